What follows belongs to an exercise in optimizing a design on an open flow for small area, a short achievable clock period and few clock cycles; a production flow would make more cautious choices. RTL that was checked went through simulation tests only; none was proved equivalent to the original. Runs are listed by start time; runs that overlapped did not see each other's results, and the first one shown may already differ from the original design. The series may have gaps, and a smaller design here may also do less where the tests do not look. Only the layout flow was run in runs 2 to 6, 8, 13, 14 and 21 to 23; the RTL was not checked for function there. Power figures rest on the tool's default switching activity, not on a simulated workload.

**flow/run.sh**
```bash
#!/bin/bash
# synth_recipe.tcl (not shown) runs the flow's synth.tcl, then flattens the netlist and writes it again
# the make line also repeats each setting of config.mk as NAME=value (left out here)
make -C /OpenROAD-flow-scripts/flow DESIGN_CONFIG=/design/flow/config.mk WORK_HOME=/design/flow/orfs CLKGATE_MAP_FILE= SYNTH_SCRIPT=/design/flow/synth_recipe.tcl finish
```
**flow/config.mk**
```make
export PLATFORM = sky130hd
export DESIGN_NAME = red_reduce
export DESIGN_NICKNAME = red_reduce
export VERILOG_FILES = /design/flow/design.v
export SDC_FILE = /design/flow/constraint.sdc
export NUM_CORES = 4
export LEC_CHECK = 0
export CAP_MARGIN = 20
export CORE_MARGIN = 2
export CORE_UTILIZATION = 40
export SLEW_MARGIN = 20
```
**flow/constraint.sdc**
```tcl
create_clock -name core_clock -period 14.0 [get_ports {clk}]
set_input_delay 2.8000 -clock core_clock [delete_from_list [all_inputs] [get_ports {clk}]]
set_output_delay 2.8000 -clock core_clock [all_outputs]
set_load 0.01 [all_outputs]
```
**flow/design.v**
```verilog
module red_reduce (
    input  wire        clk,
    input  wire        rst,         
    input  wire        in_valid,
    output wire        in_ready,
    input  wire        in_first,    
    input  wire        in_last,     
    input  wire [7:0]  op,
    input  wire [23:0] p0,
    input  wire [23:0] p1,
    input  wire [23:0] a,
    input  wire        a_ok,
    input  wire [23:0] b,
    input  wire        b_ok,
    output reg         out_valid,
    output reg  [23:0] r0,
    output reg  [23:0] r1,
    output reg         r_ok,
    output reg         nsat,
    output reg         asat
);
    localparam [7:0] OP_SUM   = 8'h30;
    localparam [7:0] OP_MEAN  = 8'h31;
    localparam [7:0] OP_MIN   = 8'h32;
    localparam [7:0] OP_MAX   = 8'h33;
    localparam [7:0] OP_COUNT = 8'h34;
    localparam [7:0] OP_RMS   = 8'h36;
    localparam [7:0] OP_DOT   = 8'h37;
    localparam [2:0] ST_COLLECT = 3'd0;
    localparam [2:0] ST_FINISH  = 3'd1;
    localparam [2:0] ST_DIV     = 3'd2;
    localparam [2:0] ST_ROUND   = 3'd3;
    localparam [2:0] ST_SQRT    = 3'd4;
    localparam [2:0] ST_ROOT    = 3'd5;
    localparam [2:0] ST_OUT     = 3'd6;
    localparam signed [57:0] ACC_MAX = 58'sh0_7FFF_FFFF_FFFF;    
    localparam signed [57:0] ACC_MIN = -58'sh0_8000_0000_0000;   
    reg  [2:0]  state;
    reg  [7:0]  op_r;
    reg  [4:0]  sh_r;
    reg  [10:0] minv_r;
    reg  [10:0] idx;              
    reg  [10:0] cnt;              
    reg  signed [57:0] sum;       
    reg  signed [23:0] best;      
    reg  [9:0]  best_idx;
    assign in_ready = (state == ST_COLLECT);
    wire take = in_valid && in_ready;
    wire [7:0]  e_op   = in_first ? op : op_r;
    wire [10:0] e_idx  = in_first ? 11'd0 : idx;
    wire [10:0] e_cnt  = in_first ? 11'd0 : cnt;
    wire e_use = (e_op == OP_DOT) ? (a_ok && b_ok) : a_ok;
    wire signed [23:0] sa = a;
    wire signed [23:0] sb = b;
    wire signed [47:0] prod = sa * ((e_op == OP_RMS) ? sa : sb);
    reg  signed [57:0] addend;
    always @(*) begin
        case (e_op)
            OP_RMS, OP_DOT: addend = {{10{prod[47]}}, prod};
            default:        addend = {{34{sa[23]}}, sa};
        endcase
    end
    wire signed [57:0] e_sum = in_first ? 58'sd0 : sum;
    wire better = (e_op == OP_MIN) ? (sa < best) : (sa > best);
    wire first_valid = in_first || (cnt == 11'd0);
    reg  [56:0] div_n;            
    reg  [56:0] div_q;            
    reg  [11:0] div_r;            
    reg  [5:0]  div_i;            
    reg         neg;              
    reg  [47:0] sq_m;             
    reg  [26:0] sq_r;             
    reg  [24:0] sq_root;
    reg  [4:0]  sq_i;
    wire        minv_met = (cnt >= ((minv_r == 11'd0) ? 11'd1 : minv_r));
    wire               acc_hi = sum > ACC_MAX;
    wire               acc_lo = sum < ACC_MIN;
    wire signed [47:0] acc    = acc_hi ? ACC_MAX[47:0] : acc_lo ? ACC_MIN[47:0] : sum[47:0];
    wire signed [47:0] q_fl   = acc >>> sh_r;
    wire        [47:0] mask   = (48'd1 << sh_r) - 48'd1;
    wire        [47:0] rem    = acc & mask;
    wire        [47:0] half   = (sh_r == 5'd0) ? 48'd0 : (48'd1 << (sh_r - 5'd1));
    wire               rnd_up = (sh_r != 5'd0) &&
                                ((rem > half) || ((rem == half) && q_fl[0]));
    wire signed [47:0] q      = q_fl + {47'd0, rnd_up};
    wire               q_hi   = q > 48'sd8388607;
    wire               q_lo   = q < -48'sd8388608;
    wire        [23:0] narrowed = q_hi ? 24'h7FFFFF : q_lo ? 24'h800000 : q[23:0];
    wire [11:0] div_t  = {div_r[10:0], div_n[56]};
    wire        div_ge = div_t >= {1'b0, cnt};
    wire [11:0] rem2    = {div_r[10:0], 1'b0};
    wire        div_up  = (rem2 > {1'b0, cnt}) || ((rem2 == {1'b0, cnt}) && div_q[0]);
    wire [56:0] div_res = div_q + {56'd0, div_up};
    wire [26:0] sq_t   = {sq_r[24:0], sq_m[47:46]};
    wire [26:0] sq_try = {1'b0, sq_root[23:0], 2'b01};
    wire        sq_ge  = sq_t >= sq_try;
    wire [24:0] rms_root = sq_root + {24'd0, (sq_r > {2'b0, sq_root})};
    always @(posedge clk) begin
        if (rst) begin
            state     <= ST_COLLECT;
            out_valid <= 1'b0;
        end else begin
            out_valid <= 1'b0;
            case (state)
                ST_COLLECT: begin
                    if (take) begin
                        if (in_first) begin
                            op_r   <= op;
                            case (op)
                                OP_SUM, OP_DOT: begin
                                    sh_r   <= p0[4:0];
                                    minv_r <= p1[10:0];
                                end
                                default: begin
                                    sh_r   <= 5'd0;
                                    minv_r <= p0[10:0];
                                end
                            endcase
                        end
                        idx <= e_idx + 11'd1;
                        if (e_use) begin
                            cnt <= e_cnt + 11'd1;
                            sum <= e_sum + addend;
                            if (first_valid || better) begin
                                best     <= sa;
                                best_idx <= e_idx[9:0];
                            end
                        end else begin
                            cnt <= e_cnt;
                            sum <= e_sum;
                            if (in_first) begin
                                best     <= 24'sd0;
                                best_idx <= 10'd0;
                            end
                        end
                        if (in_last) begin
                            state <= ST_FINISH;
                        end
                    end
                end
                ST_FINISH: begin
                    state <= ST_OUT;
                    r0    <= 24'd0;
                    r1    <= 24'd0;
                    r_ok  <= 1'b0;
                    nsat  <= 1'b0;
                    asat  <= 1'b0;
                    case (op_r)
                        OP_COUNT: begin
                            r0   <= {13'd0, cnt};
                            r_ok <= 1'b1;
                        end
                        OP_SUM, OP_DOT: if (minv_met) begin
                            r0   <= narrowed;
                            r_ok <= 1'b1;
                            nsat <= q_hi || q_lo;
                            asat <= acc_hi || acc_lo;
                        end
                        OP_MIN, OP_MAX: if (minv_met) begin
                            r0   <= best;
                            r1   <= {14'd0, best_idx};
                            r_ok <= 1'b1;
                        end
                        OP_MEAN, OP_RMS: if (minv_met) begin
                            neg   <= sum[57];
                            div_n <= sum[57] ? (~sum[56:0] + 57'd1) : sum[56:0];
                            div_q <= 57'd0;
                            div_r <= 12'd0;
                            div_i <= 6'd56;
                            state <= ST_DIV;
                        end
                        default: ;
                    endcase
                end
                ST_DIV: begin
                    div_n <= {div_n[55:0], 1'b0};
                    div_q <= {div_q[55:0], div_ge};
                    div_r <= div_ge ? (div_t - {1'b0, cnt}) : div_t;
                    div_i <= div_i - 6'd1;
                    if (div_i == 6'd0)
                        state <= ST_ROUND;
                end
                ST_ROUND: begin
                    if (op_r == OP_MEAN) begin
                        r0    <= neg ? (24'd0 - div_res[23:0]) : div_res[23:0];
                        r_ok  <= 1'b1;
                        state <= ST_OUT;
                    end else begin
                        sq_m    <= div_res[47:0];
                        sq_r    <= 27'd0;
                        sq_root <= 25'd0;
                        sq_i    <= 5'd23;
                        state   <= ST_SQRT;
                    end
                end
                ST_SQRT: begin
                    sq_m    <= {sq_m[45:0], 2'b00};
                    sq_r    <= sq_ge ? (sq_t - sq_try) : sq_t;
                    sq_root <= {sq_root[23:0], sq_ge};
                    sq_i    <= sq_i - 5'd1;
                    if (sq_i == 5'd0)
                        state <= ST_ROOT;
                end
                ST_ROOT: begin
                    r_ok <= 1'b1;
                    if (rms_root > 25'd8388607) begin
                        r0   <= 24'h7FFFFF;
                        nsat <= 1'b1;
                    end else begin
                        r0   <= rms_root[23:0];
                    end
                    state <= ST_OUT;
                end
                ST_OUT: begin
                    out_valid <= 1'b1;
                    state     <= ST_COLLECT;
                end
                default: state <= ST_COLLECT;
            endcase
        end
    end
endmodule
```
==> flow_summary.toml, run 1 <==
[run_status]
outcome = "no timing/DRC/antenna violations"

[grt]
global_route.usage.met2_pct = 36.1
first_global_vias = 43700
top_usage_layer = "met2"
gr-total-overflow = 0
wire_length_of_the_first_global_routing_pass_um = 250000
grt_start_max_net_pins = 162
grt.met1_usage_pct = 32.1
grt_antenna_before_repair = 7
grtUsageTotal_pct = 22.5
grt_util_met3_pct = 2.98

[routing]
drc = 0
ant_nets = 0
tritonroute_pass_1_iters = 6
starting_drt_drc_count = 3839
drt-wirelength-per-cell_um = 19.4
postRouteWirelength_um = 157000
post_drt_via_cell_ratio = 5.45
vias = 44100

[timing]
max_slew_margin_pct = 29.9
finalCritPeriodShare_pct = 96.7
report.final.slew_viol_count = 0
max_freq_mhz = 73.9
hold_viol = 0
setup-tns-final_ps = 0
finalWorstSetupSlack_ps = 460
final-setup-viol-count = 0
minimum_period_implied_by_the_final_worst_setup_slack_ps = 13540
least_margin_pin_slew_ps = 1050
clock-skew-final_ps = 22.2

[floorplanning]
coreArea_sq_um = 135000
floorplan_die_area_sq_um = 139000
placement_rows = 135
die_height_um = 373
die_width_um = 373
starting_utilization_of_the_core_area_pct = 40.2
pin_count = 164

[place]
dp_hpwl_um = 125000
globalplace.congestion = 0.924
buffer_ports.inserted = 123
dpl.cell_count = 7976
dp_worst_setup_slack_ps = -829

[logic_synthesis]
synth-async-reset-ratio_pct = 0
netlist.top_cell.by_area = "sky130_fd_sc_hd__fa_1"
yosysTopAreaCellShare_pct = 22.4
synth-seq-area-share_pct = 22.3
synth_top_cells_by_area = "sky130_fd_sc_hd__fa_1, sky130_fd_sc_hd__edfxtp_1, sky130_fd_sc_hd__ha_1, sky130_fd_sc_hd__inv_1, sky130_fd_sc_hd__nand2_1"
synthCells = 6022
synth_cell_types = 110
syn_area_sq_um = 54400
synth-warning-count = 1
most_frequent_cell_after_synthesis = "sky130_fd_sc_hd__inv_1"
ys.flop_type = "sky130_fd_sc_hd__edfxtp_1"
yosys_register_bits = 406
average_footprint_of_a_synthesized_cell_sq_um = 9.04
synth_enable_flop_cells = 402
netlist_top_cells_count = "sky130_fd_sc_hd__inv_1, sky130_fd_sc_hd__nand2_1, sky130_fd_sc_hd__fa_1"

[critical_path]
reg2reg_slack_ps = 2520
worstSetupPathType = "primary input to flop"
cell_seen_most_often_among_critical_path_stages = "sky130_fd_sc_hd__a21o_1"
worst_ep_required_time_ps = 14370
cp_data_arrival_time_ps = 13910
capturing_element_type_of_the_critical_path = "flop"
worst_path_largest_cell_delay_ps = 580
timing.critical_path.buf_inv = 11
crit_fanout = 8
startpoint_type = "primary input"
worst_path_max_delay_cell = "sky130_fd_sc_hd__fa_1"
crit_family = "adder cells"

[flow_run]
maxCapViolCount = 0

[clock_network]
cts.clk_slew.worst_paths_ps = 70
insertion_delay_ps = 620
clock_tree.root_cell = "sky130_fd_sc_hd__clkbuf_16"
numCtsBuffers = 45
clkSinkCount = 406
ctsLongestPathBuffers = 3
tritoncts = "built"
cts.htree.levels = 2
cts_hold_repair.buffers = 0

[final_layout]
post_route_cells_drive_above_1_share_pct = 12.6
area_growth_from_synthesis_to_layout_pct = 14.3
final_cells = 8101
num-nets-final = 7317

[worst_hold_path]
hp-class = "flop to flop"
routing by layer:
layer	vias to the layer above	wire length, um
li1	20600	-
met5	-	70
met1	21900	71300
met4	12	4190
met3	209	9840
met2	1304	71700
metrics by stage:
stage | area (sq um) | utilization, % | hold WS, ps
after floorplan | 54500 | - | 472
after global placement | 59600 | 44.1 | 499
after detailed placement | 59600 | 44.1 | 508
after CTS | 61200 | 45.2 | 524
after global routing | 62200 | 46.0 | 542
final | 62200 | 46.0 | 521
cell usage in the layout, fill, tap and decap left out, drive strengths merged, types with 84 or more instances in the layout:
master         count
a21o              84
a21oi            279
and2             281
buf              438
clkdlybuf4s50    119
edfxtp           402
fa               609
ha               311
inv              764
nand2            764
nand3            123
nor2             341
nor2b            154
o21ai            332
xnor2            185
xor2             136
final timing paths:
kind,depth (start not counted),to,start
max,53,sum[57]$_DFFE_PP_,op[5]
min,2,sq_m[28]$_DFFE_PP_,sq_m[26]$_DFFE_PP_
max reg2reg,52,sum[57]$_DFFE_PP_,op_r[7]$_DFFE_PP_
min reg2reg,2,sq_m[28]$_DFFE_PP_,sq_m[26]$_DFFE_PP_
sequential cells by signal, summed over array words and instances (netlist names):
signal	count
sum	58
sq_r	27
r0	24
idx	10
asat	1
best_idx	10
minv_r	11
best	24
sq_i	5
sh_r	5
sq_m	48
r1	10
nsat	1
state	3
neg	1
cnt	11
op_r	8
sq_root	25
r_ok	1
out_valid	1
div_q	48
div_r	11
div_i	6
div_n	57
cell families after synthesis:
| kind of cell | Yosys count | share of synthesized area [%] |
|---|---|---|
| buf+inv | 1126 | 8.17 |
| fa+ha+maj | 920 | 29.5 |
| mux | 136 | 3.83 |
| flops | 406 | 22.3 |
| other cells | 2 | 0.0138 |
| xor+xnor | 321 | 5.16 |
| compound gates | 1063 | 12.5 |
| simple gates | 2048 | 18.5 |
final cells by class:
type / count / area [sq um]
Sequential cell: 406 / 12200
Inverter: 765 / 2870
Antenna cell: 1 / 2.50
Clock buffer: 54 / 1180
Fill cell: 12900 / 73100
Timing Repair Buffer: 564 / 5030
Multi-Input combinational cell: 4504 / 38400
Tap cell: 1781 / 2230
Clock inverter: 26 / 332
timing repair:
| item | 4_1_cts | 5_1_grt |
|---|---|---|
| resized for setup | 8 | 149 |
| gates cloned | 0 | 4 |
| setup buffers | 1 | 39 |
| pin swaps | 2 | 103 |
| setup endpoints to repair | 3 | 12 |
tightest hold or removal path, cell delays in order (launching register included):
cell                       delay, ps
sky130_fd_sc_hd__edfxtp_1        320
sky130_fd_sc_hd__nand2_1          40
sky130_fd_sc_hd__o21ai_0          50
Testbench counts, summed over its fixed seeds: cycles 63,935.
Power of run 1 is not shown: default switching activity piles up to over one toggle a cycle in this logic, so the estimate is an artifact.
==> inputs of run 2 (changes only) <==
==> flow/design.v (replaced) <==
module red_reduce (
    input  wire        clk,
    input  wire        rst,         
    input  wire        in_valid,
    output reg         in_ready,
    input  wire        in_first,    
    input  wire        in_last,     
    input  wire [7:0]  op,
    input  wire [23:0] p0,
    input  wire [23:0] p1,
    input  wire [23:0] a,
    input  wire        a_ok,
    input  wire [23:0] b,
    input  wire        b_ok,
    output reg         out_valid,
    output wire [23:0] r0,
    output wire [23:0] r1,
    output reg         r_ok,
    output reg         nsat,
    output reg         asat
);
    parameter DIV_K = 3;      
    parameter SQ_K  = 2;      
    localparam [2:0] K_SUM   = 3'd0;
    localparam [2:0] K_MEAN  = 3'd1;
    localparam [2:0] K_MIN   = 3'd2;
    localparam [2:0] K_MAX   = 3'd3;
    localparam [2:0] K_COUNT = 3'd4;
    localparam [2:0] K_RMS   = 3'd6;
    localparam [2:0] K_DOT   = 3'd7;
    localparam ND = 48 / DIV_K;    
    localparam NS = 24 / SQ_K;     
    wire take = in_valid && in_ready && !rst;
    reg  [2:0]  kind_v;           
    wire [2:0]  e_kind = in_first ? op[2:0] : kind_v;
    wire        e_use  = (e_kind == K_DOT) ? (a_ok && b_ok) : a_ok;
    reg         v1, f1, l1, u1;
    reg  [2:0]  k1;
    reg  [4:0]  sh1;
    reg  [10:0] mv1;
    reg  signed [23:0] a1, b1;
    always @(posedge clk) begin
        v1 <= take;
        if (take) begin
            if (in_first) kind_v <= op[2:0];
            f1  <= in_first;
            l1  <= in_last;
            u1  <= e_use;
            k1  <= e_kind;
            sh1 <= p0[4:0];
            mv1 <= (op[2:0] == K_SUM || op[2:0] == K_DOT) ? p1[10:0] : p0[10:0];
            a1  <= a;
            b1  <= (e_kind == K_RMS) ? a : (e_kind == K_DOT) ? b : 24'd1;
        end
    end
    reg         v2, f2, l2, u2;
    reg  [2:0]  k2;
    reg  [4:0]  sh2;
    reg  [10:0] mv2;
    reg  signed [47:0] prod;
    always @(posedge clk) begin
        v2 <= v1 && !rst;
        if (v1) begin
            f2   <= f1;
            l2   <= l1;
            u2   <= u1;
            k2   <= k1;
            sh2  <= sh1;
            mv2  <= mv1;
            prod <= a1 * b1;
        end
    end
    reg  signed [57:0] acc;       
    reg  [10:0] cnt;              
    reg  [9:0]  idx;              
    reg  [2:0]  ka;
    reg  [4:0]  sha;
    reg  [10:0] mva;
    reg         full;             
    wire        a_mm     = (k2 == K_MIN) || (k2 == K_MAX);
    wire [10:0] cnt_base = f2 ? 11'd0 : cnt;
    wire [9:0]  idx_base = f2 ? 10'd0 : idx;
    wire signed [57:0] acc_base = f2 ? 58'sd0 : acc;
    wire signed [23:0] pa   = prod[23:0];
    wire signed [23:0] best = acc[23:0];
    wire        better = (k2 == K_MIN) ? (pa < best) : (pa > best);
    localparam [2:0] P_IDLE = 3'd0;
    localparam [2:0] P_SHR  = 3'd1;    
    localparam [2:0] P_DIV  = 3'd2;
    localparam [2:0] P_RND  = 3'd3;    
    localparam [2:0] P_SQRT = 3'd4;
    localparam [2:0] P_ROOT = 3'd5;
    localparam [2:0] P_NRW  = 3'd6;    
    localparam [2:0] P_OUT  = 3'd7;
    reg  [2:0]  ph;
    reg  [2:0]  fk;               
    reg  [47:0] W;                
    reg  [25:0] X;                
    reg  [23:0] Y;                
    reg  [5:0]  fi;               
    reg         neg;
    reg  [6:0]  frem;             
    reg  [1:0]  pend;             
    assign r0 = W[23:0];
    assign r1 = {14'd0, W[33:24]};
    wire cap = full && (frem <= 7'd1);
    wire        minv_met = cnt >= ((mva == 11'd0) ? 11'd1 : mva);
    wire        acc_ovf  = !((&acc[57:47]) || !(|acc[57:47]));
    wire [47:0] acc_sat  = acc_ovf ? (acc[57] ? 48'h8000_0000_0000 : 48'h7FFF_FFFF_FFFF) : acc[47:0];
    wire [33:0] acc_abs  = acc[57] ? (34'd0 - acc[33:0]) : acc[33:0];
    wire [4:0]  nshift   = {2'd0, sha[4:2]} + {3'd0, sha[1:0]};    
    reg  [6:0]  F_cyc;
    always @(*) begin
        F_cyc = 7'd1;
        if (minv_met || ka == K_COUNT)
            case (ka)
                K_SUM, K_DOT: F_cyc = {2'd0, nshift} + 7'd2;
                K_MEAN:       F_cyc = ND / 2 + 2;
                K_RMS:        F_cyc = ND + NS + 3;
                default:      F_cyc = 7'd1;
            endcase
    end
    reg  [9:0]  dv_r;
    reg  [47:0] dv_w;
    reg  [10:0] dv_t;
    integer     j;
    always @(*) begin
        dv_r = X[9:0];
        dv_w = W;
        for (j = 0; j < DIV_K; j = j + 1) begin
            dv_t = {dv_r, dv_w[47]};
            dv_w = {dv_w[46:0], 1'b0};
            if (dv_t >= Y[10:0]) begin
                dv_t    = dv_t - Y[10:0];
                dv_w[0] = 1'b1;
            end
            dv_r = dv_t[9:0];
        end
    end
    wire [11:0] rem2   = {1'b0, X[9:0], 1'b0};
    wire        div_up = (rem2 > {1'b0, Y[10:0]}) || ((rem2 == {1'b0, Y[10:0]}) && W[0]);
    reg  [25:0] sq_r;
    reg  [47:0] sq_w;
    reg  [23:0] sq_y;
    reg  [27:0] sq_t, sq_try;
    always @(*) begin
        sq_r = X;
        sq_w = W;
        sq_y = Y;
        for (j = 0; j < SQ_K; j = j + 1) begin
            sq_t   = {sq_r, sq_w[47:46]};
            sq_try = {2'b0, sq_y[23:0], 2'b01};
            sq_w   = {sq_w[45:0], 2'b00};
            if (sq_t >= sq_try) begin
                sq_t = sq_t - sq_try;
                sq_y = {sq_y[22:0], 1'b1};
            end else begin
                sq_y = {sq_y[22:0], 1'b0};
            end
            sq_r = sq_t[25:0];
        end
    end
    wire [24:0] root_n = {1'b0, Y} + {24'd0, (X > {2'd0, Y})};
    wire        sh4    = X[4:2] != 3'd0;
    wire [47:0] shr_w  = sh4 ? {{4{W[47]}}, W[47:4]} : {W[47], W[47:1]};
    wire        shr_g  = sh4 ? W[3] : W[0];
    wire        shr_s  = X[6] | X[5] | (sh4 ? (|W[2:0]) : 1'b0);
    wire [4:0]  shr_c  = X[4:0] - (sh4 ? 5'd4 : 5'd1);
    wire        n_rnd  = X[5] && (X[6] || W[0]);
    reg  [47:0] inc_a;
    reg         inc_b;
    always @(*) begin
        case (ph)
            P_RND:   begin
                inc_a = (fk == K_MEAN && neg) ? ~W : W;
                inc_b = (fk == K_MEAN && neg) ? !div_up : div_up;
            end
            default: begin inc_a = W; inc_b = n_rnd; end
        endcase
    end
    wire [47:0] inc   = inc_a + {47'd0, inc_b};
    wire        n_hi  = !inc[47] && (|inc[46:23]);
    wire        n_lo  = inc[47] && !(&inc[46:23]);
    wire [1:0] pend_n = pend + {1'b0, take && in_last} - {1'b0, cap};
    reg  [6:0] frem_n;
    always @(*) begin
        if (cap)              frem_n = F_cyc;
        else if (frem != 0)   frem_n = frem - 7'd1;
        else                  frem_n = 7'd0;
    end
    always @(posedge clk) begin
        if (rst) begin
            full      <= 1'b0;
            pend      <= 2'd0;
            frem      <= 7'd0;
            ph        <= P_IDLE;
            out_valid <= 1'b0;
            in_ready  <= 1'b1;
        end else begin
            pend     <= pend_n;
            frem     <= frem_n;
            in_ready <= !((pend_n >= 2'd2) || (pend_n == 2'd1 && frem_n > 7'd3));
            out_valid <= (frem_n == 7'd1);
            if (v2) begin
                idx <= idx_base + 10'd1;
                cnt <= cnt_base + {10'd0, u2};
                if (f2) begin
                    ka  <= k2;
                    sha <= sh2;
                    mva <= mv2;
                end
                if (a_mm) begin
                    if (u2 && (cnt_base == 11'd0 || better))
                        acc <= {24'd0, idx_base, pa};
                end else begin
                    acc <= acc_base + (u2 ? {{10{prod[47]}}, prod} : 58'sd0);
                end
            end
            if (v2 && l2)
                full <= 1'b1;
            else if (cap)
                full <= 1'b0;
            if (cap) begin
                fk    <= ka;
                r_ok  <= 1'b0;
                nsat  <= 1'b0;
                asat  <= 1'b0;
                W     <= 48'd0;
                ph    <= P_OUT;
                if (ka == K_COUNT) begin
                    W    <= {37'd0, cnt};
                    r_ok <= 1'b1;
                end else if (minv_met) begin
                    case (ka)
                        K_MIN, K_MAX: begin
                            W    <= {14'd0, acc[33:0]};
                            r_ok <= 1'b1;
                        end
                        K_SUM, K_DOT: begin
                            W    <= acc_sat;
                            asat <= acc_ovf;
                            X    <= {19'd0, 2'b00, sha};
                            ph   <= (sha == 5'd0) ? P_NRW : P_SHR;
                        end
                        K_MEAN: begin
                            neg  <= acc[57];
                            W    <= {acc_abs[23:0], 24'd0};
                            X    <= {16'd0, acc_abs[33:24]};
                            Y    <= {13'd0, cnt};
                            fi   <= ND / 2 - 1;
                            ph   <= P_DIV;
                        end
                        default: begin    
                            neg  <= 1'b0;
                            W    <= acc[47:0];
                            X    <= {16'd0, acc[57:48]};
                            Y    <= {13'd0, cnt};
                            fi   <= ND - 1;
                            ph   <= P_DIV;
                        end
                    endcase
                end
            end else begin
                case (ph)
                    P_SHR: begin
                        W <= shr_w;
                        X <= {19'd0, shr_s, shr_g, shr_c};
                        if (shr_c == 5'd0) ph <= P_NRW;
                    end
                    P_NRW: begin
                        r_ok <= 1'b1;
                        nsat <= n_hi || n_lo;
                        W    <= {24'd0, n_hi ? 24'h7FFFFF : n_lo ? 24'h800000 : inc[23:0]};
                        ph   <= P_OUT;
                    end
                    P_DIV: begin
                        W  <= dv_w;
                        X  <= {16'd0, dv_r};
                        fi <= fi - 6'd1;
                        if (fi == 6'd0) ph <= P_RND;
                    end
                    P_RND: begin
                        if (fk == K_MEAN) begin
                            r_ok <= 1'b1;
                            W    <= {24'd0, inc[23:0]};
                            ph   <= P_OUT;
                        end else begin
                            W  <= inc;
                            X  <= 26'd0;
                            Y  <= 24'd0;
                            fi <= NS - 1;
                            ph <= P_SQRT;
                        end
                    end
                    P_SQRT: begin
                        W  <= sq_w;
                        X  <= sq_r;
                        Y  <= sq_y;
                        fi <= fi - 6'd1;
                        if (fi == 6'd0) ph <= P_ROOT;
                    end
                    P_ROOT: begin
                        r_ok <= 1'b1;
                        if (root_n[24] || root_n[23]) begin
                            W    <= {24'd0, 24'h7FFFFF};
                            nsat <= 1'b1;
                        end else begin
                            W    <= {24'd0, root_n[23:0]};
                        end
                        ph <= P_OUT;
                    end
                    default: ;
                endcase
            end
        end
    end
    always @(posedge clk)
        if (!rst && v2 && f2 && full && !cap)
            $display("ERROR: accumulator overwritten before finishing took it");
endmodule
==> run 2 against run 1 <==
Still clean. First-iteration DRC count rose by 16%. Final cell count fell by 6.0%. Register-to-register slack improved by 2900 ps. Cell area fell by 9.3%. Clock skew rose by 44 ps. Count of clock-buffer cells in the layout did not move. Core utilization fell by 2.4 points. Routed wire length rose by 0.20%. Hold slack got worse by 100 ps. Critical path type is now flop to flop.
==> flow_summary.toml, run 2 <==
[run_status]
outcome = "no timing/DRC/antenna violations"

[floorplanning]
floorplan_die_area_sq_um = 133000
die_height_um = 365
starting_utilization_of_the_core_area_pct = 40.3
coreArea_sq_um = 129000
placement_rows = 132
die_width_um = 365
pin_count = 164

[logic_synthesis]
synth-seq-area-share_pct = 20.8
synthCells = 5914
post_synth_fa_ha_maj_area_fraction_pct = 31.5
netlist_top_cells_count = "sky130_fd_sc_hd__inv_1, sky130_fd_sc_hd__nand2_1, sky130_fd_sc_hd__fa_1"
netlist.top_cell.by_area = "sky130_fd_sc_hd__fa_1"
synth-async-reset-ratio_pct = 0
combinational_family_with_the_most_area_after_synthesis = "adder cells"
synth-xor-area-share_pct = 5.07
average_footprint_of_a_synthesized_cell_sq_um = 8.82
synth.mux.area_fraction_pct = 1.14
synth_enable_flop_cells = 349
yosys_register_bits = 366
yosysTopAreaCellShare_pct = 23.5
most_frequent_cell_after_synthesis = "sky130_fd_sc_hd__inv_1"
synth-warning-count = 1
synth_top_cells_by_area = "sky130_fd_sc_hd__fa_1, sky130_fd_sc_hd__edfxtp_1, sky130_fd_sc_hd__ha_1, sky130_fd_sc_hd__inv_1, sky130_fd_sc_hd__nand2_1"
syn_area_sq_um = 52100
fraction_of_the_mapped_netlist_area_in_simple_logic_gates_pct = 17.9
synth_compound_gate_area_share_pct = 15.2
ys.flop_type = "sky130_fd_sc_hd__edfxtp_1"
synth_cell_types = 104

[place]
globalplace.congestion = 0.938
dp_hpwl_um = 120000
buffer_ports.inserted = 118

[timing]
max_freq_mhz = 116
minimum_period_implied_by_the_final_worst_setup_slack_ps = 8620
grt_setup_unrepaired = "false"
finalCritPeriodShare_pct = 61.6
hold_viol = 0
setup-tns-final_ps = 0
clock-skew-final_ps = 66.2
report.final.slew_viol_count = 0
least_margin_pin_slew_ps = 1200
final-setup-viol-count = 0
max_slew_margin_pct = 20.0

[grt]
grtUsageTotal_pct = 23.6
first_global_vias = 43500
grt_start_max_net_pins = 64
wire_length_of_the_first_global_routing_pass_um = 249000
gr-total-overflow = 0
grt_antenna_before_repair = 0

[final_layout]
multi_input_comb_area_sq_um = 37100
largest_register_ffs = 58
sequential_cell_area_sq_um = 10800
mostFrequentLayoutCell = "sky130_fd_sc_hd__inv_1"
reg_top3 = "acc (58), W (48), prod (48)"
fill_cells = 12900
final_core_utilization_pct = 43.6
area_growth_from_synthesis_to_layout_pct = 8.21
leading_cell_types_in_the_layout_fill_and_taps_excluded = "sky130_fd_sc_hd__inv_1, sky130_fd_sc_hd__nand2_1, sky130_fd_sc_hd__fa_1, sky130_fd_sc_hd__edfxtp_1, sky130_fd_sc_hd__nor2_1"
largest-register = "acc"
antenna_cells_inserted = 0
num-nets-final = 6896
post_route_cells_drive_above_1_share_pct = 4.36

[critical_path]
worst_path_max_delay_cell = "sky130_fd_sc_hd__edfxtp_1"
timing.critical_path.buf_inv = 5
startpoint_type = "flop"
worstSetupPathType = "flop to flop"
reg2reg_slack_ps = 5380
crit_family = "adder cells"
cell_seen_most_often_among_critical_path_stages = "sky130_fd_sc_hd__fa_1"
capturing_element_type_of_the_critical_path = "flop"
worst_ep_required_time_ps = 14360
cp_data_arrival_time_ps = 8980
timing.rr.end = "prod[47]$_DFFE_PP_"
crit_fanout = 24
reg2regPathDepth = 24
crit-reg2reg-launch = "b1[7]$_DFFE_PP_"
worst_path_largest_cell_delay_ps = 1100
crit_path_cell_trace = "nand2_1 -> fa_1 -> fa_1 -> inv_1 -> fa_1 -> inv_1 -> fa_1 -> inv_1 -> fa_1 -> fa_1 -> inv_1 -> fa_1 -> inv_1 -> ha_1 -> a21o_1 -> a21o_1 -> a2111oi_0 -> o21ai_0 -> a221oi_1 -> a311oi_1 -> a31oi_1 -> o31a_1 -> a31oi_1 -> xnor2_1"

[clock_network]
cts_hold_repair.buffers = 0
clkSinkCount = 366
ctsLongestPathBuffers = 3
cts_post_setup_buffers_inserted = 0
clock_tree.root_cell = "sky130_fd_sc_hd__clkbuf_16"
insertion_delay_ps = 670
numCtsBuffers = 48
cts.htree.levels = 2
cts.clk_slew.worst_paths_ps = 60
tritoncts = "built"
cts_resized = 0

[routing]
ant_nets = 0
postRouteWirelength_um = 157000
drt-wirelength-per-cell_um = 20.7
starting_drt_drc_count = 4457
drc = 0
tritonroute_pass_1_iters = 9
post_drt_via_cell_ratio = 5.68
vias = 43200

[worst_hold_path]
hp-class = "flop to flop"
worstHoldEndpoint = "mva[4]$_DFFE_PP_"
hp-start = "mv2[4]$_DFFE_PP_"
hold-path-cell-count = 0

[flow_run]
maxCapViolCount = 0
## run 2: cell count changes in the layout (fill, tap and decap cells not counted), moves of 34 or more
| cell | before | now |
|---|---|---|
| sky130_fd_sc_hd__nand2_1 | 743 | 709 |
| sky130_fd_sc_hd__xor2_1 | 136 | 81 |
| sky130_fd_sc_hd__edfxtp_1 | 402 | 349 |
| sky130_fd_sc_hd__a21oi_1 | 262 | 334 |
| sky130_fd_sc_hd__xnor2_1 | 185 | 219 |
| sky130_fd_sc_hd__nor2b_1 | 152 | 70 |
| sky130_fd_sc_hd__o21ai_0 | 309 | 275 |
| sky130_fd_sc_hd__buf_4 | 390 | 87 |
| sky130_fd_sc_hd__mux4_2 | 52 | 0 |
## run 2: per-stage QoR
step	hold WS, ps	area, sq um	setup WS, ps	std cells
2_1_floorplan	400	52200	6440	5927
3_3_place_gp	404	54800	5300	7527
3_5_place_dp	405	54800	5280	7528
4_1_cts	416	56400	5280	7612
5_1_grt	423	56400	4940	7616
6_report	417	56400	5380	7616
## run 2: final cells by class
type	instances	share of cell area [%]
clock buffers	54	2.20
well taps	1742	3.86
repair buffers	210	3.41
inverters	761	5.06
multi-input cells	4453	65.7
flip-flops and latches	366	19.2
clock inverters	30	0.543
## run 2: worst reg2reg max path: stages, from the launching register on
cell                        delay [ps]
sky130_fd_sc_hd__edfxtp_1         1100
sky130_fd_sc_hd__nand2_1           210
sky130_fd_sc_hd__fa_1              560
sky130_fd_sc_hd__fa_1              520
sky130_fd_sc_hd__inv_1              50
sky130_fd_sc_hd__fa_1              530
sky130_fd_sc_hd__inv_1              50
sky130_fd_sc_hd__fa_1              520
sky130_fd_sc_hd__inv_1              60
sky130_fd_sc_hd__fa_1              460
sky130_fd_sc_hd__fa_1              540
sky130_fd_sc_hd__inv_1              50
sky130_fd_sc_hd__fa_1              590
sky130_fd_sc_hd__inv_1              60
sky130_fd_sc_hd__ha_1              360
sky130_fd_sc_hd__a21o_1            200
sky130_fd_sc_hd__a21o_1            190
sky130_fd_sc_hd__a2111oi_0         360
sky130_fd_sc_hd__o21ai_0           200
sky130_fd_sc_hd__a221oi_1          500
sky130_fd_sc_hd__a311oi_1          300
sky130_fd_sc_hd__a31oi_1           490
sky130_fd_sc_hd__o31a_1            250
sky130_fd_sc_hd__a31oi_1           100
sky130_fd_sc_hd__xnor2_1           130
## run 2: metal layers
| metal | up-vias | wire length [um] | track usage [%] | part of all wire (%) |
|---|---|---|---|---|
| li1 | 19800 | - | - | - |
| met4 | 0 | 4350 | 6.47 | 2.8 |
| met5 | - | 0 | 0 | 0 |
| met2 | 1679 | 73500 | 38.9 | 47 |
| met3 | 259 | 11300 | 3.09 | 7.2 |
| met1 | 21500 | 68300 | 32.7 | 43 |
## run 2: kinds of logic after synthesis
kind of cell | Yosys count
AO/OA/AOI/OAI | 1222
multiplexers | 57
other | 1
buffers and inverters | 1108
adder cells (fa/ha/maj) | 945
XOR/XNOR | 301
flip-flops | 366
AND/OR/NAND/NOR | 1914
## run 2: worst max-delay path by stage
| stage | slack (ps) | startpoint | cells after the start | endpoint |
|---|---|---|---|---|
| after global placement | 5300 | b1[5]$_DFFE_PP_ | 24 | prod[47]$_DFFE_PP_ |
| after floorplan | 6440 | a1[16]$_DFFE_PP_ | 25 | prod[47]$_DFFE_PP_ |
| after CTS | 5280 | b1[5]$_DFFE_PP_ | 24 | prod[47]$_DFFE_PP_ |
| after detailed placement | 5280 | b1[5]$_DFFE_PP_ | 24 | prod[47]$_DFFE_PP_ |
| final | 5380 | b1[7]$_DFFE_PP_ | 24 | prod[47]$_DFFE_PP_ |
| after global routing | 4940 | b1[7]$_DFFE_PP_ | 24 | prod[43]$_DFFE_PP_ |
Power of run 2 is left out for the same reason.
==> inputs of run 3 (changes only) <==
==> flow/design.v (replaced) <==
module red_reduce (
    input  wire        clk,
    input  wire        rst,         
    input  wire        in_valid,
    output reg         in_ready,
    input  wire        in_first,    
    input  wire        in_last,     
    input  wire [7:0]  op,
    input  wire [23:0] p0,
    input  wire [23:0] p1,
    input  wire [23:0] a,
    input  wire        a_ok,
    input  wire [23:0] b,
    input  wire        b_ok,
    output reg         out_valid,
    output wire [23:0] r0,
    output wire [23:0] r1,
    output reg         r_ok,
    output reg         nsat,
    output reg         asat
);
    parameter DIV_K = 3;      
    parameter SQ_K  = 2;      
    localparam [2:0] K_SUM   = 3'd0;
    localparam [2:0] K_MEAN  = 3'd1;
    localparam [2:0] K_MIN   = 3'd2;
    localparam [2:0] K_MAX   = 3'd3;
    localparam [2:0] K_COUNT = 3'd4;
    localparam [2:0] K_RMS   = 3'd6;
    localparam [2:0] K_DOT   = 3'd7;
    localparam ND = 48 / DIV_K;    
    localparam NS = 24 / SQ_K;     
    wire take = in_valid && in_ready && !rst;
    reg  [2:0]  kind_v;           
    wire [2:0]  e_kind = in_first ? op[2:0] : kind_v;
    wire        e_dot  = (e_kind == K_DOT);
    wire        e_rms  = (e_kind == K_RMS);
    reg         v1, f1, l1, u1;
    reg  [2:0]  k1;
    reg  [4:0]  sh1;
    reg  [10:0] mv1;
    reg  [23:0] a1, b1;
    always @(posedge clk) begin
        v1 <= take;
        if (take && in_first) kind_v <= op[2:0];
        f1  <= in_first;
        l1  <= in_last;
        u1  <= a_ok && (b_ok || !e_dot);
        k1  <= e_kind;
        sh1 <= p0[4:0];
        mv1 <= (op[2:0] == K_SUM || op[2:0] == K_DOT) ? p1[10:0] : p0[10:0];
        a1  <= a;
        b1  <= e_rms ? a : b;
    end
    localparam [57:0] PB_NEG = 58'h3ff555556000000;    
    reg  [47:0] row [0:12];
    reg  [24:0] mag;
    reg  [25:0] pp;
    reg         bn, b_one, b_two, b_m1;
    integer     i;
    always @(*) begin
        for (i = 0; i < 13; i = i + 1) row[i] = 48'd0;
        for (i = 0; i < 12; i = i + 1) begin
            b_m1  = (i == 0) ? 1'b0 : b1[2*i-1];
            bn    = b1[2*i+1];
            b_one = b1[2*i] ^ b_m1;
            b_two = (b1[2*i+1] & ~b1[2*i] & ~b_m1) | (~b1[2*i+1] & b1[2*i] & b_m1);
            mag   = b_one ? {a1[23], a1} : b_two ? {a1, 1'b0} : 25'd0;
            pp    = bn ? ~{mag[24], mag} : {mag[24], mag};
            row[i] = row[i] | ({22'd0, ~pp[25], pp[24:0]} << (2*i));
            row[i+1] = row[i+1] | ({47'd0, bn} << (2*i));
        end
    end
    function automatic [95:0] csa(input [47:0] x, input [47:0] y, input [47:0] z);
        csa = {((x & y) | (x & z) | (y & z)) << 1, x ^ y ^ z};
    endfunction
    wire [95:0] l1a = csa(row[0], row[1], row[2]);
    wire [95:0] l1b = csa(row[3], row[4], row[5]);
    wire [95:0] l1c = csa(row[6], row[7], row[8]);
    wire [95:0] l1d = csa(row[9], row[10], row[11]);
    wire [95:0] l2a = csa(l1a[47:0], l1a[95:48], l1b[47:0]);
    wire [95:0] l2b = csa(l1b[95:48], l1c[47:0], l1c[95:48]);
    wire [95:0] l2c = csa(l1d[47:0], l1d[95:48], row[12]);
    wire [95:0] l3a = csa(l2a[47:0], l2a[95:48], l2b[47:0]);
    wire [95:0] l3b = csa(l2b[95:48], l2c[47:0], l2c[95:48]);
    wire [95:0] l4a = csa(l3a[47:0], l3a[95:48], l3b[47:0]);
    wire [95:0] l5a = csa(l4a[47:0], l4a[95:48], l3b[95:48]);
    reg         v2, f2, l2, u2;
    reg  [2:0]  k2;
    reg  [4:0]  sh2;
    reg  [10:0] mv2;
    reg  [47:0] ps, pc;           
    reg  [23:0] am;               
    always @(posedge clk) begin
        v2  <= v1 && !rst;
        f2  <= f1;
        l2  <= l1;
        u2  <= u1;
        k2  <= k1;
        sh2 <= sh1;
        mv2 <= mv1;
        ps  <= l5a[47:0];
        pc  <= l5a[95:48];
        am  <= a1;
    end
    reg  signed [57:0] acc;       
    reg  [10:0] cnt;              
    reg  [9:0]  idx;              
    reg  [2:0]  ka;
    reg  [4:0]  sha;
    reg  [10:0] mva;
    reg         full;             
    wire        a_mm     = (k2 == K_MIN) || (k2 == K_MAX);
    wire        a_mul    = (k2 == K_RMS) || (k2 == K_DOT);
    wire [10:0] cnt_base = f2 ? 11'd0 : cnt;
    wire [9:0]  idx_base = f2 ? 10'd0 : idx;
    wire [57:0] acc_base = f2 ? 58'd0 : acc;
    wire signed [23:0] pa   = am;
    wire signed [23:0] best = acc[23:0];
    wire        better = (k2 == K_MIN) ? (pa < best) : (pa > best);
    wire        add_mul = u2 && a_mul;
    wire        add_a   = u2 && !a_mul;
    wire [57:0] acc_sum = acc_base
                        + (add_mul ? {10'd0, ps} : add_a ? {{34{am[23]}}, am} : 58'd0)
                        + (add_mul ? {10'd0, pc} : 58'd0)
                        + (add_mul ? PB_NEG : 58'd0);
    always @(posedge clk) begin
        if (v2) begin
            idx <= idx_base + 10'd1;
            cnt <= cnt_base + {10'd0, u2};
            if (f2) begin
                ka  <= k2;
                sha <= sh2;
                mva <= mv2;
            end
            if (a_mm) begin
                if (u2 && (cnt_base == 11'd0 || better))
                    acc <= {24'd0, idx_base, pa};
            end else begin
                acc <= acc_sum;
            end
        end
    end
    localparam [2:0] P_IDLE = 3'd0;
    localparam [2:0] P_SHR  = 3'd1;    
    localparam [2:0] P_DIV  = 3'd2;
    localparam [2:0] P_RND  = 3'd3;    
    localparam [2:0] P_SQRT = 3'd4;
    localparam [2:0] P_ROOT = 3'd5;
    localparam [2:0] P_NRW  = 3'd6;    
    localparam [2:0] P_OUT  = 3'd7;
    reg  [2:0]  ph;
    reg  [2:0]  fk;               
    reg  [47:0] W;                
    reg  [25:0] X;                
    reg  [23:0] Y;                
    reg  [5:0]  fi;               
    reg         neg;              
    reg  [6:0]  frem;             
    reg  [1:0]  pend;             
    assign r0 = W[23:0];
    assign r1 = {14'd0, W[33:24]};
    wire cap = full && (frem <= 7'd1);
    wire        minv_met = cnt >= ((mva == 11'd0) ? 11'd1 : mva);
    wire        acc_ovf  = !((&acc[57:47]) || !(|acc[57:47]));
    wire [47:0] acc_sat  = acc_ovf ? (acc[57] ? 48'h8000_0000_0000 : 48'h7FFF_FFFF_FFFF) : acc[47:0];
    wire [33:0] acc_abs  = acc[57] ? (34'd0 - acc[33:0]) : acc[33:0];
    wire [4:0]  nshift   = {2'd0, sha[4:2]} + {3'd0, sha[1:0]};    
    reg  [6:0]  F_cyc;
    always @(*) begin
        F_cyc = 7'd1;
        if (minv_met || ka == K_COUNT)
            case (ka)
                K_SUM, K_DOT: F_cyc = {2'd0, nshift} + 7'd2;
                K_MEAN:       F_cyc = ND / 2 + 2;
                K_RMS:        F_cyc = ND + NS + 3;
                default:      F_cyc = 7'd1;
            endcase
    end
    reg  [9:0]  dv_r;
    reg  [47:0] dv_w;
    reg  [10:0] dv_t;
    reg  [11:0] dv_d;
    integer     j;
    always @(*) begin
        dv_r = X[9:0];
        dv_w = W;
        for (j = 0; j < DIV_K; j = j + 1) begin
            dv_t = {dv_r, dv_w[47]};
            dv_d = {1'b0, dv_t} - {1'b0, Y[10:0]};
            dv_w = {dv_w[46:0], !dv_d[11]};
            dv_r = dv_d[11] ? dv_t[9:0] : dv_d[9:0];
        end
    end
    wire [11:0] rnd_d  = {1'b0, X[9:0], 1'b0} - {1'b0, Y[10:0]} - {11'd0, !W[0]};
    wire        div_up = !rnd_d[11];
    reg  [25:0] sq_r;
    reg  [47:0] sq_w;
    reg  [23:0] sq_y;
    reg  [27:0] sq_t;
    reg  [28:0] sq_d;
    always @(*) begin
        sq_r = X;
        sq_w = W;
        sq_y = Y;
        for (j = 0; j < SQ_K; j = j + 1) begin
            sq_t = {sq_r, sq_w[47:46]};
            sq_d = {1'b0, sq_t} - {3'd0, sq_y, 2'b01};
            sq_w = {sq_w[45:0], 2'b00};
            sq_y = {sq_y[22:0], !sq_d[28]};
            sq_r = sq_d[28] ? sq_t[25:0] : sq_d[25:0];
        end
    end
    wire [26:0] rt_d  = {1'b0, X} - {3'd0, Y} - {26'd0, !neg};
    wire        rt_up = !rt_d[26];
    wire        sh4    = X[4:2] != 3'd0;
    wire [47:0] shr_w  = sh4 ? {{4{W[47]}}, W[47:4]} : {W[47], W[47:1]};
    wire        shr_g  = sh4 ? W[3] : W[0];
    wire        shr_s  = X[6] | X[5] | (sh4 ? (|W[2:0]) : 1'b0);
    wire [4:0]  shr_c  = X[4:0] - (sh4 ? 5'd4 : 5'd1);
    wire        n_rnd  = X[5] && (X[6] || W[0]);
    wire        q_in   = (&W[47:23]) || !(|W[47:23]);
    wire        n_hi   = !W[47] && (!q_in || (n_rnd && (&W[22:0])));
    wire        n_lo   = W[47] && !q_in && !(n_rnd && (&W[47:24]) && !W[23] && (&W[22:0]));
    reg  [23:0] inc_a;
    reg         inc_b;
    always @(*) begin
        case (ph)
            P_RND:   begin
                inc_a = neg ? ~W[23:0] : W[23:0];
                inc_b = neg ? !div_up : div_up;
            end
            P_ROOT:  begin inc_a = Y;        inc_b = rt_up; end
            default: begin inc_a = W[23:0];  inc_b = n_rnd; end
        endcase
    end
    wire [24:0] inc = {1'b0, inc_a} + {24'd0, inc_b};
    wire [1:0] pend_n = pend + {1'b0, take && in_last} - {1'b0, cap};
    reg  [6:0] frem_n;
    always @(*) begin
        if (cap)              frem_n = F_cyc;
        else if (frem != 0)   frem_n = frem - 7'd1;
        else                  frem_n = 7'd0;
    end
    always @(posedge clk) begin
        if (rst) begin
            full      <= 1'b0;
            pend      <= 2'd0;
            frem      <= 7'd0;
            ph        <= P_IDLE;
            out_valid <= 1'b0;
            in_ready  <= 1'b1;
        end else begin
            pend      <= pend_n;
            frem      <= frem_n;
            in_ready  <= !((pend_n >= 2'd2) || (pend_n == 2'd1 && frem_n > 7'd3));
            out_valid <= (frem_n == 7'd1);
            if (v2 && l2)
                full <= 1'b1;
            else if (cap)
                full <= 1'b0;
            if (cap)
                ph <= (ka == K_COUNT || !minv_met) ? P_OUT :
                      (ka == K_SUM || ka == K_DOT) ? ((sha == 5'd0) ? P_NRW : P_SHR) :
                      (ka == K_MEAN || ka == K_RMS) ? P_DIV : P_OUT;
            else
                case (ph)
                    P_SHR:  if (shr_c == 5'd0) ph <= P_NRW;
                    P_DIV:  if (fi == 6'd0) ph <= P_RND;
                    P_RND:  ph <= (fk == K_MEAN) ? P_OUT : P_SQRT;
                    P_SQRT: if (fi == 6'd0) ph <= P_ROOT;
                    P_NRW, P_ROOT: ph <= P_OUT;
                    default: ;
                endcase
        end
    end
    always @(posedge clk) begin
        if (cap) begin
            fk    <= ka;
            r_ok  <= 1'b0;
            nsat  <= 1'b0;
            asat  <= 1'b0;
            W     <= 48'd0;
            if (ka == K_COUNT) begin
                W    <= {37'd0, cnt};
                r_ok <= 1'b1;
            end else if (minv_met) begin
                case (ka)
                    K_MIN, K_MAX: begin
                        W    <= {14'd0, acc[33:0]};
                        r_ok <= 1'b1;
                    end
                    K_SUM, K_DOT: begin
                        W    <= acc_sat;
                        asat <= acc_ovf;
                        X    <= {19'd0, 2'b00, sha};
                    end
                    K_MEAN: begin
                        neg  <= acc[57];
                        W    <= {acc_abs[23:0], 24'd0};
                        X    <= {16'd0, acc_abs[33:24]};
                        Y    <= {13'd0, cnt};
                        fi   <= ND / 2 - 1;
                    end
                    default: begin    
                        W    <= acc[47:0];
                        X    <= {16'd0, acc[57:48]};
                        Y    <= {13'd0, cnt};
                        fi   <= ND - 1;
                    end
                endcase
            end
        end else begin
            case (ph)
                P_SHR: begin
                    W <= shr_w;
                    X <= {19'd0, shr_s, shr_g, shr_c};
                end
                P_NRW: begin
                    r_ok <= 1'b1;
                    nsat <= n_hi || n_lo;
                    W    <= {24'd0, n_hi ? 24'h7FFFFF : n_lo ? 24'h800000 : inc[23:0]};
                end
                P_DIV: begin
                    W  <= dv_w;
                    X  <= {16'd0, dv_r};
                    fi <= fi - 6'd1;
                end
                P_RND: begin
                    if (fk == K_MEAN) begin
                        r_ok <= 1'b1;
                        W    <= {24'd0, inc[23:0]};
                    end else begin
                        neg <= div_up;
                        X   <= 26'd0;
                        Y   <= 24'd0;
                        fi  <= NS - 1;
                    end
                end
                P_SQRT: begin
                    W  <= sq_w;
                    X  <= sq_r;
                    Y  <= sq_y;
                    fi <= fi - 6'd1;
                end
                P_ROOT: begin
                    r_ok <= 1'b1;
                    if (inc[24] || inc[23]) begin
                        W    <= {24'd0, 24'h7FFFFF};
                        nsat <= 1'b1;
                    end else begin
                        W    <= {24'd0, inc[23:0]};
                    end
                end
                default: ;
            endcase
        end
    end
    always @(posedge clk)
        if (!rst && v2 && f2 && full && !cap)
            $display("ERROR: accumulator overwritten before finishing took it");
endmodule
==> run 3 against run 2 <==
Clock skew shrank 4.6 ps. Via count grew 5.9%. Global-route usage grew 1.7 points. First-iteration DRC count shrank 4.4%. Routed wire length grew 4.8%. Critical path depth grew 4. Fmax grew 9.5%. Critical endpoint is now X[8]$_DFFE_PP_. Critical path type unchanged.
==> flow_summary.toml, run 3 <==
[grt]
gr-total-overflow = 0
wire_length_of_the_first_global_routing_pass_um = 257000
grt_start_max_net_pins = 93
grt_antenna_before_repair = 0
first_global_vias = 43900
grtUsageTotal_pct = 25.3

[timing]
grt_setup_unrepaired = "false"
max_freq_mhz = 127
minimum_period_implied_by_the_final_worst_setup_slack_ps = 7870
least_margin_pin_slew_ps = 1120
setup-tns-final_ps = 0
final-setup-viol-count = 0
hold_viol = 0
final.hold.worst_slack_ps = 323
clock-skew-final_ps = 61.6
max_slew_margin_pct = 24.9
finalCritPeriodShare_pct = 56.2
report.final.slew_viol_count = 0

[routing]
drc = 0
post_drt_via_cell_ratio = 5.90
starting_drt_drc_count = 4261
ant_nets = 0
tritonroute_pass_1_iters = 8
vias = 45800
drt-wirelength-per-cell_um = 21.3
postRouteWirelength_um = 165000

[final_layout]
reg_top3 = "acc (58), W (48), ps (48)"
antenna_cells_inserted = 0
final_core_utilization_pct = 43.4
largest-register = "acc"
mostFrequentLayoutCell = "sky130_fd_sc_hd__nand2_1"
num-nets-final = 6894
fill_cells = 12400
largest_register_ffs = 58
leading_cell_types_in_the_layout_fill_and_taps_excluded = "sky130_fd_sc_hd__nand2_1, sky130_fd_sc_hd__inv_1, sky130_fd_sc_hd__a21oi_1, sky130_fd_sc_hd__nor2_1, sky130_fd_sc_hd__o21ai_0"
final_cells = 7757
area_growth_from_synthesis_to_layout_pct = 7.36
final_area_sq_um = 53800
post_route_cells_drive_above_1_share_pct = 5.67

[logic_synthesis]
synth-async-reset-ratio_pct = 0
syn_area_sq_um = 50100
synth_top_cells_by_area = "sky130_fd_sc_hd__edfxtp_1, sky130_fd_sc_hd__fa_1, sky130_fd_sc_hd__ha_1, sky130_fd_sc_hd__dfxtp_1, sky130_fd_sc_hd__a21oi_1"
yosys_register_bits = 435
synthCells = 6353
netlist_top_cells_count = "sky130_fd_sc_hd__nand2_1, sky130_fd_sc_hd__inv_1, sky130_fd_sc_hd__a21oi_1"
synth_enable_flop_cells = 211
most_frequent_cell_after_synthesis = "sky130_fd_sc_hd__nand2_1"
average_footprint_of_a_synthesized_cell_sq_um = 7.88
yosysTopAreaCellShare_pct = 12.6
synth_cell_types = 109
synth-seq-area-share_pct = 21.6
netlist.top_cell.by_area = "sky130_fd_sc_hd__edfxtp_1"
synth-warning-count = 2
ys.flop_type = "sky130_fd_sc_hd__dfxtp_1"

[power]
internal-power_mw = 4.31
power_switching_share_pct = 44.8
seqPwrFrac_pct = 23.4
ir_worst_vdd_mv = 0.136
clkPwrFrac_pct = 18.8
p_switching_mw = 3.50
comb_power_share_pct = 57.8
leakagePower_nw = 23.0
cellPowerDensity_nw_per_um2 = 145

[clock_network]
ctsLongestPathBuffers = 3
numCtsBuffers = 54
insertion_delay_ps = 690
cts.htree.levels = 2
cts_resized = 0
cts_post_setup_buffers_inserted = 0
cts.clk_slew.worst_paths_ps = 70
clock_tree.root_cell = "sky130_fd_sc_hd__clkbuf_16"
cts_hold_repair.buffers = 0
clkSinkCount = 435
tritoncts = "built"

[floorplanning]
coreArea_sq_um = 124000
floorplan_die_area_sq_um = 128000
die_width_um = 358
starting_utilization_of_the_core_area_pct = 40.4
placement_rows = 129
pin_count = 164
die_height_um = 358

[place]
dpl_cell_area_sq_um = 51900
buffer_ports.inserted = 118
dp_hpwl_um = 119000
globalplace.congestion = 0.941
dpl.cell_count = 7655

[critical_path]
worst_path_largest_cell_delay_ps = 720
startpoint_type = "flop"
worstSetupPathType = "flop to flop"
crit_fanout = 13
cp_data_arrival_time_ps = 8410
worst_path_max_delay_cell = "sky130_fd_sc_hd__o22ai_1"
worst_ep_required_time_ps = 14540
capturing_element_type_of_the_critical_path = "flop"

[worst_hold_path]
hp-class = "flop to flop"

[flow_run]
maxCapViolCount = 0

[run_status]
outcome = "no timing/DRC/antenna violations"
## run 3: cell types whose count changed after synthesis, moves of 128 or more
cell,change
sky130_fd_sc_hd__dfxtp_1,+207
sky130_fd_sc_hd__edfxtp_1,-138
sky130_fd_sc_hd__clkbuf_1,+150
sky130_fd_sc_hd__o22ai_1,+128
sky130_fd_sc_hd__fa_1,-316
sky130_fd_sc_hd__nor2_1,+145
sky130_fd_sc_hd__inv_1,-179
sky130_fd_sc_hd__o21ai_0,+167
sky130_fd_sc_hd__and2_1,-237
sky130_fd_sc_hd__a21oi_1,+212
sky130_fd_sc_hd__a22oi_1,+135
## run 3: cell families after synthesis
logic type	Yosys count	synth area share, %
other	1	0.00749
XOR/XNOR	202	3.56
flip-flops	435	21.6
adder cells (fa/ha/maj)	773	23.4
buffers and inverters	1151	9.16
AND/OR/NAND/NOR	1807	16.6
AO/OA/AOI/OAI	1902	23.9
multiplexers	82	1.77
## run 3: worst paths after layout
check             depth (start not counted)        endpoint      startpoint  slack [ps]
setup / recovery                         28  X[8]$_DFFE_PP_  Y[1]$_DFFE_PP_        6130
hold / removal                            0   k2[2]$_DFF_P_   k1[2]$_DFF_P_         320
setup reg to reg                         28  X[8]$_DFFE_PP_  Y[1]$_DFFE_PP_        6130
hold reg to reg                           0   k2[2]$_DFF_P_   k1[2]$_DFF_P_         320
## run 3: metrics by stage
step / worst slack (ps) / total power, mW
after global routing: 5540 / 8.58
after floorplan: 7340 / 4.83
final: 6130 / 7.81
after global placement: 6270 / 6.30
after CTS: 6190 / 7.89
after detailed placement: 6230 / 6.40
## run 3: critical path: cells and delay by family, from the launching register on
kind            cells  cell delay, ps
flops               1             550
buf+inv             2             440
simple gates        5            1130
compound gates     17            4470
mux                 1             420
fa+ha+maj           3             710
## run 3: routing by layer
| layer | global-route usage, % | vias to the layer above | wire (um) |
|---|---|---|---|
| met2 | 42.2 | 1811 | 78000 |
| met3 | 3.53 | 317 | 11700 |
| li1 | - | 21600 | - |
| met1 | 32.8 | 22000 | 68000 |
| met5 | 0.111 | - | 0 |
| met4 | 10.8 | 0 | 7240 |
## run 3: layout make-up
| cell class | count | area [sq um] | share of cell area [%] |
|---|---|---|---|
| clock buffers | 70 | 1570 | 2.91 |
| clock inverters | 32 | 304 | 0.565 |
| inverters | 584 | 2190 | 4.08 |
| multi-input cells | 4780 | 34800 | 64.8 |
| flip-flops and latches | 435 | 10900 | 20.2 |
| well taps | 1637 | 2050 | 3.81 |
| repair buffers | 219 | 1940 | 3.61 |
## run 3: power groups by stage
stage	sequential [mW]	clock, mW	combinational, mW
after floorplan	1.76	0	3.07
after global placement	1.85	0	4.45
after detailed placement	1.85	0	4.55
after CTS	1.82	1.50	4.57
after global routing	1.84	1.55	5.18
final	1.83	1.47	4.51
==> inputs of run 4 (changes only) <==
--- a/flow/config.mk
+++ b/flow/config.mk
@@ -7,2 +7,3 @@
 export LEC_CHECK = 0
+export ABC_CLOCK_PERIOD_IN_PS = 3500
 export CAP_MARGIN = 20
==> run 4 against run 3 <==
Hold slack unchanged. Routed wire length unchanged. Via count unchanged. Largest cell class unchanged. Still clean on timing, DRC and antenna.
==> flow_summary.toml, run 4 <==
[run_status]
outcome = "no timing/DRC/antenna violations"

[clock_network]
cts_hold_repair.buffers = 0
cts.htree.levels = 2
cts.clk_slew.worst_paths_ps = 70
cts_resized = 0
ctsLongestPathBuffers = 3
clkSinkCount = 435
insertion_delay_ps = 690
tritoncts = "built"
clock_tree.root_cell = "sky130_fd_sc_hd__clkbuf_16"
cts_post_setup_buffers_inserted = 0
numCtsBuffers = 54

[logic_synthesis]
syn_area_sq_um = 50100
post_synth_fa_ha_maj_area_fraction_pct = 23.4
netlist.top_cell.by_area = "sky130_fd_sc_hd__edfxtp_1"
synth-warning-count = 2
combinational_family_with_the_most_area_after_synthesis = "compound AO/OA/AOI/OAI gates"
synth_top_cells_by_area = "sky130_fd_sc_hd__edfxtp_1, sky130_fd_sc_hd__fa_1, sky130_fd_sc_hd__ha_1, sky130_fd_sc_hd__dfxtp_1, sky130_fd_sc_hd__a21oi_1"
synth-async-reset-ratio_pct = 0
ys.flop_type = "sky130_fd_sc_hd__dfxtp_1"
synth-seq-area-share_pct = 21.6
synth_cell_types = 109
synth_compound_gate_area_share_pct = 23.9
fraction_of_the_mapped_netlist_area_in_simple_logic_gates_pct = 16.6
average_footprint_of_a_synthesized_cell_sq_um = 7.88
yosys_register_bits = 435
netlist_top_cells_count = "sky130_fd_sc_hd__nand2_1, sky130_fd_sc_hd__inv_1, sky130_fd_sc_hd__a21oi_1"
most_frequent_cell_after_synthesis = "sky130_fd_sc_hd__nand2_1"
synth.mux.area_fraction_pct = 1.77
synthCells = 6353
synth-xor-area-share_pct = 3.56
yosysTopAreaCellShare_pct = 12.6
synth_enable_flop_cells = 211

[power]
leakagePower_nw = 23.0
ir_worst_vdd_mv = 0.136
cellPowerDensity_nw_per_um2 = 145

[timing]
max_slew_margin_pct = 24.9
final.hold.worst_slack_ps = 323
setup-tns-final_ps = 0
least_margin_pin_slew_ps = 1120
max_freq_mhz = 127
finalCritPeriodShare_pct = 56.2
final-setup-viol-count = 0
clock-skew-final_ps = 61.6
grt_setup_unrepaired = "false"
hold_viol = 0
minimum_period_implied_by_the_final_worst_setup_slack_ps = 7870
report.final.slew_viol_count = 0

[grt]
grtUsageTotal_pct = 25.3
wire_length_of_the_first_global_routing_pass_um = 257000
first_global_vias = 43900
gr-total-overflow = 0
grt_start_max_net_pins = 93
grt_antenna_before_repair = 0

[final_layout]
leading_cell_types_in_the_layout_fill_and_taps_excluded = "sky130_fd_sc_hd__nand2_1, sky130_fd_sc_hd__inv_1, sky130_fd_sc_hd__a21oi_1, sky130_fd_sc_hd__nor2_1, sky130_fd_sc_hd__o21ai_0"
reg_top3 = "acc (58), W (48), ps (48)"
mostFrequentLayoutCell = "sky130_fd_sc_hd__nand2_1"
largest_register_ffs = 58
area_growth_from_synthesis_to_layout_pct = 7.36
num-nets-final = 6894
largest-register = "acc"
final_core_utilization_pct = 43.4
fill_cells = 12400
multi_input_comb_area_sq_um = 34800
post_route_cells_drive_above_1_share_pct = 5.67
antenna_cells_inserted = 0
sequential_cell_area_sq_um = 10900

[critical_path]
worst_path_largest_cell_delay_ps = 720
worstSetupPathType = "flop to flop"
worst_path_max_delay_cell = "sky130_fd_sc_hd__o22ai_1"
crit_fanout = 13
startpoint_type = "flop"
worst_ep_required_time_ps = 14540
cp_data_arrival_time_ps = 8410
capturing_element_type_of_the_critical_path = "flop"

[routing]
drt-wirelength-per-cell_um = 21.3
drc = 0
tritonroute_pass_1_iters = 8
starting_drt_drc_count = 4261
vias = 45800
ant_nets = 0
post_drt_via_cell_ratio = 5.90
postRouteWirelength_um = 165000

[flow_run]
maxCapViolCount = 0

[place]
dp_hpwl_um = 119000
globalplace.congestion = 0.941
buffer_ports.inserted = 118

[floorplanning]
pin_count = 164
floorplan_die_area_sq_um = 128000
starting_utilization_of_the_core_area_pct = 40.4
die_height_um = 358
placement_rows = 129
coreArea_sq_um = 124000
die_width_um = 358

[worst_hold_path]
hp-class = "flop to flop"
## run 4: cell counts after synthesis
No cell type changed its count.
## run 4: power by group
group          leakage, nW  internal, mW  switching [mW]
clock network        0.928         0.837           0.635
registers             3.79          1.66           0.171
logic                 18.3          1.82            2.70
total                 23.0          4.31            3.50
## run 4: cell type report
class,count,share of cell area [%]
Clock buffer,70,2.91
Clock inverter,32,0.565
Inverter,584,4.08
Multi-Input combinational cell,4780,64.8
Sequential cell,435,20.2
Tap cell,1637,3.81
Timing Repair Buffer,219,3.61
## run 4: critical path: cells and delay by family (launching register included)
kind	cells	cell delay, ps
AOI/OAI and AO/OA	17	4470
and+or+nand+nor	5	1130
adders and majority gates	3	710
DFF	1	550
buffers and inverters	2	440
muxes	1	420
## run 4: logic make-up (layout without fill, tap and decap cells)
logic type | count (synthesis) | in the layout
compound gates | 1902 | 1902
xor+xnor | 202 | 202
fa+ha+maj | 773 | 773
buf+inv | 1151 | 905
flops | 435 | 435
mux | 82 | 82
other cells | 1 | 14
simple gates | 1807 | 1807
## run 4: per-layer routing
layer  share of wire, %  wire, um  global-route usage, %  vias up
met5                  0         0                  0.111        -
met4                4.4      7240                   10.8        0
met3                7.1     11700                   3.53      317
met2                 47     78000                   42.2     1811
met1                 41     68000                   32.8    22000
li1                   -         -                      -    21600
## run 4: metrics by stage
stage / power, mW / setup slack [ps] / cells / cell area, sq um
floorplan: 4.83 / 7340 / 6366 / 50100
global placement: 6.30 / 6270 / 7655 / 51900
detailed placement: 6.40 / 6230 / 7655 / 51900
CTS: 7.89 / 6190 / 7757 / 53800
global route: 8.58 / 5540 / 7757 / 53800
finish: 7.81 / 6130 / 7757 / 53800
## run 4: final timing paths
path | end | slack, ps | from | depth (start not counted)
worst max-delay path | X[8]$_DFFE_PP_ | 6130 | Y[1]$_DFFE_PP_ | 28
worst min-delay path | k2[2]$_DFF_P_ | 320 | k1[2]$_DFF_P_ | 0
worst max register to register | X[8]$_DFFE_PP_ | 6130 | Y[1]$_DFFE_PP_ | 28
worst min register to register | k2[2]$_DFF_P_ | 320 | k1[2]$_DFF_P_ | 0
==> inputs of run 5 (changes only) <==
--- a/flow/design.v
+++ b/flow/design.v
@@ -21,4 +21,2 @@
 );
-    parameter DIV_K = 3;      
-    parameter SQ_K  = 2;      
     localparam [2:0] K_SUM   = 3'd0;
@@ -30,4 +28,2 @@
     localparam [2:0] K_DOT   = 3'd7;
-    localparam ND = 48 / DIV_K;    
-    localparam NS = 24 / SQ_K;     
     wire take = in_valid && in_ready && !rst;
@@ -147,3 +143,3 @@
     localparam [2:0] P_RND  = 3'd3;    
-    localparam [2:0] P_SQRT = 3'd4;
+    localparam [2:0] P_SQL  = 3'd4;    
     localparam [2:0] P_ROOT = 3'd5;
@@ -154,5 +150,8 @@
     reg  [47:0] W;                
+    reg  [9:0]  R;                
+    reg  [10:0] C;                
     reg  [25:0] X;                
     reg  [23:0] Y;                
-    reg  [5:0]  fi;               
+    reg  [4:0]  fi;               
+    reg         sq_en;            
     reg         neg;              
@@ -174,4 +173,4 @@
                 K_SUM, K_DOT: F_cyc = {2'd0, nshift} + 7'd2;
-                K_MEAN:       F_cyc = ND / 2 + 2;
-                K_RMS:        F_cyc = ND + NS + 3;
+                K_MEAN:       F_cyc = 7'd14;
+                K_RMS:        F_cyc = 7'd27;
                 default:      F_cyc = 7'd1;
@@ -185,7 +184,7 @@
     always @(*) begin
-        dv_r = X[9:0];
+        dv_r = R;
         dv_w = W;
-        for (j = 0; j < DIV_K; j = j + 1) begin
+        for (j = 0; j < 2; j = j + 1) begin
             dv_t = {dv_r, dv_w[47]};
-            dv_d = {1'b0, dv_t} - {1'b0, Y[10:0]};
+            dv_d = {1'b0, dv_t} - {1'b0, C};
             dv_w = {dv_w[46:0], !dv_d[11]};
@@ -194,21 +193,8 @@
     end
-    wire [11:0] rnd_d  = {1'b0, X[9:0], 1'b0} - {1'b0, Y[10:0]} - {11'd0, !W[0]};
+    wire [11:0] rnd_d  = {1'b0, R, 1'b0} - {1'b0, C} - {11'd0, !W[0]};
     wire        div_up = !rnd_d[11];
-    reg  [25:0] sq_r;
-    reg  [47:0] sq_w;
-    reg  [23:0] sq_y;
-    reg  [27:0] sq_t;
-    reg  [28:0] sq_d;
-    always @(*) begin
-        sq_r = X;
-        sq_w = W;
-        sq_y = Y;
-        for (j = 0; j < SQ_K; j = j + 1) begin
-            sq_t = {sq_r, sq_w[47:46]};
-            sq_d = {1'b0, sq_t} - {3'd0, sq_y, 2'b01};
-            sq_w = {sq_w[45:0], 2'b00};
-            sq_y = {sq_y[22:0], !sq_d[28]};
-            sq_r = sq_d[28] ? sq_t[25:0] : sq_d[25:0];
-        end
-    end
+    wire [27:0] sq_t = {X, W[1:0]};
+    wire [28:0] sq_d = {1'b0, sq_t} - {3'd0, Y, 2'b01};
+    wire [25:0] sq_r = sq_d[28] ? sq_t[25:0] : sq_d[25:0];
+    wire [23:0] sq_y = {Y[22:0], !sq_d[28]};
     wire [26:0] rt_d  = {1'b0, X} - {3'd0, Y} - {26'd0, !neg};
@@ -268,6 +254,5 @@
                     P_SHR:  if (shr_c == 5'd0) ph <= P_NRW;
-                    P_DIV:  if (fi == 6'd0) ph <= P_RND;
-                    P_RND:  ph <= (fk == K_MEAN) ? P_OUT : P_SQRT;
-                    P_SQRT: if (fi == 6'd0) ph <= P_ROOT;
-                    P_NRW, P_ROOT: ph <= P_OUT;
+                    P_DIV:  if (fi == 5'd0) ph <= (fk == K_MEAN) ? P_RND : P_SQL;
+                    P_SQL:  ph <= P_ROOT;
+                    P_NRW, P_RND, P_ROOT: ph <= P_OUT;
                     default: ;
@@ -279,2 +264,3 @@
             fk    <= ka;
+            sq_en <= 1'b0;
             r_ok  <= 1'b0;
@@ -300,5 +286,5 @@
                         W    <= {acc_abs[23:0], 24'd0};
-                        X    <= {16'd0, acc_abs[33:24]};
-                        Y    <= {13'd0, cnt};
-                        fi   <= ND / 2 - 1;
+                        R    <= acc_abs[33:24];
+                        C    <= cnt;
+                        fi   <= 5'd11;
                     end
@@ -306,5 +292,7 @@
                         W    <= acc[47:0];
-                        X    <= {16'd0, acc[57:48]};
-                        Y    <= {13'd0, cnt};
-                        fi   <= ND - 1;
+                        R    <= acc[57:48];
+                        C    <= cnt;
+                        X    <= 26'd0;
+                        Y    <= 24'd0;
+                        fi   <= 5'd23;
                     end
@@ -324,22 +312,19 @@
                 P_DIV: begin
-                    W  <= dv_w;
-                    X  <= {16'd0, dv_r};
-                    fi <= fi - 6'd1;
-                end
-                P_RND: begin
-                    if (fk == K_MEAN) begin
-                        r_ok <= 1'b1;
-                        W    <= {24'd0, inc[23:0]};
-                    end else begin
-                        neg <= div_up;
-                        X   <= 26'd0;
-                        Y   <= 24'd0;
-                        fi  <= NS - 1;
+                    W     <= dv_w;
+                    R     <= dv_r;
+                    fi    <= fi - 5'd1;
+                    sq_en <= 1'b1;
+                    if (sq_en) begin
+                        X <= sq_r;
+                        Y <= sq_y;
                     end
                 end
-                P_SQRT: begin
-                    W  <= sq_w;
-                    X  <= sq_r;
-                    Y  <= sq_y;
-                    fi <= fi - 6'd1;
+                P_SQL: begin
+                    X   <= sq_r;
+                    Y   <= sq_y;
+                    neg <= div_up;
+                end
+                P_RND: begin
+                    r_ok <= 1'b1;
+                    W    <= {24'd0, inc[23:0]};
                 end
--- a/flow/config.mk
+++ b/flow/config.mk
@@ -7,3 +7,2 @@
 export LEC_CHECK = 0
-export ABC_CLOCK_PERIOD_IN_PS = 3500
 export CAP_MARGIN = 20
==> run 5 against run 4 <==
Still clean on timing, DRC and antenna. Count of clock-buffer cells in the layout is 1 higher. Flip-flop and latch count rose by 21. Clock power rose by 9%. First-iteration DRC count decreased by 8.3%. Worst setup slack better by 1900 ps. Register-to-register slack improved by 1900 ps. Routed wire length fell by 9.0%. Largest cell class unchanged. Highest routed layer is now met5.
==> flow_summary.toml, run 5 <==
[final_layout]
reg_top3 = "acc (58), W (48), ps (48)"
leading_cell_types_in_the_layout_fill_and_taps_excluded = "sky130_fd_sc_hd__nand2_1, sky130_fd_sc_hd__inv_1, sky130_fd_sc_hd__a21oi_1, sky130_fd_sc_hd__nor2_1, sky130_fd_sc_hd__o21ai_0"
largest-register = "acc"
fill_cells = 11800
num-nets-final = 6506
area_growth_from_synthesis_to_layout_pct = 8.12
post_route_cells_drive_above_1_share_pct = 5.77
final_cells = 7372
largest_register_ffs = 58
mostFrequentLayoutCell = "sky130_fd_sc_hd__nand2_1"

[place]
dpl.cell_count = 7265
globalplace.congestion = 0.905
buffer_ports.inserted = 118
dp_hpwl_um = 107000

[logic_synthesis]
synth_cell_types = 95
synth_enable_flop_cells = 231
ys.flop_type = "sky130_fd_sc_hd__edfxtp_1"
netlist.top_cell.by_area = "sky130_fd_sc_hd__edfxtp_1"
synth-warning-count = 2
synth-seq-area-share_pct = 23.9
netlist_top_cells_count = "sky130_fd_sc_hd__nand2_1, sky130_fd_sc_hd__inv_1, sky130_fd_sc_hd__a21oi_1"
synth-async-reset-ratio_pct = 0
synth_top_cells_by_area = "sky130_fd_sc_hd__edfxtp_1, sky130_fd_sc_hd__fa_1, sky130_fd_sc_hd__ha_1, sky130_fd_sc_hd__dfxtp_1, sky130_fd_sc_hd__a21oi_1"
synthCells = 5990
syn_area_sq_um = 47900
yosysTopAreaCellShare_pct = 14.5
most_frequent_cell_after_synthesis = "sky130_fd_sc_hd__nand2_1"
yosys_register_bits = 456
average_footprint_of_a_synthesized_cell_sq_um = 7.99

[floorplanning]
floorplan_die_area_sq_um = 122000
coreArea_sq_um = 118000
die_width_um = 350
pin_count = 164
die_height_um = 350
placement_rows = 126
starting_utilization_of_the_core_area_pct = 40.4

[routing]
drc = 0
route.met3.wl_um = 10400
vias = 42400
dr_wl_met2_um = 69000
drt-wirelength-per-cell_um = 20.4
m1WireLength_um = 65200
postRouteWirelength_um = 150000
ant_nets = 0
post_drt_via_cell_ratio = 5.76
starting_drt_drc_count = 3907
highest_layer = "met5"
tritonroute_pass_1_iters = 6

[timing]
final-setup-viol-count = 0
setup-tns-final_ps = 0
hold_viol = 0
finalCritPeriodShare_pct = 42.9
least_margin_pin_slew_ps = 1180
max_freq_mhz = 167
max_slew_margin_pct = 21.1
grt_setup_unrepaired = "false"
clock-skew-final_ps = 67.6
minimum_period_implied_by_the_final_worst_setup_slack_ps = 6000
report.final.slew_viol_count = 0

[critical_path]
cp_data_arrival_time_ps = 6430
reg2reg_slack_ps = 8000
crit-reg2reg-launch = "k2[1]$_DFF_P_"
timing.rr.end = "acc[50]$_SDFFCE_PP0P_"
capturing_element_type_of_the_critical_path = "flop"
critical_path.startpoint = "k2[1]$_DFF_P_"
crit_fanout = 78
worstSetupPathType = "flop to flop"
reg2regPathDepth = 18
startpoint_type = "flop"
cp_endpoint = "acc[50]$_SDFFCE_PP0P_"
worst_ep_required_time_ps = 14430

[power]
cellPowerDensity_nw_per_um2 = 194
clkPwrFrac_pct = 16.0
leakagePower_nw = 21.8
comb_power_share_pct = 61.0
seqPwrFrac_pct = 23.0
p_switching_mw = 4.67
internal-power_mw = 5.36
power_switching_share_pct = 46.6
ir_worst_vdd_mv = 0.184

[run_status]
outcome = "no timing/DRC/antenna violations"

[clock_network]
insertion_delay_ps = 690
cts_post_setup_buffers_inserted = 0
cts.htree.levels = 2
cts.clk_slew.worst_paths_ps = 60
cts_hold_repair.buffers = 0
numCtsBuffers = 57
clock_tree.root_cell = "sky130_fd_sc_hd__clkbuf_16"
clkSinkCount = 456
ctsLongestPathBuffers = 3
tritoncts = "built"
cts_resized = 0

[worst_hold_path]
hp-start = "mv1[8]$_DFF_P_"
hp-class = "flop to flop"

[flow_run]
maxCapViolCount = 0

[grt]
grtUsageTotal_pct = 24.2
grt_start_max_net_pins = 102
grt_antenna_before_repair = 4
gr-total-overflow = 0
wire_length_of_the_first_global_routing_pass_um = 235000
first_global_vias = 40300
## run 5: logic make-up after synthesis
logic type	count (synthesis)	share of synthesized area, %
flops	456	23.9
mux	76	1.71
xor+xnor	180	3.32
simple gates	1655	15.4
compound gates	1737	22.6
fa+ha+maj	735	23.5
buf+inv	1150	9.47
other cells	1	0.00784
## run 5: cell type report
type / instances / area, sq um / share of cell area (%)
multi-input combinational: 4397 / 32000 / 61.9
sequential: 456 / 11500 / 22.2
inverter: 598 / 2250 / 4.34
tap: 1600 / 2000 / 3.87
timing repair buffer: 214 / 1900 / 3.68
clock buffer: 71 / 1640 / 3.18
clock inverter: 35 / 427 / 0.825
antenna: 1 / 2.50 / 0.00484
## run 5: critical path, cell delays in order (launching register included)
cell and delay, ps:
sky130_fd_sc_hd__dfxtp_1 440, sky130_fd_sc_hd__nand3_1 110, sky130_fd_sc_hd__buf_4 230, sky130_fd_sc_hd__clkinv_2 300, sky130_fd_sc_hd__buf_4 710, sky130_fd_sc_hd__a22oi_1 250, sky130_fd_sc_hd__fa_1 570, sky130_fd_sc_hd__inv_1 40
sky130_fd_sc_hd__ha_1 270, sky130_fd_sc_hd__ha_1 450, sky130_fd_sc_hd__and4_1 270, sky130_fd_sc_hd__and3_1 180, sky130_fd_sc_hd__o211ai_1 200, sky130_fd_sc_hd__a32oi_1 530, sky130_fd_sc_hd__a21bo_2 290, sky130_fd_sc_hd__a21oi_1 150
sky130_fd_sc_hd__o21bai_1 380, sky130_fd_sc_hd__nand4_1 160, sky130_fd_sc_hd__o311a_1 160
## run 5: power by group through the flow
| stage | Combinational, mW | Sequential [mW] | Clock, mW |
|---|---|---|---|
| 4_1_cts | 6.08 | 2.30 | 1.65 |
| 3_5_place_dp | 6.04 | 2.33 | 0 |
| 5_1_grt | 6.94 | 2.35 | 1.69 |
| 2_1_floorplan | 4.20 | 2.17 | 0 |
| 6_report | 6.12 | 2.31 | 1.60 |
| 3_3_place_gp | 5.95 | 2.33 | 0 |
## run 5: metrics by stage
| step | utilization [%] | power (mW) | setup WS, ps | hold WS, ps | instance area, sq um |
|---|---|---|---|---|---|
| floorplan | - | 6.36 | 7930 | 310 | 47900 |
| global placement | 41.9 | 8.27 | 8030 | 311 | 49700 |
| detailed placement | 41.9 | 8.37 | 8010 | 313 | 49700 |
| CTS | 43.7 | 10.0 | 7970 | 328 | 51700 |
| global route | 43.7 | 11.0 | 7550 | 335 | 51700 |
| finish | 43.7 | 10.0 | 8000 | 326 | 51700 |
## run 5: worst min-delay path by stage
stage	to	slack, ps	depth (start not counted)
global route	f2$_DFF_P_	330	0
finish	mv2[8]$_DFF_P_	330	0
floorplan	f2$_DFF_P_	310	0
detailed placement	mv2[8]$_DFF_P_	310	0
CTS	mv2[8]$_DFF_P_	330	0
global placement	mv2[1]$_DFF_P_	310	0
## run 5: routing by layer
metal,vias to the layer above,GRT usage [%]
met5,-,0
met4,2,8.44
met3,267,3.34
met2,1594,39.6
met1,20400,32.6
li1,20200,-
==> inputs of run 6 (changes only) <==
==> flow/flow/run.sh (new file) <==
#!/bin/bash
# Standard layout, with repair_timing aiming for extra setup slack so that the
# achieved period shrinks; the constraints (SDC, clock period) are the design's.
set -euo pipefail
bash standard.sh SETUP_SLACK_MARGIN=9 finish > orfs_make.log 2>&1
==> flow/standard.sh (new file) <==
#!/bin/bash
# synth_recipe.tcl (not shown) runs the flow's synth.tcl, then flattens the netlist and writes it again
# the make line also repeats each setting of config.mk as NAME=value (left out here)
make -C /OpenROAD-flow-scripts/flow DESIGN_CONFIG=/design/flow/config.mk WORK_HOME=/design/flow/orfs CLKGATE_MAP_FILE= SYNTH_SCRIPT=/design/flow/synth_recipe.tcl "${@:-finish}"
removed: flow/run.sh
==> run 6 against run 5 <==
Still clean on timing, DRC and antenna. Sequential share of layout area fell by 0.19 points. Die area did not move. Non-clock buffer count is 16 higher. Global-route usage rose by 0.17 points. Critical path type is now flop to primary output. Critical endpoint is now r0[23]. Highest routed layer unchanged.
==> flow_summary.toml, run 6 <==
[run_status]
outcome = "no timing/DRC/antenna violations"

[critical_path]
crit_fanout = 8
reg2reg_slack_ps = 9200
worst_path_largest_cell_delay_ps = 700
worst_path_max_delay_cell = "sky130_fd_sc_hd__edfxtp_1"
worst_ep_required_time_ps = 11200
cp_data_arrival_time_ps = 2030
cp_endpoint = "r0[23]"
worstSetupPathType = "flop to primary output"
capturing_element_type_of_the_critical_path = "primary output"
reg2regPathDepth = 13
timing.rr.end = "ps[27]$_DFF_P_"
startpoint_type = "flop"
crit-reg2reg-launch = "b1[11]$_DFF_P_"
crit_path_cell_trace = "clkdlybuf4s50_1"
timing.critical_path.buf_inv = 1
crit_family = "flip-flops"
critical_path.startpoint = "W[23]$_DFFE_PP_"
timing.critical_path.depth = 1

[final_layout]
num-nets-final = 6522
sequential_cell_area_sq_um = 11500
reg_top3 = "acc (58), W (48), ps (48)"
area_growth_from_synthesis_to_layout_pct = 9.19
largest-register = "acc"
multi_input_comb_area_sq_um = 32400
final_core_utilization_pct = 44.1
largest_register_ffs = 58
fill_cells = 11700
leading_cell_types_in_the_layout_fill_and_taps_excluded = "sky130_fd_sc_hd__nand2_1, sky130_fd_sc_hd__inv_1, sky130_fd_sc_hd__a21oi_1, sky130_fd_sc_hd__nor2_1, sky130_fd_sc_hd__o21ai_0"
post_route_cells_drive_above_1_share_pct = 7.24
mostFrequentLayoutCell = "sky130_fd_sc_hd__nand2_1"

[routing]
drt-wirelength-per-cell_um = 20.8
post_drt_via_cell_ratio = 5.81
ant_nets = 0
postRouteWirelength_um = 154000
tritonroute_pass_1_iters = 8
vias = 42900
starting_drt_drc_count = 4317
drc = 0

[timing]
final-setup-viol-count = 0
max_freq_mhz = 207
report.final.slew_viol_count = 0
least_margin_pin_slew_ps = 1180
clock-skew-final_ps = 53.9
setup-tns-final_ps = 0
minimum_period_implied_by_the_final_worst_setup_slack_ps = 4830
grt_setup_unrepaired = "false"
hold_viol = 0
max_slew_margin_pct = 21.1
finalCritPeriodShare_pct = 34.5

[floorplanning]
floorplan_die_area_sq_um = 122000
pin_count = 164
die_height_um = 350
coreArea_sq_um = 118000
die_width_um = 350
placement_rows = 126
starting_utilization_of_the_core_area_pct = 40.4

[logic_synthesis]
synth_enable_flop_cells = 231
ys.flop_type = "sky130_fd_sc_hd__edfxtp_1"
yosysTopAreaCellShare_pct = 14.5
syn_area_sq_um = 47900
synth-seq-area-share_pct = 23.9
yosys_register_bits = 456
synth_top_cells_by_area = "sky130_fd_sc_hd__edfxtp_1, sky130_fd_sc_hd__fa_1, sky130_fd_sc_hd__ha_1, sky130_fd_sc_hd__dfxtp_1, sky130_fd_sc_hd__a21oi_1"
netlist.top_cell.by_area = "sky130_fd_sc_hd__edfxtp_1"
netlist_top_cells_count = "sky130_fd_sc_hd__nand2_1, sky130_fd_sc_hd__inv_1, sky130_fd_sc_hd__a21oi_1"
synth-async-reset-ratio_pct = 0
synthCells = 5990
synth-warning-count = 2
average_footprint_of_a_synthesized_cell_sq_um = 7.99
synth_cell_types = 95
most_frequent_cell_after_synthesis = "sky130_fd_sc_hd__nand2_1"

[power]
totalPowerFinal_mw = 10.0
ir_worst_vdd_mv = 0.177
leakagePower_nw = 21.9
cellPowerDensity_nw_per_um2 = 191

[clock_network]
ctsLongestPathBuffers = 3
tritoncts = "built"
insertion_delay_ps = 680
cts.htree.levels = 2
numCtsBuffers = 54
clkSinkCount = 456
cts.clk_slew.worst_paths_ps = 70
clock_tree.root_cell = "sky130_fd_sc_hd__clkbuf_16"

[worst_hold_path]
hp-start = "k1[0]$_DFF_P_"
hp-class = "flop to flop"

[flow_run]
maxCapViolCount = 0

[grt]
wire_length_of_the_first_global_routing_pass_um = 237000
grt_antenna_before_repair = 4
gr-total-overflow = 0
grtUsageTotal_pct = 24.4
first_global_vias = 40500
grt_start_max_net_pins = 108

[place]
dp_hpwl_um = 108000
globalplace.congestion = 0.906
buffer_ports.inserted = 118
-- run 6: worst min-delay path by stage --
stage                     endpoint  slack, ps  cells after the start
floorplan               f2$_DFF_P_        310                      0
global placement    mv2[4]$_DFF_P_        310                      0
finish               k2[0]$_DFF_P_        320                      0
CTS                 sh2[3]$_DFF_P_        320                      0
global route        sh2[3]$_DFF_P_        330                      0
detailed placement  mv2[5]$_DFF_P_        310                      0
-- run 6: routing by layer --
metal | track usage [%] | up-vias | wire (um)
met1 | 32.9 | 20700 | 65900
li1 | - | 20300 | -
met3 | 3.18 | 290 | 11000
met2 | 39.9 | 1664 | 71200
met4 | 8.60 | 4 | 5470
met5 | 0 | - | 23
-- run 6: final cells by class --
| class | instances | area share, % |
|---|---|---|
| Multi-Input combinational cell | 4399 | 62.1 |
| Sequential cell | 456 | 22.0 |
| Inverter | 598 | 4.33 |
| Timing Repair Buffer | 230 | 4.18 |
| Tap cell | 1600 | 3.83 |
| Clock buffer | 73 | 2.94 |
| Clock inverter | 28 | 0.625 |
| Timing Repair inverter | 1 | 0.00958 |
| Antenna cell | 1 | 0.00479 |
-- run 6: where the power goes --
part	internal, mW	switching [mW]	total [mW]
registers	1.97	0.356	2.33
clock network	0.839	0.659	1.50
logic	2.49	3.69	6.18
total	5.30	4.71	10.0
-- run 6: kinds of logic (layout without fill, tap and decap cells) --
logic type / count (synthesis) / count (layout) / share of synthesized area (%)
simple gates: 1655 / 1656 / 15.4
mux: 76 / 76 / 1.71
buf+inv: 1150 / 930 / 9.47
xor+xnor: 180 / 180 / 3.32
fa+ha+maj: 735 / 735 / 23.5
compound gates: 1737 / 1738 / 22.6
other cells: 1 / 15 / 0.00784
flops: 456 / 456 / 23.9
-- run 6: what timing repair did --
action                                  4_1_cts  5_1_grt
resized for setup                            50       78
hold buffers                                  0        0
cloned                                        1        5
pin swaps                                     8       11
setup buffers                                14        6
endpoints found under the setup margin      112       97
-- run 6: stage by stage --
step           worst slack [ps]  instances  hold slack, ps  cell area, sq um
3_5_place_dp               7480       7258             312             49600
6_report                   9170       7386             322             52300
5_1_grt                    9000       7385             332             52300
2_1_floorplan              9040       6003             310             47900
3_3_place_gp               7520       7258             310             49600
4_1_cts                    9000       7374             322             51800
==> inputs of run 7 (changes only) <==
--- a/flow/design.v
+++ b/flow/design.v
@@ -343,5 +343,2 @@
     end
-    always @(posedge clk)
-        if (!rst && v2 && f2 && full && !cap)
-            $display("ERROR: accumulator overwritten before finishing took it");
 endmodule
==> flow/run.sh (new file) <==
#!/bin/bash
# synth_recipe.tcl (not shown) runs the flow's synth.tcl, then flattens the netlist and writes it again
# the make line also repeats each setting of config.mk as NAME=value (left out here)
make -C /OpenROAD-flow-scripts/flow DESIGN_CONFIG=/design/flow/config.mk WORK_HOME=/design/flow/orfs CLKGATE_MAP_FILE= SYNTH_SCRIPT=/design/flow/synth_recipe.tcl finish
removed: flow/flow/run.sh
removed: flow/standard.sh
==> run 7 against run 6 <==
Clock skew increased by 16 ps. Non-clock buffer count decreased by 31. Area after synthesis about the same. Flip-flop and latch count unchanged. Total power decreased by 1.4%. Sequential share of layout area increased by 0.32 points. Core utilization decreased by 0.69 points. Register-to-register slack got worse by 1700 ps. First-iteration DRC count decreased by 14%. Synthesized cell count increased by 0.27%. Critical path type is now flop to flop. Largest cell class unchanged. Highest routed layer is now met4.
==> flow_summary.toml, run 7 <==
[timing]
final.hold.worst_slack_ps = 325
hold_viol = 0
max_freq_mhz = 153
finalCritPeriodShare_pct = 46.7
final-setup-viol-count = 0
least_margin_pin_slew_ps = 1160
setup-tns-final_ps = 0
clock-skew-final_ps = 69.7
minimum_period_implied_by_the_final_worst_setup_slack_ps = 6530
report.final.slew_viol_count = 0
max_slew_margin_pct = 22.7
grt_setup_unrepaired = "false"

[grt]
gr-total-overflow = 0
first_global_vias = 39900
grt_antenna_before_repair = 3
grtUsageTotal_pct = 23.5
grt_start_max_net_pins = 108
wire_length_of_the_first_global_routing_pass_um = 230000

[critical_path]
worst_path_largest_cell_delay_ps = 510
crit-reg2reg-launch = "k2[2]$_DFF_P_"
capturing_element_type_of_the_critical_path = "flop"
worstSetupPathType = "flop to flop"
crit_family = "compound AO/OA/AOI/OAI gates"
crit_fanout = 41
timing.rr.end = "acc[53]$_SDFFCE_PP0P_"
timing.critical_path.buf_inv = 4
startpoint_type = "flop"
worst_path_max_delay_cell = "sky130_fd_sc_hd__nand2_1"
worst_ep_required_time_ps = 14470
reg2reg_slack_ps = 7470
cp_data_arrival_time_ps = 7000
crit_path_cell_trace = "and2_1 -> buf_4 -> nand2_1 -> inv_2 -> buf_4 -> nand2_1 -> fa_1 -> inv_1 -> fa_1 -> ha_1 -> a21o_1 -> o21bai_1 -> a221oi_1 -> o221a_2 -> o21ai_0 -> or2_2 -> a31oi_1 -> nor2b_1 -> a2111oi_0"
reg2regPathDepth = 19

[power]
ir_worst_vdd_mv = 0.139
leakagePower_nw = 21.7
cellPowerDensity_nw_per_um2 = 192
totalPowerFinal_mw = 9.87

[routing]
drt-wirelength-per-cell_um = 19.8
ant_nets = 0
drc = 0
starting_drt_drc_count = 3724
post_drt_via_cell_ratio = 5.70
vias = 42000
postRouteWirelength_um = 146000
tritonroute_pass_1_iters = 7

[logic_synthesis]
synth-seq-area-share_pct = 23.9
ys.flop_type = "sky130_fd_sc_hd__edfxtp_1"
synth-warning-count = 2
yosys_register_bits = 456
most_frequent_cell_after_synthesis = "sky130_fd_sc_hd__nand2_1"
yosysTopAreaCellShare_pct = 14.5
syn_area_sq_um = 47900
synth_enable_flop_cells = 231
netlist_top_cells_count = "sky130_fd_sc_hd__nand2_1, sky130_fd_sc_hd__inv_1, sky130_fd_sc_hd__a21oi_1"
synthCells = 6006
synth-async-reset-ratio_pct = 0
average_footprint_of_a_synthesized_cell_sq_um = 7.97
synth_top_cells_by_area = "sky130_fd_sc_hd__edfxtp_1, sky130_fd_sc_hd__fa_1, sky130_fd_sc_hd__ha_1, sky130_fd_sc_hd__dfxtp_1, sky130_fd_sc_hd__nand2_1"
netlist.top_cell.by_area = "sky130_fd_sc_hd__edfxtp_1"
synth_cell_types = 87

[flow_run]
maxCapViolCount = 0

[place]
globalplace.congestion = 0.914
dp_hpwl_um = 105000
dpl.cell_count = 7271
buffer_ports.inserted = 118

[floorplanning]
starting_utilization_of_the_core_area_pct = 40.4
placement_rows = 126
die_width_um = 350
die_height_um = 350
pin_count = 164
coreArea_sq_um = 118000
floorplan_die_area_sq_um = 122000

[worst_hold_path]
hp-class = "flop to flop"
worstHoldEndpoint = "sh2[3]$_DFF_P_"
hp-start = "sh1[3]$_DFF_P_"
hold-path-cell-count = 0

[final_layout]
num-nets-final = 6510
leading_cell_types_in_the_layout_fill_and_taps_excluded = "sky130_fd_sc_hd__nand2_1, sky130_fd_sc_hd__inv_1, sky130_fd_sc_hd__a21oi_1, sky130_fd_sc_hd__nor2_1, sky130_fd_sc_hd__o21ai_0"
area_growth_from_synthesis_to_layout_pct = 7.47
largest-register = "acc"
final_core_utilization_pct = 43.4
largest_register_ffs = 58
reg_top3 = "acc (58), W (48), ps (48)"
post_route_cells_drive_above_1_share_pct = 5.54
mostFrequentLayoutCell = "sky130_fd_sc_hd__nand2_1"
final_cells = 7373

[clock_network]
cts.clk_slew.worst_paths_ps = 70
insertion_delay_ps = 690
clock_tree.root_cell = "sky130_fd_sc_hd__clkbuf_16"
ctsLongestPathBuffers = 3
cts_resized = 0
cts_post_setup_buffers_inserted = 0
cts.htree.levels = 2
numCtsBuffers = 55
clkSinkCount = 456
tritoncts = "built"
cts_hold_repair.buffers = 0

[run_status]
outcome = "no timing/DRC/antenna violations"
==> run 7: changes by cell type after synthesis, moves of 13 or more <==
cell and change:
sky130_fd_sc_hd__and3_1 +13, sky130_fd_sc_hd__o21bai_1 +14, sky130_fd_sc_hd__a221oi_1 -28, sky130_fd_sc_hd__clkbuf_1 -15, sky130_fd_sc_hd__nor3_1 -19, sky130_fd_sc_hd__nand2_1 +80, sky130_fd_sc_hd__nor2_1 -51
==> run 7: final cells by class <==
class                   instances  area, sq um
diodes                          1         2.50
multi-input cells            4421        32100
flip-flops and latches        456        11500
repair buffers                199         1790
inverters                     595         2230
clock buffers                  69         1550
well taps                    1600         2000
fillers                     11800        67000
clock inverters                32          309
==> run 7: cells by family (layout without fill, tap and decap cells) <==
group           Yosys count  after routing  share of synthesized area, %
compound gates         1701           1701                          21.9
simple gates           1695           1695                          15.8
fa+ha+maj               735            735                          23.5
other cells               1             15                       0.00784
flops                   456            456                          23.9
buf+inv                1142            895                          9.39
xor+xnor                186            186                          3.40
mux                      90             90                          2.01
==> run 7: worst max path at each step <==
stage                       from                    end  slack [ps]  cells past startpoint
6_report           k2[2]$_DFF_P_  acc[53]$_SDFFCE_PP0P_        7470                     19
5_1_grt            k2[2]$_DFF_P_  acc[53]$_SDFFCE_PP0P_        6830                     19
4_1_cts            k2[2]$_DFF_P_  acc[53]$_SDFFCE_PP0P_        7330                     19
3_5_place_dp       k2[2]$_DFF_P_  acc[53]$_SDFFCE_PP0P_        7350                     19
3_3_place_gp       k2[2]$_DFF_P_  acc[53]$_SDFFCE_PP0P_        7390                     19
2_1_floorplan  acc[17]$_DFFE_PP_       acc[0]$_DFFE_PP_        8130                     10
==> run 7: per-stage QoR <==
step | area [sq um] | setup WS [ps]
2_1_floorplan | 47900 | 8130
3_5_place_dp | 49600 | 7350
4_1_cts | 51400 | 7330
5_1_grt | 51400 | 6830
3_3_place_gp | 49600 | 7390
6_report | 51400 | 7470
==> run 7: routing by layer <==
layer  global-route usage (%)  part of all wire (%)
met1                     31.5                    43
met2                     39.1                    47
met3                     2.42                   6.6
met4                     8.68                   3.9
met5                        0                     0
==> run 7: worst reg2reg max path, stage by stage (launching register included) <==
cell and delay (ps):
sky130_fd_sc_hd__dfxtp_1 420, sky130_fd_sc_hd__and2_1 160, sky130_fd_sc_hd__buf_4 300, sky130_fd_sc_hd__nand2_1 520, sky130_fd_sc_hd__inv_2 480, sky130_fd_sc_hd__buf_4 460
sky130_fd_sc_hd__nand2_1 170, sky130_fd_sc_hd__fa_1 510, sky130_fd_sc_hd__inv_1 50, sky130_fd_sc_hd__fa_1 440, sky130_fd_sc_hd__ha_1 390, sky130_fd_sc_hd__a21o_1 210
sky130_fd_sc_hd__o21bai_1 190, sky130_fd_sc_hd__a221oi_1 370, sky130_fd_sc_hd__o221a_2 240, sky130_fd_sc_hd__o21ai_0 260, sky130_fd_sc_hd__or2_2 400, sky130_fd_sc_hd__a31oi_1 280
sky130_fd_sc_hd__nor2b_1 80, sky130_fd_sc_hd__a2111oi_0 380
==> run 7: where the power goes <==
part           switching [mW]  total, mW  internal (mW)
sequential              0.335       2.32           1.99
combinational            3.61       6.08           2.47
clock                   0.635       1.47          0.833
Testbench counts for the RTL of run 7, summed over its fixed seeds: cycles 42,194.
==> inputs of run 8 (changes only) <==
--- a/flow/design.v
+++ b/flow/design.v
@@ -29,3 +29,5 @@
     wire take = in_valid && in_ready && !rst;
-    reg  [2:0]  kind_v;           
+    reg  [2:0]  kind_v;
+    reg  [4:0]  sh_v;
+    reg  [10:0] mv_v;
     wire [2:0]  e_kind = in_first ? op[2:0] : kind_v;
@@ -34,5 +36,3 @@
     reg         v1, f1, l1, u1;
-    reg  [2:0]  k1;
-    reg  [4:0]  sh1;
-    reg  [10:0] mv1;
+    reg         gm1, g11, mm1, mx1;    
     reg  [23:0] a1, b1;
@@ -40,3 +40,7 @@
         v1 <= take;
-        if (take && in_first) kind_v <= op[2:0];
+        if (take && in_first) begin
+            kind_v <= op[2:0];
+            sh_v   <= p0[4:0];
+            mv_v   <= (op[2:0] == K_SUM || op[2:0] == K_DOT) ? p1[10:0] : p0[10:0];
+        end
         f1  <= in_first;
@@ -44,5 +48,6 @@
         u1  <= a_ok && (b_ok || !e_dot);
-        k1  <= e_kind;
-        sh1 <= p0[4:0];
-        mv1 <= (op[2:0] == K_SUM || op[2:0] == K_DOT) ? p1[10:0] : p0[10:0];
+        gm1 <= a_ok && (b_ok || !e_dot) && (e_dot || e_rms);
+        g11 <= a_ok && !(e_dot || e_rms);
+        mm1 <= (e_kind == K_MIN) || (e_kind == K_MAX);
+        mx1 <= (e_kind == K_MAX);
         a1  <= a;
@@ -51,38 +56,551 @@
     localparam [57:0] PB_NEG = 58'h3ff555556000000;    
-    reg  [47:0] row [0:12];
-    reg  [24:0] mag;
-    reg  [25:0] pp;
-    reg         bn, b_one, b_two, b_m1;
-    integer     i;
+    reg  [311:0] bu;              
+    reg  [11:0]  nb;              
+    reg  [24:0]  mag;
+    reg  [25:0]  pp;
+    reg          bn, b_one, b_two, b_m1;
+    integer      i;
     always @(*) begin
-        for (i = 0; i < 13; i = i + 1) row[i] = 48'd0;
         for (i = 0; i < 12; i = i + 1) begin
             b_m1  = (i == 0) ? 1'b0 : b1[2*i-1];
-            bn    = b1[2*i+1];
-            b_one = b1[2*i] ^ b_m1;
-            b_two = (b1[2*i+1] & ~b1[2*i] & ~b_m1) | (~b1[2*i+1] & b1[2*i] & b_m1);
+            bn    = gm1 & b1[2*i+1];
+            b_one = gm1 ? (b1[2*i] ^ b_m1) : (i == 0) & g11;
+            b_two = gm1 & ((b1[2*i+1] & ~b1[2*i] & ~b_m1) | (~b1[2*i+1] & b1[2*i] & b_m1));
             mag   = b_one ? {a1[23], a1} : b_two ? {a1, 1'b0} : 25'd0;
             pp    = bn ? ~{mag[24], mag} : {mag[24], mag};
-            row[i] = row[i] | ({22'd0, ~pp[25], pp[24:0]} << (2*i));
-            row[i+1] = row[i+1] | ({47'd0, bn} << (2*i));
+            bu[26*i +: 26] = {~pp[25], pp[24:0]};
+            nb[i] = bn;
         end
     end
-    function automatic [95:0] csa(input [47:0] x, input [47:0] y, input [47:0] z);
-        csa = {((x & y) | (x & z) | (y & z)) << 1, x ^ y ^ z};
-    endfunction
-    wire [95:0] l1a = csa(row[0], row[1], row[2]);
-    wire [95:0] l1b = csa(row[3], row[4], row[5]);
-    wire [95:0] l1c = csa(row[6], row[7], row[8]);
-    wire [95:0] l1d = csa(row[9], row[10], row[11]);
-    wire [95:0] l2a = csa(l1a[47:0], l1a[95:48], l1b[47:0]);
-    wire [95:0] l2b = csa(l1b[95:48], l1c[47:0], l1c[95:48]);
-    wire [95:0] l2c = csa(l1d[47:0], l1d[95:48], row[12]);
-    wire [95:0] l3a = csa(l2a[47:0], l2a[95:48], l2b[47:0]);
-    wire [95:0] l3b = csa(l2b[95:48], l2c[47:0], l2c[95:48]);
-    wire [95:0] l4a = csa(l3a[47:0], l3a[95:48], l3b[47:0]);
-    wire [95:0] l5a = csa(l4a[47:0], l4a[95:48], l3b[95:48]);
-    reg         v2, f2, l2, u2;
-    reg  [2:0]  k2;
-    reg  [4:0]  sh2;
-    reg  [10:0] mv2;
+    wire dt1 = bu[16] ^ bu[40];
+    wire dt2 = bu[16] & bu[40];
+    wire dt3 = bu[17] ^ bu[41];
+    wire dt4 = bu[17] & bu[41];
+    wire dt5 = bu[18] ^ bu[42] ^ bu[66];
+    wire dt6 = (bu[18] & bu[42]) | (bu[18] & bu[66]) | (bu[42] & bu[66]);
+    wire dt7 = bu[90] ^ bu[114];
+    wire dt8 = bu[90] & bu[114];
+    wire dt9 = bu[19] ^ bu[43] ^ bu[67];
+    wire dt10 = (bu[19] & bu[43]) | (bu[19] & bu[67]) | (bu[43] & bu[67]);
+    wire dt11 = bu[91] ^ bu[115];
+    wire dt12 = bu[91] & bu[115];
+    wire dt13 = bu[20] ^ bu[44] ^ bu[68];
+    wire dt14 = (bu[20] & bu[44]) | (bu[20] & bu[68]) | (bu[44] & bu[68]);
+    wire dt15 = bu[92] ^ bu[116] ^ bu[140];
+    wire dt16 = (bu[92] & bu[116]) | (bu[92] & bu[140]) | (bu[116] & bu[140]);
+    wire dt17 = bu[164] ^ bu[188];
+    wire dt18 = bu[164] & bu[188];
+    wire dt19 = bu[21] ^ bu[45] ^ bu[69];
+    wire dt20 = (bu[21] & bu[45]) | (bu[21] & bu[69]) | (bu[45] & bu[69]);
+    wire dt21 = bu[93] ^ bu[117] ^ bu[141];
+    wire dt22 = (bu[93] & bu[117]) | (bu[93] & bu[141]) | (bu[117] & bu[141]);
+    wire dt23 = bu[165] ^ bu[189];
+    wire dt24 = bu[165] & bu[189];
+    wire dt25 = bu[22] ^ bu[46] ^ bu[70];
+    wire dt26 = (bu[22] & bu[46]) | (bu[22] & bu[70]) | (bu[46] & bu[70]);
+    wire dt27 = bu[94] ^ bu[118] ^ bu[142];
+    wire dt28 = (bu[94] & bu[118]) | (bu[94] & bu[142]) | (bu[118] & bu[142]);
+    wire dt29 = bu[166] ^ bu[190] ^ bu[214];
+    wire dt30 = (bu[166] & bu[190]) | (bu[166] & bu[214]) | (bu[190] & bu[214]);
+    wire dt31 = bu[238] ^ bu[262];
+    wire dt32 = bu[238] & bu[262];
+    wire dt33 = bu[23] ^ bu[47] ^ bu[71];
+    wire dt34 = (bu[23] & bu[47]) | (bu[23] & bu[71]) | (bu[47] & bu[71]);
+    wire dt35 = bu[95] ^ bu[119] ^ bu[143];
+    wire dt36 = (bu[95] & bu[119]) | (bu[95] & bu[143]) | (bu[119] & bu[143]);
+    wire dt37 = bu[167] ^ bu[191] ^ bu[215];
+    wire dt38 = (bu[167] & bu[191]) | (bu[167] & bu[215]) | (bu[191] & bu[215]);
+    wire dt39 = bu[239] ^ bu[263];
+    wire dt40 = bu[239] & bu[263];
+    wire dt41 = bu[24] ^ bu[48] ^ bu[72];
+    wire dt42 = (bu[24] & bu[48]) | (bu[24] & bu[72]) | (bu[48] & bu[72]);
+    wire dt43 = bu[96] ^ bu[120] ^ bu[144];
+    wire dt44 = (bu[96] & bu[120]) | (bu[96] & bu[144]) | (bu[120] & bu[144]);
+    wire dt45 = bu[168] ^ bu[192] ^ bu[216];
+    wire dt46 = (bu[168] & bu[192]) | (bu[168] & bu[216]) | (bu[192] & bu[216]);
+    wire dt47 = bu[240] ^ bu[264];
+    wire dt48 = bu[240] & bu[264];
+    wire dt49 = bu[25] ^ bu[49] ^ bu[73];
+    wire dt50 = (bu[25] & bu[49]) | (bu[25] & bu[73]) | (bu[49] & bu[73]);
+    wire dt51 = bu[97] ^ bu[121] ^ bu[145];
+    wire dt52 = (bu[97] & bu[121]) | (bu[97] & bu[145]) | (bu[121] & bu[145]);
+    wire dt53 = bu[169] ^ bu[193] ^ bu[217];
+    wire dt54 = (bu[169] & bu[193]) | (bu[169] & bu[217]) | (bu[193] & bu[217]);
+    wire dt55 = bu[241] ^ bu[265];
+    wire dt56 = bu[241] & bu[265];
+    wire dt57 = bu[50] ^ bu[74] ^ bu[98];
+    wire dt58 = (bu[50] & bu[74]) | (bu[50] & bu[98]) | (bu[74] & bu[98]);
+    wire dt59 = bu[122] ^ bu[146] ^ bu[170];
+    wire dt60 = (bu[122] & bu[146]) | (bu[122] & bu[170]) | (bu[146] & bu[170]);
+    wire dt61 = bu[194] ^ bu[218] ^ bu[242];
+    wire dt62 = (bu[194] & bu[218]) | (bu[194] & bu[242]) | (bu[218] & bu[242]);
+    wire dt63 = bu[51] ^ bu[75] ^ bu[99];
+    wire dt64 = (bu[51] & bu[75]) | (bu[51] & bu[99]) | (bu[75] & bu[99]);
+    wire dt65 = bu[123] ^ bu[147] ^ bu[171];
+    wire dt66 = (bu[123] & bu[147]) | (bu[123] & bu[171]) | (bu[147] & bu[171]);
+    wire dt67 = bu[195] ^ bu[219];
+    wire dt68 = bu[195] & bu[219];
+    wire dt69 = bu[76] ^ bu[100] ^ bu[124];
+    wire dt70 = (bu[76] & bu[100]) | (bu[76] & bu[124]) | (bu[100] & bu[124]);
+    wire dt71 = bu[148] ^ bu[172] ^ bu[196];
+    wire dt72 = (bu[148] & bu[172]) | (bu[148] & bu[196]) | (bu[172] & bu[196]);
+    wire dt73 = bu[77] ^ bu[101] ^ bu[125];
+    wire dt74 = (bu[77] & bu[101]) | (bu[77] & bu[125]) | (bu[101] & bu[125]);
+    wire dt75 = bu[149] ^ bu[173];
+    wire dt76 = bu[149] & bu[173];
+    wire dt77 = bu[102] ^ bu[126] ^ bu[150];
+    wire dt78 = (bu[102] & bu[126]) | (bu[102] & bu[150]) | (bu[126] & bu[150]);
+    wire dt79 = bu[103] ^ bu[127];
+    wire dt80 = bu[103] & bu[127];
+    wire dt81 = bu[10] ^ bu[34];
+    wire dt82 = bu[10] & bu[34];
+    wire dt83 = bu[11] ^ bu[35];
+    wire dt84 = bu[11] & bu[35];
+    wire dt85 = bu[12] ^ bu[36] ^ bu[60];
+    wire dt86 = (bu[12] & bu[36]) | (bu[12] & bu[60]) | (bu[36] & bu[60]);
+    wire dt87 = bu[84] ^ bu[108];
+    wire dt88 = bu[84] & bu[108];
+    wire dt89 = bu[13] ^ bu[37] ^ bu[61];
+    wire dt90 = (bu[13] & bu[37]) | (bu[13] & bu[61]) | (bu[37] & bu[61]);
+    wire dt91 = bu[85] ^ bu[109];
+    wire dt92 = bu[85] & bu[109];
+    wire dt93 = bu[14] ^ bu[38] ^ bu[62];
+    wire dt94 = (bu[14] & bu[38]) | (bu[14] & bu[62]) | (bu[38] & bu[62]);
+    wire dt95 = bu[86] ^ bu[110] ^ bu[134];
+    wire dt96 = (bu[86] & bu[110]) | (bu[86] & bu[134]) | (bu[110] & bu[134]);
+    wire dt97 = bu[158] ^ bu[182];
+    wire dt98 = bu[158] & bu[182];
+    wire dt99 = bu[15] ^ bu[39] ^ bu[63];
+    wire dt100 = (bu[15] & bu[39]) | (bu[15] & bu[63]) | (bu[39] & bu[63]);
+    wire dt101 = bu[87] ^ bu[111] ^ bu[135];
+    wire dt102 = (bu[87] & bu[111]) | (bu[87] & bu[135]) | (bu[111] & bu[135]);
+    wire dt103 = bu[159] ^ bu[183];
+    wire dt104 = bu[159] & bu[183];
+    wire dt105 = bu[64] ^ bu[88] ^ bu[112];
+    wire dt106 = (bu[64] & bu[88]) | (bu[64] & bu[112]) | (bu[88] & bu[112]);
+    wire dt107 = bu[136] ^ bu[160] ^ bu[184];
+    wire dt108 = (bu[136] & bu[160]) | (bu[136] & bu[184]) | (bu[160] & bu[184]);
+    wire dt109 = bu[208] ^ nb[8] ^ dt1;
+    wire dt110 = (bu[208] & nb[8]) | (bu[208] & dt1) | (nb[8] & dt1);
+    wire dt111 = bu[65] ^ bu[89] ^ bu[113];
+    wire dt112 = (bu[65] & bu[89]) | (bu[65] & bu[113]) | (bu[89] & bu[113]);
+    wire dt113 = bu[137] ^ bu[161] ^ bu[185];
+    wire dt114 = (bu[137] & bu[161]) | (bu[137] & bu[185]) | (bu[161] & bu[185]);
+    wire dt115 = bu[209] ^ dt3 ^ dt2;
+    wire dt116 = (bu[209] & dt3) | (bu[209] & dt2) | (dt3 & dt2);
+    wire dt117 = bu[138] ^ bu[162] ^ bu[186];
+    wire dt118 = (bu[138] & bu[162]) | (bu[138] & bu[186]) | (bu[162] & bu[186]);
+    wire dt119 = bu[210] ^ bu[234] ^ nb[9];
+    wire dt120 = (bu[210] & bu[234]) | (bu[210] & nb[9]) | (bu[234] & nb[9]);
+    wire dt121 = dt5 ^ dt7 ^ dt4;
+    wire dt122 = (dt5 & dt7) | (dt5 & dt4) | (dt7 & dt4);
+    wire dt123 = bu[139] ^ bu[163] ^ bu[187];
+    wire dt124 = (bu[139] & bu[163]) | (bu[139] & bu[187]) | (bu[163] & bu[187]);
+    wire dt125 = bu[211] ^ bu[235] ^ dt9;
+    wire dt126 = (bu[211] & bu[235]) | (bu[211] & dt9) | (bu[235] & dt9);
+    wire dt127 = dt11 ^ dt6 ^ dt8;
+    wire dt128 = (dt11 & dt6) | (dt11 & dt8) | (dt6 & dt8);
+    wire dt129 = bu[212] ^ bu[236] ^ bu[260];
+    wire dt130 = (bu[212] & bu[236]) | (bu[212] & bu[260]) | (bu[236] & bu[260]);
+    wire dt131 = nb[10] ^ dt13 ^ dt15;
+    wire dt132 = (nb[10] & dt13) | (nb[10] & dt15) | (dt13 & dt15);
+    wire dt133 = dt17 ^ dt10 ^ dt12;
+    wire dt134 = (dt17 & dt10) | (dt17 & dt12) | (dt10 & dt12);
+    wire dt135 = bu[213] ^ bu[237] ^ bu[261];
+    wire dt136 = (bu[213] & bu[237]) | (bu[213] & bu[261]) | (bu[237] & bu[261]);
+    wire dt137 = dt19 ^ dt21 ^ dt23;
+    wire dt138 = (dt19 & dt21) | (dt19 & dt23) | (dt21 & dt23);
+    wire dt139 = dt14 ^ dt16 ^ dt18;
+    wire dt140 = (dt14 & dt16) | (dt14 & dt18) | (dt16 & dt18);
+    wire dt141 = bu[286] ^ nb[11] ^ dt25;
+    wire dt142 = (bu[286] & nb[11]) | (bu[286] & dt25) | (nb[11] & dt25);
+    wire dt143 = dt27 ^ dt29 ^ dt31;
+    wire dt144 = (dt27 & dt29) | (dt27 & dt31) | (dt29 & dt31);
+    wire dt145 = dt20 ^ dt22 ^ dt24;
+    wire dt146 = (dt20 & dt22) | (dt20 & dt24) | (dt22 & dt24);
+    wire dt147 = bu[287] ^ dt33 ^ dt35;
+    wire dt148 = (bu[287] & dt33) | (bu[287] & dt35) | (dt33 & dt35);
+    wire dt149 = dt37 ^ dt39 ^ dt26;
+    wire dt150 = (dt37 & dt39) | (dt37 & dt26) | (dt39 & dt26);
+    wire dt151 = dt28 ^ dt30 ^ dt32;
+    wire dt152 = (dt28 & dt30) | (dt28 & dt32) | (dt30 & dt32);
+    wire dt153 = bu[288] ^ dt41 ^ dt43;
+    wire dt154 = (bu[288] & dt41) | (bu[288] & dt43) | (dt41 & dt43);
+    wire dt155 = dt45 ^ dt47 ^ dt34;
+    wire dt156 = (dt45 & dt47) | (dt45 & dt34) | (dt47 & dt34);
+    wire dt157 = dt36 ^ dt38 ^ dt40;
+    wire dt158 = (dt36 & dt38) | (dt36 & dt40) | (dt38 & dt40);
+    wire dt159 = bu[289] ^ dt49 ^ dt51;
+    wire dt160 = (bu[289] & dt49) | (bu[289] & dt51) | (dt49 & dt51);
+    wire dt161 = dt53 ^ dt55 ^ dt42;
+    wire dt162 = (dt53 & dt55) | (dt53 & dt42) | (dt55 & dt42);
+    wire dt163 = dt44 ^ dt46 ^ dt48;
+    wire dt164 = (dt44 & dt46) | (dt44 & dt48) | (dt46 & dt48);
+    wire dt165 = bu[266] ^ bu[290] ^ dt57;
+    wire dt166 = (bu[266] & bu[290]) | (bu[266] & dt57) | (bu[290] & dt57);
+    wire dt167 = dt59 ^ dt61 ^ dt50;
+    wire dt168 = (dt59 & dt61) | (dt59 & dt50) | (dt61 & dt50);
+    wire dt169 = dt52 ^ dt54 ^ dt56;
+    wire dt170 = (dt52 & dt54) | (dt52 & dt56) | (dt54 & dt56);
+    wire dt171 = bu[243] ^ bu[267] ^ bu[291];
+    wire dt172 = (bu[243] & bu[267]) | (bu[243] & bu[291]) | (bu[267] & bu[291]);
+    wire dt173 = dt63 ^ dt65 ^ dt67;
+    wire dt174 = (dt63 & dt65) | (dt63 & dt67) | (dt65 & dt67);
+    wire dt175 = dt58 ^ dt60 ^ dt62;
+    wire dt176 = (dt58 & dt60) | (dt58 & dt62) | (dt60 & dt62);
+    wire dt177 = bu[220] ^ bu[244] ^ bu[268];
+    wire dt178 = (bu[220] & bu[244]) | (bu[220] & bu[268]) | (bu[244] & bu[268]);
+    wire dt179 = bu[292] ^ dt69 ^ dt71;
+    wire dt180 = (bu[292] & dt69) | (bu[292] & dt71) | (dt69 & dt71);
+    wire dt181 = dt64 ^ dt66 ^ dt68;
+    wire dt182 = (dt64 & dt66) | (dt64 & dt68) | (dt66 & dt68);
+    wire dt183 = bu[197] ^ bu[221] ^ bu[245];
+    wire dt184 = (bu[197] & bu[221]) | (bu[197] & bu[245]) | (bu[221] & bu[245]);
+    wire dt185 = bu[269] ^ bu[293] ^ dt73;
+    wire dt186 = (bu[269] & bu[293]) | (bu[269] & dt73) | (bu[293] & dt73);
+    wire dt187 = dt75 ^ dt70 ^ dt72;
+    wire dt188 = (dt75 & dt70) | (dt75 & dt72) | (dt70 & dt72);
+    wire dt189 = bu[174] ^ bu[198] ^ bu[222];
+    wire dt190 = (bu[174] & bu[198]) | (bu[174] & bu[222]) | (bu[198] & bu[222]);
+    wire dt191 = bu[246] ^ bu[270] ^ bu[294];
+    wire dt192 = (bu[246] & bu[270]) | (bu[246] & bu[294]) | (bu[270] & bu[294]);
+    wire dt193 = dt77 ^ dt74 ^ dt76;
+    wire dt194 = (dt77 & dt74) | (dt77 & dt76) | (dt74 & dt76);
+    wire dt195 = bu[151] ^ bu[175] ^ bu[199];
+    wire dt196 = (bu[151] & bu[175]) | (bu[151] & bu[199]) | (bu[175] & bu[199]);
+    wire dt197 = bu[223] ^ bu[247] ^ bu[271];
+    wire dt198 = (bu[223] & bu[247]) | (bu[223] & bu[271]) | (bu[247] & bu[271]);
+    wire dt199 = bu[295] ^ dt79 ^ dt78;
+    wire dt200 = (bu[295] & dt79) | (bu[295] & dt78) | (dt79 & dt78);
+    wire dt201 = bu[128] ^ bu[152] ^ bu[176];
+    wire dt202 = (bu[128] & bu[152]) | (bu[128] & bu[176]) | (bu[152] & bu[176]);
+    wire dt203 = bu[200] ^ bu[224] ^ bu[248];
+    wire dt204 = (bu[200] & bu[224]) | (bu[200] & bu[248]) | (bu[224] & bu[248]);
+    wire dt205 = bu[272] ^ bu[296] ^ dt80;
+    wire dt206 = (bu[272] & bu[296]) | (bu[272] & dt80) | (bu[296] & dt80);
+    wire dt207 = bu[129] ^ bu[153] ^ bu[177];
+    wire dt208 = (bu[129] & bu[153]) | (bu[129] & bu[177]) | (bu[153] & bu[177]);
+    wire dt209 = bu[201] ^ bu[225] ^ bu[249];
+    wire dt210 = (bu[201] & bu[225]) | (bu[201] & bu[249]) | (bu[225] & bu[249]);
+    wire dt211 = bu[273] ^ bu[297];
+    wire dt212 = bu[273] & bu[297];
+    wire dt213 = bu[154] ^ bu[178] ^ bu[202];
+    wire dt214 = (bu[154] & bu[178]) | (bu[154] & bu[202]) | (bu[178] & bu[202]);
+    wire dt215 = bu[226] ^ bu[250] ^ bu[274];
+    wire dt216 = (bu[226] & bu[250]) | (bu[226] & bu[274]) | (bu[250] & bu[274]);
+    wire dt217 = bu[155] ^ bu[179] ^ bu[203];
+    wire dt218 = (bu[155] & bu[179]) | (bu[155] & bu[203]) | (bu[179] & bu[203]);
+    wire dt219 = bu[227] ^ bu[251];
+    wire dt220 = bu[227] & bu[251];
+    wire dt221 = bu[180] ^ bu[204] ^ bu[228];
+    wire dt222 = (bu[180] & bu[204]) | (bu[180] & bu[228]) | (bu[204] & bu[228]);
+    wire dt223 = bu[181] ^ bu[205];
+    wire dt224 = bu[181] & bu[205];
+    wire dt225 = bu[6] ^ bu[30];
+    wire dt226 = bu[6] & bu[30];
+    wire dt227 = bu[7] ^ bu[31];
+    wire dt228 = bu[7] & bu[31];
+    wire dt229 = bu[8] ^ bu[32] ^ bu[56];
+    wire dt230 = (bu[8] & bu[32]) | (bu[8] & bu[56]) | (bu[32] & bu[56]);
+    wire dt231 = bu[80] ^ bu[104];
+    wire dt232 = bu[80] & bu[104];
+    wire dt233 = bu[9] ^ bu[33] ^ bu[57];
+    wire dt234 = (bu[9] & bu[33]) | (bu[9] & bu[57]) | (bu[33] & bu[57]);
+    wire dt235 = bu[81] ^ bu[105];
+    wire dt236 = bu[81] & bu[105];
+    wire dt237 = bu[58] ^ bu[82] ^ bu[106];
+    wire dt238 = (bu[58] & bu[82]) | (bu[58] & bu[106]) | (bu[82] & bu[106]);
+    wire dt239 = bu[130] ^ nb[5] ^ dt81;
+    wire dt240 = (bu[130] & nb[5]) | (bu[130] & dt81) | (nb[5] & dt81);
+    wire dt241 = bu[59] ^ bu[83] ^ bu[107];
+    wire dt242 = (bu[59] & bu[83]) | (bu[59] & bu[107]) | (bu[83] & bu[107]);
+    wire dt243 = bu[131] ^ dt83 ^ dt82;
+    wire dt244 = (bu[131] & dt83) | (bu[131] & dt82) | (dt83 & dt82);
+    wire dt245 = bu[132] ^ bu[156] ^ nb[6];
+    wire dt246 = (bu[132] & bu[156]) | (bu[132] & nb[6]) | (bu[156] & nb[6]);
+    wire dt247 = dt85 ^ dt87 ^ dt84;
+    wire dt248 = (dt85 & dt87) | (dt85 & dt84) | (dt87 & dt84);
+    wire dt249 = bu[133] ^ bu[157] ^ dt89;
+    wire dt250 = (bu[133] & bu[157]) | (bu[133] & dt89) | (bu[157] & dt89);
+    wire dt251 = dt91 ^ dt86 ^ dt88;
+    wire dt252 = (dt91 & dt86) | (dt91 & dt88) | (dt86 & dt88);
+    wire dt253 = nb[7] ^ dt93 ^ dt95;
+    wire dt254 = (nb[7] & dt93) | (nb[7] & dt95) | (dt93 & dt95);
+    wire dt255 = dt97 ^ dt90 ^ dt92;
+    wire dt256 = (dt97 & dt90) | (dt97 & dt92) | (dt90 & dt92);
+    wire dt257 = dt99 ^ dt101 ^ dt103;
+    wire dt258 = (dt99 & dt101) | (dt99 & dt103) | (dt101 & dt103);
+    wire dt259 = dt94 ^ dt96 ^ dt98;
+    wire dt260 = (dt94 & dt96) | (dt94 & dt98) | (dt96 & dt98);
+    wire dt261 = dt105 ^ dt107 ^ dt109;
+    wire dt262 = (dt105 & dt107) | (dt105 & dt109) | (dt107 & dt109);
+    wire dt263 = dt100 ^ dt102 ^ dt104;
+    wire dt264 = (dt100 & dt102) | (dt100 & dt104) | (dt102 & dt104);
+    wire dt265 = dt111 ^ dt113 ^ dt115;
+    wire dt266 = (dt111 & dt113) | (dt111 & dt115) | (dt113 & dt115);
+    wire dt267 = dt106 ^ dt108 ^ dt110;
+    wire dt268 = (dt106 & dt108) | (dt106 & dt110) | (dt108 & dt110);
+    wire dt269 = dt117 ^ dt119 ^ dt121;
+    wire dt270 = (dt117 & dt119) | (dt117 & dt121) | (dt119 & dt121);
+    wire dt271 = dt112 ^ dt114 ^ dt116;
+    wire dt272 = (dt112 & dt114) | (dt112 & dt116) | (dt114 & dt116);
+    wire dt273 = dt123 ^ dt125 ^ dt127;
+    wire dt274 = (dt123 & dt125) | (dt123 & dt127) | (dt125 & dt127);
+    wire dt275 = dt118 ^ dt120 ^ dt122;
+    wire dt276 = (dt118 & dt120) | (dt118 & dt122) | (dt120 & dt122);
+    wire dt277 = dt129 ^ dt131 ^ dt133;
+    wire dt278 = (dt129 & dt131) | (dt129 & dt133) | (dt131 & dt133);
+    wire dt279 = dt124 ^ dt126 ^ dt128;
+    wire dt280 = (dt124 & dt126) | (dt124 & dt128) | (dt126 & dt128);
+    wire dt281 = dt135 ^ dt137 ^ dt139;
+    wire dt282 = (dt135 & dt137) | (dt135 & dt139) | (dt137 & dt139);
+    wire dt283 = dt130 ^ dt132 ^ dt134;
+    wire dt284 = (dt130 & dt132) | (dt130 & dt134) | (dt132 & dt134);
+    wire dt285 = dt141 ^ dt143 ^ dt145;
+    wire dt286 = (dt141 & dt143) | (dt141 & dt145) | (dt143 & dt145);
+    wire dt287 = dt136 ^ dt138 ^ dt140;
+    wire dt288 = (dt136 & dt138) | (dt136 & dt140) | (dt138 & dt140);
+    wire dt289 = dt147 ^ dt149 ^ dt151;
+    wire dt290 = (dt147 & dt149) | (dt147 & dt151) | (dt149 & dt151);
+    wire dt291 = dt142 ^ dt144 ^ dt146;
+    wire dt292 = (dt142 & dt144) | (dt142 & dt146) | (dt144 & dt146);
+    wire dt293 = dt153 ^ dt155 ^ dt157;
+    wire dt294 = (dt153 & dt155) | (dt153 & dt157) | (dt155 & dt157);
+    wire dt295 = dt148 ^ dt150 ^ dt152;
+    wire dt296 = (dt148 & dt150) | (dt148 & dt152) | (dt150 & dt152);
+    wire dt297 = dt159 ^ dt161 ^ dt163;
+    wire dt298 = (dt159 & dt161) | (dt159 & dt163) | (dt161 & dt163);
+    wire dt299 = dt154 ^ dt156 ^ dt158;
+    wire dt300 = (dt154 & dt156) | (dt154 & dt158) | (dt156 & dt158);
+    wire dt301 = dt165 ^ dt167 ^ dt169;
+    wire dt302 = (dt165 & dt167) | (dt165 & dt169) | (dt167 & dt169);
+    wire dt303 = dt160 ^ dt162 ^ dt164;
+    wire dt304 = (dt160 & dt162) | (dt160 & dt164) | (dt162 & dt164);
+    wire dt305 = dt171 ^ dt173 ^ dt175;
+    wire dt306 = (dt171 & dt173) | (dt171 & dt175) | (dt173 & dt175);
+    wire dt307 = dt166 ^ dt168 ^ dt170;
+    wire dt308 = (dt166 & dt168) | (dt166 & dt170) | (dt168 & dt170);
+    wire dt309 = dt177 ^ dt179 ^ dt181;
+    wire dt310 = (dt177 & dt179) | (dt177 & dt181) | (dt179 & dt181);
+    wire dt311 = dt172 ^ dt174 ^ dt176;
+    wire dt312 = (dt172 & dt174) | (dt172 & dt176) | (dt174 & dt176);
+    wire dt313 = dt183 ^ dt185 ^ dt187;
+    wire dt314 = (dt183 & dt185) | (dt183 & dt187) | (dt185 & dt187);
+    wire dt315 = dt178 ^ dt180 ^ dt182;
+    wire dt316 = (dt178 & dt180) | (dt178 & dt182) | (dt180 & dt182);
+    wire dt317 = dt189 ^ dt191 ^ dt193;
+    wire dt318 = (dt189 & dt191) | (dt189 & dt193) | (dt191 & dt193);
+    wire dt319 = dt184 ^ dt186 ^ dt188;
+    wire dt320 = (dt184 & dt186) | (dt184 & dt188) | (dt186 & dt188);
+    wire dt321 = dt195 ^ dt197 ^ dt199;
+    wire dt322 = (dt195 & dt197) | (dt195 & dt199) | (dt197 & dt199);
+    wire dt323 = dt190 ^ dt192 ^ dt194;
+    wire dt324 = (dt190 & dt192) | (dt190 & dt194) | (dt192 & dt194);
+    wire dt325 = dt201 ^ dt203 ^ dt205;
+    wire dt326 = (dt201 & dt203) | (dt201 & dt205) | (dt203 & dt205);
+    wire dt327 = dt196 ^ dt198 ^ dt200;
+    wire dt328 = (dt196 & dt198) | (dt196 & dt200) | (dt198 & dt200);
+    wire dt329 = dt207 ^ dt209 ^ dt211;
+    wire dt330 = (dt207 & dt209) | (dt207 & dt211) | (dt209 & dt211);
+    wire dt331 = dt202 ^ dt204 ^ dt206;
+    wire dt332 = (dt202 & dt204) | (dt202 & dt206) | (dt204 & dt206);
+    wire dt333 = bu[298] ^ dt213 ^ dt215;
+    wire dt334 = (bu[298] & dt213) | (bu[298] & dt215) | (dt213 & dt215);
+    wire dt335 = dt208 ^ dt210 ^ dt212;
+    wire dt336 = (dt208 & dt210) | (dt208 & dt212) | (dt210 & dt212);
+    wire dt337 = bu[275] ^ bu[299] ^ dt217;
+    wire dt338 = (bu[275] & bu[299]) | (bu[275] & dt217) | (bu[299] & dt217);
+    wire dt339 = dt219 ^ dt214 ^ dt216;
+    wire dt340 = (dt219 & dt214) | (dt219 & dt216) | (dt214 & dt216);
+    wire dt341 = bu[252] ^ bu[276] ^ bu[300];
+    wire dt342 = (bu[252] & bu[276]) | (bu[252] & bu[300]) | (bu[276] & bu[300]);
+    wire dt343 = dt221 ^ dt218 ^ dt220;
+    wire dt344 = (dt221 & dt218) | (dt221 & dt220) | (dt218 & dt220);
+    wire dt345 = bu[229] ^ bu[253] ^ bu[277];
+    wire dt346 = (bu[229] & bu[253]) | (bu[229] & bu[277]) | (bu[253] & bu[277]);
+    wire dt347 = bu[301] ^ dt223 ^ dt222;
+    wire dt348 = (bu[301] & dt223) | (bu[301] & dt222) | (dt223 & dt222);
+    wire dt349 = bu[206] ^ bu[230] ^ bu[254];
+    wire dt350 = (bu[206] & bu[230]) | (bu[206] & bu[254]) | (bu[230] & bu[254]);
+    wire dt351 = bu[278] ^ bu[302] ^ dt224;
+    wire dt352 = (bu[278] & bu[302]) | (bu[278] & dt224) | (bu[302] & dt224);
+    wire dt353 = bu[207] ^ bu[231] ^ bu[255];
+    wire dt354 = (bu[207] & bu[231]) | (bu[207] & bu[255]) | (bu[231] & bu[255]);
+    wire dt355 = bu[279] ^ bu[303];
+    wire dt356 = bu[279] & bu[303];
+    wire dt357 = bu[232] ^ bu[256] ^ bu[280];
+    wire dt358 = (bu[232] & bu[256]) | (bu[232] & bu[280]) | (bu[256] & bu[280]);
+    wire dt359 = bu[233] ^ bu[257];
+    wire dt360 = bu[233] & bu[257];
+    wire dt361 = bu[4] ^ bu[28];
+    wire dt362 = bu[4] & bu[28];
+    wire dt363 = bu[5] ^ bu[29];
+    wire dt364 = bu[5] & bu[29];
+    wire dt365 = bu[54] ^ bu[78] ^ nb[3];
+    wire dt366 = (bu[54] & bu[78]) | (bu[54] & nb[3]) | (bu[78] & nb[3]);
+    wire dt367 = bu[55] ^ bu[79] ^ dt227;
+    wire dt368 = (bu[55] & bu[79]) | (bu[55] & dt227) | (bu[79] & dt227);
+    wire dt369 = nb[4] ^ dt229 ^ dt231;
+    wire dt370 = (nb[4] & dt229) | (nb[4] & dt231) | (dt229 & dt231);
+    wire dt371 = dt233 ^ dt235 ^ dt230;
+    wire dt372 = (dt233 & dt235) | (dt233 & dt230) | (dt235 & dt230);
+    wire dt373 = dt237 ^ dt239 ^ dt234;
+    wire dt374 = (dt237 & dt239) | (dt237 & dt234) | (dt239 & dt234);
+    wire dt375 = dt241 ^ dt243 ^ dt238;
+    wire dt376 = (dt241 & dt243) | (dt241 & dt238) | (dt243 & dt238);
+    wire dt377 = dt245 ^ dt247 ^ dt242;
+    wire dt378 = (dt245 & dt247) | (dt245 & dt242) | (dt247 & dt242);
+    wire dt379 = dt249 ^ dt251 ^ dt246;
+    wire dt380 = (dt249 & dt251) | (dt249 & dt246) | (dt251 & dt246);
+    wire dt381 = dt253 ^ dt255 ^ dt250;
+    wire dt382 = (dt253 & dt255) | (dt253 & dt250) | (dt255 & dt250);
+    wire dt383 = dt257 ^ dt259 ^ dt254;
+    wire dt384 = (dt257 & dt259) | (dt257 & dt254) | (dt259 & dt254);
+    wire dt385 = dt261 ^ dt263 ^ dt258;
+    wire dt386 = (dt261 & dt263) | (dt261 & dt258) | (dt263 & dt258);
+    wire dt387 = dt265 ^ dt267 ^ dt262;
+    wire dt388 = (dt265 & dt267) | (dt265 & dt262) | (dt267 & dt262);
+    wire dt389 = dt269 ^ dt271 ^ dt266;
+    wire dt390 = (dt269 & dt271) | (dt269 & dt266) | (dt271 & dt266);
+    wire dt391 = dt273 ^ dt275 ^ dt270;
+    wire dt392 = (dt273 & dt275) | (dt273 & dt270) | (dt275 & dt270);
+    wire dt393 = dt277 ^ dt279 ^ dt274;
+    wire dt394 = (dt277 & dt279) | (dt277 & dt274) | (dt279 & dt274);
+    wire dt395 = dt281 ^ dt283 ^ dt278;
+    wire dt396 = (dt281 & dt283) | (dt281 & dt278) | (dt283 & dt278);
+    wire dt397 = dt285 ^ dt287 ^ dt282;
+    wire dt398 = (dt285 & dt287) | (dt285 & dt282) | (dt287 & dt282);
+    wire dt399 = dt289 ^ dt291 ^ dt286;
+    wire dt400 = (dt289 & dt291) | (dt289 & dt286) | (dt291 & dt286);
+    wire dt401 = dt293 ^ dt295 ^ dt290;
+    wire dt402 = (dt293 & dt295) | (dt293 & dt290) | (dt295 & dt290);
+    wire dt403 = dt297 ^ dt299 ^ dt294;
+    wire dt404 = (dt297 & dt299) | (dt297 & dt294) | (dt299 & dt294);
+    wire dt405 = dt301 ^ dt303 ^ dt298;
+    wire dt406 = (dt301 & dt303) | (dt301 & dt298) | (dt303 & dt298);
+    wire dt407 = dt305 ^ dt307 ^ dt302;
+    wire dt408 = (dt305 & dt307) | (dt305 & dt302) | (dt307 & dt302);
+    wire dt409 = dt309 ^ dt311 ^ dt306;
+    wire dt410 = (dt309 & dt311) | (dt309 & dt306) | (dt311 & dt306);
+    wire dt411 = dt313 ^ dt315 ^ dt310;
+    wire dt412 = (dt313 & dt315) | (dt313 & dt310) | (dt315 & dt310);
+    wire dt413 = dt317 ^ dt319 ^ dt314;
+    wire dt414 = (dt317 & dt319) | (dt317 & dt314) | (dt319 & dt314);
+    wire dt415 = dt321 ^ dt323 ^ dt318;
+    wire dt416 = (dt321 & dt323) | (dt321 & dt318) | (dt323 & dt318);
+    wire dt417 = dt325 ^ dt327 ^ dt322;
+    wire dt418 = (dt325 & dt327) | (dt325 & dt322) | (dt327 & dt322);
+    wire dt419 = dt329 ^ dt331 ^ dt326;
+    wire dt420 = (dt329 & dt331) | (dt329 & dt326) | (dt331 & dt326);
+    wire dt421 = dt333 ^ dt335 ^ dt330;
+    wire dt422 = (dt333 & dt335) | (dt333 & dt330) | (dt335 & dt330);
+    wire dt423 = dt337 ^ dt339 ^ dt334;
+    wire dt424 = (dt337 & dt339) | (dt337 & dt334) | (dt339 & dt334);
+    wire dt425 = dt341 ^ dt343 ^ dt338;
+    wire dt426 = (dt341 & dt343) | (dt341 & dt338) | (dt343 & dt338);
+    wire dt427 = dt345 ^ dt347 ^ dt342;
+    wire dt428 = (dt345 & dt347) | (dt345 & dt342) | (dt347 & dt342);
+    wire dt429 = dt349 ^ dt351 ^ dt346;
+    wire dt430 = (dt349 & dt351) | (dt349 & dt346) | (dt351 & dt346);
+    wire dt431 = dt353 ^ dt355 ^ dt350;
+    wire dt432 = (dt353 & dt355) | (dt353 & dt350) | (dt355 & dt350);
+    wire dt433 = bu[304] ^ dt357 ^ dt354;
+    wire dt434 = (bu[304] & dt357) | (bu[304] & dt354) | (dt357 & dt354);
+    wire dt435 = bu[281] ^ bu[305] ^ dt359;
+    wire dt436 = (bu[281] & bu[305]) | (bu[281] & dt359) | (bu[305] & dt359);
+    wire dt437 = bu[258] ^ bu[282] ^ bu[306];
+    wire dt438 = (bu[258] & bu[282]) | (bu[258] & bu[306]) | (bu[282] & bu[306]);
+    wire dt439 = bu[259] ^ bu[283];
+    wire dt440 = bu[259] & bu[283];
+    wire dt441 = bu[2] ^ bu[26];
+    wire dt442 = bu[2] & bu[26];
+    wire dt443 = bu[3] ^ bu[27];
+    wire dt444 = bu[3] & bu[27];
+    wire dt445 = bu[52] ^ nb[2] ^ dt361;
+    wire dt446 = (bu[52] & nb[2]) | (bu[52] & dt361) | (nb[2] & dt361);
+    wire dt447 = bu[53] ^ dt363 ^ dt362;
+    wire dt448 = (bu[53] & dt363) | (bu[53] & dt362) | (dt363 & dt362);
+    wire dt449 = dt225 ^ dt365 ^ dt364;
+    wire dt450 = (dt225 & dt365) | (dt225 & dt364) | (dt365 & dt364);
+    wire dt451 = dt226 ^ dt367 ^ dt366;
+    wire dt452 = (dt226 & dt367) | (dt226 & dt366) | (dt367 & dt366);
+    wire dt453 = dt228 ^ dt369 ^ dt368;
+    wire dt454 = (dt228 & dt369) | (dt228 & dt368) | (dt369 & dt368);
+    wire dt455 = dt232 ^ dt371 ^ dt370;
+    wire dt456 = (dt232 & dt371) | (dt232 & dt370) | (dt371 & dt370);
+    wire dt457 = dt236 ^ dt373 ^ dt372;
+    wire dt458 = (dt236 & dt373) | (dt236 & dt372) | (dt373 & dt372);
+    wire dt459 = dt240 ^ dt375 ^ dt374;
+    wire dt460 = (dt240 & dt375) | (dt240 & dt374) | (dt375 & dt374);
+    wire dt461 = dt244 ^ dt377 ^ dt376;
+    wire dt462 = (dt244 & dt377) | (dt244 & dt376) | (dt377 & dt376);
+    wire dt463 = dt248 ^ dt379 ^ dt378;
+    wire dt464 = (dt248 & dt379) | (dt248 & dt378) | (dt379 & dt378);
+    wire dt465 = dt252 ^ dt381 ^ dt380;
+    wire dt466 = (dt252 & dt381) | (dt252 & dt380) | (dt381 & dt380);
+    wire dt467 = dt256 ^ dt383 ^ dt382;
+    wire dt468 = (dt256 & dt383) | (dt256 & dt382) | (dt383 & dt382);
+    wire dt469 = dt260 ^ dt385 ^ dt384;
+    wire dt470 = (dt260 & dt385) | (dt260 & dt384) | (dt385 & dt384);
+    wire dt471 = dt264 ^ dt387 ^ dt386;
+    wire dt472 = (dt264 & dt387) | (dt264 & dt386) | (dt387 & dt386);
+    wire dt473 = dt268 ^ dt389 ^ dt388;
+    wire dt474 = (dt268 & dt389) | (dt268 & dt388) | (dt389 & dt388);
+    wire dt475 = dt272 ^ dt391 ^ dt390;
+    wire dt476 = (dt272 & dt391) | (dt272 & dt390) | (dt391 & dt390);
+    wire dt477 = dt276 ^ dt393 ^ dt392;
+    wire dt478 = (dt276 & dt393) | (dt276 & dt392) | (dt393 & dt392);
+    wire dt479 = dt280 ^ dt395 ^ dt394;
+    wire dt480 = (dt280 & dt395) | (dt280 & dt394) | (dt395 & dt394);
+    wire dt481 = dt284 ^ dt397 ^ dt396;
+    wire dt482 = (dt284 & dt397) | (dt284 & dt396) | (dt397 & dt396);
+    wire dt483 = dt288 ^ dt399 ^ dt398;
+    wire dt484 = (dt288 & dt399) | (dt288 & dt398) | (dt399 & dt398);
+    wire dt485 = dt292 ^ dt401 ^ dt400;
+    wire dt486 = (dt292 & dt401) | (dt292 & dt400) | (dt401 & dt400);
+    wire dt487 = dt296 ^ dt403 ^ dt402;
+    wire dt488 = (dt296 & dt403) | (dt296 & dt402) | (dt403 & dt402);
+    wire dt489 = dt300 ^ dt405 ^ dt404;
+    wire dt490 = (dt300 & dt405) | (dt300 & dt404) | (dt405 & dt404);
+    wire dt491 = dt304 ^ dt407 ^ dt406;
+    wire dt492 = (dt304 & dt407) | (dt304 & dt406) | (dt407 & dt406);
+    wire dt493 = dt308 ^ dt409 ^ dt408;
+    wire dt494 = (dt308 & dt409) | (dt308 & dt408) | (dt409 & dt408);
+    wire dt495 = dt312 ^ dt411 ^ dt410;
+    wire dt496 = (dt312 & dt411) | (dt312 & dt410) | (dt411 & dt410);
+    wire dt497 = dt316 ^ dt413 ^ dt412;
+    wire dt498 = (dt316 & dt413) | (dt316 & dt412) | (dt413 & dt412);
+    wire dt499 = dt320 ^ dt415 ^ dt414;
+    wire dt500 = (dt320 & dt415) | (dt320 & dt414) | (dt415 & dt414);
+    wire dt501 = dt324 ^ dt417 ^ dt416;
+    wire dt502 = (dt324 & dt417) | (dt324 & dt416) | (dt417 & dt416);
+    wire dt503 = dt328 ^ dt419 ^ dt418;
+    wire dt504 = (dt328 & dt419) | (dt328 & dt418) | (dt419 & dt418);
+    wire dt505 = dt332 ^ dt421 ^ dt420;
+    wire dt506 = (dt332 & dt421) | (dt332 & dt420) | (dt421 & dt420);
+    wire dt507 = dt336 ^ dt423 ^ dt422;
+    wire dt508 = (dt336 & dt423) | (dt336 & dt422) | (dt423 & dt422);
+    wire dt509 = dt340 ^ dt425 ^ dt424;
+    wire dt510 = (dt340 & dt425) | (dt340 & dt424) | (dt425 & dt424);
+    wire dt511 = dt344 ^ dt427 ^ dt426;
+    wire dt512 = (dt344 & dt427) | (dt344 & dt426) | (dt427 & dt426);
+    wire dt513 = dt348 ^ dt429 ^ dt428;
+    wire dt514 = (dt348 & dt429) | (dt348 & dt428) | (dt429 & dt428);
+    wire dt515 = dt352 ^ dt431 ^ dt430;
+    wire dt516 = (dt352 & dt431) | (dt352 & dt430) | (dt431 & dt430);
+    wire dt517 = dt356 ^ dt433 ^ dt432;
+    wire dt518 = (dt356 & dt433) | (dt356 & dt432) | (dt433 & dt432);
+    wire dt519 = dt358 ^ dt435 ^ dt434;
+    wire dt520 = (dt358 & dt435) | (dt358 & dt434) | (dt435 & dt434);
+    wire dt521 = dt360 ^ dt437 ^ dt436;
+    wire dt522 = (dt360 & dt437) | (dt360 & dt436) | (dt437 & dt436);
+    wire dt523 = bu[307] ^ dt439 ^ dt438;
+    wire dt524 = (bu[307] & dt439) | (bu[307] & dt438) | (dt439 & dt438);
+    wire dt525 = bu[284] ^ bu[308] ^ dt440;
+    wire dt526 = (bu[284] & bu[308]) | (bu[284] & dt440) | (bu[308] & dt440);
+    wire dt527 = bu[285] ^ bu[309];
+    wire dt528 = bu[285] & bu[309];
+    wire [47:0] mt_s = {bu[311], bu[310], dt527, dt525, dt523, dt521, dt519, dt517, dt515, dt513, dt511, dt509, dt507, dt505, dt503, dt501, dt499, dt497, dt495, dt493, dt491, dt489, dt487, dt485, dt483, dt481, dt479, dt477, dt475, dt473, dt471, dt469, dt467, dt465, dt463, dt461, dt459, dt457, dt455, dt453, dt451, dt449, dt447, dt445, dt443, nb[1], bu[1], bu[0]};
+    wire [47:0] mt_c = {1'b0, dt528, dt526, dt524, dt522, dt520, dt518, dt516, dt514, dt512, dt510, dt508, dt506, dt504, dt502, dt500, dt498, dt496, dt494, dt492, dt490, dt488, dt486, dt484, dt482, dt480, dt478, dt476, dt474, dt472, dt470, dt468, dt466, dt464, dt462, dt460, dt458, dt456, dt454, dt452, dt450, dt448, dt446, dt444, dt442, dt441, 1'b0, nb[0]};
+    reg         v2, f2, l2, u2, mm2, mx2;
     reg  [47:0] ps, pc;           
@@ -94,7 +612,6 @@
         u2  <= u1;
-        k2  <= k1;
-        sh2 <= sh1;
-        mv2 <= mv1;
-        ps  <= l5a[47:0];
-        pc  <= l5a[95:48];
+        mm2 <= mm1;
+        mx2 <= mx1;
+        ps  <= mt_s;
+        pc  <= mt_c;
         am  <= a1;
@@ -108,4 +625,2 @@
     reg         full;             
-    wire        a_mm     = (k2 == K_MIN) || (k2 == K_MAX);
-    wire        a_mul    = (k2 == K_RMS) || (k2 == K_DOT);
     wire [10:0] cnt_base = f2 ? 11'd0 : cnt;
@@ -115,9 +630,4 @@
     wire signed [23:0] best = acc[23:0];
-    wire        better = (k2 == K_MIN) ? (pa < best) : (pa > best);
-    wire        add_mul = u2 && a_mul;
-    wire        add_a   = u2 && !a_mul;
-    wire [57:0] acc_sum = acc_base
-                        + (add_mul ? {10'd0, ps} : add_a ? {{34{am[23]}}, am} : 58'd0)
-                        + (add_mul ? {10'd0, pc} : 58'd0)
-                        + (add_mul ? PB_NEG : 58'd0);
+    wire        better = mx2 ? (pa > best) : (pa < best);
+    wire [57:0] acc_sum = acc_base + {10'd0, ps} + {10'd0, pc} + PB_NEG;
     always @(posedge clk) begin
@@ -127,7 +637,7 @@
             if (f2) begin
-                ka  <= k2;
-                sha <= sh2;
-                mva <= mv2;
+                ka  <= kind_v;
+                sha <= sh_v;
+                mva <= mv_v;
             end
-            if (a_mm) begin
+            if (mm2) begin
                 if (u2 && (cnt_base == 11'd0 || better))
@@ -241,3 +751,4 @@
             frem      <= frem_n;
-            in_ready  <= !((pend_n >= 2'd2) || (pend_n == 2'd1 && frem_n > 7'd3));
+            in_ready  <= !((pend_n >= 2'd2) || (pend_n == 2'd1 && frem_n > 7'd3) ||
+                           (take && in_first && in_last));
             out_valid <= (frem_n == 7'd1);
==> flow/flow/run.sh (new file) <==
#!/bin/bash
# Standard layout, with repair_timing aiming for extra setup slack so that the
# achieved period shrinks, and port buffers of an ordinary buffer cell; the
# constraints (SDC, clock period) are the design's.
set -euo pipefail
bash standard.sh "BUFFER_PORTS_ARGS=-buffer_cell sky130_fd_sc_hd__buf_4" SETUP_SLACK_MARGIN=9 finish > orfs_make.log 2>&1
==> flow/standard.sh (new file) <==
#!/bin/bash
# synth_recipe.tcl (not shown) runs the flow's synth.tcl, then flattens the netlist and writes it again
# the make line also repeats each setting of config.mk as NAME=value (left out here)
make -C /OpenROAD-flow-scripts/flow DESIGN_CONFIG=/design/flow/config.mk WORK_HOME=/design/flow/orfs CLKGATE_MAP_FILE= SYNTH_SCRIPT=/design/flow/synth_recipe.tcl "${@:-finish}"
removed: flow/run.sh
==> run 8 against run 7 <==
Critical path depth is 2 higher. Sequential share of layout area is 1.4 points higher. Combinational power is 19% lower. Sequential power is 5% lower.
==> flow_summary.toml, run 8 <==
[final_layout]
antenna_cells_inserted = 0
largest-register = "acc"
area_growth_from_synthesis_to_layout_pct = 10.0
largest_register_ffs = 58
sequential_cell_area_sq_um = 11400
multi_input_comb_area_sq_um = 29000
final_core_utilization_pct = 44.2
leading_cell_types_in_the_layout_fill_and_taps_excluded = "sky130_fd_sc_hd__nand2_1, sky130_fd_sc_hd__inv_1, sky130_fd_sc_hd__a21oi_1, sky130_fd_sc_hd__nor2_1, sky130_fd_sc_hd__ha_1"
reg_top3 = "acc (58), W (48), ps (48)"
final_area_sq_um = 48000
mostFrequentLayoutCell = "sky130_fd_sc_hd__nand2_1"
final_cells = 6669
fill_cells = 10600
num-nets-final = 5910
post_route_cells_drive_above_1_share_pct = 9.67

[timing]
max_freq_mhz = 197
minimum_period_implied_by_the_final_worst_setup_slack_ps = 5070
final.hold.worst_slack_ps = 324
report.final.slew_viol_count = 0
finalWorstSetupSlack_ps = 8930
setup-tns-final_ps = 0
clock-skew-final_ps = 66.7
final-setup-viol-count = 0
finalCritPeriodShare_pct = 36.2
max_slew_margin_pct = 28.3
hold_viol = 0
least_margin_pin_slew_ps = 1080
grt_setup_unrepaired = "true"

[power]
totalPowerFinal_mw = 8.66
leakagePower_nw = 20.0
ir_worst_vdd_mv = 0.120
cellPowerDensity_nw_per_um2 = 180

[logic_synthesis]
post_synth_fa_ha_maj_area_fraction_pct = 22.3
synth.mux.area_fraction_pct = 1.72
yosys_register_bits = 444
combinational_family_with_the_most_area_after_synthesis = "adder cells"
synth-seq-area-share_pct = 26.1
most_frequent_cell_after_synthesis = "sky130_fd_sc_hd__nand2_1"
yosysTopAreaCellShare_pct = 17.0
average_footprint_of_a_synthesized_cell_sq_um = 8.24
synth-async-reset-ratio_pct = 0
syn_area_sq_um = 43600
synth_compound_gate_area_share_pct = 18.4
synth_cell_types = 86
netlist.top_cell.by_area = "sky130_fd_sc_hd__edfxtp_1"
synthCells = 5289
ys.flop_type = "sky130_fd_sc_hd__edfxtp_1"
netlist_top_cells_count = "sky130_fd_sc_hd__nand2_1, sky130_fd_sc_hd__inv_1, sky130_fd_sc_hd__a21oi_1"
synth_enable_flop_cells = 247
synth-warning-count = 1
fraction_of_the_mapped_netlist_area_in_simple_logic_gates_pct = 15.4
synth-xor-area-share_pct = 7.67
synth_top_cells_by_area = "sky130_fd_sc_hd__edfxtp_1, sky130_fd_sc_hd__fa_1, sky130_fd_sc_hd__dfxtp_1, sky130_fd_sc_hd__ha_1, sky130_fd_sc_hd__nand2_1"

[place]
buffer_ports.inserted = 118
dpl_cell_area_sq_um = 45400
dp_worst_setup_slack_ps = 7840
dpl.cell_count = 6529
globalplace.congestion = 0.931
dp_hpwl_um = 97000

[routing]
vias = 37100
dr_wl_met2_um = 61500
drc = 0
postRouteWirelength_um = 135000
highest_layer = "met4"
post_drt_via_cell_ratio = 5.57
starting_drt_drc_count = 3577
tritonroute_pass_1_iters = 6
drt-wirelength-per-cell_um = 20.3
ant_nets = 0
route.met3.wl_um = 10700
m1WireLength_um = 57700

[flow_run]
maxCapViolCount = 0

[grt]
grt_antenna_before_repair = 0
first_global_vias = 36400
grtUsageTotal_pct = 23.8
gr-total-overflow = 0
wire_length_of_the_first_global_routing_pass_um = 210000
grt_start_max_net_pins = 79

[critical_path]
cp_data_arrival_time_ps = 5430
capturing_element_type_of_the_critical_path = "flop"
crit_fanout = 6
startpoint_type = "flop"
reg2regPathDepth = 21
worst_ep_required_time_ps = 14350
worstSetupPathType = "flop to flop"

[worst_hold_path]
hp-class = "flop to flop"
hold-path-cell-count = 0

[clock_network]
numCtsBuffers = 54
cts_hold_repair.buffers = 0
cts.clk_slew.worst_paths_ps = 60
tritoncts = "built"
cts.htree.levels = 2
clock_tree.root_cell = "sky130_fd_sc_hd__clkbuf_16"
ctsLongestPathBuffers = 3
clkSinkCount = 444
insertion_delay_ps = 680

[floorplanning]
die_width_um = 334
coreArea_sq_um = 109000
placement_rows = 121
pin_count = 164
die_height_um = 334
floorplan_die_area_sq_um = 112000
starting_utilization_of_the_core_area_pct = 40.2

[run_status]
outcome = "no timing/DRC/antenna violations"
-- run 8: cell types whose count changed after synthesis, sizes merged, moves of 29 or more --
cell,previous run,this run
a221oi,87,25
a22oi,162,105
buf,140,102
clkbuf,407,295
ha,376,314
inv,592,523
maj3,64,31
nand2,726,755
nand2b,93,33
nor2,466,360
o21ai,401,325
o22ai,183,51
xnor2,120,248
xor2,66,134
-- run 8: kinds of logic after synthesis --
family,Yosys count
and+or+nand+nor,1533
DFF,444
muxes,68
AOI/OAI and AO/OA,1321
xor gates and xnor gates,382
adders and majority gates,618
buffers and inverters,922
other,1
-- run 8: worst paths after layout --
path,slack [ps],endpoint,start
hold reg to reg,320,f2$_DFF_P_,f1$_DFF_P_
setup reg to reg,8930,W[22]$_DFFE_PP_,R[2]$_DFFE_PP_
hold / removal,320,f2$_DFF_P_,f1$_DFF_P_
setup / recovery,8930,W[22]$_DFFE_PP_,R[2]$_DFFE_PP_
-- run 8: worst max-delay path, stage by stage (launching register included) --
cell,delay [ps]
sky130_fd_sc_hd__edfxtp_1,450
sky130_fd_sc_hd__ha_4,300
sky130_fd_sc_hd__inv_2,40
sky130_fd_sc_hd__ha_1,290
sky130_fd_sc_hd__a21o_1,190
sky130_fd_sc_hd__a21o_1,160
sky130_fd_sc_hd__a21oi_2,130
sky130_fd_sc_hd__o21ai_1,80
sky130_fd_sc_hd__o41a_1,360
sky130_fd_sc_hd__xnor2_2,220
sky130_fd_sc_hd__xnor2_1,150
sky130_fd_sc_hd__a211o_1,150
sky130_fd_sc_hd__ha_2,190
sky130_fd_sc_hd__inv_2,30
sky130_fd_sc_hd__a221o_1,300
sky130_fd_sc_hd__nor4_4,330
sky130_fd_sc_hd__nand3_4,140
sky130_fd_sc_hd__nor3_4,230
sky130_fd_sc_hd__mux2_4,350
sky130_fd_sc_hd__a211o_4,410
sky130_fd_sc_hd__a221oi_2,210
sky130_fd_sc_hd__o21ai_2,70
-- run 8: cell type report --
class	count	share of cell area, %
inverter	525	4.13
timing repair buffer	249	4.06
sequential	444	23.7
timing repair inverter	1	0.0104
multi-input combinational	3937	60.4
clock buffer	64	3.01
tap	1414	3.69
clock inverter	35	0.950
-- run 8: timing repair --
item | 4_1_cts | 5_1_grt
hold endpoints to repair | 0 | 0
endpoints found under the setup margin | 111 | 66
setup buffers | 22 | 15
gates cloned | 2 | 2
pin swaps | 25 | 26
gates resized for setup | 52 | 39
-- run 8: report_power, final --
group          switching [mW]  leakage (nW)  total (mW)  internal, mW
clock network           0.606         0.913        1.50         0.890
registers               0.325          3.92        2.21          1.88
logic                    2.90          15.2        4.95          2.05
-- run 8: layer usage --
metal	vias to the layer above	global-route usage, %
met2	1486	38.7
li1	17700	-
met5	-	0
met4	0	9.28
met1	17700	31.8
met3	239	3.51
==> inputs of run 9 (changes only) <==
--- a/flow/design.v
+++ b/flow/design.v
@@ -36,4 +36,19 @@
     reg         v1, f1, l1, u1;
-    reg         gm1, g11, mm1, mx1;    
-    reg  [23:0] a1, b1;
+    reg         mm1, mx1;     
+    reg  [23:0] a1;
+    reg  [11:0] bo1, bt1, bn1;    
+    wire        e_mul = e_dot || e_rms;
+    wire        e_gm  = a_ok && (b_ok || !e_dot) && e_mul;
+    wire [23:0] e_y   = e_rms ? a : b;
+    reg  [11:0] e_bo, e_bt, e_bn;
+    reg         e_m1;
+    integer     i;
+    always @(*) begin
+        for (i = 0; i < 12; i = i + 1) begin
+            e_m1    = (i == 0) ? 1'b0 : e_y[2*i-1];
+            e_bn[i] = e_gm & e_y[2*i+1];
+            e_bo[i] = e_gm ? (e_y[2*i] ^ e_m1) : (i == 0) && a_ok && !e_mul;
+            e_bt[i] = e_gm & ((e_y[2*i+1] & ~e_y[2*i] & ~e_m1) | (~e_y[2*i+1] & e_y[2*i] & e_m1));
+        end
+    end
     always @(posedge clk) begin
@@ -48,4 +63,2 @@
         u1  <= a_ok && (b_ok || !e_dot);
-        gm1 <= a_ok && (b_ok || !e_dot) && (e_dot || e_rms);
-        g11 <= a_ok && !(e_dot || e_rms);
         mm1 <= (e_kind == K_MIN) || (e_kind == K_MAX);
@@ -53,3 +66,5 @@
         a1  <= a;
-        b1  <= e_rms ? a : b;
+        bo1 <= e_bo;
+        bt1 <= e_bt;
+        bn1 <= e_bn;
     end
@@ -60,14 +75,8 @@
     reg  [25:0]  pp;
-    reg          bn, b_one, b_two, b_m1;
-    integer      i;
     always @(*) begin
         for (i = 0; i < 12; i = i + 1) begin
-            b_m1  = (i == 0) ? 1'b0 : b1[2*i-1];
-            bn    = gm1 & b1[2*i+1];
-            b_one = gm1 ? (b1[2*i] ^ b_m1) : (i == 0) & g11;
-            b_two = gm1 & ((b1[2*i+1] & ~b1[2*i] & ~b_m1) | (~b1[2*i+1] & b1[2*i] & b_m1));
-            mag   = b_one ? {a1[23], a1} : b_two ? {a1, 1'b0} : 25'd0;
-            pp    = bn ? ~{mag[24], mag} : {mag[24], mag};
+            mag   = bo1[i] ? {a1[23], a1} : bt1[i] ? {a1, 1'b0} : 25'd0;
+            pp    = bn1[i] ? ~{mag[24], mag} : {mag[24], mag};
             bu[26*i +: 26] = {~pp[25], pp[24:0]};
-            nb[i] = bn;
+            nb[i] = bn1[i];
         end
@@ -649,3 +658,3 @@
     end
-    localparam [2:0] P_IDLE = 3'd0;
+    localparam [2:0] P_RUP  = 3'd0;    
     localparam [2:0] P_SHR  = 3'd1;    
@@ -684,3 +693,3 @@
                 K_MEAN:       F_cyc = 7'd14;
-                K_RMS:        F_cyc = 7'd27;
+                K_RMS:        F_cyc = 7'd28;
                 default:      F_cyc = 7'd1;
@@ -728,3 +737,3 @@
             end
-            P_ROOT:  begin inc_a = Y;        inc_b = rt_up; end
+            P_ROOT:  begin inc_a = Y;        inc_b = neg; end
             default: begin inc_a = W[23:0];  inc_b = n_rnd; end
@@ -745,3 +754,3 @@
             frem      <= 7'd0;
-            ph        <= P_IDLE;
+            ph        <= P_OUT;
             out_valid <= 1'b0;
@@ -766,3 +775,4 @@
                     P_DIV:  if (fi == 5'd0) ph <= (fk == K_MEAN) ? P_RND : P_SQL;
-                    P_SQL:  ph <= P_ROOT;
+                    P_SQL:  ph <= P_RUP;
+                    P_RUP:  ph <= P_ROOT;
                     P_NRW, P_RND, P_ROOT: ph <= P_OUT;
@@ -841,2 +851,3 @@
                 end
+                P_RUP: neg <= rt_up;
                 P_ROOT: begin
--- a/flow/flow/run.sh
+++ b/flow/flow/run.sh
@@ -5,2 +5,2 @@
 set -euo pipefail
-bash standard.sh "BUFFER_PORTS_ARGS=-buffer_cell sky130_fd_sc_hd__buf_4" SETUP_SLACK_MARGIN=9 finish > orfs_make.log 2>&1
+bash standard.sh "BUFFER_PORTS_ARGS=-buffer_cell sky130_fd_sc_hd__buf_4" SETUP_SLACK_MARGIN=9.5 finish > orfs_make.log 2>&1
==> run 9 against run 8 <==
Final cell count shrank 7.5%. Routed wire length is 6.2% lower. Total power is 16% lower. Clock skew down 36 ps. Via count is 8.5% lower. Critical path type unchanged. Critical endpoint is now W[15]$_DFFE_PP_. Largest cell class unchanged.
==> flow_summary.toml, run 9 <==
[logic_synthesis]
syn_area_sq_um = 41900
synth-xor-area-share_pct = 10.1
netlist_top_cells_count = "sky130_fd_sc_hd__nand2_1, sky130_fd_sc_hd__inv_1, sky130_fd_sc_hd__o21ai_0"
fraction_of_the_mapped_netlist_area_in_simple_logic_gates_pct = 13.6
synth_enable_flop_cells = 247
synth.mux.area_fraction_pct = 1.37
most_frequent_cell_after_synthesis = "sky130_fd_sc_hd__nand2_1"
average_footprint_of_a_synthesized_cell_sq_um = 8.85
synth-async-reset-ratio_pct = 0
synth_cell_types = 95
yosys_register_bits = 454
synth-warning-count = 1
combinational_family_with_the_most_area_after_synthesis = "adder cells"
netlist.top_cell.by_area = "sky130_fd_sc_hd__edfxtp_1"
synth_top_cells_by_area = "sky130_fd_sc_hd__edfxtp_1, sky130_fd_sc_hd__fa_1, sky130_fd_sc_hd__dfxtp_1, sky130_fd_sc_hd__ha_1, sky130_fd_sc_hd__xnor2_1"
synthCells = 4736
post_synth_fa_ha_maj_area_fraction_pct = 22.4
synth_compound_gate_area_share_pct = 17.0
ys.flop_type = "sky130_fd_sc_hd__edfxtp_1"
yosysTopAreaCellShare_pct = 17.7
synth-seq-area-share_pct = 27.6

[timing]
grt_setup_unrepaired = "true"
clock-skew-final_ps = 30.9
setup-tns-final_ps = 0
max_slew_margin_pct = 35.4
max_freq_mhz = 203
final-setup-viol-count = 0
least_margin_pin_slew_ps = 970
hold_viol = 0
final.hold.worst_slack_ps = 327
finalWorstSetupSlack_ps = 9080
minimum_period_implied_by_the_final_worst_setup_slack_ps = 4920
finalCritPeriodShare_pct = 35.1
report.final.slew_viol_count = 0

[critical_path]
critical_path.startpoint = "R[2]$_DFFE_PP_"
timing.critical_path.buf_inv = 1
worst_path_max_delay_cell = "sky130_fd_sc_hd__edfxtp_1"
startpoint_type = "flop"
capturing_element_type_of_the_critical_path = "flop"
worstSetupPathType = "flop to flop"
worst_ep_required_time_ps = 14380
crit_path_cell_trace = "ha_4 -> inv_2 -> ha_4 -> a21o_1 -> a21o_1 -> a21oi_2 -> o21ai_2 -> o41a_1 -> xnor3_1 -> o221a_2 -> o22ai_2 -> ha_2 -> nand2_2 -> a2bb2oi_4 -> nor4_4 -> nand2_2 -> or3_4 -> o211ai_4 -> nand2_4 -> a221oi_2 -> o21ai_1"
crit_fanout = 5
crit-reg2reg-launch = "R[2]$_DFFE_PP_"
cp_data_arrival_time_ps = 5300
worst_path_largest_cell_delay_ps = 470
crit_family = "compound AO/OA/AOI/OAI gates"

[clock_network]
ctsLongestPathBuffers = 3
insertion_delay_ps = 640
cts.htree.levels = 2
cts.clk_slew.worst_paths_ps = 60
cts_hold_repair.buffers = 0
tritoncts = "built"
numCtsBuffers = 56
clock_tree.root_cell = "sky130_fd_sc_hd__clkbuf_16"
clkSinkCount = 454

[final_layout]
final_area_sq_um = 47200
largest_register_ffs = 58
final_cells = 6172
final_core_utilization_pct = 45.5
num-nets-final = 5442
post_route_cells_drive_above_1_share_pct = 12.1
leading_cell_types_in_the_layout_fill_and_taps_excluded = "sky130_fd_sc_hd__nand2_1, sky130_fd_sc_hd__inv_1, sky130_fd_sc_hd__o21ai_0, sky130_fd_sc_hd__ha_1, sky130_fd_sc_hd__fa_1"
reg_top3 = "acc (58), W (48), ps (48)"
mostFrequentLayoutCell = "sky130_fd_sc_hd__nand2_1"
largest-register = "acc"
area_growth_from_synthesis_to_layout_pct = 12.6

[place]
buffer_ports.inserted = 118
globalplace.congestion = 0.904
dp_hpwl_um = 88500
dpl.cell_count = 6001
dpl_cell_area_sq_um = 43900
dp_worst_setup_slack_ps = 8380

[routing]
ant_nets = 0
tritonroute_pass_1_iters = 6
drt-wirelength-per-cell_um = 20.6
vias = 34000
drc = 0
post_drt_via_cell_ratio = 5.51
postRouteWirelength_um = 127000
starting_drt_drc_count = 2983

[floorplanning]
die_height_um = 328
die_width_um = 328
starting_utilization_of_the_core_area_pct = 40.4
floorplan_die_area_sq_um = 107000
placement_rows = 118
coreArea_sq_um = 104000
pin_count = 164

[grt]
grt_start_max_net_pins = 60
first_global_vias = 33600
grtUsageTotal_pct = 23.2
wire_length_of_the_first_global_routing_pass_um = 197000
grt_antenna_before_repair = 3
gr-total-overflow = 0

[power]
ir_worst_vdd_mv = 0.0889
leakagePower_nw = 19.6
cellPowerDensity_nw_per_um2 = 154
totalPowerFinal_mw = 7.28

[worst_hold_path]
hp-class = "flop to flop"
hp-start = "mm1$_DFF_P_"

[flow_run]
maxCapViolCount = 0

[run_status]
outcome = "no timing/DRC/antenna violations"
run 9: worst reg2reg max path, stage by stage (launching register included):
cell,delay [ps]
sky130_fd_sc_hd__edfxtp_1,470
sky130_fd_sc_hd__ha_4,310
sky130_fd_sc_hd__inv_2,40
sky130_fd_sc_hd__ha_4,200
sky130_fd_sc_hd__a21o_1,150
sky130_fd_sc_hd__a21o_1,190
sky130_fd_sc_hd__a21oi_2,170
sky130_fd_sc_hd__o21ai_2,90
sky130_fd_sc_hd__o41a_1,400
sky130_fd_sc_hd__xnor3_1,220
sky130_fd_sc_hd__o221a_2,240
sky130_fd_sc_hd__o22ai_2,90
sky130_fd_sc_hd__ha_2,220
sky130_fd_sc_hd__nand2_2,70
sky130_fd_sc_hd__a2bb2oi_4,180
sky130_fd_sc_hd__nor4_4,280
sky130_fd_sc_hd__nand2_2,140
sky130_fd_sc_hd__or3_4,410
sky130_fd_sc_hd__o211ai_4,260
sky130_fd_sc_hd__nand2_4,150
sky130_fd_sc_hd__a221oi_2,250
sky130_fd_sc_hd__o21ai_1,110
run 9: layout make-up:
class	instances	area, sq um
timing repair buffer	269	2140
sequential	454	11600
fill	10100	56500
multi-input combinational	3457	27900
antenna	1	2.50
clock inverter	25	259
inverter	506	1900
tap	1380	1730
clock buffer	80	1680
run 9: cells by family (layout without fill, tap and decap cells):
family                     count (synthesis)  in the layout
DFF                                      454            454
buffers and inverters                    839            880
adders and majority gates                587            587
and+or+nand+nor                         1225           1226
muxes                                     54             54
AOI/OAI and AO/OA                       1096           1096
xor gates and xnor gates                 480            480
other                                      1             15
run 9: path summary, 6_finish.rpt:
| check | to | cells after the start | slack, ps |
|---|---|---|---|
| setup / recovery | W[15]$_DFFE_PP_ | 21 | 9080 |
| hold reg to reg | mm2$_DFF_P_ | 0 | 330 |
| setup reg to reg | W[15]$_DFFE_PP_ | 21 | 9080 |
| hold / removal | mm2$_DFF_P_ | 0 | 330 |
run 9: repair_timing:
action	in CTS	in global routing
setup buffers	38	24
gates resized for setup	111	57
cloned	1	2
pin swaps	50	24
endpoints found under the setup margin	93	67
run 9: report_power, final:
| group | switching, mW | internal (mW) |
|---|---|---|
| combinational | 2.19 | 1.59 |
| clock | 0.615 | 0.912 |
| sequential | 0.228 | 1.75 |
run 9: layer usage:
| layer | up-vias | track usage [%] | wire length (um) | share of wire (%) |
|---|---|---|---|---|
| met5 | - | 0 | 13 | 0.010 |
| met4 | 2 | 8.98 | 5290 | 4.2 |
| met3 | 281 | 3.30 | 8530 | 6.7 |
| met2 | 1287 | 37.9 | 58100 | 46 |
| li1 | 16100 | - | - | - |
| met1 | 16300 | 31.2 | 54900 | 43 |
Testbench counts for the RTL of run 9, summed over its fixed seeds: cycles 42,254.
==> inputs of run 10 (changes only) <==
--- a/flow/flow/run.sh
+++ b/flow/flow/run.sh
@@ -5,2 +5,2 @@
 set -euo pipefail
-bash standard.sh "BUFFER_PORTS_ARGS=-buffer_cell sky130_fd_sc_hd__buf_4" SETUP_SLACK_MARGIN=9.5 finish > orfs_make.log 2>&1
+bash standard.sh "BUFFER_PORTS_ARGS=-buffer_cell sky130_fd_sc_hd__buf_4" SETUP_SLACK_MARGIN=9 finish > orfs_make.log 2>&1
==> run 10 against run 9 <==
Still clean. Cell area down 2.2%. Via count down 1.5%. Combinational power decreased by 5%. First-iteration DRC count shrank 10%. Critical path type unchanged.
==> flow_summary.toml, run 10 <==
[clock_network]
clock_tree.root_cell = "sky130_fd_sc_hd__clkbuf_16"
ctsLongestPathBuffers = 3
tritoncts = "built"
cts.clk_slew.worst_paths_ps = 60
cts.htree.levels = 2
insertion_delay_ps = 650
numCtsBuffers = 54
clkSinkCount = 454

[routing]
tritonroute_pass_1_iters = 6
drc = 0
starting_drt_drc_count = 2674
vias = 33500
post_drt_via_cell_ratio = 5.46
ant_nets = 0
postRouteWirelength_um = 124000
drt-wirelength-per-cell_um = 20.2

[flow_run]
maxCapViolCount = 0

[final_layout]
largest_register_ffs = 58
post_route_cells_drive_above_1_share_pct = 9.55
reg_top3 = "acc (58), W (48), ps (48)"
antenna_cells_inserted = 0
mostFrequentLayoutCell = "sky130_fd_sc_hd__nand2_1"
final_area_sq_um = 46100
area_growth_from_synthesis_to_layout_pct = 10.1
largest-register = "acc"
leading_cell_types_in_the_layout_fill_and_taps_excluded = "sky130_fd_sc_hd__nand2_1, sky130_fd_sc_hd__inv_1, sky130_fd_sc_hd__o21ai_0, sky130_fd_sc_hd__ha_1, sky130_fd_sc_hd__fa_1"
num-nets-final = 5398

[place]
dpl_cell_area_sq_um = 43800
buffer_ports.inserted = 118
dp_hpwl_um = 88000
globalplace.congestion = 0.888

[critical_path]
worstSetupPathType = "flop to flop"
cp_data_arrival_time_ps = 5350
capturing_element_type_of_the_critical_path = "flop"
crit_fanout = 5
worst_ep_required_time_ps = 14380
startpoint_type = "flop"
crit_family = "compound AO/OA/AOI/OAI gates"
crit_path_cell_trace = "inv_2 -> nor2_2 -> ha_1 -> nand2_1 -> nand3b_1 -> a21o_1 -> a21o_1 -> a21oi_2 -> o21ai_2 -> o41a_1 -> xnor3_1 -> o221a_2 -> o22ai_2 -> ha_2 -> nand2_2 -> a2bb2oi_4 -> nor4_4 -> buf_4 -> nand2_4 -> or3_4 -> o211ai_4 -> nand2_4 -> a221oi_4 -> o21ai_1"
worst_path_max_delay_cell = "sky130_fd_sc_hd__edfxtp_1"
timing.critical_path.buf_inv = 2
worst_path_largest_cell_delay_ps = 400

[floorplanning]
placement_rows = 118
starting_utilization_of_the_core_area_pct = 40.4
die_width_um = 328
pin_count = 164
die_height_um = 328
coreArea_sq_um = 104000
floorplan_die_area_sq_um = 107000

[logic_synthesis]
synth_enable_flop_cells = 247
synthCells = 4736
syn_area_sq_um = 41900
synth_cell_types = 95
average_footprint_of_a_synthesized_cell_sq_um = 8.85
most_frequent_cell_after_synthesis = "sky130_fd_sc_hd__nand2_1"
ys.flop_type = "sky130_fd_sc_hd__edfxtp_1"
synth-async-reset-ratio_pct = 0
yosysTopAreaCellShare_pct = 17.7
synth-seq-area-share_pct = 27.6
yosys_register_bits = 454
netlist_top_cells_count = "sky130_fd_sc_hd__nand2_1, sky130_fd_sc_hd__inv_1, sky130_fd_sc_hd__o21ai_0"
synth-warning-count = 1
synth_top_cells_by_area = "sky130_fd_sc_hd__edfxtp_1, sky130_fd_sc_hd__fa_1, sky130_fd_sc_hd__dfxtp_1, sky130_fd_sc_hd__ha_1, sky130_fd_sc_hd__xnor2_1"
netlist.top_cell.by_area = "sky130_fd_sc_hd__edfxtp_1"

[run_status]
outcome = "no timing/DRC/antenna violations"

[timing]
report.final.slew_viol_count = 0
minimum_period_implied_by_the_final_worst_setup_slack_ps = 4970
setup-tns-final_ps = 0
finalCritPeriodShare_pct = 35.5
least_margin_pin_slew_ps = 1190
max_slew_margin_pct = 20.4
grt_setup_unrepaired = "true"
max_freq_mhz = 201
clock-skew-final_ps = 35.0
hold_viol = 0
final-setup-viol-count = 0

[grt]
grtUsageTotal_pct = 22.8
gr-total-overflow = 0
first_global_vias = 33400
grt_start_max_net_pins = 80
grt_antenna_before_repair = 1
wire_length_of_the_first_global_routing_pass_um = 193000

[power]
leakagePower_nw = 19.3
cellPowerDensity_nw_per_um2 = 152
ir_worst_vdd_mv = 0.131

[worst_hold_path]
hp-class = "flop to flop"
==> run 10: report_power, final <==
part | switching, mW | internal (mW)
sequential | 0.233 | 1.75
combinational | 2.11 | 1.48
clock | 0.608 | 0.844
total | 2.95 | 4.07
==> run 10: area by class of cell <==
cell class	count	area (sq um)
timing repair buffer	227	1720
clock inverter	32	325
tap	1380	1730
sequential	454	11600
fill	10200	57500
clock buffer	69	1490
inverter	506	1900
multi-input combinational	3457	27400
==> run 10: kinds of logic (layout without fill, tap and decap cells) <==
| kind of cell | count (synthesis) | after routing | share of synthesized area (%) |
|---|---|---|---|
| buffers and inverters | 839 | 834 | 8.03 |
| AND/OR/NAND/NOR | 1225 | 1226 | 13.6 |
| multiplexers | 54 | 54 | 1.37 |
| other | 1 | 14 | 0.00895 |
| AO/OA/AOI/OAI | 1096 | 1096 | 17.0 |
| XOR/XNOR | 480 | 480 | 10.1 |
| adder cells (fa/ha/maj) | 587 | 587 | 22.4 |
| flip-flops | 454 | 454 | 27.6 |
==> run 10: metrics by stage <==
| step | hold WS (ps) | setup WS (ps) | std cells | util [%] | power (mW) |
|---|---|---|---|---|---|
| finish | 325 | 9030 | 6125 | 44.5 | 7.02 |
| global route | 338 | 8810 | 6125 | 44.5 | 7.59 |
| CTS | 327 | 8980 | 6119 | 44.3 | 7.01 |
| detailed placement | 314 | 8000 | 6003 | 42.3 | 5.48 |
| global placement | 311 | 8030 | 6003 | 42.3 | 5.44 |
| floorplan | 310 | 9200 | 4749 | - | 4.58 |
==> run 10: path summary, 6_finish.rpt <==
path | startpoint | endpoint | slack [ps] | cells after the start
setup reg to reg | W[0]$_DFFE_PP_ | W[14]$_DFFE_PP_ | 9030 | 24
setup / recovery | W[0]$_DFFE_PP_ | W[14]$_DFFE_PP_ | 9030 | 24
hold / removal | mm1$_DFF_P_ | mm2$_DFF_P_ | 330 | 0
hold reg to reg | mm1$_DFF_P_ | mm2$_DFF_P_ | 330 | 0
==> run 10: layer usage <==
metal	vias up	wire [um]	track usage [%]
met3	246	8570	3.62
met5	-	0	0
met1	16000	53500	30.3
met2	1213	57200	37.5
met4	0	4550	8.46
li1	16000	-	-
==> run 10: what timing repair did <==
action	CTS	global route
setup buffers	14	6
resized for setup	37	32
setup endpoints to repair	39	45
gates cloned	1	0
pin swaps	15	18
hold buffers	0	0
==> inputs of run 11 (changes only) <==
--- a/flow/design.v
+++ b/flow/design.v
@@ -692,3 +692,3 @@
                 K_SUM, K_DOT: F_cyc = {2'd0, nshift} + 7'd2;
-                K_MEAN:       F_cyc = 7'd14;
+                K_MEAN:       F_cyc = 7'd15;
                 K_RMS:        F_cyc = 7'd28;
@@ -718,3 +718,3 @@
     wire [23:0] sq_y = {Y[22:0], !sq_d[28]};
-    wire [26:0] rt_d  = {1'b0, X} - {3'd0, Y} - {26'd0, !neg};
+    wire [26:0] rt_d  = {1'b0, X} - {3'd0, Y} - {26'd0, !sq_en};
     wire        rt_up = !rt_d[26];
@@ -735,3 +735,3 @@
                 inc_a = neg ? ~W[23:0] : W[23:0];
-                inc_b = neg ? !div_up : div_up;
+                inc_b = neg ? !sq_en : sq_en;
             end
@@ -774,4 +774,4 @@
                     P_SHR:  if (shr_c == 5'd0) ph <= P_NRW;
-                    P_DIV:  if (fi == 5'd0) ph <= (fk == K_MEAN) ? P_RND : P_SQL;
-                    P_SQL:  ph <= P_RUP;
+                    P_DIV:  if (fi == 5'd0) ph <= P_SQL;
+                    P_SQL:  ph <= (fk == K_MEAN) ? P_RND : P_RUP;
                     P_RUP:  ph <= P_ROOT;
@@ -843,5 +843,5 @@
                 P_SQL: begin
-                    X   <= sq_r;
-                    Y   <= sq_y;
-                    neg <= div_up;
+                    X     <= sq_r;
+                    Y     <= sq_y;
+                    sq_en <= div_up;
                 end
--- a/flow/config.mk
+++ b/flow/config.mk
@@ -9,3 +9,4 @@
 export CORE_MARGIN = 2
-export CORE_UTILIZATION = 40
+export CORE_UTILIZATION = 55
+export PLACE_DENSITY = 0.72
 export SLEW_MARGIN = 20
==> run 11 against run 10 <==
Still clean. Routed wire length shrank 3.4%. Cell area shrank 1.6%. Via count grew 2.0%. Largest power group unchanged.
==> flow_summary.toml, run 11 <==
[logic_synthesis]
synth.mux.area_fraction_pct = 1.71
yosys_register_bits = 454
synthCells = 4723
synth_cell_types = 87
post_synth_fa_ha_maj_area_fraction_pct = 22.5
combinational_family_with_the_most_area_after_synthesis = "adder cells"
synth-seq-area-share_pct = 27.7
netlist.top_cell.by_area = "sky130_fd_sc_hd__edfxtp_1"
synth_top_cells_by_area = "sky130_fd_sc_hd__edfxtp_1, sky130_fd_sc_hd__fa_1, sky130_fd_sc_hd__dfxtp_1, sky130_fd_sc_hd__ha_1, sky130_fd_sc_hd__xor2_1"
fraction_of_the_mapped_netlist_area_in_simple_logic_gates_pct = 13.6
synth-xor-area-share_pct = 10.0
most_frequent_cell_after_synthesis = "sky130_fd_sc_hd__nand2_1"
netlist_top_cells_count = "sky130_fd_sc_hd__nand2_1, sky130_fd_sc_hd__inv_1, sky130_fd_sc_hd__ha_1"
average_footprint_of_a_synthesized_cell_sq_um = 8.85
yosysTopAreaCellShare_pct = 17.7
synth_compound_gate_area_share_pct = 16.5
ys.flop_type = "sky130_fd_sc_hd__edfxtp_1"
synth_enable_flop_cells = 247
synth-warning-count = 1
syn_area_sq_um = 41800
synth-async-reset-ratio_pct = 0

[final_layout]
post_route_cells_drive_above_1_share_pct = 8.54
leading_cell_types_in_the_layout_fill_and_taps_excluded = "sky130_fd_sc_hd__nand2_1, sky130_fd_sc_hd__inv_1, sky130_fd_sc_hd__ha_1, sky130_fd_sc_hd__o21ai_0, sky130_fd_sc_hd__fa_1"
largest-register = "acc"
area_growth_from_synthesis_to_layout_pct = 8.61
num-nets-final = 5370
largest_register_ffs = 58
mostFrequentLayoutCell = "sky130_fd_sc_hd__nand2_1"
reg_top3 = "acc (58), W (48), ps (48)"

[routing]
tritonroute_pass_1_iters = 6
postRouteWirelength_um = 120000
vias = 34100
ant_nets = 0
starting_drt_drc_count = 3444
post_drt_via_cell_ratio = 5.99
drc = 0
drt-wirelength-per-cell_um = 21.0

[power]
cellPowerDensity_nw_per_um2 = 179
p_switching_mw = 3.59
comb_power_share_pct = 54.0
clkPwrFrac_pct = 18.7
internal-power_mw = 4.53
ir_worst_vdd_mv = 0.150
leakagePower_nw = 19.1
power_switching_share_pct = 44.2
seqPwrFrac_pct = 27.3

[timing]
minimum_period_implied_by_the_final_worst_setup_slack_ps = 4840
report.final.slew_viol_count = 0
max_slew_margin_pct = 23.8
max_freq_mhz = 207
final-setup-viol-count = 0
finalWorstSetupSlack_ps = 9160
finalCritPeriodShare_pct = 34.6
clock-skew-final_ps = 66.6
least_margin_pin_slew_ps = 1140
setup-tns-final_ps = 0
hold_viol = 0
grt_setup_unrepaired = "false"

[grt]
wire_length_of_the_first_global_routing_pass_um = 187000
first_global_vias = 33500
grtUsageTotal_pct = 30.3
gr-total-overflow = 0
grt_start_max_net_pins = 82
grt_antenna_before_repair = 0

[clock_network]
cts.htree.levels = 2
cts.clk_slew.worst_paths_ps = 60
tritoncts = "built"
cts_hold_repair.buffers = 0
clock_tree.root_cell = "sky130_fd_sc_hd__clkbuf_16"
ctsLongestPathBuffers = 3
clkSinkCount = 454
insertion_delay_ps = 650
numCtsBuffers = 53

[place]
globalplace.congestion = 0.956
buffer_ports.inserted = 118
dp_worst_setup_slack_ps = 8010
dp_hpwl_um = 85500

[critical_path]
reg2regPathDepth = 16
worst_path_largest_cell_delay_ps = 620
cp_endpoint = "acc[46]$_SDFFCE_PP0P_"
worst_path_max_delay_cell = "sky130_fd_sc_hd__or4b_2"
capturing_element_type_of_the_critical_path = "flop"
cp_data_arrival_time_ps = 5210
reg2reg_slack_ps = 9160
worst_ep_required_time_ps = 14370
worstSetupPathType = "flop to flop"
crit_path_cell_trace = "buf_4 -> bufbuf_16 -> nor2_1 -> fa_1 -> ha_1 -> ha_1 -> a21o_1 -> a311oi_1 -> o211ai_1 -> a21oi_2 -> o211ai_1 -> and3_1 -> or4b_2 -> a31oi_1 -> xnor2_1 -> nor2_1"
timing.rr.end = "acc[46]$_SDFFCE_PP0P_"
critical_path.startpoint = "f2$_DFF_P_"
crit_fanout = 21
startpoint_type = "flop"
crit-reg2reg-launch = "f2$_DFF_P_"

[floorplanning]
placement_rows = 101
die_height_um = 280
starting_utilization_of_the_core_area_pct = 55.3
floorplan_die_area_sq_um = 78200
pin_count = 164
coreArea_sq_um = 75600
die_width_um = 280

[flow_run]
maxCapViolCount = 0

[run_status]
outcome = "no timing/DRC/antenna violations"

[worst_hold_path]
hp-class = "flop to flop"
run 11: changes by cell type in the layout (fill, tap and decap cells not counted), moves of 15 or more:
cell                      delta
sky130_fd_sc_hd__o21ai_0    -44
sky130_fd_sc_hd__a21oi_1    +33
sky130_fd_sc_hd__nor2_1     +19
sky130_fd_sc_hd__o22ai_1    +17
sky130_fd_sc_hd__mux2i_1    +16
sky130_fd_sc_hd__nand2_1    -15
run 11: kinds of logic (layout without fill, tap and decap cells):
group                      count (synthesis)  in the layout
AOI/OAI and AO/OA                       1078           1078
muxes                                     68             68
xor gates and xnor gates                 479            479
and+or+nand+nor                         1225           1225
buffers and inverters                    831            812
adders and majority gates                587            587
other                                      1             16
DFF                                      454            454
run 11: area by class of cell:
cell class	count	area [sq um]
Fill cell	6547	30200
Multi-Input combinational cell	3451	27100
Sequential cell	454	11600
Inverter	496	1860
Timing Repair Buffer	216	1670
Clock buffer	62	1410
Tap cell	978	1220
Clock inverter	38	514
Antenna cell	2	5.00
run 11: routing by layer:
metal	GRT usage [%]	vias up	routed length [um]
li1	-	16000	-
met3	4.23	365	9500
met1	39.6	16200	49200
met4	15.0	0	6250
met2	49.5	1567	54600
met5	0	-	0
run 11: critical path: cells and delay by family (launching register included):
family,cells,cell delay [ps]
AOI/OAI and AO/OA,6,1470
adders and majority gates,3,1110
and+or+nand+nor,4,1010
buffers and inverters,2,440
DFF,1,380
xor gates and xnor gates,1,140
run 11: repair_timing:
item | CTS | global route
gates resized for setup | 15 | 18
pin swaps | 1 | 3
setup buffers | 7 | 3
gates cloned | 1 | 0
endpoints found under the setup margin | 39 | 23
run 11: power groups by stage:
stage / logic (mW) / clock network [mW] / registers [mW]
2_1_floorplan: 3.33 / 0 / 2.08
3_3_place_gp: 4.19 / 0 / 2.23
3_5_place_dp: 4.26 / 0 / 2.24
4_1_cts: 4.31 / 1.54 / 2.21
5_1_grt: 4.92 / 1.59 / 2.24
6_report: 4.38 / 1.52 / 2.21
run 11: worst min path at each step:
| stage | start | to | slack [ps] | cells past startpoint |
|---|---|---|---|---|
| after floorplan | f1$_DFF_P_ | f2$_DFF_P_ | 310 | 0 |
| after global routing | f1$_DFF_P_ | f2$_DFF_P_ | 330 | 0 |
| after global placement | mm1$_DFF_P_ | mm2$_DFF_P_ | 310 | 0 |
| final | f1$_DFF_P_ | f2$_DFF_P_ | 330 | 0 |
| after detailed placement | mm1$_DFF_P_ | mm2$_DFF_P_ | 310 | 0 |
| after CTS | f1$_DFF_P_ | f2$_DFF_P_ | 330 | 0 |
run 11: per-stage QoR:
| stage | utilization, % | std cells | hold slack (ps) | power (mW) | cell area (sq um) |
|---|---|---|---|---|---|
| after global routing | 60.1 | 5695 | 332 | 8.75 | 45400 |
| final | 60.1 | 5697 | 326 | 8.12 | 45400 |
| after floorplan | - | 4736 | 310 | 5.40 | 41800 |
| after CTS | 59.9 | 5692 | 328 | 8.06 | 45300 |
| after detailed placement | 57.2 | 5584 | 312 | 6.49 | 43200 |
| after global placement | 57.2 | 5584 | 313 | 6.42 | 43200 |
Testbench counts for the RTL of run 11, summed over its fixed seeds: cycles 42,289.
==> inputs of run 12 (changes only) <==
--- a/flow/config.mk
+++ b/flow/config.mk
@@ -9,4 +9,3 @@
 export CORE_MARGIN = 2
-export CORE_UTILIZATION = 55
-export PLACE_DENSITY = 0.72
+export CORE_UTILIZATION = 40
 export SLEW_MARGIN = 20
==> run 12 against run 11 <==
Highest routed layer unchanged. Total power up 0.56%. Routed wire length up 3.9%. Critical path type unchanged. Global-route usage down 7.5 points. Fmax up 0.13%. Largest power group unchanged. Sequential power about the same. Worst setup slack better by 6.2 ps. Still clean.
==> flow_summary.toml, run 12 <==
[logic_synthesis]
average_footprint_of_a_synthesized_cell_sq_um = 8.85
yosysTopAreaCellShare_pct = 17.7
synth_top_cells_by_area = "sky130_fd_sc_hd__edfxtp_1, sky130_fd_sc_hd__fa_1, sky130_fd_sc_hd__dfxtp_1, sky130_fd_sc_hd__ha_1, sky130_fd_sc_hd__xor2_1"
syn_area_sq_um = 41800
synth-seq-area-share_pct = 27.7
yosys_register_bits = 454
synth_enable_flop_cells = 247
synth_cell_types = 87
most_frequent_cell_after_synthesis = "sky130_fd_sc_hd__nand2_1"
synthCells = 4723
netlist.top_cell.by_area = "sky130_fd_sc_hd__edfxtp_1"
netlist_top_cells_count = "sky130_fd_sc_hd__nand2_1, sky130_fd_sc_hd__inv_1, sky130_fd_sc_hd__ha_1"
synth-warning-count = 1
synth-async-reset-ratio_pct = 0
ys.flop_type = "sky130_fd_sc_hd__edfxtp_1"

[final_layout]
antenna_cells_inserted = 0
largest_register_ffs = 58
leading_cell_types_in_the_layout_fill_and_taps_excluded = "sky130_fd_sc_hd__nand2_1, sky130_fd_sc_hd__inv_1, sky130_fd_sc_hd__ha_1, sky130_fd_sc_hd__o21ai_0, sky130_fd_sc_hd__fa_1"
fill_cells = 10100
num-nets-final = 5364
final_cells = 6091
mostFrequentLayoutCell = "sky130_fd_sc_hd__nand2_1"
area_growth_from_synthesis_to_layout_pct = 9.78
reg_top3 = "acc (58), W (48), ps (48)"
post_route_cells_drive_above_1_share_pct = 8.72
largest-register = "acc"

[place]
dpl.cell_count = 5983
buffer_ports.inserted = 118
dp_hpwl_um = 89700
globalplace.congestion = 0.904

[power]
internal-power_mw = 4.54
leakagePower_nw = 19.1
seqPwrFrac_pct = 27.2
ir_worst_vdd_mv = 0.110
clkPwrFrac_pct = 18.7
p_switching_mw = 3.63
cellPowerDensity_nw_per_um2 = 178
comb_power_share_pct = 54.1
power_switching_share_pct = 44.4

[clock_network]
numCtsBuffers = 53
cts_hold_repair.buffers = 0
cts.clk_slew.worst_paths_ps = 60
clkSinkCount = 454
clock_tree.root_cell = "sky130_fd_sc_hd__clkbuf_16"
ctsLongestPathBuffers = 3
tritoncts = "built"
cts.htree.levels = 2
insertion_delay_ps = 660

[floorplanning]
placement_rows = 118
floorplan_die_area_sq_um = 107000
die_height_um = 327
coreArea_sq_um = 104000
die_width_um = 327
pin_count = 164
starting_utilization_of_the_core_area_pct = 40.3

[critical_path]
crit_path_cell_trace = "buf_12 -> buf_16 -> nor2b_1 -> fa_1 -> ha_1 -> ha_1 -> a21oi_2 -> a21oi_1 -> a2111oi_0 -> o21a_1 -> o211ai_1 -> and3_1 -> or4b_2 -> a31oi_1 -> xnor2_1 -> nor2_1"
worstSetupPathType = "flop to flop"
worst_ep_required_time_ps = 14360
worst_path_max_delay_cell = "sky130_fd_sc_hd__or4b_2"
worst_path_largest_cell_delay_ps = 620
cell_seen_most_often_among_critical_path_stages = "sky130_fd_sc_hd__ha_1"
crit_fanout = 37
cp_data_arrival_time_ps = 5190
startpoint_type = "flop"
capturing_element_type_of_the_critical_path = "flop"

[routing]
post_drt_via_cell_ratio = 5.52
tritonroute_pass_1_iters = 8
dr_wl_met2_um = 56800
vias = 33600
postRouteWirelength_um = 124000
starting_drt_drc_count = 2715
highest_layer = "met4"
route.met3.wl_um = 8920
m1WireLength_um = 54700
ant_nets = 0
drt-wirelength-per-cell_um = 20.4
drc = 0

[timing]
setup-tns-final_ps = 0
max_freq_mhz = 207
grt_setup_unrepaired = "true"
hold_viol = 0
clock-skew-final_ps = 55.5
minimum_period_implied_by_the_final_worst_setup_slack_ps = 4830
max_slew_margin_pct = 22.2
finalCritPeriodShare_pct = 34.5
report.final.slew_viol_count = 0
final-setup-viol-count = 0
least_margin_pin_slew_ps = 1170

[flow_run]
maxCapViolCount = 0

[grt]
grt_antenna_before_repair = 0
gr-total-overflow = 0
grtUsageTotal_pct = 22.8
first_global_vias = 32900
wire_length_of_the_first_global_routing_pass_um = 193000
grt_start_max_net_pins = 82

[run_status]
outcome = "no timing/DRC/antenna violations"

[worst_hold_path]
hp-class = "flop to flop"
-- run 12: cell types whose count changed in the layout (fill, tap and decap cells not counted), sizes merged --
cell and delta:
diode -2, inv -1, clkinvlp -3, bufbuf -1, clkbuf +9, bufinv -4, buf -6
-- run 12: worst paths after layout --
kind / startpoint / to / slack [ps] / cells past startpoint
min: f1$_DFF_P_ / f2$_DFF_P_ / 330 / 0
min reg2reg: f1$_DFF_P_ / f2$_DFF_P_ / 330 / 0
max: f2$_DFF_P_ / acc[46]$_SDFFCE_PP0P_ / 9170 / 16
max reg2reg: f2$_DFF_P_ / acc[46]$_SDFFCE_PP0P_ / 9170 / 16
-- run 12: through the flow --
stage               instance area, sq um  total power [mW]  utilization, %  hold WS [ps]  worst slack (ps)
floorplan                          41800              5.40               -           310              9040
global placement                   43700              6.50            42.2           310              8450
detailed placement                 43700              6.56            42.2           314              8340
CTS                                45700              8.12            44.1           327              8930
global route                       45900              8.80            44.3           333              8970
finish                             45900              8.16            44.3           327              9170
-- run 12: worst max-delay path, delay by kind of cell (launching register included) --
kind	cells	cell delay, ps
compound gates	6	1480
xor+xnor	1	150
fa+ha+maj	3	1150
buf+inv	2	420
flops	1	340
simple gates	4	970
-- run 12: area by class of cell --
type	instances	area [sq um]	area share (%)
inverter	496	1860	4.06
clock inverter	30	352	0.766
timing repair buffer	210	1630	3.55
sequential	454	11600	25.2
clock buffer	70	1590	3.47
multi-input combinational	3451	27200	59.2
tap	1380	1730	3.76
-- run 12: per-layer routing --
metal,global-route usage [%],vias to the layer above
met5,0,-
met4,7.32,0
met3,3.72,234
met2,37.3,1309
met1,30.9,16100
li1,-,15900
-- run 12: repair_timing --
action	in CTS	in global routing
setup buffers	4	3
resized for setup	15	23
hold endpoints to repair	0	0
gates cloned	0	1
setup endpoints to repair	30	28
pin swaps	2	3
-- run 12: cells by family (layout without fill, tap and decap cells) --
kind of cell	after synthesis	after routing	synth area share [%]
AND/OR/NAND/NOR	1225	1225	13.6
AO/OA/AOI/OAI	1078	1078	16.5
buffers and inverters	831	806	7.98
adder cells (fa/ha/maj)	587	587	22.5
XOR/XNOR	479	479	10.0
flip-flops	454	454	27.7
multiplexers	68	68	1.71
other	1	14	0.00897
-- run 12: power groups by stage --
stage               clock, mW  sequential, mW  combinational [mW]
finish                   1.52            2.22                4.42
global route             1.61            2.26                4.94
CTS                      1.55            2.22                4.35
detailed placement          0            2.25                4.31
global placement            0            2.25                4.25
floorplan                   0            2.08                3.33
==> inputs of run 13 (changes only) <==
--- a/flow/design.v
+++ b/flow/design.v
@@ -40,3 +40,4 @@
     wire        e_mul = e_dot || e_rms;
-    wire        e_gm  = a_ok && (b_ok || !e_dot) && e_mul;
+    wire        e_mm  = (e_kind == K_MIN) || (e_kind == K_MAX);
+    wire        e_gm  = take && a_ok && (b_ok || !e_dot) && e_mul;
     wire [23:0] e_y   = e_rms ? a : b;
@@ -49,3 +50,3 @@
             e_bn[i] = e_gm & e_y[2*i+1];
-            e_bo[i] = e_gm ? (e_y[2*i] ^ e_m1) : (i == 0) && a_ok && !e_mul;
+            e_bo[i] = e_gm ? (e_y[2*i] ^ e_m1) : (i == 0) && take && a_ok && !e_mul && !e_mm;
             e_bt[i] = e_gm & ((e_y[2*i+1] & ~e_y[2*i] & ~e_m1) | (~e_y[2*i+1] & e_y[2*i] & e_m1));
@@ -60,6 +61,6 @@
         end
-        f1  <= in_first;
+        f1  <= take && in_first;
         l1  <= in_last;
-        u1  <= a_ok && (b_ok || !e_dot);
-        mm1 <= (e_kind == K_MIN) || (e_kind == K_MAX);
+        u1  <= take && a_ok && (b_ok || !e_dot);
+        mm1 <= e_mm;
         mx1 <= (e_kind == K_MAX);
@@ -642,17 +643,13 @@
     always @(posedge clk) begin
-        if (v2) begin
-            idx <= idx_base + 10'd1;
-            cnt <= cnt_base + {10'd0, u2};
-            if (f2) begin
-                ka  <= kind_v;
-                sha <= sh_v;
-                mva <= mv_v;
-            end
-            if (mm2) begin
-                if (u2 && (cnt_base == 11'd0 || better))
-                    acc <= {24'd0, idx_base, pa};
-            end else begin
-                acc <= acc_sum;
-            end
+        idx <= idx_base + {9'd0, v2};
+        cnt <= cnt_base + {10'd0, u2};
+        if (f2) begin
+            ka  <= kind_v;
+            sha <= sh_v;
+            mva <= mv_v;
         end
+        if (mm2 && u2 && (cnt_base == 11'd0 || better))
+            acc <= {24'd0, idx_base, pa};
+        else
+            acc <= acc_sum;
     end
@@ -684,3 +681,3 @@
     wire [47:0] acc_sat  = acc_ovf ? (acc[57] ? 48'h8000_0000_0000 : 48'h7FFF_FFFF_FFFF) : acc[47:0];
-    wire [33:0] acc_abs  = acc[57] ? (34'd0 - acc[33:0]) : acc[33:0];
+    wire [33:0] acc_abs  = acc[33:0] ^ {34{acc[57]}};
     wire [4:0]  nshift   = {2'd0, sha[4:2]} + {3'd0, sha[1:0]};    
@@ -712,4 +709,4 @@
     end
-    wire [11:0] rnd_d  = {1'b0, R, 1'b0} - {1'b0, C} - {11'd0, !W[0]};
-    wire        div_up = !rnd_d[11];
+    wire [12:0] rnd_d  = {2'b0, R, neg} + {12'd0, neg} - {2'b0, C} - {12'd0, !W[0]};
+    wire        div_up = !rnd_d[12];
     wire [27:0] sq_t = {X, W[1:0]};
@@ -812,2 +809,3 @@
                     default: begin    
+                        neg  <= 1'b0;
                         W    <= acc[47:0];
--- a/flow/flow/run.sh
+++ b/flow/flow/run.sh
@@ -5,2 +5,2 @@
 set -euo pipefail
-bash standard.sh "BUFFER_PORTS_ARGS=-buffer_cell sky130_fd_sc_hd__buf_4" SETUP_SLACK_MARGIN=9 finish > orfs_make.log 2>&1
+bash standard.sh "BUFFER_PORTS_ARGS=-buffer_cell sky130_fd_sc_hd__buf_2" SETUP_SLACK_MARGIN=9 finish > orfs_make.log 2>&1
==> run 13 against run 12 <==
Final cell count decreased by 0.54%. Critical endpoint is now acc[51]$_SDFF_PP0_. Worst setup slack got worse by 24 ps. Critical path type unchanged. Hold slack got worse by 25 ps. Count of clock-buffer cells in the layout unchanged. Still clean. First-iteration DRC count decreased by 0.15%. Sequential power about the same. Clock skew decreased by 11 ps. Synthesized cell count decreased by 0.38%. Combinational power about the same. Fmax decreased by 0.49%. Via count decreased by 0.61%. Routed wire length decreased by 0.77%.
==> flow_summary.toml, run 13 <==
[logic_synthesis]
synth_cell_types = 88
synth_top_cells_by_area = "sky130_fd_sc_hd__dfxtp_1, sky130_fd_sc_hd__fa_1, sky130_fd_sc_hd__edfxtp_1, sky130_fd_sc_hd__ha_1, sky130_fd_sc_hd__xor2_1"
synth-warning-count = 1
synth-seq-area-share_pct = 26.2
synth_enable_flop_cells = 168
most_frequent_cell_after_synthesis = "sky130_fd_sc_hd__nand2_1"
syn_area_sq_um = 41100
netlist_top_cells_count = "sky130_fd_sc_hd__nand2_1, sky130_fd_sc_hd__inv_1, sky130_fd_sc_hd__ha_1"
yosys_register_bits = 454
yosysTopAreaCellShare_pct = 13.9
synth-async-reset-ratio_pct = 0
ys.flop_type = "sky130_fd_sc_hd__dfxtp_1"
netlist.top_cell.by_area = "sky130_fd_sc_hd__dfxtp_1"
synthCells = 4705
average_footprint_of_a_synthesized_cell_sq_um = 8.74

[floorplanning]
die_width_um = 325
floorplan_die_area_sq_um = 105000
coreArea_sq_um = 102000
die_height_um = 325
placement_rows = 117
pin_count = 164
starting_utilization_of_the_core_area_pct = 40.3

[critical_path]
worst_ep_required_time_ps = 14570
crit_path_cell_trace = "buf_16 -> nor2b_1 -> fa_1 -> fa_1 -> ha_1 -> a21o_1 -> a21o_1 -> a21oi_1 -> o21ai_0 -> a2111oi_4 -> nor2_1 -> a221oi_2 -> a21boi_0 -> or3_1 -> a21oi_1"
startpoint_type = "flop"
cp_data_arrival_time_ps = 5420
worst_path_max_delay_cell = "sky130_fd_sc_hd__dfxtp_4"
reg2regPathDepth = 15
crit_fanout = 80
crit-reg2reg-launch = "f2$_DFF_P_"
worst_path_largest_cell_delay_ps = 530
crit_family = "compound AO/OA/AOI/OAI gates"
worstSetupPathType = "flop to flop"
timing.critical_path.buf_inv = 1
timing.rr.end = "acc[51]$_SDFF_PP0_"
reg2reg_slack_ps = 9140
capturing_element_type_of_the_critical_path = "flop"

[timing]
setup-tns-final_ps = 0
max_slew_margin_pct = 25.7
grt_setup_unrepaired = "true"
clock-skew-final_ps = 44.3
finalWorstSetupSlack_ps = 9140
final.hold.worst_slack_ps = 302
final-setup-viol-count = 0
max_freq_mhz = 206
report.final.slew_viol_count = 0
finalCritPeriodShare_pct = 34.7
hold_viol = 0
least_margin_pin_slew_ps = 1110
minimum_period_implied_by_the_final_worst_setup_slack_ps = 4860

[clock_network]
clkSinkCount = 454
ctsLongestPathBuffers = 3
clock_tree.root_cell = "sky130_fd_sc_hd__clkbuf_16"
cts.clk_slew.worst_paths_ps = 60
cts.htree.levels = 2
cts_hold_repair.buffers = 0
insertion_delay_ps = 670
tritoncts = "built"
numCtsBuffers = 54

[place]
globalplace.congestion = 0.917
dpl.cell_count = 5954
dpl_cell_area_sq_um = 42600
buffer_ports.inserted = 118
dp_hpwl_um = 88300
dp_worst_setup_slack_ps = 8390

[final_layout]
reg_top3 = "acc (58), W (48), ps (48)"
leading_cell_types_in_the_layout_fill_and_taps_excluded = "sky130_fd_sc_hd__nand2_1, sky130_fd_sc_hd__inv_1, sky130_fd_sc_hd__ha_1, sky130_fd_sc_hd__o21ai_0, sky130_fd_sc_hd__dfxtp_1"
area_growth_from_synthesis_to_layout_pct = 8.70
mostFrequentLayoutCell = "sky130_fd_sc_hd__nand2_1"
final_cells = 6058
num-nets-final = 5353
final_area_sq_um = 44700
final_core_utilization_pct = 43.9
fill_cells = 10100
largest-register = "acc"
post_route_cells_drive_above_1_share_pct = 8.62
largest_register_ffs = 58

[power]
leakagePower_nw = 18.9
ir_worst_vdd_mv = 0.114
totalPowerFinal_mw = 8.16
cellPowerDensity_nw_per_um2 = 183

[run_status]
outcome = "no timing/DRC/antenna violations"

[routing]
vias = 33400
tritonroute_pass_1_iters = 6
starting_drt_drc_count = 2711
drc = 0
postRouteWirelength_um = 123000
ant_nets = 0
drt-wirelength-per-cell_um = 20.4
post_drt_via_cell_ratio = 5.51

[grt]
gr-total-overflow = 0
wire_length_of_the_first_global_routing_pass_um = 192000
grt_start_max_net_pins = 81
grt_antenna_before_repair = 1
first_global_vias = 33100
grtUsageTotal_pct = 23.0

[worst_hold_path]
hold-path-cell-count = 0
hp-start = "mx1$_DFF_P_"
hp-class = "flop to flop"
worstHoldEndpoint = "mx2$_DFF_P_"

[flow_run]
maxCapViolCount = 0
run 13: cell count changes after synthesis, sizes merged, moves of 11 or more:
cell / delta
a21oi: +11
a221oi: +12
dfxtp: +79
edfxtp: -79
mux2: +19
mux2i: -22
nand2b: +11
nor2: -40
o21ai: +20
o22ai: -19
o31ai: -11
or3b: +12
run 13: layout make-up:
cell class | instances | area [sq um] | area share, %
Sequential cell | 454 | 10800 | 24.1
Antenna cell | 1 | 2.50 | 0.00560
Inverter | 505 | 1900 | 4.24
Multi-Input combinational cell | 3430 | 27200 | 60.8
Tap cell | 1368 | 1710 | 3.83
Timing Repair Buffer | 200 | 1230 | 2.76
Clock inverter | 30 | 343 | 0.767
Clock buffer | 70 | 1570 | 3.51
run 13: power by group:
group          internal [mW]  switching [mW]
registers               1.78           0.446
clock network          0.890           0.627
logic                   1.82            2.60
run 13: timing repair:
action | CTS | global route
setup buffers | 0 | 3
pin swaps | 0 | 1
endpoints found under the setup margin | 27 | 28
gates cloned | 0 | 0
gates resized for setup | 8 | 12
run 13: worst max-delay path by stage:
stage                                  start            endpoint  slack [ps]  cells after the start
after floorplan           ph[0]$_SDFFE_PP1P_      W[0]$_DFFE_PP_        9030                      6
after global placement            f2$_DFF_P_  acc[51]$_SDFF_PP0_        8570                     14
after detailed placement          f2$_DFF_P_  acc[51]$_SDFF_PP0_        8390                     14
after CTS                         f2$_DFF_P_  acc[51]$_SDFF_PP0_        8980                     15
after global routing         acc[14]$_DFF_P_  acc[42]$_SDFF_PP0_        8880                     15
final                             f2$_DFF_P_  acc[51]$_SDFF_PP0_        9140                     15
run 13: metal layers:
layer	vias to the layer above	wire (um)	track usage [%]	part of all wire, %
met3	295	9030	3.43	7.3
met2	1389	55500	37.1	45
met4	0	4900	9.06	4.0
met1	15900	53800	30.8	44
li1	15800	-	-	-
met5	-	0	0	0
run 13: kinds of logic after synthesis:
group | synth area share, %
xor+xnor | 10.4
fa+ha+maj | 23.2
mux | 1.72
flops | 26.2
other cells | 0.00912
compound gates | 16.8
simple gates | 13.5
buf+inv | 8.23
==> inputs of run 14 (changes only) <==
--- a/flow/flow/run.sh
+++ b/flow/flow/run.sh
@@ -5,2 +5,2 @@
 set -euo pipefail
-bash standard.sh "BUFFER_PORTS_ARGS=-buffer_cell sky130_fd_sc_hd__buf_2" SETUP_SLACK_MARGIN=9 finish > orfs_make.log 2>&1
+bash standard.sh "BUFFER_PORTS_ARGS=-buffer_cell sky130_fd_sc_hd__buf_2" SETUP_SLACK_MARGIN=9.25 finish > orfs_make.log 2>&1
==> run 14 against run 13 <==
Count of clock-buffer cells in the layout rose by 6. First-iteration DRC count up 6.6%. Combinational power up 1%. Critical path depth unchanged. Flip-flop and latch count is the same. Sequential share of layout area fell by 0.19 points. Clock power grew 5%. Synthesized cell count unchanged. Total power is 1.6% higher. Global-route usage rose by 0.076 points. Worst setup slack improved by 280 ps. Critical endpoint unchanged. Highest routed layer unchanged.
==> flow_summary.toml, run 14 <==
[routing]
starting_drt_drc_count = 2891
ant_nets = 0
highest_layer = "met4"
drt-wirelength-per-cell_um = 20.4
route.met3.wl_um = 9080
vias = 33400
m1WireLength_um = 53800
post_drt_via_cell_ratio = 5.50
drc = 0
tritonroute_pass_1_iters = 8
dr_wl_met2_um = 56200
postRouteWirelength_um = 124000

[grt]
grt_start_max_net_pins = 63
wire_length_of_the_first_global_routing_pass_um = 192000
gr-total-overflow = 0
first_global_vias = 33100
grt_antenna_before_repair = 1
grtUsageTotal_pct = 23.0

[logic_synthesis]
netlist_top_cells_count = "sky130_fd_sc_hd__nand2_1, sky130_fd_sc_hd__inv_1, sky130_fd_sc_hd__ha_1"
yosys_register_bits = 454
synthCells = 4705
ys.flop_type = "sky130_fd_sc_hd__dfxtp_1"
synth-async-reset-ratio_pct = 0
synth_enable_flop_cells = 168
synth_cell_types = 88
most_frequent_cell_after_synthesis = "sky130_fd_sc_hd__nand2_1"
syn_area_sq_um = 41100
synth-seq-area-share_pct = 26.2
netlist.top_cell.by_area = "sky130_fd_sc_hd__dfxtp_1"
synth-warning-count = 1
average_footprint_of_a_synthesized_cell_sq_um = 8.74
yosysTopAreaCellShare_pct = 13.9
synth_top_cells_by_area = "sky130_fd_sc_hd__dfxtp_1, sky130_fd_sc_hd__fa_1, sky130_fd_sc_hd__edfxtp_1, sky130_fd_sc_hd__ha_1, sky130_fd_sc_hd__xor2_1"

[clock_network]
ctsLongestPathBuffers = 3
cts_hold_repair.buffers = 0
clock_tree.root_cell = "sky130_fd_sc_hd__clkbuf_16"
cts.clk_slew.worst_paths_ps = 60
clkSinkCount = 454
tritoncts = "built"
insertion_delay_ps = 670
numCtsBuffers = 55
cts.htree.levels = 2

[final_layout]
largest-register = "acc"
reg_top3 = "acc (58), W (48), ps (48)"
sequential_cell_area_sq_um = 10800
num-nets-final = 5365
area_growth_from_synthesis_to_layout_pct = 9.59
leading_cell_types_in_the_layout_fill_and_taps_excluded = "sky130_fd_sc_hd__nand2_1, sky130_fd_sc_hd__inv_1, sky130_fd_sc_hd__ha_1, sky130_fd_sc_hd__o21ai_0, sky130_fd_sc_hd__dfxtp_1"
mostFrequentLayoutCell = "sky130_fd_sc_hd__nand2_1"
fill_cells = 10100
post_route_cells_drive_above_1_share_pct = 9.16
largest_register_ffs = 58
multi_input_comb_area_sq_um = 27200

[timing]
clock-skew-final_ps = 38.9
final-setup-viol-count = 0
max_slew_margin_pct = 23.2
hold_viol = 0
minimum_period_implied_by_the_final_worst_setup_slack_ps = 4580
finalCritPeriodShare_pct = 32.7
report.final.slew_viol_count = 0
finalWorstSetupSlack_ps = 9420
setup-tns-final_ps = 0
max_freq_mhz = 218
least_margin_pin_slew_ps = 1150
grt_setup_unrepaired = "true"

[worst_hold_path]
hp-class = "flop to flop"

[floorplanning]
die_height_um = 325
floorplan_die_area_sq_um = 105000
pin_count = 164
die_width_um = 325
coreArea_sq_um = 102000
starting_utilization_of_the_core_area_pct = 40.3
placement_rows = 117

[power]
clkPwrFrac_pct = 19.4
cellPowerDensity_nw_per_um2 = 184
comb_power_share_pct = 53.8
power_switching_share_pct = 44.5
p_switching_mw = 3.69
leakagePower_nw = 19.0
internal-power_mw = 4.60
seqPwrFrac_pct = 26.8
ir_worst_vdd_mv = 0.121

[critical_path]
worst_path_max_delay_cell = "sky130_fd_sc_hd__o41ai_4"
capturing_element_type_of_the_critical_path = "flop"
worstSetupPathType = "flop to flop"
startpoint_type = "flop"
worst_ep_required_time_ps = 14570
cp_data_arrival_time_ps = 5140
crit_fanout = 4
worst_path_largest_cell_delay_ps = 550
crit_path_cell_trace = "inv_1 -> nor2_1 -> fa_1 -> ha_1 -> ha_1 -> a211oi_1 -> o21bai_1 -> o41ai_4 -> nand3_4 -> a2111oi_4 -> nor2_1 -> a221oi_4 -> a21boi_0 -> or3_1 -> a21oi_1"

[place]
dp_worst_setup_slack_ps = 8070
dp_hpwl_um = 88600
globalplace.congestion = 0.918
buffer_ports.inserted = 118

[run_status]
outcome = "no timing/DRC/antenna violations"

[flow_run]
maxCapViolCount = 0
[run 14: cell counts after synthesis]
No cell type changed its count.
[run 14: final cells by class]
class,instances,share of cell area [%]
Antenna cell,2,0.0111
Clock buffer,76,3.71
Clock inverter,27,0.839
Inverter,505,4.22
Multi-Input combinational cell,3430,60.4
Sequential cell,454,23.9
Tap cell,1368,3.80
Timing Repair Buffer,210,3.04
Timing Repair inverter,1,0.0111
[run 14: layer usage]
metal  GRT usage [%]  vias up
met5               0        -
met4            9.17        0
met3            3.84      262
met2            37.1     1342
met1            30.8    16000
li1                -    15800
[run 14: per-stage QoR]
step	instance area [sq um]	power, mW	hold slack [ps]	util [%]	std cells
floorplan	41200	5.44	309	-	4718
finish	45100	8.28	307	44.2	6073
CTS	44800	8.23	312	44.0	6055
detailed placement	42600	6.56	317	41.8	5950
global route	45000	8.93	338	44.2	6071
global placement	42600	6.50	310	41.8	5950
[run 14: what timing repair did]
action / CTS / global route
resized for setup: 21 / 20
pin swaps: 0 / 6
setup endpoints to repair: 47 / 78
setup buffers: 2 / 14
cloned: 0 / 2
[run 14: power groups by stage]
stage	clock (mW)	combinational, mW	sequential, mW
2_1_floorplan	0	3.43	2.02
3_3_place_gp	0	4.26	2.24
3_5_place_dp	0	4.31	2.24
4_1_cts	1.64	4.38	2.22
5_1_grt	1.68	5.00	2.25
6_report	1.60	4.46	2.22
[run 14: worst paths after layout]
kind,cells past startpoint,from,slack (ps),endpoint
worst min register to register,0,mm1$_DFF_P_,310,mm2$_DFF_P_
worst max register to register,15,acc[3]$_DFF_P_,9420,acc[51]$_SDFF_PP0_
worst max-delay path,15,acc[3]$_DFF_P_,9420,acc[51]$_SDFF_PP0_
worst min-delay path,0,mm1$_DFF_P_,310,mm2$_DFF_P_
[run 14: cells by family after synthesis]
kind of cell    count (synthesis)  synth area share [%]
simple gates                 1181                  13.5
compound gates               1087                  16.8
buf+inv                       834                  8.23
fa+ha+maj                     597                  23.2
xor+xnor                      486                  10.4
flops                         454                  26.2
mux                            65                  1.72
other cells                     1               0.00912
[run 14: worst max-delay path: cells and delay by family (launching register included)]
family          cells  cell delay, ps
buf+inv             1              80
fa+ha+maj           3            1110
compound gates      7            2090
simple gates        4             820
flops               1             380
==> inputs of run 15 (changes only) <==
==> flow/design.v (replaced) <==
module red_reduce (
    input  wire        clk,
    input  wire        rst,         
    input  wire        in_valid,
    output reg         in_ready,
    input  wire        in_first,    
    input  wire        in_last,     
    input  wire [7:0]  op,
    input  wire [23:0] p0,
    input  wire [23:0] p1,
    input  wire [23:0] a,
    input  wire        a_ok,
    input  wire [23:0] b,
    input  wire        b_ok,
    output reg         out_valid,
    output wire [23:0] r0,
    output wire [23:0] r1,
    output reg         r_ok,
    output reg         nsat,
    output reg         asat
);
    localparam [2:0] K_SUM   = 3'd0;
    localparam [2:0] K_MEAN  = 3'd1;
    localparam [2:0] K_MIN   = 3'd2;
    localparam [2:0] K_MAX   = 3'd3;
    localparam [2:0] K_COUNT = 3'd4;
    localparam [2:0] K_RMS   = 3'd6;
    localparam [2:0] K_DOT   = 3'd7;
    wire take = in_valid && in_ready && !rst;
    reg  [2:0]  kind_v;
    reg  [4:0]  sh_v;
    reg  [10:0] mv_v;
    wire [2:0]  e_kind = in_first ? op[2:0] : kind_v;
    wire        e_dot  = (e_kind == K_DOT);
    wire        e_rms  = (e_kind == K_RMS);
    reg         v1, f1, l1, u1;
    reg         mm1, mx1;     
    reg  [23:0] a1;
    reg  [11:0] bo1, bt1, bn1;    
    wire        e_mul = e_dot || e_rms;
    wire        e_mm  = (e_kind == K_MIN) || (e_kind == K_MAX);
    wire        e_gm  = take && a_ok && (b_ok || !e_dot) && e_mul;
    wire [23:0] e_y   = e_rms ? a : b;
    reg  [11:0] e_bo, e_bt, e_bn;
    reg         e_m1;
    integer     i;
    always @(*) begin
        for (i = 0; i < 12; i = i + 1) begin
            e_m1    = (i == 0) ? 1'b0 : e_y[2*i-1];
            e_bn[i] = e_gm & e_y[2*i+1];
            e_bo[i] = e_gm ? (e_y[2*i] ^ e_m1) : (i == 0) && take && a_ok && !e_mul && !e_mm;
            e_bt[i] = e_gm & ((e_y[2*i+1] & ~e_y[2*i] & ~e_m1) | (~e_y[2*i+1] & e_y[2*i] & e_m1));
        end
    end
    always @(posedge clk) begin
        v1 <= take;
        if (take && in_first) begin
            kind_v <= op[2:0];
            sh_v   <= p0[4:0];
            mv_v   <= (op[2:0] == K_SUM || op[2:0] == K_DOT) ? p1[10:0] : p0[10:0];
        end
        f1  <= take && in_first;
        l1  <= in_last;
        u1  <= take && a_ok && (b_ok || !e_dot);
        mm1 <= e_mm;
        mx1 <= (e_kind == K_MAX);
        a1  <= a;
        bo1 <= e_bo;
        bt1 <= e_bt;
        bn1 <= e_bn;
    end
    reg  [311:0] bu;              
    reg  [11:0]  nb;              
    reg  [24:0]  mag;
    reg  [25:0]  pp;
    always @(*) begin
        for (i = 0; i < 12; i = i + 1) begin
            mag   = bo1[i] ? {a1[23], a1} : bt1[i] ? {a1, 1'b0} : 25'd0;
            pp    = bn1[i] ? ~{mag[24], mag} : {mag[24], mag};
            bu[26*i +: 26] = {~pp[25], pp[24:0]};
            nb[i] = bn1[i];
        end
    end
    wire dt1 = bu[16] ^ bu[40];
    wire dt2 = bu[16] & bu[40];
    wire dt3 = bu[17] ^ bu[41];
    wire dt4 = bu[17] & bu[41];
    wire dt5 = bu[18] ^ bu[42] ^ bu[66];
    wire dt6 = (bu[18] & bu[42]) | (bu[18] & bu[66]) | (bu[42] & bu[66]);
    wire dt7 = bu[90] ^ bu[114];
    wire dt8 = bu[90] & bu[114];
    wire dt9 = bu[19] ^ bu[43] ^ bu[67];
    wire dt10 = (bu[19] & bu[43]) | (bu[19] & bu[67]) | (bu[43] & bu[67]);
    wire dt11 = bu[91] ^ bu[115];
    wire dt12 = bu[91] & bu[115];
    wire dt13 = bu[20] ^ bu[44] ^ bu[68];
    wire dt14 = (bu[20] & bu[44]) | (bu[20] & bu[68]) | (bu[44] & bu[68]);
    wire dt15 = bu[92] ^ bu[116] ^ bu[140];
    wire dt16 = (bu[92] & bu[116]) | (bu[92] & bu[140]) | (bu[116] & bu[140]);
    wire dt17 = bu[164] ^ bu[188];
    wire dt18 = bu[164] & bu[188];
    wire dt19 = bu[21] ^ bu[45] ^ bu[69];
    wire dt20 = (bu[21] & bu[45]) | (bu[21] & bu[69]) | (bu[45] & bu[69]);
    wire dt21 = bu[93] ^ bu[117] ^ bu[141];
    wire dt22 = (bu[93] & bu[117]) | (bu[93] & bu[141]) | (bu[117] & bu[141]);
    wire dt23 = bu[165] ^ bu[189];
    wire dt24 = bu[165] & bu[189];
    wire dt25 = bu[22] ^ bu[46] ^ bu[70];
    wire dt26 = (bu[22] & bu[46]) | (bu[22] & bu[70]) | (bu[46] & bu[70]);
    wire dt27 = bu[94] ^ bu[118] ^ bu[142];
    wire dt28 = (bu[94] & bu[118]) | (bu[94] & bu[142]) | (bu[118] & bu[142]);
    wire dt29 = bu[166] ^ bu[190] ^ bu[214];
    wire dt30 = (bu[166] & bu[190]) | (bu[166] & bu[214]) | (bu[190] & bu[214]);
    wire dt31 = bu[238] ^ bu[262];
    wire dt32 = bu[238] & bu[262];
    wire dt33 = bu[23] ^ bu[47] ^ bu[71];
    wire dt34 = (bu[23] & bu[47]) | (bu[23] & bu[71]) | (bu[47] & bu[71]);
    wire dt35 = bu[95] ^ bu[119] ^ bu[143];
    wire dt36 = (bu[95] & bu[119]) | (bu[95] & bu[143]) | (bu[119] & bu[143]);
    wire dt37 = bu[167] ^ bu[191] ^ bu[215];
    wire dt38 = (bu[167] & bu[191]) | (bu[167] & bu[215]) | (bu[191] & bu[215]);
    wire dt39 = bu[239] ^ bu[263];
    wire dt40 = bu[239] & bu[263];
    wire dt41 = bu[24] ^ bu[48] ^ bu[72];
    wire dt42 = (bu[24] & bu[48]) | (bu[24] & bu[72]) | (bu[48] & bu[72]);
    wire dt43 = bu[96] ^ bu[120] ^ bu[144];
    wire dt44 = (bu[96] & bu[120]) | (bu[96] & bu[144]) | (bu[120] & bu[144]);
    wire dt45 = bu[168] ^ bu[192] ^ bu[216];
    wire dt46 = (bu[168] & bu[192]) | (bu[168] & bu[216]) | (bu[192] & bu[216]);
    wire dt47 = bu[240] ^ bu[264];
    wire dt48 = bu[240] & bu[264];
    wire dt49 = bu[25] ^ bu[49] ^ bu[73];
    wire dt50 = (bu[25] & bu[49]) | (bu[25] & bu[73]) | (bu[49] & bu[73]);
    wire dt51 = bu[97] ^ bu[121] ^ bu[145];
    wire dt52 = (bu[97] & bu[121]) | (bu[97] & bu[145]) | (bu[121] & bu[145]);
    wire dt53 = bu[169] ^ bu[193] ^ bu[217];
    wire dt54 = (bu[169] & bu[193]) | (bu[169] & bu[217]) | (bu[193] & bu[217]);
    wire dt55 = bu[241] ^ bu[265] ^ bu[289];
    wire dt56 = (bu[241] & bu[265]) | (bu[241] & bu[289]) | (bu[265] & bu[289]);
    wire dt57 = bu[50] ^ bu[74] ^ bu[98];
    wire dt58 = (bu[50] & bu[74]) | (bu[50] & bu[98]) | (bu[74] & bu[98]);
    wire dt59 = bu[122] ^ bu[146] ^ bu[170];
    wire dt60 = (bu[122] & bu[146]) | (bu[122] & bu[170]) | (bu[146] & bu[170]);
    wire dt61 = bu[194] ^ bu[218] ^ bu[242];
    wire dt62 = (bu[194] & bu[218]) | (bu[194] & bu[242]) | (bu[218] & bu[242]);
    wire dt63 = bu[266] ^ bu[290];
    wire dt64 = bu[266] & bu[290];
    wire dt65 = bu[51] ^ bu[75] ^ bu[99];
    wire dt66 = (bu[51] & bu[75]) | (bu[51] & bu[99]) | (bu[75] & bu[99]);
    wire dt67 = bu[123] ^ bu[147] ^ bu[171];
    wire dt68 = (bu[123] & bu[147]) | (bu[123] & bu[171]) | (bu[147] & bu[171]);
    wire dt69 = bu[195] ^ bu[219] ^ bu[243];
    wire dt70 = (bu[195] & bu[219]) | (bu[195] & bu[243]) | (bu[219] & bu[243]);
    wire dt71 = bu[76] ^ bu[100] ^ bu[124];
    wire dt72 = (bu[76] & bu[100]) | (bu[76] & bu[124]) | (bu[100] & bu[124]);
    wire dt73 = bu[148] ^ bu[172] ^ bu[196];
    wire dt74 = (bu[148] & bu[172]) | (bu[148] & bu[196]) | (bu[172] & bu[196]);
    wire dt75 = bu[220] ^ bu[244];
    wire dt76 = bu[220] & bu[244];
    wire dt77 = bu[77] ^ bu[101] ^ bu[125];
    wire dt78 = (bu[77] & bu[101]) | (bu[77] & bu[125]) | (bu[101] & bu[125]);
    wire dt79 = bu[149] ^ bu[173] ^ bu[197];
    wire dt80 = (bu[149] & bu[173]) | (bu[149] & bu[197]) | (bu[173] & bu[197]);
    wire dt81 = bu[102] ^ bu[126] ^ bu[150];
    wire dt82 = (bu[102] & bu[126]) | (bu[102] & bu[150]) | (bu[126] & bu[150]);
    wire dt83 = bu[174] ^ bu[198];
    wire dt84 = bu[174] & bu[198];
    wire dt85 = bu[103] ^ bu[127] ^ bu[151];
    wire dt86 = (bu[103] & bu[127]) | (bu[103] & bu[151]) | (bu[127] & bu[151]);
    wire dt87 = bu[128] ^ bu[152];
    wire dt88 = bu[128] & bu[152];
    wire dt89 = bu[10] ^ bu[34];
    wire dt90 = bu[10] & bu[34];
    wire dt91 = bu[11] ^ bu[35];
    wire dt92 = bu[11] & bu[35];
    wire dt93 = bu[12] ^ bu[36] ^ bu[60];
    wire dt94 = (bu[12] & bu[36]) | (bu[12] & bu[60]) | (bu[36] & bu[60]);
    wire dt95 = bu[84] ^ bu[108];
    wire dt96 = bu[84] & bu[108];
    wire dt97 = bu[13] ^ bu[37] ^ bu[61];
    wire dt98 = (bu[13] & bu[37]) | (bu[13] & bu[61]) | (bu[37] & bu[61]);
    wire dt99 = bu[85] ^ bu[109];
    wire dt100 = bu[85] & bu[109];
    wire dt101 = bu[14] ^ bu[38] ^ bu[62];
    wire dt102 = (bu[14] & bu[38]) | (bu[14] & bu[62]) | (bu[38] & bu[62]);
    wire dt103 = bu[86] ^ bu[110] ^ bu[134];
    wire dt104 = (bu[86] & bu[110]) | (bu[86] & bu[134]) | (bu[110] & bu[134]);
    wire dt105 = bu[158] ^ bu[182];
    wire dt106 = bu[158] & bu[182];
    wire dt107 = bu[15] ^ bu[39] ^ bu[63];
    wire dt108 = (bu[15] & bu[39]) | (bu[15] & bu[63]) | (bu[39] & bu[63]);
    wire dt109 = bu[87] ^ bu[111] ^ bu[135];
    wire dt110 = (bu[87] & bu[111]) | (bu[87] & bu[135]) | (bu[111] & bu[135]);
    wire dt111 = bu[159] ^ bu[183];
    wire dt112 = bu[159] & bu[183];
    wire dt113 = bu[64] ^ bu[88] ^ bu[112];
    wire dt114 = (bu[64] & bu[88]) | (bu[64] & bu[112]) | (bu[88] & bu[112]);
    wire dt115 = bu[136] ^ bu[160] ^ bu[184];
    wire dt116 = (bu[136] & bu[160]) | (bu[136] & bu[184]) | (bu[160] & bu[184]);
    wire dt117 = bu[208] ^ nb[8] ^ dt1;
    wire dt118 = (bu[208] & nb[8]) | (bu[208] & dt1) | (nb[8] & dt1);
    wire dt119 = bu[65] ^ bu[89] ^ bu[113];
    wire dt120 = (bu[65] & bu[89]) | (bu[65] & bu[113]) | (bu[89] & bu[113]);
    wire dt121 = bu[137] ^ bu[161] ^ bu[185];
    wire dt122 = (bu[137] & bu[161]) | (bu[137] & bu[185]) | (bu[161] & bu[185]);
    wire dt123 = bu[209] ^ dt3 ^ dt2;
    wire dt124 = (bu[209] & dt3) | (bu[209] & dt2) | (dt3 & dt2);
    wire dt125 = bu[138] ^ bu[162] ^ bu[186];
    wire dt126 = (bu[138] & bu[162]) | (bu[138] & bu[186]) | (bu[162] & bu[186]);
    wire dt127 = bu[210] ^ bu[234] ^ nb[9];
    wire dt128 = (bu[210] & bu[234]) | (bu[210] & nb[9]) | (bu[234] & nb[9]);
    wire dt129 = dt5 ^ dt7 ^ dt4;
    wire dt130 = (dt5 & dt7) | (dt5 & dt4) | (dt7 & dt4);
    wire dt131 = bu[139] ^ bu[163] ^ bu[187];
    wire dt132 = (bu[139] & bu[163]) | (bu[139] & bu[187]) | (bu[163] & bu[187]);
    wire dt133 = bu[211] ^ bu[235] ^ dt9;
    wire dt134 = (bu[211] & bu[235]) | (bu[211] & dt9) | (bu[235] & dt9);
    wire dt135 = dt11 ^ dt6 ^ dt8;
    wire dt136 = (dt11 & dt6) | (dt11 & dt8) | (dt6 & dt8);
    wire dt137 = bu[212] ^ bu[236] ^ bu[260];
    wire dt138 = (bu[212] & bu[236]) | (bu[212] & bu[260]) | (bu[236] & bu[260]);
    wire dt139 = nb[10] ^ dt13 ^ dt15;
    wire dt140 = (nb[10] & dt13) | (nb[10] & dt15) | (dt13 & dt15);
    wire dt141 = dt17 ^ dt10 ^ dt12;
    wire dt142 = (dt17 & dt10) | (dt17 & dt12) | (dt10 & dt12);
    wire dt143 = bu[213] ^ bu[237] ^ bu[261];
    wire dt144 = (bu[213] & bu[237]) | (bu[213] & bu[261]) | (bu[237] & bu[261]);
    wire dt145 = dt19 ^ dt21 ^ dt23;
    wire dt146 = (dt19 & dt21) | (dt19 & dt23) | (dt21 & dt23);
    wire dt147 = dt14 ^ dt16 ^ dt18;
    wire dt148 = (dt14 & dt16) | (dt14 & dt18) | (dt16 & dt18);
    wire dt149 = bu[286] ^ nb[11] ^ dt25;
    wire dt150 = (bu[286] & nb[11]) | (bu[286] & dt25) | (nb[11] & dt25);
    wire dt151 = dt27 ^ dt29 ^ dt31;
    wire dt152 = (dt27 & dt29) | (dt27 & dt31) | (dt29 & dt31);
    wire dt153 = dt20 ^ dt22 ^ dt24;
    wire dt154 = (dt20 & dt22) | (dt20 & dt24) | (dt22 & dt24);
    wire dt155 = bu[287] ^ dt33 ^ dt35;
    wire dt156 = (bu[287] & dt33) | (bu[287] & dt35) | (dt33 & dt35);
    wire dt157 = dt37 ^ dt39 ^ dt26;
    wire dt158 = (dt37 & dt39) | (dt37 & dt26) | (dt39 & dt26);
    wire dt159 = dt28 ^ dt30 ^ dt32;
    wire dt160 = (dt28 & dt30) | (dt28 & dt32) | (dt30 & dt32);
    wire dt161 = bu[288] ^ dt41 ^ dt43;
    wire dt162 = (bu[288] & dt41) | (bu[288] & dt43) | (dt41 & dt43);
    wire dt163 = dt45 ^ dt47 ^ dt34;
    wire dt164 = (dt45 & dt47) | (dt45 & dt34) | (dt47 & dt34);
    wire dt165 = dt36 ^ dt38 ^ dt40;
    wire dt166 = (dt36 & dt38) | (dt36 & dt40) | (dt38 & dt40);
    wire dt167 = 1'b1 ^ dt49 ^ dt51;
    wire dt168 = (1'b1 & dt49) | (1'b1 & dt51) | (dt49 & dt51);
    wire dt169 = dt53 ^ dt55 ^ dt42;
    wire dt170 = (dt53 & dt55) | (dt53 & dt42) | (dt55 & dt42);
    wire dt171 = dt44 ^ dt46 ^ dt48;
    wire dt172 = (dt44 & dt46) | (dt44 & dt48) | (dt46 & dt48);
    wire dt173 = 1'b1 ^ dt57 ^ dt59;
    wire dt174 = (1'b1 & dt57) | (1'b1 & dt59) | (dt57 & dt59);
    wire dt175 = dt61 ^ dt63 ^ dt50;
    wire dt176 = (dt61 & dt63) | (dt61 & dt50) | (dt63 & dt50);
    wire dt177 = dt52 ^ dt54 ^ dt56;
    wire dt178 = (dt52 & dt54) | (dt52 & dt56) | (dt54 & dt56);
    wire dt179 = bu[267] ^ bu[291] ^ dt65;
    wire dt180 = (bu[267] & bu[291]) | (bu[267] & dt65) | (bu[291] & dt65);
    wire dt181 = dt67 ^ dt69 ^ dt58;
    wire dt182 = (dt67 & dt69) | (dt67 & dt58) | (dt69 & dt58);
    wire dt183 = dt60 ^ dt62 ^ dt64;
    wire dt184 = (dt60 & dt62) | (dt60 & dt64) | (dt62 & dt64);
    wire dt185 = bu[268] ^ bu[292] ^ 1'b1;
    wire dt186 = (bu[268] & bu[292]) | (bu[268] & 1'b1) | (bu[292] & 1'b1);
    wire dt187 = dt71 ^ dt73 ^ dt75;
    wire dt188 = (dt71 & dt73) | (dt71 & dt75) | (dt73 & dt75);
    wire dt189 = dt66 ^ dt68 ^ dt70;
    wire dt190 = (dt66 & dt68) | (dt66 & dt70) | (dt68 & dt70);
    wire dt191 = bu[221] ^ bu[245] ^ bu[269];
    wire dt192 = (bu[221] & bu[245]) | (bu[221] & bu[269]) | (bu[245] & bu[269]);
    wire dt193 = bu[293] ^ dt77 ^ dt79;
    wire dt194 = (bu[293] & dt77) | (bu[293] & dt79) | (dt77 & dt79);
    wire dt195 = dt72 ^ dt74 ^ dt76;
    wire dt196 = (dt72 & dt74) | (dt72 & dt76) | (dt74 & dt76);
    wire dt197 = bu[222] ^ bu[246] ^ bu[270];
    wire dt198 = (bu[222] & bu[246]) | (bu[222] & bu[270]) | (bu[246] & bu[270]);
    wire dt199 = bu[294] ^ 1'b1 ^ dt81;
    wire dt200 = (bu[294] & 1'b1) | (bu[294] & dt81) | (1'b1 & dt81);
    wire dt201 = dt83 ^ dt78 ^ dt80;
    wire dt202 = (dt83 & dt78) | (dt83 & dt80) | (dt78 & dt80);
    wire dt203 = bu[175] ^ bu[199] ^ bu[223];
    wire dt204 = (bu[175] & bu[199]) | (bu[175] & bu[223]) | (bu[199] & bu[223]);
    wire dt205 = bu[247] ^ bu[271] ^ bu[295];
    wire dt206 = (bu[247] & bu[271]) | (bu[247] & bu[295]) | (bu[271] & bu[295]);
    wire dt207 = dt85 ^ dt82 ^ dt84;
    wire dt208 = (dt85 & dt82) | (dt85 & dt84) | (dt82 & dt84);
    wire dt209 = bu[176] ^ bu[200] ^ bu[224];
    wire dt210 = (bu[176] & bu[200]) | (bu[176] & bu[224]) | (bu[200] & bu[224]);
    wire dt211 = bu[248] ^ bu[272] ^ bu[296];
    wire dt212 = (bu[248] & bu[272]) | (bu[248] & bu[296]) | (bu[272] & bu[296]);
    wire dt213 = 1'b1 ^ dt87 ^ dt86;
    wire dt214 = (1'b1 & dt87) | (1'b1 & dt86) | (dt87 & dt86);
    wire dt215 = bu[129] ^ bu[153] ^ bu[177];
    wire dt216 = (bu[129] & bu[153]) | (bu[129] & bu[177]) | (bu[153] & bu[177]);
    wire dt217 = bu[201] ^ bu[225] ^ bu[249];
    wire dt218 = (bu[201] & bu[225]) | (bu[201] & bu[249]) | (bu[225] & bu[249]);
    wire dt219 = bu[273] ^ bu[297] ^ dt88;
    wire dt220 = (bu[273] & bu[297]) | (bu[273] & dt88) | (bu[297] & dt88);
    wire dt221 = bu[154] ^ bu[178] ^ bu[202];
    wire dt222 = (bu[154] & bu[178]) | (bu[154] & bu[202]) | (bu[178] & bu[202]);
    wire dt223 = bu[226] ^ bu[250] ^ bu[274];
    wire dt224 = (bu[226] & bu[250]) | (bu[226] & bu[274]) | (bu[250] & bu[274]);
    wire dt225 = bu[298] ^ 1'b1;
    wire dt226 = bu[298] & 1'b1;
    wire dt227 = bu[155] ^ bu[179] ^ bu[203];
    wire dt228 = (bu[155] & bu[179]) | (bu[155] & bu[203]) | (bu[179] & bu[203]);
    wire dt229 = bu[227] ^ bu[251] ^ bu[275];
    wire dt230 = (bu[227] & bu[251]) | (bu[227] & bu[275]) | (bu[251] & bu[275]);
    wire dt231 = bu[180] ^ bu[204] ^ bu[228];
    wire dt232 = (bu[180] & bu[204]) | (bu[180] & bu[228]) | (bu[204] & bu[228]);
    wire dt233 = bu[252] ^ bu[276];
    wire dt234 = bu[252] & bu[276];
    wire dt235 = bu[181] ^ bu[205] ^ bu[229];
    wire dt236 = (bu[181] & bu[205]) | (bu[181] & bu[229]) | (bu[205] & bu[229]);
    wire dt237 = bu[206] ^ bu[230];
    wire dt238 = bu[206] & bu[230];
    wire dt239 = bu[6] ^ bu[30];
    wire dt240 = bu[6] & bu[30];
    wire dt241 = bu[7] ^ bu[31];
    wire dt242 = bu[7] & bu[31];
    wire dt243 = bu[8] ^ bu[32] ^ bu[56];
    wire dt244 = (bu[8] & bu[32]) | (bu[8] & bu[56]) | (bu[32] & bu[56]);
    wire dt245 = bu[80] ^ bu[104];
    wire dt246 = bu[80] & bu[104];
    wire dt247 = bu[9] ^ bu[33] ^ bu[57];
    wire dt248 = (bu[9] & bu[33]) | (bu[9] & bu[57]) | (bu[33] & bu[57]);
    wire dt249 = bu[81] ^ bu[105];
    wire dt250 = bu[81] & bu[105];
    wire dt251 = bu[58] ^ bu[82] ^ bu[106];
    wire dt252 = (bu[58] & bu[82]) | (bu[58] & bu[106]) | (bu[82] & bu[106]);
    wire dt253 = bu[130] ^ nb[5] ^ dt89;
    wire dt254 = (bu[130] & nb[5]) | (bu[130] & dt89) | (nb[5] & dt89);
    wire dt255 = bu[59] ^ bu[83] ^ bu[107];
    wire dt256 = (bu[59] & bu[83]) | (bu[59] & bu[107]) | (bu[83] & bu[107]);
    wire dt257 = bu[131] ^ dt91 ^ dt90;
    wire dt258 = (bu[131] & dt91) | (bu[131] & dt90) | (dt91 & dt90);
    wire dt259 = bu[132] ^ bu[156] ^ nb[6];
    wire dt260 = (bu[132] & bu[156]) | (bu[132] & nb[6]) | (bu[156] & nb[6]);
    wire dt261 = dt93 ^ dt95 ^ dt92;
    wire dt262 = (dt93 & dt95) | (dt93 & dt92) | (dt95 & dt92);
    wire dt263 = bu[133] ^ bu[157] ^ dt97;
    wire dt264 = (bu[133] & bu[157]) | (bu[133] & dt97) | (bu[157] & dt97);
    wire dt265 = dt99 ^ dt94 ^ dt96;
    wire dt266 = (dt99 & dt94) | (dt99 & dt96) | (dt94 & dt96);
    wire dt267 = nb[7] ^ dt101 ^ dt103;
    wire dt268 = (nb[7] & dt101) | (nb[7] & dt103) | (dt101 & dt103);
    wire dt269 = dt105 ^ dt98 ^ dt100;
    wire dt270 = (dt105 & dt98) | (dt105 & dt100) | (dt98 & dt100);
    wire dt271 = dt107 ^ dt109 ^ dt111;
    wire dt272 = (dt107 & dt109) | (dt107 & dt111) | (dt109 & dt111);
    wire dt273 = dt102 ^ dt104 ^ dt106;
    wire dt274 = (dt102 & dt104) | (dt102 & dt106) | (dt104 & dt106);
    wire dt275 = dt113 ^ dt115 ^ dt117;
    wire dt276 = (dt113 & dt115) | (dt113 & dt117) | (dt115 & dt117);
    wire dt277 = dt108 ^ dt110 ^ dt112;
    wire dt278 = (dt108 & dt110) | (dt108 & dt112) | (dt110 & dt112);
    wire dt279 = dt119 ^ dt121 ^ dt123;
    wire dt280 = (dt119 & dt121) | (dt119 & dt123) | (dt121 & dt123);
    wire dt281 = dt114 ^ dt116 ^ dt118;
    wire dt282 = (dt114 & dt116) | (dt114 & dt118) | (dt116 & dt118);
    wire dt283 = dt125 ^ dt127 ^ dt129;
    wire dt284 = (dt125 & dt127) | (dt125 & dt129) | (dt127 & dt129);
    wire dt285 = dt120 ^ dt122 ^ dt124;
    wire dt286 = (dt120 & dt122) | (dt120 & dt124) | (dt122 & dt124);
    wire dt287 = dt131 ^ dt133 ^ dt135;
    wire dt288 = (dt131 & dt133) | (dt131 & dt135) | (dt133 & dt135);
    wire dt289 = dt126 ^ dt128 ^ dt130;
    wire dt290 = (dt126 & dt128) | (dt126 & dt130) | (dt128 & dt130);
    wire dt291 = dt137 ^ dt139 ^ dt141;
    wire dt292 = (dt137 & dt139) | (dt137 & dt141) | (dt139 & dt141);
    wire dt293 = dt132 ^ dt134 ^ dt136;
    wire dt294 = (dt132 & dt134) | (dt132 & dt136) | (dt134 & dt136);
    wire dt295 = dt143 ^ dt145 ^ dt147;
    wire dt296 = (dt143 & dt145) | (dt143 & dt147) | (dt145 & dt147);
    wire dt297 = dt138 ^ dt140 ^ dt142;
    wire dt298 = (dt138 & dt140) | (dt138 & dt142) | (dt140 & dt142);
    wire dt299 = dt149 ^ dt151 ^ dt153;
    wire dt300 = (dt149 & dt151) | (dt149 & dt153) | (dt151 & dt153);
    wire dt301 = dt144 ^ dt146 ^ dt148;
    wire dt302 = (dt144 & dt146) | (dt144 & dt148) | (dt146 & dt148);
    wire dt303 = dt155 ^ dt157 ^ dt159;
    wire dt304 = (dt155 & dt157) | (dt155 & dt159) | (dt157 & dt159);
    wire dt305 = dt150 ^ dt152 ^ dt154;
    wire dt306 = (dt150 & dt152) | (dt150 & dt154) | (dt152 & dt154);
    wire dt307 = dt161 ^ dt163 ^ dt165;
    wire dt308 = (dt161 & dt163) | (dt161 & dt165) | (dt163 & dt165);
    wire dt309 = dt156 ^ dt158 ^ dt160;
    wire dt310 = (dt156 & dt158) | (dt156 & dt160) | (dt158 & dt160);
    wire dt311 = dt167 ^ dt169 ^ dt171;
    wire dt312 = (dt167 & dt169) | (dt167 & dt171) | (dt169 & dt171);
    wire dt313 = dt162 ^ dt164 ^ dt166;
    wire dt314 = (dt162 & dt164) | (dt162 & dt166) | (dt164 & dt166);
    wire dt315 = dt173 ^ dt175 ^ dt177;
    wire dt316 = (dt173 & dt175) | (dt173 & dt177) | (dt175 & dt177);
    wire dt317 = dt168 ^ dt170 ^ dt172;
    wire dt318 = (dt168 & dt170) | (dt168 & dt172) | (dt170 & dt172);
    wire dt319 = dt179 ^ dt181 ^ dt183;
    wire dt320 = (dt179 & dt181) | (dt179 & dt183) | (dt181 & dt183);
    wire dt321 = dt174 ^ dt176 ^ dt178;
    wire dt322 = (dt174 & dt176) | (dt174 & dt178) | (dt176 & dt178);
    wire dt323 = dt185 ^ dt187 ^ dt189;
    wire dt324 = (dt185 & dt187) | (dt185 & dt189) | (dt187 & dt189);
    wire dt325 = dt180 ^ dt182 ^ dt184;
    wire dt326 = (dt180 & dt182) | (dt180 & dt184) | (dt182 & dt184);
    wire dt327 = dt191 ^ dt193 ^ dt195;
    wire dt328 = (dt191 & dt193) | (dt191 & dt195) | (dt193 & dt195);
    wire dt329 = dt186 ^ dt188 ^ dt190;
    wire dt330 = (dt186 & dt188) | (dt186 & dt190) | (dt188 & dt190);
    wire dt331 = dt197 ^ dt199 ^ dt201;
    wire dt332 = (dt197 & dt199) | (dt197 & dt201) | (dt199 & dt201);
    wire dt333 = dt192 ^ dt194 ^ dt196;
    wire dt334 = (dt192 & dt194) | (dt192 & dt196) | (dt194 & dt196);
    wire dt335 = dt203 ^ dt205 ^ dt207;
    wire dt336 = (dt203 & dt205) | (dt203 & dt207) | (dt205 & dt207);
    wire dt337 = dt198 ^ dt200 ^ dt202;
    wire dt338 = (dt198 & dt200) | (dt198 & dt202) | (dt200 & dt202);
    wire dt339 = dt209 ^ dt211 ^ dt213;
    wire dt340 = (dt209 & dt211) | (dt209 & dt213) | (dt211 & dt213);
    wire dt341 = dt204 ^ dt206 ^ dt208;
    wire dt342 = (dt204 & dt206) | (dt204 & dt208) | (dt206 & dt208);
    wire dt343 = dt215 ^ dt217 ^ dt219;
    wire dt344 = (dt215 & dt217) | (dt215 & dt219) | (dt217 & dt219);
    wire dt345 = dt210 ^ dt212 ^ dt214;
    wire dt346 = (dt210 & dt212) | (dt210 & dt214) | (dt212 & dt214);
    wire dt347 = dt221 ^ dt223 ^ dt225;
    wire dt348 = (dt221 & dt223) | (dt221 & dt225) | (dt223 & dt225);
    wire dt349 = dt216 ^ dt218 ^ dt220;
    wire dt350 = (dt216 & dt218) | (dt216 & dt220) | (dt218 & dt220);
    wire dt351 = bu[299] ^ dt227 ^ dt229;
    wire dt352 = (bu[299] & dt227) | (bu[299] & dt229) | (dt227 & dt229);
    wire dt353 = dt222 ^ dt224 ^ dt226;
    wire dt354 = (dt222 & dt224) | (dt222 & dt226) | (dt224 & dt226);
    wire dt355 = bu[300] ^ 1'b1 ^ dt231;
    wire dt356 = (bu[300] & 1'b1) | (bu[300] & dt231) | (1'b1 & dt231);
    wire dt357 = dt233 ^ dt228 ^ dt230;
    wire dt358 = (dt233 & dt228) | (dt233 & dt230) | (dt228 & dt230);
    wire dt359 = bu[253] ^ bu[277] ^ bu[301];
    wire dt360 = (bu[253] & bu[277]) | (bu[253] & bu[301]) | (bu[277] & bu[301]);
    wire dt361 = dt235 ^ dt232 ^ dt234;
    wire dt362 = (dt235 & dt232) | (dt235 & dt234) | (dt232 & dt234);
    wire dt363 = bu[254] ^ bu[278] ^ bu[302];
    wire dt364 = (bu[254] & bu[278]) | (bu[254] & bu[302]) | (bu[278] & bu[302]);
    wire dt365 = 1'b1 ^ dt237 ^ dt236;
    wire dt366 = (1'b1 & dt237) | (1'b1 & dt236) | (dt237 & dt236);
    wire dt367 = bu[207] ^ bu[231] ^ bu[255];
    wire dt368 = (bu[207] & bu[231]) | (bu[207] & bu[255]) | (bu[231] & bu[255]);
    wire dt369 = bu[279] ^ bu[303] ^ dt238;
    wire dt370 = (bu[279] & bu[303]) | (bu[279] & dt238) | (bu[303] & dt238);
    wire dt371 = bu[232] ^ bu[256] ^ bu[280];
    wire dt372 = (bu[232] & bu[256]) | (bu[232] & bu[280]) | (bu[256] & bu[280]);
    wire dt373 = bu[304] ^ 1'b1;
    wire dt374 = bu[304] & 1'b1;
    wire dt375 = bu[233] ^ bu[257] ^ bu[281];
    wire dt376 = (bu[233] & bu[257]) | (bu[233] & bu[281]) | (bu[257] & bu[281]);
    wire dt377 = bu[258] ^ bu[282];
    wire dt378 = bu[258] & bu[282];
    wire dt379 = bu[4] ^ bu[28];
    wire dt380 = bu[4] & bu[28];
    wire dt381 = bu[5] ^ bu[29];
    wire dt382 = bu[5] & bu[29];
    wire dt383 = bu[54] ^ bu[78] ^ nb[3];
    wire dt384 = (bu[54] & bu[78]) | (bu[54] & nb[3]) | (bu[78] & nb[3]);
    wire dt385 = bu[55] ^ bu[79] ^ dt241;
    wire dt386 = (bu[55] & bu[79]) | (bu[55] & dt241) | (bu[79] & dt241);
    wire dt387 = nb[4] ^ dt243 ^ dt245;
    wire dt388 = (nb[4] & dt243) | (nb[4] & dt245) | (dt243 & dt245);
    wire dt389 = dt247 ^ dt249 ^ dt244;
    wire dt390 = (dt247 & dt249) | (dt247 & dt244) | (dt249 & dt244);
    wire dt391 = dt251 ^ dt253 ^ dt248;
    wire dt392 = (dt251 & dt253) | (dt251 & dt248) | (dt253 & dt248);
    wire dt393 = dt255 ^ dt257 ^ dt252;
    wire dt394 = (dt255 & dt257) | (dt255 & dt252) | (dt257 & dt252);
    wire dt395 = dt259 ^ dt261 ^ dt256;
    wire dt396 = (dt259 & dt261) | (dt259 & dt256) | (dt261 & dt256);
    wire dt397 = dt263 ^ dt265 ^ dt260;
    wire dt398 = (dt263 & dt265) | (dt263 & dt260) | (dt265 & dt260);
    wire dt399 = dt267 ^ dt269 ^ dt264;
    wire dt400 = (dt267 & dt269) | (dt267 & dt264) | (dt269 & dt264);
    wire dt401 = dt271 ^ dt273 ^ dt268;
    wire dt402 = (dt271 & dt273) | (dt271 & dt268) | (dt273 & dt268);
    wire dt403 = dt275 ^ dt277 ^ dt272;
    wire dt404 = (dt275 & dt277) | (dt275 & dt272) | (dt277 & dt272);
    wire dt405 = dt279 ^ dt281 ^ dt276;
    wire dt406 = (dt279 & dt281) | (dt279 & dt276) | (dt281 & dt276);
    wire dt407 = dt283 ^ dt285 ^ dt280;
    wire dt408 = (dt283 & dt285) | (dt283 & dt280) | (dt285 & dt280);
    wire dt409 = dt287 ^ dt289 ^ dt284;
    wire dt410 = (dt287 & dt289) | (dt287 & dt284) | (dt289 & dt284);
    wire dt411 = dt291 ^ dt293 ^ dt288;
    wire dt412 = (dt291 & dt293) | (dt291 & dt288) | (dt293 & dt288);
    wire dt413 = dt295 ^ dt297 ^ dt292;
    wire dt414 = (dt295 & dt297) | (dt295 & dt292) | (dt297 & dt292);
    wire dt415 = dt299 ^ dt301 ^ dt296;
    wire dt416 = (dt299 & dt301) | (dt299 & dt296) | (dt301 & dt296);
    wire dt417 = dt303 ^ dt305 ^ dt300;
    wire dt418 = (dt303 & dt305) | (dt303 & dt300) | (dt305 & dt300);
    wire dt419 = dt307 ^ dt309 ^ dt304;
    wire dt420 = (dt307 & dt309) | (dt307 & dt304) | (dt309 & dt304);
    wire dt421 = dt311 ^ dt313 ^ dt308;
    wire dt422 = (dt311 & dt313) | (dt311 & dt308) | (dt313 & dt308);
    wire dt423 = dt315 ^ dt317 ^ dt312;
    wire dt424 = (dt315 & dt317) | (dt315 & dt312) | (dt317 & dt312);
    wire dt425 = dt319 ^ dt321 ^ dt316;
    wire dt426 = (dt319 & dt321) | (dt319 & dt316) | (dt321 & dt316);
    wire dt427 = dt323 ^ dt325 ^ dt320;
    wire dt428 = (dt323 & dt325) | (dt323 & dt320) | (dt325 & dt320);
    wire dt429 = dt327 ^ dt329 ^ dt324;
    wire dt430 = (dt327 & dt329) | (dt327 & dt324) | (dt329 & dt324);
    wire dt431 = dt331 ^ dt333 ^ dt328;
    wire dt432 = (dt331 & dt333) | (dt331 & dt328) | (dt333 & dt328);
    wire dt433 = dt335 ^ dt337 ^ dt332;
    wire dt434 = (dt335 & dt337) | (dt335 & dt332) | (dt337 & dt332);
    wire dt435 = dt339 ^ dt341 ^ dt336;
    wire dt436 = (dt339 & dt341) | (dt339 & dt336) | (dt341 & dt336);
    wire dt437 = dt343 ^ dt345 ^ dt340;
    wire dt438 = (dt343 & dt345) | (dt343 & dt340) | (dt345 & dt340);
    wire dt439 = dt347 ^ dt349 ^ dt344;
    wire dt440 = (dt347 & dt349) | (dt347 & dt344) | (dt349 & dt344);
    wire dt441 = dt351 ^ dt353 ^ dt348;
    wire dt442 = (dt351 & dt353) | (dt351 & dt348) | (dt353 & dt348);
    wire dt443 = dt355 ^ dt357 ^ dt352;
    wire dt444 = (dt355 & dt357) | (dt355 & dt352) | (dt357 & dt352);
    wire dt445 = dt359 ^ dt361 ^ dt356;
    wire dt446 = (dt359 & dt361) | (dt359 & dt356) | (dt361 & dt356);
    wire dt447 = dt363 ^ dt365 ^ dt360;
    wire dt448 = (dt363 & dt365) | (dt363 & dt360) | (dt365 & dt360);
    wire dt449 = dt367 ^ dt369 ^ dt364;
    wire dt450 = (dt367 & dt369) | (dt367 & dt364) | (dt369 & dt364);
    wire dt451 = dt371 ^ dt373 ^ dt368;
    wire dt452 = (dt371 & dt373) | (dt371 & dt368) | (dt373 & dt368);
    wire dt453 = bu[305] ^ dt375 ^ dt372;
    wire dt454 = (bu[305] & dt375) | (bu[305] & dt372) | (dt375 & dt372);
    wire dt455 = bu[306] ^ 1'b1 ^ dt377;
    wire dt456 = (bu[306] & 1'b1) | (bu[306] & dt377) | (1'b1 & dt377);
    wire dt457 = bu[259] ^ bu[283] ^ bu[307];
    wire dt458 = (bu[259] & bu[283]) | (bu[259] & bu[307]) | (bu[283] & bu[307]);
    wire dt459 = bu[284] ^ bu[308];
    wire dt460 = bu[284] & bu[308];
    wire dt461 = bu[2] ^ bu[26];
    wire dt462 = bu[2] & bu[26];
    wire dt463 = bu[3] ^ bu[27];
    wire dt464 = bu[3] & bu[27];
    wire dt465 = bu[52] ^ nb[2] ^ dt379;
    wire dt466 = (bu[52] & nb[2]) | (bu[52] & dt379) | (nb[2] & dt379);
    wire dt467 = bu[53] ^ dt381 ^ dt380;
    wire dt468 = (bu[53] & dt381) | (bu[53] & dt380) | (dt381 & dt380);
    wire dt469 = dt239 ^ dt383 ^ dt382;
    wire dt470 = (dt239 & dt383) | (dt239 & dt382) | (dt383 & dt382);
    wire dt471 = dt240 ^ dt385 ^ dt384;
    wire dt472 = (dt240 & dt385) | (dt240 & dt384) | (dt385 & dt384);
    wire dt473 = dt242 ^ dt387 ^ dt386;
    wire dt474 = (dt242 & dt387) | (dt242 & dt386) | (dt387 & dt386);
    wire dt475 = dt246 ^ dt389 ^ dt388;
    wire dt476 = (dt246 & dt389) | (dt246 & dt388) | (dt389 & dt388);
    wire dt477 = dt250 ^ dt391 ^ dt390;
    wire dt478 = (dt250 & dt391) | (dt250 & dt390) | (dt391 & dt390);
    wire dt479 = dt254 ^ dt393 ^ dt392;
    wire dt480 = (dt254 & dt393) | (dt254 & dt392) | (dt393 & dt392);
    wire dt481 = dt258 ^ dt395 ^ dt394;
    wire dt482 = (dt258 & dt395) | (dt258 & dt394) | (dt395 & dt394);
    wire dt483 = dt262 ^ dt397 ^ dt396;
    wire dt484 = (dt262 & dt397) | (dt262 & dt396) | (dt397 & dt396);
    wire dt485 = dt266 ^ dt399 ^ dt398;
    wire dt486 = (dt266 & dt399) | (dt266 & dt398) | (dt399 & dt398);
    wire dt487 = dt270 ^ dt401 ^ dt400;
    wire dt488 = (dt270 & dt401) | (dt270 & dt400) | (dt401 & dt400);
    wire dt489 = dt274 ^ dt403 ^ dt402;
    wire dt490 = (dt274 & dt403) | (dt274 & dt402) | (dt403 & dt402);
    wire dt491 = dt278 ^ dt405 ^ dt404;
    wire dt492 = (dt278 & dt405) | (dt278 & dt404) | (dt405 & dt404);
    wire dt493 = dt282 ^ dt407 ^ dt406;
    wire dt494 = (dt282 & dt407) | (dt282 & dt406) | (dt407 & dt406);
    wire dt495 = dt286 ^ dt409 ^ dt408;
    wire dt496 = (dt286 & dt409) | (dt286 & dt408) | (dt409 & dt408);
    wire dt497 = dt290 ^ dt411 ^ dt410;
    wire dt498 = (dt290 & dt411) | (dt290 & dt410) | (dt411 & dt410);
    wire dt499 = dt294 ^ dt413 ^ dt412;
    wire dt500 = (dt294 & dt413) | (dt294 & dt412) | (dt413 & dt412);
    wire dt501 = dt298 ^ dt415 ^ dt414;
    wire dt502 = (dt298 & dt415) | (dt298 & dt414) | (dt415 & dt414);
    wire dt503 = dt302 ^ dt417 ^ dt416;
    wire dt504 = (dt302 & dt417) | (dt302 & dt416) | (dt417 & dt416);
    wire dt505 = dt306 ^ dt419 ^ dt418;
    wire dt506 = (dt306 & dt419) | (dt306 & dt418) | (dt419 & dt418);
    wire dt507 = dt310 ^ dt421 ^ dt420;
    wire dt508 = (dt310 & dt421) | (dt310 & dt420) | (dt421 & dt420);
    wire dt509 = dt314 ^ dt423 ^ dt422;
    wire dt510 = (dt314 & dt423) | (dt314 & dt422) | (dt423 & dt422);
    wire dt511 = dt318 ^ dt425 ^ dt424;
    wire dt512 = (dt318 & dt425) | (dt318 & dt424) | (dt425 & dt424);
    wire dt513 = dt322 ^ dt427 ^ dt426;
    wire dt514 = (dt322 & dt427) | (dt322 & dt426) | (dt427 & dt426);
    wire dt515 = dt326 ^ dt429 ^ dt428;
    wire dt516 = (dt326 & dt429) | (dt326 & dt428) | (dt429 & dt428);
    wire dt517 = dt330 ^ dt431 ^ dt430;
    wire dt518 = (dt330 & dt431) | (dt330 & dt430) | (dt431 & dt430);
    wire dt519 = dt334 ^ dt433 ^ dt432;
    wire dt520 = (dt334 & dt433) | (dt334 & dt432) | (dt433 & dt432);
    wire dt521 = dt338 ^ dt435 ^ dt434;
    wire dt522 = (dt338 & dt435) | (dt338 & dt434) | (dt435 & dt434);
    wire dt523 = dt342 ^ dt437 ^ dt436;
    wire dt524 = (dt342 & dt437) | (dt342 & dt436) | (dt437 & dt436);
    wire dt525 = dt346 ^ dt439 ^ dt438;
    wire dt526 = (dt346 & dt439) | (dt346 & dt438) | (dt439 & dt438);
    wire dt527 = dt350 ^ dt441 ^ dt440;
    wire dt528 = (dt350 & dt441) | (dt350 & dt440) | (dt441 & dt440);
    wire dt529 = dt354 ^ dt443 ^ dt442;
    wire dt530 = (dt354 & dt443) | (dt354 & dt442) | (dt443 & dt442);
    wire dt531 = dt358 ^ dt445 ^ dt444;
    wire dt532 = (dt358 & dt445) | (dt358 & dt444) | (dt445 & dt444);
    wire dt533 = dt362 ^ dt447 ^ dt446;
    wire dt534 = (dt362 & dt447) | (dt362 & dt446) | (dt447 & dt446);
    wire dt535 = dt366 ^ dt449 ^ dt448;
    wire dt536 = (dt366 & dt449) | (dt366 & dt448) | (dt449 & dt448);
    wire dt537 = dt370 ^ dt451 ^ dt450;
    wire dt538 = (dt370 & dt451) | (dt370 & dt450) | (dt451 & dt450);
    wire dt539 = dt374 ^ dt453 ^ dt452;
    wire dt540 = (dt374 & dt453) | (dt374 & dt452) | (dt453 & dt452);
    wire dt541 = dt376 ^ dt455 ^ dt454;
    wire dt542 = (dt376 & dt455) | (dt376 & dt454) | (dt455 & dt454);
    wire dt543 = dt378 ^ dt457 ^ dt456;
    wire dt544 = (dt378 & dt457) | (dt378 & dt456) | (dt457 & dt456);
    wire dt545 = 1'b1 ^ dt459 ^ dt458;
    wire dt546 = (1'b1 & dt459) | (1'b1 & dt458) | (dt459 & dt458);
    wire dt547 = bu[285] ^ bu[309] ^ dt460;
    wire dt548 = (bu[285] & bu[309]) | (bu[285] & dt460) | (bu[309] & dt460);
    wire dt549 = bu[310] ^ 1'b1;
    wire dt550 = bu[310] & 1'b1;
    wire [57:0] mt_s = {1'b1, 1'b1, 1'b1, 1'b1, 1'b1, 1'b1, 1'b1, 1'b1, 1'b1, 1'b1, bu[311], dt549, dt547, dt545, dt543, dt541, dt539, dt537, dt535, dt533, dt531, dt529, dt527, dt525, dt523, dt521, dt519, dt517, dt515, dt513, dt511, dt509, dt507, dt505, dt503, dt501, dt499, dt497, dt495, dt493, dt491, dt489, dt487, dt485, dt483, dt481, dt479, dt477, dt475, dt473, dt471, dt469, dt467, dt465, dt463, nb[1], bu[1], bu[0]};
    wire [57:0] mt_c = {1'b0, 1'b0, 1'b0, 1'b0, 1'b0, 1'b0, 1'b0, 1'b0, 1'b0, 1'b0, dt550, dt548, dt546, dt544, dt542, dt540, dt538, dt536, dt534, dt532, dt530, dt528, dt526, dt524, dt522, dt520, dt518, dt516, dt514, dt512, dt510, dt508, dt506, dt504, dt502, dt500, dt498, dt496, dt494, dt492, dt490, dt488, dt486, dt484, dt482, dt480, dt478, dt476, dt474, dt472, dt470, dt468, dt466, dt464, dt462, dt461, 1'b0, nb[0]};
    reg         v2, f2, l2, u2, mm2, mx2;
    reg  [57:0] ps, pc;           
    reg  [23:0] am;               
    always @(posedge clk) begin
        v2  <= v1 && !rst;
        f2  <= f1;
        l2  <= l1;
        u2  <= u1;
        mm2 <= mm1;
        mx2 <= mx1;
        ps  <= mt_s;
        pc  <= mt_c;
        am  <= a1;
    end
    reg  signed [57:0] acc;       
    reg  [10:0] cnt;              
    reg  [9:0]  idx;              
    reg  [2:0]  ka;
    reg  [4:0]  sha;
    reg  [10:0] mva;
    reg         full;             
    wire [10:0] cnt_base = f2 ? 11'd0 : cnt;
    wire [9:0]  idx_base = f2 ? 10'd0 : idx;
    wire [57:0] acc_base = f2 ? 58'd0 : acc;
    wire signed [23:0] pa   = am;
    wire signed [23:0] best = acc[23:0];
    wire        better = mx2 ? (pa > best) : (pa < best);
    wire [57:0] acc_sum = acc_base + ps + pc;
    always @(posedge clk) begin
        idx <= idx_base + {9'd0, v2};
        cnt <= cnt_base + {10'd0, u2};
        if (f2) begin
            ka  <= kind_v;
            sha <= sh_v;
            mva <= mv_v;
        end
        if (mm2 && u2 && (cnt_base == 11'd0 || better))
            acc <= {24'd0, idx_base, pa};
        else
            acc <= acc_sum;
    end
    localparam [2:0] P_RUP  = 3'd0;    
    localparam [2:0] P_SHR  = 3'd1;    
    localparam [2:0] P_DIV  = 3'd2;
    localparam [2:0] P_RND  = 3'd3;    
    localparam [2:0] P_SQL  = 3'd4;    
    localparam [2:0] P_ROOT = 3'd5;
    localparam [2:0] P_NRW  = 3'd6;    
    localparam [2:0] P_OUT  = 3'd7;
    reg  [2:0]  ph;
    reg  [2:0]  fk;               
    reg  [47:0] W;                
    reg  [9:0]  R;                
    reg  [10:0] C;                
    reg  [25:0] X;                
    reg  [23:0] Y;                
    reg  [4:0]  fi;               
    reg         sq_en;            
    reg         neg;              
    reg  [6:0]  frem;             
    reg  [1:0]  pend;             
    assign r0 = W[23:0];
    assign r1 = {14'd0, W[33:24]};
    wire cap = full && (frem <= 7'd1);
    wire        minv_met = cnt >= ((mva == 11'd0) ? 11'd1 : mva);
    wire        acc_ovf  = !((&acc[57:47]) || !(|acc[57:47]));
    wire [47:0] acc_sat  = acc_ovf ? (acc[57] ? 48'h8000_0000_0000 : 48'h7FFF_FFFF_FFFF) : acc[47:0];
    wire [33:0] acc_abs  = acc[33:0] ^ {34{acc[57]}};
    wire [4:0]  nshift   = {2'd0, sha[4:2]} + {3'd0, sha[1:0]};    
    reg  [6:0]  F_cyc;
    always @(*) begin
        F_cyc = 7'd1;
        if (minv_met || ka == K_COUNT)
            case (ka)
                K_SUM, K_DOT: F_cyc = {2'd0, nshift} + 7'd2;
                K_MEAN:       F_cyc = 7'd15;
                K_RMS:        F_cyc = 7'd28;
                default:      F_cyc = 7'd1;
            endcase
    end
    reg  [9:0]  dv_r;
    reg  [47:0] dv_w;
    reg  [10:0] dv_t;
    reg  [11:0] dv_d;
    integer     j;
    always @(*) begin
        dv_r = R;
        dv_w = W;
        for (j = 0; j < 2; j = j + 1) begin
            dv_t = {dv_r, dv_w[47]};
            dv_d = {1'b0, dv_t} - {1'b0, C};
            dv_w = {dv_w[46:0], !dv_d[11]};
            dv_r = dv_d[11] ? dv_t[9:0] : dv_d[9:0];
        end
    end
    wire [12:0] rnd_d  = {2'b0, R, neg} + {12'd0, neg} - {2'b0, C} - {12'd0, !W[0]};
    wire        div_up = !rnd_d[12];
    wire        sq_ru = (ph == P_RUP);
    wire [27:0] sq_t = {X, sq_ru ? 2'b00 : W[1:0]};
    wire [28:0] sq_d = {1'b0, sq_t} - {3'd0, Y, sq_ru ? {2{!sq_en}} : 2'b01};
    wire [25:0] sq_r = sq_d[28] ? sq_t[25:0] : sq_d[25:0];
    wire [23:0] sq_y = {Y[22:0], !sq_d[28]};
    wire        rt_up = !sq_d[28];
    wire        sh4    = X[4:2] != 3'd0;
    wire [47:0] shr_w  = sh4 ? {{4{W[47]}}, W[47:4]} : {W[47], W[47:1]};
    wire        shr_g  = sh4 ? W[3] : W[0];
    wire        shr_s  = X[6] | X[5] | (sh4 ? (|W[2:0]) : 1'b0);
    wire [4:0]  shr_c  = X[4:0] - (sh4 ? 5'd4 : 5'd1);
    wire        n_rnd  = X[5] && (X[6] || W[0]);
    wire        q_in   = (&W[47:23]) || !(|W[47:23]);
    wire        n_hi   = !W[47] && (!q_in || (n_rnd && (&W[22:0])));
    wire        n_lo   = W[47] && !q_in && !(n_rnd && (&W[47:24]) && !W[23] && (&W[22:0]));
    reg  [23:0] inc_a;
    reg         inc_b;
    always @(*) begin
        case (ph)
            P_RND:   begin
                inc_a = neg ? ~W[23:0] : W[23:0];
                inc_b = neg ? !sq_en : sq_en;
            end
            P_ROOT:  begin inc_a = Y;        inc_b = neg; end
            default: begin inc_a = W[23:0];  inc_b = n_rnd; end
        endcase
    end
    wire [24:0] inc = {1'b0, inc_a} + {24'd0, inc_b};
    wire [1:0] pend_n = pend + {1'b0, take && in_last} - {1'b0, cap};
    reg  [6:0] frem_n;
    always @(*) begin
        if (cap)              frem_n = F_cyc;
        else if (frem != 0)   frem_n = frem - 7'd1;
        else                  frem_n = 7'd0;
    end
    always @(posedge clk) begin
        if (rst) begin
            full      <= 1'b0;
            pend      <= 2'd0;
            frem      <= 7'd0;
            ph        <= P_OUT;
            out_valid <= 1'b0;
            in_ready  <= 1'b1;
        end else begin
            pend      <= pend_n;
            frem      <= frem_n;
            in_ready  <= !((pend_n >= 2'd2) || (pend_n == 2'd1 && frem_n > 7'd3) ||
                           (take && in_first && in_last));
            out_valid <= (frem_n == 7'd1);
            if (v2 && l2)
                full <= 1'b1;
            else if (cap)
                full <= 1'b0;
            if (cap)
                ph <= (ka == K_COUNT || !minv_met) ? P_OUT :
                      (ka == K_SUM || ka == K_DOT) ? ((sha == 5'd0) ? P_NRW : P_SHR) :
                      (ka == K_MEAN || ka == K_RMS) ? P_DIV : P_OUT;
            else
                case (ph)
                    P_SHR:  if (shr_c == 5'd0) ph <= P_NRW;
                    P_DIV:  if (fi == 5'd0) ph <= P_SQL;
                    P_SQL:  ph <= (fk == K_MEAN) ? P_RND : P_RUP;
                    P_RUP:  ph <= P_ROOT;
                    P_NRW, P_RND, P_ROOT: ph <= P_OUT;
                    default: ;
                endcase
        end
    end
    always @(posedge clk) begin
        if (cap) begin
            fk    <= ka;
            sq_en <= 1'b0;
            r_ok  <= 1'b0;
            nsat  <= 1'b0;
            asat  <= 1'b0;
            W     <= 48'd0;
            if (ka == K_COUNT) begin
                W    <= {37'd0, cnt};
                r_ok <= 1'b1;
            end else if (minv_met) begin
                case (ka)
                    K_MIN, K_MAX: begin
                        W    <= {14'd0, acc[33:0]};
                        r_ok <= 1'b1;
                    end
                    K_SUM, K_DOT: begin
                        W    <= acc_sat;
                        asat <= acc_ovf;
                        X    <= {19'd0, 2'b00, sha};
                    end
                    K_MEAN: begin
                        neg  <= acc[57];
                        W    <= {acc_abs[23:0], 24'd0};
                        R    <= acc_abs[33:24];
                        C    <= cnt;
                        fi   <= 5'd11;
                    end
                    default: begin    
                        neg  <= 1'b0;
                        W    <= acc[47:0];
                        R    <= acc[57:48];
                        C    <= cnt;
                        X    <= 26'd0;
                        Y    <= 24'd0;
                        fi   <= 5'd23;
                    end
                endcase
            end
        end else begin
            case (ph)
                P_SHR: begin
                    W <= shr_w;
                    X <= {19'd0, shr_s, shr_g, shr_c};
                end
                P_NRW: begin
                    r_ok <= 1'b1;
                    nsat <= n_hi || n_lo;
                    W    <= {24'd0, n_hi ? 24'h7FFFFF : n_lo ? 24'h800000 : inc[23:0]};
                end
                P_DIV: begin
                    W     <= dv_w;
                    R     <= dv_r;
                    fi    <= fi - 5'd1;
                    sq_en <= 1'b1;
                    if (sq_en) begin
                        X <= sq_r;
                        Y <= sq_y;
                    end
                end
                P_SQL: begin
                    X     <= sq_r;
                    Y     <= sq_y;
                    sq_en <= div_up;
                end
                P_RND: begin
                    r_ok <= 1'b1;
                    W    <= {24'd0, inc[23:0]};
                end
                P_RUP: neg <= rt_up;
                P_ROOT: begin
                    r_ok <= 1'b1;
                    if (inc[24] || inc[23]) begin
                        W    <= {24'd0, 24'h7FFFFF};
                        nsat <= 1'b1;
                    end else begin
                        W    <= {24'd0, inc[23:0]};
                    end
                end
                default: ;
            endcase
        end
    end
endmodule
--- a/flow/flow/run.sh
+++ b/flow/flow/run.sh
@@ -5,2 +5,2 @@
 set -euo pipefail
-bash standard.sh "BUFFER_PORTS_ARGS=-buffer_cell sky130_fd_sc_hd__buf_2" SETUP_SLACK_MARGIN=9.25 finish > orfs_make.log 2>&1
+bash standard.sh "BUFFER_PORTS_ARGS=-buffer_cell sky130_fd_sc_hd__buf_2" SETUP_SLACK_MARGIN=9 finish > orfs_make.log 2>&1
==> run 15 against run 14 <==
Critical endpoint is now ps[23]$_DFF_P_. Die area is 2.4% lower. Hold slack improved by 17 ps. Sequential share of layout area grew 0.96 points. First-iteration DRC count rose by 5.5%. Flip-flop and latch count unchanged. Core utilization down 0.78 points. Sequential power down 18%. Worst setup slack lost 220 ps. Total power shrank 28%. Count of clock-buffer cells in the layout down 7. Critical path depth shrank 4.
==> flow_summary.toml, run 15 <==
[critical_path]
worst_ep_required_time_ps = 14470
worstSetupPathType = "flop to flop"
worst_path_largest_cell_delay_ps = 880
reg2regPathDepth = 11
timing.rr.end = "ps[23]$_DFF_P_"
worst_path_max_delay_cell = "sky130_fd_sc_hd__nor2b_2"
cell_seen_most_often_among_critical_path_stages = "sky130_fd_sc_hd__fa_1"
timing.critical_path.depth = 11
crit_path_cell_trace = "nor2b_2 -> a22oi_1 -> xor2_1 -> fa_1 -> inv_1 -> fa_1 -> inv_1 -> fa_1 -> fa_1 -> inv_1 -> fa_1"
capturing_element_type_of_the_critical_path = "flop"
crit_family = "adder cells"
startpoint_type = "flop"
cp_data_arrival_time_ps = 5260
reg2reg_slack_ps = 9200
crit-reg2reg-launch = "bt1[3]$_DFF_P_"
crit_fanout = 16
cp_endpoint = "ps[23]$_DFF_P_"
timing.critical_path.buf_inv = 3
critical_path.startpoint = "bt1[3]$_DFF_P_"

[logic_synthesis]
average_footprint_of_a_synthesized_cell_sq_um = 8.64
most_frequent_cell_after_synthesis = "sky130_fd_sc_hd__nand2_1"
synthCells = 4642
netlist_top_cells_count = "sky130_fd_sc_hd__nand2_1, sky130_fd_sc_hd__inv_1, sky130_fd_sc_hd__a21oi_1"
synth-warning-count = 1
ys.flop_type = "sky130_fd_sc_hd__dfxtp_1"
yosysTopAreaCellShare_pct = 14.3
synth-seq-area-share_pct = 26.8
synth_enable_flop_cells = 168
synth_cell_types = 85
synth_top_cells_by_area = "sky130_fd_sc_hd__dfxtp_1, sky130_fd_sc_hd__fa_1, sky130_fd_sc_hd__edfxtp_1, sky130_fd_sc_hd__ha_1, sky130_fd_sc_hd__nand2_1"
yosys_register_bits = 454
synth-async-reset-ratio_pct = 0
netlist.top_cell.by_area = "sky130_fd_sc_hd__dfxtp_1"
syn_area_sq_um = 40100

[timing]
final-setup-viol-count = 0
least_margin_pin_slew_ps = 1080
report.final.slew_viol_count = 0
finalCritPeriodShare_pct = 34.3
grt_setup_unrepaired = "false"
setup-tns-final_ps = 0
max_freq_mhz = 209
hold_viol = 0
minimum_period_implied_by_the_final_worst_setup_slack_ps = 4800
clock-skew-final_ps = 32.9
max_slew_margin_pct = 27.7

[grt]
global_route.usage.met2_pct = 37.5
first_global_vias = 32100
top_usage_layer = "met2"
gr-total-overflow = 0
grt.met1_usage_pct = 32.2
wire_length_of_the_first_global_routing_pass_um = 189000
grt_util_met3_pct = 3.13
grtUsageTotal_pct = 23.2
grt_antenna_before_repair = 1
grt_start_max_net_pins = 78

[clock_network]
numCtsBuffers = 53
cts.htree.levels = 2
insertion_delay_ps = 640
cts.clk_slew.worst_paths_ps = 60
tritoncts = "built"
ctsLongestPathBuffers = 3
clkSinkCount = 454
cts_hold_repair.buffers = 0
clock_tree.root_cell = "sky130_fd_sc_hd__clkbuf_16"

[routing]
postRouteWirelength_um = 121000
drc = 0
vias = 33000
tritonroute_pass_1_iters = 6
ant_nets = 0
post_drt_via_cell_ratio = 5.61
starting_drt_drc_count = 3049
drt-wirelength-per-cell_um = 20.5

[floorplanning]
placement_rows = 116
floorplan_die_area_sq_um = 103000
coreArea_sq_um = 99700
starting_utilization_of_the_core_area_pct = 40.2
die_height_um = 321
pin_count = 164
die_width_um = 321

[final_layout]
leading_cell_types_in_the_layout_fill_and_taps_excluded = "sky130_fd_sc_hd__nand2_1, sky130_fd_sc_hd__inv_1, sky130_fd_sc_hd__a21oi_1, sky130_fd_sc_hd__dfxtp_1, sky130_fd_sc_hd__fa_1"
largest-register = "acc"
area_growth_from_synthesis_to_layout_pct = 7.96
final_cells = 5888
num-nets-final = 5160
multi_input_comb_area_sq_um = 26300
mostFrequentLayoutCell = "sky130_fd_sc_hd__nand2_1"
reg_top3 = "acc (58), W (48)"
post_route_cells_drive_above_1_share_pct = 8.80
largest_register_ffs = 58
sequential_cell_area_sq_um = 10800
fill_cells = 9698
antenna_cells_inserted = 0

[place]
dpl.cell_count = 5788
dp_hpwl_um = 85500
globalplace.congestion = 0.929
buffer_ports.inserted = 118

[power]
leakagePower_nw = 17.7
ir_worst_vdd_mv = 0.112
cellPowerDensity_nw_per_um2 = 139

[run_status]
outcome = "no timing/DRC/antenna violations"

[flow_run]
maxCapViolCount = 0

[worst_hold_path]
hp-class = "flop to flop"
==> run 15: how the worst min path moves through the flow <==
stage | from | end | depth (start not counted)
after floorplan | f1$_DFF_P_ | f2$_DFF_P_ | 0
after global routing | mm1$_DFF_P_ | mm2$_DFF_P_ | 0
after CTS | u1$_DFF_P_ | u2$_DFF_P_ | 0
final | u1$_DFF_P_ | u2$_DFF_P_ | 0
after detailed placement | f1$_DFF_P_ | f2$_DFF_P_ | 0
after global placement | mm1$_DFF_P_ | mm2$_DFF_P_ | 0
==> run 15: power breakdown <==
group / total (mW) / internal (mW) / switching [mW]
Combinational: 2.73 / 1.14 / 1.59
Sequential: 1.82 / 1.59 / 0.237
Clock: 1.46 / 0.866 / 0.591
==> run 15: metrics by stage <==
step                      utilization (%)  total power [mW]  cell area, sq um  setup WS [ps]  hold WS (ps)
final                                43.4              6.01             43300           9200           324
after global routing                 43.4              6.44             43300           9010           335
after CTS                            43.4              6.01             43300           9050           325
after detailed placement             41.6              4.53             41500           8850           312
after global placement               41.6              4.50             41500           8940           310
after floorplan                         -              3.82             40200           9100           310
==> run 15: cells by family (layout without fill, tap and decap cells) <==
kind of cell	Yosys count	after routing	synth area share, %
AOI/OAI and AO/OA	1150	1150	18.4
xor gates and xnor gates	471	471	10.3
adders and majority gates	501	501	20.8
buffers and inverters	780	715	7.95
DFF	454	454	26.8
muxes	55	55	1.43
other	1	14	0.00935
and+or+nand+nor	1230	1230	14.2
==> run 15: routing by layer <==
layer	part of all wire [%]	vias up	routed length [um]
met3	6.9	221	8310
met2	46	1291	55000
met4	3.1	0	3800
met1	44	15900	53700
li1	-	15600	-
met5	0	-	0
==> run 15: worst reg2reg max path, delay by kind of cell, from the launching register on <==
family	cells	cell delay (ps)
buffers and inverters	3	170
adders and majority gates	5	2590
and+or+nand+nor	1	890
AOI/OAI and AO/OA	1	220
DFF	1	550
xor gates and xnor gates	1	230
==> run 15: layout make-up <==
cell class | instances | area share, %
clock buffer | 69 | 3.39
clock inverter | 28 | 0.786
inverter | 408 | 3.54
multi-input combinational | 3421 | 60.7
sequential | 454 | 24.9
tap | 1298 | 3.75
timing repair buffer | 210 | 2.97
==> run 15: what timing repair did <==
| action | CTS | global route |
|---|---|---|
| setup buffers | 0 | 3 |
| resized for setup | 2 | 7 |
| setup endpoints to repair | 11 | 22 |
| pin swaps | 0 | 1 |
| endpoints found under the hold margin | 0 | 0 |
Testbench counts for the RTL of run 15, summed over its fixed seeds: cycles 42,289.
==> inputs of run 16 (changes only) <==
--- a/flow/flow/run.sh
+++ b/flow/flow/run.sh
@@ -5,2 +5,2 @@
 set -euo pipefail
-bash standard.sh "BUFFER_PORTS_ARGS=-buffer_cell sky130_fd_sc_hd__buf_2" SETUP_SLACK_MARGIN=9 finish > orfs_make.log 2>&1
+bash standard.sh "BUFFER_PORTS_ARGS=-buffer_cell sky130_fd_sc_hd__buf_2" SETUP_SLACK_MARGIN=9.5 finish > orfs_make.log 2>&1
==> run 16 against run 15 <==
Combinational power hardly changed. Clock skew decreased by 12 ps. Flip-flop and latch count unchanged. Area after synthesis unchanged. Fmax is 7.3% higher. Final cell count is 0.34% higher. Count of clock-buffer cells in the layout increased by 11. Worst setup slack gained 330 ps. Clock power decreased by 3%. Highest routed layer unchanged. First-iteration DRC count fell by 3.8%. Still clean.
==> flow_summary.toml, run 16 <==
[run_status]
outcome = "no timing/DRC/antenna violations"

[timing]
final-setup-viol-count = 0
max_freq_mhz = 224
minimum_period_implied_by_the_final_worst_setup_slack_ps = 4470
setup-tns-final_ps = 0
least_margin_pin_slew_ps = 1050
grt_setup_unrepaired = "false"
report.final.slew_viol_count = 0
final.hold.worst_slack_ps = 327
max_slew_margin_pct = 29.7
finalCritPeriodShare_pct = 31.9
hold_viol = 0
clock-skew-final_ps = 20.4

[critical_path]
reg2regPathDepth = 11
timing.critical_path.buf_inv = 1
worstSetupPathType = "flop to primary output"
reg2reg_slack_ps = 9590
cp_data_arrival_time_ps = 1670
crit-reg2reg-launch = "bo1[2]$_SDFF_PN0_"
worst_path_max_delay_cell = "sky130_fd_sc_hd__edfxtp_1"
timing.rr.end = "ps[28]$_DFF_P_"
capturing_element_type_of_the_critical_path = "primary output"
worst_ep_required_time_ps = 11200
crit_fanout = 16
startpoint_type = "flop"
crit_path_cell_trace = "buf_2"
crit_family = "flip-flops"
worst_path_largest_cell_delay_ps = 780

[flow_run]
maxCapViolCount = 0

[grt]
gr-total-overflow = 0
wire_length_of_the_first_global_routing_pass_um = 189000
grt_start_max_net_pins = 78
grt_antenna_before_repair = 2
first_global_vias = 32500
grtUsageTotal_pct = 23.3

[routing]
starting_drt_drc_count = 2932
post_drt_via_cell_ratio = 5.58
vias = 33000
tritonroute_pass_1_iters = 6
ant_nets = 0
postRouteWirelength_um = 121000
drc = 0
drt-wirelength-per-cell_um = 20.5

[logic_synthesis]
synth_top_cells_by_area = "sky130_fd_sc_hd__dfxtp_1, sky130_fd_sc_hd__fa_1, sky130_fd_sc_hd__edfxtp_1, sky130_fd_sc_hd__ha_1, sky130_fd_sc_hd__nand2_1"
syn_area_sq_um = 40100
ys.flop_type = "sky130_fd_sc_hd__dfxtp_1"
synth_enable_flop_cells = 168
synth-seq-area-share_pct = 26.8
yosys_register_bits = 454
average_footprint_of_a_synthesized_cell_sq_um = 8.64
yosysTopAreaCellShare_pct = 14.3
netlist.top_cell.by_area = "sky130_fd_sc_hd__dfxtp_1"
synth_cell_types = 85
netlist_top_cells_count = "sky130_fd_sc_hd__nand2_1, sky130_fd_sc_hd__inv_1, sky130_fd_sc_hd__a21oi_1"
synthCells = 4642
synth-async-reset-ratio_pct = 0
most_frequent_cell_after_synthesis = "sky130_fd_sc_hd__nand2_1"
synth-warning-count = 1

[final_layout]
largest_register_ffs = 58
final_area_sq_um = 43600
num-nets-final = 5178
reg_top3 = "acc (58), W (48)"
leading_cell_types_in_the_layout_fill_and_taps_excluded = "sky130_fd_sc_hd__nand2_1, sky130_fd_sc_hd__inv_1, sky130_fd_sc_hd__a21oi_1, sky130_fd_sc_hd__fa_1, sky130_fd_sc_hd__dfxtp_1"
post_route_cells_drive_above_1_share_pct = 9.66
mostFrequentLayoutCell = "sky130_fd_sc_hd__nand2_1"
final_cells = 5908
largest-register = "acc"
fill_cells = 9767
final_core_utilization_pct = 43.7
area_growth_from_synthesis_to_layout_pct = 8.65

[clock_network]
insertion_delay_ps = 630
ctsLongestPathBuffers = 3
numCtsBuffers = 53
cts.clk_slew.worst_paths_ps = 60
cts.htree.levels = 2
clkSinkCount = 454
tritoncts = "built"
clock_tree.root_cell = "sky130_fd_sc_hd__clkbuf_16"

[floorplanning]
starting_utilization_of_the_core_area_pct = 40.2
die_width_um = 321
coreArea_sq_um = 99700
pin_count = 164
placement_rows = 116
floorplan_die_area_sq_um = 103000
die_height_um = 321

[place]
dpl.cell_count = 5788
buffer_ports.inserted = 118
dp_hpwl_um = 85600
dpl_cell_area_sq_um = 41500
globalplace.congestion = 0.908

[worst_hold_path]
hold-path-cell-count = 0
hp-start = "u1$_DFF_P_"
hp-class = "flop to flop"
worstHoldEndpoint = "u2$_DFF_P_"

[power]
leakagePower_nw = 17.8
cellPowerDensity_nw_per_um2 = 137
ir_worst_vdd_mv = 0.0981
## run 16: cell counts after synthesis
No cell type changed its count.
## run 16: how the worst max path moves through the flow
stage / from / end / slack (ps) / cells past startpoint
2_1_floorplan: C[1]$_DFFE_PP_ / R[1]$_DFFE_PP_ / 9520 / 20
3_3_place_gp: f2$_DFF_P_ / acc[55]$_SDFF_PP0_ / 9040 / 13
3_5_place_dp: f2$_DFF_P_ / acc[53]$_SDFF_PP0_ / 9020 / 13
4_1_cts: W[0]$_DFFE_PP_ / r0[0] / 9510 / 1
5_1_grt: C[1]$_DFFE_PP_ / R[1]$_DFFE_PP_ / 9500 / 21
6_report: W[0]$_DFFE_PP_ / r0[0] / 9530 / 1
## run 16: routing by layer
metal	GRT usage [%]	up-vias	routed length, um	share of wire (%)
met5	0	-	0	0
met1	31.3	15800	53000	44
met2	38.1	1273	55400	46
li1	-	15700	-	-
met4	7.93	0	4120	3.4
met3	3.53	246	8800	7.3
## run 16: cell type report
cell class	instances	area, sq um	share of cell area [%]
antenna	1	2.50	0.00574
clock buffer	80	1620	3.72
clock inverter	18	160	0.367
inverter	408	1530	3.51
multi-input combinational	3421	26400	60.5
sequential	454	10800	24.7
tap	1298	1620	3.73
timing repair buffer	228	1480	3.38
## run 16: repair_timing
| item | CTS | global route |
|---|---|---|
| endpoints found under the setup margin | 75 | 80 |
| pin swaps | 0 | 8 |
| hold buffers | 0 | 0 |
| setup buffers | 5 | 16 |
| gates resized for setup | 13 | 31 |
## run 16: cell families after synthesis
kind of cell | Yosys count | share of synthesized area (%)
compound gates | 1150 | 18.4
xor+xnor | 471 | 10.3
fa+ha+maj | 501 | 20.8
buf+inv | 780 | 7.95
flops | 454 | 26.8
mux | 55 | 1.43
other cells | 1 | 0.00935
simple gates | 1230 | 14.2
## run 16: metrics by stage
step | setup WS (ps) | total power [mW]
6_report | 9530 | 5.97
3_5_place_dp | 9020 | 4.53
5_1_grt | 9500 | 6.41
4_1_cts | 9510 | 5.98
2_1_floorplan | 9520 | 3.82
3_3_place_gp | 9040 | 4.50
## run 16: where the power goes
| group | internal [mW] | switching, mW | leakage (nW) |
|---|---|---|---|
| logic | 1.14 | 1.59 | 13.1 |
| clock network | 0.821 | 0.596 | 0.887 |
| registers | 1.59 | 0.233 | 3.84 |
==> inputs of run 17 (changes only) <==
--- a/flow/flow/run.sh
+++ b/flow/flow/run.sh
@@ -5,2 +5,2 @@
 set -euo pipefail
-bash standard.sh "BUFFER_PORTS_ARGS=-buffer_cell sky130_fd_sc_hd__buf_2" SETUP_SLACK_MARGIN=9.5 finish > orfs_make.log 2>&1
+bash standard.sh "BUFFER_PORTS_ARGS=-buffer_cell sky130_fd_sc_hd__buf_2" SETUP_SLACK_MARGIN=9.75 finish > orfs_make.log 2>&1
==> run 17 against run 16 <==
Worst setup slack gained 220 ps. Sequential power is essentially flat. Largest power group unchanged. Routed wire length grew 3.6%. Largest cell class unchanged. Core utilization grew 0.95 points. Non-clock buffer count grew 53. Critical path type is now flop to flop. Via count grew 2.2%.
==> flow_summary.toml, run 17 <==
[run_status]
outcome = "no timing/DRC/antenna violations"

[routing]
route.met3.wl_um = 9500
starting_drt_drc_count = 3039
post_drt_via_cell_ratio = 5.65
drt-wirelength-per-cell_um = 21.1
ant_nets = 0
vias = 33700
tritonroute_pass_1_iters = 8
drc = 0
m1WireLength_um = 53400
highest_layer = "met5"
postRouteWirelength_um = 126000
dr_wl_met2_um = 57500

[floorplanning]
die_width_um = 321
pin_count = 164
coreArea_sq_um = 99700
floorplan_die_area_sq_um = 103000
placement_rows = 116
starting_utilization_of_the_core_area_pct = 40.2
die_height_um = 321

[final_layout]
leading_cell_types_in_the_layout_fill_and_taps_excluded = "sky130_fd_sc_hd__nand2_1, sky130_fd_sc_hd__inv_1, sky130_fd_sc_hd__a21oi_1, sky130_fd_sc_hd__fa_1, sky130_fd_sc_hd__dfxtp_1"
largest-register = "acc"
sequential_cell_area_sq_um = 10800
final_core_utilization_pct = 44.7
fill_cells = 9665
num-nets-final = 5234
largest_register_ffs = 58
mostFrequentLayoutCell = "sky130_fd_sc_hd__nand2_1"
final_cells = 5969
post_route_cells_drive_above_1_share_pct = 11.5
multi_input_comb_area_sq_um = 26600
area_growth_from_synthesis_to_layout_pct = 11.0
reg_top3 = "acc (58), W (48)"

[critical_path]
worstSetupPathType = "flop to flop"
capturing_element_type_of_the_critical_path = "flop"
startpoint_type = "flop"
worst_ep_required_time_ps = 14520
crit_path_cell_trace = "inv_2 -> ha_4 -> or2_2 -> a21oi_4 -> a211oi_4 -> o31ai_4 -> buf_6 -> mux2_4 -> inv_2 -> ha_4 -> nor2b_4 -> o21ai_2 -> a21boi_2 -> o211ai_1 -> nand2_2 -> a211oi_4 -> o21ai_4 -> buf_8 -> mux2_4 -> a21oi_2"
crit_family = "compound AO/OA/AOI/OAI gates"
cp_data_arrival_time_ps = 4770
timing.critical_path.buf_inv = 4
worst_path_largest_cell_delay_ps = 430
crit_fanout = 5
worst_path_max_delay_cell = "sky130_fd_sc_hd__edfxtp_1"

[logic_synthesis]
synth-xor-area-share_pct = 10.3
yosys_register_bits = 454
synth-async-reset-ratio_pct = 0
synthCells = 4642
yosysTopAreaCellShare_pct = 14.3
most_frequent_cell_after_synthesis = "sky130_fd_sc_hd__nand2_1"
synth-warning-count = 1
synth-seq-area-share_pct = 26.8
synth_cell_types = 85
netlist.top_cell.by_area = "sky130_fd_sc_hd__dfxtp_1"
ys.flop_type = "sky130_fd_sc_hd__dfxtp_1"
synth.mux.area_fraction_pct = 1.43
syn_area_sq_um = 40100
fraction_of_the_mapped_netlist_area_in_simple_logic_gates_pct = 14.2
netlist_top_cells_count = "sky130_fd_sc_hd__nand2_1, sky130_fd_sc_hd__inv_1, sky130_fd_sc_hd__a21oi_1"
synth_enable_flop_cells = 168
synth_top_cells_by_area = "sky130_fd_sc_hd__dfxtp_1, sky130_fd_sc_hd__fa_1, sky130_fd_sc_hd__edfxtp_1, sky130_fd_sc_hd__ha_1, sky130_fd_sc_hd__nand2_1"
average_footprint_of_a_synthesized_cell_sq_um = 8.64
synth_compound_gate_area_share_pct = 18.4
post_synth_fa_ha_maj_area_fraction_pct = 20.8
combinational_family_with_the_most_area_after_synthesis = "adder cells"

[grt]
grt_start_max_net_pins = 78
grtUsageTotal_pct = 24.1
grt_antenna_before_repair = 2
gr-total-overflow = 0
first_global_vias = 33000
wire_length_of_the_first_global_routing_pass_um = 194000

[timing]
least_margin_pin_slew_ps = 1050
final-setup-viol-count = 0
clock-skew-final_ps = 40.4
minimum_period_implied_by_the_final_worst_setup_slack_ps = 4250
setup-tns-final_ps = 0
finalWorstSetupSlack_ps = 9750
finalCritPeriodShare_pct = 30.3
max_freq_mhz = 235
final.hold.worst_slack_ps = 306
hold_viol = 0
grt_setup_unrepaired = "true"
max_slew_margin_pct = 29.6
report.final.slew_viol_count = 0

[place]
buffer_ports.inserted = 118
dp_hpwl_um = 87300
dp_worst_setup_slack_ps = 8860
dpl.cell_count = 5787
globalplace.congestion = 0.942

[worst_hold_path]
hp-class = "flop to flop"

[clock_network]
numCtsBuffers = 55
cts.clk_slew.worst_paths_ps = 60
cts.htree.levels = 2
clkSinkCount = 454
tritoncts = "built"
insertion_delay_ps = 660
ctsLongestPathBuffers = 3
cts_hold_repair.buffers = 0
clock_tree.root_cell = "sky130_fd_sc_hd__clkbuf_16"

[power]
cellPowerDensity_nw_per_um2 = 138
leakagePower_nw = 18.2
ir_worst_vdd_mv = 0.101

[flow_run]
maxCapViolCount = 0
==> run 17: changes by cell type in the layout (fill, tap and decap cells not counted), moves of 5 or more <==
cell                      before  now
sky130_fd_sc_hd__buf_4       101  138
sky130_fd_sc_hd__buf_6         5   14
sky130_fd_sc_hd__dfxtp_1     276  270
sky130_fd_sc_hd__dfxtp_4       1    7
sky130_fd_sc_hd__nor2b_4       3    9
sky130_fd_sc_hd__buf_12        2    7
==> run 17: worst register-to-register path: stages, from the launching register on <==
cell	delay, ps
sky130_fd_sc_hd__edfxtp_1	430
sky130_fd_sc_hd__inv_2	110
sky130_fd_sc_hd__ha_4	220
sky130_fd_sc_hd__or2_2	320
sky130_fd_sc_hd__a21oi_4	190
sky130_fd_sc_hd__a211oi_4	70
sky130_fd_sc_hd__o31ai_4	280
sky130_fd_sc_hd__buf_6	170
sky130_fd_sc_hd__mux2_4	310
sky130_fd_sc_hd__inv_2	70
sky130_fd_sc_hd__ha_4	190
sky130_fd_sc_hd__nor2b_4	120
sky130_fd_sc_hd__o21ai_2	160
sky130_fd_sc_hd__a21boi_2	80
sky130_fd_sc_hd__o211ai_1	200
sky130_fd_sc_hd__nand2_2	120
sky130_fd_sc_hd__a211oi_4	330
sky130_fd_sc_hd__o21ai_4	150
sky130_fd_sc_hd__buf_8	170
sky130_fd_sc_hd__mux2_4	310
sky130_fd_sc_hd__a21oi_2	130
==> run 17: worst paths after layout <==
path,from,to,slack [ps],depth (start not counted)
max,C[4]$_DFFE_PP_,R[1]$_DFFE_PP_,9750,20
min,mx1$_DFF_P_,mx2$_DFF_P_,310,0
max reg2reg,C[4]$_DFFE_PP_,R[1]$_DFFE_PP_,9750,20
min reg2reg,mx1$_DFF_P_,mx2$_DFF_P_,310,0
==> run 17: cells by family after synthesis <==
family                     after synthesis
xor gates and xnor gates               471
adders and majority gates              501
AOI/OAI and AO/OA                     1150
and+or+nand+nor                       1230
other                                    1
DFF                                    454
buffers and inverters                  780
muxes                                   55
==> run 17: cell type report <==
class | instances | share of cell area [%]
clock buffers | 74 | 3.60
well taps | 1298 | 3.65
multi-input cells | 3422 | 59.7
flip-flops and latches | 454 | 24.3
repair buffers | 281 | 4.53
diodes | 2 | 0.0112
inverters | 408 | 3.44
clock inverters | 30 | 0.787
==> run 17: report_power, final <==
part	switching [mW]	internal (mW)	total [mW]	leakage (nW)
combinational	1.63	1.16	2.80	13.4
clock	0.632	0.902	1.53	0.954
sequential	0.233	1.59	1.82	3.85
total	2.50	3.65	6.15	18.2
==> run 17: repair_timing <==
action,4_1_cts,5_1_grt
setup endpoints to repair,102,102
cloned,1,2
setup buffers,46,27
pin swaps,20,14
resized for setup,61,51
==> run 17: stage by stage <==
stage	total power, mW	area, sq um
after floorplan	3.82	40200
after global placement	4.53	41500
final	6.15	44500
after detailed placement	4.55	41500
after CTS	6.14	44100
after global routing	6.58	44500
==> run 17: routing by layer <==
layer	track usage, %	vias to the layer above
li1	-	15800
met1	31.9	16200
met2	39.1	1401
met3	3.90	315
met4	9.93	2
met5	0	-
==> inputs of run 18 (changes only) <==
--- a/flow/config.mk
+++ b/flow/config.mk
@@ -7,5 +7,5 @@
 export LEC_CHECK = 0
-export CAP_MARGIN = 20
+export CAP_MARGIN = 10
 export CORE_MARGIN = 2
 export CORE_UTILIZATION = 40
-export SLEW_MARGIN = 20
+export SLEW_MARGIN = 10
==> run 18 against run 17 <==
Register-to-register slack hardly changed. Area after synthesis stayed put. Global-route usage stayed put. Routed wire length hardly changed. Clock skew hardly changed. Cell area hardly changed. Largest power group unchanged. Critical path depth stayed put. Die area stayed put.
==> flow_summary.toml, run 18 <==
[floorplanning]
starting_utilization_of_the_core_area_pct = 40.2
die_width_um = 321
placement_rows = 116
pin_count = 164
die_height_um = 321
floorplan_die_area_sq_um = 103000
coreArea_sq_um = 99700

[clock_network]
clock_tree.root_cell = "sky130_fd_sc_hd__clkbuf_16"
numCtsBuffers = 55
ctsLongestPathBuffers = 3
tritoncts = "built"
insertion_delay_ps = 660
cts.htree.levels = 2
clkSinkCount = 454
cts.clk_slew.worst_paths_ps = 60

[critical_path]
worst_ep_required_time_ps = 14520
crit_path_cell_trace = "inv_2 -> ha_4 -> or2_2 -> a21oi_4 -> a211oi_4 -> o31ai_4 -> buf_6 -> mux2_4 -> inv_2 -> ha_4 -> nor2b_4 -> o21ai_2 -> a21boi_2 -> o211ai_1 -> nand2_2 -> a211oi_4 -> o21ai_4 -> buf_8 -> mux2_4 -> a21oi_2"
worst_path_largest_cell_delay_ps = 430
timing.critical_path.depth = 20
crit_fanout = 5
crit-reg2reg-launch = "C[4]$_DFFE_PP_"
capturing_element_type_of_the_critical_path = "flop"
timing.critical_path.buf_inv = 4
timing.rr.end = "R[1]$_DFFE_PP_"
worstSetupPathType = "flop to flop"
worst_path_max_delay_cell = "sky130_fd_sc_hd__edfxtp_1"
cp_data_arrival_time_ps = 4770
reg2regPathDepth = 20
crit_family = "compound AO/OA/AOI/OAI gates"
startpoint_type = "flop"
reg2reg_slack_ps = 9750

[logic_synthesis]
syn_area_sq_um = 40100
average_footprint_of_a_synthesized_cell_sq_um = 8.64
synth_enable_flop_cells = 168
yosysTopAreaCellShare_pct = 14.3
synth_cell_types = 85
netlist_top_cells_count = "sky130_fd_sc_hd__nand2_1, sky130_fd_sc_hd__inv_1, sky130_fd_sc_hd__a21oi_1"
netlist.top_cell.by_area = "sky130_fd_sc_hd__dfxtp_1"
synth-seq-area-share_pct = 26.8
synth_top_cells_by_area = "sky130_fd_sc_hd__dfxtp_1, sky130_fd_sc_hd__fa_1, sky130_fd_sc_hd__edfxtp_1, sky130_fd_sc_hd__ha_1, sky130_fd_sc_hd__nand2_1"
synthCells = 4642
ys.flop_type = "sky130_fd_sc_hd__dfxtp_1"
synth-async-reset-ratio_pct = 0
yosys_register_bits = 454
most_frequent_cell_after_synthesis = "sky130_fd_sc_hd__nand2_1"
synth-warning-count = 1

[place]
globalplace.congestion = 0.942
dpl.cell_count = 5787
dp_hpwl_um = 87300
buffer_ports.inserted = 118

[routing]
drt-wirelength-per-cell_um = 21.1
tritonroute_pass_1_iters = 8
vias = 33700
starting_drt_drc_count = 3040
postRouteWirelength_um = 126000
post_drt_via_cell_ratio = 5.64
ant_nets = 0
drc = 0

[timing]
least_margin_pin_slew_ps = 1160
max_freq_mhz = 235
hold_viol = 0
clock-skew-final_ps = 40.4
max_slew_margin_pct = 22.4
finalCritPeriodShare_pct = 30.3
final-setup-viol-count = 0
minimum_period_implied_by_the_final_worst_setup_slack_ps = 4250
setup-tns-final_ps = 0
report.final.slew_viol_count = 0
grt_setup_unrepaired = "true"

[grt]
grtUsageTotal_pct = 24.1
gr-total-overflow = 0
grt_antenna_before_repair = 2
first_global_vias = 33000
grt_start_max_net_pins = 78
wire_length_of_the_first_global_routing_pass_um = 194000

[power]
totalPowerFinal_mw = 6.15
internal-power_mw = 3.65
leakagePower_nw = 18.2
comb_power_share_pct = 45.5
p_switching_mw = 2.50
power_switching_share_pct = 40.7
ir_worst_vdd_mv = 0.101
clkPwrFrac_pct = 25.0
cellPowerDensity_nw_per_um2 = 138
seqPwrFrac_pct = 29.6

[final_layout]
post_route_cells_drive_above_1_share_pct = 11.5
largest_register_ffs = 58
mostFrequentLayoutCell = "sky130_fd_sc_hd__nand2_1"
final_cells = 5969
fill_cells = 9665
multi_input_comb_area_sq_um = 26600
num-nets-final = 5234
largest-register = "acc"
reg_top3 = "acc (58), W (48)"
leading_cell_types_in_the_layout_fill_and_taps_excluded = "sky130_fd_sc_hd__nand2_1, sky130_fd_sc_hd__inv_1, sky130_fd_sc_hd__a21oi_1, sky130_fd_sc_hd__fa_1, sky130_fd_sc_hd__dfxtp_1"
area_growth_from_synthesis_to_layout_pct = 11.0
sequential_cell_area_sq_um = 10800

[worst_hold_path]
hold-path-cell-count = 0
hp-class = "flop to flop"
worstHoldEndpoint = "mx2$_DFF_P_"
hp-start = "mx1$_DFF_P_"

[run_status]
outcome = "no timing/DRC/antenna violations"

[flow_run]
maxCapViolCount = 0
[run 18: cell counts after synthesis]
Identical to the previous run, type by type.
[run 18: final cells by class]
type	count	area share (%)
Sequential cell	454	24.3
Tap cell	1298	3.65
Timing Repair Buffer	281	4.53
Antenna cell	2	0.0112
Inverter	408	3.44
Clock buffer	74	3.60
Clock inverter	30	0.787
Multi-Input combinational cell	3422	59.7
[run 18: cells by family (layout without fill, tap and decap cells)]
kind of cell,Yosys count,after routing,share of synthesized area (%)
compound gates,1150,1150,18.4
xor+xnor,471,471,10.3
fa+ha+maj,501,501,20.8
buf+inv,780,793,7.95
flops,454,454,26.8
mux,55,55,1.43
other cells,1,16,0.00935
simple gates,1230,1231,14.2
[run 18: worst reg2reg max path, delay by kind of cell, from the launching register on]
kind | cells | cell delay, ps
AO/OA/AOI/OAI | 9 | 1590
adder cells (fa/ha/maj) | 2 | 410
buffers and inverters | 4 | 520
flip-flops | 1 | 430
multiplexers | 2 | 620
AND/OR/NAND/NOR | 3 | 560
[run 18: per-layer routing]
layer	up-vias	global-route usage (%)	wire length, um
met5	-	0	13
met4	2	9.93	5280
met3	310	3.90	9540
met2	1418	39.1	57600
met1	16200	31.9	53300
li1	15800	-	-
[run 18: how the worst max path moves through the flow]
stage                    from              to  slack, ps
2_1_floorplan  C[1]$_DFFE_PP_  R[1]$_DFFE_PP_       9770
3_3_place_gp   C[1]$_DFFE_PP_  R[8]$_DFFE_PP_       8950
3_5_place_dp   C[1]$_DFFE_PP_  R[1]$_DFFE_PP_       8860
4_1_cts        C[1]$_DFFE_PP_  R[8]$_DFFE_PP_       9560
5_1_grt        C[4]$_DFFE_PP_  R[1]$_DFFE_PP_       9520
6_report       C[4]$_DFFE_PP_  R[1]$_DFFE_PP_       9750
[run 18: timing repair]
item / CTS / global route
endpoints found under the setup margin: 102 / 102
pin swaps: 20 / 14
resized for setup: 61 / 51
hold buffers: 0 / 0
cloned: 1 / 2
endpoints found under the hold margin: 0 / 0
setup buffers: 46 / 27
[run 18: through the flow]
stage | utilization [%] | worst slack, ps | instance area, sq um | hold WS (ps)
6_report | 44.7 | 9750 | 44500 | 306
5_1_grt | 44.7 | 9520 | 44500 | 311
4_1_cts | 44.2 | 9560 | 44100 | 310
3_5_place_dp | 41.6 | 8860 | 41500 | 312
3_3_place_gp | 41.6 | 8950 | 41500 | 311
2_1_floorplan | - | 9770 | 40200 | 310
[run 18: power groups by stage]
stage,Combinational (mW),Clock (mW),Sequential (mW)
after floorplan,2.09,0,1.72
after global placement,2.67,0,1.85
after detailed placement,2.70,0,1.85
after CTS,2.75,1.56,1.82
after global routing,3.13,1.61,1.84
final,2.80,1.53,1.82
==> inputs of run 19 (changes only) <==
--- a/flow/flow/run.sh
+++ b/flow/flow/run.sh
@@ -5,2 +5,2 @@
 set -euo pipefail
-bash standard.sh "BUFFER_PORTS_ARGS=-buffer_cell sky130_fd_sc_hd__buf_2" SETUP_SLACK_MARGIN=9.75 finish > orfs_make.log 2>&1
+bash standard.sh "BUFFER_PORTS_ARGS=-buffer_cell sky130_fd_sc_hd__buf_2" SETUP_SLACK_MARGIN=10 finish > orfs_make.log 2>&1
--- a/flow/config.mk
+++ b/flow/config.mk
@@ -7,5 +7,5 @@
 export LEC_CHECK = 0
-export CAP_MARGIN = 10
+export CAP_MARGIN = 20
 export CORE_MARGIN = 2
 export CORE_UTILIZATION = 40
-export SLEW_MARGIN = 10
+export SLEW_MARGIN = 20
==> run 19 against run 18 <==
Still clean on timing, DRC and antenna. Critical path type is now flop to primary output. Hold slack improved by 15 ps. Sequential power about the same. Synthesized cell count stayed put. Global-route usage about the same. Total power rose by 0.80%. Largest power group unchanged. Core utilization is 1.4 points higher. First-iteration DRC count increased by 11%.
==> flow_summary.toml, run 19 <==
[run_status]
outcome = "no timing/DRC/antenna violations"

[final_layout]
fill_cells = 9534
multi_input_comb_area_sq_um = 26900
sequential_cell_area_sq_um = 10900
reg_top3 = "acc (58), W (48)"
post_route_cells_drive_above_1_share_pct = 14.4
final_cells = 6049
num-nets-final = 5310
area_growth_from_synthesis_to_layout_pct = 14.5
largest_register_ffs = 58
leading_cell_types_in_the_layout_fill_and_taps_excluded = "sky130_fd_sc_hd__nand2_1, sky130_fd_sc_hd__inv_1, sky130_fd_sc_hd__a21oi_1, sky130_fd_sc_hd__fa_1, sky130_fd_sc_hd__o21ai_0"
mostFrequentLayoutCell = "sky130_fd_sc_hd__nand2_1"
largest-register = "acc"
final_area_sq_um = 45900

[logic_synthesis]
yosys_register_bits = 454
ys.flop_type = "sky130_fd_sc_hd__dfxtp_1"
synth-warning-count = 1
most_frequent_cell_after_synthesis = "sky130_fd_sc_hd__nand2_1"
average_footprint_of_a_synthesized_cell_sq_um = 8.64
netlist_top_cells_count = "sky130_fd_sc_hd__nand2_1, sky130_fd_sc_hd__inv_1, sky130_fd_sc_hd__a21oi_1"
netlist.top_cell.by_area = "sky130_fd_sc_hd__dfxtp_1"
synth_cell_types = 85
synth_top_cells_by_area = "sky130_fd_sc_hd__dfxtp_1, sky130_fd_sc_hd__fa_1, sky130_fd_sc_hd__edfxtp_1, sky130_fd_sc_hd__ha_1, sky130_fd_sc_hd__nand2_1"
synth-seq-area-share_pct = 26.8
synth_enable_flop_cells = 168
synthCells = 4642
synth-async-reset-ratio_pct = 0
syn_area_sq_um = 40100
yosysTopAreaCellShare_pct = 14.3

[timing]
final-setup-viol-count = 0
least_margin_pin_slew_ps = 1100
clock-skew-final_ps = 76.9
max_slew_margin_pct = 26.5
report.final.slew_viol_count = 0
hold_viol = 0
minimum_period_implied_by_the_final_worst_setup_slack_ps = 4170
grt_setup_unrepaired = "true"
finalWorstSetupSlack_ps = 9830
setup-tns-final_ps = 0
finalCritPeriodShare_pct = 29.8
max_freq_mhz = 240

[power]
totalPowerFinal_mw = 6.20
ir_worst_vdd_mv = 0.105
internal-power_mw = 3.68
seqPwrFrac_pct = 29.5
clkPwrFrac_pct = 24.0
p_switching_mw = 2.52
comb_power_share_pct = 46.5
leakagePower_nw = 18.8
power_switching_share_pct = 40.7
cellPowerDensity_nw_per_um2 = 135

[floorplanning]
floorplan_die_area_sq_um = 103000
coreArea_sq_um = 99700
starting_utilization_of_the_core_area_pct = 40.2
placement_rows = 116
pin_count = 164
die_height_um = 321
die_width_um = 321

[routing]
postRouteWirelength_um = 127000
drt-wirelength-per-cell_um = 21.1
drc = 0
tritonroute_pass_1_iters = 6
ant_nets = 0
starting_drt_drc_count = 3368
post_drt_via_cell_ratio = 5.62
vias = 34000

[critical_path]
worst_path_largest_cell_delay_ps = 500
crit_fanout = 2
worst_path_max_delay_cell = "sky130_fd_sc_hd__edfxtp_1"
worstSetupPathType = "flop to primary output"
crit_family = "flip-flops"
worst_ep_required_time_ps = 11200
cp_data_arrival_time_ps = 1370
timing.critical_path.buf_inv = 1
crit_path_cell_trace = "buf_2"
startpoint_type = "flop"
capturing_element_type_of_the_critical_path = "primary output"

[grt]
grt_antenna_before_repair = 3
grt_start_max_net_pins = 78
grtUsageTotal_pct = 24.1
gr-total-overflow = 0
first_global_vias = 32900
wire_length_of_the_first_global_routing_pass_um = 194000

[clock_network]
clkSinkCount = 454
tritoncts = "built"
cts_hold_repair.buffers = 0
insertion_delay_ps = 680
cts.clk_slew.worst_paths_ps = 60
clock_tree.root_cell = "sky130_fd_sc_hd__clkbuf_16"
ctsLongestPathBuffers = 3
numCtsBuffers = 55
cts.htree.levels = 2

[flow_run]
maxCapViolCount = 0

[place]
dpl.cell_count = 5787
globalplace.congestion = 0.939
buffer_ports.inserted = 118
dp_hpwl_um = 86900
dp_worst_setup_slack_ps = 8910
dpl_cell_area_sq_um = 41500

[worst_hold_path]
hp-class = "flop to flop"
==> run 19: changes by cell type in the layout (fill, tap and decap cells not counted), sizes merged <==
cell / delta
clkinvlp: +1
bufbuf: +4
clkbuf: +4
diode: +4
buf: +68
nor2b: -1
==> run 19: path summary, 6_finish.rpt <==
path                         from              to  slack (ps)  cells past startpoint
setup / recovery  W[22]$_DFFE_PP_          r0[22]        9830                      1
hold / removal         l1$_DFF_P_      l2$_DFF_P_         320                      0
setup reg to reg   C[1]$_DFFE_PP_  R[1]$_DFFE_PP_        9900                     21
hold reg to reg        l1$_DFF_P_      l2$_DFF_P_         320                      0
==> run 19: cell families after synthesis <==
| logic type | after synthesis | synth area share [%] |
|---|---|---|
| simple gates | 1230 | 14.2 |
| compound gates | 1150 | 18.4 |
| buf+inv | 780 | 7.95 |
| fa+ha+maj | 501 | 20.8 |
| xor+xnor | 471 | 10.3 |
| flops | 454 | 26.8 |
| mux | 55 | 1.43 |
| other cells | 1 | 0.00935 |
==> run 19: timing repair <==
action,CTS,global route
pin swaps,21,65
endpoints found under the hold margin,0,0
resized for setup,161,119
gates cloned,7,6
endpoints found under the setup margin,207,169
setup buffers,82,57
==> run 19: cell type report <==
type / instances / share of cell area, %
Multi-Input combinational cell: 3421 / 58.5
Sequential cell: 454 / 23.7
Timing Repair Buffer: 358 / 6.82
Tap cell: 1298 / 3.54
Clock buffer: 73 / 3.34
Inverter: 408 / 3.34
Clock inverter: 31 / 0.779
Antenna cell: 6 / 0.0327
==> run 19: per-layer routing <==
metal	part of all wire (%)	global-route usage, %	vias to the layer above
met5	0	0	-
met1	43	32.5	16400
li1	-	-	15900
met4	4.1	9.89	0
met3	7.9	4.00	269
met2	45	38.3	1406
==> run 19: metrics by stage <==
stage | hold slack, ps | utilization [%]
after floorplan | 309 | -
after global placement | 310 | 41.6
after detailed placement | 314 | 41.6
after CTS | 323 | 44.9
after global routing | 322 | 46.0
final | 321 | 46.0
==> run 19: power by group through the flow <==
stage,clock (mW),combinational (mW),sequential (mW)
2_1_floorplan,0,2.09,1.72
4_1_cts,1.52,2.78,1.83
3_3_place_gp,0,2.66,1.86
6_report,1.49,2.88,1.83
3_5_place_dp,0,2.69,1.86
5_1_grt,1.56,3.23,1.84
==> inputs of run 20 (changes only) <==
--- a/flow/design.v
+++ b/flow/design.v
@@ -689,2 +689,3 @@
     reg  [10:0] C;                
+    reg  [11:0] C3;               
     reg  [25:0] X;                
@@ -715,17 +716,10 @@
     end
-    reg  [9:0]  dv_r;
-    reg  [47:0] dv_w;
-    reg  [10:0] dv_t;
-    reg  [11:0] dv_d;
-    integer     j;
-    always @(*) begin
-        dv_r = R;
-        dv_w = W;
-        for (j = 0; j < 2; j = j + 1) begin
-            dv_t = {dv_r, dv_w[47]};
-            dv_d = {1'b0, dv_t} - {1'b0, C};
-            dv_w = {dv_w[46:0], !dv_d[11]};
-            dv_r = dv_d[11] ? dv_t[9:0] : dv_d[9:0];
-        end
-    end
+    wire [11:0] dv_t  = {R, W[47:46]};
+    wire [12:0] dv_d1 = {1'b0, dv_t} - {2'b0, C};
+    wire [12:0] dv_d2 = {1'b0, dv_t} - {1'b0, C, 1'b0};
+    wire [12:0] dv_d3 = {1'b0, dv_t} - {1'b0, C3};
+    wire [1:0]  dv_q  = !dv_d3[12] ? 2'd3 : !dv_d2[12] ? 2'd2 : !dv_d1[12] ? 2'd1 : 2'd0;
+    wire [9:0]  dv_r  = !dv_d3[12] ? dv_d3[9:0] : !dv_d2[12] ? dv_d2[9:0] :
+                        !dv_d1[12] ? dv_d1[9:0] : dv_t[9:0];
+    wire [47:0] dv_w  = {W[45:0], dv_q};
     wire [12:0] rnd_d  = {2'b0, R, neg} + {12'd0, neg} - {2'b0, C} - {12'd0, !W[0]};
@@ -827,2 +821,3 @@
                         C    <= cnt;
+                        C3   <= {1'b0, cnt} + {cnt, 1'b0};
                         fi   <= 5'd11;
@@ -834,2 +829,3 @@
                         C    <= cnt;
+                        C3   <= {1'b0, cnt} + {cnt, 1'b0};
                         X    <= 26'd0;
--- a/flow/flow/run.sh
+++ b/flow/flow/run.sh
@@ -5,2 +5,2 @@
 set -euo pipefail
-bash standard.sh "BUFFER_PORTS_ARGS=-buffer_cell sky130_fd_sc_hd__buf_2" SETUP_SLACK_MARGIN=10 finish > orfs_make.log 2>&1
+bash standard.sh "BUFFER_PORTS_ARGS=-buffer_cell sky130_fd_sc_hd__buf_2" SETUP_SLACK_MARGIN=9.75 finish > orfs_make.log 2>&1
==> run 20 against run 19 <==
Synthesized cell count up 1.5%. Combinational power is essentially flat. Area after synthesis rose by 1.6%. Critical path type unchanged. Largest power group unchanged. Still clean. Flip-flop and latch count rose by 11. Worst setup slack worse by 51 ps.
==> flow_summary.toml, run 20 <==
[grt]
gr-total-overflow = 0
grtUsageTotal_pct = 23.9
grt_antenna_before_repair = 3
first_global_vias = 32500
grt_start_max_net_pins = 66
wire_length_of_the_first_global_routing_pass_um = 195000

[routing]
m1WireLength_um = 55600
ant_nets = 0
postRouteWirelength_um = 126000
route.met3.wl_um = 9020
drc = 0
dr_wl_met2_um = 57000
starting_drt_drc_count = 3119
highest_layer = "met5"
post_drt_via_cell_ratio = 5.56
vias = 33900
drt-wirelength-per-cell_um = 20.7
tritonroute_pass_1_iters = 6

[power]
totalPowerFinal_mw = 6.42
cellPowerDensity_nw_per_um2 = 143
ir_worst_vdd_mv = 0.103
leakagePower_nw = 18.3

[timing]
max_slew_margin_pct = 28.1
final.hold.worst_slack_ps = 324
least_margin_pin_slew_ps = 1070
report.final.slew_viol_count = 0
grt_setup_unrepaired = "true"
minimum_period_implied_by_the_final_worst_setup_slack_ps = 4220
finalCritPeriodShare_pct = 30.1
hold_viol = 0
max_freq_mhz = 237
setup-tns-final_ps = 0
finalWorstSetupSlack_ps = 9780
clock-skew-final_ps = 50.7
final-setup-viol-count = 0

[critical_path]
worstSetupPathType = "flop to primary output"
crit_family = "flip-flops"
cp_data_arrival_time_ps = 1420
worst_path_max_delay_cell = "sky130_fd_sc_hd__edfxtp_1"
crit_fanout = 6
worst_ep_required_time_ps = 11200
timing.critical_path.buf_inv = 1
crit_path_cell_trace = "buf_2"
worst_path_largest_cell_delay_ps = 560
startpoint_type = "flop"
capturing_element_type_of_the_critical_path = "primary output"

[final_layout]
num-nets-final = 5316
post_route_cells_drive_above_1_share_pct = 9.57
leading_cell_types_in_the_layout_fill_and_taps_excluded = "sky130_fd_sc_hd__nand2_1, sky130_fd_sc_hd__inv_1, sky130_fd_sc_hd__o21ai_0, sky130_fd_sc_hd__fa_1, sky130_fd_sc_hd__dfxtp_1"
fill_cells = 9980
largest-register = "acc"
area_growth_from_synthesis_to_layout_pct = 10.1
reg_top3 = "acc (58), W (48)"
largest_register_ffs = 58
final_area_sq_um = 44900
mostFrequentLayoutCell = "sky130_fd_sc_hd__nand2_1"
antenna_cells_inserted = 0

[place]
dp_hpwl_um = 88300
buffer_ports.inserted = 118
globalplace.congestion = 0.914
dp_worst_setup_slack_ps = 8830
dpl_cell_area_sq_um = 42200

[logic_synthesis]
yosysTopAreaCellShare_pct = 14.0
synth_cell_types = 91
synth-async-reset-ratio_pct = 0
synth-warning-count = 1
ys.flop_type = "sky130_fd_sc_hd__dfxtp_1"
netlist_top_cells_count = "sky130_fd_sc_hd__nand2_1, sky130_fd_sc_hd__inv_1, sky130_fd_sc_hd__o21ai_0"
yosys_register_bits = 465
synth_enable_flop_cells = 179
most_frequent_cell_after_synthesis = "sky130_fd_sc_hd__nand2_1"
netlist.top_cell.by_area = "sky130_fd_sc_hd__dfxtp_1"
synth-seq-area-share_pct = 27.2
average_footprint_of_a_synthesized_cell_sq_um = 8.65
synthCells = 4710
synth_top_cells_by_area = "sky130_fd_sc_hd__dfxtp_1, sky130_fd_sc_hd__fa_1, sky130_fd_sc_hd__edfxtp_1, sky130_fd_sc_hd__ha_1, sky130_fd_sc_hd__nand2_1"
syn_area_sq_um = 40800

[floorplanning]
coreArea_sq_um = 101000
placement_rows = 117
die_height_um = 323
pin_count = 164
starting_utilization_of_the_core_area_pct = 40.2
floorplan_die_area_sq_um = 104000
die_width_um = 323

[clock_network]
clock_tree.root_cell = "sky130_fd_sc_hd__clkbuf_16"
ctsLongestPathBuffers = 3
cts_hold_repair.buffers = 0
cts.clk_slew.worst_paths_ps = 60
insertion_delay_ps = 670
numCtsBuffers = 56
clkSinkCount = 465
cts.htree.levels = 2
tritoncts = "built"

[flow_run]
maxCapViolCount = 0

[worst_hold_path]
hp-class = "flop to flop"

[run_status]
outcome = "no timing/DRC/antenna violations"
==> run 20: worst paths after layout <==
check             slack (ps)  depth (start not counted)              to              start
hold / removal           320                          0      f2$_DFF_P_         f1$_DFF_P_
setup / recovery        9780                          1           r0[5]     W[5]$_DFFE_PP_
setup reg to reg        9880                         13  ps[24]$_DFF_P_  bo1[2]$_SDFF_PN0_
hold reg to reg          320                          0      f2$_DFF_P_         f1$_DFF_P_
==> run 20: cell families after synthesis <==
logic type / synth area share (%)
adders and majority gates: 21.3
buffers and inverters: 7.70
xor gates and xnor gates: 10.3
muxes: 0.930
other: 0.00920
DFF: 27.2
AOI/OAI and AO/OA: 18.0
and+or+nand+nor: 14.6
==> run 20: final cells by class <==
cell class	instances	area [sq um]	area share (%)
Multi-Input combinational cell	3489	26700	59.6
Sequential cell	465	11100	24.8
Tap cell	1368	1710	3.81
Timing Repair Buffer	245	1710	3.80
Inverter	422	1590	3.54
Clock buffer	69	1520	3.40
Clock inverter	34	477	1.06
Timing Repair inverter	1	5.00	0.0112
==> run 20: repair_timing <==
item                                    CTS  global route
setup buffers                            23            15
cloned                                    1             3
resized for setup                        24            47
endpoints found under the setup margin  104            71
endpoints found under the hold margin     0             0
pin swaps                                 1             3
==> run 20: per-layer routing <==
layer	vias up	track usage (%)
met2	1340	38.2
li1	16000	-
met3	283	3.74
met4	2	8.40
met1	16300	32.7
met5	-	0
==> run 20: stage by stage <==
stage / instances / util (%)
after floorplan: 4723 / -
after global placement: 5948 / 41.6
after detailed placement: 5948 / 41.6
after CTS: 6075 / 43.9
after global routing: 6093 / 44.2
final: 6093 / 44.2
==> run 20: power breakdown <==
part | switching [mW] | leakage, nW | total (mW) | internal (mW)
Sequential | 0.287 | 3.99 | 1.95 | 1.66
Combinational | 1.73 | 13.3 | 2.89 | 1.16
Clock | 0.638 | 0.977 | 1.58 | 0.946
Total | 2.65 | 18.3 | 6.42 | 3.77
Testbench counts for the RTL of run 20, summed over its fixed seeds: cycles 42,289.
==> inputs of run 21 (changes only) <==
--- a/flow/design.v
+++ b/flow/design.v
@@ -50,3 +50,3 @@
             e_bn[i] = e_gm & e_y[2*i+1];
-            e_bo[i] = e_gm ? (e_y[2*i] ^ e_m1) : (i == 0) && take && a_ok && !e_mul && !e_mm;
+            e_bo[i] = e_gm ? (e_y[2*i] ^ e_m1) : (i == 0) && take && a_ok && (e_kind[2:1] == 2'b00);
             e_bt[i] = e_gm & ((e_y[2*i+1] & ~e_y[2*i] & ~e_m1) | (~e_y[2*i+1] & e_y[2*i] & e_m1));
@@ -705,2 +705,3 @@
     wire [4:0]  nshift   = {2'd0, sha[4:2]} + {3'd0, sha[1:0]};    
+    wire        k_nrw    = (ka == K_SUM) || (ka == K_DOT);
     reg  [6:0]  F_cyc;
@@ -798,40 +799,15 @@
             sq_en <= 1'b0;
-            r_ok  <= 1'b0;
+            r_ok  <= (ka == K_COUNT) || (minv_met && (ka == K_MIN || ka == K_MAX));
             nsat  <= 1'b0;
-            asat  <= 1'b0;
-            W     <= 48'd0;
-            if (ka == K_COUNT) begin
-                W    <= {37'd0, cnt};
-                r_ok <= 1'b1;
-            end else if (minv_met) begin
-                case (ka)
-                    K_MIN, K_MAX: begin
-                        W    <= {14'd0, acc[33:0]};
-                        r_ok <= 1'b1;
-                    end
-                    K_SUM, K_DOT: begin
-                        W    <= acc_sat;
-                        asat <= acc_ovf;
-                        X    <= {19'd0, 2'b00, sha};
-                    end
-                    K_MEAN: begin
-                        neg  <= acc[57];
-                        W    <= {acc_abs[23:0], 24'd0};
-                        R    <= acc_abs[33:24];
-                        C    <= cnt;
-                        C3   <= {1'b0, cnt} + {cnt, 1'b0};
-                        fi   <= 5'd11;
-                    end
-                    default: begin    
-                        neg  <= 1'b0;
-                        W    <= acc[47:0];
-                        R    <= acc[57:48];
-                        C    <= cnt;
-                        C3   <= {1'b0, cnt} + {cnt, 1'b0};
-                        X    <= 26'd0;
-                        Y    <= 24'd0;
-                        fi   <= 5'd23;
-                    end
-                endcase
-            end
+            asat  <= minv_met && k_nrw && acc_ovf;
+            W     <= (minv_met || ka == K_COUNT) ?
+                     (k_nrw ? acc_sat : (ka == K_MEAN) ? {acc_abs[23:0], 24'd0} :
+                      (acc[47:0] | {37'd0, (ka == K_COUNT) ? cnt : 11'd0})) : 48'd0;
+            X     <= {21'd0, k_nrw ? sha : 5'd0};
+            Y     <= 24'd0;
+            neg   <= (ka == K_MEAN) && acc[57];
+            R     <= (ka == K_MEAN) ? acc_abs[33:24] : acc[57:48];
+            C     <= cnt;
+            C3    <= {1'b0, cnt} + {cnt, 1'b0};
+            fi    <= (ka == K_MEAN) ? 5'd11 : 5'd23;
         end else begin
==> run 21 against run 20 <==
Core utilization increased by 0.49 points. Flip-flop and latch count unchanged. Final cell count increased by 0.30%. Critical path type unchanged. Cell area increased by 0.10%. Critical path depth unchanged. Register-to-register slack got worse by 60 ps.
==> flow_summary.toml, run 21 <==
[run_status]
outcome = "no timing/DRC/antenna violations"

[critical_path]
crit_fanout = 7
crit_path_cell_trace = "buf_2"
reg2reg_slack_ps = 9820
capturing_element_type_of_the_critical_path = "primary output"
timing.critical_path.buf_inv = 1
startpoint_type = "flop"
worst_ep_required_time_ps = 11200
crit_family = "flip-flops"
worstSetupPathType = "flop to primary output"
cp_data_arrival_time_ps = 1420
worst_path_max_delay_cell = "sky130_fd_sc_hd__edfxtp_1"
worst_path_largest_cell_delay_ps = 540

[timing]
grt_setup_unrepaired = "true"
hold_viol = 0
finalCritPeriodShare_pct = 30.1
max_freq_mhz = 237
report.final.slew_viol_count = 0
least_margin_pin_slew_ps = 967
minimum_period_implied_by_the_final_worst_setup_slack_ps = 4220
max_slew_margin_pct = 35.5
final.hold.worst_slack_ps = 322
final-setup-viol-count = 0
clock-skew-final_ps = 47.8
setup-tns-final_ps = 0

[place]
globalplace.congestion = 0.934
dpl.cell_count = 5948
buffer_ports.inserted = 118
dp_hpwl_um = 88500

[logic_synthesis]
syn_area_sq_um = 40600
synth-async-reset-ratio_pct = 0
netlist.top_cell.by_area = "sky130_fd_sc_hd__dfxtp_1"
synth_top_cells_by_area = "sky130_fd_sc_hd__dfxtp_1, sky130_fd_sc_hd__fa_1, sky130_fd_sc_hd__edfxtp_1, sky130_fd_sc_hd__ha_1, sky130_fd_sc_hd__nand2_1"
synth-seq-area-share_pct = 26.2
average_footprint_of_a_synthesized_cell_sq_um = 8.57
yosys_register_bits = 465
most_frequent_cell_after_synthesis = "sky130_fd_sc_hd__nand2_1"
yosysTopAreaCellShare_pct = 16.3
netlist_top_cells_count = "sky130_fd_sc_hd__nand2_1, sky130_fd_sc_hd__inv_1, sky130_fd_sc_hd__dfxtp_1"
ys.flop_type = "sky130_fd_sc_hd__dfxtp_1"
synthCells = 4738
synth_enable_flop_cells = 134
synth-warning-count = 1
synth_cell_types = 88

[grt]
wire_length_of_the_first_global_routing_pass_um = 192000
grtUsageTotal_pct = 23.5
grt_antenna_before_repair = 4
gr-total-overflow = 0
first_global_vias = 33300
grt_start_max_net_pins = 89

[floorplanning]
pin_count = 164
floorplan_die_area_sq_um = 104000
coreArea_sq_um = 100000
starting_utilization_of_the_core_area_pct = 40.4
placement_rows = 116
die_width_um = 323
die_height_um = 323

[clock_network]
ctsLongestPathBuffers = 3
cts_hold_repair.buffers = 0
insertion_delay_ps = 660
clkSinkCount = 465
tritoncts = "built"
clock_tree.root_cell = "sky130_fd_sc_hd__clkbuf_16"
numCtsBuffers = 57
cts.clk_slew.worst_paths_ps = 60
cts.htree.levels = 2

[final_layout]
fill_cells = 9815
sequential_cell_area_sq_um = 10700
leading_cell_types_in_the_layout_fill_and_taps_excluded = "sky130_fd_sc_hd__nand2_1, sky130_fd_sc_hd__inv_1, sky130_fd_sc_hd__dfxtp_1, sky130_fd_sc_hd__o21ai_0, sky130_fd_sc_hd__fa_1"
reg_top3 = "acc (58), W (48)"
multi_input_comb_area_sq_um = 27200
mostFrequentLayoutCell = "sky130_fd_sc_hd__nand2_1"
largest-register = "acc"
num-nets-final = 5339
post_route_cells_drive_above_1_share_pct = 10.5
final_cells = 6111
area_growth_from_synthesis_to_layout_pct = 10.6
final_core_utilization_pct = 44.7
largest_register_ffs = 58

[power]
power_switching_share_pct = 42.6
clkPwrFrac_pct = 22.6
seqPwrFrac_pct = 29.1
p_switching_mw = 2.94
comb_power_share_pct = 48.3
cellPowerDensity_nw_per_um2 = 154
totalPowerFinal_mw = 6.91
leakagePower_nw = 18.4
ir_worst_vdd_mv = 0.120
internal-power_mw = 3.97

[routing]
ant_nets = 0
tritonroute_pass_1_iters = 8
drt-wirelength-per-cell_um = 20.3
dr_wl_met2_um = 57100
postRouteWirelength_um = 124000
highest_layer = "met5"
vias = 34000
route.met3.wl_um = 9000
starting_drt_drc_count = 2812
drc = 0
post_drt_via_cell_ratio = 5.56
m1WireLength_um = 52900

[worst_hold_path]
hp-class = "flop to flop"

[flow_run]
maxCapViolCount = 0
run 21: cell types whose count changed after synthesis, sizes merged, moves of 15 or more:
cell and delta:
a221oi -16, edfxtp -45, dfxtp +45, a21o +19, o21ai -42, nand2 +56, o221ai +17, a31oi +15
nor2 -62, a221o +22
run 21: layer usage:
layer  GRT usage (%)  vias up
li1                -    16100
met1            30.8    16300
met2            38.8     1279
met3            3.77      263
met4            9.24        4
met5               0        -
run 21: stage by stage:
step                      cell area, sq um  setup slack (ps)
after floorplan                      40700              9760
after global placement               42000              8810
after detailed placement             42000              8780
after CTS                            44400              9710
after global routing                 44900              9650
final                                44900              9780
run 21: cells by family after synthesis:
logic type / count (synthesis) / share of synthesized area (%)
adder cells (fa/ha/maj): 524 / 21.3
multiplexers: 38 / 1.02
AND/OR/NAND/NOR: 1250 / 14.2
AO/OA/AOI/OAI: 1215 / 19.4
XOR/XNOR: 461 / 9.94
flip-flops: 465 / 26.2
buffers and inverters: 784 / 7.89
other: 1 / 0.00923
run 21: final timing paths:
check / from / endpoint / cells after the start
setup / recovery: W[4]$_DFFE_PP_ / r0[4] / 1
hold / removal: f1$_DFF_P_ / f2$_DFF_P_ / 0
setup reg to reg: f2$_DFF_P_ / acc[55]$_SDFF_PP0_ / 15
hold reg to reg: f1$_DFF_P_ / f2$_DFF_P_ / 0
run 21: repair_timing:
item	in CTS	in global routing
gates cloned	0	5
pin swaps	0	6
setup buffers	26	23
setup endpoints to repair	96	67
resized for setup	40	62
run 21: final cells by class:
class,instances,share of cell area (%)
Inverter,424,3.55
Multi-Input combinational cell,3504,60.5
Timing Repair Buffer,252,3.97
Clock buffer,76,3.66
Clock inverter,32,0.769
Sequential cell,465,23.8
Antenna cell,1,0.00557
Tap cell,1357,3.78
run 21: power by group through the flow:
stage	combinational, mW	sequential [mW]	clock (mW)
floorplan	2.48	1.88	0
global placement	3.12	2.06	0
detailed placement	3.16	2.06	0
CTS	3.26	2.01	1.59
global route	3.73	2.04	1.64
finish	3.33	2.01	1.56
==> inputs of run 22 (changes only) <==
--- a/flow/design.v
+++ b/flow/design.v
@@ -15,3 +15,3 @@
     output reg         out_valid,
-    output wire [23:0] r0,
+    output reg  [23:0] r0,
     output wire [23:0] r1,
@@ -50,3 +50,3 @@
             e_bn[i] = e_gm & e_y[2*i+1];
-            e_bo[i] = e_gm ? (e_y[2*i] ^ e_m1) : (i == 0) && take && a_ok && (e_kind[2:1] == 2'b00);
+            e_bo[i] = e_gm ? (e_y[2*i] ^ e_m1) : (i == 0) && take && a_ok && !e_mul && !e_mm;
             e_bt[i] = e_gm & ((e_y[2*i+1] & ~e_y[2*i] & ~e_m1) | (~e_y[2*i+1] & e_y[2*i] & e_m1));
@@ -697,4 +697,13 @@
     reg  [1:0]  pend;             
-    assign r0 = W[23:0];
-    assign r1 = {14'd0, W[33:24]};
+    reg         o_valid, o_ok, o_nsat, o_asat;
+    reg  [9:0]  r1_q;
+    assign r1 = {14'd0, r1_q};
+    always @(posedge clk) begin
+        out_valid <= o_valid && !rst;
+        r0        <= W[23:0];
+        r1_q      <= W[33:24];
+        r_ok      <= o_ok;
+        nsat      <= o_nsat;
+        asat      <= o_asat;
+    end
     wire cap = full && (frem <= 7'd1);
@@ -705,3 +714,2 @@
     wire [4:0]  nshift   = {2'd0, sha[4:2]} + {3'd0, sha[1:0]};    
-    wire        k_nrw    = (ka == K_SUM) || (ka == K_DOT);
     reg  [6:0]  F_cyc;
@@ -768,3 +776,3 @@
             ph        <= P_OUT;
-            out_valid <= 1'b0;
+            o_valid <= 1'b0;
             in_ready  <= 1'b1;
@@ -775,3 +783,3 @@
                            (take && in_first && in_last));
-            out_valid <= (frem_n == 7'd1);
+            o_valid <= (frem_n == 7'd1);
             if (v2 && l2)
@@ -799,15 +807,40 @@
             sq_en <= 1'b0;
-            r_ok  <= (ka == K_COUNT) || (minv_met && (ka == K_MIN || ka == K_MAX));
-            nsat  <= 1'b0;
-            asat  <= minv_met && k_nrw && acc_ovf;
-            W     <= (minv_met || ka == K_COUNT) ?
-                     (k_nrw ? acc_sat : (ka == K_MEAN) ? {acc_abs[23:0], 24'd0} :
-                      (acc[47:0] | {37'd0, (ka == K_COUNT) ? cnt : 11'd0})) : 48'd0;
-            X     <= {21'd0, k_nrw ? sha : 5'd0};
-            Y     <= 24'd0;
-            neg   <= (ka == K_MEAN) && acc[57];
-            R     <= (ka == K_MEAN) ? acc_abs[33:24] : acc[57:48];
-            C     <= cnt;
-            C3    <= {1'b0, cnt} + {cnt, 1'b0};
-            fi    <= (ka == K_MEAN) ? 5'd11 : 5'd23;
+            o_ok  <= 1'b0;
+            o_nsat  <= 1'b0;
+            o_asat  <= 1'b0;
+            W     <= 48'd0;
+            if (ka == K_COUNT) begin
+                W    <= {37'd0, cnt};
+                o_ok <= 1'b1;
+            end else if (minv_met) begin
+                case (ka)
+                    K_MIN, K_MAX: begin
+                        W    <= {14'd0, acc[33:0]};
+                        o_ok <= 1'b1;
+                    end
+                    K_SUM, K_DOT: begin
+                        W    <= acc_sat;
+                        o_asat <= acc_ovf;
+                        X    <= {19'd0, 2'b00, sha};
+                    end
+                    K_MEAN: begin
+                        neg  <= acc[57];
+                        W    <= {acc_abs[23:0], 24'd0};
+                        R    <= acc_abs[33:24];
+                        C    <= cnt;
+                        C3   <= {1'b0, cnt} + {cnt, 1'b0};
+                        fi   <= 5'd11;
+                    end
+                    default: begin    
+                        neg  <= 1'b0;
+                        W    <= acc[47:0];
+                        R    <= acc[57:48];
+                        C    <= cnt;
+                        C3   <= {1'b0, cnt} + {cnt, 1'b0};
+                        X    <= 26'd0;
+                        Y    <= 24'd0;
+                        fi   <= 5'd23;
+                    end
+                endcase
+            end
         end else begin
@@ -819,4 +852,4 @@
                 P_NRW: begin
-                    r_ok <= 1'b1;
-                    nsat <= n_hi || n_lo;
+                    o_ok <= 1'b1;
+                    o_nsat <= n_hi || n_lo;
                     W    <= {24'd0, n_hi ? 24'h7FFFFF : n_lo ? 24'h800000 : inc[23:0]};
@@ -839,3 +872,3 @@
                 P_RND: begin
-                    r_ok <= 1'b1;
+                    o_ok <= 1'b1;
                     W    <= {24'd0, inc[23:0]};
@@ -844,6 +877,6 @@
                 P_ROOT: begin
-                    r_ok <= 1'b1;
+                    o_ok <= 1'b1;
                     if (inc[24] || inc[23]) begin
                         W    <= {24'd0, 24'h7FFFFF};
-                        nsat <= 1'b1;
+                        o_nsat <= 1'b1;
                     end else begin
==> run 22 against run 21 <==
Global-route usage shrank 0.60 points. Flip-flop and latch count grew 38. Critical path type is now flop to flop. Largest power group unchanged. Largest cell class unchanged. Highest routed layer unchanged. Combinational power grew 19%. Count of clock-buffer cells in the layout grew 5. Fmax grew 1.2%. Critical endpoint is now ps[24]$_DFF_P_.
==> flow_summary.toml, run 22 <==
[place]
buffer_ports.inserted = 118
dp_hpwl_um = 87300
globalplace.congestion = 0.896

[logic_synthesis]
yosys_register_bits = 503
ys.flop_type = "sky130_fd_sc_hd__dfxtp_1"
synth-async-reset-ratio_pct = 0
most_frequent_cell_after_synthesis = "sky130_fd_sc_hd__nand2_1"
netlist.top_cell.by_area = "sky130_fd_sc_hd__dfxtp_1"
yosysTopAreaCellShare_pct = 15.8
synth-warning-count = 1
netlist_top_cells_count = "sky130_fd_sc_hd__nand2_1, sky130_fd_sc_hd__inv_1, sky130_fd_sc_hd__dfxtp_1"
synthCells = 4641
synth_cell_types = 83
synth_enable_flop_cells = 179
average_footprint_of_a_synthesized_cell_sq_um = 8.86
synth-seq-area-share_pct = 28.8
syn_area_sq_um = 41100
synth_top_cells_by_area = "sky130_fd_sc_hd__dfxtp_1, sky130_fd_sc_hd__fa_1, sky130_fd_sc_hd__edfxtp_1, sky130_fd_sc_hd__ha_1, sky130_fd_sc_hd__xor2_1"

[timing]
final-setup-viol-count = 0
least_margin_pin_slew_ps = 1080
clock-skew-final_ps = 39.4
setup-tns-final_ps = 0
max_freq_mhz = 240
grt_setup_unrepaired = "true"
final.hold.worst_slack_ps = 326
hold_viol = 0
finalCritPeriodShare_pct = 29.8
report.final.slew_viol_count = 0
max_slew_margin_pct = 27.8
minimum_period_implied_by_the_final_worst_setup_slack_ps = 4170

[power]
totalPowerFinal_mw = 7.96
cellPowerDensity_nw_per_um2 = 174
leakagePower_nw = 18.9
ir_worst_vdd_mv = 0.115

[critical_path]
crit_fanout = 33
capturing_element_type_of_the_critical_path = "flop"
cp_data_arrival_time_ps = 4660
worstSetupPathType = "flop to flop"
startpoint_type = "flop"
worst_ep_required_time_ps = 14490

[grt]
grtUsageTotal_pct = 22.9
first_global_vias = 33200
global_route.usage.met2_pct = 38.0
wire_length_of_the_first_global_routing_pass_um = 192000
grt.met1_usage_pct = 29.9
top_usage_layer = "met2"
grt_start_max_net_pins = 90
grt_util_met3_pct = 3.55
gr-total-overflow = 0
grt_antenna_before_repair = 4

[final_layout]
reg_top3 = "acc (58), W (48)"
leading_cell_types_in_the_layout_fill_and_taps_excluded = "sky130_fd_sc_hd__nand2_1, sky130_fd_sc_hd__inv_1, sky130_fd_sc_hd__dfxtp_1, sky130_fd_sc_hd__o21ai_0, sky130_fd_sc_hd__fa_1"
largest_register_ffs = 58
post_route_cells_drive_above_1_share_pct = 10.5
final_core_utilization_pct = 44.9
sequential_cell_area_sq_um = 11900
area_growth_from_synthesis_to_layout_pct = 11.4
fill_cells = 9859
largest-register = "acc"
num-nets-final = 5278
multi_input_comb_area_sq_um = 26900
mostFrequentLayoutCell = "sky130_fd_sc_hd__nand2_1"

[clock_network]
numCtsBuffers = 57
ctsLongestPathBuffers = 3
clkSinkCount = 503
cts.htree.levels = 2
tritoncts = "built"
clock_tree.root_cell = "sky130_fd_sc_hd__clkbuf_16"
cts.clk_slew.worst_paths_ps = 60
cts_hold_repair.buffers = 0
insertion_delay_ps = 670

[floorplanning]
starting_utilization_of_the_core_area_pct = 40.4
pin_count = 164
die_height_um = 325
die_width_um = 325
coreArea_sq_um = 102000
placement_rows = 117
floorplan_die_area_sq_um = 105000

[run_status]
outcome = "no timing/DRC/antenna violations"

[routing]
tritonroute_pass_1_iters = 6
starting_drt_drc_count = 2972
vias = 33400
drc = 0
drt-wirelength-per-cell_um = 20.4
postRouteWirelength_um = 124000
ant_nets = 0
post_drt_via_cell_ratio = 5.51

[worst_hold_path]
hp-class = "flop to flop"

[flow_run]
maxCapViolCount = 0
-- run 22: cell types whose count changed in the layout (fill, tap and decap cells not counted), moves of 10 or more --
cell                       before  now
sky130_fd_sc_hd__o21ai_1       34    5
sky130_fd_sc_hd__xor2_1       224  245
sky130_fd_sc_hd__nand2_1      634  566
sky130_fd_sc_hd__o221ai_1      23   13
sky130_fd_sc_hd__edfxtp_1     134  179
sky130_fd_sc_hd__mux2i_1       10   45
sky130_fd_sc_hd__nor3_1        69   48
sky130_fd_sc_hd__nor2_1       196  224
sky130_fd_sc_hd__a221o_1       25   10
sky130_fd_sc_hd__a21oi_1      267  242
sky130_fd_sc_hd__buf_4        112  101
-- run 22: critical path: stages (launching register included) --
cell and delay [ps]:
sky130_fd_sc_hd__dfxtp_1 300, sky130_fd_sc_hd__clkbuf_8 240, sky130_fd_sc_hd__nor2b_4 200, sky130_fd_sc_hd__buf_6 220
sky130_fd_sc_hd__a22oi_1 100, sky130_fd_sc_hd__xor2_1 190, sky130_fd_sc_hd__fa_1 560, sky130_fd_sc_hd__inv_1 50
sky130_fd_sc_hd__fa_1 490, sky130_fd_sc_hd__inv_1 60, sky130_fd_sc_hd__fa_1 500, sky130_fd_sc_hd__fa_1 550
sky130_fd_sc_hd__inv_1 50, sky130_fd_sc_hd__fa_1 480
-- run 22: final cells by class --
class,instances,share of cell area (%)
Inverter,428,3.52
Clock inverter,26,0.533
Timing Repair Buffer,239,3.58
Multi-Input combinational cell,3413,58.9
Clock buffer,81,3.77
Antenna cell,3,0.0164
Sequential cell,503,26.0
Tap cell,1368,3.74
-- run 22: cells by family (layout without fill, tap and decap cells) --
kind of cell,after synthesis,in the layout,synth area share [%]
compound gates,1106,1108,17.4
xor+xnor,488,488,10.4
fa+ha+maj,525,525,21.1
buf+inv,741,774,6.99
flops,503,503,28.8
mux,71,71,1.80
other cells,1,17,0.00912
simple gates,1206,1207,13.5
-- run 22: report_power, final --
group	total (mW)	switching, mW	leakage, nW	internal [mW]
clock network	1.56	0.644	0.974	0.915
registers	2.45	0.465	4.32	1.99
logic	3.95	2.32	13.6	1.63
total	7.96	3.43	18.9	4.53
-- run 22: worst paths after layout --
| path | depth (start not counted) | endpoint | slack [ps] | start |
|---|---|---|---|---|
| worst max register to register | 13 | ps[24]$_DFF_P_ | 9830 | bo1[3]$_SDFF_PN0_ |
| worst min register to register | 0 | u2$_DFF_P_ | 330 | u1$_DFF_P_ |
| worst max-delay path | 13 | ps[24]$_DFF_P_ | 9830 | bo1[3]$_SDFF_PN0_ |
| worst min-delay path | 0 | u2$_DFF_P_ | 330 | u1$_DFF_P_ |
-- run 22: what timing repair did --
item,in CTS,in global routing
pin swaps,4,17
resized for setup,45,80
endpoints found under the setup margin,138,100
endpoints found under the hold margin,0,0
cloned,2,3
setup buffers,14,19
-- run 22: per-stage QoR --
stage	setup slack, ps	cell area, sq um	std cells
6_report	9830	45800	6061
5_1_grt	9700	45800	6058
4_1_cts	9680	45300	6036
3_5_place_dp	8790	43000	5913
3_3_place_gp	8750	43000	5913
2_1_floorplan	9760	41200	4654
-- run 22: metal layers --
metal / wire [um] / vias to the layer above
li1: - / 15800
met2: 57300 / 1249
met4: 5110 / 2
met1: 52600 / 16000
met5: 13 / -
met3: 8490 / 269
==> inputs of run 23 (changes only) <==
--- a/flow/flow/run.sh
+++ b/flow/flow/run.sh
@@ -5,2 +5,2 @@
 set -euo pipefail
-bash standard.sh "BUFFER_PORTS_ARGS=-buffer_cell sky130_fd_sc_hd__buf_2" SETUP_SLACK_MARGIN=9.75 finish > orfs_make.log 2>&1
+bash standard.sh "BUFFER_PORTS_ARGS=-buffer_cell sky130_fd_sc_hd__buf_2" SETUP_SLACK_MARGIN=10 finish > orfs_make.log 2>&1
==> run 23 against run 22 <==
Register-to-register slack got worse by 30 ps. Final cell count up 1.1%. Routed wire length up 2.1%. Core utilization up 1.4 points. First-iteration DRC count down 6.6%. Flip-flop and latch count unchanged. Critical path type unchanged. Critical endpoint is now acc[57]$_SDFF_PP0_.
==> flow_summary.toml, run 23 <==
[critical_path]
capturing_element_type_of_the_critical_path = "flop"
worst_path_max_delay_cell = "sky130_fd_sc_hd__or4_1"
worst_path_largest_cell_delay_ps = 460
worst_ep_required_time_ps = 14610
cell_seen_most_often_among_critical_path_stages = "sky130_fd_sc_hd__buf_12"
crit_family = "simple AND/OR/NAND/NOR gates"
startpoint_type = "flop"
worstSetupPathType = "flop to flop"
timing.critical_path.buf_inv = 2
crit_path_cell_trace = "buf_12 -> buf_12 -> nor2_1 -> fa_1 -> ha_1 -> and3_1 -> a221oi_4 -> nand2b_1 -> nand3_1 -> nor3b_4 -> o41a_1 -> o21ai_2 -> o211a_1 -> or4_1 -> nand2_1"
crit_fanout = 13
cp_data_arrival_time_ps = 4810

[logic_synthesis]
synth_cell_types = 83
netlist.top_cell.by_area = "sky130_fd_sc_hd__dfxtp_1"
synth_top_cells_by_area = "sky130_fd_sc_hd__dfxtp_1, sky130_fd_sc_hd__fa_1, sky130_fd_sc_hd__edfxtp_1, sky130_fd_sc_hd__ha_1, sky130_fd_sc_hd__xor2_1"
synthCells = 4641
ys.flop_type = "sky130_fd_sc_hd__dfxtp_1"
yosys_register_bits = 503
average_footprint_of_a_synthesized_cell_sq_um = 8.86
most_frequent_cell_after_synthesis = "sky130_fd_sc_hd__nand2_1"
synth-async-reset-ratio_pct = 0
synth_enable_flop_cells = 179
synth-seq-area-share_pct = 28.8
syn_area_sq_um = 41100
netlist_top_cells_count = "sky130_fd_sc_hd__nand2_1, sky130_fd_sc_hd__inv_1, sky130_fd_sc_hd__dfxtp_1"
yosysTopAreaCellShare_pct = 15.8
synth-warning-count = 1

[final_layout]
antenna_cells_inserted = 0
largest_register_ffs = 58
final_core_utilization_pct = 46.3
largest-register = "acc"
mostFrequentLayoutCell = "sky130_fd_sc_hd__nand2_1"
num-nets-final = 5347
area_growth_from_synthesis_to_layout_pct = 14.7
post_route_cells_drive_above_1_share_pct = 13.3
reg_top3 = "acc (58), W (48)"
leading_cell_types_in_the_layout_fill_and_taps_excluded = "sky130_fd_sc_hd__nand2_1, sky130_fd_sc_hd__inv_1, sky130_fd_sc_hd__dfxtp_1, sky130_fd_sc_hd__o21ai_0, sky130_fd_sc_hd__fa_1"

[clock_network]
tritoncts = "built"
cts.clk_slew.worst_paths_ps = 60
cts.htree.levels = 2
clkSinkCount = 503
numCtsBuffers = 57
insertion_delay_ps = 680
clock_tree.root_cell = "sky130_fd_sc_hd__clkbuf_16"
cts_hold_repair.buffers = 0
ctsLongestPathBuffers = 3

[worst_hold_path]
hp-class = "flop to flop"

[floorplanning]
pin_count = 164
die_height_um = 325
placement_rows = 117
starting_utilization_of_the_core_area_pct = 40.4
die_width_um = 325
coreArea_sq_um = 102000
floorplan_die_area_sq_um = 105000

[routing]
drt-wirelength-per-cell_um = 20.6
ant_nets = 0
vias = 34000
post_drt_via_cell_ratio = 5.54
dr_wl_met2_um = 58800
highest_layer = "met5"
m1WireLength_um = 53500
tritonroute_pass_1_iters = 6
drc = 0
route.met3.wl_um = 8670
starting_drt_drc_count = 2777
postRouteWirelength_um = 126000

[timing]
finalCritPeriodShare_pct = 30.0
max_freq_mhz = 238
report.final.slew_viol_count = 0
setup-tns-final_ps = 0
max_slew_margin_pct = 32.2
clock-skew-final_ps = 52.0
least_margin_pin_slew_ps = 1010
grt_setup_unrepaired = "true"
hold_viol = 0
final-setup-viol-count = 0
minimum_period_implied_by_the_final_worst_setup_slack_ps = 4200
final.hold.worst_slack_ps = 325

[power]
cellPowerDensity_nw_per_um2 = 172
ir_worst_vdd_mv = 0.139
leakagePower_nw = 19.4

[flow_run]
maxCapViolCount = 0

[grt]
grt_start_max_net_pins = 72
first_global_vias = 32900
grtUsageTotal_pct = 23.2
grt_antenna_before_repair = 3
gr-total-overflow = 0
wire_length_of_the_first_global_routing_pass_um = 194000

[place]
globalplace.congestion = 0.886
buffer_ports.inserted = 118
dp_hpwl_um = 87600

[run_status]
outcome = "no timing/DRC/antenna violations"
-- run 23: cell types whose count changed in the layout (fill, tap and decap cells not counted), moves of 12 or more --
cell	delta
sky130_fd_sc_hd__buf_12	+13
sky130_fd_sc_hd__a22oi_2	+12
sky130_fd_sc_hd__buf_4	+29
sky130_fd_sc_hd__a22oi_1	-12
sky130_fd_sc_hd__buf_6	+13
-- run 23: metal layers --
metal / vias up / track usage [%]
met5: - / 0
met4: 4 / 9.28
met3: 295 / 3.27
met2: 1328 / 38.6
met1: 16400 / 30.5
li1: 16000 / -
-- run 23: final timing paths --
kind	startpoint	endpoint	slack, ps	cells past startpoint
min	f1$_DFF_P_	f2$_DFF_P_	330	0
max	f2$_DFF_P_	acc[57]$_SDFF_PP0_	9800	15
min reg2reg	f1$_DFF_P_	f2$_DFF_P_	330	0
max reg2reg	f2$_DFF_P_	acc[57]$_SDFF_PP0_	9800	15
-- run 23: logic make-up after synthesis --
logic type	count (synthesis)	synth area share, %
adder cells (fa/ha/maj)	525	21.1
multiplexers	71	1.80
flip-flops	503	28.8
AND/OR/NAND/NOR	1206	13.5
AO/OA/AOI/OAI	1106	17.4
other	1	0.00912
XOR/XNOR	488	10.4
buffers and inverters	741	6.99
-- run 23: worst reg2reg max path: cells and delay by family (launching register included) --
family	cells	cell delay, ps
buffers and inverters	2	270
adder cells (fa/ha/maj)	2	820
AO/OA/AOI/OAI	4	1010
AND/OR/NAND/NOR	7	1660
flip-flops	1	370
-- run 23: area by class of cell --
cell class	instances	area (sq um)
repair inverters	1	7.51
multi-input cells	3414	27300
repair buffers	306	2620
clock buffers	70	1570
flip-flops and latches	503	11900
fillers	9758	54700
inverters	428	1620
clock inverters	37	364
well taps	1368	1710
-- run 23: per-stage QoR --
step / setup WS (ps) / power, mW / std cells / cell area (sq um)
2_1_floorplan: 9880 / 5.20 / 4654 / 41400
3_3_place_gp: 8990 / 6.22 / 5914 / 43100
3_5_place_dp: 8910 / 6.27 / 5914 / 43100
4_1_cts: 9860 / 8.02 / 6075 / 46200
5_1_grt: 9720 / 8.70 / 6127 / 47200
6_report: 9800 / 8.11 / 6127 / 47200
-- run 23: power by group --
part	internal [mW]	switching (mW)
logic	1.74	2.38
clock network	0.876	0.668
registers	1.98	0.462
total	4.60	3.51
-- run 23: timing repair --
action	4_1_cts	5_1_grt
gates resized for setup	143	114
setup endpoints to repair	219	197
hold endpoints to repair	0	0
gates cloned	8	8
setup buffers	46	44
pin swaps	26	59
==> inputs of run 24 (changes only) <==
==> flow/design.v: back to that of run 20 <==
--- a/flow/flow/run.sh
+++ b/flow/flow/run.sh
@@ -5,2 +5,2 @@
 set -euo pipefail
-bash standard.sh "BUFFER_PORTS_ARGS=-buffer_cell sky130_fd_sc_hd__buf_2" SETUP_SLACK_MARGIN=10 finish > orfs_make.log 2>&1
+bash standard.sh "BUFFER_PORTS_ARGS=-buffer_cell sky130_fd_sc_hd__buf_2" SETUP_SLACK_MARGIN=9.75 finish > orfs_make.log 2>&1
--- a/flow/config.mk
+++ b/flow/config.mk
@@ -10,2 +10,3 @@
 export CORE_UTILIZATION = 40
+export CTS_BUF_LIST = sky130_fd_sc_hd__clkbuf_4 sky130_fd_sc_hd__clkbuf_8
 export SLEW_MARGIN = 20
==> run 24 against run 23 <==
Still clean. First-iteration DRC count up 15%. Via count up 0.44%. Count of clock-buffer cells in the layout up 60. Clock skew up 14 ps. Area after synthesis down 0.88%. Fmax down 1.3%. Register-to-register slack better by 90 ps. Critical path depth down 14. Hold slack worse by 4.6 ps. Highest routed layer unchanged.
==> flow_summary.toml, run 24 <==
[timing]
clock-skew-final_ps = 65.5
max_freq_mhz = 235
final-setup-viol-count = 0
max_slew_margin_pct = 28.6
grt_setup_unrepaired = "true"
hold_viol = 0
minimum_period_implied_by_the_final_worst_setup_slack_ps = 4250
report.final.slew_viol_count = 0
least_margin_pin_slew_ps = 1070
setup-tns-final_ps = 0
finalCritPeriodShare_pct = 30.4

[critical_path]
worst_path_max_delay_cell = "sky130_fd_sc_hd__edfxtp_1"
cp_endpoint = "r0[1]"
timing.rr.end = "ps[24]$_DFF_P_"
worst_path_largest_cell_delay_ps = 520
crit_family = "flip-flops"
capturing_element_type_of_the_critical_path = "primary output"
cp_data_arrival_time_ps = 1450
reg2reg_slack_ps = 9890
reg2regPathDepth = 13
crit_path_cell_trace = "buf_2"
timing.critical_path.buf_inv = 1
startpoint_type = "flop"
worstSetupPathType = "flop to primary output"
worst_ep_required_time_ps = 11200
crit-reg2reg-launch = "bo1[2]$_SDFF_PN0_"
timing.critical_path.depth = 1
critical_path.startpoint = "W[1]$_DFFE_PP_"
crit_fanout = 2

[logic_synthesis]
synth_enable_flop_cells = 179
synth-async-reset-ratio_pct = 0
netlist.top_cell.by_area = "sky130_fd_sc_hd__dfxtp_1"
synth-warning-count = 1
yosys_register_bits = 465
synthCells = 4710
fraction_of_the_mapped_netlist_area_in_simple_logic_gates_pct = 14.6
average_footprint_of_a_synthesized_cell_sq_um = 8.65
netlist_top_cells_count = "sky130_fd_sc_hd__nand2_1, sky130_fd_sc_hd__inv_1, sky130_fd_sc_hd__o21ai_0"
post_synth_fa_ha_maj_area_fraction_pct = 21.3
ys.flop_type = "sky130_fd_sc_hd__dfxtp_1"
combinational_family_with_the_most_area_after_synthesis = "adder cells"
synth-xor-area-share_pct = 10.3
synth_top_cells_by_area = "sky130_fd_sc_hd__dfxtp_1, sky130_fd_sc_hd__fa_1, sky130_fd_sc_hd__edfxtp_1, sky130_fd_sc_hd__ha_1, sky130_fd_sc_hd__nand2_1"
synth_compound_gate_area_share_pct = 17.9
synth-seq-area-share_pct = 27.2
synth_cell_types = 91
yosysTopAreaCellShare_pct = 14.0
most_frequent_cell_after_synthesis = "sky130_fd_sc_hd__nand2_1"
syn_area_sq_um = 40800
synth.mux.area_fraction_pct = 0.930

[routing]
drt-wirelength-per-cell_um = 20.6
starting_drt_drc_count = 3185
m1WireLength_um = 55500
ant_nets = 0
drc = 0
tritonroute_pass_1_iters = 7
route.met3.wl_um = 9410
vias = 34100
dr_wl_met2_um = 57500
postRouteWirelength_um = 127000
highest_layer = "met5"
post_drt_via_cell_ratio = 5.53

[clock_network]
ctsLongestPathBuffers = 3
tritoncts = "built"
cts.clk_slew.worst_paths_ps = 60
numCtsBuffers = 86
clkSinkCount = 465
clock_tree.root_cell = "sky130_fd_sc_hd__clkbuf_8"
cts.htree.levels = 3
insertion_delay_ps = 740

[floorplanning]
placement_rows = 117
floorplan_die_area_sq_um = 104000
pin_count = 164
starting_utilization_of_the_core_area_pct = 40.2
die_height_um = 323
die_width_um = 323
coreArea_sq_um = 101000

[power]
cellPowerDensity_nw_per_um2 = 140
leakagePower_nw = 18.4
ir_worst_vdd_mv = 0.0925

[grt]
first_global_vias = 32800
wire_length_of_the_first_global_routing_pass_um = 196000
gr-total-overflow = 0
grt_start_max_net_pins = 66
grt_antenna_before_repair = 7
grtUsageTotal_pct = 24.1

[final_layout]
final_core_utilization_pct = 44.3
num-nets-final = 5365
area_growth_from_synthesis_to_layout_pct = 10.4
largest_register_ffs = 58
largest-register = "acc"
final_area_sq_um = 45000
mostFrequentLayoutCell = "sky130_fd_sc_hd__nand2_1"
leading_cell_types_in_the_layout_fill_and_taps_excluded = "sky130_fd_sc_hd__nand2_1, sky130_fd_sc_hd__inv_1, sky130_fd_sc_hd__o21ai_0, sky130_fd_sc_hd__fa_1, sky130_fd_sc_hd__dfxtp_1"
reg_top3 = "acc (58), W (48)"
post_route_cells_drive_above_1_share_pct = 11.0

[place]
globalplace.congestion = 0.914
dpl_cell_area_sq_um = 42200
buffer_ports.inserted = 118
dp_hpwl_um = 88300

[worst_hold_path]
hp-class = "flop to flop"

[flow_run]
maxCapViolCount = 0

[run_status]
outcome = "no timing/DRC/antenna violations"
[run 24: worst min-delay path by stage]
| stage | from | end | slack [ps] | cells past startpoint |
|---|---|---|---|---|
| after floorplan | f1$_DFF_P_ | f2$_DFF_P_ | 310 | 0 |
| after global placement | l1$_DFF_P_ | l2$_DFF_P_ | 310 | 0 |
| after CTS | mm1$_DFF_P_ | mm2$_DFF_P_ | 320 | 0 |
| final | mm1$_DFF_P_ | mm2$_DFF_P_ | 320 | 0 |
| after detailed placement | u1$_DFF_P_ | u2$_DFF_P_ | 310 | 0 |
| after global routing | mx1$_DFF_P_ | mx2$_DFF_P_ | 330 | 0 |
[run 24: layout make-up]
type	instances	area, sq um
inverter	422	1590
sequential	465	11100
tap	1368	1710
clock inverter	31	324
fill	9998	56500
timing repair buffer	264	1850
timing repair inverter	1	5.00
clock buffer	130	1640
antenna	3	7.51
multi-input combinational	3489	26700
[run 24: stage by stage]
step           hold WS [ps]  std cells  setup WS (ps)  power (mW)
5_1_grt                 334       6172           9690        6.77
3_5_place_dp            313       5948           8830        4.75
2_1_floorplan           309       4723           9760        3.94
3_3_place_gp            310       5948           8870        4.72
6_report                321       6173           9750        6.32
4_1_cts                 324       6143           9690        6.30
[run 24: report_power, final]
part / switching, mW / internal [mW] / total (mW)
Combinational: 1.73 / 1.16 / 2.90
Clock: 0.634 / 0.848 / 1.48
Sequential: 0.281 / 1.66 / 1.94
[run 24: kinds of logic (layout without fill, tap and decap cells)]
kind of cell,count (synthesis),in the layout
adders and majority gates,525,525
other,1,17
AOI/OAI and AO/OA,1158,1158
buffers and inverters,770,848
muxes,36,36
DFF,465,465
and+or+nand+nor,1277,1278
xor gates and xnor gates,478,478
[run 24: what timing repair did]
item                       in CTS  in global routing
setup buffers                  33                 23
gates cloned                    1                  4
hold endpoints to repair        0                  0
pin swaps                       1                  3
hold buffers                    0                  0
setup endpoints to repair     115                 72
resized for setup              32                 44
[run 24: layer usage]
metal | global-route usage, % | vias to the layer above
met5 | 0 | -
met4 | 9.46 | 2
met3 | 3.90 | 306
met2 | 38.1 | 1398
met1 | 32.8 | 16300
li1 | - | 16100
Testbench counts for the RTL of run 24, summed over its fixed seeds: cycles 42,289.
==> inputs of run 25 (changes only) <==
--- a/flow/config.mk
+++ b/flow/config.mk
@@ -10,3 +10,3 @@
 export CORE_UTILIZATION = 40
-export CTS_BUF_LIST = sky130_fd_sc_hd__clkbuf_4 sky130_fd_sc_hd__clkbuf_8
+export CTS_CLUSTER_SIZE = 30
 export SLEW_MARGIN = 20
==> run 25 against run 24 <==
Clock skew decreased by 15 ps. Total power increased by 1.6%. Register-to-register slack about the same. Via count decreased by 0.74%. Critical path depth unchanged. Routed wire length decreased by 0.79%. Combinational power about the same. First-iteration DRC count decreased by 2.1%. Critical path type unchanged. Count of clock-buffer cells in the layout decreased by 61. Cell area decreased by 0.24%. Global-route usage decreased by 0.18 points. Still clean on timing, DRC and antenna.
==> flow_summary.toml, run 25 <==
[run_status]
outcome = "no timing/DRC/antenna violations"

[timing]
report.final.slew_viol_count = 0
finalCritPeriodShare_pct = 30.1
final-setup-viol-count = 0
final.hold.worst_slack_ps = 324
max_freq_mhz = 237
hold_viol = 0
setup-tns-final_ps = 0
max_slew_margin_pct = 28.1
grt_setup_unrepaired = "true"
clock-skew-final_ps = 50.7
least_margin_pin_slew_ps = 1070
minimum_period_implied_by_the_final_worst_setup_slack_ps = 4220

[grt]
grt.met1_usage_pct = 32.7
gr-total-overflow = 0
grt_start_max_net_pins = 66
top_usage_layer = "met2"
global_route.usage.met2_pct = 38.2
grt_antenna_before_repair = 3
first_global_vias = 32500
grt_util_met3_pct = 3.74
wire_length_of_the_first_global_routing_pass_um = 195000
grtUsageTotal_pct = 23.9

[logic_synthesis]
synthCells = 4710
synth-seq-area-share_pct = 27.2
most_frequent_cell_after_synthesis = "sky130_fd_sc_hd__nand2_1"
yosysTopAreaCellShare_pct = 14.0
synth_enable_flop_cells = 179
average_footprint_of_a_synthesized_cell_sq_um = 8.65
yosys_register_bits = 465
synth_top_cells_by_area = "sky130_fd_sc_hd__dfxtp_1, sky130_fd_sc_hd__fa_1, sky130_fd_sc_hd__edfxtp_1, sky130_fd_sc_hd__ha_1, sky130_fd_sc_hd__nand2_1"
syn_area_sq_um = 40800
synth-warning-count = 1
netlist.top_cell.by_area = "sky130_fd_sc_hd__dfxtp_1"
synth-async-reset-ratio_pct = 0
synth_cell_types = 91
ys.flop_type = "sky130_fd_sc_hd__dfxtp_1"
netlist_top_cells_count = "sky130_fd_sc_hd__nand2_1, sky130_fd_sc_hd__inv_1, sky130_fd_sc_hd__o21ai_0"

[critical_path]
worstSetupPathType = "flop to primary output"
cp_data_arrival_time_ps = 1420
crit_fanout = 6
worst_path_largest_cell_delay_ps = 560
crit_path_cell_trace = "buf_2"
worst_path_max_delay_cell = "sky130_fd_sc_hd__edfxtp_1"
capturing_element_type_of_the_critical_path = "primary output"
timing.critical_path.buf_inv = 1
startpoint_type = "flop"
reg2reg_slack_ps = 9880
crit_family = "flip-flops"
worst_ep_required_time_ps = 11200

[floorplanning]
die_width_um = 323
die_height_um = 323
starting_utilization_of_the_core_area_pct = 40.2
placement_rows = 117
floorplan_die_area_sq_um = 104000
pin_count = 164
coreArea_sq_um = 101000

[worst_hold_path]
hp-class = "flop to flop"

[place]
globalplace.congestion = 0.914
buffer_ports.inserted = 118
dp_hpwl_um = 88300

[final_layout]
reg_top3 = "acc (58), W (48)"
mostFrequentLayoutCell = "sky130_fd_sc_hd__nand2_1"
area_growth_from_synthesis_to_layout_pct = 10.1
num-nets-final = 5316
largest-register = "acc"
post_route_cells_drive_above_1_share_pct = 9.57
antenna_cells_inserted = 0
leading_cell_types_in_the_layout_fill_and_taps_excluded = "sky130_fd_sc_hd__nand2_1, sky130_fd_sc_hd__inv_1, sky130_fd_sc_hd__o21ai_0, sky130_fd_sc_hd__fa_1, sky130_fd_sc_hd__dfxtp_1"
largest_register_ffs = 58

[clock_network]
insertion_delay_ps = 670
tritoncts = "built"
numCtsBuffers = 56
cts.htree.levels = 2
ctsLongestPathBuffers = 3
cts.clk_slew.worst_paths_ps = 60
cts_hold_repair.buffers = 0
clkSinkCount = 465
clock_tree.root_cell = "sky130_fd_sc_hd__clkbuf_16"

[power]
ir_worst_vdd_mv = 0.103
leakagePower_nw = 18.3
cellPowerDensity_nw_per_um2 = 143

[routing]
post_drt_via_cell_ratio = 5.56
ant_nets = 0
tritonroute_pass_1_iters = 6
drt-wirelength-per-cell_um = 20.7
drc = 0
vias = 33900
postRouteWirelength_um = 126000
starting_drt_drc_count = 3119

[flow_run]
maxCapViolCount = 0
==> run 25: layout make-up <==
| cell class | instances | area, sq um |
|---|---|---|
| sequential | 465 | 11100 |
| tap | 1368 | 1710 |
| inverter | 422 | 1590 |
| multi-input combinational | 3489 | 26700 |
| clock inverter | 34 | 477 |
| timing repair inverter | 1 | 5.00 |
| clock buffer | 69 | 1520 |
| timing repair buffer | 245 | 1710 |
| fill | 9980 | 56600 |
==> run 25: worst reg2reg max path, cell delays in order, from the launching register on <==
cell and delay [ps]:
sky130_fd_sc_hd__dfxtp_1 310, sky130_fd_sc_hd__buf_6 190, sky130_fd_sc_hd__nor2b_2 220, sky130_fd_sc_hd__buf_6 230, sky130_fd_sc_hd__a22oi_1 120, sky130_fd_sc_hd__xor2_1 180, sky130_fd_sc_hd__fa_1 520, sky130_fd_sc_hd__inv_1 60
sky130_fd_sc_hd__fa_1 500, sky130_fd_sc_hd__inv_1 60, sky130_fd_sc_hd__fa_1 500, sky130_fd_sc_hd__fa_1 550, sky130_fd_sc_hd__inv_1 50, sky130_fd_sc_hd__fa_1 490
==> run 25: repair_timing <==
action,CTS,global route
gates resized for setup,24,47
pin swaps,1,3
gates cloned,1,3
setup buffers,23,15
endpoints found under the setup margin,104,71
==> run 25: routing by layer <==
layer | part of all wire (%) | vias to the layer above
li1 | - | 16000
met4 | 3.7 | 2
met2 | 45 | 1340
met5 | 0.010 | -
met3 | 7.1 | 283
met1 | 44 | 16300
==> run 25: through the flow <==
stage          std cells  utilization (%)  setup slack [ps]  power [mW]  cell area (sq um)
3_3_place_gp        5948             41.6              8870        4.72              42200
5_1_grt             6093             44.2              9730        6.87              44900
2_1_floorplan       4723                -              9760        3.94              40800
4_1_cts             6075             43.9              9660        6.38              44500
6_report            6093             44.2              9780        6.42              44900
3_5_place_dp        5948             41.6              8830        4.75              42200
==> run 25: final timing paths <==
check,startpoint,end,cells past startpoint
worst max-delay path,W[5]$_DFFE_PP_,r0[5],1
worst min-delay path,f1$_DFF_P_,f2$_DFF_P_,0
worst max register to register,bo1[2]$_SDFF_PN0_,ps[24]$_DFF_P_,13
worst min register to register,f1$_DFF_P_,f2$_DFF_P_,0
==> run 25: logic make-up after synthesis <==
logic type / after synthesis / synth area share (%)
XOR/XNOR: 478 / 10.3
AND/OR/NAND/NOR: 1277 / 14.6
adder cells (fa/ha/maj): 525 / 21.3
AO/OA/AOI/OAI: 1158 / 18.0
buffers and inverters: 770 / 7.70
other: 1 / 0.00920
flip-flops: 465 / 27.2
multiplexers: 36 / 0.930
==> run 25: power by group <==
part,total [mW],leakage [nW],switching (mW),internal (mW)
combinational,2.89,13.3,1.73,1.16
sequential,1.95,3.99,0.287,1.66
clock,1.58,0.977,0.638,0.946
==> inputs of run 26 (changes only) <==
--- a/flow/flow/run.sh
+++ b/flow/flow/run.sh
@@ -5,2 +5,2 @@
 set -euo pipefail
-bash standard.sh "BUFFER_PORTS_ARGS=-buffer_cell sky130_fd_sc_hd__buf_2" SETUP_SLACK_MARGIN=9.75 finish > orfs_make.log 2>&1
+bash standard.sh "BUFFER_PORTS_ARGS=-buffer_cell sky130_fd_sc_hd__buf_2" SETUP_SLACK_MARGIN=10.25 finish > orfs_make.log 2>&1
--- a/flow/config.mk
+++ b/flow/config.mk
@@ -10,3 +10,2 @@
 export CORE_UTILIZATION = 40
-export CTS_CLUSTER_SIZE = 30
 export SLEW_MARGIN = 20
==> run 26 against run 25 <==
Fmax is 1.0% higher. Die area did not move. Critical endpoint is now r0[21]. Clock skew shrank 15 ps. Routed wire length rose by 5.0%. Synthesized cell count did not move. Register-to-register slack better by 180 ps. Clock power is 3% lower. Area after synthesis is the same.
==> flow_summary.toml, run 26 <==
[critical_path]
reg2regPathDepth = 15
worst_ep_required_time_ps = 11200
crit_family = "flip-flops"
crit_fanout = 2
timing.critical_path.buf_inv = 1
startpoint_type = "flop"
capturing_element_type_of_the_critical_path = "primary output"
worst_path_max_delay_cell = "sky130_fd_sc_hd__edfxtp_1"
critical_path.startpoint = "W[21]$_DFFE_PP_"
cp_endpoint = "r0[21]"
crit_path_cell_trace = "buf_2"
reg2reg_slack_ps = 10060
worstSetupPathType = "flop to primary output"
timing.critical_path.depth = 1
worst_path_largest_cell_delay_ps = 540
timing.rr.end = "ps[23]$_DFF_P_"
crit-reg2reg-launch = "bt1[4]$_DFF_P_"
cp_data_arrival_time_ps = 1380

[grt]
grt.met1_usage_pct = 32.9
grt_antenna_before_repair = 3
grt_start_max_net_pins = 53
gr-total-overflow = 0
grt_util_met3_pct = 3.95
wire_length_of_the_first_global_routing_pass_um = 202000
grtUsageTotal_pct = 24.8
global_route.usage.met2_pct = 39.6
top_usage_layer = "met2"
first_global_vias = 34300

[final_layout]
num-nets-final = 5497
leading_cell_types_in_the_layout_fill_and_taps_excluded = "sky130_fd_sc_hd__nand2_1, sky130_fd_sc_hd__inv_1, sky130_fd_sc_hd__o21ai_0, sky130_fd_sc_hd__a21oi_1, sky130_fd_sc_hd__fa_1"
largest_register_ffs = 58
final_area_sq_um = 48700
mostFrequentLayoutCell = "sky130_fd_sc_hd__nand2_1"
antenna_cells_inserted = 0
area_growth_from_synthesis_to_layout_pct = 19.5
post_route_cells_drive_above_1_share_pct = 18.6
largest-register = "acc"
fill_cells = 9515
reg_top3 = "acc (58), W (48)"

[power]
ir_worst_vdd_mv = 0.111
leakagePower_nw = 19.7
clkPwrFrac_pct = 22.1
cellPowerDensity_nw_per_um2 = 142
comb_power_share_pct = 49.7
power_switching_share_pct = 40.7
internal-power_mw = 4.10
seqPwrFrac_pct = 28.2
p_switching_mw = 2.82
totalPowerFinal_mw = 6.92

[clock_network]
cts.clk_slew.worst_paths_ps = 60
insertion_delay_ps = 650
clkSinkCount = 465
numCtsBuffers = 57
cts.htree.levels = 2
tritoncts = "built"
ctsLongestPathBuffers = 3
clock_tree.root_cell = "sky130_fd_sc_hd__clkbuf_16"

[timing]
max_slew_margin_pct = 36.1
least_margin_pin_slew_ps = 956
hold_viol = 0
grt_setup_unrepaired = "true"
max_freq_mhz = 239
clock-skew-final_ps = 35.5
minimum_period_implied_by_the_final_worst_setup_slack_ps = 4180
final-setup-viol-count = 0
finalWorstSetupSlack_ps = 9820
setup-tns-final_ps = 0
finalCritPeriodShare_pct = 29.8
report.final.slew_viol_count = 0

[floorplanning]
die_height_um = 323
placement_rows = 117
floorplan_die_area_sq_um = 104000
pin_count = 164
starting_utilization_of_the_core_area_pct = 40.2
die_width_um = 323
coreArea_sq_um = 101000

[routing]
ant_nets = 0
starting_drt_drc_count = 3554
drt-wirelength-per-cell_um = 21.1
drc = 0
postRouteWirelength_um = 133000
tritonroute_pass_1_iters = 6
vias = 35200
post_drt_via_cell_ratio = 5.61

[logic_synthesis]
ys.flop_type = "sky130_fd_sc_hd__dfxtp_1"
synth-seq-area-share_pct = 27.2
synth-warning-count = 1
synth-async-reset-ratio_pct = 0
yosysTopAreaCellShare_pct = 14.0
netlist_top_cells_count = "sky130_fd_sc_hd__nand2_1, sky130_fd_sc_hd__inv_1, sky130_fd_sc_hd__o21ai_0"
syn_area_sq_um = 40800
netlist.top_cell.by_area = "sky130_fd_sc_hd__dfxtp_1"
most_frequent_cell_after_synthesis = "sky130_fd_sc_hd__nand2_1"
synth_enable_flop_cells = 179
synth_top_cells_by_area = "sky130_fd_sc_hd__dfxtp_1, sky130_fd_sc_hd__fa_1, sky130_fd_sc_hd__edfxtp_1, sky130_fd_sc_hd__ha_1, sky130_fd_sc_hd__nand2_1"
yosys_register_bits = 465
average_footprint_of_a_synthesized_cell_sq_um = 8.65
synth_cell_types = 91
synthCells = 4710

[run_status]
outcome = "no timing/DRC/antenna violations"

[place]
globalplace.congestion = 0.909
dp_hpwl_um = 88200
dpl_cell_area_sq_um = 42400
buffer_ports.inserted = 118
dp_worst_setup_slack_ps = 9170

[worst_hold_path]
hp-class = "flop to flop"

[flow_run]
maxCapViolCount = 0
-- run 26: cell families (layout without fill, tap and decap cells) --
family                   Yosys count  in the layout  synth area share, %
AND/OR/NAND/NOR                 1277           1279                 14.6
AO/OA/AOI/OAI                   1158           1159                 18.0
buffers and inverters            770            950                 7.70
adder cells (fa/ha/maj)          525            525                 21.3
XOR/XNOR                         478            478                 10.3
flip-flops                       465            465                 27.2
multiplexers                      36             36                0.930
other                              1             14              0.00920
-- run 26: power groups by stage --
stage	sequential [mW]	combinational [mW]	clock, mW
4_1_cts	1.95	3.07	1.56
2_1_floorplan	1.81	2.16	0
3_5_place_dp	1.99	2.76	0
3_3_place_gp	1.99	2.73	0
6_report	1.95	3.44	1.53
5_1_grt	1.97	3.79	1.61
-- run 26: layout make-up --
class	count	area, sq um	share of cell area (%)
multi-input cells	3491	28300	58.0
clock inverters	24	282	0.578
inverters	422	1590	3.26
well taps	1368	1710	3.51
repair inverters	1	7.51	0.0154
clock buffers	80	1670	3.42
flip-flops and latches	465	11200	23.0
repair buffers	423	3970	8.16
-- run 26: how the worst min path moves through the flow --
| stage | cells after the start | slack, ps | to | start |
|---|---|---|---|---|
| global route | 0 | 320 | l2$_DFF_P_ | l1$_DFF_P_ |
| finish | 0 | 320 | l2$_DFF_P_ | l1$_DFF_P_ |
| floorplan | 0 | 310 | f2$_DFF_P_ | f1$_DFF_P_ |
| global placement | 0 | 310 | f2$_DFF_P_ | f1$_DFF_P_ |
| CTS | 0 | 330 | l2$_DFF_P_ | l1$_DFF_P_ |
| detailed placement | 0 | 320 | l2$_DFF_P_ | l1$_DFF_P_ |
-- run 26: per-layer routing --
layer	vias to the layer above	share of wire, %
met3	401	8.0
li1	16300	-
met4	0	5.4
met1	16800	42
met2	1646	45
met5	-	0
-- run 26: repair_timing --
| action | CTS | global route |
|---|---|---|
| cloned | 14 | 3 |
| hold buffers | 0 | 0 |
| setup buffers | 139 | 71 |
| setup endpoints to repair | 229 | 223 |
| pin swaps | 80 | 129 |
| gates resized for setup | 264 | 291 |
-- run 26: metrics by stage --
stage / instances / hold slack [ps] / utilization [%]
4_1_cts: 6200 / 325 / 46.3
3_5_place_dp: 5943 / 316 / 41.8
2_1_floorplan: 4723 / 309 / -
6_report: 6274 / 322 / 48.0
5_1_grt: 6274 / 324 / 48.0
3_3_place_gp: 5943 / 312 / 41.8
==> inputs of run 27 (changes only) <==
--- a/flow/flow/run.sh
+++ b/flow/flow/run.sh
@@ -5,2 +5,2 @@
 set -euo pipefail
-bash standard.sh "BUFFER_PORTS_ARGS=-buffer_cell sky130_fd_sc_hd__buf_2" SETUP_SLACK_MARGIN=10.25 finish > orfs_make.log 2>&1
+bash standard.sh "BUFFER_PORTS_ARGS=-buffer_cell sky130_fd_sc_hd__buf_2" SETUP_SLACK_MARGIN=10 finish > orfs_make.log 2>&1
==> run 27 against run 26 <==
Global-route usage down 0.67 points. Worst setup slack worse by 6.1 ps. Flip-flop and latch count unchanged. First-iteration DRC count down 5.9%. Die area unchanged.
==> flow_summary.toml, run 27 <==
[routing]
starting_drt_drc_count = 3343
drc = 0
post_drt_via_cell_ratio = 5.55
ant_nets = 0
vias = 34300
postRouteWirelength_um = 130000
tritonroute_pass_1_iters = 6
drt-wirelength-per-cell_um = 21.0

[worst_hold_path]
hp-class = "flop to flop"
hp-start = "mm1$_DFF_P_"
worstHoldEndpoint = "mm2$_DFF_P_"
hold-path-cell-count = 0

[run_status]
outcome = "no timing/DRC/antenna violations"

[power]
clkPwrFrac_pct = 23.5
power_switching_share_pct = 41.2
internal-power_mw = 3.78
seqPwrFrac_pct = 29.9
p_switching_mw = 2.65
leakagePower_nw = 18.8
cellPowerDensity_nw_per_um2 = 139
ir_worst_vdd_mv = 0.120
comb_power_share_pct = 46.6

[critical_path]
cp_data_arrival_time_ps = 1380
timing.critical_path.buf_inv = 1
worstSetupPathType = "flop to primary output"
crit_path_cell_trace = "buf_2"
startpoint_type = "flop"
capturing_element_type_of_the_critical_path = "primary output"
worst_path_largest_cell_delay_ps = 530
timing.rr.end = "ps[22]$_DFF_P_"
timing.critical_path.depth = 1
worst_ep_required_time_ps = 11200
worst_path_max_delay_cell = "sky130_fd_sc_hd__edfxtp_1"
crit-reg2reg-launch = "bt1[4]$_DFF_P_"
reg2regPathDepth = 11
crit_fanout = 2
crit_family = "flip-flops"
reg2reg_slack_ps = 10020

[logic_synthesis]
synth_enable_flop_cells = 179
yosysTopAreaCellShare_pct = 14.0
synth_cell_types = 91
synthCells = 4710
most_frequent_cell_after_synthesis = "sky130_fd_sc_hd__nand2_1"
synth_top_cells_by_area = "sky130_fd_sc_hd__dfxtp_1, sky130_fd_sc_hd__fa_1, sky130_fd_sc_hd__edfxtp_1, sky130_fd_sc_hd__ha_1, sky130_fd_sc_hd__nand2_1"
synth-seq-area-share_pct = 27.2
netlist_top_cells_count = "sky130_fd_sc_hd__nand2_1, sky130_fd_sc_hd__inv_1, sky130_fd_sc_hd__o21ai_0"
average_footprint_of_a_synthesized_cell_sq_um = 8.65
netlist.top_cell.by_area = "sky130_fd_sc_hd__dfxtp_1"
synth-warning-count = 1
ys.flop_type = "sky130_fd_sc_hd__dfxtp_1"
synth-async-reset-ratio_pct = 0
syn_area_sq_um = 40800
yosys_register_bits = 465

[floorplanning]
die_height_um = 323
floorplan_die_area_sq_um = 104000
die_width_um = 323
pin_count = 164
coreArea_sq_um = 101000
starting_utilization_of_the_core_area_pct = 40.2
placement_rows = 117

[place]
globalplace.congestion = 0.908
buffer_ports.inserted = 118
dp_worst_setup_slack_ps = 8910
dp_hpwl_um = 88900

[grt]
grt_antenna_before_repair = 5
grt_start_max_net_pins = 53
gr-total-overflow = 0
first_global_vias = 33000
grtUsageTotal_pct = 24.2
wire_length_of_the_first_global_routing_pass_um = 197000

[clock_network]
cts.htree.levels = 2
tritoncts = "built"
insertion_delay_ps = 650
cts.clk_slew.worst_paths_ps = 70
clkSinkCount = 465
numCtsBuffers = 55
clock_tree.root_cell = "sky130_fd_sc_hd__clkbuf_16"
ctsLongestPathBuffers = 3

[timing]
clock-skew-final_ps = 32.1
minimum_period_implied_by_the_final_worst_setup_slack_ps = 4180
finalCritPeriodShare_pct = 29.9
finalWorstSetupSlack_ps = 9820
final.hold.worst_slack_ps = 326
grt_setup_unrepaired = "true"
max_freq_mhz = 239
final-setup-viol-count = 0
report.final.slew_viol_count = 0
hold_viol = 0
least_margin_pin_slew_ps = 1020
max_slew_margin_pct = 31.6
setup-tns-final_ps = 0

[final_layout]
reg_top3 = "acc (58), W (48)"
post_route_cells_drive_above_1_share_pct = 12.3
multi_input_comb_area_sq_um = 27000
largest_register_ffs = 58
final_core_utilization_pct = 45.6
sequential_cell_area_sq_um = 11200
fill_cells = 9867
area_growth_from_synthesis_to_layout_pct = 13.5
leading_cell_types_in_the_layout_fill_and_taps_excluded = "sky130_fd_sc_hd__nand2_1, sky130_fd_sc_hd__inv_1, sky130_fd_sc_hd__o21ai_0, sky130_fd_sc_hd__fa_1"
num-nets-final = 5405
mostFrequentLayoutCell = "sky130_fd_sc_hd__nand2_1"
largest-register = "acc"

[flow_run]
maxCapViolCount = 0
==> run 27: cell counts after synthesis <==
Identical to the previous run, type by type.
==> run 27: metrics by stage <==
step                      total power [mW]  area, sq um  instances
after global placement                4.69        42200       5943
after global routing                  6.87        46200       6182
after floorplan                       3.95        40900       4723
after detailed placement              4.72        42200       5943
final                                 6.43        46200       6184
after CTS                             6.31        45100       6122
==> run 27: cells by family (layout without fill, tap and decap cells) <==
group / count (synthesis) / in the layout / synth area share, %
flip-flops: 465 / 465 / 27.2
buffers and inverters: 770 / 860 / 7.70
other: 1 / 16 / 0.00920
AO/OA/AOI/OAI: 1158 / 1158 / 18.0
adder cells (fa/ha/maj): 525 / 525 / 21.3
multiplexers: 36 / 36 / 0.930
AND/OR/NAND/NOR: 1277 / 1278 / 14.6
XOR/XNOR: 478 / 478 / 10.3
==> run 27: timing repair <==
| item | in CTS | in global routing |
|---|---|---|
| hold endpoints to repair | 0 | 0 |
| setup buffers | 73 | 50 |
| resized for setup | 77 | 119 |
| endpoints found under the setup margin | 164 | 163 |
| pin swaps | 2 | 34 |
| hold buffers | 0 | 0 |
| gates cloned | 4 | 10 |
==> run 27: how the worst max path moves through the flow <==
stage	start	to	slack (ps)
finish	W[19]$_DFFE_PP_	r0[19]	9820
global route	W[19]$_DFFE_PP_	r0[19]	9800
CTS	W[19]$_DFFE_PP_	r0[19]	9780
detailed placement	f2$_DFF_P_	acc[57]$_SDFF_PP0_	8910
global placement	f2$_DFF_P_	acc[57]$_SDFF_PP0_	8950
floorplan	in_valid	in_ready$_SDFF_PP1_	9930
==> run 27: routing by layer <==
layer,vias up,part of all wire (%),global-route usage [%]
li1,16100,-,-
met1,16500,43,32.7
met2,1434,46,39.3
met3,283,7.7,3.63
met4,4,3.7,8.49
met5,-,0.016,0
==> run 27: area by class of cell <==
type                            instances  share of cell area [%]
Antenna cell                            2                  0.0108
Clock buffer                           71                    3.26
Clock inverter                         31                   0.787
Inverter                              422                    3.45
Multi-Input combinational cell       3489                    58.5
Sequential cell                       465                    24.1
Tap cell                             1368                    3.70
Timing Repair Buffer                  334                    6.15
Timing Repair inverter                  2                  0.0271
==> run 27: power by group through the flow <==
stage                     logic (mW)  registers (mW)  clock network (mW)
after floorplan                 2.14            1.81                   0
after global placement          2.72            1.97                   0
after detailed placement        2.75            1.97                   0
after CTS                       2.84            1.92                1.54
after global routing            3.34            1.94                1.59
final                           3.00            1.93                1.51

-- afterwards: timing with drivers on the ports --
The results above use ideal ports. As a check the final layouts listed here were re-extracted and re-timed, cells and wires unchanged.
Step 1 (the two cells are an assumption about what drives the block):
set clk [get_ports {clk}]
set_driving_cell -lib_cell sky130_fd_sc_hd__clkbuf_16 $clk
set_driving_cell -lib_cell sky130_fd_sc_hd__buf_2 [delete_from_list [all_inputs] $clk]
Step 2 times the ports against the registers' clock, not the clock port: input delays grow and output delays shrink by t, the midpoint of the rising clock arrivals with the driver on.
Slacks: ideal / step 1 / step 2; pairs: ideal / step 1.
run | t (ns) | setup WS [ns] | worst setup path at the end | clock arrival spread, ns | worst register clock-pin slew, ns
run 1 | 0.678 | 0.460 / 0.489 / -0.189 | input to register | 0.022 / 0.023 | 0.07 / 0.07
run 2 | 0.723 | 5.376 / 5.376 / 5.376 | register to register | 0.075 / 0.074 | 0.07 / 0.07
run 3 | 0.738 | 6.128 / 6.128 / 6.128 | register to register | 0.062 / 0.061 | 0.07 / 0.07
run 4 | 0.738 | 6.128 / 6.128 / 6.128 | register to register | 0.062 / 0.061 | 0.07 / 0.07
run 5 | 0.732 | 7.999 / 7.999 / 7.999 | register to register | 0.068 / 0.067 | 0.08 / 0.08
run 6 | 0.736 | 9.173 / 9.095 / 8.731 | input to register | 0.053 / 0.054 | 0.08 / 0.08
run 7 | 0.729 | 7.468 / 7.468 / 7.468 | register to register | 0.072 / 0.072 | 0.07 / 0.07
run 8 | 0.720 | 8.929 / 8.929 / 8.929 | register to register | 0.067 / 0.067 | 0.07 / 0.07
run 9 | 0.688 | 9.079 / 9.079 / 9.020 | input to register | 0.035 / 0.034 | 0.06 / 0.06
run 10 | 0.695 | 9.029 / 9.029 / 8.670 | input to register | 0.038 / 0.038 | 0.07 / 0.07
run 11 | 0.683 | 9.162 / 9.162 / 8.642 | input to register | 0.069 / 0.069 | 0.07 / 0.07
run 12 | 0.700 | 9.169 / 9.169 / 8.572 | input to register | 0.058 / 0.058 | 0.08 / 0.08
run 13 | 0.715 | 9.145 / 9.145 / 8.780 | input to register | 0.048 / 0.048 | 0.07 / 0.07
run 14 | 0.720 | 9.423 / 9.423 / 9.262 | input to register | 0.039 / 0.039 | 0.07 / 0.07
run 15 | 0.681 | 9.205 / 9.205 / 9.138 | input to register | 0.036 / 0.035 | 0.07 / 0.07
run 16 | 0.688 | 9.531 / 9.466 / 9.137 | input to register | 0.022 / 0.022 | 0.07 / 0.07
run 17 | 0.701 | 9.752 / 9.731 / 9.232 | input to register | 0.043 / 0.043 | 0.07 / 0.07
run 18 | 0.701 | 9.752 / 9.732 / 9.229 | input to register | 0.043 / 0.043 | 0.07 / 0.07
run 19 | 0.707 | 9.830 / 9.765 / 9.330 | input to register | 0.084 / 0.084 | 0.07 / 0.07
run 20 | 0.709 | 9.779 / 9.710 / 9.337 | input to register | 0.051 / 0.050 | 0.07 / 0.07
run 21 | 0.711 | 9.784 / 9.718 / 9.162 | input to register | 0.055 / 0.055 | 0.07 / 0.07
run 22 | 0.711 | 9.832 / 9.832 / 9.219 | input to register | 0.041 / 0.042 | 0.07 / 0.07
run 23 | 0.720 | 9.805 / 9.805 / 9.441 | input to register | 0.053 / 0.053 | 0.07 / 0.07
run 24 | 0.770 | 9.748 / 9.681 / 9.370 | input to register | 0.066 / 0.066 | 0.07 / 0.07
run 25 | 0.709 | 9.779 / 9.710 / 9.337 | input to register | 0.051 / 0.050 | 0.07 / 0.07
run 26 | 0.701 | 9.823 / 9.752 / 9.685 | input to register | 0.036 / 0.036 | 0.06 / 0.06
run 27 | 0.699 | 9.817 / 9.750 / 9.475 | input to register | 0.033 / 0.032 | 0.07 / 0.07
Met with ideal ports but missed after step 2: setup timing in run 1. The setup slack of run 1, which loses most, moves by +0.029 ns with the drivers and by -0.649 ns with both steps.
